Source: an optimization exercise on an open RTL-to-GDS flow (aim: small area and few clock cycles per item). Production flows keep margins and buffers that such runs may drop. Where RTL was checked, it was by simulation tests only, not by an equivalence proof against the original. Order is by start time. A run may have started before the one above it ended, and the first run may already hold edits. Some runs may be left out. An edit can pass the tests and still lose a function that they never use. Function not checked in runs 1 to 8, 15, 16, 37 and 38: the RTL went through the layout flow alone.

<file path="flow/constraint.sdc">
create_clock -name core_clock -period 4.0 [get_ports {clk}]
set_input_delay 0.8000 -clock core_clock [delete_from_list [all_inputs] [get_ports {clk}]]
set_output_delay 0.8000 -clock core_clock [all_outputs]
set_load 0.01 [all_outputs]
</file>
<file path="flow/design.v">
module rs_c3_enc (
    input  wire        clk,
    input  wire        rst,
    input  wire        in_valid,
    output wire        in_ready,
    input  wire [15:0] in_data,
    output wire        out_valid,
    input  wire        out_ready,
    output wire [15:0] out_data,
    output wire        out_last
);
    localparam integer K    = 240;
    localparam integer NPAR = 16;
    localparam [15:0] G0  = 16'h536b, G1  = 16'he09a, G2  = 16'hb73a, G3  = 16'h1c76,
                      G4  = 16'h71d1, G5  = 16'hb682, G6  = 16'h62cd, G7  = 16'h1728,
                      G8  = 16'h7f6e, G9  = 16'h7886, G10 = 16'h38b1, G11 = 16'hdebd,
                      G12 = 16'hf945, G13 = 16'hea7a, G14 = 16'hc3d0, G15 = 16'h9b01;
    function [7:0] gf8_mul(input [7:0] a, input [7:0] b);
        integer i;
        reg [7:0] p, t;
        begin
            p = 8'h00;
            t = a;
            for (i = 0; i < 8; i = i + 1) begin
                if (b[i]) p = p ^ t;
                t = {t[6:0], 1'b0} ^ (t[7] ? 8'h1d : 8'h00);
            end
            gf8_mul = p;
        end
    endfunction
    function [15:0] gf16_mul(input [15:0] a, input [15:0] b);
        reg [7:0] hh;
        begin
            hh = gf8_mul(a[15:8], b[15:8]);
            gf16_mul[15:8] = hh ^ gf8_mul(a[15:8], b[7:0]) ^ gf8_mul(a[7:0], b[15:8]);
            gf16_mul[7:0]  = gf8_mul(a[7:0], b[7:0]) ^ gf8_mul(8'h20, hh);
        end
    endfunction
    reg [15:0] par [0:NPAR-1];    
    reg        emitting;          
    reg [7:0]  in_cnt;            
    reg [3:0]  out_cnt;           
    wire        take = in_valid && !emitting;
    wire        give = out_ready && emitting;
    wire [15:0] fb   = in_data ^ par[NPAR-1];
    wire [15:0] gprod [0:NPAR-1];
    assign gprod[0]  = gf16_mul(fb, G0);
    assign gprod[1]  = gf16_mul(fb, G1);
    assign gprod[2]  = gf16_mul(fb, G2);
    assign gprod[3]  = gf16_mul(fb, G3);
    assign gprod[4]  = gf16_mul(fb, G4);
    assign gprod[5]  = gf16_mul(fb, G5);
    assign gprod[6]  = gf16_mul(fb, G6);
    assign gprod[7]  = gf16_mul(fb, G7);
    assign gprod[8]  = gf16_mul(fb, G8);
    assign gprod[9]  = gf16_mul(fb, G9);
    assign gprod[10] = gf16_mul(fb, G10);
    assign gprod[11] = gf16_mul(fb, G11);
    assign gprod[12] = gf16_mul(fb, G12);
    assign gprod[13] = gf16_mul(fb, G13);
    assign gprod[14] = gf16_mul(fb, G14);
    assign gprod[15] = gf16_mul(fb, G15);
    integer k;
    always @(posedge clk) begin
        if (rst) begin
            for (k = 0; k < NPAR; k = k + 1) par[k] <= 16'h0000;
            emitting <= 1'b0;
            in_cnt   <= 8'd0;
            out_cnt  <= 4'd0;
        end else if (take) begin
            par[0] <= gprod[0];
            for (k = 1; k < NPAR; k = k + 1) par[k] <= par[k-1] ^ gprod[k];
            if (in_cnt == K - 1) begin
                in_cnt   <= 8'd0;
                emitting <= 1'b1;
            end else begin
                in_cnt <= in_cnt + 8'd1;
            end
        end else if (give) begin
            par[0] <= 16'h0000;
            for (k = 1; k < NPAR; k = k + 1) par[k] <= par[k-1];
            if (out_cnt == NPAR - 1) begin
                out_cnt  <= 4'd0;
                emitting <= 1'b0;
            end else begin
                out_cnt <= out_cnt + 4'd1;
            end
        end
    end
    assign in_ready  = !emitting;
    assign out_valid = emitting;
    assign out_data  = par[NPAR-1];
    assign out_last  = emitting && (out_cnt == NPAR - 1);
endmodule
</file>
<file path="flow/run.sh">
#!/bin/bash
# synth_recipe.tcl (not shown) runs the flow's synth.tcl, then flattens the netlist and writes it again
# the make line also repeats each setting of config.mk as NAME=value (left out here)
make -C /OpenROAD-flow-scripts/flow DESIGN_CONFIG=/design/flow/config.mk WORK_HOME=/design/flow/orfs CLKGATE_MAP_FILE= SYNTH_SCRIPT=/design/flow/synth_recipe.tcl finish
</file>
<file path="flow/config.mk">
export PLATFORM = sky130hd
export DESIGN_NAME = rs_c3_enc
export DESIGN_NICKNAME = rs_c3_enc
export VERILOG_FILES = /design/flow/design.v
export SDC_FILE = /design/flow/constraint.sdc
export NUM_CORES = 4
export LEC_CHECK = 0
export CAP_MARGIN = 20
export CORE_MARGIN = 2
export CORE_UTILIZATION = 40
export PLACE_DENSITY = 0.6
export SLEW_MARGIN = 20
</file>
==> flow_summary.json, run 1 <==
{
  "status": "complete, no violations",
  "antenna_found_initial": 0,
  "postCtsSetupBuffers": 0,
  "crit_fanout": 5,
  "viasPerCell": 5.72,
  "worstPathCellList": "clkdlybuf4s50_1 -> xnor2_2 -> xnor2_1 -> xnor3_1 -> buf_4 -> xnor2_1 -> o21ai_0 -> a222oi_1 -> nor2_1",
  "initial_utilization_pct": 40.5,
  "grt_setup_unrepaired": "no",
  "startpoint": "in_data[0]",
  "final_common_cell": "xnor2_1",
  "synth_fp_nets": 2173,
  "setup_viol": 0,
  "nFillCells": 4595,
  "r2r-start": "par[15][0]",
  "hold_ws_ns": 0.464,
  "hold_violations": 0,
  "grtUsageTotal_pct": 29.8,
  "vias": 17200,
  "ys.flop_type": "dfxtp_1",
  "root_buffer": "clkbuf_16",
  "criticalPathCategory": "in -> reg",
  "clkSinkCount": 269,
  "first_pass_iters": 7,
  "finalClockSkew_ns": 0.0309,
  "core_area_um2": 49000,
  "hp-start": "par[2][3]",
  "avgRoutedWirePerCell_um": 25.3,
  "gp_congestion": 1.00,
  "num_io_pins": 39,
  "path_depth": 9,
  "drc_errors": 0,
  "tightestPinTransition_ns": 1.06,
  "relSlewSlack_pct": 29.2,
  "crit_buf_inv": 2,
  "clk_pin_slew_ns": 0.06,
  "cap_violations": 0,
  "critical_path_arrival_ns": 4.20,
  "hold_depth": 2,
  "dieHeight_um": 227,
  "synthArstFlopShare_pct": 0,
  "ys_ff_latch": 269,
  "worst_setup_path_end_kind": "flop",
  "netlist_area_um2": 19800,
  "mostFrequentLayoutCells": "xnor2_1, nor2_1, dfxtp_1",
  "cp-start-kind": "input pin",
  "hold_class": "reg -> reg",
  "synth.distinct_cells": 50,
  "n_antenna_cell": 0,
  "crit_family": "XOR/XNOR gates",
  "ff2ff_path_depth": 8,
  "grt_overflow_total": 0,
  "cts_buffer_depth": 3,
  "drtIter0Drc": 1728,
  "cts_inserted_buffers": 31,
  "synth_edf_count": 0,
  "clock_latency_ns": 0.61,
  "num_rows": 81,
  "syn2layout_area_growth_pct": 20.2,
  "hpwl_um": 57200,
  "die_x_um": 227,
  "die_area_um2": 51400,
  "grt_pass1_wl_um": 111000,
  "required_ns": 4.48,
  "fin_nets": 2336,
  "post-route-min-period_ns": 3.72,
  "drv_slew": 0,
  "cts_hold_buf": 0,
  "slowest_delay_ns": 0.91,
  "crit_top_cell": "xnor2_1",
  "h-tree-depth": 1,
  "routed_wl_um": 76100,
  "ant_nets": 0,
  "ctsResizeCount": 0,
  "fmax_mhz": 269,
  "io_buffers": 38,
  "ys_warn_count": 2,
  "syn_avg_cell_area_um2": 9.22,
  "slowest_stage": "xnor2_1",
  "fin_crit_sh_pct": 92.9,
  "drive_gt1_share_pct": 16.5,
  "synth_cells": 2151,
  "grt_pass1_vias": 16400,
  "grt_max_degree": 229,
  "ys_seq_area_share_pct": 27.2,
  "cts_tree": "done"
}
-- final timing paths --
path,slack [ns],end
min reg2reg,0.46,par[2][3]
max,0.28,par[3][2]
max reg2reg,0.46,par[3][2]
min,0.46,par[2][3]
-- cell type report --
type / count / area, um2 / area share, %
Inverter: 9 / 33.8 / 0.142
Timing Repair Buffer: 291 / 2620 / 11.0
Clock buffer: 39 / 876 / 3.68
Sequential cell: 269 / 5390 / 22.6
Multi-Input combinational cell: 1712 / 13800 / 58.0
Clock inverter: 19 / 253 / 1.06
Tap cell: 664 / 831 / 3.49
-- registers in the layout, summed over array words and instances (netlist names) --
name      cells
in_cnt        8
par         256
emitting      1
out_cnt       4
-- cells by family after synthesis --
kind of cell	count (synthesis)	share of synthesized area [%]
AND/OR/NAND/NOR	548	12.6
XOR/XNOR	705	40.3
AO/OA/AOI/OAI	452	16.0
buffers and inverters	170	3.54
flip-flops	269	27.2
multiplexers	5	0.278
adder cells (fa/ha/maj)	2	0.126
-- worst min-delay path, cell delays in order (launching register included) --
cell,delay (ns)
dfxtp_1,0.32
nand2_1,0.05
a21oi_1,0.05
-- cell usage after synthesis (all sizes together), types with 2 or more instances --
master   number  area share [%]
a311o         5            0.25
nor3         10            0.25
a2111oi       5            0.22
nor2        271             5.1
a21oi        38            0.96
ha            2            0.13
or3         109             3.4
xnor3        89              10
a31oi        39             1.2
o31ai         2           0.076
xor3          2            0.24
nand3        20            0.50
a22oi        34             1.3
nand2        86             1.6
o211ai       30             1.1
and3         20            0.63
a221oi        3            0.13
mux2          4            0.23
o21bai        2           0.076
dfxtp       269              27
a222oi       32             1.6
buf          31            0.91
inv           9            0.17
nor2b         2           0.063
nand4         3           0.095
o21ai       116             2.9
xor2        111             5.1
a21o          2           0.076
nand2b        3           0.095
a311oi       77             3.4
a211oi       62             2.3
xnor2       503              25
clkbuf      130             2.5
and2          4            0.13
nor4         19            0.60
-- metal layers --
layer  up-vias  routed length [um]  track usage, %
met5         -                   0               0
met1      8423               33800            42.1
met4         0                2970            10.8
li1       7914                   -               -
met3       136                5380            3.20
met2       707               34000            47.0
-- metrics by stage --
stage / area, um2 / cells / util [%] / TNS (ns) / setup WS [ns]
CTS: 23800 / 3003 / 48.7 / 0 / 0.448
detailed placement: 22700 / 2945 / 46.4 / -0.529 / -0.179
finish: 23800 / 3003 / 48.7 / 0 / 0.285
floorplan: 19800 / 2151 / - / 0 / 0.636
global placement: 22700 / 2945 / 46.3 / -0.457 / -0.148
global route: 23800 / 3003 / 48.7 / 0 / 0.293
Power of run 1 is left out: the tool's default activity adds up to more than one toggle a clock period on the data nets, which glitch-free logic cannot reach.
==> inputs of run 2 (changes only) <==
==> flow/design.v (replaced) <==
module rs_c3_enc (
    input  wire        clk,
    input  wire        rst,
    input  wire        in_valid,
    output wire        in_ready,
    input  wire [15:0] in_data,
    output wire        out_valid,
    input  wire        out_ready,
    output wire [15:0] out_data,
    output wire        out_last
);
    localparam integer K    = 240;
    localparam integer NPAR = 16;
    reg [15:0] par [0:NPAR-1];
    reg        emitting;    
    reg        flushing;    
    reg [7:0]  in_cnt;
    reg [3:0]  out_cnt;
    wire take  = in_valid && !emitting;
    wire shift = emitting && (out_ready || flushing);
    wire en    = take || shift;
    wire [15:0] fb = (in_data ^ par[NPAR-1]) & {16{!emitting}};
    wire [15:0] gp [0:NPAR-1];
    wire x0 = fb[13] ^ fb[15];
    wire x1 = fb[0] ^ fb[4];
    wire x2 = fb[1] ^ fb[3];
    wire x3 = fb[12] ^ fb[14];
    wire x4 = fb[5] ^ fb[7];
    wire x5 = fb[2] ^ fb[11];
    wire x6 = fb[8] ^ fb[10];
    wire x7 = fb[6] ^ fb[9];
    wire x8 = x0 ^ x2;
    wire x9 = fb[11] ^ x8;
    wire x10 = fb[1] ^ x5;
    wire x11 = fb[15] ^ x4;
    wire x12 = x10 ^ x11;
    wire x13 = x3 ^ x9;
    wire x14 = fb[5] ^ fb[14];
    wire x15 = fb[12] ^ x1;
    wire x16 = fb[6] ^ x15;
    wire x17 = fb[0] ^ x13;
    wire x18 = x12 ^ x16;
    wire x19 = fb[9] ^ fb[10];
    wire x20 = fb[7] ^ x6;
    wire x21 = fb[8] ^ x18;
    wire x22 = fb[1] ^ x3;
    wire x23 = x19 ^ x22;
    wire x24 = x17 ^ x20;
    wire x25 = x5 ^ x24;
    wire x26 = fb[13] ^ x23;
    wire x27 = x2 ^ x7;
    wire x28 = fb[2] ^ x14;
    wire x29 = fb[7] ^ fb[9];
    wire x30 = x0 ^ x16;
    wire x31 = fb[2] ^ x30;
    wire x32 = fb[4] ^ x11;
    wire x33 = fb[11] ^ x12;
    wire x34 = x1 ^ x29;
    wire x35 = x32 ^ x34;
    wire x36 = fb[3] ^ fb[12];
    wire x37 = x18 ^ x26;
    wire x38 = x24 ^ x29;
    wire x39 = x27 ^ x38;
    wire x40 = fb[8] ^ x9;
    wire x41 = x1 ^ x33;
    wire x42 = x14 ^ x17;
    wire x43 = x39 ^ x42;
    wire x44 = x21 ^ x41;
    wire x45 = x14 ^ x25;
    wire x46 = fb[3] ^ x43;
    wire x47 = x6 ^ x26;
    wire x48 = fb[10] ^ x32;
    wire x49 = x40 ^ x47;
    wire x50 = fb[4] ^ fb[6];
    wire x51 = fb[10] ^ x33;
    wire x52 = x6 ^ x34;
    wire x53 = x23 ^ x28;
    wire x54 = x11 ^ x44;
    wire x55 = x17 ^ x54;
    wire x56 = x21 ^ x27;
    wire x57 = x55 ^ x56;
    wire x58 = x4 ^ x13;
    wire x59 = x33 ^ x42;
    wire x60 = fb[4] ^ x19;
    wire x61 = fb[15] ^ x46;
    wire x62 = x41 ^ x55;
    wire x63 = x4 ^ x55;
    wire x64 = fb[13] ^ x20;
    wire x65 = fb[11] ^ x50;
    wire x66 = x31 ^ x49;
    wire x67 = fb[6] ^ x4;
    wire x68 = x33 ^ x39;
    wire x69 = x39 ^ x52;
    wire x70 = x27 ^ x46;
    wire x71 = fb[6] ^ x59;
    wire x72 = x15 ^ x43;
    wire x73 = x28 ^ x64;
    wire x74 = fb[3] ^ x18;
    wire x75 = fb[12] ^ x71;
    wire x76 = x6 ^ x61;
    wire x77 = x48 ^ x68;
    wire x78 = fb[5] ^ x38;
    wire x79 = x16 ^ x53;
    wire x80 = fb[4] ^ fb[15];
    wire x81 = x50 ^ x64;
    wire x82 = fb[0] ^ x16;
    wire x83 = x6 ^ x62;
    wire x84 = x23 ^ x31;
    wire x85 = x1 ^ x58;
    wire x86 = x31 ^ x37;
    wire x87 = x10 ^ x78;
    wire x88 = fb[7] ^ x47;
    wire x89 = fb[8] ^ x31;
    wire x90 = fb[3] ^ x5;
    wire x91 = x18 ^ x22;
    wire x92 = x33 ^ x91;
    wire x93 = x50 ^ x90;
    wire x94 = fb[6] ^ x49;
    wire x95 = fb[3] ^ x64;
    wire x96 = fb[14] ^ x40;
    wire x97 = x61 ^ x63;
    wire x98 = fb[4] ^ x56;
    wire x99 = fb[11] ^ x14;
    wire x100 = x8 ^ x37;
    wire x101 = x93 ^ x94;
    wire x102 = fb[8] ^ x77;
    wire x103 = x35 ^ x41;
    wire x104 = x29 ^ x58;
    wire x105 = x29 ^ x55;
    wire x106 = x1 ^ x86;
    wire x107 = fb[6] ^ x51;
    wire x108 = x72 ^ x88;
    wire x109 = x90 ^ x91;
    wire x110 = x49 ^ x109;
    wire x111 = x68 ^ x109;
    wire x112 = fb[14] ^ x52;
    wire x113 = x97 ^ x112;
    wire x114 = x79 ^ x101;
    wire x115 = x84 ^ x113;
    wire x116 = x20 ^ x112;
    wire x117 = fb[8] ^ x35;
    wire x118 = x60 ^ x89;
    wire x119 = x91 ^ x117;
    wire x120 = x78 ^ x79;
    wire x121 = x46 ^ x53;
    wire x122 = x8 ^ x23;
    wire x123 = x31 ^ x38;
    wire x124 = x63 ^ x123;
    wire x125 = x26 ^ x116;
    wire x126 = x1 ^ x125;
    wire x127 = x19 ^ x95;
    wire x128 = x126 ^ x127;
    wire x129 = x72 ^ x95;
    wire x130 = fb[12] ^ x56;
    wire x131 = x5 ^ x94;
    wire x132 = fb[6] ^ x8;
    wire x133 = x59 ^ x101;
    wire x134 = x16 ^ x61;
    wire x135 = x28 ^ x133;
    wire x136 = x16 ^ x44;
    wire x137 = x74 ^ x136;
    wire x138 = fb[15] ^ x81;
    wire x139 = fb[13] ^ x121;
    wire x140 = x65 ^ x117;
    wire x141 = x30 ^ x83;
    wire x142 = x27 ^ x141;
    wire x143 = x42 ^ x140;
    wire x144 = fb[3] ^ x47;
    wire x145 = x53 ^ x98;
    wire x146 = x103 ^ x114;
    wire x147 = x51 ^ x146;
    wire x148 = x91 ^ x147;
    wire x149 = fb[3] ^ fb[10];
    wire x150 = x72 ^ x139;
    wire x151 = fb[6] ^ x86;
    wire x152 = fb[5] ^ x16;
    wire x153 = x41 ^ x104;
    wire x154 = fb[7] ^ x78;
    wire x155 = x57 ^ x65;
    wire x156 = x43 ^ x51;
    wire x157 = x25 ^ x60;
    wire x158 = x61 ^ x91;
    wire x159 = fb[3] ^ x117;
    wire x160 = x7 ^ x111;
    wire x161 = x116 ^ x117;
    wire x162 = x7 ^ x83;
    wire x163 = x151 ^ x162;
    wire x164 = x31 ^ x81;
    wire x165 = x53 ^ x57;
    wire x166 = x82 ^ x142;
    wire x167 = x93 ^ x155;
    wire x168 = x89 ^ x138;
    wire x169 = fb[7] ^ x167;
    wire x170 = x77 ^ x80;
    wire x171 = x45 ^ x74;
    wire x172 = x51 ^ x171;
    wire x173 = x41 ^ x137;
    wire x174 = x1 ^ x68;
    wire x175 = x92 ^ x121;
    wire x176 = x44 ^ x71;
    wire x177 = x4 ^ x51;
    wire x178 = x73 ^ x110;
    wire x179 = x2 ^ x116;
    wire x180 = x40 ^ x67;
    wire x181 = x62 ^ x126;
    wire x182 = x31 ^ x76;
    wire x183 = x15 ^ x150;
    wire x184 = fb[13] ^ x75;
    wire x185 = x73 ^ x111;
    wire x186 = x2 ^ x82;
    wire x187 = x34 ^ x113;
    wire x188 = x65 ^ x72;
    wire x189 = x97 ^ x153;
    wire x190 = fb[14] ^ x57;
    wire x191 = x29 ^ x100;
    wire x192 = x5 ^ x58;
    wire x193 = x13 ^ x126;
    wire x194 = x55 ^ x129;
    wire x195 = x10 ^ x166;
    wire x196 = fb[11] ^ x22;
    wire x197 = x13 ^ x73;
    wire x198 = x9 ^ x159;
    wire x199 = x194 ^ x195;
    wire x200 = x44 ^ x78;
    wire x201 = x14 ^ x85;
    wire x202 = x91 ^ x108;
    wire x203 = x34 ^ x72;
    wire x204 = x126 ^ x167;
    wire x205 = x20 ^ x125;
    wire x206 = x133 ^ x166;
    wire x207 = x124 ^ x138;
    wire x208 = x30 ^ x207;
    wire x209 = x39 ^ x87;
    wire x210 = x74 ^ x115;
    wire x211 = x116 ^ x163;
    wire x212 = x57 ^ x100;
    wire x213 = x103 ^ x107;
    wire x214 = x30 ^ x111;
    wire x215 = x43 ^ x93;
    wire x216 = x19 ^ x66;
    wire x217 = x39 ^ x86;
    wire x218 = x109 ^ x143;
    wire x219 = x66 ^ x75;
    wire x220 = x23 ^ x78;
    wire x221 = fb[13] ^ x113;
    wire x222 = x36 ^ x73;
    wire x223 = x69 ^ x144;
    wire x224 = x92 ^ x113;
    wire x225 = fb[11] ^ x31;
    wire x226 = x116 ^ x118;
    wire x227 = x48 ^ x124;
    wire x228 = fb[3] ^ x155;
    wire x229 = x46 ^ x138;
    wire x230 = x1 ^ x157;
    wire x231 = x18 ^ x83;
    wire x232 = x7 ^ x127;
    wire x233 = x106 ^ x119;
    wire x234 = fb[2] ^ x95;
    wire x235 = fb[2] ^ x43;
    wire x236 = x15 ^ x70;
    wire x237 = x39 ^ x40;
    wire x238 = x144 ^ x145;
    wire x239 = x114 ^ x172;
    wire x240 = x30 ^ x108;
    wire x241 = x70 ^ x155;
    wire x242 = x80 ^ x153;
    wire x243 = x80 ^ x82;
    wire x244 = x34 ^ x76;
    wire x245 = x42 ^ x149;
    wire x246 = x54 ^ x95;
    wire x247 = x74 ^ x97;
    wire x248 = x13 ^ x151;
    wire x249 = x41 ^ x60;
    wire x250 = fb[7] ^ x133;
    wire x251 = x50 ^ x77;
    wire x252 = x102 ^ x227;
    wire x253 = x40 ^ x140;
    wire x254 = x165 ^ x166;
    wire x255 = x36 ^ x45;
    wire x256 = x37 ^ x71;
    wire x257 = x137 ^ x140;
    wire x258 = x17 ^ x18;
    wire x259 = x107 ^ x130;
    wire x260 = x87 ^ x88;
    wire x261 = x15 ^ x20;
    wire x262 = x10 ^ x88;
    wire x263 = x24 ^ x93;
    wire x264 = x122 ^ x128;
    wire x265 = x41 ^ x135;
    wire x266 = x16 ^ x38;
    wire x267 = x146 ^ x157;
    wire x268 = x32 ^ x122;
    wire x269 = x49 ^ x85;
    wire x270 = x30 ^ x47;
    wire x271 = x1 ^ x156;
    wire x272 = x39 ^ x82;
    wire x273 = x153 ^ x154;
    wire x274 = x36 ^ x52;
    wire x275 = x27 ^ x76;
    wire x276 = x166 ^ x167;
    wire x277 = x79 ^ x99;
    wire x278 = x0 ^ x73;
    wire x279 = fb[10] ^ x64;
    wire x280 = x87 ^ x148;
    wire x281 = x56 ^ x152;
    wire x282 = x20 ^ x182;
    wire x283 = x8 ^ x47;
    wire x284 = fb[15] ^ x99;
    wire x285 = x17 ^ x91;
    wire x286 = x14 ^ x37;
    wire x287 = x47 ^ x67;
    wire x288 = fb[15] ^ x40;
    wire x289 = x118 ^ x163;
    wire x290 = x122 ^ x144;
    wire x291 = x4 ^ x90;
    wire x292 = x147 ^ x163;
    wire x293 = x19 ^ x102;
    wire x294 = fb[8] ^ x65;
    wire x295 = x130 ^ x160;
    wire x296 = fb[5] ^ x31;
    wire x297 = x115 ^ x208;
    wire x298 = x109 ^ x131;
    wire x299 = x42 ^ x84;
    wire x300 = x10 ^ x130;
    wire x301 = x14 ^ x245;
    wire x302 = x59 ^ x167;
    wire x303 = x44 ^ x92;
    wire x304 = fb[4] ^ x116;
    wire x305 = x94 ^ x158;
    wire x306 = x27 ^ x151;
    wire x307 = x26 ^ x77;
    wire x308 = x96 ^ x111;
    wire x309 = x133 ^ x134;
    wire x310 = x1 ^ x94;
    wire x311 = x159 ^ x195;
    wire x312 = x120 ^ x121;
    wire x313 = fb[10] ^ x56;
    wire x314 = x41 ^ x88;
    wire x315 = x56 ^ x75;
    wire x316 = x159 ^ x160;
    wire x317 = x115 ^ x116;
    wire x318 = x69 ^ x70;
    wire x319 = x105 ^ x110;
    wire x320 = x10 ^ x60;
    wire x321 = x92 ^ x116;
    wire x322 = fb[1] ^ x93;
    wire x323 = x113 ^ x136;
    wire x324 = fb[3] ^ x80;
    wire x325 = x5 ^ x96;
    wire x326 = x98 ^ x99;
    wire x327 = x3 ^ x94;
    wire x328 = x40 ^ x103;
    wire x329 = x107 ^ x108;
    wire x330 = x41 ^ x152;
    wire x331 = x58 ^ x106;
    wire x332 = x149 ^ x150;
    wire x333 = x28 ^ x105;
    wire x334 = x54 ^ x79;
    wire x335 = x27 ^ x84;
    wire x336 = x100 ^ x159;
    wire x337 = fb[2] ^ x46;
    wire x338 = x79 ^ x80;
    wire x339 = x1 ^ x129;
    wire x340 = x94 ^ x95;
    wire x341 = x111 ^ x142;
    wire x342 = x58 ^ x127;
    wire x343 = fb[8] ^ x118;
    wire x344 = fb[12] ^ x140;
    wire x345 = x9 ^ x156;
    wire x346 = x19 ^ x117;
    wire x347 = x5 ^ x89;
    wire x348 = x198 ^ x252;
    wire x349 = fb[14] ^ x5;
    wire x350 = x18 ^ x294;
    wire x351 = x127 ^ x208;
    wire x352 = x75 ^ x114;
    wire x353 = x46 ^ x128;
    wire x354 = x223 ^ x224;
    wire x355 = x73 ^ x74;
    wire x356 = x32 ^ x92;
    wire x357 = x137 ^ x138;
    wire x358 = x42 ^ x121;
    wire x359 = x28 ^ x132;
    wire x360 = fb[9] ^ x172;
    wire x361 = fb[3] ^ x132;
    wire x362 = x98 ^ x100;
    wire x363 = x98 ^ x125;
    wire x364 = x190 ^ x224;
    wire x365 = x72 ^ x81;
    wire x366 = x10 ^ x143;
    wire x367 = x251 ^ x252;
    wire x368 = fb[11] ^ x146;
    wire x369 = x16 ^ x45;
    wire x370 = x40 ^ x120;
    wire x371 = fb[14] ^ x54;
    wire x372 = x57 ^ x76;
    wire x373 = x51 ^ x106;
    wire x374 = x21 ^ x68;
    wire x375 = x24 ^ x65;
    wire x376 = x95 ^ x125;
    wire x377 = x56 ^ x131;
    wire x378 = x31 ^ x158;
    wire x379 = x41 ^ x141;
    wire x380 = x12 ^ x63;
    wire x381 = x245 ^ x380;
    assign gp[0][0] = x211;
    assign gp[0][1] = x375;
    assign gp[0][2] = x186;
    assign gp[0][3] = x310;
    assign gp[0][4] = x123;
    assign gp[0][5] = x313;
    assign gp[0][6] = x297;
    assign gp[0][7] = x174;
    assign gp[0][8] = x225;
    assign gp[0][9] = x365;
    assign gp[0][10] = x196;
    assign gp[0][11] = x294;
    assign gp[0][12] = x367;
    assign gp[0][13] = x203;
    assign gp[0][14] = x286;
    assign gp[0][15] = x306;
    assign gp[1][0] = x362;
    assign gp[1][1] = x227;
    assign gp[1][2] = x324;
    assign gp[1][3] = x114;
    assign gp[1][4] = x239;
    assign gp[1][5] = x104;
    assign gp[1][6] = x226;
    assign gp[1][7] = x323;
    assign gp[1][8] = x352;
    assign gp[1][9] = x120;
    assign gp[1][10] = x320;
    assign gp[1][11] = x264;
    assign gp[1][12] = x309;
    assign gp[1][13] = x178;
    assign gp[1][14] = x154;
    assign gp[1][15] = x293;
    assign gp[2][0] = x311;
    assign gp[2][1] = x344;
    assign gp[2][2] = x169;
    assign gp[2][3] = x59;
    assign gp[2][4] = x245;
    assign gp[2][5] = x170;
    assign gp[2][6] = x230;
    assign gp[2][7] = x162;
    assign gp[2][8] = x300;
    assign gp[2][9] = x79;
    assign gp[2][10] = x307;
    assign gp[2][11] = x210;
    assign gp[2][12] = x201;
    assign gp[2][13] = x182;
    assign gp[2][14] = x359;
    assign gp[2][15] = x271;
    assign gp[3][0] = x328;
    assign gp[3][1] = x236;
    assign gp[3][2] = x115;
    assign gp[3][3] = x361;
    assign gp[3][4] = x250;
    assign gp[3][5] = x134;
    assign gp[3][6] = x254;
    assign gp[3][7] = x381;
    assign gp[3][8] = x165;
    assign gp[3][9] = x371;
    assign gp[3][10] = x106;
    assign gp[3][11] = x303;
    assign gp[3][12] = x277;
    assign gp[3][13] = x197;
    assign gp[3][14] = x366;
    assign gp[3][15] = x268;
    assign gp[4][0] = x332;
    assign gp[4][1] = x235;
    assign gp[4][2] = x180;
    assign gp[4][3] = x339;
    assign gp[4][4] = x244;
    assign gp[4][5] = x107;
    assign gp[4][6] = x184;
    assign gp[4][7] = x376;
    assign gp[4][8] = x66;
    assign gp[4][9] = x379;
    assign gp[4][10] = x275;
    assign gp[4][11] = x202;
    assign gp[4][12] = x343;
    assign gp[4][13] = x280;
    assign gp[4][14] = x373;
    assign gp[4][15] = x241;
    assign gp[5][0] = x46;
    assign gp[5][1] = x207;
    assign gp[5][2] = x353;
    assign gp[5][3] = x229;
    assign gp[5][4] = x177;
    assign gp[5][5] = x90;
    assign gp[5][6] = x194;
    assign gp[5][7] = x354;
    assign gp[5][8] = x185;
    assign gp[5][9] = x296;
    assign gp[5][10] = x347;
    assign gp[5][11] = x312;
    assign gp[5][12] = x145;
    assign gp[5][13] = x175;
    assign gp[5][14] = x183;
    assign gp[5][15] = x216;
    assign gp[6][0] = x142;
    assign gp[6][1] = x206;
    assign gp[6][2] = x259;
    assign gp[6][3] = x377;
    assign gp[6][4] = x278;
    assign gp[6][5] = x327;
    assign gp[6][6] = x261;
    assign gp[6][7] = x198;
    assign gp[6][8] = x281;
    assign gp[6][9] = x274;
    assign gp[6][10] = x369;
    assign gp[6][11] = x161;
    assign gp[6][12] = x291;
    assign gp[6][13] = x173;
    assign gp[6][14] = x269;
    assign gp[6][15] = x337;
    assign gp[7][0] = x240;
    assign gp[7][1] = x171;
    assign gp[7][2] = x193;
    assign gp[7][3] = x289;
    assign gp[7][4] = x223;
    assign gp[7][5] = x298;
    assign gp[7][6] = x267;
    assign gp[7][7] = x119;
    assign gp[7][8] = x348;
    assign gp[7][9] = x218;
    assign gp[7][10] = x334;
    assign gp[7][11] = x317;
    assign gp[7][12] = x87;
    assign gp[7][13] = x266;
    assign gp[7][14] = x189;
    assign gp[7][15] = x246;
    assign gp[8][0] = x222;
    assign gp[8][1] = x341;
    assign gp[8][2] = x329;
    assign gp[8][3] = x205;
    assign gp[8][4] = x128;
    assign gp[8][5] = x124;
    assign gp[8][6] = x188;
    assign gp[8][7] = x190;
    assign gp[8][8] = x364;
    assign gp[8][9] = x253;
    assign gp[8][10] = x237;
    assign gp[8][11] = x42;
    assign gp[8][12] = x55;
    assign gp[8][13] = x302;
    assign gp[8][14] = x260;
    assign gp[8][15] = x322;
    assign gp[9][0] = x342;
    assign gp[9][1] = x118;
    assign gp[9][2] = x212;
    assign gp[9][3] = x315;
    assign gp[9][4] = x378;
    assign gp[9][5] = x262;
    assign gp[9][6] = x122;
    assign gp[9][7] = x272;
    assign gp[9][8] = x299;
    assign gp[9][9] = x318;
    assign gp[9][10] = x234;
    assign gp[9][11] = x233;
    assign gp[9][12] = x282;
    assign gp[9][13] = x358;
    assign gp[9][14] = x305;
    assign gp[9][15] = x363;
    assign gp[10][0] = x72;
    assign gp[10][1] = x360;
    assign gp[10][2] = x103;
    assign gp[10][3] = x370;
    assign gp[10][4] = x263;
    assign gp[10][5] = x292;
    assign gp[10][6] = x181;
    assign gp[10][7] = x135;
    assign gp[10][8] = x221;
    assign gp[10][9] = x213;
    assign gp[10][10] = x204;
    assign gp[10][11] = x199;
    assign gp[10][12] = x231;
    assign gp[10][13] = x102;
    assign gp[10][14] = x192;
    assign gp[10][15] = x62;
    assign gp[11][0] = x331;
    assign gp[11][1] = x215;
    assign gp[11][2] = x316;
    assign gp[11][3] = x368;
    assign gp[11][4] = x110;
    assign gp[11][5] = x295;
    assign gp[11][6] = x345;
    assign gp[11][7] = x326;
    assign gp[11][8] = x336;
    assign gp[11][9] = x98;
    assign gp[11][10] = x242;
    assign gp[11][11] = x71;
    assign gp[11][12] = x276;
    assign gp[11][13] = x319;
    assign gp[11][14] = x314;
    assign gp[11][15] = x200;
    assign gp[12][0] = x168;
    assign gp[12][1] = x288;
    assign gp[12][2] = x112;
    assign gp[12][3] = x148;
    assign gp[12][4] = x232;
    assign gp[12][5] = x219;
    assign gp[12][6] = x346;
    assign gp[12][7] = x321;
    assign gp[12][8] = x257;
    assign gp[12][9] = x357;
    assign gp[12][10] = x287;
    assign gp[12][11] = x355;
    assign gp[12][12] = x187;
    assign gp[12][13] = x270;
    assign gp[12][14] = x249;
    assign gp[12][15] = x214;
    assign gp[13][0] = x258;
    assign gp[13][1] = x109;
    assign gp[13][2] = x325;
    assign gp[13][3] = x217;
    assign gp[13][4] = x150;
    assign gp[13][5] = x191;
    assign gp[13][6] = x74;
    assign gp[13][7] = x285;
    assign gp[13][8] = x228;
    assign gp[13][9] = x335;
    assign gp[13][10] = x372;
    assign gp[13][11] = x338;
    assign gp[13][12] = x340;
    assign gp[13][13] = x238;
    assign gp[13][14] = x301;
    assign gp[13][15] = x251;
    assign gp[14][0] = x273;
    assign gp[14][1] = x209;
    assign gp[14][2] = x137;
    assign gp[14][3] = x248;
    assign gp[14][4] = x356;
    assign gp[14][5] = x330;
    assign gp[14][6] = x176;
    assign gp[14][7] = x179;
    assign gp[14][8] = x350;
    assign gp[14][9] = x333;
    assign gp[14][10] = x256;
    assign gp[14][11] = x247;
    assign gp[14][12] = x96;
    assign gp[14][13] = x101;
    assign gp[14][14] = x97;
    assign gp[14][15] = x92;
    assign gp[15][0] = x304;
    assign gp[15][1] = x290;
    assign gp[15][2] = x349;
    assign gp[15][3] = x283;
    assign gp[15][4] = x374;
    assign gp[15][5] = x284;
    assign gp[15][6] = x243;
    assign gp[15][7] = x279;
    assign gp[15][8] = x147;
    assign gp[15][9] = x255;
    assign gp[15][10] = x351;
    assign gp[15][11] = x105;
    assign gp[15][12] = x164;
    assign gp[15][13] = x265;
    assign gp[15][14] = x308;
    assign gp[15][15] = x220;
    integer k;
    always @(posedge clk) begin
        if (en) begin
            par[0] <= gp[0];
            for (k = 1; k < NPAR; k = k + 1) par[k] <= par[k-1] ^ gp[k];
        end
    end
    always @(posedge clk) begin
        if (rst) begin
            emitting <= 1'b1;
            flushing <= 1'b1;
            in_cnt   <= 8'd0;
            out_cnt  <= 4'd0;
        end else if (take) begin
            if (in_cnt == K - 1) begin
                in_cnt   <= 8'd0;
                emitting <= 1'b1;
            end else begin
                in_cnt <= in_cnt + 8'd1;
            end
        end else if (shift) begin
            if (out_cnt == NPAR - 1) begin
                out_cnt  <= 4'd0;
                emitting <= 1'b0;
                flushing <= 1'b0;
            end else begin
                out_cnt <= out_cnt + 4'd1;
            end
        end
    end
    assign in_ready  = !emitting;
    assign out_valid = emitting && !flushing;
    assign out_data  = par[NPAR-1];
    assign out_last  = out_cnt == NPAR - 1;
endmodule
==> flow_summary.json, run 2 <==
{
  "status": "complete, no violations",
  "hpwl_um": 41700,
  "h-tree-depth": 2,
  "worst_setup_path_end_kind": "flop",
  "slowest_stage": "xor3_2",
  "top_regs": "par (256), in_cnt (8), out_cnt (4)",
  "nFillCells": 3482,
  "hold_violations": 0,
  "final_cells": 2049,
  "crit_fanout": 5,
  "final_common_cell": "xnor2_1",
  "synth_edf_count": 256,
  "fin_crit_sh_pct": 94.6,
  "synthSimpleGateAreaFrac_pct": 3.69,
  "synth_fp_nets": 1187,
  "avgRoutedWirePerCell_um": 26.2,
  "n_antenna_cell": 0,
  "num_io_pins": 39,
  "cts_inserted_buffers": 34,
  "hold_ws_ns": 0.497,
  "setup_viol": 0,
  "dp_cells": 1991,
  "core_area_um2": 39700,
  "criticalPathCategory": "in -> reg",
  "largest_register_ffs": 256,
  "syn2layout_area_growth_pct": 26.8,
  "clock_latency_ns": 0.55,
  "io_buffers": 38,
  "cap_violations": 0,
  "die_area_um2": 41900,
  "synth_compound_gate_area_share_pct": 0.481,
  "muxShareOfSynthArea_pct": 0.279,
  "synth_comb_area_leader": "XOR/XNOR gates",
  "grt_overflow_total": 0,
  "grtUsageTotal_pct": 26.6,
  "cp-start-kind": "input pin",
  "drtIter0Drc": 981,
  "die_x_um": 205,
  "synth_cells": 1165,
  "grt_pass1_wl_um": 75900,
  "critical_path_arrival_ns": 4.03,
  "largest_register": "par",
  "synth_top_area_cell": "edfxtp_1",
  "vias": 10000,
  "gp_congestion": 0.945,
  "ys_warn_count": 2,
  "hold_class": "reg -> reg",
  "initial_utilization_pct": 40.6,
  "synthArstFlopShare_pct": 0,
  "syn_avg_cell_area_um2": 13.8,
  "ys.flop_type": "edfxtp_1",
  "worstPathCellList": "clkdlybuf4s50_1 -> xnor2_1 -> xnor3_1 -> xor3_2 -> xnor2_2 -> nor2_8 -> xnor2_1 -> xnor2_1 -> xor2_1",
  "ys_seq_area_share_pct": 49.4,
  "drv_slew": 0,
  "routed_wl_um": 53700,
  "fin_util_pct": 51.5,
  "synth_area_leaders": "edfxtp_1, xnor2_1, xor2_1",
  "synth_common_cells": "xnor2_1, edfxtp_1, xor2_1",
  "cts_hold_buf": 0,
  "drive_gt1_share_pct": 25.2,
  "r2r-start": "par[15][1]",
  "synth.distinct_cells": 42,
  "grt_pass1_vias": 10200,
  "cts_tree": "done",
  "first_pass_iters": 5,
  "fin_nets": 1524,
  "viasPerCell": 4.88,
  "synthDominantCellAreaShare_pct": 47.7,
  "netlist_area_um2": 16100,
  "startpoint": "in_data[0]",
  "finalClockSkew_ns": 0.0288,
  "yosys.area_share.xor_xnor_pct": 45.4,
  "num_rows": 73,
  "yosysMostFrequentCell": "xnor2_1",
  "ctsResizeCount": 0,
  "cts_buffer_depth": 3,
  "hp-start": "out_cnt[3]",
  "dieHeight_um": 205,
  "required_ns": 4.24,
  "antenna_found_initial": 0,
  "drc_errors": 0,
  "relSlewSlack_pct": 24.7,
  "post-route-min-period_ns": 3.78,
  "ant_nets": 0,
  "grt_max_degree": 71,
  "postCtsSetupBuffers": 0,
  "root_buffer": "clkbuf_16",
  "clk_pin_slew_ns": 0.06,
  "crit_top_cell": "xnor2_1",
  "tightestPinTransition_ns": 1.13,
  "fmax_mhz": 264,
  "grt_setup_unrepaired": "no",
  "mostFrequentLayoutCells": "xnor2_1, buf_4, edfxtp_1",
  "slowest_delay_ns": 0.52,
  "ys_ff_latch": 270,
  "clkSinkCount": 270,
  "synth-adder-area-share_pct": 0.155
}
==> run 2: cell types whose count changed in the layout (fill, tap and decap cells not counted), moves of 54 or more <==
cell      change
nand2_1      -68
o21ai_0     -112
dfxtp_1     -256
a311oi_1     -77
xnor3_1      -54
edfxtp_1    +256
nor2_1      -188
or3_1       -107
a211oi_1     -62
==> run 2: worst paths after layout <==
path	to	slack (ns)	depth (start not counted)
worst max register to register	par[10][5]	0.42	7
worst min-delay path	out_cnt[3]	0.50	2
worst min register to register	out_cnt[3]	0.50	2
worst max-delay path	par[7][4]	0.22	9
==> run 2: cell type report <==
type | instances | area (um2) | area share (%)
Tap cell | 525 | 657 | 3.21
Multi-Input combinational cell | 873 | 8060 | 39.4
Timing Repair Buffer | 320 | 2740 | 13.4
Inverter | 3 | 11.3 | 0.0551
Clock buffer | 43 | 927 | 4.54
Sequential cell | 270 | 7970 | 39.0
Clock inverter | 15 | 76.3 | 0.373
==> run 2: kinds of logic (layout without fill, tap and decap cells) <==
logic type               Yosys count  in the layout
XOR/XNOR                         725            725
flip-flops                       270            270
AND/OR/NAND/NOR                  128            128
buffers and inverters             22            381
AO/OA/AOI/OAI                     14             14
multiplexers                       4              4
adder cells (fa/ha/maj)            2              2
==> run 2: worst max-delay path: cells and delay by family <==
| kind | cells | cell delay [ns] |
|---|---|---|
| simple gates | 1 | 0.11 |
| xor+xnor | 7 | 2.70 |
| buf+inv | 1 | 0.42 |
==> run 2: layer usage <==
layer	vias up	part of all wire, %	GRT usage [%]	wire (um)
met5	-	0	0	0
met2	329	46	41.7	24500
met4	0	3.8	9.96	2040
li1	4538	-	-	-
met3	84	5.9	4.30	3150
met1	5052	45	37.0	24000
==> run 2: per-stage QoR <==
stage	TNS, ns	setup WS (ns)	area [um2]
5_1_grt	0	0.117	20400
3_5_place_dp	-15.14	-0.323	19400
4_1_cts	0	0.231	20400
6_report	0	0.217	20400
3_3_place_gp	-12.91	-0.299	19400
2_1_floorplan	0	0.111	16100
Power of run 2 is not shown: the default activity estimate is doubtful for this run.
==> inputs of run 3 (changes only) <==
==> flow/flow/run.sh (new file) <==
#!/bin/bash
set -euo pipefail
HERE=$(pwd)
cat > my_synth.tcl <<EOF
proc abc {args} {
  set i [lsearch -exact \$args -script]
  if {\$i >= 0} { set args [lreplace \$args [expr {\$i+1}] [expr {\$i+1}] $HERE/flow/abc.script] }
  yosys abc {*}\$args
}
source $HERE/synth_recipe.tcl
EOF
sed "s#SYNTH_SCRIPT=[^ ]*#SYNTH_SCRIPT=$HERE/my_synth.tcl#" standard.sh > my_standard.sh
bash my_standard.sh > make.log 2>&1
==> flow/flow/abc.script (new file) <==
strash
map -a
==> flow/standard.sh (new file) <==
#!/bin/bash
# synth_recipe.tcl (not shown) runs the flow's synth.tcl, then flattens the netlist and writes it again
# the make line also repeats each setting of config.mk as NAME=value (left out here)
make -C /OpenROAD-flow-scripts/flow DESIGN_CONFIG=/design/flow/config.mk WORK_HOME=/design/flow/orfs CLKGATE_MAP_FILE= SYNTH_SCRIPT=/design/flow/synth_recipe.tcl "${@:-finish}"
removed: flow/run.sh
==> flow_summary.json, run 3 <==
{
  "r2r-start": "emitting",
  "die_area_um2": 36900,
  "top_regs": "par (256), in_cnt (8), out_cnt (4)",
  "clkSinkCount": 270,
  "ant_nets": 0,
  "post-route-min-period_ns": 4.61,
  "yosys.area_share.xor_xnor_pct": 39.5,
  "synth.distinct_cells": 19,
  "synthSimpleGateAreaFrac_pct": 2.54,
  "core_area_um2": 34600,
  "syn_avg_cell_area_um2": 13.7,
  "first_pass_iters": 5,
  "cts_hold_buf": 0,
  "synth_compound_gate_area_share_pct": 0.620,
  "final_common_cell": "xor2_1",
  "synth_top_area_cell": "edfxtp_1",
  "synth-adder-area-share_pct": 0.177,
  "setup_viol": 83,
  "synth_common_cells": "xor2_1, edfxtp_1, xnor2_1",
  "fin_crit_sh_pct": 115,
  "root_buffer": "clkbuf_16",
  "cap_violations": 0,
  "failed_checks": "negative setup slack",
  "die_x_um": 192,
  "crit_fanout": 7,
  "antenna_found_initial": 0,
  "routed_wl_um": 47000,
  "muxShareOfSynthArea_pct": 0,
  "dieHeight_um": 192,
  "num_rows": 68,
  "viasPerCell": 4.77,
  "synthArstFlopShare_pct": 0,
  "h-tree-depth": 1,
  "synth_cells": 1035,
  "finalClockSkew_ns": 0.0280,
  "criticalPathCategory": "reg -> reg",
  "grtUsageTotal_pct": 25.5,
  "ys_ff_latch": 270,
  "grt_overflow_total": 0,
  "hold_violations": 0,
  "ff2ff_path_depth": 18,
  "grt_setup_unrepaired": "yes",
  "clk_pin_slew_ns": 0.06,
  "vias": 9315,
  "netlist_area_um2": 14100,
  "grt_pass1_wl_um": 64200,
  "critical_path_arrival_ns": 4.91,
  "cts_buffer_depth": 3,
  "initial_utilization_pct": 40.8,
  "io_buffers": 38,
  "required_ns": 4.30,
  "grt_max_degree": 65,
  "synth_area_leaders": "edfxtp_1, xor2_1, xnor2_1",
  "ys_seq_area_share_pct": 56.4,
  "dp_slack_ns": -1.59,
  "synth_edf_count": 256,
  "mostFrequentLayoutCells": "xor2_1, buf_4, edfxtp_1",
  "syn2layout_area_growth_pct": 53.9,
  "largest_register": "par",
  "worst_slack_ns": -0.613,
  "avgRoutedWirePerCell_um": 24.1,
  "cts_tree": "done",
  "nFillCells": 2593,
  "hold_class": "reg -> reg",
  "fin_tns_setup_ns": -24.71,
  "endpoint": "par[2][11]",
  "rr_endpoint": "par[2][11]",
  "synth_fp_nets": 1057,
  "gp_congestion": 1.00,
  "fin_nets": 1496,
  "cts_inserted_buffers": 29,
  "ys.flop_type": "edfxtp_1",
  "grt_pass1_vias": 9363,
  "largest_register_ffs": 256,
  "ys_warn_count": 2,
  "hpwl_um": 34900,
  "worst_setup_path_end_kind": "flop",
  "relSlewSlack_pct": 46.6,
  "drc_errors": 0,
  "startpoint": "emitting",
  "cp-start-kind": "flop",
  "status": "finished with violations",
  "drv_slew": 0,
  "fmax_mhz": 217,
  "drive_gt1_share_pct": 42.2,
  "yosysMostFrequentCell": "xor2_1",
  "tightestPinTransition_ns": 0.793,
  "drtIter0Drc": 693,
  "synth_comb_area_leader": "XOR/XNOR gates",
  "n_antenna_cell": 0,
  "num_io_pins": 39,
  "synthDominantCellAreaShare_pct": 54.4,
  "regToRegSetupSlack_ns": -0.61,
  "clock_latency_ns": 0.57,
  "hold_depth": 2
}
run 3: cell types whose count changed after synthesis, moves of 8 or more:
| cell | before | now |
|---|---|---|
| xnor3_1 | 34 | 0 |
| xnor2_2 | 17 | 0 |
| clkbuf_1 | 9 | 0 |
| xor2_1 | 157 | 502 |
| nand3_1 | 1 | 16 |
| clkinv_1 | 0 | 28 |
| a21oi_1 | 5 | 14 |
| nand2_1 | 16 | 35 |
| nor2_1 | 82 | 13 |
| xnor2_4 | 8 | 0 |
| nor2_2 | 10 | 0 |
| xnor2_1 | 494 | 136 |
run 3: what timing repair did:
action,CTS,global route
pin swaps,94,111
gates resized for setup,197,151
endpoints found under the setup margin,122,122
setup buffers,73,57
run 3: critical path: stages, from the launching register on:
cell     delay [ns]
dfxtp_4        0.37
buf_12         0.15
nor3b_4        0.33
xnor2_2        0.17
xnor2_2        0.26
xor2_2         0.28
xor2_4         0.25
xnor2_4        0.18
xor2_4         0.23
xor2_4         0.24
xnor2_4        0.17
xnor2_4        0.17
xor2_4         0.23
xor2_4         0.26
xor2_4         0.25
xor2_4         0.28
xor2_2         0.24
xor2_1         0.19
xor2_1         0.09
run 3: logic make-up after synthesis:
group | after synthesis
buffers and inverters | 28
xor gates and xnor gates | 638
adders and majority gates | 2
AOI/OAI and AO/OA | 17
DFF | 270
and+or+nand+nor | 80
run 3: final cells by class:
type                    count  area, um2  share of cell area [%]
clock inverters            20        205                   0.943
well taps                 455        569                    2.62
multi-input cells         737       8450                    38.8
flip-flops and latches    270       7970                    36.6
clock buffers              33        741                    3.41
repair buffers            408       3680                    16.9
inverters                  28        140                   0.644
run 3: worst min-delay path by stage:
stage | start | endpoint
3_3_place_gp | flushing | flushing
5_1_grt | out_cnt[3] | out_cnt[3]
6_report | out_cnt[1] | out_cnt[1]
2_1_floorplan | flushing | flushing
3_5_place_dp | out_cnt[1] | out_cnt[1]
4_1_cts | out_cnt[1] | out_cnt[1]
run 3: metrics by stage:
stage,std cells,hold WS [ns],utilization [%],cell area [um2]
3_3_place_gp,1809,0.469,51.9,18000
2_1_floorplan,1035,0.451,-,14800
3_5_place_dp,1809,0.482,51.9,18000
5_1_grt,1951,0.510,62.8,21800
4_1_cts,1921,0.490,59.4,20600
6_report,1951,0.489,62.8,21800
run 3: routing by layer:
layer / global-route usage [%] / wire (um)
met1: 34.1 / 19300
met2: 40.2 / 21500
met3: 5.02 / 3610
met4: 11.7 / 2640
met5: 0 / 0
Power of run 3 is not shown: the default activity estimate is doubtful for this run.
==> inputs of run 4 (changes only) <==
==> flow/design.v (replaced) <==
module rs_c3_enc (
    input  wire        clk,
    input  wire        rst,
    input  wire        in_valid,
    output wire        in_ready,
    input  wire [15:0] in_data,
    output wire        out_valid,
    input  wire        out_ready,
    output wire [15:0] out_data,
    output wire        out_last
);
    localparam integer K    = 240;
    localparam integer NPAR = 16;
    reg [15:0] q [1:NPAR-1];
    reg [15:0] fbd;
    reg        emitting;    
    reg        flushing;    
    reg [7:0]  in_cnt;
    reg [3:0]  out_cnt;
    wire [15:0] gp [0:NPAR-1];
    wire x0 = fbd[8] ^ fbd[15];
    wire x1 = fbd[9] ^ fbd[14];
    wire x2 = fbd[2] ^ fbd[12];
    wire x3 = fbd[3] ^ fbd[11];
    wire x4 = fbd[10] ^ x0;
    wire x5 = fbd[8] ^ fbd[13];
    wire x6 = fbd[0] ^ x1;
    wire x7 = fbd[11] ^ fbd[14];
    wire x8 = fbd[4] ^ x2;
    wire x9 = fbd[6] ^ fbd[12];
    wire x10 = fbd[5] ^ fbd[15];
    wire x11 = fbd[7] ^ x5;
    wire x12 = fbd[0] ^ x10;
    wire x13 = fbd[1] ^ x6;
    wire x14 = x7 ^ x10;
    wire x15 = fbd[2] ^ x7;
    wire x16 = fbd[15] ^ x9;
    wire x17 = fbd[1] ^ x4;
    wire x18 = x3 ^ x8;
    wire x19 = fbd[10] ^ fbd[14];
    wire x20 = x8 ^ x19;
    wire x21 = fbd[4] ^ x9;
    wire x22 = x13 ^ x21;
    wire x23 = x3 ^ x5;
    wire x24 = x12 ^ x23;
    wire x25 = fbd[4] ^ fbd[13];
    wire x26 = fbd[15] ^ x19;
    wire x27 = x25 ^ x26;
    wire x28 = fbd[8] ^ fbd[9];
    wire x29 = fbd[1] ^ x28;
    wire x30 = x23 ^ x29;
    wire x31 = x0 ^ x12;
    wire x32 = fbd[3] ^ fbd[12];
    wire x33 = x0 ^ x1;
    wire x34 = x32 ^ x33;
    wire x35 = fbd[0] ^ fbd[7];
    wire x36 = x2 ^ x35;
    wire x37 = x4 ^ x36;
    wire x38 = fbd[6] ^ x7;
    wire x39 = x31 ^ x38;
    wire x40 = x30 ^ x39;
    wire x41 = fbd[2] ^ x11;
    wire x42 = x17 ^ x41;
    wire x43 = x31 ^ x42;
    wire x44 = x2 ^ x22;
    wire x45 = x34 ^ x43;
    wire x46 = x35 ^ x45;
    wire x47 = x5 ^ x20;
    wire x48 = x26 ^ x46;
    wire x49 = x15 ^ x44;
    wire x50 = fbd[6] ^ x11;
    wire x51 = fbd[9] ^ x50;
    wire x52 = x43 ^ x47;
    wire x53 = x46 ^ x51;
    wire x54 = fbd[2] ^ x53;
    wire x55 = fbd[3] ^ x38;
    wire x56 = x22 ^ x30;
    wire x57 = fbd[15] ^ x45;
    wire x58 = x24 ^ x51;
    wire x59 = x27 ^ x49;
    wire x60 = fbd[9] ^ x56;
    wire x61 = x27 ^ x52;
    wire x62 = fbd[1] ^ x38;
    wire x63 = x28 ^ x52;
    wire x64 = fbd[7] ^ x1;
    wire x65 = x52 ^ x55;
    wire x66 = x57 ^ x60;
    wire x67 = fbd[5] ^ x58;
    wire x68 = fbd[7] ^ x54;
    wire x69 = x61 ^ x62;
    wire x70 = fbd[11] ^ x44;
    wire x71 = x34 ^ x36;
    wire x72 = fbd[5] ^ x23;
    wire x73 = x18 ^ x51;
    wire x74 = x37 ^ x51;
    wire x75 = fbd[1] ^ x47;
    wire x76 = fbd[9] ^ x54;
    wire x77 = x12 ^ x75;
    wire x78 = x5 ^ x76;
    wire x79 = x15 ^ x48;
    wire x80 = fbd[3] ^ x6;
    wire x81 = x23 ^ x36;
    wire x82 = x35 ^ x62;
    wire x83 = fbd[3] ^ x20;
    wire x84 = x16 ^ x73;
    wire x85 = x40 ^ x58;
    wire x86 = fbd[5] ^ x44;
    wire x87 = x17 ^ x60;
    wire x88 = x27 ^ x65;
    wire x89 = fbd[15] ^ x77;
    wire x90 = x17 ^ x89;
    wire x91 = fbd[4] ^ x64;
    wire x92 = x9 ^ x62;
    wire x93 = x12 ^ x80;
    wire x94 = fbd[8] ^ x81;
    wire x95 = x22 ^ x58;
    wire x96 = x33 ^ x81;
    wire x97 = x72 ^ x82;
    wire x98 = x52 ^ x73;
    wire x99 = x35 ^ x67;
    wire x100 = x79 ^ x99;
    wire x101 = x42 ^ x49;
    wire x102 = x24 ^ x52;
    wire x103 = x57 ^ x95;
    wire x104 = x33 ^ x46;
    wire x105 = fbd[7] ^ x89;
    wire x106 = x14 ^ x105;
    wire x107 = x82 ^ x106;
    wire x108 = x25 ^ x63;
    wire x109 = x58 ^ x69;
    wire x110 = fbd[11] ^ x85;
    wire x111 = x13 ^ x104;
    wire x112 = x63 ^ x111;
    wire x113 = x47 ^ x90;
    wire x114 = x48 ^ x64;
    wire x115 = x50 ^ x88;
    wire x116 = x45 ^ x113;
    wire x117 = fbd[7] ^ x100;
    wire x118 = fbd[10] ^ fbd[11];
    wire x119 = x95 ^ x118;
    wire x120 = fbd[6] ^ x88;
    wire x121 = x79 ^ x112;
    wire x122 = fbd[3] ^ x118;
    wire x123 = x27 ^ x72;
    wire x124 = x3 ^ x35;
    wire x125 = x11 ^ x15;
    wire x126 = x103 ^ x125;
    wire x127 = x30 ^ x126;
    wire x128 = fbd[4] ^ x127;
    wire x129 = x25 ^ x29;
    wire x130 = x0 ^ x27;
    wire x131 = x12 ^ x17;
    wire x132 = x4 ^ x125;
    wire x133 = x34 ^ x50;
    wire x134 = fbd[9] ^ x20;
    wire x135 = x18 ^ x62;
    wire x136 = x33 ^ x72;
    wire x137 = x35 ^ x136;
    wire x138 = x15 ^ x124;
    wire x139 = x20 ^ x59;
    wire x140 = x114 ^ x118;
    wire x141 = x32 ^ x68;
    wire x142 = x109 ^ x110;
    wire x143 = x63 ^ x72;
    wire x144 = x2 ^ x60;
    wire x145 = x23 ^ x41;
    wire x146 = x27 ^ x118;
    wire x147 = x124 ^ x132;
    wire x148 = fbd[4] ^ x39;
    wire x149 = x94 ^ x146;
    wire x150 = x85 ^ x145;
    wire x151 = x149 ^ x150;
    wire x152 = fbd[8] ^ x9;
    wire x153 = x123 ^ x134;
    wire x154 = x13 ^ x146;
    wire x155 = x13 ^ x97;
    wire x156 = x93 ^ x97;
    wire x157 = x56 ^ x93;
    wire x158 = x7 ^ x147;
    wire x159 = x11 ^ x137;
    wire x160 = x86 ^ x122;
    wire x161 = x18 ^ x157;
    wire x162 = x19 ^ x45;
    wire x163 = fbd[8] ^ x77;
    wire x164 = x155 ^ x163;
    wire x165 = x28 ^ x86;
    wire x166 = x57 ^ x93;
    wire x167 = x48 ^ x132;
    wire x168 = x45 ^ x108;
    wire x169 = x1 ^ x90;
    wire x170 = x94 ^ x164;
    wire x171 = x6 ^ x54;
    wire x172 = x61 ^ x66;
    wire x173 = x59 ^ x112;
    wire x174 = fbd[2] ^ x3;
    wire x175 = fbd[1] ^ x23;
    wire x176 = x3 ^ x26;
    wire x177 = fbd[10] ^ x36;
    wire x178 = x41 ^ x129;
    wire x179 = fbd[3] ^ x50;
    wire x180 = x17 ^ x124;
    wire x181 = x80 ^ x81;
    wire x182 = fbd[14] ^ x103;
    wire x183 = x30 ^ x33;
    wire x184 = x38 ^ x138;
    wire x185 = x43 ^ x56;
    wire x186 = x41 ^ x72;
    wire x187 = x41 ^ x62;
    wire x188 = x7 ^ x24;
    wire x189 = x1 ^ x62;
    wire x190 = x81 ^ x129;
    wire x191 = x92 ^ x134;
    wire x192 = x55 ^ x71;
    wire x193 = x22 ^ x80;
    wire x194 = x12 ^ x51;
    wire x195 = x138 ^ x178;
    wire x196 = x38 ^ x130;
    wire x197 = x47 ^ x131;
    wire x198 = x10 ^ x82;
    wire x199 = x4 ^ x135;
    wire x200 = x122 ^ x123;
    wire x201 = x136 ^ x138;
    wire x202 = fbd[3] ^ x135;
    wire x203 = fbd[12] ^ x71;
    wire x204 = x3 ^ x42;
    wire x205 = fbd[6] ^ x94;
    wire x206 = x37 ^ x146;
    wire x207 = x82 ^ x188;
    wire x208 = x4 ^ x40;
    wire x209 = x74 ^ x75;
    wire x210 = x97 ^ x152;
    wire x211 = x154 ^ x174;
    wire x212 = x93 ^ x149;
    wire x213 = x43 ^ x51;
    wire x214 = x39 ^ x75;
    wire x215 = fbd[7] ^ x148;
    wire x216 = x17 ^ x56;
    wire x217 = x56 ^ x75;
    wire x218 = x132 ^ x207;
    wire x219 = x137 ^ x149;
    wire x220 = fbd[7] ^ x73;
    wire x221 = x47 ^ x137;
    wire x222 = x122 ^ x154;
    wire x223 = x44 ^ x118;
    wire x224 = fbd[8] ^ x74;
    wire x225 = x58 ^ x83;
    wire x226 = x35 ^ x153;
    wire x227 = x42 ^ x153;
    wire x228 = x40 ^ x55;
    wire x229 = x149 ^ x152;
    wire x230 = x35 ^ x229;
    wire x231 = fbd[4] ^ x147;
    wire x232 = x147 ^ x157;
    wire x233 = x16 ^ x70;
    wire x234 = x6 ^ x158;
    wire x235 = x134 ^ x156;
    wire x236 = x185 ^ x186;
    wire x237 = x67 ^ x148;
    wire x238 = x56 ^ x159;
    wire x239 = x86 ^ x146;
    wire x240 = x70 ^ x80;
    wire x241 = x70 ^ x71;
    wire x242 = x95 ^ x132;
    wire x243 = x5 ^ x157;
    wire x244 = x52 ^ x133;
    wire x245 = x1 ^ x49;
    wire x246 = x9 ^ x158;
    wire x247 = x195 ^ x220;
    wire x248 = x36 ^ x85;
    wire x249 = x176 ^ x209;
    wire x250 = x95 ^ x97;
    wire x251 = x52 ^ x134;
    wire x252 = fbd[3] ^ x218;
    wire x253 = x184 ^ x185;
    wire x254 = x85 ^ x86;
    wire x255 = x19 ^ x86;
    wire x256 = x31 ^ x84;
    wire x257 = x17 ^ x155;
    wire x258 = x52 ^ x83;
    wire x259 = x34 ^ x77;
    wire x260 = x95 ^ x96;
    wire x261 = x45 ^ x83;
    wire x262 = x184 ^ x225;
    wire x263 = x16 ^ x60;
    wire x264 = fbd[6] ^ x61;
    wire x265 = fbd[9] ^ x160;
    wire x266 = x47 ^ x57;
    wire x267 = x14 ^ x98;
    wire x268 = x71 ^ x87;
    wire x269 = x49 ^ x63;
    wire x270 = x129 ^ x162;
    wire x271 = fbd[2] ^ x65;
    wire x272 = x65 ^ x92;
    wire x273 = x11 ^ x101;
    wire x274 = x8 ^ x59;
    wire x275 = x102 ^ x156;
    wire x276 = x101 ^ x131;
    wire x277 = x37 ^ x89;
    wire x278 = x31 ^ x160;
    wire x279 = x63 ^ x93;
    wire x280 = x59 ^ x87;
    wire x281 = x40 ^ x102;
    wire x282 = x59 ^ x159;
    wire x283 = fbd[14] ^ x46;
    wire x284 = x22 ^ x162;
    wire x285 = x63 ^ x152;
    wire x286 = x46 ^ x133;
    wire x287 = x30 ^ x99;
    wire x288 = x98 ^ x165;
    wire x289 = x201 ^ x249;
    wire x290 = x13 ^ x161;
    wire x291 = x59 ^ x65;
    wire x292 = x62 ^ x236;
    wire x293 = x77 ^ x119;
    wire x294 = fbd[13] ^ x230;
    wire x295 = x77 ^ x87;
    wire x296 = x8 ^ x109;
    wire x297 = x62 ^ x151;
    wire x298 = x108 ^ x122;
    wire x299 = fbd[0] ^ x139;
    wire x300 = x138 ^ x139;
    wire x301 = x166 ^ x230;
    wire x302 = x24 ^ x166;
    wire x303 = x82 ^ x291;
    wire x304 = x77 ^ x103;
    wire x305 = x151 ^ x163;
    wire x306 = x53 ^ x130;
    wire x307 = x27 ^ x105;
    wire x308 = x69 ^ x125;
    wire x309 = x1 ^ x143;
    wire x310 = fbd[5] ^ x53;
    wire x311 = x88 ^ x143;
    wire x312 = x48 ^ x82;
    wire x313 = x1 ^ x139;
    wire x314 = x69 ^ x155;
    wire x315 = x148 ^ x166;
    wire x316 = x26 ^ x53;
    wire x317 = x53 ^ x86;
    wire x318 = x83 ^ x90;
    wire x319 = x271 ^ x292;
    wire x320 = x55 ^ x164;
    wire x321 = x28 ^ x90;
    wire x322 = x103 ^ x154;
    wire x323 = x164 ^ x165;
    wire x324 = x66 ^ x108;
    wire x325 = x143 ^ x144;
    wire x326 = x169 ^ x191;
    wire x327 = x85 ^ x115;
    wire x328 = x44 ^ x106;
    wire x329 = x109 ^ x124;
    wire x330 = x42 ^ x170;
    wire x331 = fbd[3] ^ x170;
    wire x332 = x111 ^ x131;
    wire x333 = fbd[9] ^ x167;
    wire x334 = x181 ^ x182;
    wire x335 = x48 ^ x106;
    wire x336 = x69 ^ x111;
    wire x337 = x172 ^ x298;
    wire x338 = x106 ^ x132;
    wire x339 = x17 ^ x114;
    wire x340 = x156 ^ x182;
    wire x341 = x132 ^ x169;
    wire x342 = x6 ^ x79;
    wire x343 = x37 ^ x126;
    wire x344 = x54 ^ x85;
    wire x345 = x36 ^ x79;
    wire x346 = x67 ^ x167;
    wire x347 = x53 ^ x100;
    wire x348 = x127 ^ x156;
    wire x349 = x73 ^ x127;
    wire x350 = x42 ^ x112;
    wire x351 = x22 ^ x100;
    wire x352 = x295 ^ x296;
    wire x353 = x59 ^ x107;
    wire x354 = x171 ^ x172;
    wire x355 = x240 ^ x342;
    wire x356 = x142 ^ x143;
    wire x357 = x82 ^ x112;
    wire x358 = x100 ^ x107;
    wire x359 = x154 ^ x171;
    wire x360 = x107 ^ x161;
    wire x361 = x91 ^ x171;
    wire x362 = x107 ^ x147;
    wire x363 = x31 ^ x68;
    wire x364 = x107 ^ x122;
    wire x365 = x76 ^ x136;
    wire x366 = fbd[4] ^ fbd[6];
    wire x367 = fbd[8] ^ fbd[11];
    wire x368 = x366 ^ x367;
    wire x369 = fbd[1] ^ fbd[4];
    wire x370 = fbd[5] ^ fbd[8];
    wire x371 = fbd[10] ^ x369;
    wire x372 = x370 ^ x15;
    wire x373 = x371 ^ x372;
    wire x374 = fbd[3] ^ fbd[5];
    wire x375 = x9 ^ x374;
    wire x376 = x64 ^ x375;
    wire x377 = x28 ^ x117;
    wire x378 = fbd[1] ^ fbd[7];
    wire x379 = fbd[9] ^ fbd[11];
    wire x380 = x2 ^ x10;
    wire x381 = x378 ^ x379;
    wire x382 = x380 ^ x381;
    wire x383 = fbd[7] ^ fbd[15];
    wire x384 = x383 ^ x44;
    wire x385 = fbd[6] ^ fbd[8];
    wire x386 = x385 ^ x263;
    wire x387 = fbd[0] ^ fbd[10];
    wire x388 = fbd[13] ^ fbd[15];
    wire x389 = x387 ^ x388;
    wire x390 = x389 ^ x92;
    assign gp[0][0] = x312;
    assign gp[0][1] = x301;
    assign gp[0][2] = x193;
    assign gp[0][3] = x275;
    assign gp[0][4] = x278;
    assign gp[0][5] = x221;
    assign gp[0][6] = x303;
    assign gp[0][7] = x315;
    assign gp[0][8] = x172;
    assign gp[0][9] = x210;
    assign gp[0][10] = x92;
    assign gp[0][11] = x368;
    assign gp[0][12] = x254;
    assign gp[0][13] = x76;
    assign gp[0][14] = x101;
    assign gp[0][15] = x333;
    assign gp[1][0] = x236;
    assign gp[1][1] = x201;
    assign gp[1][2] = x350;
    assign gp[1][3] = x346;
    assign gp[1][4] = x206;
    assign gp[1][5] = x79;
    assign gp[1][6] = x107;
    assign gp[1][7] = x137;
    assign gp[1][8] = x140;
    assign gp[1][9] = x364;
    assign gp[1][10] = x191;
    assign gp[1][11] = x110;
    assign gp[1][12] = x227;
    assign gp[1][13] = x324;
    assign gp[1][14] = x298;
    assign gp[1][15] = x274;
    assign gp[2][0] = x123;
    assign gp[2][1] = x243;
    assign gp[2][2] = x300;
    assign gp[2][3] = x94;
    assign gp[2][4] = x326;
    assign gp[2][5] = x247;
    assign gp[2][6] = x116;
    assign gp[2][7] = x296;
    assign gp[2][8] = x266;
    assign gp[2][9] = x255;
    assign gp[2][10] = x273;
    assign gp[2][11] = x292;
    assign gp[2][12] = x309;
    assign gp[2][13] = x197;
    assign gp[2][14] = x290;
    assign gp[2][15] = x229;
    assign gp[3][0] = x84;
    assign gp[3][1] = x360;
    assign gp[3][2] = x319;
    assign gp[3][3] = x287;
    assign gp[3][4] = x263;
    assign gp[3][5] = x253;
    assign gp[3][6] = x239;
    assign gp[3][7] = x310;
    assign gp[3][8] = x352;
    assign gp[3][9] = x269;
    assign gp[3][10] = x341;
    assign gp[3][11] = x338;
    assign gp[3][12] = x223;
    assign gp[3][13] = x302;
    assign gp[3][14] = x220;
    assign gp[3][15] = x291;
    assign gp[4][0] = x260;
    assign gp[4][1] = x218;
    assign gp[4][2] = x207;
    assign gp[4][3] = x117;
    assign gp[4][4] = x285;
    assign gp[4][5] = x286;
    assign gp[4][6] = x184;
    assign gp[4][7] = x279;
    assign gp[4][8] = x144;
    assign gp[4][9] = x119;
    assign gp[4][10] = x93;
    assign gp[4][11] = x234;
    assign gp[4][12] = x74;
    assign gp[4][13] = x128;
    assign gp[4][14] = x233;
    assign gp[4][15] = x104;
    assign gp[5][0] = x141;
    assign gp[5][1] = x192;
    assign gp[5][2] = x376;
    assign gp[5][3] = x277;
    assign gp[5][4] = x322;
    assign gp[5][5] = x174;
    assign gp[5][6] = x280;
    assign gp[5][7] = x351;
    assign gp[5][8] = x95;
    assign gp[5][9] = x355;
    assign gp[5][10] = x250;
    assign gp[5][11] = x288;
    assign gp[5][12] = x180;
    assign gp[5][13] = x353;
    assign gp[5][14] = x283;
    assign gp[5][15] = x357;
    assign gp[6][0] = x349;
    assign gp[6][1] = x204;
    assign gp[6][2] = x249;
    assign gp[6][3] = x215;
    assign gp[6][4] = x305;
    assign gp[6][5] = x99;
    assign gp[6][6] = x334;
    assign gp[6][7] = x228;
    assign gp[6][8] = x336;
    assign gp[6][9] = x317;
    assign gp[6][10] = x289;
    assign gp[6][11] = x200;
    assign gp[6][12] = x186;
    assign gp[6][13] = x362;
    assign gp[6][14] = x261;
    assign gp[6][15] = x252;
    assign gp[7][0] = x323;
    assign gp[7][1] = x196;
    assign gp[7][2] = x176;
    assign gp[7][3] = x335;
    assign gp[7][4] = x241;
    assign gp[7][5] = x212;
    assign gp[7][6] = x282;
    assign gp[7][7] = x330;
    assign gp[7][8] = x297;
    assign gp[7][9] = x108;
    assign gp[7][10] = x320;
    assign gp[7][11] = x337;
    assign gp[7][12] = x111;
    assign gp[7][13] = x331;
    assign gp[7][14] = x121;
    assign gp[7][15] = x344;
    assign gp[8][0] = x339;
    assign gp[8][1] = x386;
    assign gp[8][2] = x211;
    assign gp[8][3] = x151;
    assign gp[8][4] = x142;
    assign gp[8][5] = x103;
    assign gp[8][6] = x115;
    assign gp[8][7] = x299;
    assign gp[8][8] = x270;
    assign gp[8][9] = x244;
    assign gp[8][10] = x363;
    assign gp[8][11] = x342;
    assign gp[8][12] = x97;
    assign gp[8][13] = x384;
    assign gp[8][14] = x258;
    assign gp[8][15] = x240;
    assign gp[9][0] = x304;
    assign gp[9][1] = x224;
    assign gp[9][2] = x327;
    assign gp[9][3] = x238;
    assign gp[9][4] = x365;
    assign gp[9][5] = x181;
    assign gp[9][6] = x109;
    assign gp[9][7] = x356;
    assign gp[9][8] = x232;
    assign gp[9][9] = x359;
    assign gp[9][10] = x347;
    assign gp[9][11] = x308;
    assign gp[9][12] = x105;
    assign gp[9][13] = x98;
    assign gp[9][14] = x164;
    assign gp[9][15] = x354;
    assign gp[10][0] = x361;
    assign gp[10][1] = x276;
    assign gp[10][2] = x178;
    assign gp[10][3] = x202;
    assign gp[10][4] = x235;
    assign gp[10][5] = x345;
    assign gp[10][6] = x199;
    assign gp[10][7] = x256;
    assign gp[10][8] = x237;
    assign gp[10][9] = x311;
    assign gp[10][10] = x348;
    assign gp[10][11] = x314;
    assign gp[10][12] = x120;
    assign gp[10][13] = x313;
    assign gp[10][14] = x114;
    assign gp[10][15] = x294;
    assign gp[11][0] = x222;
    assign gp[11][1] = x373;
    assign gp[11][2] = x214;
    assign gp[11][3] = x225;
    assign gp[11][4] = x281;
    assign gp[11][5] = x264;
    assign gp[11][6] = x187;
    assign gp[11][7] = x203;
    assign gp[11][8] = x340;
    assign gp[11][9] = x226;
    assign gp[11][10] = x96;
    assign gp[11][11] = x205;
    assign gp[11][12] = x246;
    assign gp[11][13] = x102;
    assign gp[11][14] = x321;
    assign gp[11][15] = x208;
    assign gp[12][0] = x177;
    assign gp[12][1] = x175;
    assign gp[12][2] = x126;
    assign gp[12][3] = x382;
    assign gp[12][4] = x179;
    assign gp[12][5] = x91;
    assign gp[12][6] = x113;
    assign gp[12][7] = x189;
    assign gp[12][8] = x190;
    assign gp[12][9] = x242;
    assign gp[12][10] = x377;
    assign gp[12][11] = x216;
    assign gp[12][12] = x188;
    assign gp[12][13] = x209;
    assign gp[12][14] = x251;
    assign gp[12][15] = x217;
    assign gp[13][0] = x284;
    assign gp[13][1] = x272;
    assign gp[13][2] = x150;
    assign gp[13][3] = x194;
    assign gp[13][4] = x259;
    assign gp[13][5] = x265;
    assign gp[13][6] = x271;
    assign gp[13][7] = x306;
    assign gp[13][8] = x332;
    assign gp[13][9] = x231;
    assign gp[13][10] = x219;
    assign gp[13][11] = x213;
    assign gp[13][12] = x328;
    assign gp[13][13] = x329;
    assign gp[13][14] = x390;
    assign gp[13][15] = x248;
    assign gp[14][0] = x358;
    assign gp[14][1] = x295;
    assign gp[14][2] = x316;
    assign gp[14][3] = x257;
    assign gp[14][4] = x198;
    assign gp[14][5] = x325;
    assign gp[14][6] = x293;
    assign gp[14][7] = x195;
    assign gp[14][8] = x307;
    assign gp[14][9] = x267;
    assign gp[14][10] = x262;
    assign gp[14][11] = x268;
    assign gp[14][12] = x183;
    assign gp[14][13] = x343;
    assign gp[14][14] = x318;
    assign gp[14][15] = x245;
    assign gp[15][0] = x6;
    assign gp[15][1] = x17;
    assign gp[15][2] = x15;
    assign gp[15][3] = x34;
    assign gp[15][4] = x27;
    assign gp[15][5] = x14;
    assign gp[15][6] = x16;
    assign gp[15][7] = x11;
    assign gp[15][8] = x22;
    assign gp[15][9] = x43;
    assign gp[15][10] = x18;
    assign gp[15][11] = x40;
    assign gp[15][12] = x37;
    assign gp[15][13] = x30;
    assign gp[15][14] = x20;
    assign gp[15][15] = x24;
    wire        take  = in_valid && !emitting;
    wire        shift = emitting && (out_ready || flushing);
    wire        en    = take || shift;
    wire [15:0] top   = q[NPAR-1] ^ gp[NPAR-1];           
    wire [15:0] fb    = (in_data ^ top) & {16{!emitting}};
    integer k;
    always @(posedge clk) begin
        if (en) begin
            fbd  <= fb;
            q[1] <= gp[0];
            for (k = 2; k < NPAR; k = k + 1) q[k] <= q[k-1] ^ gp[k-1];
        end
    end
    always @(posedge clk) begin
        if (rst) begin
            emitting <= 1'b1;
            flushing <= 1'b1;
            in_cnt   <= 8'd0;
            out_cnt  <= 4'd0;
        end else if (take) begin
            if (in_cnt == K - 1) begin
                in_cnt   <= 8'd0;
                emitting <= 1'b1;
            end else begin
                in_cnt <= in_cnt + 8'd1;
            end
        end else if (shift) begin
            if (out_cnt == NPAR - 1) begin
                out_cnt  <= 4'd0;
                emitting <= 1'b0;
                flushing <= 1'b0;
            end else begin
                out_cnt <= out_cnt + 4'd1;
            end
        end
    end
    assign in_ready  = !emitting;
    assign out_valid = emitting && !flushing;
    assign out_data  = top;
    assign out_last  = out_cnt == NPAR - 1;
endmodule
==> flow/run.sh (new file) <==
#!/bin/bash
# synth_recipe.tcl (not shown) runs the flow's synth.tcl, then flattens the netlist and writes it again
# the make line also repeats each setting of config.mk as NAME=value (left out here)
make -C /OpenROAD-flow-scripts/flow DESIGN_CONFIG=/design/flow/config.mk WORK_HOME=/design/flow/orfs CLKGATE_MAP_FILE= SYNTH_SCRIPT=/design/flow/synth_recipe.tcl finish
removed: flow/flow/run.sh
removed: flow/flow/abc.script
removed: flow/standard.sh
==> flow_summary.json, run 4 <==
{
  "status": "complete, no violations",
  "gp_congestion": 0.991,
  "synth_common_cells": "xnor2_1, edfxtp_1, xor2_1",
  "ys.flop_type": "edfxtp_1",
  "first_pass_iters": 5,
  "ys_warn_count": 2,
  "h-tree-depth": 1,
  "hold_violations": 0,
  "slowest_delay_ns": 0.72,
  "syn_avg_cell_area_um2": 14.8,
  "slowest_stage": "edfxtp_1",
  "syn2layout_area_growth_pct": 16.9,
  "hpwl_um": 38200,
  "hp-start": "out_cnt[1]",
  "dieHeight_um": 206,
  "avgRoutedWirePerCell_um": 28.0,
  "viasPerCell": 5.03,
  "synthArstFlopShare_pct": 0,
  "crit_top_cell": "xnor2_1",
  "synth_edf_count": 256,
  "cap_violations": 0,
  "die_x_um": 206,
  "ys_ff_latch": 270,
  "whs_endpoint": "out_cnt[1]",
  "cts_buffer_depth": 3,
  "initial_utilization_pct": 40.8,
  "crit_buf_inv": 1,
  "grt_util_met3_pct": 5.61,
  "yosysMostFrequentCell": "xnor2_1",
  "vias": 9063,
  "worstPathCellList": "xnor2_1 -> xnor2_1 -> xnor3_1 -> clkdlybuf4s50_1",
  "routed_wl_um": 50500,
  "worst_setup_path_end_kind": "output pin",
  "met2_usage_pct": 38.0,
  "worst_slack_ns": 0.0657,
  "netlist_area_um2": 16300,
  "root_buffer": "clkbuf_16",
  "drv_slew": 0,
  "crit_fanout": 10,
  "place_area_um2": 18000,
  "antenna_found_initial": 1,
  "critical_path_arrival_ns": 3.13,
  "drive_gt1_share_pct": 15.9,
  "grt_setup_unrepaired": "no",
  "crit_family": "XOR/XNOR gates",
  "largest_register": "q",
  "seqCellArea_um2": 7970,
  "top_regs": "q (240), fbd (16), in_cnt (8)",
  "finalClockSkew_ns": 0.0233,
  "regToRegSetupSlack_ns": 0.51,
  "ant_nets": 0,
  "multiInputGateArea_um2": 8180,
  "num_rows": 73,
  "synth.distinct_cells": 34,
  "nFillCells": 3506,
  "busiest_layer": "met2",
  "grt_overflow_total": 0,
  "fin_nets": 1274,
  "rr_endpoint": "q[10][0]",
  "r2r-start": "fbd[7]",
  "clkSinkCount": 270,
  "cts_hold_buf": 0,
  "cts_tree": "done",
  "grtUsageTotal_pct": 24.2,
  "grt_pass1_vias": 9066,
  "hold_ws_ns": 0.491,
  "criticalPathCategory": "reg -> out",
  "post-route-min-period_ns": 3.93,
  "cp-start-kind": "flop",
  "largest_register_ffs": 240,
  "clk_pin_slew_ns": 0.06,
  "cts_inserted_buffers": 31,
  "num_io_pins": 39,
  "synth_area_leaders": "edfxtp_1, xnor2_1, xor2_1",
  "n_antenna_cell": 0,
  "drtIter0Drc": 976,
  "hold_class": "reg -> reg",
  "clock_latency_ns": 0.58,
  "mostFrequentLayoutCells": "xnor2_1, edfxtp_1, xor2_1",
  "required_ns": 3.20,
  "fmax_mhz": 254,
  "fin_crit_sh_pct": 98.4,
  "die_area_um2": 42400,
  "io_buffers": 38,
  "use_met1_pct": 31.7,
  "hold_depth": 2,
  "setup_viol": 0,
  "ff2ff_path_depth": 5,
  "final_common_cell": "xnor2_1",
  "grt_max_degree": 94,
  "fin_util_pct": 47.7,
  "tightestPinTransition_ns": 1.22,
  "dp_slack_ns": 0.480,
  "ys_seq_area_share_pct": 48.8,
  "synth_top_area_cell": "edfxtp_1",
  "synth_fp_nets": 1124,
  "core_area_um2": 40000,
  "relSlewSlack_pct": 18.4,
  "grt_pass1_wl_um": 69200,
  "synth_cells": 1102,
  "drc_errors": 0,
  "synthDominantCellAreaShare_pct": 47.1,
  "final_area_um2": 19100
}
==> run 4: changes by cell type in the layout (fill, tap and decap cells not counted), sizes merged, moves of 7 or more <==
cell           change
xnor2            +337
nand3             -13
xnor3             +66
a21oi             -10
buf              -255
clkinv            -26
clkdlybuf4s50     +12
nor2              +16
xor2             -332
clkdlybuf4s15      -7
nand2             -24
clkbuf             +9
xor3              +17
==> run 4: cells by family after synthesis <==
kind of cell | synth area share (%)
adder cells (fa/ha/maj) | 0.153
buffers and inverters | 1.30
AND/OR/NAND/NOR | 1.46
AO/OA/AOI/OAI | 0.368
multiplexers | 0.0614
flip-flops | 48.8
XOR/XNOR | 47.8
==> run 4: cell type report <==
class	count	area share, %
multi-input cells	793	42.9
flip-flops and latches	270	41.8
repair buffers	153	6.65
clock buffers	42	4.55
well taps	525	3.44
clock inverters	15	0.669
inverters	3	0.0721
==> run 4: worst min-delay path, cell delays in order (launching register included) <==
cell	delay (ns)
dfxtp_1	0.33
nand2_1	0.06
a21oi_1	0.05
==> run 4: how the worst max path moves through the flow <==
stage / slack [ns] / from / cells past startpoint / end
4_1_cts: 0.07 / fbd[0] / 4 / out_data[0]
6_report: 0.07 / fbd[7] / 4 / out_data[9]
3_3_place_gp: 0.51 / fbd[14] / 7 / q[7][13]
3_5_place_dp: 0.48 / fbd[14] / 7 / q[7][13]
2_1_floorplan: -1.42 / in_valid / 2 / fbd[0]
5_1_grt: 0.003 / fbd[14] / 6 / out_data[3]
==> run 4: layer usage <==
layer  vias up  share of wire, %  wire length (um)
met5         -              0.20               101
met2       368                45             22700
met4         4               5.2              2640
met1      4601                41             20900
met3       110               8.1              4090
li1       3980                 -                 -
==> run 4: per-stage QoR <==
| stage | TNS, ns | cells |
|---|---|---|
| finish | 0 | 1801 |
| floorplan | -363.21 | 1102 |
| CTS | 0 | 1800 |
| global route | 0 | 1801 |
| detailed placement | 0 | 1735 |
| global placement | 0 | 1735 |
==> run 4: what timing repair did <==
item | in CTS | in global routing
endpoints found under the hold margin | 0 | 0
pin swaps | 1 | 0
setup endpoints to repair | 5 | 3
setup buffers | 8 | 1
gates cloned | 0 | 0
gates resized for setup | 1 | 1
Power of run 4 is not shown: the default activity estimate is doubtful for this run.
==> inputs of run 5 (changes only) <==
==> flow/flow/run.sh (new file) <==
#!/bin/bash
set -euo pipefail
HERE=$(pwd)
cat > my_synth.tcl <<EOF
proc abc {args} {
  set i [lsearch -exact \$args -script]
  if {\$i >= 0} { set args [lreplace \$args [expr {\$i+1}] [expr {\$i+1}] $HERE/flow/abc.script] }
  yosys abc {*}\$args
}
source $HERE/synth_recipe.tcl
EOF
sed "s#SYNTH_SCRIPT=[^ ]*#SYNTH_SCRIPT=$HERE/my_synth.tcl#" standard.sh > my_standard.sh
bash my_standard.sh > make.log 2>&1
==> flow/flow/abc.script (new file) <==
strash
map -a
==> flow/standard.sh (new file) <==
#!/bin/bash
# synth_recipe.tcl (not shown) runs the flow's synth.tcl, then flattens the netlist and writes it again
# the make line also repeats each setting of config.mk as NAME=value (left out here)
make -C /OpenROAD-flow-scripts/flow DESIGN_CONFIG=/design/flow/config.mk WORK_HOME=/design/flow/orfs CLKGATE_MAP_FILE= SYNTH_SCRIPT=/design/flow/synth_recipe.tcl "${@:-finish}"
removed: flow/run.sh
==> flow_summary.json, run 5 <==
{
  "num_io_pins": 39,
  "die_area_um2": 37100,
  "ys.flop_type": "edfxtp_1",
  "syn2layout_area_growth_pct": 31.6,
  "cts_inserted_buffers": 30,
  "io_buffers": 38,
  "antenna_found_initial": 1,
  "final_common_cell": "xor2_1",
  "synth.distinct_cells": 15,
  "largest_register": "q",
  "top_regs": "q (240), fbd (16), in_cnt (8)",
  "synthDominantCellAreaShare_pct": 54.1,
  "largest_register_ffs": 240,
  "mostFrequentLayoutCells": "xor2_1, edfxtp_1, buf_4",
  "status": "complete, no violations",
  "avgRoutedWirePerCell_um": 24.7,
  "root_buffer": "clkbuf_16",
  "num_rows": 69,
  "first_pass_iters": 4,
  "required_ns": 4.30,
  "grt_setup_unrepaired": "yes",
  "final_area_um2": 18700,
  "setup_viol": 0,
  "clk_pin_slew_ns": 0.06,
  "routed_wl_um": 44900,
  "synth_common_cells": "xor2_1, edfxtp_1, xnor2_1",
  "synthArstFlopShare_pct": 0,
  "cp-start-kind": "flop",
  "ys_ff_latch": 270,
  "hpwl_um": 34700,
  "grt_pass1_vias": 8718,
  "drv_slew": 0,
  "ant_nets": 0,
  "core_area_um2": 35300,
  "synth_top_area_cell": "edfxtp_1",
  "viasPerCell": 4.76,
  "drc_errors": 0,
  "vias": 8652,
  "synth_area_leaders": "edfxtp_1, xor2_1, xnor2_1",
  "cts_buffer_depth": 3,
  "drtIter0Drc": 629,
  "criticalPathCategory": "reg -> reg",
  "cap_violations": 0,
  "netlist_area_um2": 14200,
  "worst_setup_path_end_kind": "flop",
  "h-tree-depth": 1,
  "grt_max_degree": 57,
  "grtUsageTotal_pct": 25.0,
  "initial_utilization_pct": 40.3,
  "drive_gt1_share_pct": 25.7,
  "worst_slack_ns": 0.108,
  "dp_slack_ns": -0.0124,
  "fmax_mhz": 257,
  "crit_fanout": 5,
  "synth_edf_count": 256,
  "tightestPinTransition_ns": 0.833,
  "place_area_um2": 17300,
  "post-route-min-period_ns": 3.89,
  "hold_class": "reg -> reg",
  "relSlewSlack_pct": 44.3,
  "finalClockSkew_ns": 0.0138,
  "synth_cells": 1058,
  "clock_latency_ns": 0.56,
  "gp_congestion": 0.966,
  "hold_violations": 0,
  "ys_warn_count": 2,
  "dieHeight_um": 193,
  "fin_util_pct": 53.0,
  "grt_overflow_total": 0,
  "n_antenna_cell": 0,
  "synth_fp_nets": 1080,
  "syn_avg_cell_area_um2": 13.4,
  "yosysMostFrequentCell": "xor2_1",
  "fin_crit_sh_pct": 97.3,
  "critical_path_arrival_ns": 4.19,
  "die_x_um": 193,
  "cts_tree": "done",
  "ys_seq_area_share_pct": 56.0,
  "grt_pass1_wl_um": 63000,
  "fin_nets": 1360,
  "clkSinkCount": 270
}
## run 5: cell families (layout without fill, tap and decap cells)
kind of cell / Yosys count / in the layout / share of synthesized area [%]
flops: 270 / 270 / 56.0
compound gates: 17 / 17 / 0.616
fa+ha+maj: 2 / 2 / 0.176
simple gates: 90 / 90 / 2.59
xor+xnor: 644 / 644 / 39.7
buf+inv: 35 / 335 / 0.924
## run 5: per-layer routing
layer / share of wire [%] / up-vias / routed length (um) / track usage (%)
li1: - / 4003 / - / -
met2: 45 / 242 / 20300 / 39.3
met4: 4.0 / 0 / 1810 / 8.04
met1: 46 / 4319 / 20600 / 35.2
met3: 5.1 / 88 / 2280 / 4.09
met5: 0 / - / 0 / 0
## run 5: final timing paths
kind             from        end  slack, ns  depth (start not counted)
max            fbd[8]  q[13][10]       0.11                         15
min          flushing   flushing       0.48                          2
max reg2reg    fbd[8]  q[13][10]       0.11                         15
min reg2reg  flushing   flushing       0.48                          2
## run 5: cell type report
class                      count  area (um2)
tap                          461         577
inverter                      35         139
multi-input combinational    753        7040
sequential                   270        7970
fill                        3043       16600
timing repair buffer         248        2030
clock buffer                  45         868
clock inverter                 7        86.3
## run 5: repair_timing
item,CTS,global route
gates resized for setup,19,28
hold buffers,0,0
setup buffers,11,14
endpoints found under the setup margin,11,32
endpoints found under the hold margin,0,0
pin swaps,0,15
## run 5: stage by stage
stage / setup TNS (ns) / cells / hold WS, ns
floorplan: -3.85 / 1058 / 0.451
global placement: -0.0746 / 1742 / 0.466
detailed placement: -0.0149 / 1742 / 0.480
CTS: -0.0120 / 1805 / 0.485
global route: -0.296 / 1819 / 0.499
finish: 0 / 1819 / 0.484
## run 5: critical path, cell delays in order, from the launching register on
cell      delay, ns
edfxtp_1       0.40
buf_4          0.16
nor2_1         0.07
nor2_4         0.27
xor2_4         0.23
xor2_4         0.22
xnor2_4        0.17
xor2_4         0.28
xor2_4         0.32
xor2_4         0.32
xnor2_4        0.21
xor2_2         0.27
xor2_2         0.23
xor2_2         0.19
xor2_1         0.19
xor2_1         0.08
Power of run 5 is not shown: the default activity estimate is doubtful for this run.
==> inputs of run 6 (changes only) <==
--- a/flow/config.mk
+++ b/flow/config.mk
@@ -7,6 +7,7 @@
 export LEC_CHECK = 0
 export CAP_MARGIN = 20
 export CORE_MARGIN = 2
-export CORE_UTILIZATION = 40
-export PLACE_DENSITY = 0.6
+export CORE_UTILIZATION = 60
+export GPL_TIMING_DRIVEN = 0
+export PLACE_DENSITY = 0.75
 export SLEW_MARGIN = 20
==> flow_summary.json, run 6 <==
{
  "avgRoutedWirePerCell_um": 29.8,
  "num_rows": 56,
  "ys_ff_latch": 270,
  "core_area_um2": 23400,
  "drv_slew": 0,
  "synthDominantCellAreaShare_pct": 54.1,
  "initial_utilization_pct": 60.8,
  "syn_avg_cell_area_um2": 13.4,
  "grt_setup_unrepaired": "yes",
  "viasPerCell": 5.88,
  "hp-start": "flushing",
  "netlist_area_um2": 14200,
  "tightestPinTransition_ns": 1.16,
  "criticalPathCategory": "reg -> reg",
  "die_area_um2": 24900,
  "synth_fp_nets": 1080,
  "status": "finished with violations",
  "die_x_um": 158,
  "ys_seq_area_share_pct": 56.0,
  "clkSinkCount": 270,
  "cts_inserted_buffers": 30,
  "yosysMostFrequentCell": "xor2_1",
  "fin_tns_setup_ns": -6.91,
  "clk_pin_slew_ns": 0.06,
  "root_buffer": "clkbuf_16",
  "synth-adder-area-share_pct": 0.176,
  "finalClockSkew_ns": 0.0132,
  "cts_tree": "done",
  "grt_pass1_vias": 9207,
  "h-tree-depth": 1,
  "largest_register": "q",
  "clock_latency_ns": 0.56,
  "final_area_um2": 20000,
  "hold_violations": 0,
  "hold_ws_ns": 0.486,
  "place_area_um2": 15700,
  "startpoint": "fbd[8]",
  "hold_depth": 2,
  "muxShareOfSynthArea_pct": 0,
  "grt_max_degree": 97,
  "synth.distinct_cells": 15,
  "ys_warn_count": 2,
  "first_pass_iters": 5,
  "antenna_found_initial": 0,
  "nFillCells": 1085,
  "fin_crit_sh_pct": 108,
  "cp-start-kind": "flop",
  "synthArstFlopShare_pct": 0,
  "top_regs": "q (240), fbd (16), in_cnt (8)",
  "grt_overflow_total": 0,
  "required_ns": 4.30,
  "drc_errors": 0,
  "gp_congestion": 0.964,
  "cap_violations": 0,
  "drtIter0Drc": 1320,
  "routed_wl_um": 49200,
  "num_io_pins": 39,
  "yosys.area_share.xor_xnor_pct": 39.7,
  "dieHeight_um": 158,
  "ant_nets": 0,
  "vias": 9716,
  "mostFrequentLayoutCells": "xor2_1, edfxtp_1, buf_4",
  "setup_viol": 53,
  "synth_compound_gate_area_share_pct": 0.616,
  "final_common_cell": "xor2_1",
  "ff2ff_path_depth": 13,
  "synth_cells": 1058,
  "synth_common_cells": "xor2_1, edfxtp_1, xnor2_1",
  "syn2layout_area_growth_pct": 41.0,
  "grtUsageTotal_pct": 36.2,
  "synth_top_area_cell": "edfxtp_1",
  "worst_setup_path_end_kind": "flop",
  "hpwl_um": 27300,
  "synth_area_leaders": "edfxtp_1, xor2_1, xnor2_1",
  "post-route-min-period_ns": 4.32,
  "drive_gt1_share_pct": 30.3,
  "grt_pass1_wl_um": 62200,
  "n_antenna_cell": 0,
  "crit_fanout": 5,
  "failed_checks": "negative setup slack",
  "seqCellArea_um2": 7970,
  "relSlewSlack_pct": 22.5,
  "cts_hold_buf": 0,
  "multiInputGateArea_um2": 8370,
  "synth_comb_area_leader": "XOR/XNOR gates",
  "synthSimpleGateAreaFrac_pct": 2.59,
  "io_buffers": 38,
  "r2r-start": "fbd[8]",
  "ys.flop_type": "edfxtp_1",
  "largest_register_ffs": 240,
  "fmax_mhz": 232,
  "hold_class": "reg -> reg",
  "cts_buffer_depth": 3,
  "synth_edf_count": 256,
  "critical_path_arrival_ns": 4.61,
  "worst_slack_ns": -0.315,
  "fin_nets": 1333
}
run 6: critical path, stage by stage, from the launching register on:
cell and delay (ns):
edfxtp_1 0.50, buf_6 0.18, nor2_2 0.06, nor2_4 0.17, buf_4 0.18, xor2_4 0.19, buf_12 0.17, xor2_2 0.73
xor2_4 0.49, xor2_2 0.47, xnor2_2 0.27, xnor2_1 0.31, xor2_1 0.22, xor2_1 0.10
run 6: logic make-up (layout without fill, tap and decap cells):
kind of cell / after synthesis / in the layout
buf+inv: 35 / 310
fa+ha+maj: 2 / 2
simple gates: 90 / 90
xor+xnor: 644 / 644
flops: 270 / 270
compound gates: 17 / 17
run 6: through the flow:
step,instances,utilization (%),worst slack [ns]
2_1_floorplan,1058,-,-0.337
3_3_place_gp,1415,66.9,-2.25
3_5_place_dp,1417,67.2,-2.28
4_1_cts,1589,81.3,-0.123
5_1_grt,1652,85.6,-0.362
6_report,1652,85.6,-0.315
run 6: final cells by class:
type                       count  area share (%)
multi-input combinational    753            41.8
sequential                   270            39.8
timing repair buffer         221            10.8
clock buffer                  41            4.26
tap                          319            1.99
inverter                      35           0.724
clock inverter                13           0.699
run 6: routing by layer:
metal / vias to the layer above / track usage, % / wire length [um]
met4: 0 / 17.7 / 3900
li1: 3923 / - / -
met5: - / 0 / 0
met2: 708 / 57.1 / 22100
met3: 239 / 7.20 / 5270
met1: 4846 / 48.5 / 17900
run 6: final timing paths:
| kind | to | slack, ns |
|---|---|---|
| setup / recovery | q[8][7] | -0.32 |
| hold / removal | flushing | 0.49 |
| setup reg to reg | q[8][7] | -0.32 |
| hold reg to reg | flushing | 0.49 |
run 6: timing repair:
item | CTS | global route
resized for setup | 149 | 61
setup endpoints to repair | 222 | 81
setup buffers | 118 | 64
pin swaps | 46 | 40
Power of run 6 is not shown: the default activity estimate is doubtful for this run.
==> inputs of run 7 (changes only) <==
--- a/flow/config.mk
+++ b/flow/config.mk
@@ -7,7 +7,7 @@
 export LEC_CHECK = 0
 export CAP_MARGIN = 20
 export CORE_MARGIN = 2
-export CORE_UTILIZATION = 60
+export CORE_UTILIZATION = 40
 export GPL_TIMING_DRIVEN = 0
-export PLACE_DENSITY = 0.75
+export PLACE_DENSITY = 0.6
 export SLEW_MARGIN = 20
==> flow_summary.json, run 7 <==
{
  "status": "finished with violations",
  "failed_checks": "negative setup slack",
  "drc_errors": 0,
  "antenna_found_initial": 0,
  "grt_pass1_vias": 8958,
  "seqCellArea_um2": 7970,
  "grt_overflow_total": 0,
  "critical_path_arrival_ns": 4.78,
  "tightestPinTransition_ns": 1.18,
  "vias": 9294,
  "first_pass_iters": 5,
  "drtIter0Drc": 953,
  "initial_utilization_pct": 40.3,
  "synthDominantCellAreaShare_pct": 54.1,
  "num_io_pins": 39,
  "syn2layout_area_growth_pct": 45.5,
  "hold_violations": 0,
  "post-route-min-period_ns": 4.37,
  "crit_fanout": 4,
  "clk_pin_slew_ns": 0.07,
  "fin_nets": 1357,
  "synth_edf_count": 256,
  "setup_viol": 56,
  "viasPerCell": 5.11,
  "avgRoutedWirePerCell_um": 26.1,
  "ant_nets": 0,
  "die_x_um": 193,
  "hold_class": "reg -> reg",
  "grt_pass1_wl_um": 64100,
  "synthArstFlopShare_pct": 0,
  "gp_congestion": 0.901,
  "synth_cells": 1058,
  "required_ns": 4.41,
  "yosys.area_share.xor_xnor_pct": 39.7,
  "ys_warn_count": 2,
  "clkSinkCount": 270,
  "num_rows": 69,
  "die_area_um2": 37100,
  "synth_area_leaders": "edfxtp_1, xor2_1, xnor2_1",
  "cts_inserted_buffers": 30,
  "synth_common_cells": "xor2_1, edfxtp_1, xnor2_1",
  "crit_top_cell": "xor2_4",
  "cap_violations": 0,
  "drv_slew": 0,
  "io_buffers": 38,
  "fin_crit_sh_pct": 109,
  "root_buffer": "clkbuf_16",
  "yosysMostFrequentCell": "xor2_1",
  "mostFrequentLayoutCells": "xor2_1, edfxtp_1, buf_4",
  "criticalPathCategory": "reg -> reg",
  "n_antenna_cell": 0,
  "largest_register_ffs": 240,
  "cp-start-kind": "flop",
  "worst_setup_path_end_kind": "flop",
  "grt_setup_unrepaired": "yes",
  "grt_max_degree": 97,
  "synth_fp_nets": 1080,
  "ys_ff_latch": 270,
  "dieHeight_um": 193,
  "dp_slack_ns": -2.44,
  "fmax_mhz": 229,
  "ys_seq_area_share_pct": 56.0,
  "nFillCells": 2606,
  "routed_wl_um": 47500,
  "multiInputGateArea_um2": 8610,
  "ys.flop_type": "edfxtp_1",
  "cts_tree": "done",
  "synth-adder-area-share_pct": 0.176,
  "synth_comb_area_leader": "XOR/XNOR gates",
  "h-tree-depth": 1,
  "worstPathCellList": "buf_6 -> buf_8 -> nor2_4 -> nor2_4 -> xor2_4 -> buf_6 -> nor2_4 -> nor2_4 -> xnor2_4 -> buf_12 -> xor2_4 -> buf_12 -> xor2_4 -> buf_12 -> xor2_4 -> buf_12 -> xnor2_4 -> buf_6 -> xor2_4 -> xor2_4 -> xor2_2 -> xor2_1 -> xor2_1",
  "largest_register": "q",
  "synth_compound_gate_area_share_pct": 0.616,
  "worst_slack_ns": -0.366,
  "grtUsageTotal_pct": 25.1,
  "finalClockSkew_ns": 0.0137,
  "final_common_cell": "xor2_1",
  "clock_latency_ns": 0.57,
  "slowest_stage": "edfxtp_1",
  "core_area_um2": 35300,
  "drive_gt1_share_pct": 33.1,
  "synthSimpleGateAreaFrac_pct": 2.59,
  "top_regs": "q (240), fbd (16), in_cnt (8)",
  "syn_avg_cell_area_um2": 13.4,
  "slowest_delay_ns": 0.53,
  "muxShareOfSynthArea_pct": 0,
  "synth_top_area_cell": "edfxtp_1",
  "cts_hold_buf": 0,
  "hpwl_um": 29100,
  "netlist_area_um2": 14200,
  "relSlewSlack_pct": 21.0,
  "synth.distinct_cells": 15,
  "cts_buffer_depth": 3
}
[run 7: layout make-up]
cell class / instances / share of cell area (%)
sequential: 270 / 38.5
tap: 461 / 2.79
multi-input combinational: 753 / 41.6
timing repair buffer: 245 / 11.6
clock buffer: 43 / 4.21
inverter: 35 / 0.695
clock inverter: 13 / 0.538
[run 7: metal layers]
layer | track usage (%) | part of all wire [%] | vias up
met3 | 4.26 | 7.9 | 171
met1 | 34.4 | 41 | 4660
met5 | 0 | 0 | -
met2 | 39.2 | 45 | 501
met4 | 11.2 | 5.9 | 0
li1 | - | - | 3962
[run 7: worst paths after layout]
| kind | startpoint | end | slack [ns] | cells after the start |
|---|---|---|---|---|
| min | flushing | flushing | 0.48 | 2 |
| max | fbd[8] | q[13][10] | -0.37 | 23 |
| max reg2reg | fbd[8] | q[13][10] | -0.37 | 23 |
| min reg2reg | flushing | flushing | 0.48 | 2 |
[run 7: metrics by stage]
stage                     area [um2]  setup TNS (ns)  hold WS [ns]  utilization [%]  instances
after floorplan                14900           -3.85         0.451                -       1058
after global placement         15800         -492.92         0.473             44.8       1557
after detailed placement       16000         -240.89         0.481             45.2       1561
after CTS                      19800           -6.65         0.489             56.0       1766
after global routing           20700          -15.38         0.515             58.6       1820
final                          20700          -10.77         0.484             58.6       1820
[run 7: cell families after synthesis]
family	Yosys count
AO/OA/AOI/OAI	17
XOR/XNOR	644
adder cells (fa/ha/maj)	2
buffers and inverters	35
flip-flops	270
AND/OR/NAND/NOR	90
[run 7: worst max-delay path: cells and delay by family, from the launching register on]
| kind | cells | cell delay, ns |
|---|---|---|
| xor+xnor | 11 | 2.04 |
| buf+inv | 8 | 1.19 |
| flops | 1 | 0.53 |
| simple gates | 4 | 0.41 |
[run 7: what timing repair did]
action                                  in CTS  in global routing
setup buffers                              150                 60
pin swaps                                   51                 45
endpoints found under the setup margin     222                 77
gates resized for setup                    186                 78
Power of run 7 is not shown: the default activity estimate is doubtful for this run.
==> inputs of run 8 (changes only) <==
==> flow/design.v (replaced) <==
module rs_c3_enc (
    input  wire        clk,
    input  wire        rst,
    input  wire        in_valid,
    output wire        in_ready,
    input  wire [15:0] in_data,
    output wire        out_valid,
    input  wire        out_ready,
    output wire [15:0] out_data,
    output wire        out_last
);
    localparam integer K    = 240;
    localparam integer NPAR = 16;
    reg [15:0] q [1:NPAR-1];
    reg [15:0] fbd;
    reg        emitting;    
    reg        flushing;    
    reg [7:0]  in_cnt;
    reg [3:0]  out_cnt;
    wire [15:0] gp [0:NPAR-1];
    wire x0 = fbd[8] ^ fbd[15];
    wire x1 = fbd[9] ^ fbd[14];
    wire x2 = fbd[3] ^ fbd[11];
    wire x3 = fbd[4] ^ fbd[12];
    wire x4 = fbd[0] ^ x1;
    wire x5 = fbd[10] ^ x0;
    wire x6 = fbd[8] ^ fbd[13];
    wire x7 = fbd[2] ^ fbd[14];
    wire x8 = fbd[5] ^ fbd[15];
    wire x9 = fbd[7] ^ x6;
    wire x10 = fbd[1] ^ fbd[6];
    wire x11 = x4 ^ x10;
    wire x12 = fbd[0] ^ x8;
    wire x13 = fbd[11] ^ x7;
    wire x14 = fbd[1] ^ x5;
    wire x15 = x3 ^ x11;
    wire x16 = fbd[6] ^ fbd[12];
    wire x17 = fbd[15] ^ x16;
    wire x18 = fbd[11] ^ fbd[14];
    wire x19 = x8 ^ x18;
    wire x20 = x2 ^ x3;
    wire x21 = fbd[2] ^ x20;
    wire x22 = x2 ^ x6;
    wire x23 = x12 ^ x22;
    wire x24 = fbd[10] ^ x3;
    wire x25 = x7 ^ x24;
    wire x26 = fbd[3] ^ fbd[5];
    wire x27 = x6 ^ x26;
    wire x28 = x11 ^ x27;
    wire x29 = fbd[1] ^ fbd[9];
    wire x30 = x2 ^ x29;
    wire x31 = fbd[13] ^ x30;
    wire x32 = fbd[3] ^ fbd[12];
    wire x33 = x0 ^ x32;
    wire x34 = x1 ^ x33;
    wire x35 = fbd[4] ^ fbd[14];
    wire x36 = x6 ^ x35;
    wire x37 = x0 ^ x9;
    wire x38 = x5 ^ x36;
    wire x39 = fbd[0] ^ x36;
    wire x40 = x37 ^ x39;
    wire x41 = fbd[2] ^ x12;
    wire x42 = x14 ^ x37;
    wire x43 = fbd[0] ^ fbd[2];
    wire x44 = fbd[7] ^ fbd[12];
    wire x45 = x43 ^ x44;
    wire x46 = x5 ^ x45;
    wire x47 = x41 ^ x42;
    wire x48 = x16 ^ x47;
    wire x49 = x17 ^ x39;
    wire x50 = fbd[8] ^ x23;
    wire x51 = x11 ^ x13;
    wire x52 = x22 ^ x40;
    wire x53 = x45 ^ x50;
    wire x54 = x42 ^ x53;
    wire x55 = x52 ^ x54;
    wire x56 = x21 ^ x34;
    wire x57 = x23 ^ x56;
    wire x58 = x37 ^ x57;
    wire x59 = x27 ^ x38;
    wire x60 = x28 ^ x54;
    wire x61 = x35 ^ x60;
    wire x62 = x1 ^ x30;
    wire x63 = fbd[9] ^ x52;
    wire x64 = x9 ^ x61;
    wire x65 = x11 ^ x16;
    wire x66 = x21 ^ x48;
    wire x67 = x15 ^ x66;
    wire x68 = x31 ^ x56;
    wire x69 = x25 ^ x65;
    wire x70 = x31 ^ x34;
    wire x71 = x51 ^ x57;
    wire x72 = fbd[2] ^ x55;
    wire x73 = fbd[6] ^ x13;
    wire x74 = x3 ^ x58;
    wire x75 = fbd[3] ^ x15;
    wire x76 = fbd[5] ^ x63;
    wire x77 = fbd[8] ^ x74;
    wire x78 = x55 ^ x77;
    wire x79 = x42 ^ x64;
    wire x80 = x27 ^ x62;
    wire x81 = fbd[10] ^ x45;
    wire x82 = x39 ^ x59;
    wire x83 = x22 ^ x51;
    wire x84 = x12 ^ x53;
    wire x85 = x41 ^ x46;
    wire x86 = x9 ^ x70;
    wire x87 = x34 ^ x49;
    wire x88 = fbd[6] ^ x26;
    wire x89 = x1 ^ x88;
    wire x90 = x18 ^ x50;
    wire x91 = x46 ^ x90;
    wire x92 = x52 ^ x66;
    wire x93 = x35 ^ x67;
    wire x94 = fbd[13] ^ x54;
    wire x95 = fbd[2] ^ x48;
    wire x96 = x29 ^ x61;
    wire x97 = x19 ^ x89;
    wire x98 = x32 ^ x62;
    wire x99 = x20 ^ x73;
    wire x100 = x31 ^ x97;
    wire x101 = x14 ^ x99;
    wire x102 = x10 ^ x68;
    wire x103 = x48 ^ x83;
    wire x104 = x63 ^ x80;
    wire x105 = x63 ^ x84;
    wire x106 = fbd[6] ^ x84;
    wire x107 = x18 ^ x60;
    wire x108 = x61 ^ x85;
    wire x109 = fbd[2] ^ x92;
    wire x110 = fbd[4] ^ fbd[15];
    wire x111 = x67 ^ x104;
    wire x112 = fbd[0] ^ fbd[1];
    wire x113 = fbd[10] ^ x35;
    wire x114 = fbd[10] ^ x10;
    wire x115 = fbd[5] ^ x35;
    wire x116 = fbd[3] ^ x6;
    wire x117 = x50 ^ x65;
    wire x118 = x16 ^ x35;
    wire x119 = x7 ^ x76;
    wire x120 = x16 ^ x33;
    wire x121 = x2 ^ x110;
    wire x122 = x68 ^ x108;
    wire x123 = x32 ^ x70;
    wire x124 = x105 ^ x122;
    wire x125 = x79 ^ x93;
    wire x126 = x3 ^ x9;
    wire x127 = x62 ^ x126;
    wire x128 = x113 ^ x116;
    wire x129 = fbd[5] ^ x4;
    wire x130 = x13 ^ x129;
    wire x131 = x20 ^ x128;
    wire x132 = x91 ^ x131;
    wire x133 = fbd[7] ^ x73;
    wire x134 = x21 ^ x31;
    wire x135 = fbd[5] ^ x45;
    wire x136 = x91 ^ x121;
    wire x137 = x48 ^ x61;
    wire x138 = x135 ^ x137;
    wire x139 = fbd[14] ^ x0;
    wire x140 = x16 ^ x62;
    wire x141 = x96 ^ x140;
    wire x142 = x43 ^ x116;
    wire x143 = fbd[1] ^ x37;
    wire x144 = fbd[0] ^ x127;
    wire x145 = x89 ^ x143;
    wire x146 = x59 ^ x134;
    wire x147 = x51 ^ x106;
    wire x148 = x0 ^ x127;
    wire x149 = x56 ^ x97;
    wire x150 = fbd[8] ^ x40;
    wire x151 = x75 ^ x142;
    wire x152 = x34 ^ x115;
    wire x153 = x37 ^ x152;
    wire x154 = x38 ^ x55;
    wire x155 = fbd[10] ^ x57;
    wire x156 = x9 ^ x13;
    wire x157 = x5 ^ x144;
    wire x158 = x73 ^ x86;
    wire x159 = x85 ^ x144;
    wire x160 = x142 ^ x158;
    wire x161 = x3 ^ x51;
    wire x162 = x75 ^ x91;
    wire x163 = x9 ^ x162;
    wire x164 = x2 ^ x104;
    wire x165 = x68 ^ x107;
    wire x166 = x1 ^ x77;
    wire x167 = fbd[3] ^ x110;
    wire x168 = fbd[2] ^ x2;
    wire x169 = x0 ^ x115;
    wire x170 = x27 ^ x114;
    wire x171 = x33 ^ x110;
    wire x172 = x113 ^ x121;
    wire x173 = x33 ^ x75;
    wire x174 = fbd[1] ^ x22;
    wire x175 = x10 ^ x156;
    wire x176 = fbd[7] ^ x142;
    wire x177 = x14 ^ x118;
    wire x178 = x53 ^ x177;
    wire x179 = x39 ^ x97;
    wire x180 = x13 ^ x89;
    wire x181 = x12 ^ x155;
    wire x182 = x112 ^ x126;
    wire x183 = x25 ^ x114;
    wire x184 = x18 ^ x23;
    wire x185 = x44 ^ x89;
    wire x186 = x120 ^ x121;
    wire x187 = x37 ^ x120;
    wire x188 = x43 ^ x51;
    wire x189 = x140 ^ x142;
    wire x190 = x28 ^ x127;
    wire x191 = x31 ^ x85;
    wire x192 = x129 ^ x134;
    wire x193 = x4 ^ x80;
    wire x194 = x134 ^ x135;
    wire x195 = x97 ^ x113;
    wire x196 = x77 ^ x180;
    wire x197 = x115 ^ x143;
    wire x198 = x98 ^ x99;
    wire x199 = x49 ^ x129;
    wire x200 = x18 ^ x49;
    wire x201 = x43 ^ x70;
    wire x202 = x118 ^ x131;
    wire x203 = fbd[11] ^ x59;
    wire x204 = x51 ^ x113;
    wire x205 = x56 ^ x85;
    wire x206 = x147 ^ x183;
    wire x207 = x5 ^ x28;
    wire x208 = x56 ^ x142;
    wire x209 = x37 ^ x130;
    wire x210 = x139 ^ x144;
    wire x211 = x4 ^ x75;
    wire x212 = x49 ^ x100;
    wire x213 = x142 ^ x153;
    wire x214 = x100 ^ x130;
    wire x215 = x44 ^ x82;
    wire x216 = x70 ^ x82;
    wire x217 = x16 ^ x75;
    wire x218 = x112 ^ x146;
    wire x219 = x56 ^ x95;
    wire x220 = x82 ^ x86;
    wire x221 = x139 ^ x146;
    wire x222 = x87 ^ x88;
    wire x223 = x83 ^ x134;
    wire x224 = x69 ^ x118;
    wire x225 = x45 ^ x117;
    wire x226 = x24 ^ x144;
    wire x227 = x145 ^ x150;
    wire x228 = x50 ^ x86;
    wire x229 = x52 ^ x70;
    wire x230 = x4 ^ x117;
    wire x231 = x53 ^ x129;
    wire x232 = x90 ^ x99;
    wire x233 = x1 ^ x146;
    wire x234 = x82 ^ x116;
    wire x235 = x33 ^ x57;
    wire x236 = x25 ^ x148;
    wire x237 = x57 ^ x81;
    wire x238 = x145 ^ x189;
    wire x239 = fbd[4] ^ x68;
    wire x240 = x15 ^ x153;
    wire x241 = x19 ^ x83;
    wire x242 = x47 ^ x116;
    wire x243 = x82 ^ x87;
    wire x244 = x116 ^ x117;
    wire x245 = x75 ^ x133;
    wire x246 = x68 ^ x128;
    wire x247 = x144 ^ x145;
    wire x248 = x28 ^ x149;
    wire x249 = x88 ^ x150;
    wire x250 = x33 ^ x145;
    wire x251 = x41 ^ x101;
    wire x252 = x13 ^ x87;
    wire x253 = x54 ^ x142;
    wire x254 = x14 ^ x91;
    wire x255 = x148 ^ x151;
    wire x256 = x90 ^ x238;
    wire x257 = x54 ^ x152;
    wire x258 = x205 ^ x220;
    wire x259 = x123 ^ x157;
    wire x260 = x151 ^ x152;
    wire x261 = x178 ^ x179;
    wire x262 = x32 ^ x178;
    wire x263 = x155 ^ x157;
    wire x264 = x20 ^ x54;
    wire x265 = x172 ^ x173;
    wire x266 = x200 ^ x240;
    wire x267 = x48 ^ x143;
    wire x268 = x65 ^ x155;
    wire x269 = x157 ^ x158;
    wire x270 = x48 ^ x90;
    wire x271 = x48 ^ x115;
    wire x272 = x155 ^ x156;
    wire x273 = x37 ^ x237;
    wire x274 = x62 ^ x151;
    wire x275 = fbd[7] ^ x54;
    wire x276 = x54 ^ x71;
    wire x277 = x56 ^ x178;
    wire x278 = x63 ^ x191;
    wire x279 = x142 ^ x159;
    wire x280 = x84 ^ x149;
    wire x281 = x54 ^ x135;
    wire x282 = x49 ^ x94;
    wire x283 = x94 ^ x95;
    wire x284 = x49 ^ x55;
    wire x285 = x49 ^ x66;
    wire x286 = x40 ^ x106;
    wire x287 = x105 ^ x145;
    wire x288 = x40 ^ x103;
    wire x289 = fbd[4] ^ x76;
    wire x290 = x48 ^ x136;
    wire x291 = x52 ^ x74;
    wire x292 = x272 ^ x276;
    wire x293 = x69 ^ x74;
    wire x294 = x180 ^ x181;
    wire x295 = x89 ^ x160;
    wire x296 = x0 ^ x95;
    wire x297 = x237 ^ x264;
    wire x298 = x136 ^ x140;
    wire x299 = x24 ^ x273;
    wire x300 = x55 ^ x57;
    wire x301 = x160 ^ x161;
    wire x302 = x50 ^ x76;
    wire x303 = x46 ^ x105;
    wire x304 = x283 ^ x303;
    wire x305 = x70 ^ x162;
    wire x306 = x56 ^ x132;
    wire x307 = x135 ^ x136;
    wire x308 = x12 ^ x136;
    wire x309 = x113 ^ x160;
    wire x310 = x53 ^ x95;
    wire x311 = x66 ^ x128;
    wire x312 = x15 ^ x164;
    wire x313 = x107 ^ x133;
    wire x314 = x92 ^ x148;
    wire x315 = x17 ^ x61;
    wire x316 = fbd[5] ^ x77;
    wire x317 = x218 ^ x219;
    wire x318 = x44 ^ x61;
    wire x319 = x34 ^ x147;
    wire x320 = x147 ^ x159;
    wire x321 = x146 ^ x147;
    wire x322 = x61 ^ x102;
    wire x323 = x11 ^ x77;
    wire x324 = fbd[8] ^ x107;
    wire x325 = x87 ^ x164;
    wire x326 = x110 ^ x163;
    wire x327 = x72 ^ x104;
    wire x328 = x89 ^ x147;
    wire x329 = x67 ^ x112;
    wire x330 = x129 ^ x219;
    wire x331 = x72 ^ x87;
    wire x332 = x105 ^ x163;
    wire x333 = x61 ^ x139;
    wire x334 = x67 ^ x88;
    wire x335 = x61 ^ x90;
    wire x336 = x243 ^ x284;
    wire x337 = x135 ^ x165;
    wire x338 = x89 ^ x111;
    wire x339 = x64 ^ x65;
    wire x340 = x11 ^ x137;
    wire x341 = x205 ^ x206;
    wire x342 = fbd[3] ^ x109;
    wire x343 = x108 ^ x165;
    wire x344 = x108 ^ x112;
    wire x345 = x41 ^ x78;
    wire x346 = x8 ^ x96;
    wire x347 = x110 ^ x111;
    wire x348 = x92 ^ x93;
    wire x349 = x195 ^ x196;
    wire x350 = x24 ^ x64;
    wire x351 = x77 ^ x111;
    wire x352 = x80 ^ x108;
    wire x353 = fbd[0] ^ x78;
    wire x354 = x21 ^ x196;
    wire x355 = x111 ^ x120;
    wire x356 = fbd[1] ^ x304;
    wire x357 = x63 ^ x165;
    wire x358 = x10 ^ x64;
    wire x359 = x22 ^ x206;
    wire x360 = x9 ^ x318;
    wire x361 = x25 ^ x78;
    wire x362 = x75 ^ x96;
    wire x363 = x49 ^ x166;
    wire x364 = x85 ^ x93;
    wire x365 = x166 ^ x219;
    wire x366 = x64 ^ x88;
    wire x367 = x62 ^ x64;
    wire x368 = x110 ^ x166;
    wire x369 = x78 ^ x161;
    wire x370 = x1 ^ x96;
    wire x371 = x29 ^ x79;
    wire x372 = fbd[0] ^ x79;
    wire x373 = x122 ^ x123;
    wire x374 = x1 ^ x79;
    wire x375 = x138 ^ x304;
    wire x376 = x121 ^ x122;
    wire x377 = x138 ^ x139;
    wire x378 = x40 ^ x141;
    wire x379 = fbd[12] ^ x6;
    wire x380 = x179 ^ x379;
    wire x381 = fbd[11] ^ x3;
    wire x382 = x5 ^ x381;
    assign gp[0][0] = x292;
    assign gp[0][1] = x309;
    assign gp[0][2] = x211;
    assign gp[0][3] = x380;
    assign gp[0][4] = x356;
    assign gp[0][5] = x366;
    assign gp[0][6] = x338;
    assign gp[0][7] = x262;
    assign gp[0][8] = x371;
    assign gp[0][9] = x228;
    assign gp[0][10] = x98;
    assign gp[0][11] = x186;
    assign gp[0][12] = x108;
    assign gp[0][13] = x331;
    assign gp[0][14] = x318;
    assign gp[0][15] = x285;
    assign gp[1][0] = x177;
    assign gp[1][1] = x209;
    assign gp[1][2] = x167;
    assign gp[1][3] = x332;
    assign gp[1][4] = x308;
    assign gp[1][5] = x117;
    assign gp[1][6] = x276;
    assign gp[1][7] = x289;
    assign gp[1][8] = x343;
    assign gp[1][9] = x286;
    assign gp[1][10] = x257;
    assign gp[1][11] = x319;
    assign gp[1][12] = x191;
    assign gp[1][13] = x333;
    assign gp[1][14] = x329;
    assign gp[1][15] = x370;
    assign gp[2][0] = x203;
    assign gp[2][1] = x247;
    assign gp[2][2] = x348;
    assign gp[2][3] = x84;
    assign gp[2][4] = x253;
    assign gp[2][5] = x189;
    assign gp[2][6] = x297;
    assign gp[2][7] = x181;
    assign gp[2][8] = x104;
    assign gp[2][9] = x163;
    assign gp[2][10] = x360;
    assign gp[2][11] = x382;
    assign gp[2][12] = x210;
    assign gp[2][13] = x192;
    assign gp[2][14] = x260;
    assign gp[2][15] = x354;
    assign gp[3][0] = x301;
    assign gp[3][1] = x288;
    assign gp[3][2] = x125;
    assign gp[3][3] = x100;
    assign gp[3][4] = x208;
    assign gp[3][5] = x278;
    assign gp[3][6] = x214;
    assign gp[3][7] = x270;
    assign gp[3][8] = x294;
    assign gp[3][9] = x312;
    assign gp[3][10] = x320;
    assign gp[3][11] = x212;
    assign gp[3][12] = x204;
    assign gp[3][13] = x275;
    assign gp[3][14] = x274;
    assign gp[3][15] = x237;
    assign gp[4][0] = x248;
    assign gp[4][1] = x342;
    assign gp[4][2] = x325;
    assign gp[4][3] = x328;
    assign gp[4][4] = x376;
    assign gp[4][5] = x284;
    assign gp[4][6] = x283;
    assign gp[4][7] = x229;
    assign gp[4][8] = x252;
    assign gp[4][9] = x293;
    assign gp[4][10] = x299;
    assign gp[4][11] = x362;
    assign gp[4][12] = x107;
    assign gp[4][13] = x226;
    assign gp[4][14] = x377;
    assign gp[4][15] = x233;
    assign gp[5][0] = x92;
    assign gp[5][1] = x350;
    assign gp[5][2] = x185;
    assign gp[5][3] = x197;
    assign gp[5][4] = x246;
    assign gp[5][5] = x168;
    assign gp[5][6] = x171;
    assign gp[5][7] = x222;
    assign gp[5][8] = x266;
    assign gp[5][9] = x232;
    assign gp[5][10] = x200;
    assign gp[5][11] = x364;
    assign gp[5][12] = x281;
    assign gp[5][13] = x138;
    assign gp[5][14] = x221;
    assign gp[5][15] = x269;
    assign gp[6][0] = x224;
    assign gp[6][1] = x236;
    assign gp[6][2] = x265;
    assign gp[6][3] = x340;
    assign gp[6][4] = x321;
    assign gp[6][5] = x97;
    assign gp[6][6] = x259;
    assign gp[6][7] = x193;
    assign gp[6][8] = x255;
    assign gp[6][9] = x349;
    assign gp[6][10] = x298;
    assign gp[6][11] = x169;
    assign gp[6][12] = x132;
    assign gp[6][13] = x223;
    assign gp[6][14] = x194;
    assign gp[6][15] = x109;
    assign gp[7][0] = x103;
    assign gp[7][1] = x202;
    assign gp[7][2] = x172;
    assign gp[7][3] = x272;
    assign gp[7][4] = x317;
    assign gp[7][5] = x213;
    assign gp[7][6] = x170;
    assign gp[7][7] = x359;
    assign gp[7][8] = x280;
    assign gp[7][9] = x295;
    assign gp[7][10] = x358;
    assign gp[7][11] = x337;
    assign gp[7][12] = x218;
    assign gp[7][13] = x365;
    assign gp[7][14] = x205;
    assign gp[7][15] = x341;
    assign gp[8][0] = x91;
    assign gp[8][1] = x179;
    assign gp[8][2] = x258;
    assign gp[8][3] = x182;
    assign gp[8][4] = x300;
    assign gp[8][5] = x315;
    assign gp[8][6] = x216;
    assign gp[8][7] = x372;
    assign gp[8][8] = x368;
    assign gp[8][9] = x227;
    assign gp[8][10] = x375;
    assign gp[8][11] = x230;
    assign gp[8][12] = x240;
    assign gp[8][13] = x352;
    assign gp[8][14] = x242;
    assign gp[8][15] = x198;
    assign gp[9][0] = x244;
    assign gp[9][1] = x324;
    assign gp[9][2] = x215;
    assign gp[9][3] = x199;
    assign gp[9][4] = x357;
    assign gp[9][5] = x256;
    assign gp[9][6] = x327;
    assign gp[9][7] = x307;
    assign gp[9][8] = x335;
    assign gp[9][9] = x314;
    assign gp[9][10] = x378;
    assign gp[9][11] = x267;
    assign gp[9][12] = x55;
    assign gp[9][13] = x241;
    assign gp[9][14] = x367;
    assign gp[9][15] = x351;
    assign gp[10][0] = x251;
    assign gp[10][1] = x344;
    assign gp[10][2] = x336;
    assign gp[10][3] = x183;
    assign gp[10][4] = x271;
    assign gp[10][5] = x225;
    assign gp[10][6] = x101;
    assign gp[10][7] = x119;
    assign gp[10][8] = x306;
    assign gp[10][9] = x243;
    assign gp[10][10] = x195;
    assign gp[10][11] = x322;
    assign gp[10][12] = x220;
    assign gp[10][13] = x374;
    assign gp[10][14] = x254;
    assign gp[10][15] = x102;
    assign gp[11][0] = x353;
    assign gp[11][1] = x279;
    assign gp[11][2] = x346;
    assign gp[11][3] = x305;
    assign gp[11][4] = x190;
    assign gp[11][5] = x296;
    assign gp[11][6] = x175;
    assign gp[11][7] = x316;
    assign gp[11][8] = x339;
    assign gp[11][9] = x238;
    assign gp[11][10] = x231;
    assign gp[11][11] = x106;
    assign gp[11][12] = x369;
    assign gp[11][13] = x127;
    assign gp[11][14] = x235;
    assign gp[11][15] = x207;
    assign gp[12][0] = x81;
    assign gp[12][1] = x174;
    assign gp[12][2] = x303;
    assign gp[12][3] = x263;
    assign gp[12][4] = x187;
    assign gp[12][5] = x302;
    assign gp[12][6] = x234;
    assign gp[12][7] = x188;
    assign gp[12][8] = x245;
    assign gp[12][9] = x268;
    assign gp[12][10] = x250;
    assign gp[12][11] = x355;
    assign gp[12][12] = x184;
    assign gp[12][13] = x173;
    assign gp[12][14] = x261;
    assign gp[12][15] = x310;
    assign gp[13][0] = x363;
    assign gp[13][1] = x249;
    assign gp[13][2] = x239;
    assign gp[13][3] = x373;
    assign gp[13][4] = x345;
    assign gp[13][5] = x282;
    assign gp[13][6] = x124;
    assign gp[13][7] = x287;
    assign gp[13][8] = x361;
    assign gp[13][9] = x141;
    assign gp[13][10] = x291;
    assign gp[13][11] = x326;
    assign gp[13][12] = x334;
    assign gp[13][13] = x313;
    assign gp[13][14] = x347;
    assign gp[13][15] = x201;
    assign gp[14][0] = x264;
    assign gp[14][1] = x180;
    assign gp[14][2] = x323;
    assign gp[14][3] = x277;
    assign gp[14][4] = x311;
    assign gp[14][5] = x158;
    assign gp[14][6] = x176;
    assign gp[14][7] = x217;
    assign gp[14][8] = x154;
    assign gp[14][9] = x83;
    assign gp[14][10] = x273;
    assign gp[14][11] = x330;
    assign gp[14][12] = x123;
    assign gp[14][13] = x105;
    assign gp[14][14] = x82;
    assign gp[14][15] = x290;
    assign gp[15][0] = x4;
    assign gp[15][1] = x14;
    assign gp[15][2] = x13;
    assign gp[15][3] = x34;
    assign gp[15][4] = x38;
    assign gp[15][5] = x19;
    assign gp[15][6] = x17;
    assign gp[15][7] = x9;
    assign gp[15][8] = x15;
    assign gp[15][9] = x47;
    assign gp[15][10] = x21;
    assign gp[15][11] = x28;
    assign gp[15][12] = x46;
    assign gp[15][13] = x31;
    assign gp[15][14] = x25;
    assign gp[15][15] = x23;
    wire        take  = in_valid && !emitting;
    wire        shift = emitting && (out_ready || flushing);
    wire        en    = take || shift;
    wire [15:0] top   = q[NPAR-1] ^ gp[NPAR-1];           
    wire [15:0] fb    = (in_data ^ top) & {16{!emitting}};
    integer k;
    always @(posedge clk) begin
        if (en) begin
            fbd  <= fb;
            q[1] <= gp[0];
            for (k = 2; k < NPAR; k = k + 1) q[k] <= q[k-1] ^ gp[k-1];
        end
    end
    always @(posedge clk) begin
        if (rst) begin
            emitting <= 1'b1;
            flushing <= 1'b1;
            in_cnt   <= 8'd0;
            out_cnt  <= 4'd0;
        end else if (take) begin
            if (in_cnt == K - 1) begin
                in_cnt   <= 8'd0;
                emitting <= 1'b1;
            end else begin
                in_cnt <= in_cnt + 8'd1;
            end
        end else if (shift) begin
            if (out_cnt == NPAR - 1) begin
                out_cnt  <= 4'd0;
                emitting <= 1'b0;
                flushing <= 1'b0;
            end else begin
                out_cnt <= out_cnt + 4'd1;
            end
        end
    end
    assign in_ready  = !emitting;
    assign out_valid = emitting && !flushing;
    assign out_data  = top;
    assign out_last  = out_cnt == NPAR - 1;
endmodule
--- a/flow/config.mk
+++ b/flow/config.mk
@@ -8,6 +8,5 @@
 export CAP_MARGIN = 20
 export CORE_MARGIN = 2
 export CORE_UTILIZATION = 40
-export GPL_TIMING_DRIVEN = 0
 export PLACE_DENSITY = 0.6
 export SLEW_MARGIN = 20
==> flow_summary.json, run 8 <==
{
  "clock_latency_ns": 0.55,
  "antenna_found_initial": 0,
  "regToRegSetupSlack_ns": 0.16,
  "synth_edf_count": 256,
  "synth_fp_nets": 1095,
  "yosysMostFrequentCell": "xor2_1",
  "num_rows": 69,
  "cts_hold_buf": 0,
  "status": "complete, no violations",
  "ys.flop_type": "edfxtp_1",
  "ys_warn_count": 2,
  "h-tree-depth": 2,
  "synth.distinct_cells": 15,
  "drtIter0Drc": 801,
  "die_area_um2": 37200,
  "cap_violations": 0,
  "syn_avg_cell_area_um2": 13.3,
  "tightestPinTransition_ns": 0.882,
  "routed_wl_um": 46800,
  "hold_depth": 2,
  "clkSinkCount": 270,
  "finalClockSkew_ns": 0.0204,
  "drive_gt1_share_pct": 24.5,
  "num_io_pins": 39,
  "hp-start": "out_cnt[1]",
  "synth-adder-area-share_pct": 0.175,
  "required_ns": 3.20,
  "avgRoutedWirePerCell_um": 25.3,
  "drv_slew": 0,
  "root_buffer": "clkbuf_16",
  "clk_pin_slew_ns": 0.06,
  "worst_slack_ns": 0.0900,
  "fin_crit_sh_pct": 97.8,
  "top_regs": "q (240), fbd (16), in_cnt (8)",
  "syn2layout_area_growth_pct": 32.7,
  "fin_nets": 1390,
  "synth_common_cells": "xor2_1, edfxtp_1, xnor2_1",
  "synthDominantCellAreaShare_pct": 53.9,
  "ant_nets": 0,
  "core_area_um2": 35300,
  "r2r-start": "fbd[4]",
  "fmax_mhz": 256,
  "hold_violations": 0,
  "critical_path_arrival_ns": 3.11,
  "synth_top_area_cell": "edfxtp_1",
  "criticalPathCategory": "reg -> out",
  "cp-start-kind": "flop",
  "synth_cells": 1073,
  "largest_register": "q",
  "n_antenna_cell": 0,
  "grtUsageTotal_pct": 26.2,
  "dp_slack_ns": -0.102,
  "crit_fanout": 4,
  "gp_congestion": 0.958,
  "yosys.area_share.xor_xnor_pct": 39.5,
  "synthSimpleGateAreaFrac_pct": 2.70,
  "final_common_cell": "xor2_1",
  "cts_tree": "done",
  "hold_class": "reg -> reg",
  "synth_compound_gate_area_share_pct": 0.614,
  "cts_inserted_buffers": 34,
  "io_buffers": 38,
  "grt_max_degree": 58,
  "grt_pass1_vias": 8853,
  "rr_endpoint": "q[3][15]",
  "dieHeight_um": 193,
  "first_pass_iters": 5,
  "synth_area_leaders": "edfxtp_1, xor2_1, xnor2_1",
  "synth_comb_area_leader": "XOR/XNOR gates",
  "viasPerCell": 4.77,
  "ys_seq_area_share_pct": 55.8,
  "grt_setup_unrepaired": "yes",
  "post-route-min-period_ns": 3.91,
  "grt_overflow_total": 0,
  "whs_endpoint": "out_cnt[1]",
  "initial_utilization_pct": 40.4,
  "relSlewSlack_pct": 41.0,
  "largest_register_ffs": 240,
  "die_x_um": 193,
  "ys_ff_latch": 270,
  "grt_pass1_wl_um": 65000,
  "hpwl_um": 36300,
  "netlist_area_um2": 14300,
  "drc_errors": 0,
  "muxShareOfSynthArea_pct": 0,
  "synthArstFlopShare_pct": 0,
  "ff2ff_path_depth": 20,
  "mostFrequentLayoutCells": "xor2_1, edfxtp_1, buf_4",
  "worst_setup_path_end_kind": "output pin",
  "setup_viol": 0,
  "cts_buffer_depth": 3,
  "vias": 8833
}
run 8: changes by cell type after synthesis:
cell      change
nand2_1       +2
xor2_1       -18
nor3_1        -4
xnor2_1      +17
nor2_1        +8
clkinv_1     +10
run 8: layout make-up:
| type | count | area, um2 |
|---|---|---|
| clock buffers | 45 | 956 |
| clock inverters | 14 | 221 |
| fillers | 3006 | 16400 |
| inverters | 45 | 170 |
| multi-input cells | 758 | 6910 |
| flip-flops and latches | 270 | 7970 |
| well taps | 461 | 577 |
| repair buffers | 259 | 2130 |
run 8: critical path, stage by stage (launching register included):
cell and delay, ns:
edfxtp_1 0.57, xor2_2 0.43, xnor2_1 0.26, xor2_1 0.50, xnor2_1 0.23, clkdlybuf4s50_1 0.58
run 8: worst max-delay path by stage:
stage,from,end,slack (ns),depth (start not counted)
final,fbd[1],out_data[13],0.09,5
after global routing,fbd[15],q[9][10],-0.04,17
after CTS,fbd[15],out_data[9],-0.12,11
after detailed placement,fbd[8],q[9][10],-0.10,12
after global placement,fbd[8],q[9][10],-0.09,12
after floorplan,fbd[8],q[9][7],-0.30,11
run 8: logic make-up after synthesis:
group,count (synthesis)
simple gates,96
compound gates,17
flops,270
buf+inv,45
fa+ha+maj,2
xor+xnor,643
run 8: stage by stage:
stage | area, um2 | utilization [%] | instances | setup TNS, ns | hold slack, ns
6_report | 18900 | 53.6 | 1852 | 0 | 0.488
5_1_grt | 18900 | 53.6 | 1852 | -0.0520 | 0.518
4_1_cts | 18700 | 53.0 | 1839 | -0.120 | 0.492
3_5_place_dp | 17300 | 49.0 | 1768 | -0.372 | 0.483
3_3_place_gp | 17300 | 49.0 | 1768 | -0.282 | 0.467
2_1_floorplan | 14800 | - | 1073 | -5.34 | 0.451
run 8: per-layer routing:
| metal | global-route usage [%] | vias up | wire, um |
|---|---|---|---|
| li1 | - | 4093 | - |
| met1 | 35.5 | 4384 | 20800 |
| met2 | 41.6 | 275 | 21600 |
| met3 | 4.89 | 81 | 2580 |
| met4 | 9.92 | 0 | 1840 |
| met5 | 0 | - | 0 |
run 8: repair_timing:
item / CTS / global route
setup endpoints to repair: 17 / 34
pin swaps: 2 / 12
setup buffers: 12 / 14
gates resized for setup: 20 / 19
endpoints found under the hold margin: 0 / 0
Power of run 8 is not shown: the default activity estimate is doubtful for this run.
==> inputs of run 9 (changes only) <==
==> flow/design.v (replaced) <==
module rs_c3_enc (
    input  wire        clk,
    input  wire        rst,
    input  wire        in_valid,
    output wire        in_ready,
    input  wire [15:0] in_data,
    output wire        out_valid,
    input  wire        out_ready,
    output wire [15:0] out_data,
    output wire        out_last
);
    localparam integer K    = 240;
    localparam integer NPAR = 16;
    reg [15:0] q [1:NPAR-1];
    reg [15:0] fbd;
    reg        emitting;    
    reg        flushing;    
    reg [7:0]  in_cnt;
    reg [3:0]  out_cnt;
    wire [15:0] gp [0:NPAR-1];
    wire x0 = fbd[8] ^ fbd[15];
    wire x1 = fbd[9] ^ fbd[14];
    wire x2 = fbd[2] ^ fbd[12];
    wire x3 = fbd[3] ^ fbd[11];
    wire x4 = fbd[10] ^ x0;
    wire x5 = fbd[8] ^ fbd[13];
    wire x6 = fbd[0] ^ x1;
    wire x7 = fbd[11] ^ fbd[14];
    wire x8 = fbd[4] ^ x2;
    wire x9 = fbd[6] ^ fbd[12];
    wire x10 = fbd[5] ^ fbd[15];
    wire x11 = fbd[7] ^ x5;
    wire x12 = fbd[0] ^ x10;
    wire x13 = fbd[1] ^ x6;
    wire x14 = x7 ^ x10;
    wire x15 = fbd[2] ^ x7;
    wire x16 = fbd[15] ^ x9;
    wire x17 = fbd[1] ^ x4;
    wire x18 = x3 ^ x8;
    wire x19 = fbd[10] ^ fbd[14];
    wire x20 = x8 ^ x19;
    wire x21 = fbd[4] ^ x9;
    wire x22 = x13 ^ x21;
    wire x23 = x3 ^ x5;
    wire x24 = x12 ^ x23;
    wire x25 = fbd[4] ^ fbd[13];
    wire x26 = fbd[15] ^ x19;
    wire x27 = x25 ^ x26;
    wire x28 = fbd[8] ^ fbd[9];
    wire x29 = fbd[1] ^ x28;
    wire x30 = x23 ^ x29;
    wire x31 = x0 ^ x12;
    wire x32 = fbd[3] ^ fbd[12];
    wire x33 = x0 ^ x1;
    wire x34 = x32 ^ x33;
    wire x35 = fbd[0] ^ fbd[7];
    wire x36 = x2 ^ x35;
    wire x37 = x4 ^ x36;
    wire x38 = fbd[6] ^ x7;
    wire x39 = x31 ^ x38;
    wire x40 = fbd[2] ^ x11;
    wire x41 = x17 ^ x31;
    wire x42 = fbd[3] ^ fbd[5];
    wire x43 = fbd[6] ^ x5;
    wire x44 = x42 ^ x43;
    wire x45 = x13 ^ x44;
    wire x46 = x40 ^ x41;
    wire x47 = x39 ^ x46;
    wire x48 = x2 ^ x22;
    wire x49 = x30 ^ x48;
    wire x50 = x20 ^ x46;
    wire x51 = x5 ^ x50;
    wire x52 = x49 ^ x51;
    wire x53 = x14 ^ x50;
    wire x54 = x9 ^ x52;
    wire x55 = fbd[4] ^ x33;
    wire x56 = x1 ^ x20;
    wire x57 = x15 ^ x56;
    wire x58 = x48 ^ x57;
    wire x59 = x34 ^ x51;
    wire x60 = x28 ^ x52;
    wire x61 = x34 ^ x35;
    wire x62 = x46 ^ x61;
    wire x63 = fbd[2] ^ fbd[14];
    wire x64 = x29 ^ x56;
    wire x65 = fbd[6] ^ x11;
    wire x66 = fbd[9] ^ x65;
    wire x67 = x48 ^ x56;
    wire x68 = x8 ^ x47;
    wire x69 = x30 ^ x59;
    wire x70 = x27 ^ x58;
    wire x71 = x25 ^ x35;
    wire x72 = x19 ^ x70;
    wire x73 = x48 ^ x72;
    wire x74 = fbd[3] ^ x21;
    wire x75 = x72 ^ x74;
    wire x76 = x32 ^ x64;
    wire x77 = fbd[1] ^ x9;
    wire x78 = fbd[3] ^ x40;
    wire x79 = x18 ^ x66;
    wire x80 = x9 ^ x36;
    wire x81 = x49 ^ x71;
    wire x82 = x48 ^ x63;
    wire x83 = x33 ^ x82;
    wire x84 = x50 ^ x63;
    wire x85 = x47 ^ x80;
    wire x86 = fbd[8] ^ x74;
    wire x87 = x39 ^ x53;
    wire x88 = fbd[10] ^ x36;
    wire x89 = x18 ^ x71;
    wire x90 = x7 ^ x24;
    wire x91 = fbd[4] ^ x90;
    wire x92 = x37 ^ x66;
    wire x93 = x32 ^ x92;
    wire x94 = x62 ^ x66;
    wire x95 = x26 ^ x56;
    wire x96 = x14 ^ x95;
    wire x97 = x67 ^ x96;
    wire x98 = x52 ^ x80;
    wire x99 = fbd[10] ^ x30;
    wire x100 = x18 ^ x77;
    wire x101 = x16 ^ x79;
    wire x102 = x10 ^ x57;
    wire x103 = fbd[9] ^ x49;
    wire x104 = fbd[4] ^ x87;
    wire x105 = fbd[4] ^ fbd[7];
    wire x106 = fbd[15] ^ x1;
    wire x107 = x43 ^ x70;
    wire x108 = fbd[7] ^ x79;
    wire x109 = fbd[1] ^ x63;
    wire x110 = fbd[3] ^ x5;
    wire x111 = x46 ^ x110;
    wire x112 = x9 ^ x42;
    wire x113 = fbd[7] ^ x26;
    wire x114 = fbd[10] ^ x43;
    wire x115 = x17 ^ x114;
    wire x116 = fbd[5] ^ x23;
    wire x117 = x0 ^ x109;
    wire x118 = x10 ^ x67;
    wire x119 = x23 ^ x55;
    wire x120 = x76 ^ x84;
    wire x121 = x58 ^ x64;
    wire x122 = x106 ^ x107;
    wire x123 = fbd[7] ^ fbd[12];
    wire x124 = x94 ^ x123;
    wire x125 = x105 ^ x124;
    wire x126 = x2 ^ x124;
    wire x127 = x120 ^ x123;
    wire x128 = x58 ^ x71;
    wire x129 = fbd[7] ^ fbd[9];
    wire x130 = fbd[15] ^ x43;
    wire x131 = x5 ^ x27;
    wire x132 = x72 ^ x108;
    wire x133 = fbd[4] ^ x5;
    wire x134 = x4 ^ x116;
    wire x135 = x30 ^ x43;
    wire x136 = x55 ^ x65;
    wire x137 = fbd[4] ^ x117;
    wire x138 = x17 ^ x44;
    wire x139 = x8 ^ x27;
    wire x140 = x12 ^ x74;
    wire x141 = fbd[3] ^ x55;
    wire x142 = x80 ^ x130;
    wire x143 = x47 ^ x112;
    wire x144 = fbd[9] ^ x116;
    wire x145 = fbd[5] ^ x61;
    wire x146 = x15 ^ x145;
    wire x147 = x39 ^ x78;
    wire x148 = x135 ^ x141;
    wire x149 = x119 ^ x135;
    wire x150 = x78 ^ x131;
    wire x151 = x71 ^ x119;
    wire x152 = x16 ^ x119;
    wire x153 = x80 ^ x115;
    wire x154 = x15 ^ x66;
    wire x155 = x46 ^ x119;
    wire x156 = x22 ^ x47;
    wire x157 = x8 ^ x76;
    wire x158 = x20 ^ x115;
    wire x159 = x91 ^ x158;
    wire x160 = x47 ^ x70;
    wire x161 = x7 ^ x114;
    wire x162 = x52 ^ x110;
    wire x163 = x87 ^ x141;
    wire x164 = fbd[2] ^ x3;
    wire x165 = x1 ^ x105;
    wire x166 = x109 ^ x165;
    wire x167 = x38 ^ x77;
    wire x168 = x21 ^ x109;
    wire x169 = x42 ^ x106;
    wire x170 = fbd[1] ^ x23;
    wire x171 = x19 ^ x170;
    wire x172 = x3 ^ x26;
    wire x173 = x26 ^ x109;
    wire x174 = x3 ^ x80;
    wire x175 = fbd[3] ^ x65;
    wire x176 = fbd[1] ^ x74;
    wire x177 = x27 ^ x116;
    wire x178 = fbd[3] ^ x43;
    wire x179 = x20 ^ x130;
    wire x180 = x16 ^ x74;
    wire x181 = x44 ^ x117;
    wire x182 = x80 ^ x178;
    wire x183 = x30 ^ x33;
    wire x184 = x40 ^ x116;
    wire x185 = x116 ^ x140;
    wire x186 = x90 ^ x141;
    wire x187 = x138 ^ x142;
    wire x188 = x30 ^ x115;
    wire x189 = x9 ^ x134;
    wire x190 = x129 ^ x138;
    wire x191 = fbd[2] ^ x61;
    wire x192 = x45 ^ x129;
    wire x193 = x12 ^ x66;
    wire x194 = fbd[10] ^ x78;
    wire x195 = x119 ^ x144;
    wire x196 = x89 ^ x106;
    wire x197 = fbd[0] ^ x119;
    wire x198 = x44 ^ x136;
    wire x199 = fbd[6] ^ x89;
    wire x200 = x177 ^ x178;
    wire x201 = fbd[14] ^ x119;
    wire x202 = fbd[6] ^ x86;
    wire x203 = x35 ^ x171;
    wire x204 = fbd[0] ^ x86;
    wire x205 = x77 ^ x131;
    wire x206 = x39 ^ x105;
    wire x207 = x0 ^ x138;
    wire x208 = x27 ^ x135;
    wire x209 = x83 ^ x208;
    wire x210 = x4 ^ x45;
    wire x211 = x41 ^ x80;
    wire x212 = x141 ^ x211;
    wire x213 = x129 ^ x150;
    wire x214 = x56 ^ x91;
    wire x215 = x100 ^ x151;
    wire x216 = x18 ^ x153;
    wire x217 = x46 ^ x71;
    wire x218 = x35 ^ x150;
    wire x219 = x147 ^ x152;
    wire x220 = x65 ^ x91;
    wire x221 = x86 ^ x99;
    wire x222 = x185 ^ x192;
    wire x223 = x140 ^ x153;
    wire x224 = x141 ^ x147;
    wire x225 = x25 ^ x154;
    wire x226 = x9 ^ x154;
    wire x227 = x150 ^ x151;
    wire x228 = x90 ^ x152;
    wire x229 = x48 ^ x99;
    wire x230 = x46 ^ x66;
    wire x231 = x110 ^ x158;
    wire x232 = x79 ^ x148;
    wire x233 = x151 ^ x221;
    wire x234 = x166 ^ x211;
    wire x235 = x88 ^ x149;
    wire x236 = fbd[8] ^ x92;
    wire x237 = x37 ^ x95;
    wire x238 = x33 ^ x57;
    wire x239 = x79 ^ x117;
    wire x240 = x96 ^ x137;
    wire x241 = x39 ^ x76;
    wire x242 = x96 ^ x113;
    wire x243 = x31 ^ x101;
    wire x244 = fbd[14] ^ x62;
    wire x245 = x8 ^ x213;
    wire x246 = x102 ^ x112;
    wire x247 = x96 ^ x159;
    wire x248 = x187 ^ x238;
    wire x249 = fbd[3] ^ x67;
    wire x250 = x130 ^ x227;
    wire x251 = x17 ^ x93;
    wire x252 = x8 ^ x212;
    wire x253 = x80 ^ x102;
    wire x254 = x20 ^ x82;
    wire x255 = x220 ^ x221;
    wire x256 = x76 ^ x88;
    wire x257 = x13 ^ x214;
    wire x258 = x144 ^ x225;
    wire x259 = x64 ^ x212;
    wire x260 = x203 ^ x214;
    wire x261 = x112 ^ x146;
    wire x262 = x74 ^ x96;
    wire x263 = x4 ^ x47;
    wire x264 = x76 ^ x150;
    wire x265 = x217 ^ x232;
    wire x266 = x67 ^ x135;
    wire x267 = x47 ^ x136;
    wire x268 = fbd[13] ^ x96;
    wire x269 = x145 ^ x230;
    wire x270 = x58 ^ x142;
    wire x271 = x78 ^ x159;
    wire x272 = x111 ^ x139;
    wire x273 = x99 ^ x111;
    wire x274 = x96 ^ x99;
    wire x275 = x101 ^ x102;
    wire x276 = x106 ^ x108;
    wire x277 = x80 ^ x96;
    wire x278 = x27 ^ x76;
    wire x279 = x3 ^ x102;
    wire x280 = x67 ^ x93;
    wire x281 = x82 ^ x183;
    wire x282 = x47 ^ x133;
    wire x283 = x102 ^ x161;
    wire x284 = x20 ^ x58;
    wire x285 = x109 ^ x155;
    wire x286 = x196 ^ x222;
    wire x287 = x117 ^ x118;
    wire x288 = x83 ^ x85;
    wire x289 = fbd[5] ^ x97;
    wire x290 = x26 ^ x84;
    wire x291 = x24 ^ x51;
    wire x292 = x85 ^ x86;
    wire x293 = x25 ^ x84;
    wire x294 = x27 ^ x97;
    wire x295 = x58 ^ x242;
    wire x296 = x84 ^ x97;
    wire x297 = x53 ^ x140;
    wire x298 = x81 ^ x137;
    wire x299 = x33 ^ x156;
    wire x300 = x33 ^ x81;
    wire x301 = x48 ^ x269;
    wire x302 = x26 ^ x94;
    wire x303 = x16 ^ x83;
    wire x304 = x17 ^ x275;
    wire x305 = fbd[12] ^ x85;
    wire x306 = x79 ^ x85;
    wire x307 = fbd[11] ^ x53;
    wire x308 = x110 ^ x240;
    wire x309 = x93 ^ x94;
    wire x310 = x22 ^ x81;
    wire x311 = x6 ^ x70;
    wire x312 = fbd[0] ^ x121;
    wire x313 = x14 ^ x251;
    wire x314 = x129 ^ x157;
    wire x315 = x9 ^ x156;
    wire x316 = x68 ^ x82;
    wire x317 = x85 ^ x145;
    wire x318 = x142 ^ x143;
    wire x319 = x24 ^ x157;
    wire x320 = x118 ^ x119;
    wire x321 = x157 ^ x158;
    wire x322 = x7 ^ x97;
    wire x323 = x34 ^ x121;
    wire x324 = x179 ^ x285;
    wire x325 = x247 ^ x273;
    wire x326 = fbd[9] ^ x83;
    wire x327 = x84 ^ x99;
    wire x328 = x212 ^ x255;
    wire x329 = x11 ^ x318;
    wire x330 = x72 ^ x131;
    wire x331 = x28 ^ x107;
    wire x332 = x72 ^ x147;
    wire x333 = x10 ^ x72;
    wire x334 = x52 ^ x277;
    wire x335 = fbd[10] ^ x10;
    wire x336 = x259 ^ x314;
    wire x337 = x59 ^ x65;
    wire x338 = x107 ^ x155;
    wire x339 = fbd[8] ^ x160;
    wire x340 = x59 ^ x110;
    wire x341 = x119 ^ x120;
    wire x342 = x52 ^ x114;
    wire x343 = x156 ^ x309;
    wire x344 = x1 ^ x72;
    wire x345 = fbd[3] ^ x124;
    wire x346 = fbd[15] ^ x59;
    wire x347 = x66 ^ x72;
    wire x348 = x36 ^ x308;
    wire x349 = x154 ^ x160;
    wire x350 = x80 ^ x87;
    wire x351 = x16 ^ x87;
    wire x352 = x120 ^ x121;
    wire x353 = x303 ^ x335;
    wire x354 = x160 ^ x161;
    wire x355 = x141 ^ x209;
    wire x356 = x25 ^ x107;
    wire x357 = x2 ^ x10;
    wire x358 = x246 ^ x357;
    wire x359 = x133 ^ x357;
    wire x360 = x6 ^ x359;
    wire x361 = fbd[1] ^ fbd[6];
    wire x362 = fbd[9] ^ fbd[11];
    wire x363 = x361 ^ x362;
    wire x364 = fbd[0] ^ fbd[8];
    wire x365 = fbd[10] ^ x361;
    wire x366 = x364 ^ x164;
    wire x367 = x365 ^ x366;
    wire x368 = fbd[4] ^ fbd[8];
    wire x369 = x42 ^ x368;
    wire x370 = x36 ^ x369;
    wire x371 = fbd[3] ^ fbd[10];
    wire x372 = x371 ^ x286;
    wire x373 = fbd[0] ^ fbd[5];
    wire x374 = fbd[11] ^ fbd[13];
    wire x375 = x373 ^ x374;
    wire x376 = x29 ^ x375;
    wire x377 = fbd[3] ^ fbd[4];
    wire x378 = x377 ^ x13;
    wire x379 = fbd[8] ^ fbd[10];
    wire x380 = x1 ^ x379;
    wire x381 = x380 ^ x100;
    wire x382 = fbd[0] ^ fbd[4];
    wire x383 = x382 ^ x126;
    wire x384 = fbd[10] ^ fbd[12];
    wire x385 = x384 ^ x369;
    wire x386 = x6 ^ x385;
    wire x387 = fbd[7] ^ fbd[10];
    wire x388 = x42 ^ x387;
    wire x389 = x388 ^ x167;
    wire x390 = x28 ^ x104;
    wire x391 = fbd[5] ^ fbd[8];
    wire x392 = fbd[14] ^ x391;
    wire x393 = x392 ^ x128;
    wire x394 = x373 ^ x4;
    wire x395 = fbd[2] ^ x129;
    wire x396 = x395 ^ x41;
    wire x397 = x3 ^ x35;
    wire x398 = x397 ^ x17;
    wire x399 = fbd[1] ^ fbd[2];
    wire x400 = fbd[7] ^ x399;
    wire x401 = x16 ^ x400;
    wire x402 = fbd[0] ^ fbd[1];
    wire x403 = fbd[9] ^ fbd[10];
    wire x404 = fbd[13] ^ x402;
    wire x405 = x403 ^ x404;
    wire x406 = x405 ^ x180;
    wire x407 = fbd[5] ^ fbd[11];
    wire x408 = x407 ^ x166;
    wire x409 = x130 ^ x408;
    wire x410 = fbd[7] ^ fbd[13];
    wire x411 = x3 ^ x410;
    wire x412 = x411 ^ x173;
    wire x413 = fbd[1] ^ fbd[5];
    wire x414 = fbd[10] ^ x413;
    wire x415 = x414 ^ x101;
    wire x416 = fbd[0] ^ fbd[6];
    wire x417 = x25 ^ x416;
    wire x418 = x357 ^ x417;
    wire x419 = fbd[0] ^ fbd[10];
    wire x420 = fbd[13] ^ x419;
    wire x421 = x16 ^ x164;
    wire x422 = x420 ^ x421;
    wire x423 = fbd[8] ^ fbd[14];
    wire x424 = x423 ^ x80;
    wire x425 = x180 ^ x424;
    wire x426 = fbd[2] ^ x391;
    wire x427 = x426 ^ x113;
    wire x428 = x35 ^ x361;
    wire x429 = x14 ^ x428;
    wire x430 = fbd[7] ^ fbd[8];
    wire x431 = x9 ^ x430;
    wire x432 = x14 ^ x431;
    wire x433 = fbd[5] ^ fbd[13];
    wire x434 = x433 ^ x151;
    wire x435 = fbd[2] ^ fbd[9];
    wire x436 = fbd[13] ^ x435;
    wire x437 = x436 ^ x172;
    assign gp[0][0] = x324;
    assign gp[0][1] = x233;
    assign gp[0][2] = x176;
    assign gp[0][3] = x323;
    assign gp[0][4] = x381;
    assign gp[0][5] = x327;
    assign gp[0][6] = x320;
    assign gp[0][7] = x393;
    assign gp[0][8] = x328;
    assign gp[0][9] = x272;
    assign gp[0][10] = x167;
    assign gp[0][11] = x312;
    assign gp[0][12] = x224;
    assign gp[0][13] = x252;
    assign gp[0][14] = x315;
    assign gp[0][15] = x389;
    assign gp[1][0] = x205;
    assign gp[1][1] = x273;
    assign gp[1][2] = x180;
    assign gp[1][3] = x118;
    assign gp[1][4] = x299;
    assign gp[1][5] = x308;
    assign gp[1][6] = x179;
    assign gp[1][7] = x434;
    assign gp[1][8] = x143;
    assign gp[1][9] = x276;
    assign gp[1][10] = x267;
    assign gp[1][11] = x264;
    assign gp[1][12] = x317;
    assign gp[1][13] = x349;
    assign gp[1][14] = x255;
    assign gp[1][15] = x344;
    assign gp[2][0] = x177;
    assign gp[2][1] = x228;
    assign gp[2][2] = x239;
    assign gp[2][3] = x89;
    assign gp[2][4] = x319;
    assign gp[2][5] = x330;
    assign gp[2][6] = x232;
    assign gp[2][7] = x213;
    assign gp[2][8] = x346;
    assign gp[2][9] = x322;
    assign gp[2][10] = x250;
    assign gp[2][11] = x238;
    assign gp[2][12] = x216;
    assign gp[2][13] = x350;
    assign gp[2][14] = x181;
    assign gp[2][15] = x425;
    assign gp[3][0] = x101;
    assign gp[3][1] = x386;
    assign gp[3][2] = x187;
    assign gp[3][3] = x115;
    assign gp[3][4] = x197;
    assign gp[3][5] = x353;
    assign gp[3][6] = x294;
    assign gp[3][7] = x269;
    assign gp[3][8] = x200;
    assign gp[3][9] = x432;
    assign gp[3][10] = x341;
    assign gp[3][11] = x303;
    assign gp[3][12] = x289;
    assign gp[3][13] = x342;
    assign gp[3][14] = x108;
    assign gp[3][15] = x265;
    assign gp[4][0] = x286;
    assign gp[4][1] = x124;
    assign gp[4][2] = x297;
    assign gp[4][3] = x104;
    assign gp[4][4] = x295;
    assign gp[4][5] = x211;
    assign gp[4][6] = x174;
    assign gp[4][7] = x256;
    assign gp[4][8] = x103;
    assign gp[4][9] = x332;
    assign gp[4][10] = x169;
    assign gp[4][11] = x437;
    assign gp[4][12] = x92;
    assign gp[4][13] = x203;
    assign gp[4][14] = x331;
    assign gp[4][15] = x257;
    assign gp[5][0] = x336;
    assign gp[5][1] = x261;
    assign gp[5][2] = x259;
    assign gp[5][3] = x351;
    assign gp[5][4] = x173;
    assign gp[5][5] = x164;
    assign gp[5][6] = x202;
    assign gp[5][7] = x186;
    assign gp[5][8] = x222;
    assign gp[5][9] = x418;
    assign gp[5][10] = x185;
    assign gp[5][11] = x201;
    assign gp[5][12] = x398;
    assign gp[5][13] = x122;
    assign gp[5][14] = x244;
    assign gp[5][15] = x229;
    assign gp[6][0] = x254;
    assign gp[6][1] = x412;
    assign gp[6][2] = x247;
    assign gp[6][3] = x206;
    assign gp[6][4] = x427;
    assign gp[6][5] = x188;
    assign gp[6][6] = x339;
    assign gp[6][7] = x376;
    assign gp[6][8] = x300;
    assign gp[6][9] = x301;
    assign gp[6][10] = x325;
    assign gp[6][11] = x195;
    assign gp[6][12] = x184;
    assign gp[6][13] = x204;
    assign gp[6][14] = x340;
    assign gp[6][15] = x345;
    assign gp[7][0] = x338;
    assign gp[7][1] = x288;
    assign gp[7][2] = x172;
    assign gp[7][3] = x285;
    assign gp[7][4] = x298;
    assign gp[7][5] = x219;
    assign gp[7][6] = x207;
    assign gp[7][7] = x225;
    assign gp[7][8] = x354;
    assign gp[7][9] = x309;
    assign gp[7][10] = x347;
    assign gp[7][11] = x212;
    assign gp[7][12] = x214;
    assign gp[7][13] = x208;
    assign gp[7][14] = x242;
    assign gp[7][15] = x189;
    assign gp[8][0] = x275;
    assign gp[8][1] = x281;
    assign gp[8][2] = x334;
    assign gp[8][3] = x307;
    assign gp[8][4] = x314;
    assign gp[8][5] = x227;
    assign gp[8][6] = x318;
    assign gp[8][7] = x311;
    assign gp[8][8] = x370;
    assign gp[8][9] = x337;
    assign gp[8][10] = x249;
    assign gp[8][11] = x98;
    assign gp[8][12] = x192;
    assign gp[8][13] = x215;
    assign gp[8][14] = x111;
    assign gp[8][15] = x100;
    assign gp[9][0] = x240;
    assign gp[9][1] = x236;
    assign gp[9][2] = x120;
    assign gp[9][3] = x283;
    assign gp[9][4] = x270;
    assign gp[9][5] = x226;
    assign gp[9][6] = x245;
    assign gp[9][7] = x355;
    assign gp[9][8] = x358;
    assign gp[9][9] = x352;
    assign gp[9][10] = x194;
    assign gp[9][11] = x287;
    assign gp[9][12] = x290;
    assign gp[9][13] = x313;
    assign gp[9][14] = x306;
    assign gp[9][15] = x415;
    assign gp[10][0] = x383;
    assign gp[10][1] = x409;
    assign gp[10][2] = x166;
    assign gp[10][3] = x168;
    assign gp[10][4] = x235;
    assign gp[10][5] = x348;
    assign gp[10][6] = x231;
    assign gp[10][7] = x243;
    assign gp[10][8] = x198;
    assign gp[10][9] = x234;
    assign gp[10][10] = x246;
    assign gp[10][11] = x266;
    assign gp[10][12] = x329;
    assign gp[10][13] = x70;
    assign gp[10][14] = x304;
    assign gp[10][15] = x321;
    assign gp[11][0] = x406;
    assign gp[11][1] = x343;
    assign gp[11][2] = x333;
    assign gp[11][3] = x253;
    assign gp[11][4] = x277;
    assign gp[11][5] = x271;
    assign gp[11][6] = x263;
    assign gp[11][7] = x191;
    assign gp[11][8] = x282;
    assign gp[11][9] = x146;
    assign gp[11][10] = x196;
    assign gp[11][11] = x199;
    assign gp[11][12] = x422;
    assign gp[11][13] = x291;
    assign gp[11][14] = x360;
    assign gp[11][15] = x210;
    assign gp[12][0] = x88;
    assign gp[12][1] = x170;
    assign gp[12][2] = x237;
    assign gp[12][3] = x260;
    assign gp[12][4] = x175;
    assign gp[12][5] = x165;
    assign gp[12][6] = x394;
    assign gp[12][7] = x363;
    assign gp[12][8] = x310;
    assign gp[12][9] = x274;
    assign gp[12][10] = x390;
    assign gp[12][11] = x292;
    assign gp[12][12] = x90;
    assign gp[12][13] = x326;
    assign gp[12][14] = x396;
    assign gp[12][15] = x367;
    assign gp[13][0] = x258;
    assign gp[13][1] = x220;
    assign gp[13][2] = x278;
    assign gp[13][3] = x193;
    assign gp[13][4] = x372;
    assign gp[13][5] = x241;
    assign gp[13][6] = x248;
    assign gp[13][7] = x223;
    assign gp[13][8] = x280;
    assign gp[13][9] = x218;
    assign gp[13][10] = x268;
    assign gp[13][11] = x230;
    assign gp[13][12] = x296;
    assign gp[13][13] = x316;
    assign gp[13][14] = x305;
    assign gp[13][15] = x356;
    assign gp[14][0] = x217;
    assign gp[14][1] = x262;
    assign gp[14][2] = x302;
    assign gp[14][3] = x190;
    assign gp[14][4] = x429;
    assign gp[14][5] = x401;
    assign gp[14][6] = x182;
    assign gp[14][7] = x378;
    assign gp[14][8] = x293;
    assign gp[14][9] = x251;
    assign gp[14][10] = x279;
    assign gp[14][11] = x128;
    assign gp[14][12] = x183;
    assign gp[14][13] = x95;
    assign gp[14][14] = x127;
    assign gp[14][15] = x284;
    assign gp[15][0] = x6;
    assign gp[15][1] = x17;
    assign gp[15][2] = x15;
    assign gp[15][3] = x34;
    assign gp[15][4] = x27;
    assign gp[15][5] = x14;
    assign gp[15][6] = x16;
    assign gp[15][7] = x11;
    assign gp[15][8] = x22;
    assign gp[15][9] = x46;
    assign gp[15][10] = x18;
    assign gp[15][11] = x45;
    assign gp[15][12] = x37;
    assign gp[15][13] = x30;
    assign gp[15][14] = x20;
    assign gp[15][15] = x24;
    wire        take  = in_valid && !emitting;
    wire        shift = emitting && (out_ready || flushing);
    wire        en    = take || shift;
    wire [15:0] top   = q[NPAR-1] ^ gp[NPAR-1];           
    wire [15:0] fb    = (in_data ^ top) & {16{!emitting}};
    integer k;
    always @(posedge clk) begin
        if (en) begin
            fbd  <= fb;
            q[1] <= gp[0];
            for (k = 2; k < NPAR; k = k + 1) q[k] <= q[k-1] ^ gp[k-1];
        end
    end
    always @(posedge clk) begin
        if (rst) begin
            emitting <= 1'b1;
            flushing <= 1'b1;
            in_cnt   <= 8'd0;
            out_cnt  <= 4'd0;
        end else if (take) begin
            if (in_cnt == K - 1) begin
                in_cnt   <= 8'd0;
                emitting <= 1'b1;
            end else begin
                in_cnt <= in_cnt + 8'd1;
            end
        end else if (shift) begin
            if (out_cnt == NPAR - 1) begin
                out_cnt  <= 4'd0;
                emitting <= 1'b0;
                flushing <= 1'b0;
            end else begin
                out_cnt <= out_cnt + 4'd1;
            end
        end
    end
    assign in_ready  = !emitting;
    assign out_valid = emitting && !flushing;
    assign out_data  = top;
    assign out_last  = out_cnt == NPAR - 1;
endmodule
==> flow_summary.json, run 9 <==
{
  "die_area_um2": 38100,
  "finalClockSkew_ns": 0.0150,
  "syn_avg_cell_area_um2": 13.2,
  "worst_setup_path_end_kind": "output pin",
  "drv_slew": 0,
  "synthArstFlopShare_pct": 0,
  "vias": 9179,
  "required_ns": 3.20,
  "grt_util_met3_pct": 3.99,
  "synth_area_leaders": "edfxtp_1, xor2_1, xnor2_1",
  "final_common_cell": "xor2_1",
  "crit_fanout": 5,
  "top_regs": "q (240), fbd (16), in_cnt (8)",
  "crit_top_cell": "buf_4",
  "yosysMostFrequentCell": "xor2_1",
  "cts_tree": "done",
  "grt_max_degree": 84,
  "slowest_stage": "clkdlybuf4s50_1",
  "drive_gt1_share_pct": 20.3,
  "fmax_mhz": 254,
  "synth.distinct_cells": 15,
  "setup_viol": 0,
  "drc_errors": 0,
  "cap_violations": 0,
  "seqCellArea_um2": 7970,
  "grt_pass1_wl_um": 68000,
  "ys_warn_count": 2,
  "synth_cells": 1107,
  "dp_slack_ns": -0.166,
  "crit_buf_inv": 5,
  "cts_inserted_buffers": 31,
  "grtUsageTotal_pct": 25.7,
  "fin_crit_sh_pct": 98.3,
  "num_io_pins": 39,
  "ys_seq_area_share_pct": 54.5,
  "cts_hold_buf": 0,
  "ys_ff_latch": 270,
  "largest_register": "q",
  "fin_util_pct": 50.8,
  "synth_common_cells": "xor2_1, edfxtp_1, xnor2_1",
  "largest_register_ffs": 240,
  "drtIter0Drc": 695,
  "clkSinkCount": 270,
  "syn2layout_area_growth_pct": 26.1,
  "nFillCells": 3231,
  "fin_nets": 1400,
  "dieHeight_um": 195,
  "criticalPathCategory": "reg -> out",
  "core_area_um2": 36300,
  "avgRoutedWirePerCell_um": 26.0,
  "place_area_um2": 17100,
  "final_area_um2": 18400,
  "cts_buffer_depth": 3,
  "initial_utilization_pct": 40.3,
  "gp_congestion": 0.949,
  "routed_wl_um": 48700,
  "synthDominantCellAreaShare_pct": 52.6,
  "ys.flop_type": "edfxtp_1",
  "fin_tns_setup_ns": 0,
  "synth_edf_count": 256,
  "hold_class": "reg -> reg",
  "busiest_layer": "met2",
  "met2_usage_pct": 41.7,
  "worstPathCellList": "buf_12 -> xor2_4 -> buf_4 -> xor2_1 -> buf_4 -> xnor2_1 -> buf_4 -> xnor2_1 -> clkdlybuf4s50_1",
  "relSlewSlack_pct": 38.0,
  "antenna_found_initial": 2,
  "netlist_area_um2": 14600,
  "io_buffers": 38,
  "viasPerCell": 4.91,
  "critical_path_arrival_ns": 3.13,
  "ant_nets": 0,
  "die_x_um": 195,
  "hold_violations": 0,
  "crit_family": "buffers and inverters",
  "root_buffer": "clkbuf_16",
  "grt_overflow_total": 0,
  "worst_slack_ns": 0.0691,
  "multiInputGateArea_um2": 6810,
  "synth_fp_nets": 1129,
  "synth_top_area_cell": "edfxtp_1",
  "mostFrequentLayoutCells": "xor2_1, edfxtp_1, buf_4",
  "clock_latency_ns": 0.58,
  "status": "complete, no violations",
  "n_antenna_cell": 0,
  "slowest_delay_ns": 0.59,
  "grt_pass1_vias": 9393,
  "num_rows": 70,
  "use_met1_pct": 35.1,
  "h-tree-depth": 1,
  "first_pass_iters": 5,
  "cp-start-kind": "flop",
  "tightestPinTransition_ns": 0.926,
  "hpwl_um": 37300,
  "clk_pin_slew_ns": 0.06,
  "post-route-min-period_ns": 3.93
}
## run 9: changes by cell type after synthesis, sizes merged
cell / delta
nand2: -1
o21ai: +1
xor2: +26
xnor2: +18
clkinv: -4
nor2: -6
## run 9: cell type report
| type | instances | share of cell area [%] |
|---|---|---|
| clock inverter | 14 | 0.509 |
| clock buffer | 43 | 4.77 |
| sequential | 270 | 43.2 |
| timing repair buffer | 238 | 10.5 |
| inverter | 41 | 0.869 |
| multi-input combinational | 796 | 37.0 |
| tap | 468 | 3.18 |
## run 9: layer usage
layer	share of wire [%]	up-vias	wire [um]
met5	0	-	0
met4	3.9	0	1920
met3	5.4	95	2630
met2	46	287	22500
met1	44	4637	21600
li1	-	4160	-
## run 9: final timing paths
kind,start,end,slack [ns],depth (start not counted)
max,fbd[8],out_data[15],0.07,9
min,out_cnt[1],out_cnt[1],0.49,2
max reg2reg,fbd[10],q[11][5],0.12,14
min reg2reg,out_cnt[1],out_cnt[1],0.49,2
## run 9: cells by family after synthesis
group | after synthesis | synth area share [%]
buf+inv | 41 | 1.05
simple gates | 89 | 2.46
fa+ha+maj | 2 | 0.171
flops | 270 | 54.5
xor+xnor | 687 | 41.2
compound gates | 18 | 0.634
## run 9: repair_timing
action / CTS / global route
gates cloned: 0 / 0
endpoints found under the setup margin: 15 / 17
pin swaps: 2 / 3
setup buffers: 17 / 6
resized for setup: 12 / 13
## run 9: worst reg2reg max path, cell delays in order (launching register included)
cell      delay, ns
edfxtp_1       0.51
clkinv_2       0.12
nor2_1         0.05
nor2_1         0.31
clkinv_1       0.26
nor2_1         0.24
nor2_4         0.11
xor2_1         0.25
xor2_1         0.35
xor2_1         0.21
buf_4          0.22
xor2_1         0.27
xor2_1         0.42
xor2_1         0.15
xor2_1         0.16
## run 9: metrics by stage
stage | hold slack (ns) | instances
2_1_floorplan | 0.451 | 1107
3_3_place_gp | 0.469 | 1790
3_5_place_dp | 0.478 | 1790
4_1_cts | 0.488 | 1864
5_1_grt | 0.502 | 1870
6_report | 0.486 | 1870
Testbench counts for the RTL of run 9, summed over its fixed seeds: cycles 49,280, words 192.
Power of run 9 is not shown: the default activity estimate is doubtful for this run.
==> inputs of run 10 (changes only) <==
==> flow/flow/run.sh (replaced) <==
#!/bin/bash
# The standard layout (standard.sh) with two changes:
#  - ABC maps the logic with a plain structural mapping (flow/abc.script), so
#    the XOR network written in the RTL is kept as it is;
#  - extra ORFS make variables from flow/extra.sh (placement/CTS options).
# Each tool's output goes to the ORFS logs under orfs/logs; make's own output
# goes to make.log.
set -euo pipefail
HERE=$(pwd)
cat > my_synth.tcl <<EOF
proc abc {args} {
  set i [lsearch -exact \$args -script]
  if {\$i >= 0} { set args [lreplace \$args [expr {\$i+1}] [expr {\$i+1}] $HERE/flow/abc.script] }
  yosys abc {*}\$args
}
source $HERE/synth_recipe.tcl
EOF
{
  cat flow/extra.sh
  sed -e "s#SYNTH_SCRIPT=[^ ]*#SYNTH_SCRIPT=$HERE/my_synth.tcl#" \
      -e 's#"\${@:-finish}"#"${EXTRA[@]}" "${@:-finish}"#' standard.sh
} > my_standard.sh
bash my_standard.sh > make.log 2>&1
==> flow/flow/extra.sh (new file) <==
EXTRA=(GPL_KEEP_OVERFLOW=0)
==> flow_summary.json, run 10 <==
{
  "final_common_cell": "xor2_1",
  "fin_tns_setup_ns": -0.0747,
  "first_pass_iters": 5,
  "core_area_um2": 36300,
  "die_x_um": 195,
  "drive_gt1_share_pct": 21.0,
  "cp-start-kind": "flop",
  "synth_top_area_cell": "edfxtp_1",
  "synthDominantCellAreaShare_pct": 52.6,
  "grtUsageTotal_pct": 26.0,
  "grt_pass1_vias": 9104,
  "finalClockSkew_ns": 0.0352,
  "endpoint": "q[13][3]",
  "cts_inserted_buffers": 31,
  "worst_setup_path_end_kind": "flop",
  "vias": 9064,
  "cts_buffer_depth": 3,
  "n_antenna_cell": 0,
  "avgRoutedWirePerCell_um": 27.2,
  "ant_nets": 0,
  "synth_fp_nets": 1129,
  "synth_compound_gate_area_share_pct": 0.634,
  "netlist_area_um2": 14600,
  "fin_crit_sh_pct": 102,
  "dieHeight_um": 195,
  "synthArstFlopShare_pct": 0,
  "ys_seq_area_share_pct": 54.5,
  "ys_warn_count": 2,
  "muxShareOfSynthArea_pct": 0,
  "regToRegSetupSlack_ns": -0.06,
  "synth.distinct_cells": 15,
  "root_buffer": "clkbuf_16",
  "failed_checks": "negative setup slack",
  "grt_max_degree": 97,
  "relSlewSlack_pct": 20.8,
  "startpoint": "fbd[5]",
  "io_buffers": 38,
  "cts_tree": "done",
  "post-route-min-period_ns": 4.06,
  "yosys.area_share.xor_xnor_pct": 41.2,
  "path_depth": 11,
  "largest_register": "q",
  "fin_nets": 1313,
  "grt_pass1_wl_um": 68600,
  "drv_slew": 0,
  "crit_buf_inv": 2,
  "initial_utilization_pct": 40.3,
  "drc_errors": 0,
  "ys.flop_type": "edfxtp_1",
  "num_io_pins": 39,
  "top_regs": "q (240), fbd (16), in_cnt (8)",
  "fmax_mhz": 246,
  "critical_path_arrival_ns": 4.38,
  "grt_setup_unrepaired": "yes",
  "grt_overflow_total": 0,
  "routed_wl_um": 48500,
  "required_ns": 4.32,
  "h-tree-depth": 1,
  "drtIter0Drc": 1024,
  "largest_register_ffs": 240,
  "clock_latency_ns": 0.59,
  "hpwl_um": 34500,
  "synth_common_cells": "xor2_1, edfxtp_1, xnor2_1",
  "criticalPathCategory": "reg -> reg",
  "synth_comb_area_leader": "XOR/XNOR gates",
  "cap_violations": 0,
  "setup_viol": 2,
  "rr_endpoint": "q[13][3]",
  "crit_family": "XOR/XNOR gates",
  "r2r-start": "fbd[5]",
  "syn2layout_area_growth_pct": 30.3,
  "yosysMostFrequentCell": "xor2_1",
  "viasPerCell": 5.08,
  "hold_violations": 0,
  "synth_area_leaders": "edfxtp_1, xor2_1, xnor2_1",
  "worst_slack_ns": -0.0650,
  "tightestPinTransition_ns": 1.18,
  "antenna_found_initial": 0,
  "hold_class": "reg -> reg",
  "syn_avg_cell_area_um2": 13.2,
  "synth_edf_count": 256,
  "status": "finished with violations",
  "worstPathCellList": "clkinv_2 -> nor2_1 -> nor2_4 -> xor2_4 -> buf_4 -> xnor2_4 -> xor2_2 -> xor2_1 -> xnor2_1 -> xor2_1 -> xor2_1",
  "clkSinkCount": 270,
  "slowest_delay_ns": 0.72,
  "synthSimpleGateAreaFrac_pct": 2.46,
  "nFillCells": 3127,
  "crit_top_cell": "xor2_1",
  "slowest_stage": "xnor2_1",
  "synth_cells": 1107,
  "die_area_um2": 38100,
  "synth-adder-area-share_pct": 0.171,
  "ff2ff_path_depth": 11,
  "crit_fanout": 4,
  "ys_ff_latch": 270,
  "mostFrequentLayoutCells": "xor2_1, edfxtp_1, xnor2_1",
  "num_rows": 70,
  "clk_pin_slew_ns": 0.06,
  "gp_congestion": 0.995
}
-- run 10: cell families after synthesis --
kind of cell	after synthesis
simple gates	89
fa+ha+maj	2
flops	270
buf+inv	41
compound gates	18
xor+xnor	687
-- run 10: worst min-delay path by stage --
stage	startpoint	end	cells past startpoint
after detailed placement	flushing	flushing	2
after global routing	out_cnt[1]	out_cnt[1]	2
after floorplan	flushing	flushing	2
final	flushing	flushing	2
after CTS	out_cnt[1]	out_cnt[1]	2
after global placement	out_cnt[1]	out_cnt[1]	2
-- run 10: final cells by class --
cell class	count	area, um2	area share (%)
inverter	41	175	0.920
multi-input combinational	796	7980	41.9
clock buffer	35	791	4.15
timing repair buffer	151	1400	7.33
sequential	270	7970	41.9
clock inverter	23	138	0.723
tap	468	586	3.08
-- run 10: what timing repair did --
action                     in CTS  in global routing
setup buffers                  87                 19
hold buffers                    0                  0
setup endpoints to repair     210                 50
pin swaps                      24                  3
gates resized for setup       126                 22
hold endpoints to repair        0                  0
-- run 10: layer usage --
metal	part of all wire [%]	global-route usage [%]	wire length [um]	vias up
met5	0	0	0	-
met4	4.9	11.5	2380	0
met3	6.9	3.56	3350	112
met2	46	40.8	22300	413
met1	42	36.1	20500	4574
li1	-	-	-	3965
-- run 10: per-stage QoR --
| step | instance area, um2 | hold WS (ns) | cells | setup slack [ns] | util, % |
|---|---|---|---|---|---|
| final | 19000 | 0.488 | 1784 | -0.0650 | 52.5 |
| after global routing | 19000 | 0.520 | 1784 | -0.0763 | 52.5 |
| after CTS | 18700 | 0.489 | 1765 | 0.00450 | 51.6 |
| after detailed placement | 16000 | 0.475 | 1620 | -2.15 | 44.2 |
| after global placement | 15800 | 0.471 | 1613 | -2.80 | 43.5 |
| after floorplan | 14800 | 0.451 | 1107 | 0.000912 | - |
-- run 10: tightest hold or removal path, cell delays in order, from the launching register on --
cell	delay (ns)
dfxtp_1	0.32
clkinv_1	0.04
o21ai_0	0.07
Power of run 10 is not shown: the default activity estimate is doubtful for this run.
==> inputs of run 11 (changes only) <==
==> flow/flow/extra.sh (replaced) <==
EXTRA=("BUFFER_PORTS_ARGS=-buffer_cell sky130_fd_sc_hd__buf_2" "CTS_ARGS=-sink_clustering_enable -repair_clock_nets -dont_use_dummy_load")
==> flow_summary.json, run 11 <==
{
  "status": "complete, no violations",
  "worstPathCellList": "buf_4 -> xor2_4 -> xor2_4 -> xor2_4 -> xor2_2 -> xor2_2 -> buf_4 -> xnor2_2 -> buf_2",
  "h-tree-depth": 1,
  "synth_cells": 1107,
  "vias": 8803,
  "critical_path_arrival_ns": 3.14,
  "met2_usage_pct": 41.2,
  "drive_gt1_share_pct": 20.5,
  "core_area_um2": 36300,
  "criticalPathCategory": "reg -> out",
  "yosysMostFrequentCell": "xor2_1",
  "ys_seq_area_share_pct": 54.5,
  "io_buffers": 38,
  "initial_utilization_pct": 40.3,
  "num_rows": 70,
  "n_antenna_cell": 0,
  "grtUsageTotal_pct": 25.2,
  "worst_setup_path_end_kind": "output pin",
  "netlist_area_um2": 14600,
  "synth_edf_count": 256,
  "clkSinkCount": 270,
  "num_io_pins": 39,
  "avgRoutedWirePerCell_um": 26.1,
  "tightestPinTransition_ns": 0.905,
  "ys_warn_count": 2,
  "relSlewSlack_pct": 39.7,
  "ys_ff_latch": 270,
  "root_buffer": "clkbuf_16",
  "cts_hold_buf": 0,
  "syn2layout_area_growth_pct": 21.8,
  "busiest_layer": "met2",
  "synth_area_leaders": "edfxtp_1, xor2_1, xnor2_1",
  "grt_overflow_total": 0,
  "viasPerCell": 4.85,
  "cts_buffer_depth": 3,
  "synth_top_area_cell": "edfxtp_1",
  "top_regs": "q (240), fbd (16), in_cnt (8)",
  "cts_inserted_buffers": 31,
  "hpwl_um": 36700,
  "gp_congestion": 1.01,
  "cp-start-kind": "flop",
  "ant_nets": 0,
  "cts_tree": "done",
  "synthArstFlopShare_pct": 0,
  "fin_crit_sh_pct": 98.5,
  "drc_errors": 0,
  "synthDominantCellAreaShare_pct": 52.6,
  "drv_slew": 0,
  "grt_setup_unrepaired": "yes",
  "ys.flop_type": "edfxtp_1",
  "grt_max_degree": 144,
  "post-route-min-period_ns": 3.94,
  "grt_pass1_vias": 9040,
  "synth.distinct_cells": 15,
  "grt_util_met3_pct": 3.83,
  "largest_register": "q",
  "clk_pin_slew_ns": 0.06,
  "fin_tns_setup_ns": 0,
  "drtIter0Drc": 710,
  "final_common_cell": "xor2_1",
  "hold_violations": 0,
  "largest_register_ffs": 240,
  "die_x_um": 195,
  "synth_fp_nets": 1129,
  "required_ns": 3.20,
  "slowest_stage": "edfxtp_1",
  "first_pass_iters": 5,
  "fmax_mhz": 254,
  "crit_fanout": 5,
  "clock_latency_ns": 0.58,
  "mostFrequentLayoutCells": "xor2_1, edfxtp_1, xnor2_1",
  "routed_wl_um": 47500,
  "finalClockSkew_ns": 0.0198,
  "dieHeight_um": 195,
  "slowest_delay_ns": 0.49,
  "hold_class": "reg -> reg",
  "die_area_um2": 38100,
  "syn_avg_cell_area_um2": 13.2,
  "cap_violations": 0,
  "fin_nets": 1372,
  "synth_common_cells": "xor2_1, edfxtp_1, xnor2_1",
  "setup_viol": 0,
  "use_met1_pct": 34.1,
  "antenna_found_initial": 0,
  "grt_pass1_wl_um": 66300,
  "crit_top_cell": "xor2_4"
}
run 11: cell count changes in the layout (fill, tap and decap cells not counted), sizes merged:
cell | previous run | this run
clkdlybuf4s50 | 36 | 0
clkinv | 57 | 41
inv | 2 | 0
dlygate4sd2 | 2 | 0
bufinv | 1 | 0
clkbuf | 35 | 31
clkinvlp | 4 | 0
buf | 113 | 210
run 11: critical path: cells and delay by family, from the launching register on:
| kind | cells | cell delay [ns] |
|---|---|---|
| flip-flops | 1 | 0.49 |
| XOR/XNOR | 6 | 1.41 |
| buffers and inverters | 3 | 0.66 |
run 11: final cells by class:
type	instances	area [um2]
fill	3335	18500
sequential	270	7970
timing repair buffer	210	1520
clock buffer	31	776
multi-input combinational	796	6800
inverter	41	155
tap	468	586
run 11: kinds of logic after synthesis:
group | count (synthesis) | synth area share, %
AO/OA/AOI/OAI | 18 | 0.634
XOR/XNOR | 687 | 41.2
adder cells (fa/ha/maj) | 2 | 0.171
buffers and inverters | 41 | 1.05
flip-flops | 270 | 54.5
AND/OR/NAND/NOR | 89 | 2.46
run 11: per-stage QoR:
| stage | util [%] | hold slack, ns | cells | setup WS, ns | area (um2) |
|---|---|---|---|---|---|
| after global routing | 49.1 | 0.523 | 1816 | -0.0538 | 17800 |
| after CTS | 48.7 | 0.488 | 1809 | 0.0229 | 17700 |
| after global placement | 46.4 | 0.469 | 1774 | 0.0580 | 16800 |
| after detailed placement | 46.4 | 0.470 | 1774 | 0.115 | 16800 |
| final | 49.1 | 0.479 | 1816 | 0.0620 | 17800 |
| after floorplan | - | 0.451 | 1107 | 0.000912 | 14800 |
run 11: final timing paths:
kind	from	endpoint	slack, ns	cells past startpoint
min reg2reg	flushing	flushing	0.48	2
max	fbd[15]	out_data[9]	0.06	9
max reg2reg	fbd[8]	q[7][9]	0.09	10
min	flushing	flushing	0.48	2
run 11: routing by layer:
layer	share of wire (%)	wire, um	vias to the layer above
met5	0	0	-
met4	4.4	2070	0
met3	5.6	2660	85
met2	46	22000	286
met1	44	20800	4358
li1	-	-	4074
run 11: repair_timing:
item / 4_1_cts / 5_1_grt
gates cloned: 0 / 0
pin swaps: 1 / 2
setup buffers: 4 / 7
gates resized for setup: 3 / 10
endpoints found under the setup margin: 3 / 12
Power of run 11 is not shown: the default activity estimate is doubtful for this run.
==> inputs of run 12 (changes only) <==
==> flow/flow/run.sh (replaced) <==
#!/bin/bash
set -euo pipefail
HERE=$(pwd)
cat > my_synth.tcl <<EOF
proc abc {args} {
  set i [lsearch -exact \$args -script]
  if {\$i >= 0} { set args [lreplace \$args [expr {\$i+1}] [expr {\$i+1}] $HERE/flow/abc.script] }
  yosys abc {*}\$args
}
source $HERE/synth_recipe.tcl
EOF
sed "s#SYNTH_SCRIPT=[^ ]*#SYNTH_SCRIPT=$HERE/my_synth.tcl#" standard.sh > my_standard.sh
bash my_standard.sh > make.log 2>&1
--- a/flow/config.mk
+++ b/flow/config.mk
@@ -7,6 +7,6 @@
 export LEC_CHECK = 0
 export CAP_MARGIN = 20
 export CORE_MARGIN = 2
-export CORE_UTILIZATION = 40
-export PLACE_DENSITY = 0.6
+export CORE_UTILIZATION = 55
+export PLACE_DENSITY = 0.7
 export SLEW_MARGIN = 20
removed: flow/flow/extra.sh
==> flow_summary.json, run 12 <==
{
  "status": "complete, no violations",
  "largest_register": "q",
  "largest_register_ffs": 240,
  "fin_nets": 1372,
  "yosysMostFrequentCell": "xor2_1",
  "drive_gt1_share_pct": 18.3,
  "first_pass_iters": 5,
  "final_common_cell": "xor2_1",
  "required_ns": 3.20,
  "dieHeight_um": 167,
  "hold_violations": 0,
  "synthDominantCellAreaShare_pct": 52.6,
  "cap_violations": 0,
  "fin_crit_sh_pct": 98.9,
  "hpwl_um": 35400,
  "tightestPinTransition_ns": 0.813,
  "drc_errors": 0,
  "clkSinkCount": 270,
  "ys_ff_latch": 270,
  "worstPathCellList": "buf_4 -> xor2_1 -> nor2_1 -> nor2_2 -> nand2_1 -> nand2_2 -> xnor2_2 -> clkdlybuf4s50_1",
  "synth.distinct_cells": 15,
  "ys_warn_count": 2,
  "grt_overflow_total": 0,
  "die_x_um": 167,
  "synth_fp_nets": 1129,
  "ys.flop_type": "edfxtp_1",
  "die_area_um2": 27900,
  "gp_congestion": 1.03,
  "ant_nets": 0,
  "worst_setup_path_end_kind": "output pin",
  "post-route-min-period_ns": 3.96,
  "num_rows": 59,
  "fmax_mhz": 253,
  "h-tree-depth": 1,
  "criticalPathCategory": "reg -> out",
  "setup_viol": 0,
  "cts_buffer_depth": 3,
  "critical_path_arrival_ns": 3.16,
  "drtIter0Drc": 1035,
  "final_area_um2": 18000,
  "synth_area_leaders": "edfxtp_1, xor2_1, xnor2_1",
  "clk_pin_slew_ns": 0.06,
  "cts_inserted_buffers": 29,
  "synth_cells": 1107,
  "synth_edf_count": 256,
  "worst_slack_ns": 0.0443,
  "grt_pass1_vias": 9372,
  "finalClockSkew_ns": 0.0205,
  "drv_slew": 0,
  "antenna_found_initial": 1,
  "clock_latency_ns": 0.57,
  "relSlewSlack_pct": 45.4,
  "hold_class": "reg -> reg",
  "crit_fanout": 10,
  "synthArstFlopShare_pct": 0,
  "initial_utilization_pct": 56.1,
  "cts_tree": "done",
  "viasPerCell": 5.42,
  "grtUsageTotal_pct": 33.2,
  "dp_slack_ns": 0.0112,
  "grt_setup_unrepaired": "yes",
  "root_buffer": "clkbuf_16",
  "core_area_um2": 26100,
  "top_regs": "q (240), fbd (16), in_cnt (8)",
  "num_io_pins": 39,
  "grt_max_degree": 70,
  "place_area_um2": 16900,
  "avgRoutedWirePerCell_um": 26.8,
  "cp-start-kind": "flop",
  "routed_wl_um": 45800,
  "ys_seq_area_share_pct": 54.5,
  "synth_top_area_cell": "edfxtp_1",
  "netlist_area_um2": 14600,
  "vias": 9245,
  "mostFrequentLayoutCells": "xor2_1, edfxtp_1, xnor2_1",
  "slowest_delay_ns": 0.57,
  "io_buffers": 38,
  "nFillCells": 1930,
  "grt_pass1_wl_um": 65300,
  "n_antenna_cell": 0,
  "syn2layout_area_growth_pct": 23.2,
  "synth_common_cells": "xor2_1, edfxtp_1, xnor2_1",
  "slowest_stage": "clkdlybuf4s50_1",
  "syn_avg_cell_area_um2": 13.2
}
==> run 12: kinds of logic after synthesis <==
| kind of cell | Yosys count | share of synthesized area (%) |
|---|---|---|
| AOI/OAI and AO/OA | 18 | 0.634 |
| adders and majority gates | 2 | 0.171 |
| xor gates and xnor gates | 687 | 41.2 |
| DFF | 270 | 54.5 |
| buffers and inverters | 41 | 1.05 |
| and+or+nand+nor | 89 | 2.46 |
==> run 12: worst max-delay path: cells and delay by family, from the launching register on <==
family	cells	cell delay, ns
flip-flops	1	0.47
XOR/XNOR	2	0.44
buffers and inverters	2	0.90
AND/OR/NAND/NOR	4	0.78
==> run 12: layout make-up <==
type | instances | area (um2) | area share (%)
Timing Repair Buffer | 212 | 1760 | 9.75
Inverter | 41 | 155 | 0.862
Multi-Input combinational cell | 796 | 6790 | 37.7
Sequential cell | 270 | 7970 | 44.3
Tap cell | 335 | 419 | 2.33
Clock buffer | 35 | 748 | 4.16
Clock inverter | 18 | 164 | 0.910
==> run 12: path summary, 6_finish.rpt <==
check,from,to,slack (ns),depth (start not counted)
worst max register to register,fbd[15],q[13][10],0.09,13
worst min-delay path,out_cnt[1],out_cnt[1],0.49,2
worst max-delay path,fbd[9],out_data[13],0.04,8
worst min register to register,out_cnt[1],out_cnt[1],0.49,2
==> run 12: timing repair <==
item,CTS,global route
setup endpoints to repair,9,11
gates resized for setup,11,11
hold endpoints to repair,0,0
setup buffers,9,2
pin swaps,1,3
hold buffers,0,0
==> run 12: stage by stage <==
step | util [%] | TNS, ns | hold WS, ns | instances
floorplan | - | 0 | 0.451 | 1107
global placement | 64.9 | 0 | 0.466 | 1643
detailed placement | 64.9 | 0 | 0.486 | 1643
CTS | 68.8 | 0 | 0.496 | 1705
global route | 69.1 | -0.0788 | 0.531 | 1707
finish | 69.1 | 0 | 0.493 | 1707
==> run 12: routing by layer <==
metal | vias to the layer above | global-route usage, % | share of wire, %
met3 | 124 | 5.92 | 8.3
li1 | 4116 | - | -
met1 | 4608 | 46.4 | 42
met4 | 0 | 13.3 | 4.9
met2 | 397 | 51.8 | 45
met5 | - | 0 | 0
Power of run 12 is not shown: the default activity estimate is doubtful for this run.
==> inputs of run 13 (changes only) <==
==> flow/flow/run.sh (replaced) <==
#!/bin/bash
# The standard layout (standard.sh) with two changes:
#  - ABC maps the logic with a plain structural mapping (flow/abc.script), so
#    the XOR network written in the RTL is kept as it is;
#  - extra ORFS make variables from flow/extra.sh (placement/CTS options).
# Each tool's output goes to the ORFS logs under orfs/logs; make's own output
# goes to make.log.
set -euo pipefail
HERE=$(pwd)
cat > my_synth.tcl <<EOF
proc abc {args} {
  set i [lsearch -exact \$args -script]
  if {\$i >= 0} { set args [lreplace \$args [expr {\$i+1}] [expr {\$i+1}] $HERE/flow/abc.script] }
  yosys abc {*}\$args
}
source $HERE/synth_recipe.tcl
EOF
{
  cat flow/extra.sh
  sed -e "s#SYNTH_SCRIPT=[^ ]*#SYNTH_SCRIPT=$HERE/my_synth.tcl#" \
      -e 's#"\${@:-finish}"#"${EXTRA[@]}" "${@:-finish}"#' standard.sh
} > my_standard.sh
bash my_standard.sh > make.log 2>&1
==> flow/flow/extra.sh (new file) <==
EXTRA=("BUFFER_PORTS_ARGS=-buffer_cell sky130_fd_sc_hd__buf_2" "CTS_ARGS=-sink_clustering_enable -repair_clock_nets -dont_use_dummy_load")
==> flow_summary.json, run 13 <==
{
  "status": "complete, no violations",
  "clkSinkCount": 270,
  "cts_tree": "done",
  "ys.flop_type": "edfxtp_1",
  "worst_slack_ns": 0.123,
  "cap_violations": 0,
  "largest_register_ffs": 240,
  "synth_common_cells": "xor2_1, edfxtp_1, xnor2_1",
  "netlist_area_um2": 14600,
  "highest_layer": "met4",
  "dr_wl_met3_um": 3510,
  "syn2layout_area_growth_pct": 20.1,
  "relSlewSlack_pct": 37.4,
  "finalClockSkew_ns": 0.0146,
  "worst_setup_path_end_kind": "output pin",
  "drv_slew": 0,
  "routed_wl_um": 45300,
  "hp-start": "flushing",
  "n_antenna_cell": 0,
  "initial_utilization_pct": 56.1,
  "top_regs": "q (240), fbd (16), in_cnt (8)",
  "num_io_pins": 39,
  "drive_gt1_share_pct": 20.4,
  "hold_violations": 0,
  "startpoint": "fbd[9]",
  "place_area_um2": 16700,
  "synth_edf_count": 256,
  "grt_setup_unrepaired": "no",
  "root_buffer": "clkbuf_16",
  "fin_nets": 1374,
  "cts_inserted_buffers": 28,
  "grtUsageTotal_pct": 32.8,
  "r2r-start": "fbd[9]",
  "h-tree-depth": 1,
  "synth_fp_nets": 1129,
  "post-route-min-period_ns": 3.88,
  "drc_errors": 0,
  "avgRoutedWirePerCell_um": 26.9,
  "tightestPinTransition_ns": 0.936,
  "critical_path_arrival_ns": 3.08,
  "dieHeight_um": 167,
  "clock_latency_ns": 0.55,
  "fin_crit_sh_pct": 96.9,
  "criticalPathCategory": "reg -> out",
  "largest_register": "q",
  "clk_pin_slew_ns": 0.06,
  "grt_max_degree": 97,
  "synth.distinct_cells": 15,
  "ys_seq_area_share_pct": 54.5,
  "ant_nets": 0,
  "final_common_cell": "xor2_1",
  "hold_class": "reg -> reg",
  "grt_overflow_total": 0,
  "fin_util_pct": 67.4,
  "synth_cells": 1107,
  "required_ns": 3.20,
  "wl_met1_um": 19500,
  "first_pass_iters": 5,
  "grt_pass1_wl_um": 63500,
  "syn_avg_cell_area_um2": 13.2,
  "cp-start-kind": "flop",
  "drtIter0Drc": 1099,
  "synthArstFlopShare_pct": 0,
  "hpwl_um": 34900,
  "die_x_um": 167,
  "yosysMostFrequentCell": "xor2_1",
  "ys_warn_count": 2,
  "core_area_um2": 26100,
  "fmax_mhz": 258,
  "vias": 8904,
  "cts_buffer_depth": 3,
  "met2RoutedLength_um": 20100,
  "synth_top_area_cell": "edfxtp_1",
  "synth_area_leaders": "edfxtp_1, xor2_1, xnor2_1",
  "grt_pass1_vias": 8999,
  "synthDominantCellAreaShare_pct": 52.6,
  "gp_congestion": 1.01,
  "crit_fanout": 10,
  "setup_viol": 0,
  "mostFrequentLayoutCells": "xor2_1, edfxtp_1, xnor2_1",
  "final_area_um2": 17600,
  "dp_slack_ns": -0.0227,
  "die_area_um2": 27900,
  "antenna_found_initial": 0,
  "ys_ff_latch": 270,
  "io_buffers": 38,
  "viasPerCell": 5.28,
  "num_rows": 59
}
[run 13: cell count changes in the layout (fill, tap and decap cells not counted), sizes merged, moves of 3 or more]
cell,delta
buf,+41
clkdlybuf4s50,-34
clkinv,-12
clkbuf,-8
bufinv,-3
[run 13: per-layer routing]
metal,up-vias,global-route usage (%)
met1,4384,46.3
li1,4080,-
met3,96,6.56
met2,344,49.7
met4,0,13.6
met5,-,0
[run 13: final cells by class]
cell class,count,area [um2]
inverters,41,155
flip-flops and latches,270,7970
clock buffers,28,701
well taps,335,419
multi-input cells,796,6760
fillers,1949,8500
repair buffers,215,1560
[run 13: logic make-up after synthesis]
family          count (synthesis)  synth area share [%]
flops                         270                  54.5
simple gates                   89                  2.46
xor+xnor                      687                  41.2
fa+ha+maj                       2                 0.171
compound gates                 18                 0.634
buf+inv                        41                  1.05
[run 13: metrics by stage]
stage	hold WS, ns	TNS [ns]	instances
finish	0.481	0	1685
global route	0.514	0	1685
CTS	0.485	0	1683
detailed placement	0.476	-0.0227	1652
global placement	0.468	-0.0449	1652
floorplan	0.451	0	1107
[run 13: worst max-delay path, cell delays in order, from the launching register on]
cell and delay, ns:
edfxtp_1 0.47, buf_4 0.36, xor2_1 0.19, buf_4 0.20, nor2_1 0.07, nor2_1 0.34, nand2_1 0.09, nand2_1 0.27
buf_4 0.20, xnor2_2 0.14, buf_2 0.18
[run 13: repair_timing]
action,CTS,global route
endpoints found under the setup margin,3,6
setup buffers,3,2
pin swaps,0,0
hold buffers,0,0
resized for setup,0,8
[run 13: path summary, 6_finish.rpt]
| kind | end | slack, ns | cells after the start |
|---|---|---|---|
| hold / removal | flushing | 0.48 | 2 |
| hold reg to reg | flushing | 0.48 | 2 |
| setup / recovery | out_data[13] | 0.12 | 10 |
| setup reg to reg | q[11][0] | 0.20 | 12 |
Power of run 13 is not shown: the default activity estimate is doubtful for this run.
==> inputs of run 14 (changes only) <==
==> flow/flow/extra.sh (replaced) <==
EXTRA=("BUFFER_PORTS_ARGS=-buffer_cell sky130_fd_sc_hd__buf_2" "CTS_ARGS=-sink_clustering_enable -repair_clock_nets -dont_use_dummy_load -buf_list sky130_fd_sc_hd__clkbuf_8 -root_buf sky130_fd_sc_hd__clkbuf_8")
==> flow_summary.json, run 14 <==
{
  "grt_max_degree": 97,
  "ys_warn_count": 2,
  "mostFrequentLayoutCells": "xor2_1, edfxtp_1, xnor2_1",
  "worst_setup_path_end_kind": "output pin",
  "hold_class": "reg -> reg",
  "grtUsageTotal_pct": 33.0,
  "n_antenna_cell": 0,
  "finalClockSkew_ns": 0.0174,
  "setup_viol": 0,
  "yosysMostFrequentCell": "xor2_1",
  "fin_nets": 1393,
  "r2r-start": "fbd[8]",
  "num_rows": 59,
  "met2_usage_pct": 50.8,
  "ys_seq_area_share_pct": 54.5,
  "nFillCells": 1975,
  "criticalPathCategory": "reg -> out",
  "hold_depth": 2,
  "synth.distinct_cells": 15,
  "routed_wl_um": 45400,
  "critical_path_arrival_ns": 3.04,
  "ys_ff_latch": 270,
  "viasPerCell": 5.32,
  "grt_setup_unrepaired": "no",
  "grt_overflow_total": 0,
  "cts_inserted_buffers": 45,
  "ant_nets": 0,
  "synth_fp_nets": 1129,
  "io_buffers": 38,
  "synth_common_cells": "xor2_1, edfxtp_1, xnor2_1",
  "synth_top_area_cell": "edfxtp_1",
  "antenna_found_initial": 0,
  "cts_tree": "done",
  "clkSinkCount": 270,
  "ys.flop_type": "edfxtp_1",
  "root_buffer": "clkbuf_8",
  "fin_crit_sh_pct": 96.1,
  "dieHeight_um": 167,
  "whs_endpoint": "flushing",
  "relSlewSlack_pct": 37.8,
  "cts_buffer_depth": 3,
  "cp-start-kind": "flop",
  "regToRegSetupSlack_ns": 0.20,
  "gp_congestion": 1.01,
  "initial_utilization_pct": 56.1,
  "crit_fanout": 10,
  "final_common_cell": "xor2_1",
  "synthDominantCellAreaShare_pct": 52.6,
  "grt_util_met3_pct": 5.49,
  "grt_pass1_vias": 9200,
  "fmax_mhz": 260,
  "post-route-min-period_ns": 3.84,
  "synth_area_leaders": "edfxtp_1, xor2_1, xnor2_1",
  "cap_violations": 0,
  "place_area_um2": 16700,
  "clock_latency_ns": 0.55,
  "tightestPinTransition_ns": 0.930,
  "num_io_pins": 39,
  "die_area_um2": 27900,
  "syn2layout_area_growth_pct": 19.7,
  "cts_hold_buf": 0,
  "top_regs": "q (240), fbd (16), in_cnt (8)",
  "required_ns": 3.20,
  "busiest_layer": "met2",
  "drc_errors": 0,
  "synth_edf_count": 256,
  "first_pass_iters": 7,
  "synth_cells": 1107,
  "syn_avg_cell_area_um2": 13.2,
  "final_area_um2": 17500,
  "clk_pin_slew_ns": 0.05,
  "core_area_um2": 26100,
  "drive_gt1_share_pct": 21.5,
  "largest_register_ffs": 240,
  "use_met1_pct": 47.3,
  "die_x_um": 167,
  "netlist_area_um2": 14600,
  "h-tree-depth": 2,
  "avgRoutedWirePerCell_um": 26.7,
  "ff2ff_path_depth": 12,
  "hold_violations": 0,
  "grt_pass1_wl_um": 64300,
  "vias": 9073,
  "largest_register": "q",
  "rr_endpoint": "q[13][10]",
  "hp-start": "flushing",
  "drv_slew": 0,
  "drtIter0Drc": 1072,
  "synthArstFlopShare_pct": 0,
  "hpwl_um": 34900,
  "status": "complete, no violations"
}
## run 14: cell families after synthesis
| logic type | Yosys count | share of synthesized area, % |
|---|---|---|
| flip-flops | 270 | 54.5 |
| AO/OA/AOI/OAI | 18 | 0.634 |
| adder cells (fa/ha/maj) | 2 | 0.171 |
| buffers and inverters | 41 | 1.05 |
| AND/OR/NAND/NOR | 89 | 2.46 |
| XOR/XNOR | 687 | 41.2 |
## run 14: routing by layer
metal	up-vias	wire length [um]
met3	94	3550
met1	4452	19700
met5	-	0
met4	0	1730
li1	4117	-
met2	410	20500
## run 14: worst max-delay path, stage by stage (launching register included)
cell and delay, ns:
edfxtp_1 0.46, buf_4 0.36, xor2_1 0.19, buf_4 0.20, nor2_1 0.07, nor2_1 0.33
nand2_1 0.09, nand2_1 0.25, buf_4 0.19, xnor2_2 0.14, buf_2 0.18
## run 14: timing repair
action / CTS / global route
setup buffers: 3 / 4
endpoints found under the setup margin: 3 / 6
gates resized for setup: 0 / 8
## run 14: layout make-up
| type | count | area [um2] | area share, % |
|---|---|---|---|
| sequential | 270 | 7970 | 45.6 |
| multi-input combinational | 796 | 6760 | 38.6 |
| timing repair buffer | 217 | 1570 | 8.99 |
| clock buffer | 45 | 619 | 3.54 |
| tap | 335 | 419 | 2.40 |
| inverter | 41 | 155 | 0.887 |
## run 14: how the worst max path moves through the flow
stage                   endpoint     from  cells past startpoint  slack [ns]
floorplan               q[8][10]   fbd[2]                     13      0.0009
global placement        q[11][0]   fbd[8]                     12       -0.04
detailed placement      q[11][0]   fbd[8]                     12       -0.02
CTS                     q[11][0]  fbd[15]                     14       0.008
global route           q[13][10]   fbd[8]                     12        0.01
finish              out_data[13]   fbd[9]                     10        0.16
## run 14: through the flow
step | utilization (%) | std cells | hold WS, ns | TNS (ns) | setup slack (ns)
final | 67.1 | 1704 | 0.480 | 0 | 0.157
after global routing | 67.1 | 1704 | 0.513 | 0 | 0.0144
after detailed placement | 64.3 | 1652 | 0.476 | -0.0227 | -0.0227
after global placement | 64.3 | 1652 | 0.468 | -0.0449 | -0.0449
after floorplan | - | 1107 | 0.451 | 0 | 0.000912
after CTS | 66.8 | 1700 | 0.484 | 0 | 0.00773
Power of run 14 is not shown: the default activity estimate is doubtful for this run.
==> inputs of run 15 (changes only) <==
==> flow/design.v (replaced) <==
module rs_c3_enc (
    input  wire        clk,
    input  wire        rst,
    input  wire        in_valid,
    output wire        in_ready,
    input  wire [15:0] in_data,
    output wire        out_valid,
    input  wire        out_ready,
    output wire [15:0] out_data,
    output wire        out_last
);
    localparam integer K    = 240;
    localparam integer NPAR = 16;
    reg [15:0] q [1:NPAR-1];
    reg [15:0] fbd;
    reg        emitting;    
    reg        flushing;    
    reg [7:0]  in_cnt;
    reg [3:0]  out_cnt;
    wire [15:0] gp [0:NPAR-1];
    wire x0 = fbd[8] ^ fbd[15];
    wire x1 = fbd[9] ^ fbd[14];
    wire x2 = fbd[3] ^ fbd[11];
    wire x3 = fbd[4] ^ fbd[12];
    wire x4 = fbd[0] ^ x1;
    wire x5 = fbd[10] ^ x0;
    wire x6 = fbd[8] ^ fbd[13];
    wire x7 = fbd[2] ^ fbd[14];
    wire x8 = fbd[5] ^ fbd[15];
    wire x9 = fbd[7] ^ x6;
    wire x10 = fbd[1] ^ fbd[6];
    wire x11 = x4 ^ x10;
    wire x12 = fbd[0] ^ x8;
    wire x13 = fbd[11] ^ x7;
    wire x14 = fbd[1] ^ x5;
    wire x15 = x3 ^ x11;
    wire x16 = fbd[6] ^ fbd[12];
    wire x17 = fbd[15] ^ x16;
    wire x18 = fbd[11] ^ fbd[14];
    wire x19 = x8 ^ x18;
    wire x20 = x3 ^ x7;
    wire x21 = fbd[10] ^ x20;
    wire x22 = x2 ^ x3;
    wire x23 = fbd[2] ^ x22;
    wire x24 = x2 ^ x6;
    wire x25 = x12 ^ x24;
    wire x26 = fbd[5] ^ fbd[11];
    wire x27 = x24 ^ x26;
    wire x28 = x11 ^ x27;
    wire x29 = fbd[4] ^ fbd[14];
    wire x30 = x5 ^ x29;
    wire x31 = x6 ^ x30;
    wire x32 = fbd[3] ^ fbd[12];
    wire x33 = x1 ^ x32;
    wire x34 = x0 ^ x33;
    wire x35 = fbd[1] ^ fbd[8];
    wire x36 = fbd[9] ^ x35;
    wire x37 = x24 ^ x36;
    wire x38 = fbd[0] ^ fbd[7];
    wire x39 = x20 ^ x38;
    wire x40 = x30 ^ x39;
    wire x41 = x32 ^ x35;
    wire x42 = x27 ^ x41;
    wire x43 = fbd[2] ^ fbd[5];
    wire x44 = fbd[13] ^ x38;
    wire x45 = x43 ^ x44;
    wire x46 = x14 ^ x45;
    wire x47 = x6 ^ x21;
    wire x48 = x11 ^ x13;
    wire x49 = x34 ^ x39;
    wire x50 = x34 ^ x45;
    wire x51 = x21 ^ x46;
    wire x52 = x20 ^ x24;
    wire x53 = x8 ^ x51;
    wire x54 = fbd[6] ^ x52;
    wire x55 = x15 ^ x33;
    wire x56 = x12 ^ x30;
    wire x57 = x2 ^ x50;
    wire x58 = fbd[3] ^ x51;
    wire x59 = x36 ^ x51;
    wire x60 = x55 ^ x56;
    wire x61 = x28 ^ x29;
    wire x62 = fbd[10] ^ x49;
    wire x63 = x15 ^ x35;
    wire x64 = x26 ^ x49;
    wire x65 = x42 ^ x56;
    wire x66 = x24 ^ x43;
    wire x67 = x31 ^ x48;
    wire x68 = fbd[12] ^ x55;
    wire x69 = fbd[15] ^ x54;
    wire x70 = fbd[1] ^ x19;
    wire x71 = fbd[7] ^ x22;
    wire x72 = x25 ^ x60;
    wire x73 = x51 ^ x57;
    wire x74 = x32 ^ x38;
    wire x75 = fbd[13] ^ fbd[15];
    wire x76 = x41 ^ x56;
    wire x77 = fbd[2] ^ x60;
    wire x78 = x16 ^ x22;
    wire x79 = x48 ^ x59;
    wire x80 = fbd[10] ^ x50;
    wire x81 = x6 ^ x80;
    wire x82 = x54 ^ x56;
    wire x83 = x35 ^ x47;
    wire x84 = x15 ^ x53;
    wire x85 = x40 ^ x84;
    wire x86 = x45 ^ x59;
    wire x87 = x58 ^ x82;
    wire x88 = x10 ^ x13;
    wire x89 = x10 ^ x75;
    wire x90 = x47 ^ x89;
    wire x91 = x24 ^ x48;
    wire x92 = x1 ^ x54;
    wire x93 = x52 ^ x55;
    wire x94 = x0 ^ x40;
    wire x95 = x61 ^ x70;
    wire x96 = x11 ^ x95;
    wire x97 = x44 ^ x88;
    wire x98 = x63 ^ x88;
    wire x99 = x25 ^ x46;
    wire x100 = x52 ^ x62;
    wire x101 = x47 ^ x99;
    wire x102 = x49 ^ x53;
    wire x103 = x22 ^ x59;
    wire x104 = fbd[10] ^ x63;
    wire x105 = x37 ^ x104;
    wire x106 = fbd[14] ^ x53;
    wire x107 = x10 ^ x18;
    wire x108 = x49 ^ x78;
    wire x109 = x42 ^ x73;
    wire x110 = x78 ^ x79;
    wire x111 = fbd[15] ^ x105;
    wire x112 = x106 ^ x108;
    wire x113 = x36 ^ x96;
    wire x114 = x79 ^ x80;
    wire x115 = x34 ^ x68;
    wire x116 = x62 ^ x77;
    wire x117 = x102 ^ x105;
    wire x118 = fbd[7] ^ fbd[11];
    wire x119 = fbd[6] ^ fbd[8];
    wire x120 = fbd[7] ^ fbd[9];
    wire x121 = x10 ^ x38;
    wire x122 = x94 ^ x121;
    wire x123 = fbd[0] ^ x7;
    wire x124 = fbd[5] ^ x75;
    wire x125 = x75 ^ x119;
    wire x126 = fbd[11] ^ x119;
    wire x127 = x0 ^ x2;
    wire x128 = x57 ^ x92;
    wire x129 = x44 ^ x118;
    wire x130 = x19 ^ x63;
    wire x131 = x129 ^ x130;
    wire x132 = x64 ^ x131;
    wire x133 = fbd[10] ^ x41;
    wire x134 = fbd[13] ^ x20;
    wire x135 = x9 ^ x74;
    wire x136 = fbd[0] ^ x5;
    wire x137 = x69 ^ x136;
    wire x138 = x29 ^ x121;
    wire x139 = fbd[15] ^ x22;
    wire x140 = x12 ^ x43;
    wire x141 = x22 ^ x45;
    wire x142 = x96 ^ x141;
    wire x143 = x23 ^ x25;
    wire x144 = x84 ^ x143;
    wire x145 = x119 ^ x143;
    wire x146 = x75 ^ x136;
    wire x147 = x27 ^ x126;
    wire x148 = fbd[2] ^ x21;
    wire x149 = x48 ^ x76;
    wire x150 = fbd[5] ^ x30;
    wire x151 = x2 ^ x150;
    wire x152 = x65 ^ x151;
    wire x153 = x145 ^ x152;
    wire x154 = x56 ^ x120;
    wire x155 = x88 ^ x147;
    wire x156 = x97 ^ x135;
    wire x157 = fbd[2] ^ x46;
    wire x158 = x41 ^ x157;
    wire x159 = x34 ^ x47;
    wire x160 = x7 ^ x150;
    wire x161 = x101 ^ x160;
    wire x162 = x140 ^ x161;
    wire x163 = x4 ^ x40;
    wire x164 = x83 ^ x97;
    wire x165 = x52 ^ x63;
    wire x166 = x10 ^ x60;
    wire x167 = x43 ^ x165;
    wire x168 = x76 ^ x122;
    wire x169 = x44 ^ x101;
    wire x170 = x11 ^ x128;
    wire x171 = x45 ^ x170;
    wire x172 = x50 ^ x167;
    wire x173 = fbd[2] ^ x2;
    wire x174 = x29 ^ x120;
    wire x175 = x16 ^ x107;
    wire x176 = x1 ^ x107;
    wire x177 = x10 ^ x20;
    wire x178 = fbd[4] ^ x126;
    wire x179 = x134 ^ x178;
    wire x180 = x166 ^ x176;
    wire x181 = x19 ^ x121;
    wire x182 = fbd[1] ^ x24;
    wire x183 = x25 ^ x121;
    wire x184 = x9 ^ x88;
    wire x185 = x159 ^ x184;
    wire x186 = x66 ^ x70;
    wire x187 = x25 ^ x133;
    wire x188 = x27 ^ x70;
    wire x189 = x9 ^ x66;
    wire x190 = x37 ^ x89;
    wire x191 = x27 ^ x136;
    wire x192 = x18 ^ x25;
    wire x193 = x118 ^ x138;
    wire x194 = x21 ^ x125;
    wire x195 = x120 ^ x133;
    wire x196 = x30 ^ x129;
    wire x197 = fbd[5] ^ x136;
    wire x198 = x54 ^ x97;
    wire x199 = x21 ^ x179;
    wire x200 = x49 ^ x147;
    wire x201 = x28 ^ x50;
    wire x202 = x48 ^ x49;
    wire x203 = x139 ^ x148;
    wire x204 = x15 ^ x186;
    wire x205 = x89 ^ x141;
    wire x206 = fbd[10] ^ x150;
    wire x207 = x49 ^ x129;
    wire x208 = x28 ^ x74;
    wire x209 = x5 ^ x28;
    wire x210 = x45 ^ x147;
    wire x211 = x78 ^ x81;
    wire x212 = x1 ^ x143;
    wire x213 = x28 ^ x120;
    wire x214 = x50 ^ x126;
    wire x215 = x139 ^ x179;
    wire x216 = x48 ^ x124;
    wire x217 = x46 ^ x74;
    wire x218 = x34 ^ x65;
    wire x219 = x148 ^ x155;
    wire x220 = x82 ^ x140;
    wire x221 = x135 ^ x154;
    wire x222 = x41 ^ x57;
    wire x223 = x36 ^ x76;
    wire x224 = x6 ^ x64;
    wire x225 = x3 ^ x64;
    wire x226 = x64 ^ x83;
    wire x227 = x63 ^ x127;
    wire x228 = x75 ^ x99;
    wire x229 = fbd[2] ^ x90;
    wire x230 = x138 ^ x204;
    wire x231 = x203 ^ x204;
    wire x232 = x88 ^ x90;
    wire x233 = x143 ^ x208;
    wire x234 = x4 ^ x159;
    wire x235 = fbd[7] ^ x80;
    wire x236 = x61 ^ x78;
    wire x237 = x26 ^ x145;
    wire x238 = fbd[12] ^ x67;
    wire x239 = x65 ^ x124;
    wire x240 = x55 ^ x163;
    wire x241 = x67 ^ x75;
    wire x242 = x24 ^ x82;
    wire x243 = fbd[1] ^ x160;
    wire x244 = x19 ^ x91;
    wire x245 = fbd[5] ^ x154;
    wire x246 = x12 ^ x57;
    wire x247 = x55 ^ x69;
    wire x248 = fbd[8] ^ x61;
    wire x249 = x65 ^ x71;
    wire x250 = fbd[14] ^ x159;
    wire x251 = x62 ^ x97;
    wire x252 = x62 ^ x148;
    wire x253 = fbd[3] ^ x90;
    wire x254 = x55 ^ x148;
    wire x255 = x44 ^ x90;
    wire x256 = x194 ^ x214;
    wire x257 = x66 ^ x156;
    wire x258 = x76 ^ x119;
    wire x259 = x94 ^ x135;
    wire x260 = x15 ^ x80;
    wire x261 = x69 ^ x179;
    wire x262 = x8 ^ x82;
    wire x263 = x44 ^ x215;
    wire x264 = x80 ^ x83;
    wire x265 = x191 ^ x205;
    wire x266 = x19 ^ x156;
    wire x267 = x55 ^ x67;
    wire x268 = x20 ^ x159;
    wire x269 = x4 ^ x152;
    wire x270 = x62 ^ x73;
    wire x271 = x95 ^ x119;
    wire x272 = x49 ^ x93;
    wire x273 = fbd[12] ^ x137;
    wire x274 = x59 ^ x83;
    wire x275 = x71 ^ x245;
    wire x276 = x205 ^ x232;
    wire x277 = x53 ^ x155;
    wire x278 = fbd[10] ^ x73;
    wire x279 = x49 ^ x137;
    wire x280 = x58 ^ x146;
    wire x281 = x73 ^ x74;
    wire x282 = x58 ^ x104;
    wire x283 = x95 ^ x146;
    wire x284 = x92 ^ x93;
    wire x285 = x164 ^ x188;
    wire x286 = x67 ^ x185;
    wire x287 = fbd[0] ^ x68;
    wire x288 = x47 ^ x58;
    wire x289 = x98 ^ x99;
    wire x290 = x101 ^ x139;
    wire x291 = x73 ^ x118;
    wire x292 = x29 ^ x165;
    wire x293 = x81 ^ x94;
    wire x294 = x127 ^ x195;
    wire x295 = x90 ^ x294;
    wire x296 = x158 ^ x159;
    wire x297 = x68 ^ x154;
    wire x298 = x42 ^ x137;
    wire x299 = x226 ^ x237;
    wire x300 = x104 ^ x179;
    wire x301 = x57 ^ x98;
    wire x302 = x61 ^ x164;
    wire x303 = x4 ^ x122;
    wire x304 = x45 ^ x122;
    wire x305 = x235 ^ x249;
    wire x306 = x17 ^ x122;
    wire x307 = x28 ^ x101;
    wire x308 = x126 ^ x164;
    wire x309 = x58 ^ x163;
    wire x310 = x71 ^ x243;
    wire x311 = x59 ^ x135;
    wire x312 = x127 ^ x128;
    wire x313 = x50 ^ x165;
    wire x314 = x33 ^ x95;
    wire x315 = x242 ^ x295;
    wire x316 = x35 ^ x68;
    wire x317 = x50 ^ x185;
    wire x318 = x53 ^ x61;
    wire x319 = x25 ^ x53;
    wire x320 = fbd[3] ^ x60;
    wire x321 = x148 ^ x149;
    wire x322 = x98 ^ x158;
    wire x323 = x45 ^ x68;
    wire x324 = x147 ^ x228;
    wire x325 = x34 ^ x58;
    wire x326 = x81 ^ x123;
    wire x327 = x87 ^ x139;
    wire x328 = x15 ^ x79;
    wire x329 = x131 ^ x138;
    wire x330 = x83 ^ x115;
    wire x331 = x2 ^ x169;
    wire x332 = x47 ^ x103;
    wire x333 = x16 ^ x72;
    wire x334 = x79 ^ x100;
    wire x335 = x210 ^ x211;
    wire x336 = fbd[2] ^ x320;
    wire x337 = x105 ^ x134;
    wire x338 = x66 ^ x102;
    wire x339 = x141 ^ x166;
    wire x340 = x50 ^ x87;
    wire x341 = x67 ^ x109;
    wire x342 = x77 ^ x78;
    wire x343 = x103 ^ x104;
    wire x344 = x140 ^ x315;
    wire x345 = x60 ^ x96;
    wire x346 = x153 ^ x167;
    wire x347 = x291 ^ x324;
    wire x348 = x44 ^ x168;
    wire x349 = x46 ^ x84;
    wire x350 = x106 ^ x107;
    wire x351 = x109 ^ x157;
    wire x352 = x66 ^ x169;
    wire x353 = x293 ^ x294;
    wire x354 = x68 ^ x106;
    wire x355 = x87 ^ x134;
    wire x356 = x78 ^ x167;
    wire x357 = x71 ^ x79;
    wire x358 = x81 ^ x105;
    wire x359 = x106 ^ x127;
    wire x360 = x12 ^ x84;
    wire x361 = x5 ^ x79;
    wire x362 = fbd[14] ^ x0;
    wire x363 = x98 ^ x362;
    wire x364 = fbd[3] ^ fbd[8];
    wire x365 = x3 ^ x364;
    wire x366 = fbd[10] ^ x10;
    wire x367 = x366 ^ x27;
    wire x368 = fbd[2] ^ fbd[3];
    wire x369 = fbd[9] ^ fbd[10];
    wire x370 = x368 ^ x369;
    wire x371 = x370 ^ x42;
    wire x372 = fbd[2] ^ fbd[11];
    wire x373 = fbd[13] ^ x372;
    wire x374 = x74 ^ x373;
    wire x375 = fbd[8] ^ fbd[10];
    wire x376 = x1 ^ x375;
    wire x377 = x376 ^ x153;
    wire x378 = fbd[0] ^ fbd[5];
    wire x379 = x18 ^ x378;
    wire x380 = x379 ^ x133;
    wire x381 = fbd[1] ^ fbd[5];
    wire x382 = fbd[13] ^ fbd[14];
    wire x383 = x381 ^ x382;
    wire x384 = x74 ^ x383;
    wire x385 = fbd[5] ^ fbd[12];
    wire x386 = fbd[14] ^ x385;
    wire x387 = x386 ^ x259;
    wire x388 = fbd[7] ^ x43;
    wire x389 = x388 ^ x65;
    wire x390 = fbd[2] ^ fbd[7];
    wire x391 = fbd[8] ^ x390;
    wire x392 = x391 ^ x190;
    wire x393 = fbd[6] ^ fbd[7];
    wire x394 = fbd[15] ^ x393;
    wire x395 = x394 ^ x300;
    wire x396 = fbd[14] ^ x5;
    wire x397 = x388 ^ x396;
    wire x398 = fbd[1] ^ fbd[14];
    wire x399 = x398 ^ x237;
    wire x400 = fbd[15] ^ x1;
    wire x401 = x400 ^ x374;
    assign gp[0][0] = x214;
    assign gp[0][1] = x285;
    assign gp[0][2] = x287;
    assign gp[0][3] = x227;
    assign gp[0][4] = x377;
    assign gp[0][5] = x332;
    assign gp[0][6] = x340;
    assign gp[0][7] = x361;
    assign gp[0][8] = x237;
    assign gp[0][9] = x384;
    assign gp[0][10] = x175;
    assign gp[0][11] = x178;
    assign gp[0][12] = x200;
    assign gp[0][13] = x297;
    assign gp[0][14] = x395;
    assign gp[0][15] = x353;
    assign gp[1][0] = x229;
    assign gp[1][1] = x328;
    assign gp[1][2] = x261;
    assign gp[1][3] = x341;
    assign gp[1][4] = x339;
    assign gp[1][5] = x269;
    assign gp[1][6] = x194;
    assign gp[1][7] = x103;
    assign gp[1][8] = x161;
    assign gp[1][9] = x69;
    assign gp[1][10] = x278;
    assign gp[1][11] = x290;
    assign gp[1][12] = x302;
    assign gp[1][13] = x231;
    assign gp[1][14] = x226;
    assign gp[1][15] = x238;
    assign gp[2][0] = x151;
    assign gp[2][1] = x130;
    assign gp[2][2] = x272;
    assign gp[2][3] = x374;
    assign gp[2][4] = x187;
    assign gp[2][5] = x93;
    assign gp[2][6] = x230;
    assign gp[2][7] = x250;
    assign gp[2][8] = x264;
    assign gp[2][9] = x334;
    assign gp[2][10] = x117;
    assign gp[2][11] = x232;
    assign gp[2][12] = x359;
    assign gp[2][13] = x352;
    assign gp[2][14] = x357;
    assign gp[2][15] = x263;
    assign gp[3][0] = x207;
    assign gp[3][1] = x223;
    assign gp[3][2] = x276;
    assign gp[3][3] = x89;
    assign gp[3][4] = x271;
    assign gp[3][5] = x239;
    assign gp[3][6] = x216;
    assign gp[3][7] = x327;
    assign gp[3][8] = x345;
    assign gp[3][9] = x313;
    assign gp[3][10] = x315;
    assign gp[3][11] = x331;
    assign gp[3][12] = x241;
    assign gp[3][13] = x310;
    assign gp[3][14] = x92;
    assign gp[3][15] = x221;
    assign gp[4][0] = x346;
    assign gp[4][1] = x77;
    assign gp[4][2] = x183;
    assign gp[4][3] = x257;
    assign gp[4][4] = x116;
    assign gp[4][5] = x324;
    assign gp[4][6] = x210;
    assign gp[4][7] = x198;
    assign gp[4][8] = x292;
    assign gp[4][9] = x280;
    assign gp[4][10] = x293;
    assign gp[4][11] = x267;
    assign gp[4][12] = x85;
    assign gp[4][13] = x249;
    assign gp[4][14] = x363;
    assign gp[4][15] = x217;
    assign gp[5][0] = x320;
    assign gp[5][1] = x108;
    assign gp[5][2] = x318;
    assign gp[5][3] = x301;
    assign gp[5][4] = x306;
    assign gp[5][5] = x173;
    assign gp[5][6] = x365;
    assign gp[5][7] = x356;
    assign gp[5][8] = x319;
    assign gp[5][9] = x145;
    assign gp[5][10] = x314;
    assign gp[5][11] = x113;
    assign gp[5][12] = x270;
    assign gp[5][13] = x98;
    assign gp[5][14] = x371;
    assign gp[5][15] = x273;
    assign gp[6][0] = x303;
    assign gp[6][1] = x228;
    assign gp[6][2] = x114;
    assign gp[6][3] = x312;
    assign gp[6][4] = x397;
    assign gp[6][5] = x190;
    assign gp[6][6] = x308;
    assign gp[6][7] = x236;
    assign gp[6][8] = x392;
    assign gp[6][9] = x289;
    assign gp[6][10] = x260;
    assign gp[6][11] = x206;
    assign gp[6][12] = x189;
    assign gp[6][13] = x316;
    assign gp[6][14] = x325;
    assign gp[6][15] = x336;
    assign gp[7][0] = x326;
    assign gp[7][1] = x199;
    assign gp[7][2] = x203;
    assign gp[7][3] = x256;
    assign gp[7][4] = x202;
    assign gp[7][5] = x296;
    assign gp[7][6] = x367;
    assign gp[7][7] = x295;
    assign gp[7][8] = x350;
    assign gp[7][9] = x329;
    assign gp[7][10] = x351;
    assign gp[7][11] = x299;
    assign gp[7][12] = x235;
    assign gp[7][13] = x251;
    assign gp[7][14] = x344;
    assign gp[7][15] = x220;
    assign gp[8][0] = x387;
    assign gp[8][1] = x95;
    assign gp[8][2] = x171;
    assign gp[8][3] = x106;
    assign gp[8][4] = x195;
    assign gp[8][5] = x300;
    assign gp[8][6] = x380;
    assign gp[8][7] = x112;
    assign gp[8][8] = x277;
    assign gp[8][9] = x248;
    assign gp[8][10] = x254;
    assign gp[8][11] = x152;
    assign gp[8][12] = x213;
    assign gp[8][13] = x233;
    assign gp[8][14] = x288;
    assign gp[8][15] = x153;
    assign gp[9][0] = x338;
    assign gp[9][1] = x330;
    assign gp[9][2] = x158;
    assign gp[9][3] = x131;
    assign gp[9][4] = x355;
    assign gp[9][5] = x246;
    assign gp[9][6] = x268;
    assign gp[9][7] = x196;
    assign gp[9][8] = x149;
    assign gp[9][9] = x343;
    assign gp[9][10] = x259;
    assign gp[9][11] = x242;
    assign gp[9][12] = x389;
    assign gp[9][13] = x244;
    assign gp[9][14] = x240;
    assign gp[9][15] = x322;
    assign gp[10][0] = x258;
    assign gp[10][1] = x358;
    assign gp[10][2] = x291;
    assign gp[10][3] = x177;
    assign gp[10][4] = x255;
    assign gp[10][5] = x222;
    assign gp[10][6] = x253;
    assign gp[10][7] = x224;
    assign gp[10][8] = x311;
    assign gp[10][9] = x347;
    assign gp[10][10] = x283;
    assign gp[10][11] = x275;
    assign gp[10][12] = x162;
    assign gp[10][13] = x399;
    assign gp[10][14] = x110;
    assign gp[10][15] = x215;
    assign gp[11][0] = x218;
    assign gp[11][1] = x342;
    assign gp[11][2] = x317;
    assign gp[11][3] = x211;
    assign gp[11][4] = x307;
    assign gp[11][5] = x304;
    assign gp[11][6] = x184;
    assign gp[11][7] = x252;
    assign gp[11][8] = x87;
    assign gp[11][9] = x225;
    assign gp[11][10] = x401;
    assign gp[11][11] = x132;
    assign gp[11][12] = x262;
    assign gp[11][13] = x101;
    assign gp[11][14] = x212;
    assign gp[11][15] = x209;
    assign gp[12][0] = x94;
    assign gp[12][1] = x182;
    assign gp[12][2] = x245;
    assign gp[12][3] = x305;
    assign gp[12][4] = x354;
    assign gp[12][5] = x174;
    assign gp[12][6] = x197;
    assign gp[12][7] = x176;
    assign gp[12][8] = x281;
    assign gp[12][9] = x219;
    assign gp[12][10] = x208;
    assign gp[12][11] = x111;
    assign gp[12][12] = x192;
    assign gp[12][13] = x115;
    assign gp[12][14] = x274;
    assign gp[12][15] = x337;
    assign gp[13][0] = x348;
    assign gp[13][1] = x128;
    assign gp[13][2] = x186;
    assign gp[13][3] = x360;
    assign gp[13][4] = x309;
    assign gp[13][5] = x298;
    assign gp[13][6] = x205;
    assign gp[13][7] = x323;
    assign gp[13][8] = x102;
    assign gp[13][9] = x234;
    assign gp[13][10] = x109;
    assign gp[13][11] = x349;
    assign gp[13][12] = x279;
    assign gp[13][13] = x100;
    assign gp[13][14] = x333;
    assign gp[13][15] = x247;
    assign gp[14][0] = x243;
    assign gp[14][1] = x321;
    assign gp[14][2] = x266;
    assign gp[14][3] = x282;
    assign gp[14][4] = x181;
    assign gp[14][5] = x201;
    assign gp[14][6] = x286;
    assign gp[14][7] = x284;
    assign gp[14][8] = x142;
    assign gp[14][9] = x91;
    assign gp[14][10] = x335;
    assign gp[14][11] = x265;
    assign gp[14][12] = x188;
    assign gp[14][13] = x86;
    assign gp[14][14] = x191;
    assign gp[14][15] = x193;
    assign gp[15][0] = x4;
    assign gp[15][1] = x14;
    assign gp[15][2] = x13;
    assign gp[15][3] = x34;
    assign gp[15][4] = x31;
    assign gp[15][5] = x19;
    assign gp[15][6] = x17;
    assign gp[15][7] = x9;
    assign gp[15][8] = x15;
    assign gp[15][9] = x46;
    assign gp[15][10] = x23;
    assign gp[15][11] = x28;
    assign gp[15][12] = x40;
    assign gp[15][13] = x37;
    assign gp[15][14] = x21;
    assign gp[15][15] = x25;
    wire        take  = in_valid && !emitting;
    wire        shift = emitting && (out_ready || flushing);
    wire        en    = take || shift;
    wire [15:0] top   = q[NPAR-1] ^ gp[NPAR-1];           
    wire [15:0] fb    = (in_data ^ top) & {16{!emitting}};
    integer k;
    always @(posedge clk) begin
        if (en) begin
            fbd  <= fb;
            q[1] <= gp[0];
            for (k = 2; k < NPAR; k = k + 1) q[k] <= q[k-1] ^ gp[k-1];
        end
    end
    always @(posedge clk) begin
        if (rst) begin
            emitting <= 1'b1;
            flushing <= 1'b1;
            in_cnt   <= 8'd0;
            out_cnt  <= 4'd0;
        end else if (take) begin
            if (in_cnt == K - 1) begin
                in_cnt   <= 8'd0;
                emitting <= 1'b1;
            end else begin
                in_cnt <= in_cnt + 8'd1;
            end
        end else if (shift) begin
            if (out_cnt == NPAR - 1) begin
                out_cnt  <= 4'd0;
                emitting <= 1'b0;
                flushing <= 1'b0;
            end else begin
                out_cnt <= out_cnt + 4'd1;
            end
        end
    end
    assign in_ready  = !emitting;
    assign out_valid = emitting && !flushing;
    assign out_data  = top;
    assign out_last  = out_cnt == NPAR - 1;
endmodule
==> flow/flow/extra.sh (replaced) <==
EXTRA=("BUFFER_PORTS_ARGS=-buffer_cell sky130_fd_sc_hd__buf_2" "CTS_ARGS=-sink_clustering_enable -repair_clock_nets -dont_use_dummy_load")
==> flow_summary.json, run 15 <==
{
  "die_area_um2": 27700,
  "top_regs": "q (240), fbd (16), in_cnt (8)",
  "cp-start-kind": "flop",
  "post-route-min-period_ns": 3.90,
  "synth_edf_count": 256,
  "die_x_um": 167,
  "hpwl_um": 35500,
  "hold_violations": 0,
  "finalClockSkew_ns": 0.0184,
  "first_pass_iters": 5,
  "clk_pin_slew_ns": 0.06,
  "drc_errors": 0,
  "synth_area_leaders": "edfxtp_1, xor2_1, xnor2_1",
  "grt_overflow_total": 0,
  "place_area_um2": 16400,
  "dieHeight_um": 167,
  "fmax_mhz": 257,
  "synth.distinct_cells": 15,
  "slowest_delay_ns": 0.50,
  "cts_tree": "done",
  "fin_crit_sh_pct": 97.4,
  "synth_common_cells": "xor2_1, edfxtp_1, xnor2_1",
  "relSlewSlack_pct": 34.7,
  "clkSinkCount": 270,
  "n_antenna_cell": 0,
  "ys_warn_count": 2,
  "ys.flop_type": "edfxtp_1",
  "required_ns": 3.20,
  "criticalPathCategory": "reg -> out",
  "mostFrequentLayoutCells": "xor2_1, edfxtp_1, xnor2_1",
  "nFillCells": 2007,
  "grt_max_degree": 100,
  "synth_cells": 1105,
  "tightestPinTransition_ns": 0.972,
  "synth_top_area_cell": "edfxtp_1",
  "yosysMostFrequentCell": "xor2_1",
  "crit_buf_inv": 4,
  "synthDominantCellAreaShare_pct": 52.9,
  "met2RoutedLength_um": 21200,
  "grt_pass1_wl_um": 64500,
  "viasPerCell": 5.39,
  "gp_congestion": 1.05,
  "core_area_um2": 26000,
  "worstPathCellList": "clkinv_1 -> nor2_1 -> o21ai_0 -> nand2_2 -> buf_4 -> xor2_2 -> xor2_2 -> buf_4 -> xnor2_1 -> buf_2",
  "h-tree-depth": 1,
  "routed_wl_um": 46100,
  "drive_gt1_share_pct": 19.0,
  "dp_slack_ns": -0.176,
  "final_area_um2": 17300,
  "root_buffer": "clkbuf_16",
  "netlist_area_um2": 14500,
  "largest_register_ffs": 240,
  "status": "complete, no violations",
  "final_common_cell": "xor2_1",
  "worst_slack_ns": 0.104,
  "dr_wl_met3_um": 3120,
  "clock_latency_ns": 0.56,
  "vias": 8988,
  "ant_nets": 0,
  "multiInputGateArea_um2": 6570,
  "wl_met1_um": 19900,
  "seqCellArea_um2": 7970,
  "avgRoutedWirePerCell_um": 27.6,
  "cap_violations": 0,
  "ys_ff_latch": 270,
  "io_buffers": 38,
  "ys_seq_area_share_pct": 54.8,
  "final_cells": 1669,
  "crit_family": "buffers and inverters",
  "grt_setup_unrepaired": "no",
  "synth_fp_nets": 1127,
  "num_rows": 59,
  "worst_setup_path_end_kind": "output pin",
  "fin_nets": 1358,
  "syn2layout_area_growth_pct": 19.0,
  "cts_buffer_depth": 3,
  "grtUsageTotal_pct": 33.5,
  "drv_slew": 0,
  "dp_cells": 1633,
  "drtIter0Drc": 1139,
  "highest_layer": "met4",
  "hold_class": "reg -> reg",
  "critical_path_arrival_ns": 3.10,
  "initial_utilization_pct": 55.9,
  "slowest_stage": "edfxtp_1",
  "antenna_found_initial": 0,
  "synthArstFlopShare_pct": 0,
  "largest_register": "q",
  "cts_inserted_buffers": 29,
  "crit_fanout": 6,
  "grt_pass1_vias": 8913,
  "hold_ws_ns": 0.486,
  "setup_viol": 0,
  "syn_avg_cell_area_um2": 13.2,
  "num_io_pins": 39
}
## run 15: changes by cell type after synthesis, moves of 2 or more
cell      previous run  this run
nand2_1             23        25
xor2_1             494       491
nor2_1              49        57
clkinv_1            41        44
xnor2_1            193       181
## run 15: worst min-delay path, delay by kind of cell (launching register included)
kind,cells,cell delay [ns]
compound gates,1,0.05
flops,1,0.32
simple gates,1,0.07
## run 15: layout make-up
cell class	instances	area share (%)
Clock buffer	29	4.20
Inverter	44	0.955
Multi-Input combinational cell	791	38.0
Sequential cell	270	46.1
Tap cell	335	2.42
Timing Repair Buffer	200	8.35
## run 15: cells by family (layout without fill, tap and decap cells)
logic type / count (synthesis) / in the layout / synth area share (%)
DFF: 270 / 270 / 54.8
buffers and inverters: 44 / 273 / 1.14
xor gates and xnor gates: 672 / 672 / 40.5
adders and majority gates: 2 / 2 / 0.172
AOI/OAI and AO/OA: 17 / 17 / 0.603
and+or+nand+nor: 100 / 100 / 2.77
## run 15: path summary, 6_finish.rpt
check | to | start | cells after the start | slack (ns)
min | out_cnt[1] | out_cnt[1] | 2 | 0.49
min reg2reg | out_cnt[1] | out_cnt[1] | 2 | 0.49
max reg2reg | q[11][1] | fbd[1] | 14 | 0.21
max | out_data[12] | fbd[2] | 10 | 0.10
## run 15: per-stage QoR
step / setup TNS [ns] / util [%]
floorplan: 0 / -
global placement: -0.409 / 63.1
detailed placement: -0.383 / 63.1
CTS: 0 / 66.1
global route: 0 / 66.5
finish: 0 / 66.5
## run 15: metal layers
| layer | up-vias | track usage (%) |
|---|---|---|
| met5 | - | 0 |
| met4 | 0 | 12.4 |
| met3 | 86 | 5.73 |
| met2 | 363 | 52.5 |
| met1 | 4483 | 47.3 |
| li1 | 4056 | - |
## run 15: repair_timing
| action | CTS | global route |
|---|---|---|
| setup buffers | 2 | 5 |
| pin swaps | 0 | 1 |
| hold endpoints to repair | 0 | 0 |
| gates resized for setup | 6 | 10 |
| hold buffers | 0 | 0 |
| setup endpoints to repair | 8 | 14 |
Power of run 15 is not shown: the default activity estimate is doubtful for this run.
==> inputs of run 16 (changes only) <==
==> flow/flow/extra.sh (replaced) <==
EXTRA=("BUFFER_PORTS_ARGS=-buffer_cell sky130_fd_sc_hd__buf_2" "CTS_ARGS=-sink_clustering_enable -repair_clock_nets -dont_use_dummy_load -buf_list sky130_fd_sc_hd__clkbuf_8 -root_buf sky130_fd_sc_hd__clkbuf_8")
==> flow_summary.json, run 16 <==
{
  "ant_nets": 0,
  "ys_warn_count": 2,
  "crit_family": "buffers and inverters",
  "status": "complete, no violations",
  "dieHeight_um": 167,
  "grt_max_degree": 100,
  "die_x_um": 167,
  "required_ns": 3.20,
  "synth_cells": 1105,
  "fin_tns_setup_ns": 0,
  "final_common_cell": "xor2_1",
  "fin_crit_sh_pct": 96.9,
  "grt_util_met3_pct": 5.96,
  "synthArstFlopShare_pct": 0,
  "ys.flop_type": "edfxtp_1",
  "syn_avg_cell_area_um2": 13.2,
  "clk_pin_slew_ns": 0.06,
  "fin_util_pct": 66.3,
  "critical_path_arrival_ns": 3.08,
  "yosysMostFrequentCell": "xor2_1",
  "worst_setup_path_end_kind": "output pin",
  "dp_slack_ns": -0.176,
  "gp_congestion": 1.05,
  "drtIter0Drc": 1141,
  "initial_utilization_pct": 55.9,
  "clock_latency_ns": 0.57,
  "use_met1_pct": 47.3,
  "root_buffer": "clkbuf_8",
  "io_buffers": 38,
  "die_area_um2": 27700,
  "worst_slack_ns": 0.125,
  "core_area_um2": 26000,
  "drc_errors": 0,
  "h-tree-depth": 2,
  "hpwl_um": 35500,
  "startpoint": "fbd[2]",
  "met2_usage_pct": 52.4,
  "fmax_mhz": 258,
  "finalClockSkew_ns": 0.0422,
  "num_rows": 59,
  "synth_area_leaders": "edfxtp_1, xor2_1, xnor2_1",
  "cp-start-kind": "flop",
  "grt_pass1_vias": 8978,
  "slowest_delay_ns": 0.50,
  "drv_slew": 0,
  "criticalPathCategory": "reg -> out",
  "vias": 9036,
  "antenna_found_initial": 0,
  "hold_violations": 0,
  "relSlewSlack_pct": 35.9,
  "drive_gt1_share_pct": 20.2,
  "crit_buf_inv": 4,
  "worstPathCellList": "clkinv_1 -> nor2_1 -> o21ai_0 -> nand2_2 -> buf_4 -> xor2_2 -> xor2_2 -> buf_4 -> xnor2_1 -> buf_2",
  "clkSinkCount": 270,
  "routed_wl_um": 46000,
  "cts_buffer_depth": 3,
  "largest_register_ffs": 240,
  "syn2layout_area_growth_pct": 18.5,
  "tightestPinTransition_ns": 0.955,
  "first_pass_iters": 7,
  "hold_ws_ns": 0.482,
  "avgRoutedWirePerCell_um": 27.3,
  "multiInputGateArea_um2": 6590,
  "synth_fp_nets": 1127,
  "seqCellArea_um2": 7970,
  "synth_common_cells": "xor2_1, edfxtp_1, xnor2_1",
  "cap_violations": 0,
  "grt_overflow_total": 0,
  "cts_inserted_buffers": 46,
  "hp-start": "out_cnt[1]",
  "viasPerCell": 5.36,
  "r2r-start": "fbd[8]",
  "top_regs": "q (240), fbd (16), in_cnt (8)",
  "ys_ff_latch": 270,
  "synthDominantCellAreaShare_pct": 52.9,
  "grt_pass1_wl_um": 64500,
  "ys_seq_area_share_pct": 54.8,
  "synth_top_area_cell": "edfxtp_1",
  "grt_setup_unrepaired": "yes",
  "mostFrequentLayoutCells": "xor2_1, edfxtp_1, xnor2_1",
  "nFillCells": 2023,
  "largest_register": "q",
  "num_io_pins": 39,
  "slowest_stage": "edfxtp_1",
  "crit_fanout": 6,
  "setup_viol": 0,
  "n_antenna_cell": 0,
  "busiest_layer": "met2",
  "netlist_area_um2": 14500,
  "fin_nets": 1376,
  "synth.distinct_cells": 15,
  "hold_class": "reg -> reg",
  "post-route-min-period_ns": 3.88,
  "cts_tree": "done",
  "grtUsageTotal_pct": 33.5,
  "synth_edf_count": 256
}
-- run 16: logic make-up (layout without fill, tap and decap cells) --
| kind of cell | Yosys count | after routing | synth area share [%] |
|---|---|---|---|
| DFF | 270 | 270 | 54.8 |
| and+or+nand+nor | 100 | 100 | 2.77 |
| adders and majority gates | 2 | 2 | 0.172 |
| AOI/OAI and AO/OA | 17 | 17 | 0.603 |
| buffers and inverters | 44 | 291 | 1.14 |
| xor gates and xnor gates | 672 | 672 | 40.5 |
-- run 16: worst paths after layout --
check,endpoint,slack (ns),cells past startpoint
max,out_data[12],0.12,10
min,out_cnt[1],0.48,2
max reg2reg,q[10][0],0.14,14
min reg2reg,out_cnt[1],0.48,2
-- run 16: per-stage QoR --
stage	instances	cell area, um2
after floorplan	1105	14600
after global placement	1633	16400
after detailed placement	1633	16400
after CTS	1681	17100
after global routing	1687	17200
final	1687	17200
-- run 16: final cells by class --
class                           instances  area share [%]
Tap cell                              335            2.43
Sequential cell                       270            46.3
Inverter                               44           0.959
Timing Repair Buffer                  201            8.43
Clock buffer                           46            3.68
Multi-Input combinational cell        791            38.2
-- run 16: repair_timing --
item | 4_1_cts | 5_1_grt
hold buffers | 0 | 0
pin swaps | 0 | 1
setup endpoints to repair | 7 | 16
resized for setup | 6 | 13
setup buffers | 2 | 6
cloned | 0 | 0
-- run 16: worst register-to-register path: stages (launching register included) --
cell and delay [ns]:
edfxtp_1 0.41, buf_4 0.22, xor2_2 0.24, xor2_2 0.28
buf_4 0.17, xor2_1 0.15, buf_4 0.19, xor2_2 0.25
xor2_1 0.34, xor2_1 0.18, buf_4 0.24, xor2_1 0.30
buf_4 0.21, xor2_1 0.28, xor2_1 0.12
-- run 16: metal layers --
metal  part of all wire [%]  vias up  routed length, um
li1                       -     4080                  -
met1                     43     4473              19600
met2                     46      394              21100
met3                    7.6       89               3510
met4                    3.9        0               1800
met5                      0        -                  0
Power of run 16 is not shown: the default activity estimate is doubtful for this run.
## Run 17: large edit since run 16, in outline
flow/design.v: 719 -> 958 lines; modules unchanged: 0
  rs_c3_enc: edited, 719 -> 958 lines, shown in part
==> module rs_c3_enc as of run 17, first 53 of 958 lines <==
module rs_c3_enc (
    input  wire        clk,
    input  wire        rst,
    input  wire        in_valid,
    output wire        in_ready,
    input  wire [15:0] in_data,
    output wire        out_valid,
    input  wire        out_ready,
    output wire [15:0] out_data,
    output wire        out_last
);
    localparam integer K    = 240;
    localparam integer NPAR = 16;
    reg [15:0] q [1:NPAR-1];
    reg [15:0] fbd;
    reg        emitting;    
    reg        flushing;    
    reg [7:0]  in_cnt;
    reg [3:0]  out_cnt;
    wire [15:0] qn [1:NPAR-1];
    wire [15:0] top;
    wire x0 = fbd[8] ^ fbd[15];
    wire x1 = fbd[9] ^ fbd[14];
    wire x2 = fbd[3] ^ fbd[11];
    wire x3 = fbd[4] ^ fbd[12];
    wire x4 = fbd[0] ^ x1;
    wire x5 = fbd[10] ^ x0;
    wire x6 = fbd[8] ^ fbd[13];
    wire x7 = fbd[2] ^ fbd[14];
    wire x8 = fbd[5] ^ fbd[15];
    wire x9 = fbd[7] ^ x6;
    wire x10 = fbd[1] ^ fbd[6];
    wire x11 = x4 ^ x10;
    wire x12 = fbd[0] ^ x8;
    wire x13 = fbd[11] ^ x7;
    wire x14 = fbd[1] ^ x5;
    wire x15 = x3 ^ x11;
    wire x16 = fbd[6] ^ fbd[12];
    wire x17 = fbd[15] ^ x16;
    wire x18 = fbd[11] ^ fbd[14];
    wire x19 = x8 ^ x18;
    wire x20 = x3 ^ x7;
    wire x21 = fbd[10] ^ x20;
    wire x22 = x2 ^ x3;
    wire x23 = fbd[2] ^ x22;
    wire x24 = x2 ^ x6;
    wire x25 = x12 ^ x24;
    wire x26 = fbd[5] ^ fbd[11];
    wire x27 = x24 ^ x26;
    wire x28 = x11 ^ x27;
    wire x29 = fbd[4] ^ fbd[14];
    wire x30 = x5 ^ x29;
    wire x31 = x6 ^ x30;
==> flow/flow/extra.sh (replaced) <==
EXTRA=("BUFFER_PORTS_ARGS=-buffer_cell sky130_fd_sc_hd__buf_2" "CTS_ARGS=-sink_clustering_enable -repair_clock_nets -dont_use_dummy_load")
==> flow_summary.json, run 17 <==
{
  "status": "complete, no violations",
  "required_ns": 3.20,
  "io_buffers": 38,
  "dp_cells": 1624,
  "viasPerCell": 5.50,
  "syn_avg_cell_area_um2": 13.1,
  "gp_congestion": 1.01,
  "initial_utilization_pct": 56.0,
  "drtIter0Drc": 1185,
  "relSlewSlack_pct": 44.9,
  "num_io_pins": 39,
  "drv_slew": 0,
  "slowest_delay_ns": 0.84,
  "grt_pass1_wl_um": 64100,
  "antenna_found_initial": 0,
  "die_x_um": 167,
  "worstPathCellList": "nor2_1 -> nor2_1 -> buf_4 -> xor2_1 -> xnor2_2 -> buf_4 -> xor2_1 -> buf_2",
  "finalClockSkew_ns": 0.0395,
  "grt_overflow_total": 0,
  "grtUsageTotal_pct": 33.1,
  "fin_crit_sh_pct": 97.3,
  "grt_pass1_vias": 8946,
  "ys_ff_latch": 270,
  "synth_common_cells": "xor2_1, edfxtp_1, xnor2_1",
  "largest_register_ffs": 240,
  "setup_viol": 0,
  "mostFrequentLayoutCells": "xor2_1, edfxtp_1, xnor2_1",
  "core_area_um2": 26100,
  "cts_tree": "done",
  "clock_latency_ns": 0.57,
  "n_antenna_cell": 0,
  "cp-start-kind": "flop",
  "synth_cells": 1118,
  "netlist_area_um2": 14600,
  "drive_gt1_share_pct": 17.9,
  "vias": 9123,
  "cts_buffer_depth": 3,
  "h-tree-depth": 1,
  "synthDominantCellAreaShare_pct": 52.7,
  "drc_errors": 0,
  "place_area_um2": 16300,
  "grt_max_degree": 87,
  "worst_setup_path_end_kind": "output pin",
  "post-route-min-period_ns": 3.89,
  "critical_path_arrival_ns": 3.09,
  "clk_pin_slew_ns": 0.05,
  "grt_setup_unrepaired": "no",
  "final_common_cell": "xor2_1",
  "slowest_stage": "edfxtp_1",
  "cts_inserted_buffers": 30,
  "synth_area_leaders": "edfxtp_1, xor2_1, xnor2_1",
  "fin_nets": 1349,
  "die_area_um2": 27900,
  "criticalPathCategory": "reg -> out",
  "top_regs": "q (240), fbd (16), in_cnt (8)",
  "ant_nets": 0,
  "hold_violations": 0,
  "ys.flop_type": "edfxtp_1",
  "num_rows": 59,
  "crit_family": "flip-flops",
  "fin_util_pct": 65.8,
  "routed_wl_um": 46100,
  "final_cells": 1660,
  "first_pass_iters": 5,
  "root_buffer": "clkbuf_16",
  "dieHeight_um": 167,
  "ys_seq_area_share_pct": 54.6,
  "avgRoutedWirePerCell_um": 27.8,
  "tightestPinTransition_ns": 0.824,
  "largest_register": "q",
  "hold_class": "reg -> reg",
  "synth.distinct_cells": 15,
  "ys_warn_count": 2,
  "fmax_mhz": 257,
  "cap_violations": 0,
  "synth_fp_nets": 1140,
  "clkSinkCount": 270,
  "final_area_um2": 17200,
  "syn2layout_area_growth_pct": 17.5,
  "cts_hold_buf": 0,
  "synthArstFlopShare_pct": 0,
  "crit_fanout": 8,
  "yosysMostFrequentCell": "xor2_1",
  "synth_edf_count": 256,
  "nFillCells": 2046,
  "crit_buf_inv": 3,
  "hpwl_um": 35200,
  "synth_top_area_cell": "edfxtp_1"
}
## run 17: timing repair
action                     4_1_cts  5_1_grt
setup buffers                    1        5
setup endpoints to repair       12       17
resized for setup                6        8
## run 17: metrics by stage
stage / hold slack (ns) / worst slack, ns / TNS [ns]
floorplan: 0.451 / 0.0416 / 0
global placement: 0.470 / -0.329 / -0.660
detailed placement: 0.483 / -0.187 / -0.193
CTS: 0.488 / 0.00761 / 0
global route: 0.513 / 0.0311 / 0
finish: 0.490 / 0.108 / 0
## run 17: kinds of logic (layout without fill, tap and decap cells)
logic type / Yosys count / after routing / synth area share, %
buffers and inverters: 59 / 266 / 1.93
adders and majority gates: 2 / 2 / 0.171
xor gates and xnor gates: 664 / 664 / 39.8
and+or+nand+nor: 107 / 107 / 2.92
DFF: 270 / 270 / 54.6
AOI/OAI and AO/OA: 16 / 16 / 0.566
## run 17: worst register-to-register path, delay by kind of cell, from the launching register on
family                 cells  cell delay, ns
XOR/XNOR                   7            2.09
buffers and inverters      3            0.70
flip-flops                 1            0.84
## run 17: per-layer routing
layer / GRT usage [%] / up-vias / wire (um)
met1: 47.6 / 4570 / 19300
met5: 0 / - / 0
met3: 4.28 / 98 / 3760
met2: 51.8 / 420 / 20900
li1: - / 4035 / -
met4: 12.0 / 0 / 2090
## run 17: path summary, 6_finish.rpt
kind                  from  slack, ns  depth (start not counted)            to
setup / recovery    fbd[5]       0.11                          8  out_data[11]
hold / removal    flushing       0.49                          2      flushing
setup reg to reg    fbd[5]       0.13                         10       q[4][7]
hold reg to reg   flushing       0.49                          2      flushing
## run 17: cell type report
cell class / count / area (um2) / area share, %
clock buffers: 30 / 751 / 4.38
inverters: 43 / 161 / 0.941
flip-flops and latches: 270 / 7970 / 46.5
well taps: 335 / 419 / 2.44
multi-input cells: 789 / 6460 / 37.7
repair buffers: 193 / 1390 / 8.11
Testbench counts for the RTL of run 17, summed over its fixed seeds: cycles 49,280, words 192.
Power of run 17 is not shown: the default activity estimate is doubtful for this run.
==> inputs of run 18 (changes only) <==
==> flow/flow/extra.sh (replaced) <==
EXTRA=("BUFFER_PORTS_ARGS=-buffer_cell sky130_fd_sc_hd__buf_2" "CTS_ARGS=-sink_clustering_enable -repair_clock_nets -dont_use_dummy_load -buf_list sky130_fd_sc_hd__clkbuf_8 -root_buf sky130_fd_sc_hd__clkbuf_8")
==> flow_summary.json, run 18 <==
{
  "status": "complete, no violations",
  "grt_overflow_total": 0,
  "synth_common_cells": "xor2_1, edfxtp_1, xnor2_1",
  "final_common_cell": "xor2_1",
  "required_ns": 4.31,
  "drc_errors": 0,
  "syn_avg_cell_area_um2": 13.1,
  "largest_register_ffs": 240,
  "ys_warn_count": 2,
  "final_cells": 1676,
  "grt_max_degree": 87,
  "initial_utilization_pct": 56.0,
  "synth_area_leaders": "edfxtp_1, xor2_1, xnor2_1",
  "ys_ff_latch": 270,
  "drive_gt1_share_pct": 18.9,
  "hold_class": "reg -> reg",
  "first_pass_iters": 5,
  "worst_setup_path_end_kind": "flop",
  "drv_slew": 0,
  "viasPerCell": 5.42,
  "hold_violations": 0,
  "fin_nets": 1365,
  "fmax_mhz": 254,
  "synthDominantCellAreaShare_pct": 52.7,
  "synthArstFlopShare_pct": 0,
  "cts_tree": "done",
  "fin_crit_sh_pct": 98.2,
  "top_regs": "q (240), fbd (16), in_cnt (8)",
  "synth_cells": 1118,
  "synth.distinct_cells": 15,
  "critical_path_arrival_ns": 4.24,
  "clkSinkCount": 270,
  "routed_wl_um": 46300,
  "hpwl_um": 35200,
  "h-tree-depth": 2,
  "io_buffers": 38,
  "clk_pin_slew_ns": 0.06,
  "rr_endpoint": "q[6][15]",
  "synth_edf_count": 256,
  "clock_latency_ns": 0.57,
  "cp-start-kind": "flop",
  "die_x_um": 167,
  "ys.flop_type": "edfxtp_1",
  "synth_fp_nets": 1140,
  "relSlewSlack_pct": 42.4,
  "n_antenna_cell": 0,
  "r2r-start": "fbd[8]",
  "ant_nets": 0,
  "grt_setup_unrepaired": "no",
  "grt_pass1_wl_um": 64300,
  "drtIter0Drc": 1021,
  "cts_hold_buf": 0,
  "dp_cells": 1624,
  "core_area_um2": 26100,
  "avgRoutedWirePerCell_um": 27.6,
  "ff2ff_path_depth": 11,
  "grtUsageTotal_pct": 33.5,
  "startpoint": "fbd[8]",
  "setup_viol": 0,
  "largest_register": "q",
  "vias": 9090,
  "grt_pass1_vias": 9060,
  "cts_inserted_buffers": 47,
  "syn2layout_area_growth_pct": 16.6,
  "dieHeight_um": 167,
  "regToRegSetupSlack_ns": 0.07,
  "finalClockSkew_ns": 0.0466,
  "netlist_area_um2": 14600,
  "gp_congestion": 1.01,
  "cts_buffer_depth": 3,
  "yosysMostFrequentCell": "xor2_1",
  "tightestPinTransition_ns": 0.861,
  "ys_seq_area_share_pct": 54.6,
  "crit_fanout": 5,
  "nFillCells": 2095,
  "antenna_found_initial": 0,
  "num_rows": 59,
  "cap_violations": 0,
  "endpoint": "q[6][15]",
  "criticalPathCategory": "reg -> reg",
  "root_buffer": "clkbuf_8",
  "mostFrequentLayoutCells": "xor2_1, edfxtp_1, xnor2_1",
  "synth_top_area_cell": "edfxtp_1",
  "die_area_um2": 27900,
  "post-route-min-period_ns": 3.93,
  "num_io_pins": 39
}
==> run 18: area by class of cell <==
cell class / instances / area, um2 / share of cell area, %
clock buffer: 47 / 647 / 3.80
timing repair buffer: 192 / 1380 / 8.13
inverter: 43 / 161 / 0.948
tap: 335 / 419 / 2.46
sequential: 270 / 7970 / 46.8
multi-input combinational: 789 / 6450 / 37.9
==> run 18: critical path, stage by stage (launching register included) <==
cell      delay [ns]
edfxtp_1        0.47
buf_4           0.22
nor2_1          0.06
nor2_2          0.37
buf_4           0.23
xnor2_1         0.28
xor2_1          0.32
xor2_1          0.42
buf_4           0.23
xor2_2          0.36
xor2_2          0.32
xor2_1          0.43
==> run 18: timing repair <==
action | CTS | global route
pin swaps | 0 | 1
setup buffers | 5 | 0
gates resized for setup | 5 | 8
endpoints found under the setup margin | 11 | 9
==> run 18: worst min-delay path by stage <==
stage               cells after the start          to  slack [ns]        from
floorplan                               2    flushing        0.45    flushing
global placement                        2    flushing        0.47    flushing
detailed placement                      2    flushing        0.48    flushing
CTS                                     2    flushing        0.49    flushing
global route                            2  out_cnt[1]        0.51  out_cnt[1]
finish                                  2    flushing        0.48    flushing
==> run 18: stage by stage <==
step | hold WS, ns | setup slack (ns) | TNS, ns | util [%] | cell area (um2)
finish | 0.484 | 0.0703 | 0 | 65.3 | 17000
global route | 0.513 | 0.0124 | 0 | 65.3 | 17000
CTS | 0.487 | 0.0349 | 0 | 65.2 | 17000
detailed placement | 0.483 | -0.187 | -0.193 | 62.4 | 16300
global placement | 0.470 | -0.329 | -0.660 | 62.4 | 16300
floorplan | 0.451 | 0.0416 | 0 | - | 14600
==> run 18: kinds of logic after synthesis <==
group | share of synthesized area [%]
xor gates and xnor gates | 39.8
adders and majority gates | 0.171
AOI/OAI and AO/OA | 0.566
DFF | 54.6
buffers and inverters | 1.93
and+or+nand+nor | 2.92
==> run 18: routing by layer <==
layer  GRT usage [%]  vias up  routed length, um
met5               0        -                  0
met4            16.6        0               2570
met3            7.30      123               4410
met2            50.4      474              20500
met1            46.1     4435              18800
li1                -     4058                  -
Power of run 18 is not shown: the default activity estimate is doubtful for this run.
==> inputs of run 19 (changes only) <==
--- a/flow/flow/run.sh
+++ b/flow/flow/run.sh
@@ -1,7 +1,8 @@
 #!/bin/bash
 # The standard layout (standard.sh) with two changes:
-#  - ABC maps the logic with a plain structural mapping (flow/abc.script), so
-#    the XOR network written in the RTL is kept as it is;
+#  - the two-input XOR/XNOR gates are mapped straight to xor2_1/xnor2_1 cells
+#    (flow/xormap.v) and ABC maps the rest with a plain structural mapping
+#    (flow/abc.script), so the XOR network written in the RTL is kept as it is;
 #  - extra ORFS make variables from flow/extra.sh (placement/CTS options).
 # Each tool's output goes to the ORFS logs under orfs/logs; make's own output
 # goes to make.log.
@@ -9,6 +10,7 @@
 HERE=$(pwd)
 cat > my_synth.tcl <<EOF
 proc abc {args} {
+  yosys techmap -map $HERE/flow/xormap.v
   set i [lsearch -exact \$args -script]
   if {\$i >= 0} { set args [lreplace \$args [expr {\$i+1}] [expr {\$i+1}] $HERE/flow/abc.script] }
   yosys abc {*}\$args
==> flow/flow/xormap.v (new file) <==
// Map Yosys's two-input XOR/XNOR gates straight to library cells, so that
// the XOR network written in the RTL reaches the layout gate for gate.
module \$_XOR_ (input A, input B, output Y);
  sky130_fd_sc_hd__xor2_1 _TECHMAP_REPLACE_ (.A(A), .B(B), .X(Y));
endmodule
module \$_XNOR_ (input A, input B, output Y);
  sky130_fd_sc_hd__xnor2_1 _TECHMAP_REPLACE_ (.A(A), .B(B), .Y(Y));
endmodule
==> flow_summary.json, run 19 <==
{
  "synth_area_leaders": "edfxtp_1, xor2_1, xnor2_1",
  "die_area_um2": 27800,
  "hold_class": "reg -> reg",
  "final_common_cell": "xor2_1",
  "clock_latency_ns": 0.56,
  "ys_seq_area_share_pct": 54.7,
  "rr_endpoint": "q[3][13]",
  "grt_max_degree": 174,
  "synth_edf_count": 256,
  "fin_nets": 1341,
  "grtUsageTotal_pct": 32.7,
  "root_buffer": "clkbuf_8",
  "cts_buffer_depth": 3,
  "drtIter0Drc": 1135,
  "dieHeight_um": 167,
  "r2r-start": "fbd[15]",
  "ys_warn_count": 2,
  "worst_setup_path_end_kind": "output pin",
  "nFillCells": 2013,
  "die_x_um": 167,
  "drc_errors": 0,
  "drv_slew": 0,
  "required_ns": 3.20,
  "fin_crit_sh_pct": 97.6,
  "hpwl_um": 34700,
  "num_rows": 59,
  "ys.flop_type": "edfxtp_1",
  "vias": 8919,
  "viasPerCell": 5.40,
  "core_area_um2": 26100,
  "ff2ff_path_depth": 11,
  "startpoint": "fbd[15]",
  "setup_viol": 0,
  "synth_cells": 1085,
  "mostFrequentLayoutCells": "xor2_1, edfxtp_1, buf_4",
  "synth_common_cells": "xor2_1, edfxtp_1, xnor2_1",
  "synthDominantCellAreaShare_pct": 52.8,
  "initial_utilization_pct": 55.9,
  "h-tree-depth": 2,
  "syn2layout_area_growth_pct": 17.4,
  "finalClockSkew_ns": 0.0261,
  "clkSinkCount": 270,
  "largest_register_ffs": 240,
  "n_antenna_cell": 0,
  "cp-start-kind": "flop",
  "hold_violations": 0,
  "yosysMostFrequentCell": "xor2_1",
  "ys_ff_latch": 270,
  "netlist_area_um2": 14600,
  "fmax_mhz": 256,
  "drive_gt1_share_pct": 20.2,
  "clk_pin_slew_ns": 0.05,
  "num_io_pins": 39,
  "grt_setup_unrepaired": "no",
  "cts_tree": "done",
  "tightestPinTransition_ns": 1.08,
  "gp_congestion": 0.970,
  "synthArstFlopShare_pct": 0,
  "cts_inserted_buffers": 46,
  "top_regs": "q (240), fbd (16), in_cnt (8)",
  "synth.distinct_cells": 17,
  "synth_top_area_cell": "edfxtp_1",
  "avgRoutedWirePerCell_um": 27.5,
  "cts_hold_buf": 0,
  "largest_register": "q",
  "criticalPathCategory": "reg -> out",
  "routed_wl_um": 45400,
  "io_buffers": 38,
  "grt_overflow_total": 0,
  "grt_pass1_vias": 8837,
  "status": "complete, no violations",
  "regToRegSetupSlack_ns": 0.12,
  "post-route-min-period_ns": 3.90,
  "crit_fanout": 8,
  "dp_cells": 1592,
  "ant_nets": 0,
  "endpoint": "out_data[15]",
  "synth_fp_nets": 1107,
  "syn_avg_cell_area_um2": 13.4,
  "cap_violations": 0,
  "final_cells": 1652,
  "relSlewSlack_pct": 28.1,
  "critical_path_arrival_ns": 3.10,
  "antenna_found_initial": 0,
  "grt_pass1_wl_um": 62800,
  "first_pass_iters": 5
}
==> run 19: cell families after synthesis <==
group	share of synthesized area, %
buf+inv	1.78
compound gates	0.602
fa+ha+maj	0.172
xor+xnor	40.9
simple gates	1.86
flops	54.7
==> run 19: repair_timing <==
item | CTS | global route
pin swaps | 1 | 1
setup endpoints to repair | 8 | 7
resized for setup | 6 | 7
setup buffers | 4 | 9
==> run 19: how the worst min path moves through the flow <==
| stage | startpoint | endpoint | slack, ns | cells after the start |
|---|---|---|---|---|
| finish | flushing | flushing | 0.48 | 2 |
| floorplan | flushing | flushing | 0.45 | 2 |
| CTS | out_cnt[1] | out_cnt[1] | 0.49 | 2 |
| detailed placement | flushing | flushing | 0.47 | 2 |
| global route | out_cnt[1] | out_cnt[1] | 0.52 | 2 |
| global placement | flushing | flushing | 0.47 | 2 |
==> run 19: worst max-delay path, stage by stage (launching register included) <==
cell and delay [ns]:
edfxtp_1 0.46, buf_4 0.25, xnor2_1 0.27, xor2_1 0.29, buf_4 0.23, xor2_2 0.26, buf_4 0.28, xor2_1 0.26
clkinv_1 0.09, buf_2 0.14
==> run 19: final cells by class <==
class                      count  area (um2)  share of cell area (%)
clock buffer                  46         633                    3.70
sequential                   270        7970                    46.6
multi-input combinational    762        6470                    37.9
inverter                      37         139                   0.813
tap                          335         419                    2.45
timing repair buffer         202        1460                    8.55
==> run 19: metal layers <==
metal  GRT usage [%]  wire length, um  up-vias
met3            5.66             3740       75
met1            46.2            19300     4455
met5               0                0        -
met4            12.1             1770        0
met2            50.9            20600      414
li1                -                -     3975
==> run 19: per-stage QoR <==
stage	setup WS (ns)	hold slack [ns]	area [um2]	utilization, %	TNS, ns
after detailed placement	-0.243	0.474	16200	62.3	-0.409
after global routing	0.00100	0.516	17100	65.6	0
after floorplan	0.0138	0.451	14600	-	0
final	0.0956	0.483	17100	65.6	0
after global placement	-0.367	0.471	16200	62.3	-1.02
after CTS	0.00727	0.488	17000	65.0	0
Power of run 19 is not shown: the default activity estimate is doubtful for this run.
==> inputs of run 20 (changes only) <==
==> flow/flow/run.sh (replaced) <==
#!/bin/bash
# The standard layout (standard.sh) with two changes:
#  - ABC maps the logic with a plain structural mapping (flow/abc.script), so
#    the XOR network written in the RTL is kept as it is;
#  - extra ORFS make variables from flow/extra.sh (placement/CTS options).
# Each tool's output goes to the ORFS logs under orfs/logs; make's own output
# goes to make.log.
set -euo pipefail
HERE=$(pwd)
cat > my_synth.tcl <<EOF
proc abc {args} {
  set i [lsearch -exact \$args -script]
  if {\$i >= 0} { set args [lreplace \$args [expr {\$i+1}] [expr {\$i+1}] $HERE/flow/abc.script] }
  yosys abc {*}\$args
}
source $HERE/synth_recipe.tcl
EOF
{
  cat flow/extra.sh
  sed -e "s#SYNTH_SCRIPT=[^ ]*#SYNTH_SCRIPT=$HERE/my_synth.tcl#" \
      -e 's#"\${@:-finish}"#"${EXTRA[@]}" "${@:-finish}"#' standard.sh
} > my_standard.sh
bash my_standard.sh > make.log 2>&1
==> flow/flow/extra.sh (replaced) <==
EXTRA=("BUFFER_PORTS_ARGS=-buffer_cell sky130_fd_sc_hd__buf_1" "CTS_ARGS=-sink_clustering_enable -repair_clock_nets -dont_use_dummy_load -sink_clustering_size 20 -sink_clustering_max_diameter 100")
--- a/flow/config.mk
+++ b/flow/config.mk
@@ -9,4 +9,5 @@
 export CORE_MARGIN = 2
 export CORE_UTILIZATION = 55
 export PLACE_DENSITY = 0.7
+export SETUP_SLACK_MARGIN = 0.1
 export SLEW_MARGIN = 20
removed: flow/flow/xormap.v
==> flow_summary.json, run 20 <==
{
  "status": "complete, no violations",
  "criticalPathCategory": "reg -> reg",
  "crit_buf_inv": 2,
  "slowest_delay_ns": 0.71,
  "initial_utilization_pct": 56.0,
  "mostFrequentLayoutCells": "xor2_1, edfxtp_1, xnor2_1",
  "synth_common_cells": "xor2_1, edfxtp_1, xnor2_1",
  "ys_seq_area_share_pct": 54.6,
  "required_ns": 4.26,
  "routed_wl_um": 45900,
  "h-tree-depth": 1,
  "dp_cells": 1618,
  "startpoint": "fbd[14]",
  "synth_compound_gate_area_share_pct": 0.566,
  "largest_register_ffs": 240,
  "ys_warn_count": 2,
  "crit_top_cell": "xor2_1",
  "synthDominantCellAreaShare_pct": 52.7,
  "synth.distinct_cells": 15,
  "grt_setup_unrepaired": "yes",
  "hp-start": "out_cnt[1]",
  "worstPathCellList": "buf_4 -> xor2_1 -> buf_4 -> xor2_1 -> nor2_1 -> nor2_1 -> xor2_1 -> xnor2_1 -> xor2_1",
  "synth_cells": 1118,
  "syn2layout_area_growth_pct": 15.5,
  "ys.flop_type": "edfxtp_1",
  "critical_path_arrival_ns": 4.10,
  "muxShareOfSynthArea_pct": 0,
  "cts_buffer_depth": 3,
  "slowest_stage": "xor2_1",
  "synth_edf_count": 256,
  "yosys.area_share.xor_xnor_pct": 39.8,
  "hold_violations": 0,
  "gp_congestion": 1.03,
  "first_pass_iters": 5,
  "synth-adder-area-share_pct": 0.171,
  "finalClockSkew_ns": 0.0365,
  "multiInputGateArea_um2": 6520,
  "grt_pass1_wl_um": 64000,
  "ant_nets": 0,
  "clkSinkCount": 270,
  "final_area_um2": 16900,
  "cts_hold_buf": 0,
  "fin_tns_setup_ns": 0,
  "drc_errors": 0,
  "die_x_um": 167,
  "num_io_pins": 39,
  "r2r-start": "fbd[14]",
  "drive_gt1_share_pct": 15.1,
  "ys_ff_latch": 270,
  "tightestPinTransition_ns": 0.819,
  "netlist_area_um2": 14600,
  "hpwl_um": 35100,
  "post-route-min-period_ns": 3.84,
  "root_buffer": "clkbuf_16",
  "num_rows": 59,
  "grt_pass1_vias": 8824,
  "grt_overflow_total": 0,
  "syn_avg_cell_area_um2": 13.1,
  "place_area_um2": 16200,
  "fin_nets": 1339,
  "final_common_cell": "xor2_1",
  "grtUsageTotal_pct": 33.1,
  "yosysMostFrequentCell": "xor2_1",
  "relSlewSlack_pct": 45.2,
  "worst_setup_path_end_kind": "flop",
  "synth_area_leaders": "edfxtp_1, xor2_1, xnor2_1",
  "crit_family": "XOR/XNOR gates",
  "clock_latency_ns": 0.52,
  "synth_comb_area_leader": "XOR/XNOR gates",
  "nFillCells": 2049,
  "top_regs": "q (240), fbd (16), in_cnt (8)",
  "drv_slew": 0,
  "n_antenna_cell": 0,
  "avgRoutedWirePerCell_um": 27.8,
  "grt_max_degree": 83,
  "clk_pin_slew_ns": 0.08,
  "viasPerCell": 5.47,
  "largest_register": "q",
  "cp-start-kind": "flop",
  "crit_fanout": 4,
  "fin_crit_sh_pct": 96.1,
  "fin_util_pct": 64.7,
  "synth_top_area_cell": "edfxtp_1",
  "dieHeight_um": 167,
  "hold_class": "reg -> reg",
  "cts_tree": "done",
  "antenna_found_initial": 0,
  "core_area_um2": 26100,
  "cts_inserted_buffers": 17,
  "final_cells": 1650,
  "synthSimpleGateAreaFrac_pct": 2.92,
  "cap_violations": 0,
  "seqCellArea_um2": 7970,
  "drtIter0Drc": 1012,
  "io_buffers": 38,
  "synth_fp_nets": 1140,
  "setup_viol": 0,
  "synthArstFlopShare_pct": 0,
  "vias": 9018,
  "fmax_mhz": 260,
  "die_area_um2": 27900
}
-- run 20: cell types whose count changed in the layout (fill, tap and decap cells not counted), sizes merged, moves of 2 or more --
cell / previous run / this run
nand2: 24 / 21
clkinv: 37 / 43
xnor2: 155 / 218
and2: 2 / 0
xor2: 524 / 446
clkbuf: 46 / 17
nor2: 25 / 69
buf: 202 / 196
nand3: 8 / 12
-- run 20: what timing repair did --
| item | 4_1_cts | 5_1_grt |
|---|---|---|
| gates resized for setup | 10 | 13 |
| hold endpoints to repair | 0 | 0 |
| setup buffers | 8 | 7 |
| pin swaps | 1 | 2 |
| setup endpoints to repair | 18 | 10 |
-- run 20: per-stage QoR --
step	hold slack (ns)	setup slack [ns]
4_1_cts	0.490	0.0867
2_1_floorplan	0.451	0.0434
5_1_grt	0.524	0.0478
6_report	0.484	0.158
3_3_place_gp	0.469	-0.299
3_5_place_dp	0.482	-0.204
-- run 20: area by class of cell --
cell class	count	share of cell area, %
flip-flops and latches	270	47.3
inverters	43	0.965
well taps	335	2.49
repair buffers	196	8.10
multi-input cells	789	38.7
clock buffers	17	2.52
-- run 20: worst paths after layout --
check	depth (start not counted)	to	slack, ns
worst min-delay path	2	out_cnt[1]	0.48
worst max register to register	9	q[5][7]	0.16
worst max-delay path	9	q[5][7]	0.16
worst min register to register	2	out_cnt[1]	0.48
-- run 20: cell families (layout without fill, tap and decap cells) --
group                    count (synthesis)  after routing
XOR/XNOR                               664            664
buffers and inverters                   59            256
adder cells (fa/ha/maj)                  2              2
flip-flops                             270            270
AO/OA/AOI/OAI                           16             16
AND/OR/NAND/NOR                        107            107
-- run 20: routing by layer --
layer	track usage, %	vias up	wire length, um	share of wire [%]
li1	-	4010	-	-
met2	53.0	405	21100	46
met5	0	-	0	0
met4	10.8	0	1780	3.9
met3	5.13	83	3410	7.4
met1	46.6	4520	19600	43
-- run 20: worst min-delay path, stage by stage (launching register included) --
cell and delay [ns]:
dfxtp_1 0.32, nand2_1 0.07, a21oi_1 0.05
Power of run 20 is not shown: the default activity estimate is doubtful for this run.
==> inputs of run 21 (changes only) <==
==> flow/flow/extra.sh (replaced) <==
EXTRA=("BUFFER_PORTS_ARGS=-buffer_cell sky130_fd_sc_hd__buf_1" "CTS_ARGS=-sink_clustering_enable -repair_clock_nets -dont_use_dummy_load -sink_clustering_size 24 -sink_clustering_max_diameter 120")
--- a/flow/config.mk
+++ b/flow/config.mk
@@ -9,5 +9,5 @@
 export CORE_MARGIN = 2
 export CORE_UTILIZATION = 55
 export PLACE_DENSITY = 0.7
-export SETUP_SLACK_MARGIN = 0.1
+export SETUP_SLACK_MARGIN = 0.15
 export SLEW_MARGIN = 20
==> flow_summary.json, run 21 <==
{
  "largest_register_ffs": 240,
  "ys_seq_area_share_pct": 54.6,
  "die_x_um": 167,
  "regToRegSetupSlack_ns": 0.23,
  "ant_nets": 0,
  "fin_nets": 1340,
  "critical_path_arrival_ns": 3.00,
  "met2_usage_pct": 51.2,
  "avgRoutedWirePerCell_um": 27.8,
  "cts_tree": "done",
  "grt_max_degree": 107,
  "synth_edf_count": 256,
  "synth_comb_area_leader": "XOR/XNOR gates",
  "criticalPathCategory": "reg -> out",
  "num_io_pins": 39,
  "status": "complete, no violations",
  "grt_pass1_wl_um": 63500,
  "r2r-start": "fbd[0]",
  "root_buffer": "clkbuf_16",
  "initial_utilization_pct": 56.0,
  "endpoint": "out_data[15]",
  "drtIter0Drc": 1111,
  "vias": 8932,
  "grt_pass1_vias": 8709,
  "synth_compound_gate_area_share_pct": 0.566,
  "hpwl_um": 35700,
  "ff2ff_path_depth": 11,
  "startpoint": "fbd[8]",
  "cap_violations": 0,
  "drv_slew": 0,
  "ys_ff_latch": 270,
  "syn2layout_area_growth_pct": 15.3,
  "nFillCells": 2025,
  "core_area_um2": 26100,
  "num_rows": 59,
  "top_regs": "q (240), fbd (16), in_cnt (8)",
  "yosysMostFrequentCell": "xor2_1",
  "setup_viol": 0,
  "cp-start-kind": "flop",
  "grtUsageTotal_pct": 33.0,
  "h-tree-depth": 1,
  "first_pass_iters": 5,
  "clkSinkCount": 270,
  "final_common_cell": "xor2_1",
  "crit_fanout": 4,
  "synth_fp_nets": 1140,
  "multiInputGateArea_um2": 6540,
  "hold_violations": 0,
  "drc_errors": 0,
  "hold_ws_ns": 0.485,
  "post-route-min-period_ns": 3.80,
  "synth_common_cells": "xor2_1, edfxtp_1, xnor2_1",
  "synth_area_leaders": "edfxtp_1, xor2_1, xnor2_1",
  "syn_avg_cell_area_um2": 13.1,
  "routed_wl_um": 45900,
  "largest_register": "q",
  "clock_latency_ns": 0.49,
  "netlist_area_um2": 14600,
  "fin_crit_sh_pct": 95.0,
  "muxShareOfSynthArea_pct": 0,
  "synth.distinct_cells": 15,
  "synth_top_area_cell": "edfxtp_1",
  "clk_pin_slew_ns": 0.10,
  "synthSimpleGateAreaFrac_pct": 2.92,
  "io_buffers": 38,
  "drive_gt1_share_pct": 15.3,
  "hp-start": "out_cnt[1]",
  "synth-adder-area-share_pct": 0.171,
  "cts_buffer_depth": 3,
  "n_antenna_cell": 0,
  "dieHeight_um": 167,
  "antenna_found_initial": 0,
  "finalClockSkew_ns": 0.0505,
  "viasPerCell": 5.41,
  "seqCellArea_um2": 7970,
  "synth_cells": 1118,
  "relSlewSlack_pct": 37.5,
  "hold_class": "reg -> reg",
  "die_area_um2": 27900,
  "gp_congestion": 0.986,
  "grt_overflow_total": 0,
  "ys_warn_count": 2,
  "synthDominantCellAreaShare_pct": 52.7,
  "use_met1_pct": 46.6,
  "mostFrequentLayoutCells": "xor2_1, edfxtp_1, xnor2_1",
  "grt_util_met3_pct": 6.13,
  "required_ns": 3.20,
  "synthArstFlopShare_pct": 0,
  "worst_setup_path_end_kind": "output pin",
  "cts_inserted_buffers": 15,
  "ys.flop_type": "edfxtp_1",
  "grt_setup_unrepaired": "yes",
  "fmax_mhz": 263,
  "tightestPinTransition_ns": 0.938,
  "yosys.area_share.xor_xnor_pct": 39.8,
  "rr_endpoint": "q[1][6]",
  "busiest_layer": "met2"
}
-- run 21: cell counts after synthesis --
No cell type changed its count.
-- run 21: cell families (layout without fill, tap and decap cells) --
kind of cell | Yosys count | after routing
xor gates and xnor gates | 664 | 664
and+or+nand+nor | 107 | 107
AOI/OAI and AO/OA | 16 | 16
adders and majority gates | 2 | 2
buffers and inverters | 59 | 257
DFF | 270 | 270
-- run 21: per-stage QoR --
| stage | setup WS (ns) | setup TNS (ns) | util (%) | instances | area, um2 |
|---|---|---|---|---|---|
| floorplan | 0.177 | 0 | - | 1118 | 14700 |
| global placement | -0.322 | -1.03 | 62.5 | 1631 | 16300 |
| detailed placement | -0.247 | -0.731 | 62.5 | 1631 | 16300 |
| CTS | 0.0424 | 0 | 64.3 | 1651 | 16800 |
| global route | 0.0888 | 0 | 64.6 | 1651 | 16800 |
| finish | 0.200 | 0 | 64.6 | 1651 | 16800 |
-- run 21: critical path, stage by stage (launching register included) --
cell and delay, ns:
edfxtp_1 0.47, clkinv_1 0.12, nor2_1 0.05, nor2_2 0.34
xor2_2 0.25, buf_4 0.19, nor2_1 0.05, nor2_2 0.33
buf_4 0.22, xor2_2 0.26, buf_1 0.18
-- run 21: final cells by class --
| type | count | area share [%] |
|---|---|---|
| multi-input combinational | 789 | 38.9 |
| inverter | 43 | 0.959 |
| clock buffer | 15 | 2.23 |
| sequential | 270 | 47.3 |
| timing repair buffer | 199 | 8.14 |
| tap | 335 | 2.49 |
-- run 21: worst min-delay path by stage --
stage | to | slack, ns | depth (start not counted)
floorplan | flushing | 0.45 | 2
global placement | flushing | 0.46 | 2
detailed placement | flushing | 0.47 | 2
CTS | flushing | 0.49 | 2
global route | out_cnt[1] | 0.51 | 2
finish | out_cnt[1] | 0.49 | 2
-- run 21: per-layer routing --
| metal | vias to the layer above | share of wire, % |
|---|---|---|
| met5 | - | 0 |
| met4 | 0 | 4.0 |
| met3 | 81 | 8.1 |
| met2 | 406 | 45 |
| met1 | 4431 | 43 |
| li1 | 4014 | - |
-- run 21: timing repair --
| item | CTS | global route |
|---|---|---|
| endpoints found under the setup margin | 17 | 10 |
| hold endpoints to repair | 0 | 0 |
| pin swaps | 1 | 0 |
| hold buffers | 0 | 0 |
| setup buffers | 5 | 0 |
| gates resized for setup | 11 | 12 |
Power of run 21 is not shown: the default activity estimate is doubtful for this run.
==> inputs of run 22 (changes only) <==
==> flow/flow/extra.sh (replaced) <==
EXTRA=("BUFFER_PORTS_ARGS=-buffer_cell sky130_fd_sc_hd__buf_1" "CTS_ARGS=-sink_clustering_enable -repair_clock_nets -dont_use_dummy_load -buf_list sky130_fd_sc_hd__clkbuf_8 -root_buf sky130_fd_sc_hd__clkbuf_8 -sink_clustering_size 14 -sink_clustering_max_diameter 100")
--- a/flow/config.mk
+++ b/flow/config.mk
@@ -9,5 +9,5 @@
 export CORE_MARGIN = 2
 export CORE_UTILIZATION = 55
 export PLACE_DENSITY = 0.7
-export SETUP_SLACK_MARGIN = 0.15
+export SETUP_SLACK_MARGIN = 0.2
 export SLEW_MARGIN = 20
==> flow_summary.json, run 22 <==
{
  "status": "complete, no violations",
  "io_buffers": 38,
  "grt_max_degree": 116,
  "yosysMostFrequentCell": "xor2_1",
  "cts_inserted_buffers": 23,
  "required_ns": 3.20,
  "synth_area_leaders": "edfxtp_1, xor2_1, xnor2_1",
  "synth_cells": 1118,
  "drive_gt1_share_pct": 16.6,
  "drv_slew": 0,
  "ys.flop_type": "edfxtp_1",
  "initial_utilization_pct": 56.0,
  "drtIter0Drc": 1385,
  "cts_hold_buf": 0,
  "relSlewSlack_pct": 40.6,
  "r2r-start": "fbd[6]",
  "netlist_area_um2": 14600,
  "hp-start": "flushing",
  "cap_violations": 0,
  "syn_avg_cell_area_um2": 13.1,
  "dieHeight_um": 167,
  "syn2layout_area_growth_pct": 15.6,
  "regToRegSetupSlack_ns": 0.28,
  "synth_fp_nets": 1140,
  "synth.distinct_cells": 15,
  "synthDominantCellAreaShare_pct": 52.7,
  "fin_crit_sh_pct": 94.0,
  "hold_violations": 0,
  "core_area_um2": 26100,
  "n_antenna_cell": 0,
  "cp-start-kind": "flop",
  "largest_register": "q",
  "die_area_um2": 27900,
  "h-tree-depth": 1,
  "top_regs": "q (240), fbd (16), in_cnt (8)",
  "grt_pass1_wl_um": 65400,
  "largest_register_ffs": 240,
  "finalClockSkew_ns": 0.0523,
  "hpwl_um": 36100,
  "die_x_um": 167,
  "grt_overflow_total": 0,
  "num_io_pins": 39,
  "tightestPinTransition_ns": 0.885,
  "dp_cells": 1630,
  "cts_buffer_depth": 3,
  "final_cells": 1669,
  "synth_top_area_cell": "edfxtp_1",
  "fmax_mhz": 266,
  "setup_viol": 0,
  "first_pass_iters": 5,
  "multiInputGateArea_um2": 6550,
  "whs_endpoint": "flushing",
  "synthArstFlopShare_pct": 0,
  "grt_pass1_vias": 8951,
  "viasPerCell": 5.51,
  "drc_errors": 0,
  "seqCellArea_um2": 7970,
  "rr_endpoint": "q[3][10]",
  "grtUsageTotal_pct": 33.9,
  "nFillCells": 2046,
  "hold_depth": 2,
  "num_rows": 59,
  "crit_fanout": 6,
  "clk_pin_slew_ns": 0.09,
  "root_buffer": "clkbuf_8",
  "clock_latency_ns": 0.58,
  "avgRoutedWirePerCell_um": 28.2,
  "gp_congestion": 1.00,
  "clkSinkCount": 270,
  "antenna_found_initial": 0,
  "hold_class": "reg -> reg",
  "final_common_cell": "xor2_1",
  "synth_common_cells": "xor2_1, edfxtp_1, xnor2_1",
  "criticalPathCategory": "reg -> out",
  "cts_tree": "done",
  "fin_tns_setup_ns": 0,
  "synth_edf_count": 256,
  "post-route-min-period_ns": 3.76,
  "mostFrequentLayoutCells": "xor2_1, edfxtp_1, xnor2_1",
  "ys_ff_latch": 270,
  "ff2ff_path_depth": 12,
  "fin_nets": 1358,
  "vias": 9191,
  "ys_warn_count": 2,
  "ys_seq_area_share_pct": 54.6,
  "ant_nets": 0,
  "worst_setup_path_end_kind": "output pin",
  "critical_path_arrival_ns": 2.96,
  "grt_setup_unrepaired": "yes",
  "routed_wl_um": 47100
}
==> run 22: changes by cell type in the layout (fill, tap and decap cells not counted), moves of 2 or more <==
cell       before  now
clkbuf_8        0   23
xnor2_1       216  214
xnor2_2         1    4
clkbuf_16      15    0
nor2_2          5    3
buf_4         158  168
==> run 22: how the worst max path moves through the flow <==
stage | startpoint | end | slack, ns | cells past startpoint
after detailed placement | fbd[0] | q[11][9] | 0.14 | 14
after global placement | fbd[0] | q[1][6] | 0.11 | 14
after floorplan | fbd[7] | q[13][4] | 0.24 | 10
after CTS | fbd[8] | out_data[9] | 0.16 | 9
after global routing | fbd[7] | out_data[9] | 0.07 | 11
final | fbd[0] | out_data[9] | 0.24 | 11
==> run 22: cell type report <==
type                    count  area share, %
multi-input cells         789           38.8
inverters                  43          0.979
well taps                 335           2.48
flip-flops and latches    270           47.2
repair buffers            209           8.62
clock buffers              23           1.88
==> run 22: through the flow <==
step	utilization (%)	area (um2)	setup slack, ns	hold slack (ns)
floorplan	-	14700	0.235	0.451
global placement	62.6	16300	0.115	0.465
detailed placement	62.6	16300	0.140	0.473
CTS	64.1	16700	0.159	0.489
global route	64.8	16900	0.0734	0.535
finish	64.8	16900	0.241	0.484
==> run 22: cell families after synthesis <==
logic type / after synthesis / share of synthesized area [%]
xor gates and xnor gates: 664 / 39.8
DFF: 270 / 54.6
and+or+nand+nor: 107 / 2.92
buffers and inverters: 59 / 1.93
AOI/OAI and AO/OA: 16 / 0.566
adders and majority gates: 2 / 0.171
==> run 22: critical path, cell delays in order, from the launching register on <==
cell and delay, ns:
edfxtp_1 0.44, buf_4 0.17, nor2_1 0.10, nor2_1 0.06
buf_4 0.17, xor2_2 0.16, buf_4 0.20, xnor2_2 0.17
buf_4 0.18, xnor2_1 0.35, xnor2_1 0.21, buf_1 0.19
==> run 22: per-layer routing <==
metal / routed length [um] / vias to the layer above / GRT usage (%)
li1: - / 4038 / -
met1: 20100 / 4580 / 48.9
met2: 21000 / 467 / 53.2
met3: 3860 / 106 / 4.75
met4: 2110 / 0 / 11.0
met5: 0 / - / 0
==> run 22: timing repair <==
action | CTS | global route
setup endpoints to repair | 21 | 25
setup buffers | 7 | 9
resized for setup | 5 | 15
pin swaps | 0 | 2
Power of run 22 is not shown: the default activity estimate is doubtful for this run.
==> inputs of run 23 (changes only) <==
--- a/flow/flow/run.sh
+++ b/flow/flow/run.sh
@@ -1,6 +1,6 @@
 #!/bin/bash
 # The standard layout (standard.sh) with two changes:
-#  - ABC maps the logic with a plain structural mapping (flow/abc.script), so
+#  - ABC maps the logic with an area-oriented structural mapping (&nf) (flow/abc.script), so
 #    the XOR network written in the RTL is kept as it is;
 #  - extra ORFS make variables from flow/extra.sh (placement/CTS options).
 # Each tool's output goes to the ORFS logs under orfs/logs; make's own output
==> flow/flow/abc.script (replaced) <==
&get -n
&st
&dch -f
&nf -R 1000
&put
==> flow/flow/extra.sh (replaced) <==
EXTRA=("BUFFER_PORTS_ARGS=-buffer_cell sky130_fd_sc_hd__buf_1" "CTS_ARGS=-sink_clustering_enable -repair_clock_nets -dont_use_dummy_load -sink_clustering_size 24 -sink_clustering_max_diameter 120")
--- a/flow/config.mk
+++ b/flow/config.mk
@@ -9,5 +9,5 @@
 export CORE_MARGIN = 2
 export CORE_UTILIZATION = 55
 export PLACE_DENSITY = 0.7
-export SETUP_SLACK_MARGIN = 0.2
+export SETUP_SLACK_MARGIN = 0.15
 export SLEW_MARGIN = 20
==> flow_summary.json, run 23 <==
{
  "critical_path_arrival_ns": 2.98,
  "required_ns": 3.20,
  "worst_setup_path_end_kind": "output pin",
  "num_io_pins": 39,
  "dieHeight_um": 165,
  "nFillCells": 1977,
  "synth_edf_count": 256,
  "hold_violations": 0,
  "dp_cells": 1477,
  "grt_setup_unrepaired": "yes",
  "cts_tree": "done",
  "synth_cells": 1007,
  "multiInputGateArea_um2": 6250,
  "ys_warn_count": 2,
  "hold_class": "reg -> reg",
  "fin_tns_setup_ns": 0,
  "tightestPinTransition_ns": 1.03,
  "synth.distinct_cells": 24,
  "fin_util_pct": 64.0,
  "die_area_um2": 27100,
  "ys.flop_type": "edfxtp_1",
  "endpoint": "out_data[15]",
  "cap_violations": 0,
  "n_antenna_cell": 0,
  "drtIter0Drc": 949,
  "antenna_found_initial": 0,
  "seqCellArea_um2": 7970,
  "post-route-min-period_ns": 3.78,
  "synth_fp_nets": 1029,
  "h-tree-depth": 1,
  "synthArstFlopShare_pct": 0,
  "first_pass_iters": 5,
  "synth_top_area_cell": "edfxtp_1",
  "clock_latency_ns": 0.53,
  "cp-start-kind": "flop",
  "io_buffers": 38,
  "synthDominantCellAreaShare_pct": 54.2,
  "final_cells": 1498,
  "syn_avg_cell_area_um2": 14.1,
  "ys_ff_latch": 270,
  "ys_seq_area_share_pct": 56.2,
  "grt_pass1_wl_um": 60400,
  "mostFrequentLayoutCells": "xnor2_1, edfxtp_1, xor2_1",
  "largest_register_ffs": 240,
  "clk_pin_slew_ns": 0.11,
  "crit_fanout": 7,
  "num_rows": 58,
  "synth_area_leaders": "edfxtp_1, xnor2_1, xor2_1",
  "drv_slew": 0,
  "drive_gt1_share_pct": 13.5,
  "core_area_um2": 25300,
  "cts_buffer_depth": 3,
  "clkSinkCount": 270,
  "grt_max_degree": 58,
  "regToRegSetupSlack_ns": 0.28,
  "routed_wl_um": 43300,
  "netlist_area_um2": 14200,
  "avgRoutedWirePerCell_um": 28.9,
  "yosysMostFrequentCell": "xnor2_1",
  "criticalPathCategory": "reg -> out",
  "status": "complete, no violations",
  "grt_pass1_vias": 8200,
  "hold_depth": 2,
  "cts_inserted_buffers": 15,
  "die_x_um": 165,
  "ff2ff_path_depth": 13,
  "fin_nets": 1192,
  "relSlewSlack_pct": 31.0,
  "startpoint": "fbd[8]",
  "vias": 8211,
  "gp_congestion": 0.982,
  "root_buffer": "clkbuf_16",
  "top_regs": "q (240), fbd (16), in_cnt (8)",
  "place_area_um2": 15700,
  "viasPerCell": 5.48,
  "syn2layout_area_growth_pct": 13.9,
  "rr_endpoint": "q[8][11]",
  "hp-start": "out_cnt[1]",
  "drc_errors": 0,
  "finalClockSkew_ns": 0.0523,
  "cts_hold_buf": 0,
  "synth_common_cells": "xnor2_1, edfxtp_1, xor2_1",
  "grt_overflow_total": 0,
  "r2r-start": "fbd[8]",
  "ant_nets": 0,
  "hpwl_um": 33600,
  "grtUsageTotal_pct": 33.1,
  "largest_register": "q",
  "setup_viol": 0,
  "fin_crit_sh_pct": 94.6,
  "final_common_cell": "xnor2_1",
  "final_area_um2": 16200,
  "fmax_mhz": 264,
  "initial_utilization_pct": 56.2
}
## run 23: cell types whose count changed in the layout (fill, tap and decap cells not counted), sizes merged, moves of 4 or more
cell / change
clkbuf: -8
clkinv: -41
nor2: -43
nand2: -16
nand3: -11
xor2: -259
and3: +4
buf: -47
xnor2: +255
a21oi: -7
## run 23: worst min-delay path by stage
stage / to / slack (ns)
after floorplan: out_cnt[1] / 0.45
after global placement: out_cnt[1] / 0.46
after detailed placement: out_cnt[1] / 0.47
after CTS: out_cnt[1] / 0.48
after global routing: out_cnt[1] / 0.50
final: out_cnt[1] / 0.48
## run 23: area by class of cell
cell class	instances	share of cell area [%]
multi-input combinational	720	38.7
sequential	270	49.3
timing repair buffer	162	7.08
tap	330	2.56
clock buffer	15	2.32
inverter	1	0.0232
## run 23: metal layers
layer  up-vias  share of wire (%)  track usage (%)
li1       3644                  -                -
met1      4125                 42             46.8
met2       356                 45             51.8
met3        86                7.9             4.80
met4         0                4.9             13.4
met5         -                  0                0
## run 23: repair_timing
| action | in CTS | in global routing |
|---|---|---|
| pin swaps | 0 | 2 |
| setup buffers | 3 | 3 |
| gates resized for setup | 1 | 5 |
| gates cloned | 0 | 0 |
| setup endpoints to repair | 1 | 4 |
## run 23: metrics by stage
step | setup WS [ns] | hold slack, ns
after floorplan | 0.171 | 0.448
after global placement | 0.290 | 0.463
after detailed placement | 0.294 | 0.468
after CTS | 0.170 | 0.481
after global routing | 0.114 | 0.503
final | 0.217 | 0.480
## run 23: cells by family (layout without fill, tap and decap cells)
kind of cell | Yosys count | after routing | share of synthesized area [%]
AO/OA/AOI/OAI | 12 | 12 | 0.529
XOR/XNOR | 660 | 660 | 40.7
flip-flops | 270 | 270 | 56.2
adder cells (fa/ha/maj) | 2 | 2 | 0.176
buffers and inverters | 17 | 178 | 0.873
AND/OR/NAND/NOR | 45 | 45 | 1.44
multiplexers | 1 | 1 | 0.0706
## run 23: critical path, cell delays in order, from the launching register on
cell      delay (ns)
edfxtp_1        0.46
buf_4           0.22
xor2_1          0.19
xnor2_2         0.33
buf_4           0.29
xor2_1          0.36
buf_4           0.28
xnor2_1         0.17
buf_1           0.18
Power of run 23 is not shown: the default activity estimate is doubtful for this run.
==> inputs of run 24 (changes only) <==
==> flow/flow/extra.sh (replaced) <==
EXTRA=("BUFFER_PORTS_ARGS=-buffer_cell sky130_fd_sc_hd__buf_1" "CTS_ARGS=-sink_clustering_enable -repair_clock_nets -dont_use_dummy_load -sink_clustering_size 20 -sink_clustering_max_diameter 100")
--- a/flow/config.mk
+++ b/flow/config.mk
@@ -9,5 +9,5 @@
 export CORE_MARGIN = 2
 export CORE_UTILIZATION = 55
 export PLACE_DENSITY = 0.7
-export SETUP_SLACK_MARGIN = 0.15
+export SETUP_SLACK_MARGIN = 0.1
 export SLEW_MARGIN = 20
==> flow_summary.json, run 24 <==
{
  "tightestPinTransition_ns": 0.953,
  "use_met1_pct": 46.8,
  "slowest_stage": "edfxtp_1",
  "grt_pass1_wl_um": 59800,
  "avgRoutedWirePerCell_um": 29.0,
  "cp-start-kind": "flop",
  "worstPathCellList": "xor2_2 -> xnor2_2 -> xor2_1 -> xnor2_2 -> buf_4 -> xor2_2 -> buf_4 -> xor2_1 -> xnor2_1",
  "clock_latency_ns": 0.53,
  "grt_max_degree": 74,
  "grt_setup_unrepaired": "no",
  "antenna_found_initial": 0,
  "relSlewSlack_pct": 36.0,
  "hpwl_um": 33300,
  "gp_congestion": 0.995,
  "rr_endpoint": "q[15][7]",
  "dieHeight_um": 165,
  "cts_tree": "done",
  "nFillCells": 1945,
  "initial_utilization_pct": 56.2,
  "ys_seq_area_share_pct": 56.2,
  "ant_nets": 0,
  "ff2ff_path_depth": 9,
  "largest_register": "q",
  "cts_hold_buf": 0,
  "final_area_um2": 16100,
  "viasPerCell": 5.54,
  "ys.flop_type": "edfxtp_1",
  "setup_viol": 0,
  "hold_ws_ns": 0.496,
  "grt_pass1_vias": 7874,
  "whs_endpoint": "in_cnt[7]",
  "grt_overflow_total": 0,
  "synthArstFlopShare_pct": 0,
  "hold_depth": 1,
  "synth_cells": 1007,
  "grtUsageTotal_pct": 32.8,
  "grt_util_met3_pct": 6.23,
  "critical_path_arrival_ns": 4.11,
  "fin_tns_setup_ns": 0,
  "place_area_um2": 15600,
  "regToRegSetupSlack_ns": 0.14,
  "num_io_pins": 39,
  "cap_violations": 0,
  "ys_warn_count": 2,
  "multiInputGateArea_um2": 6250,
  "clkSinkCount": 270,
  "fin_nets": 1183,
  "status": "complete, no violations",
  "cts_inserted_buffers": 17,
  "synthDominantCellAreaShare_pct": 54.2,
  "yosysMostFrequentCell": "xnor2_1",
  "mostFrequentLayoutCells": "xnor2_1, edfxtp_1, xor2_1",
  "netlist_area_um2": 14200,
  "syn_avg_cell_area_um2": 14.1,
  "seqCellArea_um2": 7970,
  "synth_common_cells": "xnor2_1, edfxtp_1, xor2_1",
  "fmax_mhz": 259,
  "synth_top_area_cell": "edfxtp_1",
  "die_area_um2": 27100,
  "clk_pin_slew_ns": 0.10,
  "startpoint": "fbd[14]",
  "met2_usage_pct": 50.6,
  "finalClockSkew_ns": 0.0441,
  "drc_errors": 0,
  "syn2layout_area_growth_pct": 13.5,
  "routed_wl_um": 43200,
  "dp_cells": 1471,
  "drive_gt1_share_pct": 12.9,
  "n_antenna_cell": 0,
  "final_cells": 1489,
  "ys_ff_latch": 270,
  "synth_fp_nets": 1029,
  "top_regs": "q (240), fbd (16), in_cnt (8)",
  "vias": 8249,
  "io_buffers": 38,
  "post-route-min-period_ns": 3.86,
  "die_x_um": 165,
  "synth_edf_count": 256,
  "synth_area_leaders": "edfxtp_1, xnor2_1, xor2_1",
  "crit_fanout": 7,
  "hp-start": "in_cnt[7]",
  "criticalPathCategory": "reg -> reg",
  "core_area_um2": 25300,
  "drv_slew": 0,
  "worst_setup_path_end_kind": "flop",
  "first_pass_iters": 5,
  "r2r-start": "fbd[14]",
  "drtIter0Drc": 1195,
  "synth.distinct_cells": 24,
  "largest_register_ffs": 240,
  "hold_class": "reg -> reg",
  "h-tree-depth": 1,
  "hold_violations": 0,
  "num_rows": 58,
  "slowest_delay_ns": 0.57,
  "required_ns": 4.24,
  "root_buffer": "clkbuf_16",
  "final_common_cell": "xnor2_1",
  "fin_crit_sh_pct": 96.6,
  "busiest_layer": "met2",
  "cts_buffer_depth": 3
}
run 24: cell counts after synthesis:
Identical to the previous run, type by type.
run 24: worst max-delay path by stage:
stage / end / slack, ns / cells past startpoint
3_5_place_dp: q[10][1] / 0.12 / 9
5_1_grt: out_data[12] / 0.07 / 8
3_3_place_gp: q[10][1] / 0.02 / 9
6_report: q[15][7] / 0.14 / 9
2_1_floorplan: q[5][0] / 0.13 / 8
4_1_cts: out_data[13] / 0.11 / 6
run 24: logic make-up after synthesis:
kind of cell	synth area share [%]
buffers and inverters	0.873
AOI/OAI and AO/OA	0.529
xor gates and xnor gates	40.7
and+or+nand+nor	1.44
DFF	56.2
adders and majority gates	0.176
muxes	0.0706
run 24: worst max-delay path: cells and delay by family (launching register included):
family	cells	cell delay, ns
xor+xnor	7	2.51
flops	1	0.57
buf+inv	2	0.52
run 24: metal layers:
metal,vias to the layer above,share of wire [%],wire length [um]
met5,-,0,0
met4,0,4.6,1990
met3,90,6.9,2990
met2,375,45,19400
met1,4164,44,18800
li1,3620,-,-
run 24: what timing repair did:
action / 4_1_cts / 5_1_grt
setup buffers: 1 / 0
resized for setup: 1 / 5
setup endpoints to repair: 1 / 8
pin swaps: 1 / 0
run 24: final cells by class:
| type | instances | area share (%) |
|---|---|---|
| sequential | 270 | 49.5 |
| tap | 330 | 2.56 |
| inverter | 1 | 0.0233 |
| multi-input combinational | 720 | 38.8 |
| timing repair buffer | 151 | 6.46 |
| clock buffer | 17 | 2.64 |
run 24: per-stage QoR:
step	utilization, %	setup slack (ns)
after CTS	63.6	0.105
after global routing	63.8	0.0654
after detailed placement	61.9	0.120
after floorplan	-	0.133
final	63.8	0.137
after global placement	61.9	0.0189
Power of run 24 is not shown: the default activity estimate is doubtful for this run.
==> inputs of run 25 (changes only) <==
==> flow/flow/extra.sh (replaced) <==
EXTRA=("BUFFER_PORTS_ARGS=-buffer_cell sky130_fd_sc_hd__buf_1" "CTS_ARGS=-sink_clustering_enable -repair_clock_nets -dont_use_dummy_load -buf_list sky130_fd_sc_hd__clkbuf_8 -root_buf sky130_fd_sc_hd__clkbuf_8 -sink_clustering_size 14 -sink_clustering_max_diameter 100")
--- a/flow/config.mk
+++ b/flow/config.mk
@@ -9,5 +9,5 @@
 export CORE_MARGIN = 2
 export CORE_UTILIZATION = 55
 export PLACE_DENSITY = 0.7
-export SETUP_SLACK_MARGIN = 0.1
+export SETUP_SLACK_MARGIN = 0.15
 export SLEW_MARGIN = 20
==> flow_summary.json, run 25 <==
{
  "status": "complete, no violations",
  "core_area_um2": 25300,
  "critical_path_arrival_ns": 3.00,
  "largest_register": "q",
  "ys.flop_type": "edfxtp_1",
  "fin_nets": 1204,
  "avgRoutedWirePerCell_um": 28.9,
  "relSlewSlack_pct": 25.3,
  "ant_nets": 0,
  "synth.distinct_cells": 24,
  "slowest_delay_ns": 0.62,
  "dieHeight_um": 165,
  "root_buffer": "clkbuf_8",
  "synthArstFlopShare_pct": 0,
  "grt_pass1_vias": 8268,
  "h-tree-depth": 1,
  "crit_fanout": 7,
  "hold_class": "reg -> reg",
  "cts_buffer_depth": 3,
  "num_rows": 58,
  "largest_register_ffs": 240,
  "tightestPinTransition_ns": 1.11,
  "grtUsageTotal_pct": 33.2,
  "ys_seq_area_share_pct": 56.2,
  "fmax_mhz": 263,
  "cap_violations": 0,
  "n_antenna_cell": 0,
  "clkSinkCount": 270,
  "crit_family": "XOR/XNOR gates",
  "crit_buf_inv": 3,
  "synth_edf_count": 256,
  "hpwl_um": 33600,
  "drc_errors": 0,
  "initial_utilization_pct": 56.2,
  "synth_common_cells": "xnor2_1, edfxtp_1, xor2_1",
  "criticalPathCategory": "reg -> out",
  "fin_crit_sh_pct": 95.0,
  "worst_setup_path_end_kind": "output pin",
  "clock_latency_ns": 0.58,
  "drv_slew": 0,
  "die_x_um": 165,
  "grt_setup_unrepaired": "yes",
  "drtIter0Drc": 908,
  "synth_fp_nets": 1029,
  "finalClockSkew_ns": 0.0482,
  "syn_avg_cell_area_um2": 14.1,
  "final_common_cell": "xnor2_1",
  "top_regs": "q (240), fbd (16), in_cnt (8)",
  "grt_pass1_wl_um": 60600,
  "netlist_area_um2": 14200,
  "first_pass_iters": 5,
  "synth_cells": 1007,
  "setup_viol": 0,
  "mostFrequentLayoutCells": "xnor2_1, edfxtp_1, xor2_1",
  "yosysMostFrequentCell": "xnor2_1",
  "cts_tree": "done",
  "worstPathCellList": "buf_4 -> xor2_1 -> xnor2_2 -> buf_4 -> xnor2_1 -> xor2_1 -> buf_1",
  "antenna_found_initial": 0,
  "ys_warn_count": 2,
  "num_io_pins": 39,
  "synth_top_area_cell": "edfxtp_1",
  "clk_pin_slew_ns": 0.10,
  "die_area_um2": 27100,
  "post-route-min-period_ns": 3.80,
  "io_buffers": 38,
  "vias": 8293,
  "gp_congestion": 0.982,
  "required_ns": 3.20,
  "syn2layout_area_growth_pct": 13.7,
  "grt_max_degree": 58,
  "cts_inserted_buffers": 23,
  "hold_violations": 0,
  "synthDominantCellAreaShare_pct": 54.2,
  "routed_wl_um": 43700,
  "slowest_stage": "xnor2_1",
  "grt_overflow_total": 0,
  "drive_gt1_share_pct": 14.5,
  "ys_ff_latch": 270,
  "synth_area_leaders": "edfxtp_1, xnor2_1, xor2_1",
  "cp-start-kind": "flop",
  "fin_tns_setup_ns": 0,
  "viasPerCell": 5.49
}
==> run 25: cell counts after synthesis <==
Identical to the previous run, type by type.
==> run 25: final cells by class <==
type / instances / area [um2]
repair buffers: 166 / 1170
well taps: 330 / 413
multi-input cells: 720 / 6260
clock buffers: 23 / 317
flip-flops and latches: 270 / 7970
inverters: 1 / 3.75
fillers: 1988 / 9120
==> run 25: what timing repair did <==
action / in CTS / in global routing
gates resized for setup: 3 / 3
hold endpoints to repair: 0 / 0
setup endpoints to repair: 3 / 3
hold buffers: 0 / 0
setup buffers: 3 / 7
pin swaps: 0 / 2
==> run 25: per-stage QoR <==
stage / std cells / utilization, % / hold slack [ns] / worst slack (ns) / area [um2]
2_1_floorplan: 1007 / - / 0.448 / 0.171 / 14300
6_report: 1510 / 63.9 / 0.481 / 0.199 / 16100
3_3_place_gp: 1477 / 62.1 / 0.463 / 0.290 / 15700
4_1_cts: 1503 / 63.6 / 0.481 / 0.113 / 16100
3_5_place_dp: 1477 / 62.1 / 0.468 / 0.294 / 15700
5_1_grt: 1510 / 63.9 / 0.502 / 0.0872 / 16100
==> run 25: cell families (layout without fill, tap and decap cells) <==
family          after synthesis  in the layout  synth area share [%]
compound gates               12             12                 0.529
xor+xnor                    660            660                  40.7
fa+ha+maj                     2              2                 0.176
buf+inv                      17            190                 0.873
flops                       270            270                  56.2
mux                           1              1                0.0706
simple gates                 45             45                  1.44
==> run 25: final timing paths <==
path,cells past startpoint,from,endpoint,slack (ns)
worst max-delay path,7,fbd[8],out_data[13],0.20
worst min-delay path,2,out_cnt[1],out_cnt[1],0.48
worst max register to register,9,fbd[14],q[2][3],0.47
worst min register to register,2,out_cnt[1],out_cnt[1],0.48
==> run 25: layer usage <==
metal  vias to the layer above  GRT usage (%)  part of all wire, %
met5                         -              0                    0
li1                       3654              -                    -
met2                       358           51.5                   45
met4                         0           14.7                  5.2
met3                       109           5.15                  7.5
met1                      4172           46.4                   42
==> run 25: worst register-to-register path, stage by stage (launching register included) <==
cell      delay, ns
edfxtp_1       0.49
buf_6          0.22
xor2_1         0.17
buf_4          0.20
xnor2_1        0.53
xnor2_1        0.23
xnor2_1        0.88
buf_4          0.26
xor2_1         0.20
xnor2_1        0.09
Power of run 25 is not shown: the default activity estimate is doubtful for this run.
==> inputs of run 26 (changes only) <==
==> flow/flow/extra.sh (replaced) <==
EXTRA=("BUFFER_PORTS_ARGS=-buffer_cell sky130_fd_sc_hd__buf_1" "CTS_ARGS=-sink_clustering_enable -repair_clock_nets -dont_use_dummy_load -sink_clustering_size 20 -sink_clustering_max_diameter 100")
--- a/flow/config.mk
+++ b/flow/config.mk
@@ -8,6 +8,6 @@
 export CAP_MARGIN = 20
 export CORE_MARGIN = 2
 export CORE_UTILIZATION = 55
-export PLACE_DENSITY = 0.7
-export SETUP_SLACK_MARGIN = 0.15
+export PLACE_DENSITY = 0.8
+export SETUP_SLACK_MARGIN = 0.1
 export SLEW_MARGIN = 20
==> flow_summary.json, run 26 <==
{
  "status": "complete, no violations",
  "clkSinkCount": 270,
  "setup_viol": 0,
  "fmax_mhz": 263,
  "dieHeight_um": 165,
  "root_buffer": "clkbuf_16",
  "routed_wl_um": 42900,
  "hpwl_um": 32500,
  "finalClockSkew_ns": 0.0330,
  "mostFrequentLayoutCells": "xnor2_1, edfxtp_1, xor2_1",
  "hold_violations": 0,
  "worst_slack_ns": 0.197,
  "cp-start-kind": "flop",
  "criticalPathCategory": "reg -> out",
  "synthArstFlopShare_pct": 0,
  "ys_seq_area_share_pct": 56.2,
  "antenna_found_initial": 0,
  "synth_common_cells": "xnor2_1, edfxtp_1, xor2_1",
  "place_area_um2": 15700,
  "ys_ff_latch": 270,
  "initial_utilization_pct": 56.2,
  "worst_setup_path_end_kind": "output pin",
  "dr_wl_met3_um": 3780,
  "drv_slew": 0,
  "largest_register": "q",
  "drive_gt1_share_pct": 13.2,
  "ys.flop_type": "edfxtp_1",
  "hold_class": "reg -> reg",
  "required_ns": 3.20,
  "synth_fp_nets": 1029,
  "largest_register_ffs": 240,
  "met2RoutedLength_um": 19200,
  "clk_pin_slew_ns": 0.09,
  "drtIter0Drc": 1308,
  "clock_latency_ns": 0.52,
  "viasPerCell": 5.61,
  "core_area_um2": 25300,
  "synth_top_area_cell": "edfxtp_1",
  "num_io_pins": 39,
  "gp_congestion": 1.03,
  "grt_max_degree": 46,
  "dp_slack_ns": 0.186,
  "slowest_stage": "edfxtp_1",
  "grtUsageTotal_pct": 32.5,
  "syn_avg_cell_area_um2": 14.1,
  "hold_ws_ns": 0.491,
  "netlist_area_um2": 14200,
  "yosysMostFrequentCell": "xnor2_1",
  "tightestPinTransition_ns": 1.05,
  "synth.distinct_cells": 24,
  "h-tree-depth": 1,
  "io_buffers": 38,
  "relSlewSlack_pct": 29.6,
  "synth_area_leaders": "edfxtp_1, xnor2_1, xor2_1",
  "syn2layout_area_growth_pct": 13.9,
  "post-route-min-period_ns": 3.80,
  "first_pass_iters": 5,
  "avgRoutedWirePerCell_um": 28.7,
  "critical_path_arrival_ns": 3.00,
  "highest_layer": "met4",
  "num_rows": 58,
  "cts_tree": "done",
  "final_common_cell": "xnor2_1",
  "cts_inserted_buffers": 17,
  "drc_errors": 0,
  "fin_tns_setup_ns": 0,
  "ys_warn_count": 2,
  "grt_pass1_wl_um": 59600,
  "synth_edf_count": 256,
  "die_x_um": 165,
  "fin_nets": 1188,
  "grt_overflow_total": 0,
  "top_regs": "q (240), fbd (16), in_cnt (8)",
  "worstPathCellList": "xnor2_1 -> xnor2_2 -> buf_4 -> xnor2_4 -> xnor2_2 -> buf_4 -> xor2_1 -> buf_1",
  "slowest_delay_ns": 0.49,
  "ant_nets": 0,
  "fin_crit_sh_pct": 95.1,
  "grt_setup_unrepaired": "no",
  "vias": 8374,
  "nFillCells": 1959,
  "final_area_um2": 16200,
  "die_area_um2": 27100,
  "crit_fanout": 6,
  "synth_cells": 1007,
  "n_antenna_cell": 0,
  "synthDominantCellAreaShare_pct": 54.2,
  "wl_met1_um": 17300,
  "cap_violations": 0,
  "grt_pass1_vias": 8233,
  "cts_buffer_depth": 3
}
run 26: cell types whose count changed in the layout (fill, tap and decap cells not counted):
cell,delta
xor2_1,+1
clkbuf_8,-23
clkbuf_16,+17
xor2_2,-1
buf_4,-9
buf_6,-1
run 26: final cells by class:
| cell class | instances | area, um2 | area share (%) |
|---|---|---|---|
| clock buffer | 17 | 425 | 2.63 |
| inverter | 1 | 3.75 | 0.0232 |
| multi-input combinational | 720 | 6250 | 38.7 |
| sequential | 270 | 7970 | 49.3 |
| tap | 330 | 413 | 2.56 |
| timing repair buffer | 156 | 1090 | 6.75 |
run 26: path summary, 6_finish.rpt:
kind	start	end	slack [ns]	cells after the start
min	out_cnt[1]	out_cnt[1]	0.49	2
max reg2reg	fbd[14]	q[3][10]	0.37	10
min reg2reg	out_cnt[1]	out_cnt[1]	0.49	2
max	fbd[11]	out_data[11]	0.20	8
run 26: cells by family (layout without fill, tap and decap cells):
logic type,count (synthesis),in the layout,synth area share [%]
XOR/XNOR,660,660,40.7
flip-flops,270,270,56.2
AND/OR/NAND/NOR,45,45,1.44
buffers and inverters,17,174,0.873
AO/OA/AOI/OAI,12,12,0.529
adder cells (fa/ha/maj),2,2,0.176
multiplexers,1,1,0.0706
run 26: routing by layer:
layer,GRT usage [%],up-vias
met5,0,-
met4,15.1,0
met3,5.10,108
met2,50.6,505
met1,44.9,4129
li1,-,3632
run 26: worst max-delay path, delay by kind of cell, from the launching register on:
kind,cells,cell delay [ns]
xor gates and xnor gates,5,1.37
buffers and inverters,3,0.64
DFF,1,0.49
run 26: through the flow:
stage,instances,utilization (%)
floorplan,1007,-
global placement,1474,62.0
detailed placement,1474,62.0
CTS,1491,63.8
global route,1494,64.0
finish,1494,64.0
run 26: timing repair:
item,CTS,global route
hold buffers,0,0
setup buffers,0,3
resized for setup,3,3
gates cloned,0,0
pin swaps,0,2
endpoints found under the setup margin,2,4
endpoints found under the hold margin,0,0
Power of run 26 is not shown: the default activity estimate is doubtful for this run.
==> inputs of run 27 (changes only) <==
--- a/flow/design.v
+++ b/flow/design.v
@@ -9,14 +9,12 @@
     output wire [15:0] out_data,
     output wire        out_last
 );
-    localparam integer K    = 240;
     localparam integer NPAR = 16;
     reg [15:0] q [1:NPAR-1];
     reg [15:0] fbd;
-    reg        emitting;    
+    reg [7:0]  cnt;
     reg        flushing;    
-    reg [7:0]  in_cnt;
-    reg [3:0]  out_cnt;
+    wire       emitting = &cnt[7:4];
     wire [15:0] qn [1:NPAR-1];
     wire [15:0] top;
     wire x0 = fbd[8] ^ fbd[15];
@@ -930,29 +928,15 @@
     end
     always @(posedge clk) begin
         if (rst) begin
-            emitting <= 1'b1;
+            cnt      <= 8'd240;
             flushing <= 1'b1;
-            in_cnt   <= 8'd0;
-            out_cnt  <= 4'd0;
-        end else if (take) begin
-            if (in_cnt == K - 1) begin
-                in_cnt   <= 8'd0;
-                emitting <= 1'b1;
-            end else begin
-                in_cnt <= in_cnt + 8'd1;
-            end
-        end else if (shift) begin
-            if (out_cnt == NPAR - 1) begin
-                out_cnt  <= 4'd0;
-                emitting <= 1'b0;
-                flushing <= 1'b0;
-            end else begin
-                out_cnt <= out_cnt + 4'd1;
-            end
+        end else if (en) begin
+            cnt <= cnt + 8'd1;
+            if (&cnt) flushing <= 1'b0;
         end
     end
     assign in_ready  = !emitting;
     assign out_valid = emitting && !flushing;
     assign out_data  = top;
-    assign out_last  = out_cnt == NPAR - 1;
+    assign out_last  = &cnt;
 endmodule
--- a/flow/config.mk
+++ b/flow/config.mk
@@ -8,6 +8,6 @@
 export CAP_MARGIN = 20
 export CORE_MARGIN = 2
 export CORE_UTILIZATION = 55
-export PLACE_DENSITY = 0.8
+export PLACE_DENSITY = 0.7
 export SETUP_SLACK_MARGIN = 0.1
 export SLEW_MARGIN = 20
==> flow_summary.json, run 27 <==
{
  "status": "complete, no violations",
  "synthArstFlopShare_pct": 0,
  "num_rows": 58,
  "cts_tree": "done",
  "fin_nets": 1175,
  "drv_slew": 0,
  "slowest_stage": "edfxtp_1",
  "initial_utilization_pct": 55.7,
  "root_buffer": "clkbuf_16",
  "criticalPathCategory": "reg -> out",
  "yosysMostFrequentCell": "xnor2_1",
  "n_antenna_cell": 0,
  "cap_violations": 0,
  "critical_path_arrival_ns": 3.03,
  "ys_seq_area_share_pct": 56.4,
  "synth_comb_area_leader": "XOR/XNOR gates",
  "synth_fp_nets": 1009,
  "ys.flop_type": "edfxtp_1",
  "first_pass_iters": 6,
  "antenna_found_initial": 0,
  "fin_crit_sh_pct": 95.8,
  "routed_wl_um": 43200,
  "fin_util_pct": 63.8,
  "clkSinkCount": 265,
  "final_area_um2": 16000,
  "muxShareOfSynthArea_pct": 0.0717,
  "top_regs": "q (240), fbd (16), cnt (8)",
  "drtIter0Drc": 963,
  "syn2layout_area_growth_pct": 14.4,
  "ys_ff_latch": 265,
  "ff2ff_path_depth": 11,
  "cp-start-kind": "flop",
  "tightestPinTransition_ns": 1.07,
  "finalClockSkew_ns": 0.0398,
  "core_area_um2": 25000,
  "ys_warn_count": 2,
  "multiInputGateArea_um2": 6120,
  "netlist_area_um2": 14000,
  "post-route-min-period_ns": 3.83,
  "die_area_um2": 26700,
  "dieHeight_um": 163,
  "grt_overflow_total": 0,
  "synth_edf_count": 256,
  "grt_setup_unrepaired": "yes",
  "hold_depth": 1,
  "grt_pass1_vias": 7987,
  "worst_setup_path_end_kind": "output pin",
  "cts_hold_buf": 0,
  "num_io_pins": 39,
  "synth_top_area_cell": "edfxtp_1",
  "slowest_delay_ns": 0.63,
  "worstPathCellList": "xnor2_1 -> xnor2_1 -> buf_4 -> xnor2_2 -> buf_4 -> xnor2_4 -> xor2_1 -> buf_1",
  "synthDominantCellAreaShare_pct": 55.1,
  "hpwl_um": 33000,
  "largest_register_ffs": 240,
  "final_common_cell": "xnor2_1",
  "setup_viol": 0,
  "grt_max_degree": 85,
  "synth_compound_gate_area_share_pct": 1.63,
  "hold_class": "reg -> reg",
  "crit_fanout": 6,
  "synth.distinct_cells": 19,
  "grtUsageTotal_pct": 33.3,
  "grt_pass1_wl_um": 60000,
  "clock_latency_ns": 0.52,
  "clk_pin_slew_ns": 0.08,
  "relSlewSlack_pct": 28.3,
  "drc_errors": 0,
  "syn_avg_cell_area_um2": 14.1,
  "viasPerCell": 5.56,
  "synth_cells": 988,
  "path_depth": 8,
  "avgRoutedWirePerCell_um": 29.1,
  "gp_congestion": 1.01,
  "seqCellArea_um2": 7870,
  "synth_common_cells": "xnor2_1, edfxtp_1, xor2_1",
  "dp_cells": 1461,
  "nFillCells": 1951,
  "fmax_mhz": 261,
  "drive_gt1_share_pct": 14.5,
  "vias": 8243,
  "mostFrequentLayoutCells": "xnor2_1, edfxtp_1, xor2_1",
  "h-tree-depth": 1,
  "dp_slack_ns": 0.0333,
  "crit_family": "XOR/XNOR gates",
  "synthSimpleGateAreaFrac_pct": 0.565,
  "die_x_um": 163,
  "crit_buf_inv": 3,
  "required_ns": 3.20,
  "synth_area_leaders": "edfxtp_1, xnor2_1, xor2_1",
  "io_buffers": 38,
  "yosys.area_share.xor_xnor_pct": 40.3,
  "cts_buffer_depth": 3,
  "largest_register": "q",
  "cts_inserted_buffers": 17,
  "worst_slack_ns": 0.168,
  "hold_violations": 0,
  "synth-adder-area-share_pct": 0.0897,
  "final_cells": 1482,
  "place_area_um2": 15500,
  "ant_nets": 0
}
==> run 27: cell types whose count changed after synthesis, sizes merged, moves of 2 or more <==
| cell | before | now |
|---|---|---|
| nor2 | 26 | 4 |
| o21ai | 1 | 21 |
| a21oi | 6 | 23 |
| xnor2 | 473 | 458 |
| dfxtp | 14 | 9 |
| nand2 | 5 | 0 |
| and3 | 4 | 1 |
| nand3 | 1 | 4 |
| xor2 | 187 | 184 |
| a21o | 2 | 0 |
| clkinv | 1 | 3 |
| nor3b | 2 | 0 |
==> run 27: cell type report <==
type | instances | area share [%]
repair buffers | 163 | 7.01
well taps | 330 | 2.59
multi-input cells | 704 | 38.4
inverters | 3 | 0.0705
clock buffers | 17 | 2.66
flip-flops and latches | 265 | 49.3
==> run 27: repair_timing <==
action                                  4_1_cts  5_1_grt
gates resized for setup                       4        3
gates cloned                                  0        0
hold endpoints to repair                      0        0
endpoints found under the setup margin        5        8
setup buffers                                 0        4
==> run 27: worst register-to-register path, cell delays in order, from the launching register on <==
cell and delay, ns:
edfxtp_1 0.57, xnor2_1 0.56, xor2_1 0.32, xor2_2 0.23, buf_4 0.26, xor2_1 0.48, buf_4 0.25, xnor2_1 0.12
buf_4 0.20, xor2_1 0.29, xnor2_1 0.17, xnor2_1 0.08
==> run 27: metrics by stage <==
step | TNS (ns) | hold slack (ns)
finish | 0 | 0.451
global placement | 0 | 0.437
CTS | 0 | 0.455
floorplan | -475.81 | 0.424
detailed placement | 0 | 0.441
global route | 0 | 0.472
==> run 27: layer usage <==
layer	global-route usage (%)	vias to the layer above	part of all wire (%)
li1	-	3614	-
met1	48.2	4151	43
met2	52.3	403	45
met3	5.38	75	8.4
met4	9.73	0	3.6
met5	0	-	0
==> run 27: final timing paths <==
| path | to | slack (ns) | start |
|---|---|---|---|
| setup / recovery | out_data[11] | 0.17 | fbd[11] |
| hold / removal | cnt[6] | 0.45 | cnt[6] |
| setup reg to reg | q[3][9] | 0.23 | fbd[3] |
| hold reg to reg | cnt[6] | 0.45 | cnt[6] |
==> run 27: cell families (layout without fill, tap and decap cells) <==
logic type	after synthesis	after routing
muxes	1	1
xor gates and xnor gates	642	642
adders and majority gates	1	1
AOI/OAI and AO/OA	45	45
buffers and inverters	19	183
DFF	265	265
and+or+nand+nor	15	15
Testbench counts for the RTL of run 27, summed over its fixed seeds: cycles 49,280, words 192.
Power of run 27 is not shown: the default activity estimate is doubtful for this run.
==> inputs of run 28 (changes only) <==
--- a/flow/config.mk
+++ b/flow/config.mk
@@ -9,5 +9,5 @@
 export CORE_MARGIN = 2
 export CORE_UTILIZATION = 55
 export PLACE_DENSITY = 0.7
-export SETUP_SLACK_MARGIN = 0.1
+export SETUP_SLACK_MARGIN = 0.05
 export SLEW_MARGIN = 20
==> flow_summary.json, run 28 <==
{
  "status": "complete, no violations",
  "avgRoutedWirePerCell_um": 27.8,
  "hold_violations": 0,
  "synth_cells": 988,
  "drv_slew": 0,
  "initial_utilization_pct": 55.7,
  "synth_comb_area_leader": "XOR/XNOR gates",
  "met2_usage_pct": 48.5,
  "grt_setup_unrepaired": "yes",
  "crit_fanout": 6,
  "h-tree-depth": 1,
  "synth_top_area_cell": "edfxtp_1",
  "dp_slack_ns": 0.322,
  "cts_inserted_buffers": 17,
  "fin_util_pct": 63.3,
  "hpwl_um": 31500,
  "criticalPathCategory": "reg -> out",
  "drc_errors": 0,
  "synth-adder-area-share_pct": 0.0897,
  "antenna_found_initial": 2,
  "grt_pass1_vias": 7631,
  "top_regs": "q (240), fbd (16), cnt (8)",
  "clock_latency_ns": 0.53,
  "busiest_layer": "met2",
  "worst_slack_ns": 0.144,
  "synth.distinct_cells": 19,
  "drtIter0Drc": 1154,
  "ys_warn_count": 2,
  "synth_common_cells": "xnor2_1, edfxtp_1, xor2_1",
  "yosysMostFrequentCell": "xnor2_1",
  "hold_class": "reg -> reg",
  "cp-start-kind": "flop",
  "mostFrequentLayoutCells": "xnor2_1, edfxtp_1, xor2_1",
  "final_area_um2": 15800,
  "synthSimpleGateAreaFrac_pct": 0.565,
  "ys.flop_type": "edfxtp_1",
  "fmax_mhz": 259,
  "slowest_stage": "edfxtp_1",
  "tightestPinTransition_ns": 1.06,
  "clk_pin_slew_ns": 0.09,
  "post-route-min-period_ns": 3.86,
  "syn2layout_area_growth_pct": 13.5,
  "final_common_cell": "xnor2_1",
  "viasPerCell": 5.38,
  "gp_congestion": 0.993,
  "grt_pass1_wl_um": 56800,
  "synthDominantCellAreaShare_pct": 55.1,
  "grt_max_degree": 108,
  "nFillCells": 1989,
  "vias": 7941,
  "ant_nets": 0,
  "num_io_pins": 39,
  "relSlewSlack_pct": 29.0,
  "slowest_delay_ns": 0.52,
  "place_area_um2": 15300,
  "hp-start": "cnt[6]",
  "cts_tree": "done",
  "grt_overflow_total": 0,
  "fin_crit_sh_pct": 96.4,
  "cap_violations": 0,
  "die_x_um": 163,
  "yosys.area_share.xor_xnor_pct": 40.3,
  "worst_setup_path_end_kind": "output pin",
  "startpoint": "fbd[14]",
  "ys_seq_area_share_pct": 56.4,
  "largest_register_ffs": 240,
  "routed_wl_um": 41100,
  "root_buffer": "clkbuf_16",
  "die_area_um2": 26700,
  "fin_nets": 1168,
  "first_pass_iters": 5,
  "io_buffers": 38,
  "synth_compound_gate_area_share_pct": 1.63,
  "grtUsageTotal_pct": 31.5,
  "setup_viol": 0,
  "syn_avg_cell_area_um2": 14.1,
  "hold_ws_ns": 0.460,
  "r2r-start": "fbd[12]",
  "largest_register": "q",
  "core_area_um2": 25000,
  "synth_fp_nets": 1009,
  "cts_hold_buf": 0,
  "required_ns": 3.20,
  "critical_path_arrival_ns": 3.06,
  "ys_ff_latch": 265,
  "synth_area_leaders": "edfxtp_1, xnor2_1, xor2_1",
  "synth_edf_count": 256,
  "finalClockSkew_ns": 0.0379,
  "synthArstFlopShare_pct": 0,
  "muxShareOfSynthArea_pct": 0.0717,
  "dieHeight_um": 163,
  "clkSinkCount": 265,
  "worstPathCellList": "xor2_2 -> xnor2_1 -> xor2_1 -> buf_4 -> xnor2_2 -> buf_4 -> xor2_1 -> buf_1",
  "grt_util_met3_pct": 5.94,
  "num_rows": 58,
  "drive_gt1_share_pct": 13.4,
  "use_met1_pct": 44.4,
  "netlist_area_um2": 14000,
  "cts_buffer_depth": 3
}
-- run 28: final timing paths --
kind         cells after the start  slack [ns]           end
max                              8        0.14  out_data[11]
min reg2reg                      1        0.46        cnt[6]
max reg2reg                     11        0.25      q[1][15]
min                              1        0.46        cnt[6]
-- run 28: layout make-up --
| type | instances | area, um2 | area share [%] |
|---|---|---|---|
| antenna | 1 | 2.50 | 0.0158 |
| clock buffer | 17 | 425 | 2.69 |
| inverter | 3 | 11.3 | 0.0711 |
| multi-input combinational | 704 | 6060 | 38.3 |
| sequential | 265 | 7870 | 49.7 |
| tap | 330 | 413 | 2.61 |
| timing repair buffer | 156 | 1050 | 6.65 |
-- run 28: stage by stage --
stage	setup TNS, ns	instances
detailed placement	0	1450
floorplan	-475.81	988
finish	0	1476
global placement	0	1450
CTS	0	1469
global route	0	1475
-- run 28: cell families (layout without fill, tap and decap cells) --
| group | Yosys count | in the layout |
|---|---|---|
| simple gates | 15 | 15 |
| fa+ha+maj | 1 | 1 |
| mux | 1 | 1 |
| compound gates | 45 | 45 |
| xor+xnor | 642 | 642 |
| other cells | 0 | 1 |
| flops | 265 | 265 |
| buf+inv | 19 | 176 |
-- run 28: routing by layer --
layer	part of all wire [%]	wire (um)
met1	42	17200
met2	45	18500
met3	8.4	3450
met4	4.7	1920
met5	0	0
-- run 28: worst max-delay path: cells and delay by family (launching register included) --
family	cells	cell delay (ns)
XOR/XNOR	5	1.31
buffers and inverters	3	0.71
flip-flops	1	0.52
-- run 28: what timing repair did --
action / 4_1_cts / 5_1_grt
gates resized for setup: 1 / 0
setup buffers: 2 / 6
pin swaps: 0 / 2
setup endpoints to repair: 2 / 2
Power of run 28 is not shown: the default activity estimate is doubtful for this run.
==> inputs of run 29 (changes only) <==
--- a/flow/config.mk
+++ b/flow/config.mk
@@ -9,5 +9,4 @@
 export CORE_MARGIN = 2
 export CORE_UTILIZATION = 55
 export PLACE_DENSITY = 0.7
-export SETUP_SLACK_MARGIN = 0.05
 export SLEW_MARGIN = 20
==> flow_summary.json, run 29 <==
{
  "status": "complete, no violations",
  "cts_buffer_depth": 3,
  "core_area_um2": 25000,
  "die_x_um": 163,
  "finalClockSkew_ns": 0.0438,
  "netlist_area_um2": 14000,
  "post-route-min-period_ns": 3.88,
  "root_buffer": "clkbuf_16",
  "required_ns": 3.20,
  "largest_register": "q",
  "hold_violations": 0,
  "cap_violations": 0,
  "avgRoutedWirePerCell_um": 29.6,
  "cts_hold_buf": 0,
  "slowest_delay_ns": 0.64,
  "clock_latency_ns": 0.52,
  "grt_overflow_total": 0,
  "hpwl_um": 33400,
  "clkSinkCount": 265,
  "synth_common_cells": "xnor2_1, edfxtp_1, xor2_1",
  "cts_inserted_buffers": 17,
  "viasPerCell": 5.54,
  "synth_cells": 988,
  "dieHeight_um": 163,
  "routed_wl_um": 43400,
  "seqCellArea_um2": 7870,
  "mostFrequentLayoutCells": "xnor2_1, edfxtp_1, xor2_1",
  "cts_tree": "done",
  "grt_setup_unrepaired": "no",
  "grtUsageTotal_pct": 33.5,
  "grt_pass1_vias": 7902,
  "multiInputGateArea_um2": 6080,
  "crit_fanout": 6,
  "tightestPinTransition_ns": 1.09,
  "synth_area_leaders": "edfxtp_1, xnor2_1, xor2_1",
  "place_area_um2": 15400,
  "synthArstFlopShare_pct": 0,
  "worst_setup_path_end_kind": "output pin",
  "synth_fp_nets": 1009,
  "io_buffers": 38,
  "fin_crit_sh_pct": 96.9,
  "initial_utilization_pct": 55.7,
  "nFillCells": 1988,
  "num_rows": 58,
  "grt_max_degree": 68,
  "synth_edf_count": 256,
  "slowest_stage": "edfxtp_1",
  "h-tree-depth": 1,
  "critical_path_arrival_ns": 3.08,
  "criticalPathCategory": "reg -> out",
  "yosysMostFrequentCell": "xnor2_1",
  "gp_congestion": 1.04,
  "crit_top_cell": "buf_4",
  "cp-start-kind": "flop",
  "regToRegSetupSlack_ns": 0.28,
  "ys_seq_area_share_pct": 56.4,
  "ys_warn_count": 2,
  "worstPathCellList": "buf_4 -> xor2_1 -> xnor2_2 -> buf_4 -> xor2_1 -> buf_4 -> xnor2_1 -> buf_1",
  "r2r-start": "fbd[14]",
  "relSlewSlack_pct": 27.4,
  "synth.distinct_cells": 19,
  "endpoint": "out_data[12]",
  "die_area_um2": 26700,
  "hold_class": "reg -> reg",
  "final_common_cell": "xnor2_1",
  "fin_nets": 1160,
  "top_regs": "q (240), fbd (16), cnt (8)",
  "grt_pass1_wl_um": 60200,
  "first_pass_iters": 7,
  "syn_avg_cell_area_um2": 14.1,
  "num_io_pins": 39,
  "synthDominantCellAreaShare_pct": 55.1,
  "synth_top_area_cell": "edfxtp_1",
  "antenna_found_initial": 0,
  "rr_endpoint": "q[5][0]",
  "ys_ff_latch": 265,
  "vias": 8125,
  "drtIter0Drc": 905,
  "startpoint": "fbd[14]",
  "drc_errors": 0,
  "clk_pin_slew_ns": 0.09,
  "ant_nets": 0,
  "setup_viol": 0,
  "drive_gt1_share_pct": 12.8,
  "largest_register_ffs": 240,
  "ys.flop_type": "edfxtp_1",
  "ff2ff_path_depth": 9,
  "n_antenna_cell": 0,
  "final_area_um2": 15800,
  "syn2layout_area_growth_pct": 13.4,
  "fmax_mhz": 258,
  "drv_slew": 0
}
-- run 29: how the worst min path moves through the flow --
stage                 from      to  cells past startpoint
global placement    cnt[6]  cnt[6]                      1
CTS                 cnt[6]  cnt[6]                      1
detailed placement  cnt[6]  cnt[6]                      1
global route        cnt[6]  cnt[6]                      1
finish              cnt[6]  cnt[6]                      1
floorplan           cnt[6]  cnt[6]                      1
-- run 29: routing by layer --
metal / GRT usage (%) / wire [um]
met1: 48.2 / 18800
met2: 53.4 / 20200
met3: 4.75 / 3220
met4: 9.37 / 1220
met5: 0 / 0
-- run 29: cell type report --
| cell class | instances | share of cell area (%) |
|---|---|---|
| clock buffers | 17 | 2.69 |
| repair buffers | 148 | 6.44 |
| inverters | 3 | 0.0712 |
| multi-input cells | 704 | 38.4 |
| well taps | 330 | 2.61 |
| flip-flops and latches | 265 | 49.8 |
-- run 29: logic make-up after synthesis --
| kind of cell | share of synthesized area, % |
|---|---|
| DFF | 56.4 |
| adders and majority gates | 0.0897 |
| AOI/OAI and AO/OA | 1.63 |
| xor gates and xnor gates | 40.3 |
| and+or+nand+nor | 0.565 |
| muxes | 0.0718 |
| buffers and inverters | 0.942 |
-- run 29: metrics by stage --
step                TNS (ns)  hold slack (ns)  setup WS [ns]  util (%)  cells
global route               0            0.468         0.0160      63.2   1467
floorplan            -475.81            0.424          -2.43         -    988
global placement           0            0.437          0.195      61.3   1450
finish                     0            0.447          0.122      63.2   1467
detailed placement         0            0.447          0.117      61.3   1450
CTS                        0            0.454         0.0892      63.1   1467
-- run 29: critical path: cells and delay by family, from the launching register on --
family    cells  cell delay, ns
xor+xnor      4            1.01
buf+inv       4            0.91
flops         1            0.64
-- run 29: timing repair --
action | CTS | global route
setup buffers | 0 | 0
endpoints found under the hold margin | 0 | 0
setup endpoints to repair | 1 | 4
resized for setup | 1 | 3
Power of run 29 is not shown: the default activity estimate is doubtful for this run.
==> inputs of run 30 (changes only) <==
==> flow/flow/extra.sh (replaced) <==
EXTRA=("BUFFER_PORTS_ARGS=-buffer_cell sky130_fd_sc_hd__buf_1" "CTS_ARGS=-sink_clustering_enable -repair_clock_nets -dont_use_dummy_load -sink_clustering_size 24 -sink_clustering_max_diameter 120")
==> flow_summary.json, run 30 <==
{
  "dieHeight_um": 163,
  "ys_seq_area_share_pct": 56.4,
  "yosysMostFrequentCell": "xnor2_1",
  "grtUsageTotal_pct": 33.3,
  "top_regs": "q (240), fbd (16), cnt (8)",
  "drv_slew": 0,
  "cts_inserted_buffers": 15,
  "setup_viol": 0,
  "grt_max_degree": 68,
  "dp_slack_ns": 0.117,
  "startpoint": "fbd[8]",
  "post-route-min-period_ns": 3.83,
  "ys.flop_type": "edfxtp_1",
  "crit_fanout": 5,
  "gp_congestion": 1.04,
  "fmax_mhz": 261,
  "root_buffer": "clkbuf_16",
  "syn2layout_area_growth_pct": 13.0,
  "hpwl_um": 33400,
  "grt_pass1_vias": 7815,
  "grt_overflow_total": 0,
  "cp-start-kind": "flop",
  "largest_register": "q",
  "netlist_area_um2": 14000,
  "drc_errors": 0,
  "synthDominantCellAreaShare_pct": 55.1,
  "hold_class": "reg -> reg",
  "nFillCells": 1984,
  "clkSinkCount": 265,
  "finalClockSkew_ns": 0.0842,
  "tightestPinTransition_ns": 1.06,
  "io_buffers": 38,
  "worstPathCellList": "xnor2_1 -> xor2_1 -> buf_4 -> xnor2_2 -> buf_4 -> xor2_1 -> buf_4 -> xnor2_1 -> buf_1",
  "cts_tree": "done",
  "die_area_um2": 26700,
  "synth.distinct_cells": 19,
  "slowest_stage": "edfxtp_1",
  "vias": 8040,
  "antenna_found_initial": 0,
  "hold_violations": 0,
  "viasPerCell": 5.49,
  "ys_ff_latch": 265,
  "initial_utilization_pct": 55.7,
  "synth_edf_count": 256,
  "synth_cells": 988,
  "synth_top_area_cell": "edfxtp_1",
  "synth_area_leaders": "edfxtp_1, xnor2_1, xor2_1",
  "worst_setup_path_end_kind": "output pin",
  "cts_buffer_depth": 3,
  "ys_warn_count": 2,
  "worst_slack_ns": 0.166,
  "drtIter0Drc": 889,
  "cap_violations": 0,
  "r2r-start": "fbd[14]",
  "grt_setup_unrepaired": "no",
  "grt_pass1_wl_um": 59900,
  "cts_hold_buf": 0,
  "relSlewSlack_pct": 28.9,
  "required_ns": 3.20,
  "h-tree-depth": 1,
  "synth_fp_nets": 1009,
  "hp-start": "cnt[6]",
  "first_pass_iters": 6,
  "fin_crit_sh_pct": 95.9,
  "mostFrequentLayoutCells": "xnor2_1, edfxtp_1, xor2_1",
  "die_x_um": 163,
  "drive_gt1_share_pct": 12.6,
  "routed_wl_um": 43200,
  "critical_path_arrival_ns": 3.03,
  "n_antenna_cell": 0,
  "num_rows": 58,
  "clock_latency_ns": 0.51,
  "syn_avg_cell_area_um2": 14.1,
  "criticalPathCategory": "reg -> out",
  "regToRegSetupSlack_ns": 0.32,
  "avgRoutedWirePerCell_um": 29.5,
  "core_area_um2": 25000,
  "final_common_cell": "xnor2_1",
  "ant_nets": 0,
  "synthArstFlopShare_pct": 0,
  "slowest_delay_ns": 0.52,
  "largest_register_ffs": 240,
  "fin_nets": 1158,
  "crit_top_cell": "buf_4",
  "num_io_pins": 39,
  "status": "complete, no violations",
  "clk_pin_slew_ns": 0.10,
  "synth_common_cells": "xnor2_1, edfxtp_1, xor2_1"
}
-- run 30: cell counts after synthesis --
No cell type changed its count.
-- run 30: stage by stage --
step	setup TNS (ns)	util, %	instance area [um2]	hold WS [ns]	std cells
CTS	0	62.9	15700	0.461	1465
floorplan	-475.81	-	14000	0.424	988
finish	0	63.0	15800	0.454	1465
global route	0	63.0	15800	0.475	1465
global placement	0	61.3	15300	0.437	1450
detailed placement	0	61.3	15400	0.447	1450
-- run 30: layer usage --
metal / wire length (um) / up-vias / global-route usage, %
met4: 1180 / 0 / 8.97
li1: - / 3584 / -
met1: 18500 / 4047 / 48.2
met3: 3430 / 59 / 4.62
met2: 20100 / 350 / 53.0
met5: 0 / - / 0
-- run 30: layout make-up --
| cell class | count | area [um2] | share of cell area, % |
|---|---|---|---|
| tap | 330 | 413 | 2.62 |
| timing repair buffer | 148 | 1020 | 6.46 |
| sequential | 265 | 7870 | 49.9 |
| clock buffer | 15 | 375 | 2.38 |
| multi-input combinational | 704 | 6070 | 38.5 |
| inverter | 3 | 11.3 | 0.0714 |
-- run 30: kinds of logic after synthesis --
| logic type | synth area share, % |
|---|---|
| compound gates | 1.63 |
| xor+xnor | 40.3 |
| fa+ha+maj | 0.0897 |
| buf+inv | 0.942 |
| flops | 56.4 |
| mux | 0.0718 |
| simple gates | 0.565 |
-- run 30: what timing repair did --
item                                    4_1_cts  5_1_grt
setup buffers                                 0        0
hold endpoints to repair                      0        0
resized for setup                             1        2
endpoints found under the setup margin        1        3
-- run 30: path summary, 6_finish.rpt --
check / to / cells past startpoint
max: out_data[12] / 9
min: cnt[6] / 1
max reg2reg: q[5][0] / 9
min reg2reg: cnt[6] / 1
-- run 30: worst max-delay path: cells and delay by family, from the launching register on --
kind	cells	cell delay [ns]
xor gates and xnor gates	5	1.15
buffers and inverters	4	0.86
DFF	1	0.52
Power of run 30 is not shown: the default activity estimate is doubtful for this run.
==> inputs of run 31 (changes only) <==
==> flow/flow/extra.sh (replaced) <==
EXTRA=("BUFFER_PORTS_ARGS=-buffer_cell sky130_fd_sc_hd__buf_1" "CTS_ARGS=-sink_clustering_enable -repair_clock_nets -dont_use_dummy_load -sink_clustering_size 20 -sink_clustering_max_diameter 100")
--- a/flow/config.mk
+++ b/flow/config.mk
@@ -7,6 +7,6 @@
 export LEC_CHECK = 0
 export CAP_MARGIN = 20
 export CORE_MARGIN = 2
-export CORE_UTILIZATION = 55
-export PLACE_DENSITY = 0.7
+export CORE_UTILIZATION = 60
+export PLACE_DENSITY = 0.75
 export SLEW_MARGIN = 20
==> flow_summary.json, run 31 <==
{
  "status": "complete, no violations",
  "clk_pin_slew_ns": 0.09,
  "grt_pass1_vias": 8074,
  "fin_nets": 1156,
  "ff2ff_path_depth": 10,
  "path_depth": 7,
  "worst_setup_path_end_kind": "output pin",
  "avgRoutedWirePerCell_um": 29.3,
  "critical_path_arrival_ns": 3.05,
  "drv_slew": 0,
  "synth.distinct_cells": 19,
  "final_common_cell": "xnor2_1",
  "largest_register_ffs": 240,
  "synth_common_cells": "xnor2_1, edfxtp_1, xor2_1",
  "grt_pass1_wl_um": 58000,
  "hold_violations": 0,
  "crit_buf_inv": 2,
  "viasPerCell": 5.70,
  "mostFrequentLayoutCells": "xnor2_1, edfxtp_1, xor2_1",
  "worstPathCellList": "xnor2_1 -> xor2_1 -> xnor2_1 -> xor2_1 -> buf_4 -> xnor2_1 -> buf_1",
  "n_antenna_cell": 0,
  "root_buffer": "clkbuf_16",
  "hpwl_um": 31900,
  "syn_avg_cell_area_um2": 14.1,
  "fmax_mhz": 260,
  "regToRegSetupSlack_ns": 0.17,
  "drive_gt1_share_pct": 12.2,
  "gp_congestion": 1.04,
  "die_x_um": 156,
  "io_buffers": 38,
  "cap_violations": 0,
  "ys.flop_type": "edfxtp_1",
  "first_pass_iters": 7,
  "criticalPathCategory": "reg -> out",
  "die_area_um2": 24500,
  "synth_cells": 988,
  "dieHeight_um": 156,
  "hold_class": "reg -> reg",
  "initial_utilization_pct": 61.4,
  "tightestPinTransition_ns": 1.09,
  "largest_register": "q",
  "top_regs": "q (240), fbd (16), cnt (8)",
  "post-route-min-period_ns": 3.85,
  "synth_edf_count": 256,
  "antenna_found_initial": 0,
  "synth_fp_nets": 1009,
  "h-tree-depth": 1,
  "hold_ws_ns": 0.458,
  "required_ns": 3.20,
  "r2r-start": "fbd[9]",
  "num_rows": 55,
  "grt_max_degree": 81,
  "finalClockSkew_ns": 0.0573,
  "endpoint": "out_data[12]",
  "syn2layout_area_growth_pct": 12.5,
  "drtIter0Drc": 1008,
  "ys_ff_latch": 265,
  "yosysMostFrequentCell": "xnor2_1",
  "vias": 8084,
  "clock_latency_ns": 0.53,
  "ys_seq_area_share_pct": 56.4,
  "cp-start-kind": "flop",
  "cts_inserted_buffers": 17,
  "cts_hold_buf": 0,
  "fin_crit_sh_pct": 96.2,
  "grt_setup_unrepaired": "no",
  "slowest_stage": "xor2_1",
  "ant_nets": 0,
  "crit_fanout": 5,
  "synth_area_leaders": "edfxtp_1, xnor2_1, xor2_1",
  "synthArstFlopShare_pct": 0,
  "crit_family": "XOR/XNOR gates",
  "drc_errors": 0,
  "synthDominantCellAreaShare_pct": 55.1,
  "setup_viol": 0,
  "grt_overflow_total": 0,
  "rr_endpoint": "q[15][8]",
  "startpoint": "fbd[8]",
  "clkSinkCount": 265,
  "core_area_um2": 22700,
  "ys_warn_count": 2,
  "synth_top_area_cell": "edfxtp_1",
  "num_io_pins": 39,
  "crit_top_cell": "xnor2_1",
  "cts_tree": "done",
  "slowest_delay_ns": 0.52,
  "relSlewSlack_pct": 26.5,
  "netlist_area_um2": 14000,
  "routed_wl_um": 41600,
  "grtUsageTotal_pct": 35.0,
  "cts_buffer_depth": 3
}
-- run 31: cell counts after synthesis --
No cell type changed its count.
-- run 31: worst min-delay path by stage --
stage	startpoint	endpoint	slack (ns)	cells after the start
2_1_floorplan	cnt[6]	cnt[6]	0.42	1
4_1_cts	cnt[6]	cnt[6]	0.46	1
6_report	cnt[6]	cnt[6]	0.46	1
5_1_grt	cnt[6]	cnt[6]	0.47	1
3_3_place_gp	cnt[6]	cnt[6]	0.44	1
3_5_place_dp	cnt[6]	cnt[6]	0.45	1
-- run 31: worst register-to-register path, cell delays in order (launching register included) --
cell and delay (ns):
edfxtp_1 0.62, xor2_4 0.35, xnor2_1 0.22, xor2_1 0.29
buf_4 0.23, xnor2_2 0.09, xnor2_1 0.85, xnor2_1 0.25
xor2_1 0.37, buf_4 0.22, xnor2_1 0.09
-- run 31: cells by family (layout without fill, tap and decap cells) --
family,count (synthesis),in the layout,synth area share [%]
buffers and inverters,19,164,0.942
multiplexers,1,1,0.0718
adder cells (fa/ha/maj),1,1,0.0897
AND/OR/NAND/NOR,15,15,0.565
XOR/XNOR,642,642,40.3
flip-flops,265,265,56.4
AO/OA/AOI/OAI,45,45,1.63
-- run 31: repair_timing --
item                                    in CTS  in global routing
endpoints found under the setup margin       2                  7
pin swaps                                    0                  0
gates cloned                                 0                  0
setup buffers                                0                  2
resized for setup                            1                  1
-- run 31: final cells by class --
type	count	area [um2]
clock buffers	17	425
fillers	1684	7020
inverters	3	11.3
multi-input cells	704	6050
flip-flops and latches	265	7870
well taps	285	357
repair buffers	144	976
-- run 31: routing by layer --
layer	routed length, um	part of all wire [%]	vias up	track usage (%)
met5	0	0	-	0
met4	1720	4.1	0	13.2
met3	3770	9.1	74	6.62
met2	19200	46	414	55.0
met1	16900	41	4021	48.8
li1	-	-	3575	-
-- run 31: metrics by stage --
| stage | setup WS, ns | instance area (um2) | instances | TNS [ns] | util (%) |
|---|---|---|---|---|---|
| 2_1_floorplan | -2.43 | 14000 | 988 | -475.81 | - |
| 4_1_cts | 0.0268 | 15700 | 1416 | 0 | 69.0 |
| 3_3_place_gp | 0.100 | 15200 | 1399 | 0 | 67.1 |
| 3_5_place_dp | 0.0842 | 15200 | 1399 | 0 | 67.1 |
| 5_1_grt | 0.0660 | 15700 | 1418 | 0 | 69.1 |
| 6_report | 0.150 | 15700 | 1418 | 0 | 69.1 |
Power of run 31 is not shown: the default activity estimate is doubtful for this run.
==> inputs of run 32 (changes only) <==
==> flow/flow/extra.sh (replaced) <==
EXTRA=("BUFFER_PORTS_ARGS=-buffer_cell sky130_fd_sc_hd__buf_1" "CTS_ARGS=-sink_clustering_enable -repair_clock_nets -dont_use_dummy_load -sink_clustering_size 24 -sink_clustering_max_diameter 120")
==> flow_summary.json, run 32 <==
{
  "crit_fanout": 5,
  "n_antenna_cell": 0,
  "core_area_um2": 22700,
  "avgRoutedWirePerCell_um": 29.4,
  "synthArstFlopShare_pct": 0,
  "ant_nets": 0,
  "fmax_mhz": 261,
  "ys_ff_latch": 265,
  "grt_pass1_wl_um": 58000,
  "syn_avg_cell_area_um2": 14.1,
  "synth_cells": 988,
  "die_area_um2": 24500,
  "io_buffers": 38,
  "drv_slew": 0,
  "grt_setup_unrepaired": "no",
  "final_area_um2": 15600,
  "hold_violations": 0,
  "worstPathCellList": "xnor2_1 -> xor2_1 -> xnor2_1 -> xor2_1 -> buf_4 -> xnor2_1 -> buf_1",
  "viasPerCell": 5.70,
  "required_ns": 3.20,
  "synth_fp_nets": 1009,
  "ys_seq_area_share_pct": 56.4,
  "grtUsageTotal_pct": 35.0,
  "criticalPathCategory": "reg -> out",
  "cts_inserted_buffers": 15,
  "place_area_um2": 15200,
  "hpwl_um": 31900,
  "grt_max_degree": 81,
  "relSlewSlack_pct": 25.3,
  "mostFrequentLayoutCells": "xnor2_1, edfxtp_1, xor2_1",
  "root_buffer": "clkbuf_16",
  "clk_pin_slew_ns": 0.10,
  "drc_errors": 0,
  "h-tree-depth": 1,
  "worst_setup_path_end_kind": "output pin",
  "largest_register": "q",
  "routed_wl_um": 41600,
  "ys_warn_count": 2,
  "synth_edf_count": 256,
  "num_rows": 55,
  "cts_hold_buf": 0,
  "tightestPinTransition_ns": 1.11,
  "grt_overflow_total": 0,
  "largest_register_ffs": 240,
  "synth_area_leaders": "edfxtp_1, xnor2_1, xor2_1",
  "dp_slack_ns": 0.0842,
  "setup_viol": 0,
  "die_x_um": 156,
  "crit_top_cell": "xnor2_1",
  "crit_buf_inv": 2,
  "yosysMostFrequentCell": "xnor2_1",
  "cts_tree": "done",
  "fin_crit_sh_pct": 95.7,
  "critical_path_arrival_ns": 3.03,
  "antenna_found_initial": 1,
  "finalClockSkew_ns": 0.0618,
  "cts_buffer_depth": 3,
  "nFillCells": 1709,
  "vias": 8069,
  "post-route-min-period_ns": 3.83,
  "status": "complete, no violations",
  "initial_utilization_pct": 61.4,
  "top_regs": "q (240), fbd (16), cnt (8)",
  "hold_ws_ns": 0.459,
  "slowest_stage": "xor2_1",
  "drive_gt1_share_pct": 12.0,
  "cap_violations": 0,
  "ys.flop_type": "edfxtp_1",
  "first_pass_iters": 5,
  "synth_top_area_cell": "edfxtp_1",
  "syn2layout_area_growth_pct": 12.1,
  "synth_common_cells": "xnor2_1, edfxtp_1, xor2_1",
  "multiInputGateArea_um2": 6050,
  "seqCellArea_um2": 7870,
  "final_common_cell": "xnor2_1",
  "fin_nets": 1154,
  "clkSinkCount": 265,
  "netlist_area_um2": 14000,
  "fin_util_pct": 68.9,
  "synthDominantCellAreaShare_pct": 55.1,
  "slowest_delay_ns": 0.52,
  "clock_latency_ns": 0.50,
  "worst_slack_ns": 0.172,
  "cp-start-kind": "flop",
  "gp_congestion": 1.04,
  "hold_class": "reg -> reg",
  "num_io_pins": 39,
  "drtIter0Drc": 1030,
  "grt_pass1_vias": 8071,
  "synth.distinct_cells": 19,
  "dieHeight_um": 156,
  "crit_family": "XOR/XNOR gates"
}
-- run 32: what timing repair did --
action,4_1_cts,5_1_grt
setup buffers,0,2
resized for setup,1,1
endpoints found under the setup margin,2,7
cloned,0,0
-- run 32: final timing paths --
check | startpoint | cells past startpoint | slack [ns] | end
hold / removal | cnt[6] | 1 | 0.46 | cnt[6]
setup reg to reg | fbd[9] | 10 | 0.22 | q[15][8]
setup / recovery | fbd[8] | 7 | 0.17 | out_data[12]
hold reg to reg | cnt[6] | 1 | 0.46 | cnt[6]
-- run 32: cell type report --
type | count | area share (%)
inverter | 3 | 0.0720
sequential | 265 | 50.3
tap | 285 | 2.28
multi-input combinational | 704 | 38.7
clock buffer | 15 | 2.40
timing repair buffer | 144 | 6.24
-- run 32: worst register-to-register path: stages (launching register included) --
cell and delay, ns:
edfxtp_1 0.63, xor2_4 0.35, xnor2_1 0.22, xor2_1 0.29
buf_4 0.24, xnor2_2 0.09, xnor2_1 0.83, xnor2_1 0.25
xor2_1 0.34, buf_4 0.22, xnor2_1 0.09
-- run 32: kinds of logic after synthesis --
group                      after synthesis  share of synthesized area, %
muxes                                    1                        0.0718
and+or+nand+nor                         15                         0.565
xor gates and xnor gates               642                          40.3
buffers and inverters                   19                         0.942
AOI/OAI and AO/OA                       45                          1.63
DFF                                    265                          56.4
adders and majority gates                1                        0.0897
-- run 32: layer usage --
metal | GRT usage (%) | wire length (um) | vias to the layer above
met2 | 55.9 | 19300 | 369
met4 | 12.1 | 1580 | 2
met3 | 7.78 | 3690 | 69
li1 | - | - | 3574
met1 | 47.7 | 17000 | 4055
met5 | 0 | 13 | -
-- run 32: stage by stage --
step           std cells  setup TNS (ns)
6_report            1416               0
2_1_floorplan        988         -475.81
4_1_cts             1414               0
3_5_place_dp        1399               0
3_3_place_gp        1399               0
5_1_grt             1416               0
Power of run 32 is not shown: the default activity estimate is doubtful for this run.
## Run 33: large edit since run 32, in outline
flow/design.v: 942 -> 939 lines; modules unchanged: 0
  rs_c3_enc: edited, 942 -> 939 lines, shown in part
==> module rs_c3_enc as of run 33, first 58 of 939 lines <==
module rs_c3_enc (
    input  wire        clk,
    input  wire        rst,
    input  wire        in_valid,
    output wire        in_ready,
    input  wire [15:0] in_data,
    output wire        out_valid,
    input  wire        out_ready,
    output wire [15:0] out_data,
    output wire        out_last
);
    localparam integer NPAR = 16;
    reg [15:0] q [1:NPAR-1];
    reg [15:0] fbd;
    reg [7:0]  cnt;
    reg        flushing;    
    wire       emitting = &cnt[7:4];
    wire [15:0] qn [1:NPAR-1];
    wire [15:0] top;
    wire x0 = fbd[8] ^ fbd[15];
    wire x1 = fbd[9] ^ fbd[14];
    wire x2 = fbd[2] ^ fbd[10];
    wire x3 = fbd[3] ^ fbd[13];
    wire x4 = fbd[0] ^ fbd[1];
    wire x5 = fbd[4] ^ fbd[12];
    wire x6 = fbd[11] ^ fbd[14];
    wire x7 = fbd[7] ^ fbd[13];
    wire x8 = fbd[5] ^ x3;
    wire x9 = fbd[6] ^ x1;
    wire x10 = fbd[0] ^ x0;
    wire x11 = x4 ^ x9;
    wire x12 = x2 ^ x10;
    wire x13 = fbd[2] ^ fbd[3];
    wire x14 = fbd[9] ^ fbd[11];
    wire x15 = fbd[3] ^ fbd[12];
    wire x16 = fbd[1] ^ fbd[5];
    wire x17 = fbd[6] ^ fbd[15];
    wire x18 = fbd[13] ^ fbd[14];
    wire x19 = fbd[7] ^ fbd[12];
    wire x20 = fbd[5] ^ fbd[15];
    wire x21 = fbd[10] ^ fbd[15];
    wire x22 = fbd[1] ^ fbd[10];
    wire x23 = x0 ^ x22;
    wire x24 = fbd[2] ^ x6;
    wire x25 = x14 ^ x16;
    wire x26 = x2 ^ x5;
    wire x27 = x0 ^ x15;
    wire x28 = fbd[4] ^ x18;
    wire x29 = fbd[11] ^ x13;
    wire x30 = fbd[0] ^ x1;
    wire x31 = fbd[12] ^ x17;
    wire x32 = fbd[8] ^ x7;
    wire x33 = x7 ^ x16;
    wire x34 = x6 ^ x20;
    wire x35 = fbd[14] ^ x26;
    wire x36 = fbd[11] ^ x8;
    wire x37 = fbd[8] ^ x8;
    wire x38 = x8 ^ x25;
==> flow_summary.json, run 33 <==
{
  "hold_class": "reg -> reg",
  "regToRegSetupSlack_ns": 0.20,
  "io_buffers": 38,
  "ff2ff_path_depth": 10,
  "fin_nets": 1150,
  "ys_ff_latch": 265,
  "hold_violations": 0,
  "final_common_cell": "xnor2_1",
  "mostFrequentLayoutCells": "xnor2_1, edfxtp_1, xor2_1",
  "die_x_um": 156,
  "drive_gt1_share_pct": 11.6,
  "cp-start-kind": "flop",
  "cts_buffer_depth": 3,
  "grt_setup_unrepaired": "no",
  "cts_tree": "done",
  "top_regs": "q (240), fbd (16), cnt (8)",
  "drtIter0Drc": 1052,
  "fin_util_pct": 68.6,
  "h-tree-depth": 1,
  "ys_seq_area_share_pct": 56.4,
  "slowest_delay_ns": 0.54,
  "netlist_area_um2": 14000,
  "synth.distinct_cells": 19,
  "synth_area_leaders": "edfxtp_1, xnor2_1, xor2_1",
  "fmax_mhz": 260,
  "grtUsageTotal_pct": 35.1,
  "synth_cells": 988,
  "initial_utilization_pct": 61.4,
  "gp_congestion": 1.03,
  "clock_latency_ns": 0.52,
  "tightestPinTransition_ns": 1.23,
  "finalClockSkew_ns": 0.0889,
  "slowest_stage": "edfxtp_1",
  "viasPerCell": 5.71,
  "setup_viol": 0,
  "cap_violations": 0,
  "whs_endpoint": "cnt[6]",
  "crit_buf_inv": 2,
  "critical_path_arrival_ns": 3.04,
  "crit_fanout": 6,
  "required_ns": 3.20,
  "antenna_found_initial": 1,
  "vias": 8066,
  "syn2layout_area_growth_pct": 11.7,
  "num_rows": 55,
  "largest_register": "q",
  "status": "complete, no violations",
  "ys.flop_type": "edfxtp_1",
  "hp-start": "cnt[6]",
  "synth_edf_count": 256,
  "grt_pass1_vias": 7967,
  "place_area_um2": 15200,
  "relSlewSlack_pct": 17.6,
  "worst_setup_path_end_kind": "output pin",
  "yosysMostFrequentCell": "xnor2_1",
  "clk_pin_slew_ns": 0.11,
  "ys_warn_count": 2,
  "ant_nets": 0,
  "nFillCells": 1640,
  "die_area_um2": 24500,
  "num_io_pins": 39,
  "largest_register_ffs": 240,
  "synth_fp_nets": 1009,
  "synthDominantCellAreaShare_pct": 55.1,
  "criticalPathCategory": "reg -> out",
  "cts_inserted_buffers": 15,
  "syn_avg_cell_area_um2": 14.1,
  "grt_max_degree": 136,
  "hold_ws_ns": 0.453,
  "grt_pass1_wl_um": 57600,
  "avgRoutedWirePerCell_um": 29.5,
  "worstPathCellList": "xor2_1 -> xnor2_2 -> xnor2_2 -> xor2_1 -> buf_4 -> xnor2_1 -> buf_1",
  "crit_family": "XOR/XNOR gates",
  "routed_wl_um": 41700,
  "hpwl_um": 31900,
  "fin_crit_sh_pct": 96.0,
  "rr_endpoint": "q[14][15]",
  "drv_slew": 0,
  "post-route-min-period_ns": 3.84,
  "core_area_um2": 22700,
  "final_area_um2": 15600,
  "drc_errors": 0,
  "dieHeight_um": 156,
  "grt_overflow_total": 0,
  "synth_top_area_cell": "edfxtp_1",
  "fin_tns_setup_ns": 0,
  "clkSinkCount": 265,
  "hold_depth": 1,
  "r2r-start": "fbd[9]",
  "synth_common_cells": "xnor2_1, edfxtp_1, xor2_1",
  "first_pass_iters": 5,
  "root_buffer": "clkbuf_16",
  "synthArstFlopShare_pct": 0
}
==> run 33: cell families (layout without fill, tap and decap cells) <==
kind of cell / count (synthesis) / after routing / synth area share (%)
other: 0 / 1 / 0
multiplexers: 1 / 1 / 0.0718
buffers and inverters: 19 / 158 / 0.942
XOR/XNOR: 642 / 642 / 40.3
AND/OR/NAND/NOR: 15 / 15 / 0.565
AO/OA/AOI/OAI: 45 / 45 / 1.63
adder cells (fa/ha/maj): 1 / 1 / 0.0897
flip-flops: 265 / 265 / 56.4
==> run 33: final cells by class <==
class | instances | area (um2) | share of cell area [%]
Antenna cell | 1 | 2.50 | 0.0161
Timing Repair Buffer | 140 | 933 | 5.99
Multi-Input combinational cell | 704 | 6030 | 38.7
Sequential cell | 265 | 7870 | 50.5
Tap cell | 285 | 357 | 2.29
Clock buffer | 15 | 375 | 2.41
Inverter | 3 | 11.3 | 0.0723
==> run 33: how the worst max path moves through the flow <==
stage	start	end	depth (start not counted)
CTS	fbd[3]	out_data[15]	7
global placement	fbd[2]	q[10][5]	9
finish	fbd[3]	out_data[15]	7
floorplan	cnt[5]	cnt[7]	8
global route	fbd[9]	q[14][15]	10
detailed placement	fbd[2]	q[14][13]	9
==> run 33: repair_timing <==
action	CTS	global route
hold buffers	0	0
gates resized for setup	2	2
setup buffers	0	0
setup endpoints to repair	3	3
==> run 33: per-stage QoR <==
step,worst slack [ns],std cells
after global routing,0.0395,1412
after detailed placement,0.283,1397
after global placement,0.172,1397
after CTS,0.0786,1412
after floorplan,-2.43,988
final,0.161,1413
==> run 33: routing by layer <==
layer	share of wire, %	GRT usage (%)
met2	45	54.6
met4	5.1	16.3
met1	40	47.2
met5	0	0
met3	9.4	8.09
Testbench counts for the RTL of run 33, summed over its fixed seeds: cycles 49,280, words 192.
Power of run 33 is not shown: the default activity estimate is doubtful for this run.
==> inputs of run 34 (changes only) <==
--- a/flow/config.mk
+++ b/flow/config.mk
@@ -9,4 +9,5 @@
 export CORE_MARGIN = 2
 export CORE_UTILIZATION = 60
 export PLACE_DENSITY = 0.75
+export SETUP_SLACK_MARGIN = 0.1
 export SLEW_MARGIN = 20
==> flow_summary.json, run 34 <==
{
  "status": "complete, no violations",
  "die_x_um": 156,
  "first_pass_iters": 5,
  "synth_edf_count": 256,
  "netlist_area_um2": 14000,
  "synth_comb_area_leader": "XOR/XNOR gates",
  "crit_top_cell": "xnor2_1",
  "criticalPathCategory": "reg -> out",
  "synthSimpleGateAreaFrac_pct": 0.565,
  "grt_max_degree": 109,
  "muxShareOfSynthArea_pct": 0.0717,
  "worst_setup_path_end_kind": "output pin",
  "gp_congestion": 1.04,
  "cap_violations": 0,
  "hold_class": "reg -> reg",
  "crit_family": "XOR/XNOR gates",
  "crit_buf_inv": 3,
  "top_regs": "q (240), fbd (16), cnt (8)",
  "hpwl_um": 31700,
  "seqCellArea_um2": 7870,
  "largest_register": "q",
  "ys_ff_latch": 265,
  "grt_overflow_total": 0,
  "multiInputGateArea_um2": 6080,
  "clock_latency_ns": 0.51,
  "drv_slew": 0,
  "dieHeight_um": 156,
  "synth.distinct_cells": 19,
  "avgRoutedWirePerCell_um": 29.4,
  "fin_crit_sh_pct": 93.8,
  "die_area_um2": 24500,
  "yosysMostFrequentCell": "xnor2_1",
  "hold_ws_ns": 0.457,
  "ys_seq_area_share_pct": 56.4,
  "synth_cells": 988,
  "num_io_pins": 39,
  "tightestPinTransition_ns": 0.956,
  "grt_pass1_vias": 7830,
  "cts_inserted_buffers": 15,
  "ant_nets": 0,
  "fin_nets": 1155,
  "clkSinkCount": 265,
  "hold_violations": 0,
  "core_area_um2": 22700,
  "syn2layout_area_growth_pct": 12.3,
  "antenna_found_initial": 0,
  "largest_register_ffs": 240,
  "synth_fp_nets": 1009,
  "ys_warn_count": 2,
  "mostFrequentLayoutCells": "xnor2_1, edfxtp_1, xor2_1",
  "viasPerCell": 5.84,
  "crit_fanout": 4,
  "required_ns": 3.20,
  "finalClockSkew_ns": 0.0745,
  "drc_errors": 0,
  "synth_common_cells": "xnor2_1, edfxtp_1, xor2_1",
  "synth_top_area_cell": "edfxtp_1",
  "setup_viol": 0,
  "synth-adder-area-share_pct": 0.0897,
  "yosys.area_share.xor_xnor_pct": 40.3,
  "hp-start": "cnt[6]",
  "num_rows": 55,
  "final_common_cell": "xnor2_1",
  "synth_area_leaders": "edfxtp_1, xnor2_1, xor2_1",
  "n_antenna_cell": 0,
  "relSlewSlack_pct": 35.8,
  "routed_wl_um": 41700,
  "drtIter0Drc": 986,
  "startpoint": "fbd[8]",
  "fmax_mhz": 266,
  "clk_pin_slew_ns": 0.09,
  "grt_pass1_wl_um": 57800,
  "drive_gt1_share_pct": 12.4,
  "slowest_stage": "xnor2_1",
  "critical_path_arrival_ns": 2.95,
  "h-tree-depth": 1,
  "cp-start-kind": "flop",
  "ys.flop_type": "edfxtp_1",
  "post-route-min-period_ns": 3.75,
  "worstPathCellList": "xor2_2 -> xnor2_1 -> xor2_1 -> buf_4 -> xnor2_1 -> buf_4 -> xnor2_1 -> buf_1",
  "synthDominantCellAreaShare_pct": 55.1,
  "nFillCells": 1694,
  "root_buffer": "clkbuf_16",
  "io_buffers": 38,
  "grtUsageTotal_pct": 34.9,
  "cts_hold_buf": 0,
  "synth_compound_gate_area_share_pct": 1.63,
  "grt_setup_unrepaired": "no",
  "cts_buffer_depth": 3,
  "synthArstFlopShare_pct": 0,
  "r2r-start": "fbd[13]",
  "vias": 8270,
  "initial_utilization_pct": 61.4,
  "slowest_delay_ns": 0.58,
  "cts_tree": "done",
  "syn_avg_cell_area_um2": 14.1
}
==> run 34: kinds of logic (layout without fill, tap and decap cells) <==
family                     count (synthesis)  after routing
xor gates and xnor gates                 642            642
buffers and inverters                     19            163
and+or+nand+nor                           15             15
AOI/OAI and AO/OA                         45             45
muxes                                      1              1
adders and majority gates                  1              1
DFF                                      265            265
==> run 34: through the flow <==
stage                     cell area, um2  std cells  setup slack, ns  utilization (%)  setup TNS, ns
after floorplan                    14000        988            -2.43                -        -475.81
after global placement             15200       1401           -0.240             67.0          -1.99
after detailed placement           15200       1401          -0.0155             67.1        -0.0155
after CTS                          15600       1417            0.102             68.8              0
after global routing               15700       1417            0.101             69.0              0
final                              15700       1417            0.246             69.0              0
==> run 34: worst reg2reg max path: cells and delay by family (launching register included) <==
kind	cells	cell delay, ns
flops	1	0.49
xor+xnor	8	2.86
==> run 34: cell type report <==
type | count | area share [%]
repair buffers | 145 | 6.20
inverters | 3 | 0.0719
flip-flops and latches | 265 | 50.2
clock buffers | 15 | 2.40
well taps | 285 | 2.28
multi-input cells | 704 | 38.8
==> run 34: worst paths after layout <==
path	to	slack (ns)	cells after the start
worst min-delay path	cnt[6]	0.46	1
worst max-delay path	out_data[9]	0.25	8
worst max register to register	q[14][5]	0.38	8
worst min register to register	cnt[6]	0.46	1
==> run 34: layer usage <==
layer / track usage (%) / wire length, um
met1: 50.6 / 17500
met2: 54.7 / 19200
met3: 4.74 / 3380
met4: 11.4 / 1640
met5: 2.07 / 70
==> run 34: repair_timing <==
item / in CTS / in global routing
setup buffers: 1 / 0
hold endpoints to repair: 0 / 0
gates resized for setup: 2 / 4
setup endpoints to repair: 13 / 6
Power of run 34 is not shown: the default activity estimate is doubtful for this run.
--- run 35: outline of the changes from run 34 ---
flow/design.v: 939 -> 935 lines; modules unchanged: 0
  rs_c3_enc: edited, 939 -> 935 lines, not shown
==> flow_summary.json, run 35 <==
{
  "status": "complete, no violations",
  "fmax_mhz": 267,
  "yosysMostFrequentCell": "xnor2_1",
  "syn_avg_cell_area_um2": 14.1,
  "grt_pass1_vias": 7990,
  "muxShareOfSynthArea_pct": 0.0720,
  "worstPathCellList": "xor2_2 -> xnor2_1 -> buf_4 -> xnor2_1 -> xnor2_1 -> xnor2_1 -> buf_1",
  "grtUsageTotal_pct": 33.8,
  "final_common_cell": "xnor2_1",
  "gp_congestion": 1.03,
  "cap_violations": 0,
  "ys.flop_type": "edfxtp_1",
  "required_ns": 3.20,
  "finalClockSkew_ns": 0.0646,
  "synthArstFlopShare_pct": 0,
  "setup_viol": 0,
  "dieHeight_um": 156,
  "criticalPathCategory": "reg -> out",
  "ys_warn_count": 2,
  "ys_seq_area_share_pct": 56.6,
  "grt_setup_unrepaired": "no",
  "drtIter0Drc": 1090,
  "grt_pass1_wl_um": 56000,
  "root_buffer": "clkbuf_16",
  "viasPerCell": 5.72,
  "critical_path_arrival_ns": 2.95,
  "syn2layout_area_growth_pct": 11.6,
  "slowest_delay_ns": 0.61,
  "vias": 8025,
  "io_buffers": 38,
  "grt_util_met3_pct": 8.17,
  "synth-adder-area-share_pct": 0.0900,
  "fin_nets": 1142,
  "largest_register_ffs": 240,
  "largest_register": "q",
  "yosys.area_share.xor_xnor_pct": 40.1,
  "worst_setup_path_end_kind": "output pin",
  "hold_class": "reg -> reg",
  "synthDominantCellAreaShare_pct": 55.3,
  "crit_top_cell": "xnor2_1",
  "synth_comb_area_leader": "XOR/XNOR gates",
  "synth_common_cells": "xnor2_1, edfxtp_1, xor2_1",
  "final_cells": 1404,
  "synthSimpleGateAreaFrac_pct": 0.567,
  "use_met1_pct": 46.5,
  "synth_compound_gate_area_share_pct": 1.64,
  "ant_nets": 0,
  "cts_inserted_buffers": 15,
  "hpwl_um": 30600,
  "cts_tree": "done",
  "crit_fanout": 7,
  "synth.distinct_cells": 19,
  "grt_overflow_total": 0,
  "mostFrequentLayoutCells": "xnor2_1, edfxtp_1, xor2_1",
  "drive_gt1_share_pct": 11.4,
  "clkSinkCount": 265,
  "antenna_found_initial": 0,
  "first_pass_iters": 9,
  "fin_crit_sh_pct": 93.6,
  "drc_errors": 0,
  "hold_violations": 0,
  "initial_utilization_pct": 61.2,
  "synth_top_area_cell": "edfxtp_1",
  "synth_cells": 983,
  "cts_buffer_depth": 3,
  "die_x_um": 156,
  "cp-start-kind": "flop",
  "h-tree-depth": 1,
  "relSlewSlack_pct": 28.4,
  "num_io_pins": 39,
  "synth_fp_nets": 1004,
  "clk_pin_slew_ns": 0.10,
  "tightestPinTransition_ns": 1.07,
  "post-route-min-period_ns": 3.75,
  "netlist_area_um2": 13900,
  "num_rows": 55,
  "slowest_stage": "edfxtp_1",
  "core_area_um2": 22700,
  "n_antenna_cell": 0,
  "drv_slew": 0,
  "clock_latency_ns": 0.51,
  "grt_max_degree": 88,
  "dp_cells": 1388,
  "top_regs": "q (240), fbd (16), cnt (8)",
  "die_area_um2": 24400,
  "nFillCells": 1699,
  "regToRegSetupSlack_ns": 0.38,
  "synth_area_leaders": "edfxtp_1, xnor2_1, xor2_1",
  "avgRoutedWirePerCell_um": 28.8,
  "hold_ws_ns": 0.455,
  "ys_ff_latch": 265,
  "met2_usage_pct": 53.1,
  "synth_edf_count": 256,
  "busiest_layer": "met2",
  "routed_wl_um": 40400
}
-- run 35: routing by layer --
| layer | up-vias | share of wire [%] |
|---|---|---|
| li1 | 3538 | - |
| met1 | 3992 | 41 |
| met2 | 403 | 45 |
| met3 | 92 | 10 |
| met4 | 0 | 4.1 |
| met5 | - | 0 |
-- run 35: cell type report --
cell class              instances  area (um2)  area share (%)
flip-flops and latches        265        7870            50.7
multi-input cells             699        5990            38.6
repair buffers                137         923            5.95
clock buffers                  15         375            2.42
well taps                     285         357            2.30
inverters                       3        11.3          0.0725
-- run 35: critical path, delay by kind of cell (launching register included) --
| kind | cells | cell delay [ns] |
|---|---|---|
| XOR/XNOR | 5 | 1.43 |
| flip-flops | 1 | 0.61 |
| buffers and inverters | 2 | 0.39 |
-- run 35: through the flow --
stage / worst slack [ns] / TNS (ns) / area, um2 / utilization [%]
6_report: 0.255 / 0 / 15500 / 68.4
5_1_grt: 0.108 / 0 / 15500 / 68.4
4_1_cts: 0.136 / 0 / 15500 / 68.2
3_5_place_dp: 0.303 / 0 / 15100 / 66.5
3_3_place_gp: 0.334 / 0 / 15100 / 66.5
2_1_floorplan: -2.43 / -475.81 / 14000 / -
-- run 35: worst paths after layout --
| kind | startpoint | endpoint | cells after the start |
|---|---|---|---|
| min | cnt[6] | cnt[6] | 1 |
| max reg2reg | fbd[15] | q[8][12] | 8 |
| max | fbd[13] | out_data[11] | 7 |
| min reg2reg | cnt[6] | cnt[6] | 1 |
-- run 35: timing repair --
action / CTS / global route
pin swaps: 0 / 1
resized for setup: 1 / 3
setup buffers: 0 / 1
endpoints found under the setup margin: 1 / 3
hold buffers: 0 / 0
-- run 35: cell families (layout without fill, tap and decap cells) --
kind of cell	Yosys count	after routing
AO/OA/AOI/OAI	45	45
XOR/XNOR	637	637
adder cells (fa/ha/maj)	1	1
buffers and inverters	19	155
flip-flops	265	265
multiplexers	1	1
AND/OR/NAND/NOR	15	15
Testbench counts for the RTL of run 35, summed over its fixed seeds: cycles 49,280, words 192.
Power of run 35 is not shown: the default activity estimate is doubtful for this run.
==> inputs of run 36 (changes only) <==
--- a/flow/config.mk
+++ b/flow/config.mk
@@ -7,7 +7,7 @@
 export LEC_CHECK = 0
 export CAP_MARGIN = 20
 export CORE_MARGIN = 2
-export CORE_UTILIZATION = 60
-export PLACE_DENSITY = 0.75
+export CORE_UTILIZATION = 65
+export PLACE_DENSITY = 0.8
 export SETUP_SLACK_MARGIN = 0.1
 export SLEW_MARGIN = 20
==> flow_summary.json, run 36 <==
{
  "criticalPathCategory": "reg -> out",
  "finalClockSkew_ns": 0.0862,
  "fin_nets": 1145,
  "ys_ff_latch": 265,
  "post-route-min-period_ns": 3.82,
  "num_io_pins": 39,
  "whs_endpoint": "cnt[6]",
  "cts_tree": "done",
  "top_regs": "q (240), fbd (16), cnt (8)",
  "routed_wl_um": 40300,
  "root_buffer": "clkbuf_16",
  "fmax_mhz": 262,
  "largest_register": "q",
  "status": "complete, no violations",
  "drive_gt1_share_pct": 11.5,
  "antenna_found_initial": 0,
  "crit_fanout": 6,
  "drc_errors": 0,
  "grt_pass1_wl_um": 56200,
  "cts_buffer_depth": 3,
  "synth_edf_count": 256,
  "first_pass_iters": 5,
  "grt_max_degree": 97,
  "cts_hold_buf": 0,
  "gp_congestion": 0.982,
  "clkSinkCount": 265,
  "ys_seq_area_share_pct": 56.6,
  "synth_area_leaders": "edfxtp_1, xnor2_1, xor2_1",
  "final_common_cell": "xnor2_1",
  "clock_latency_ns": 0.51,
  "hold_depth": 1,
  "hp-start": "cnt[6]",
  "r2r-start": "fbd[12]",
  "avgRoutedWirePerCell_um": 28.8,
  "tightestPinTransition_ns": 1.13,
  "io_buffers": 38,
  "dieHeight_um": 150,
  "mostFrequentLayoutCells": "xnor2_1, edfxtp_1, xor2_1",
  "syn2layout_area_growth_pct": 11.5,
  "fin_util_pct": 73.8,
  "relSlewSlack_pct": 23.9,
  "hold_ws_ns": 0.464,
  "worst_setup_path_end_kind": "output pin",
  "syn_avg_cell_area_um2": 14.1,
  "grt_setup_unrepaired": "no",
  "synth_fp_nets": 1004,
  "cap_violations": 0,
  "synthDominantCellAreaShare_pct": 55.3,
  "ff2ff_path_depth": 10,
  "cp-start-kind": "flop",
  "synth_top_area_cell": "edfxtp_1",
  "vias": 8183,
  "n_antenna_cell": 0,
  "yosysMostFrequentCell": "xnor2_1",
  "netlist_area_um2": 13900,
  "drv_slew": 0,
  "hold_class": "reg -> reg",
  "largest_register_ffs": 240,
  "h-tree-depth": 1,
  "fin_crit_sh_pct": 95.4,
  "ys_warn_count": 2,
  "synth.distinct_cells": 19,
  "cts_inserted_buffers": 15,
  "ys.flop_type": "edfxtp_1",
  "core_area_um2": 21000,
  "grt_overflow_total": 0,
  "clk_pin_slew_ns": 0.10,
  "viasPerCell": 5.86,
  "synth_common_cells": "xnor2_1, edfxtp_1, xor2_1",
  "critical_path_arrival_ns": 3.02,
  "drtIter0Drc": 1008,
  "die_x_um": 150,
  "hpwl_um": 30500,
  "grtUsageTotal_pct": 36.7,
  "synthArstFlopShare_pct": 0,
  "rr_endpoint": "q[11][10]",
  "required_ns": 3.20,
  "regToRegSetupSlack_ns": 0.27,
  "initial_utilization_pct": 66.2,
  "ant_nets": 0,
  "synth_cells": 983,
  "grt_pass1_vias": 7919,
  "setup_viol": 0,
  "num_rows": 53,
  "die_area_um2": 22600,
  "hold_violations": 0
}
run 36: cell counts after synthesis:
No cell type changed its count.
run 36: repair_timing:
action                                  CTS  global route
cloned                                    0             0
setup buffers                             1             7
pin swaps                                 0             2
resized for setup                         1             1
endpoints found under the setup margin    2             3
run 36: how the worst max path moves through the flow:
| stage | from | end | slack, ns |
|---|---|---|---|
| after CTS | fbd[13] | out_data[9] | 0.10 |
| after global placement | fbd[13] | q[9][6] | 0.51 |
| after global routing | fbd[0] | out_data[9] | 0.10 |
| after floorplan | cnt[5] | cnt[7] | -2.43 |
| final | fbd[12] | out_data[12] | 0.18 |
| after detailed placement | fbd[13] | q[9][6] | 0.39 |
run 36: stage by stage:
step	TNS, ns	instances	setup WS (ns)	instance area (um2)
finish	0	1397	0.184	15500
global placement	0	1374	0.510	15100
detailed placement	0	1374	0.393	15100
global route	0	1397	0.104	15500
floorplan	-475.81	983	-2.43	14000
CTS	0	1390	0.101	15400
run 36: cell type report:
cell class              count  area, um2
fillers                  1410       5510
flip-flops and latches    265       7870
repair buffers            140        933
well taps                 275        344
multi-input cells         699       5970
clock buffers              15        375
inverters                   3       11.3
run 36: worst max-delay path: stages (launching register included):
cell and delay [ns]:
edfxtp_1 0.63, xor2_1 0.25, buf_4 0.20, xnor2_2 0.39, xor2_2 0.39, buf_4 0.27
xnor2_1 0.18, buf_1 0.18
run 36: metal layers:
metal | up-vias | wire [um] | global-route usage, %
met2 | 448 | 18700 | 58.0
li1 | 3545 | - | -
met5 | - | 0 | 0
met4 | 0 | 1720 | 14.2
met3 | 81 | 4060 | 5.52
met1 | 4109 | 15800 | 51.6
run 36: cells by family (layout without fill, tap and decap cells):
family / after synthesis / after routing / synth area share, %
AO/OA/AOI/OAI: 45 / 45 / 1.64
flip-flops: 265 / 265 / 56.6
buffers and inverters: 19 / 158 / 0.945
adder cells (fa/ha/maj): 1 / 1 / 0.0900
AND/OR/NAND/NOR: 15 / 15 / 0.567
multiplexers: 1 / 1 / 0.0720
XOR/XNOR: 637 / 637 / 40.1
Power of run 36 is not shown: the default activity estimate is doubtful for this run.
==> run 37: too many edits to list; what changed since run 36 <==
flow/design.v: 935 -> 935 lines; modules unchanged: 0
  rs_c3_enc: edited, 935 -> 935 lines, shown in part
==> module rs_c3_enc as of run 37, first 47 of 935 lines <==
module rs_c3_enc (
    input  wire        clk,
    input  wire        rst,
    input  wire        in_valid,
    output wire        in_ready,
    input  wire [15:0] in_data,
    output wire        out_valid,
    input  wire        out_ready,
    output wire [15:0] out_data,
    output wire        out_last
);
    localparam integer NPAR = 16;
    reg [15:0] q [1:NPAR-1];
    reg [15:0] fbd;
    reg [7:0]  cnt;
    reg        flushing;    
    wire       emitting = &cnt[7:4];
    wire [15:0] qn [1:NPAR-1];
    wire [15:0] top;
    wire x0 = fbd[8] ^ fbd[15];
    wire x1 = fbd[9] ^ fbd[14];
    wire x2 = fbd[0] ^ fbd[5];
    wire x3 = fbd[3] ^ fbd[13];
    wire x4 = fbd[2] ^ fbd[12];
    wire x5 = fbd[10] ^ x0;
    wire x6 = fbd[10] ^ fbd[14];
    wire x7 = fbd[7] ^ fbd[13];
    wire x8 = fbd[1] ^ fbd[6];
    wire x9 = fbd[11] ^ fbd[14];
    wire x10 = fbd[12] ^ x1;
    wire x11 = fbd[11] ^ x3;
    wire x12 = fbd[4] ^ fbd[13];
    wire x13 = fbd[1] ^ x5;
    wire x14 = fbd[1] ^ fbd[9];
    wire x15 = fbd[6] ^ fbd[15];
    wire x16 = fbd[5] ^ fbd[15];
    wire x17 = fbd[0] ^ fbd[7];
    wire x18 = fbd[0] ^ fbd[4];
    wire x19 = fbd[8] ^ x3;
    wire x20 = x6 ^ x12;
    wire x21 = fbd[2] ^ x2;
    wire x22 = fbd[3] ^ x0;
    wire x23 = fbd[0] ^ x1;
    wire x24 = x2 ^ x8;
    wire x25 = fbd[12] ^ x15;
    wire x26 = fbd[8] ^ x7;
    wire x27 = x9 ^ x16;
--- a/flow/config.mk
+++ b/flow/config.mk
@@ -7,7 +7,7 @@
 export LEC_CHECK = 0
 export CAP_MARGIN = 20
 export CORE_MARGIN = 2
-export CORE_UTILIZATION = 65
-export PLACE_DENSITY = 0.8
+export CORE_UTILIZATION = 60
+export PLACE_DENSITY = 0.75
 export SETUP_SLACK_MARGIN = 0.1
 export SLEW_MARGIN = 20
==> flow_summary.json, run 37 <==
{
  "status": "complete, no violations",
  "startpoint": "fbd[13]",
  "initial_utilization_pct": 61.3,
  "dieHeight_um": 156,
  "synth_common_cells": "xnor2_1, edfxtp_1, xor2_1",
  "hold_class": "reg -> reg",
  "num_io_pins": 39,
  "crit_fanout": 6,
  "multiInputGateArea_um2": 6000,
  "grtUsageTotal_pct": 33.7,
  "cts_buffer_depth": 3,
  "grt_setup_unrepaired": "no",
  "tightestPinTransition_ns": 1.14,
  "h-tree-depth": 1,
  "clock_latency_ns": 0.51,
  "grt_pass1_wl_um": 56200,
  "hold_ws_ns": 0.461,
  "synth_top_area_cell": "edfxtp_1",
  "fin_nets": 1144,
  "grt_max_degree": 98,
  "mostFrequentLayoutCells": "xnor2_1, edfxtp_1, xor2_1",
  "regToRegSetupSlack_ns": 0.13,
  "antenna_found_initial": 1,
  "synth.distinct_cells": 19,
  "seqCellArea_um2": 7870,
  "die_area_um2": 24400,
  "first_pass_iters": 5,
  "ys_warn_count": 2,
  "largest_register": "q",
  "synthDominantCellAreaShare_pct": 55.2,
  "vias": 8012,
  "cap_violations": 0,
  "relSlewSlack_pct": 23.5,
  "num_rows": 55,
  "post-route-min-period_ns": 3.87,
  "syn_avg_cell_area_um2": 14.1,
  "gp_congestion": 1.02,
  "drtIter0Drc": 1014,
  "ys.flop_type": "edfxtp_1",
  "critical_path_arrival_ns": 4.11,
  "setup_viol": 0,
  "largest_register_ffs": 240,
  "avgRoutedWirePerCell_um": 28.7,
  "drv_slew": 0,
  "cp-start-kind": "flop",
  "core_area_um2": 22700,
  "hpwl_um": 30300,
  "r2r-start": "fbd[13]",
  "synth_area_leaders": "edfxtp_1, xnor2_1, xor2_1",
  "hold_violations": 0,
  "worstPathCellList": "xor2_1 -> xnor2_2 -> xor2_1 -> xnor2_1 -> xnor2_1 -> xor2_1 -> xnor2_1",
  "synthArstFlopShare_pct": 0,
  "ys_ff_latch": 265,
  "ant_nets": 0,
  "cts_tree": "done",
  "finalClockSkew_ns": 0.0766,
  "routed_wl_um": 40300,
  "slowest_stage": "xnor2_1",
  "crit_family": "XOR/XNOR gates",
  "root_buffer": "clkbuf_16",
  "n_antenna_cell": 0,
  "path_depth": 7,
  "ff2ff_path_depth": 7,
  "clk_pin_slew_ns": 0.10,
  "required_ns": 4.24,
  "grt_pass1_vias": 7781,
  "cts_inserted_buffers": 15,
  "criticalPathCategory": "reg -> reg",
  "syn2layout_area_growth_pct": 11.8,
  "synth_fp_nets": 1005,
  "viasPerCell": 5.70,
  "netlist_area_um2": 13900,
  "yosysMostFrequentCell": "xnor2_1",
  "endpoint": "q[4][6]",
  "cts_hold_buf": 0,
  "fin_crit_sh_pct": 96.8,
  "fin_util_pct": 68.5,
  "worst_setup_path_end_kind": "flop",
  "drc_errors": 0,
  "fmax_mhz": 258,
  "grt_overflow_total": 0,
  "top_regs": "q (240), fbd (16), cnt (8)",
  "synth_edf_count": 256,
  "rr_endpoint": "q[4][6]",
  "ys_seq_area_share_pct": 56.5,
  "clkSinkCount": 265,
  "crit_buf_inv": 0,
  "die_x_um": 156,
  "nFillCells": 1680,
  "synth_cells": 984,
  "drive_gt1_share_pct": 11.6,
  "io_buffers": 38,
  "slowest_delay_ns": 0.95,
  "final_common_cell": "xnor2_1"
}
[run 37: cell types whose count changed after synthesis]
cell / change
xor2_1: +11
xnor2_1: -10
[run 37: how the worst min path moves through the flow]
stage | slack, ns | depth (start not counted) | end | start
floorplan | 0.42 | 1 | cnt[6] | cnt[6]
global placement | 0.43 | 1 | cnt[6] | cnt[6]
detailed placement | 0.44 | 1 | cnt[6] | cnt[6]
CTS | 0.45 | 1 | cnt[6] | cnt[6]
global route | 0.48 | 1 | cnt[6] | cnt[6]
finish | 0.46 | 1 | cnt[6] | cnt[6]
[run 37: cells by family after synthesis]
logic type | count (synthesis) | share of synthesized area, %
adders and majority gates | 1 | 0.0899
buffers and inverters | 19 | 0.944
AOI/OAI and AO/OA | 45 | 1.64
muxes | 1 | 0.0719
DFF | 265 | 56.5
and+or+nand+nor | 15 | 0.567
xor gates and xnor gates | 638 | 40.2
[run 37: layout make-up]
class | count | share of cell area (%)
well taps | 285 | 2.29
clock buffers | 15 | 2.41
repair buffers | 138 | 6.06
inverters | 3 | 0.0724
multi-input cells | 700 | 38.6
flip-flops and latches | 265 | 50.6
[run 37: repair_timing]
item | 4_1_cts | 5_1_grt
setup buffers | 0 | 0
gates resized for setup | 0 | 3
hold endpoints to repair | 0 | 0
setup endpoints to repair | 0 | 3
[run 37: routing by layer]
metal  track usage (%)  part of all wire (%)  vias up  routed length [um]
li1                  -                     -     3548                   -
met4              11.1                   3.9        2                1570
met3              6.40                   9.7       68                3900
met1              47.6                    41     3946               16400
met5                 0                 0.032        -                  13
met2              53.2                    46      448               18500
[run 37: stage by stage]
step / worst slack, ns / setup TNS, ns / cell area [um2] / std cells
2_1_floorplan: -2.43 / -475.81 / 14000 / 984
3_3_place_gp: 0.342 / 0 / 15200 / 1391
3_5_place_dp: 0.366 / 0 / 15200 / 1391
4_1_cts: 0.152 / 0 / 15500 / 1406
5_1_grt: 0.157 / 0 / 15600 / 1406
6_report: 0.129 / 0 / 15600 / 1406
Power of run 37 is not shown: the default activity estimate is doubtful for this run.
==> inputs of run 38 (changes only) <==
--- a/flow/config.mk
+++ b/flow/config.mk
@@ -9,5 +9,4 @@
 export CORE_MARGIN = 2
 export CORE_UTILIZATION = 60
 export PLACE_DENSITY = 0.75
-export SETUP_SLACK_MARGIN = 0.1
 export SLEW_MARGIN = 20
==> flow_summary.json, run 38 <==
{
  "routed_wl_um": 40800,
  "required_ns": 3.20,
  "ys_warn_count": 2,
  "num_rows": 55,
  "worst_slack_ns": 0.0527,
  "ant_nets": 0,
  "cts_tree": "done",
  "core_area_um2": 22700,
  "synth_edf_count": 256,
  "grt_setup_unrepaired": "yes",
  "grtUsageTotal_pct": 34.4,
  "synth_area_leaders": "edfxtp_1, xnor2_1, xor2_1",
  "hold_class": "reg -> reg",
  "crit_fanout": 7,
  "synthArstFlopShare_pct": 0,
  "mostFrequentLayoutCells": "xnor2_1, edfxtp_1, xor2_1",
  "dieHeight_um": 156,
  "yosysMostFrequentCell": "xnor2_1",
  "cp-start-kind": "flop",
  "top_regs": "q (240), fbd (16), cnt (8)",
  "die_x_um": 156,
  "syn_avg_cell_area_um2": 14.1,
  "h-tree-depth": 1,
  "drc_errors": 0,
  "synth_common_cells": "xnor2_1, edfxtp_1, xor2_1",
  "fmax_mhz": 253,
  "hpwl_um": 30400,
  "first_pass_iters": 5,
  "netlist_area_um2": 13900,
  "cap_violations": 0,
  "drv_slew": 0,
  "grt_pass1_vias": 7946,
  "status": "complete, no violations",
  "hold_violations": 0,
  "final_cells": 1408,
  "clock_latency_ns": 0.52,
  "synth_cells": 984,
  "ys.flop_type": "edfxtp_1",
  "synth.distinct_cells": 19,
  "largest_register": "q",
  "initial_utilization_pct": 61.3,
  "relSlewSlack_pct": 32.9,
  "post-route-min-period_ns": 3.95,
  "fin_crit_sh_pct": 98.7,
  "synth_fp_nets": 1005,
  "tightestPinTransition_ns": 0.999,
  "fin_nets": 1145,
  "cts_inserted_buffers": 15,
  "synth_top_area_cell": "edfxtp_1",
  "die_area_um2": 24400,
  "cts_hold_buf": 0,
  "largest_register_ffs": 240,
  "vias": 8117,
  "viasPerCell": 5.76,
  "worst_setup_path_end_kind": "output pin",
  "drtIter0Drc": 1033,
  "syn2layout_area_growth_pct": 11.9,
  "io_buffers": 38,
  "gp_congestion": 1.00,
  "criticalPathCategory": "reg -> out",
  "dp_cells": 1392,
  "avgRoutedWirePerCell_um": 29.0,
  "synthDominantCellAreaShare_pct": 55.2,
  "dp_slack_ns": 0.220,
  "grt_overflow_total": 0,
  "root_buffer": "clkbuf_16",
  "num_io_pins": 39,
  "clkSinkCount": 265,
  "cts_buffer_depth": 3,
  "finalClockSkew_ns": 0.0582,
  "grt_max_degree": 153,
  "setup_viol": 0,
  "ys_ff_latch": 265,
  "drive_gt1_share_pct": 11.7,
  "ys_seq_area_share_pct": 56.5,
  "antenna_found_initial": 0,
  "critical_path_arrival_ns": 3.15,
  "grt_pass1_wl_um": 57400,
  "final_common_cell": "xnor2_1",
  "clk_pin_slew_ns": 0.09
}
-- run 38: changes by cell type in the layout (fill, tap and decap cells not counted) --
| cell | before | now |
|---|---|---|
| xnor2_1 | 431 | 430 |
| xor2_2 | 6 | 4 |
| diode_2 | 0 | 1 |
| xor2_4 | 0 | 1 |
| xnor2_2 | 3 | 4 |
| buf_4 | 96 | 98 |
| buf_12 | 4 | 3 |
| xor2_1 | 198 | 199 |
-- run 38: per-stage QoR --
| stage | setup TNS [ns] | instance area (um2) | utilization [%] | hold slack (ns) |
|---|---|---|---|---|
| floorplan | -475.81 | 14000 | - | 0.424 |
| global placement | 0 | 15200 | 66.7 | 0.435 |
| finish | 0 | 15600 | 68.6 | 0.476 |
| global route | -0.00537 | 15600 | 68.6 | 0.504 |
| CTS | 0 | 15600 | 68.5 | 0.480 |
| detailed placement | 0 | 15200 | 66.7 | 0.464 |
-- run 38: metal layers --
metal | GRT usage (%) | vias to the layer above | part of all wire, %
li1 | - | 3546 | -
met1 | 49.2 | 4105 | 42
met2 | 54.4 | 389 | 46
met3 | 4.13 | 77 | 8.2
met4 | 13.2 | 0 | 4.4
met5 | 0 | - | 0
-- run 38: path summary, 6_finish.rpt --
| kind | to | start | slack (ns) | cells past startpoint |
|---|---|---|---|---|
| hold / removal | cnt[6] | cnt[6] | 0.48 | 1 |
| setup / recovery | out_data[12] | fbd[7] | 0.05 | 7 |
| setup reg to reg | q[8][9] | fbd[7] | 0.23 | 9 |
| hold reg to reg | cnt[6] | cnt[6] | 0.48 | 1 |
-- run 38: area by class of cell --
type                            instances  area [um2]
Sequential cell                       265        7870
Fill cell                            1698        7140
Multi-Input combinational cell        700        6010
Timing Repair Buffer                  139         938
Clock buffer                           15         375
Tap cell                              285         357
Inverter                                3        11.3
Antenna cell                            1        2.50
-- run 38: timing repair --
item | 4_1_cts | 5_1_grt
setup buffers | 0 | 0
gates resized for setup | 3 | 0
endpoints found under the setup margin | 2 | 1
cloned | 0 | 0
-- run 38: kinds of logic after synthesis --
kind of cell,Yosys count,share of synthesized area [%]
AOI/OAI and AO/OA,45,1.64
xor gates and xnor gates,638,40.2
adders and majority gates,1,0.0899
buffers and inverters,19,0.944
DFF,265,56.5
muxes,1,0.0719
and+or+nand+nor,15,0.567
-- run 38: worst max-delay path, stage by stage (launching register included) --
cell      delay (ns)
edfxtp_1        0.87
xor2_2          0.44
xor2_1          0.27
buf_4           0.23
xor2_1          0.22
buf_4           0.26
xnor2_1         0.18
buf_1           0.18
Power of run 38 is not shown: the default activity estimate is doubtful for this run.
==> inputs of run 39 (changes only) <==
==> flow/design.v: back to that of run 35 <==
==> flow/flow/extra.sh (replaced) <==
EXTRA=("BUFFER_PORTS_ARGS=-buffer_cell sky130_fd_sc_hd__buf_1" "CTS_ARGS=-sink_clustering_enable -repair_clock_nets -dont_use_dummy_load -sink_clustering_size 30 -sink_clustering_max_diameter 140")
--- a/flow/config.mk
+++ b/flow/config.mk
@@ -9,4 +9,5 @@
 export CORE_MARGIN = 2
 export CORE_UTILIZATION = 60
 export PLACE_DENSITY = 0.75
+export SETUP_SLACK_MARGIN = 0.1
 export SLEW_MARGIN = 20
==> flow_summary.json, run 39 <==
{
  "h-tree-depth": 1,
  "status": "complete, no violations",
  "r2r-start": "fbd[15]",
  "grtUsageTotal_pct": 33.7,
  "relSlewSlack_pct": 29.3,
  "worstPathCellList": "xor2_2 -> xnor2_1 -> buf_4 -> xnor2_1 -> xnor2_1 -> xnor2_1 -> buf_1",
  "num_io_pins": 39,
  "grt_max_degree": 88,
  "grt_pass1_wl_um": 55900,
  "cap_violations": 0,
  "drtIter0Drc": 1048,
  "routed_wl_um": 40300,
  "fmax_mhz": 267,
  "n_antenna_cell": 0,
  "slowest_delay_ns": 0.62,
  "cts_buffer_depth": 3,
  "synthArstFlopShare_pct": 0,
  "slowest_stage": "edfxtp_1",
  "grt_setup_unrepaired": "no",
  "crit_family": "XOR/XNOR gates",
  "hold_class": "reg -> reg",
  "netlist_area_um2": 13900,
  "hold_depth": 1,
  "post-route-min-period_ns": 3.74,
  "gp_congestion": 1.03,
  "synth_fp_nets": 1004,
  "synth_cells": 983,
  "criticalPathCategory": "reg -> out",
  "root_buffer": "clkbuf_16",
  "drc_errors": 0,
  "core_area_um2": 22700,
  "drv_slew": 0,
  "ff2ff_path_depth": 8,
  "ys.flop_type": "edfxtp_1",
  "viasPerCell": 5.76,
  "cts_inserted_buffers": 12,
  "synth_common_cells": "xnor2_1, edfxtp_1, xor2_1",
  "hpwl_um": 30600,
  "dieHeight_um": 156,
  "synth_area_leaders": "edfxtp_1, xnor2_1, xor2_1",
  "ys_seq_area_share_pct": 56.6,
  "grt_pass1_vias": 7987,
  "hold_ws_ns": 0.455,
  "whs_endpoint": "cnt[6]",
  "final_common_cell": "xnor2_1",
  "drive_gt1_share_pct": 11.2,
  "vias": 8067,
  "die_area_um2": 24400,
  "clock_latency_ns": 0.52,
  "rr_endpoint": "q[8][12]",
  "ys_warn_count": 2,
  "fin_nets": 1139,
  "ys_ff_latch": 265,
  "crit_top_cell": "xnor2_1",
  "synthDominantCellAreaShare_pct": 55.3,
  "required_ns": 3.20,
  "setup_viol": 0,
  "grt_overflow_total": 0,
  "fin_util_pct": 68.0,
  "io_buffers": 38,
  "largest_register_ffs": 240,
  "ant_nets": 0,
  "hold_violations": 0,
  "largest_register": "q",
  "synth_edf_count": 256,
  "initial_utilization_pct": 61.2,
  "tightestPinTransition_ns": 1.05,
  "avgRoutedWirePerCell_um": 28.8,
  "critical_path_arrival_ns": 2.94,
  "crit_fanout": 7,
  "clk_pin_slew_ns": 0.12,
  "clkSinkCount": 265,
  "synth.distinct_cells": 19,
  "syn2layout_area_growth_pct": 11.1,
  "first_pass_iters": 7,
  "regToRegSetupSlack_ns": 0.44,
  "antenna_found_initial": 0,
  "crit_buf_inv": 2,
  "syn_avg_cell_area_um2": 14.1,
  "worst_setup_path_end_kind": "output pin",
  "top_regs": "q (240), fbd (16), cnt (8)",
  "cp-start-kind": "flop",
  "hp-start": "cnt[6]",
  "die_x_um": 156,
  "finalClockSkew_ns": 0.0466,
  "num_rows": 55,
  "mostFrequentLayoutCells": "xnor2_1, edfxtp_1, xor2_1",
  "cts_tree": "done",
  "fin_crit_sh_pct": 93.5,
  "yosysMostFrequentCell": "xnor2_1",
  "synth_top_area_cell": "edfxtp_1"
}
[run 39: cell count changes after synthesis, sizes merged]
cell / change
xnor2: +10
xor2: -11
[run 39: worst max path at each step]
stage             from      endpoint  slack [ns]  cells after the start
6_report       fbd[13]  out_data[11]        0.26                      7
5_1_grt         fbd[0]  out_data[11]        0.12                      7
4_1_cts        fbd[12]  out_data[10]        0.13                      6
3_5_place_dp   fbd[12]       q[2][5]        0.30                      8
3_3_place_gp   fbd[12]      q[9][11]        0.33                      8
2_1_floorplan   cnt[5]        cnt[7]       -2.43                      8
[run 39: kinds of logic after synthesis]
| family | Yosys count | share of synthesized area, % |
|---|---|---|
| simple gates | 15 | 0.567 |
| mux | 1 | 0.0720 |
| flops | 265 | 56.6 |
| xor+xnor | 637 | 40.1 |
| compound gates | 45 | 1.64 |
| buf+inv | 19 | 0.945 |
| fa+ha+maj | 1 | 0.0900 |
[run 39: cell type report]
class	count	area, um2
flip-flops and latches	265	7870
inverters	3	11.3
well taps	285	357
repair buffers	137	923
multi-input cells	699	5990
fillers	1701	7260
clock buffers	12	300
[run 39: through the flow]
stage               cells  area (um2)  setup WS (ns)  setup TNS [ns]
floorplan             983       14000          -2.43         -475.81
CTS                  1400       15400          0.126               0
detailed placement   1388       15100          0.303               0
global placement     1388       15100          0.334               0
finish               1401       15400          0.259               0
global route         1401       15400          0.125               0
[run 39: repair_timing]
| item | CTS | global route |
|---|---|---|
| setup buffers | 0 | 1 |
| resized for setup | 1 | 3 |
| pin swaps | 0 | 1 |
| endpoints found under the setup margin | 1 | 3 |
| hold buffers | 0 | 0 |
[run 39: metal layers]
layer | track usage [%] | share of wire (%) | vias up
met4 | 12.0 | 4.1 | 0
li1 | - | - | 3532
met1 | 46.7 | 41 | 4000
met3 | 7.31 | 9.7 | 84
met2 | 53.1 | 46 | 451
met5 | 0 | 0 | -
Testbench counts for the RTL of run 39, summed over its fixed seeds: cycles 49,280, words 192.
Power of run 39 is not shown: the default activity estimate is doubtful for this run.
==> inputs of run 40 (changes only) <==
==> flow/flow/extra.sh (replaced) <==
EXTRA=("BUFFER_PORTS_ARGS=-buffer_cell sky130_fd_sc_hd__buf_1" "CTS_ARGS=-sink_clustering_enable -repair_clock_nets -dont_use_dummy_load -sink_clustering_size 27 -sink_clustering_max_diameter 130")
==> flow_summary.json, run 40 <==
{
  "final_cells": 1402,
  "cts_inserted_buffers": 13,
  "viasPerCell": 5.68,
  "setup_viol": 0,
  "criticalPathCategory": "reg -> out",
  "die_area_um2": 24400,
  "n_antenna_cell": 0,
  "clkSinkCount": 265,
  "worstPathCellList": "xor2_2 -> xnor2_1 -> xnor2_2 -> xor2_2 -> buf_4 -> xnor2_1 -> buf_1",
  "clk_pin_slew_ns": 0.10,
  "syn_avg_cell_area_um2": 14.1,
  "fin_util_pct": 68.1,
  "synth_cells": 983,
  "netlist_area_um2": 13900,
  "dp_cells": 1388,
  "ys_seq_area_share_pct": 56.6,
  "seqCellArea_um2": 7870,
  "mostFrequentLayoutCells": "xnor2_1, edfxtp_1, xor2_1",
  "synth.distinct_cells": 19,
  "grt_pass1_wl_um": 56100,
  "top_regs": "q (240), fbd (16), cnt (8)",
  "cap_violations": 0,
  "cts_tree": "done",
  "antenna_found_initial": 0,
  "hpwl_um": 30600,
  "status": "complete, no violations",
  "syn2layout_area_growth_pct": 11.3,
  "cp-start-kind": "flop",
  "h-tree-depth": 1,
  "synth_common_cells": "xnor2_1, edfxtp_1, xor2_1",
  "grtUsageTotal_pct": 33.8,
  "fin_nets": 1140,
  "synth_area_leaders": "edfxtp_1, xnor2_1, xor2_1",
  "drc_errors": 0,
  "grt_setup_unrepaired": "no",
  "finalClockSkew_ns": 0.0313,
  "grt_max_degree": 88,
  "synthDominantCellAreaShare_pct": 55.3,
  "io_buffers": 38,
  "crit_fanout": 8,
  "core_area_um2": 22700,
  "die_x_um": 156,
  "required_ns": 3.20,
  "gp_congestion": 1.03,
  "initial_utilization_pct": 61.2,
  "slowest_delay_ns": 0.65,
  "dieHeight_um": 156,
  "final_common_cell": "xnor2_1",
  "crit_buf_inv": 2,
  "avgRoutedWirePerCell_um": 28.8,
  "clock_latency_ns": 0.51,
  "synthArstFlopShare_pct": 0,
  "tightestPinTransition_ns": 1.04,
  "hold_class": "reg -> reg",
  "grt_pass1_vias": 7935,
  "cts_buffer_depth": 3,
  "post-route-min-period_ns": 3.75,
  "multiInputGateArea_um2": 5990,
  "grt_overflow_total": 0,
  "worst_setup_path_end_kind": "output pin",
  "relSlewSlack_pct": 30.1,
  "ys_warn_count": 2,
  "synth_top_area_cell": "edfxtp_1",
  "synth_fp_nets": 1004,
  "vias": 7966,
  "critical_path_arrival_ns": 2.95,
  "slowest_stage": "edfxtp_1",
  "fin_crit_sh_pct": 93.7,
  "ys_ff_latch": 265,
  "hold_violations": 0,
  "ant_nets": 0,
  "crit_family": "XOR/XNOR gates",
  "routed_wl_um": 40300,
  "first_pass_iters": 7,
  "yosysMostFrequentCell": "xnor2_1",
  "num_io_pins": 39,
  "drv_slew": 0,
  "num_rows": 55,
  "largest_register_ffs": 240,
  "fmax_mhz": 267,
  "root_buffer": "clkbuf_16",
  "largest_register": "q",
  "drive_gt1_share_pct": 11.3,
  "drtIter0Drc": 1062,
  "synth_edf_count": 256,
  "ys.flop_type": "edfxtp_1",
  "nFillCells": 1696
}
## run 40: cell count changes in the layout (fill, tap and decap cells not counted), sizes merged
cell and delta:
clkbuf +1
## run 40: worst paths after layout
kind / startpoint / to / slack (ns) / cells past startpoint
max: fbd[15] / out_data[12] / 0.25 / 7
min: cnt[6] / cnt[6] / 0.46 / 1
max reg2reg: fbd[15] / q[8][12] / 0.45 / 8
min reg2reg: cnt[6] / cnt[6] / 0.46 / 1
## run 40: cell families after synthesis
kind of cell / after synthesis / share of synthesized area (%)
XOR/XNOR: 637 / 40.1
multiplexers: 1 / 0.0720
AO/OA/AOI/OAI: 45 / 1.64
buffers and inverters: 19 / 0.945
flip-flops: 265 / 56.6
adder cells (fa/ha/maj): 1 / 0.0900
AND/OR/NAND/NOR: 15 / 0.567
## run 40: layout make-up
type | instances | area share, %
inverters | 3 | 0.0728
flip-flops and latches | 265 | 50.9
clock buffers | 13 | 2.10
repair buffers | 137 | 5.97
well taps | 285 | 2.30
multi-input cells | 699 | 38.7
## run 40: per-stage QoR
stage               hold WS (ns)  TNS [ns]  setup slack, ns  cell area (um2)
finish                     0.457         0            0.254            15500
CTS                        0.457         0            0.146            15400
global placement           0.437         0            0.334            15100
floorplan                  0.424   -475.81            -2.43            14000
detailed placement         0.442         0            0.303            15100
global route               0.490         0            0.111            15500
## run 40: metal layers
metal	vias to the layer above	global-route usage, %	part of all wire (%)	wire [um]
met2	397	52.8	45	18100
met4	0	12.9	4.4	1780
met5	-	0	0	0
met3	85	7.64	9.5	3850
met1	3951	46.5	41	16600
li1	3533	-	-	-
## run 40: what timing repair did
item                       CTS  global route
setup buffers                0             1
setup endpoints to repair    1             3
hold buffers                 0             0
resized for setup            1             3
pin swaps                    0             1
hold endpoints to repair     0             0
Power of run 40 is not shown: the default activity estimate is doubtful for this run.
==> inputs of run 41 (changes only) <==
==> flow/flow/extra.sh (replaced) <==
EXTRA=("BUFFER_PORTS_ARGS=-buffer_cell sky130_fd_sc_hd__buf_1" "CTS_ARGS=-sink_clustering_enable -repair_clock_nets -dont_use_dummy_load -sink_clustering_size 30 -sink_clustering_max_diameter 140")
--- a/flow/config.mk
+++ b/flow/config.mk
@@ -7,7 +7,7 @@
 export LEC_CHECK = 0
 export CAP_MARGIN = 20
 export CORE_MARGIN = 2
-export CORE_UTILIZATION = 60
-export PLACE_DENSITY = 0.75
+export CORE_UTILIZATION = 65
+export PLACE_DENSITY = 0.8
 export SETUP_SLACK_MARGIN = 0.1
 export SLEW_MARGIN = 20
==> flow_summary.json, run 41 <==
{
  "synth_cells": 983,
  "drv_slew": 0,
  "crit_top_cell": "xnor2_1",
  "ant_nets": 0,
  "ys.flop_type": "edfxtp_1",
  "gp_congestion": 0.982,
  "n_antenna_cell": 0,
  "fin_tns_setup_ns": 0,
  "synth.distinct_cells": 19,
  "relSlewSlack_pct": 28.1,
  "top_regs": "q (240), fbd (16), cnt (8)",
  "worst_setup_path_end_kind": "output pin",
  "core_area_um2": 21000,
  "largest_register_ffs": 240,
  "grt_pass1_vias": 7970,
  "h-tree-depth": 1,
  "ys_seq_area_share_pct": 56.6,
  "synthArstFlopShare_pct": 0,
  "hpwl_um": 30500,
  "routed_wl_um": 40100,
  "slowest_stage": "edfxtp_1",
  "synth_area_leaders": "edfxtp_1, xnor2_1, xor2_1",
  "initial_utilization_pct": 66.2,
  "drtIter0Drc": 1098,
  "post-route-min-period_ns": 3.81,
  "drc_errors": 0,
  "crit_buf_inv": 3,
  "synthDominantCellAreaShare_pct": 55.3,
  "tightestPinTransition_ns": 1.07,
  "place_area_um2": 15100,
  "worstPathCellList": "xnor2_1 -> xnor2_1 -> buf_4 -> xnor2_1 -> xnor2_1 -> buf_4 -> xor2_1 -> buf_1",
  "ys_ff_latch": 265,
  "crit_fanout": 6,
  "hold_ws_ns": 0.464,
  "final_area_um2": 15400,
  "netlist_area_um2": 13900,
  "ys_warn_count": 2,
  "fmax_mhz": 262,
  "grt_max_degree": 97,
  "hold_violations": 0,
  "syn_avg_cell_area_um2": 14.1,
  "syn2layout_area_growth_pct": 11.0,
  "hold_class": "reg -> reg",
  "die_area_um2": 22600,
  "first_pass_iters": 5,
  "synth_common_cells": "xnor2_1, edfxtp_1, xor2_1",
  "mostFrequentLayoutCells": "xnor2_1, edfxtp_1, xor2_1",
  "largest_register": "q",
  "final_common_cell": "xnor2_1",
  "io_buffers": 38,
  "criticalPathCategory": "reg -> out",
  "synth_fp_nets": 1004,
  "synth_edf_count": 256,
  "cp-start-kind": "flop",
  "fin_nets": 1142,
  "fin_util_pct": 73.4,
  "clkSinkCount": 265,
  "synth_top_area_cell": "edfxtp_1",
  "grt_pass1_wl_um": 56000,
  "yosysMostFrequentCell": "xnor2_1",
  "avgRoutedWirePerCell_um": 28.8,
  "root_buffer": "clkbuf_16",
  "critical_path_arrival_ns": 3.01,
  "cts_inserted_buffers": 12,
  "grtUsageTotal_pct": 36.5,
  "vias": 8083,
  "clk_pin_slew_ns": 0.11,
  "die_x_um": 150,
  "cts_buffer_depth": 3,
  "nFillCells": 1407,
  "antenna_found_initial": 0,
  "clock_latency_ns": 0.51,
  "required_ns": 3.20,
  "slowest_delay_ns": 0.65,
  "viasPerCell": 5.80,
  "grt_setup_unrepaired": "no",
  "num_rows": 53,
  "cap_violations": 0,
  "setup_viol": 0,
  "cts_tree": "done",
  "dieHeight_um": 150,
  "drive_gt1_share_pct": 11.3,
  "finalClockSkew_ns": 0.0460,
  "status": "complete, no violations",
  "grt_overflow_total": 0,
  "fin_crit_sh_pct": 95.3,
  "crit_family": "XOR/XNOR gates",
  "num_io_pins": 39
}
-- run 41: final timing paths --
check / slack (ns) / cells past startpoint / endpoint / start
worst max-delay path: 0.19 / 8 / out_data[9] / fbd[0]
worst min-delay path: 0.46 / 1 / cnt[6] / cnt[6]
worst max register to register: 0.34 / 10 / q[11][10] / fbd[12]
worst min register to register: 0.46 / 1 / cnt[6] / cnt[6]
-- run 41: area by class of cell --
cell class	count	area [um2]	share of cell area, %
clock buffers	12	300	1.95
inverters	3	11.3	0.0730
multi-input cells	699	5970	38.7
flip-flops and latches	265	7870	51.0
well taps	275	344	2.23
repair buffers	140	933	6.05
-- run 41: per-stage QoR --
step           cells  setup slack (ns)
3_3_place_gp    1374             0.510
5_1_grt         1394             0.112
2_1_floorplan    983             -2.43
4_1_cts         1386             0.109
3_5_place_dp    1374             0.393
6_report        1394             0.189
-- run 41: metal layers --
layer	global-route usage (%)	part of all wire, %	routed length [um]
met1	51.4	39	15700
met2	58.0	46	18600
met3	4.94	10	4080
met4	14.2	4.3	1740
met5	0	0	0
-- run 41: cells by family (layout without fill, tap and decap cells) --
family,Yosys count,after routing,share of synthesized area (%)
AO/OA/AOI/OAI,45,45,1.64
XOR/XNOR,637,637,40.1
adder cells (fa/ha/maj),1,1,0.0900
buffers and inverters,19,155,0.945
flip-flops,265,265,56.6
multiplexers,1,1,0.0720
AND/OR/NAND/NOR,15,15,0.567
-- run 41: what timing repair did --
item                       4_1_cts  5_1_grt
setup buffers                    0        8
pin swaps                        0        1
setup endpoints to repair        1        3
cloned                           0        0
resized for setup                1        1
hold buffers                     0        0
-- run 41: worst reg2reg max path, cell delays in order, from the launching register on --
cell	delay [ns]
edfxtp_1	0.62
xor2_1	0.24
buf_4	0.20
xnor2_1	0.18
xnor2_1	0.60
xnor2_1	0.28
xor2_1	0.22
buf_4	0.24
xnor2_1	0.41
xnor2_1	0.23
xnor2_1	0.18
Power of run 41 is not shown: the default activity estimate is doubtful for this run.

==> what the ideal ports hide <==
The flow's constraints put no driver on any port. The routed layouts listed below were extracted and timed again, unchanged, in two steps. Step 1 (the two cells are an assumption about what drives the block):
set clk [get_ports {clk}]
set_driving_cell -lib_cell sky130_fd_sc_hd__clkbuf_16 $clk
set_driving_cell -lib_cell sky130_fd_sc_hd__buf_2 [delete_from_list [all_inputs] $clk]
Step 2 adds t to the input delays and takes it off the output delays; t is the mean of the earliest and latest rising clock arrival at the registers after step 1. Input paths then give back, and output paths get back, about the clock's delay inside the block. Slacks: ideal ports / drivers / drivers and shift; pairs: ideal ports / drivers.
| run | t (ns) | setup slack, ns | worst setup path at the end | latest minus earliest clock arrival (ns) | pins driven straight from the clock port |
|---|---|---|---|---|---|
| run 1 | 0.655 | 0.285 / 0.324 / -0.331 | input to register | 0.031 / 0.031 | 1 |
| run 2 | 0.589 | 0.217 / 0.249 / -0.339 | input to register | 0.029 / 0.029 | 1 |
| run 3 | 0.611 | -0.613 / -0.613 / -1.168 | input to register | 0.029 / 0.029 | 1 |
| run 4 | 0.625 | 0.066 / 0.007 / 0.513 | register to register | 0.025 / 0.025 | 1 |
| run 5 | 0.603 | 0.108 / 0.062 / 0.108 | register to register | 0.015 / 0.015 | 1 |
| run 6 | 0.602 | -0.315 / -0.315 / -0.315 | register to register | 0.016 / 0.016 | 1 |
| run 7 | 0.615 | -0.366 / -0.366 / -0.366 | register to register | 0.014 / 0.014 | 1 |
| run 8 | 0.589 | 0.090 / 0.038 / 0.157 | register to register | 0.021 / 0.021 | 1 |
| run 9 | 0.627 | 0.069 / 0.015 / 0.120 | register to register | 0.015 / 0.015 | 1 |
| run 10 | 0.628 | -0.065 / -0.067 / -0.065 | register to register | 0.036 / 0.036 | 1 |
| run 11 | 0.621 | 0.062 / 0.012 / 0.091 | register to register | 0.022 / 0.023 | 1 |
| run 12 | 0.605 | 0.044 / -0.005 / 0.093 | register to register | 0.021 / 0.021 | 1 |
| run 13 | 0.595 | 0.123 / 0.071 / 0.196 | register to register | 0.016 / 0.016 | 1 |
| run 14 | 0.591 | 0.157 / 0.110 / 0.205 | register to register | 0.017 / 0.018 | 1 |
| run 15 | 0.601 | 0.104 / 0.052 / 0.214 | register to register | 0.018 / 0.018 | 1 |
| run 16 | 0.594 | 0.125 / 0.075 / 0.141 | register to register | 0.042 / 0.042 | 1 |
| run 17 | 0.596 | 0.108 / 0.059 / 0.134 | register to register | 0.039 / 0.040 | 1 |
| run 18 | 0.593 | 0.070 / 0.038 / 0.070 | register to register | 0.047 / 0.047 | 1 |
| run 19 | 0.593 | 0.096 / 0.047 / 0.119 | register to register | 0.027 / 0.027 | 1 |
| run 20 | 0.557 | 0.158 / 0.137 / 0.158 | register to register | 0.037 / 0.038 | 1 |
| run 21 | 0.532 | 0.200 / 0.148 / 0.233 | register to register | 0.083 / 0.082 | 1 |
| run 22 | 0.604 | 0.241 / 0.194 / 0.279 | register to register | 0.056 / 0.056 | 1 |
| run 23 | 0.551 | 0.217 / 0.165 / 0.279 | register to register | 0.052 / 0.053 | 1 |
| run 24 | 0.556 | 0.137 / 0.120 / 0.137 | register to register | 0.047 / 0.046 | 1 |
| run 25 | 0.603 | 0.199 / 0.154 / 0.465 | register to register | 0.050 / 0.049 | 1 |
| run 26 | 0.548 | 0.197 / 0.150 / 0.366 | register to register | 0.034 / 0.033 | 1 |
| run 27 | 0.548 | 0.168 / 0.116 / 0.231 | register to register | 0.040 / 0.040 | 1 |
| run 28 | 0.556 | 0.144 / 0.094 / 0.254 | register to register | 0.038 / 0.038 | 1 |
| run 29 | 0.546 | 0.122 / 0.073 / 0.284 | register to register | 0.044 / 0.044 | 1 |
| run 30 | 0.520 | 0.166 / 0.118 / 0.322 | register to register | 0.089 / 0.089 | 1 |
| run 31 | 0.548 | 0.150 / 0.102 / 0.174 | register to register | 0.057 / 0.057 | 1 |
| run 32 | 0.518 | 0.172 / 0.124 / 0.215 | register to register | 0.063 / 0.063 | 1 |
| run 33 | 0.523 | 0.161 / 0.113 / 0.197 | register to register | 0.089 / 0.089 | 1 |
| run 34 | 0.518 | 0.246 / 0.198 / 0.384 | register to register | 0.074 / 0.075 | 1 |
| run 35 | 0.526 | 0.255 / 0.206 / 0.379 | register to register | 0.065 / 0.065 | 1 |
| run 36 | 0.518 | 0.184 / 0.137 / 0.266 | register to register | 0.091 / 0.091 | 1 |
| run 37 | 0.516 | 0.129 / 0.129 / 0.129 | register to register | 0.077 / 0.077 | 1 |
| run 38 | 0.547 | 0.053 / 0.001 / 0.232 | register to register | 0.062 / 0.062 | 1 |
| run 39 | 0.540 | 0.259 / 0.213 / 0.436 | register to register | 0.050 / 0.050 | 1 |
| run 40 | 0.542 | 0.254 / 0.208 / 0.449 | register to register | 0.032 / 0.032 | 1 |
| run 41 | 0.530 | 0.189 / 0.141 / 0.343 | register to register | 0.046 / 0.047 | 1 |
Met with ideal ports but missed after step 2: setup timing in run 1 and run 2. The setup slack of run 1, which loses most, moves by +0.039 ns with the drivers and by -0.616 ns with both steps.
